Background: an optimization exercise with open tools, aiming at small area, a short achievable clock period and few clock cycles. Do not read the settings as production practice.
RTL that was checked went through simulation tests only; none was proved equivalent to the original.
The runs stand in the order in which they began. Some may have run side by side, so a run need not build on the results above it, and the first need not be the original design.
Not every run is shown, and edits may drop behaviour that the tests do not exercise.
For runs 15, 16 and 20 to 23, only the layout was checked, not whether the RTL still works.
Power figures rest on the tool's default switching activity, not on a simulated workload.

[flow/run.sh]
#!/bin/bash
# synth_recipe.tcl (not shown) runs the flow's synth.tcl, then flattens the netlist and writes it again
# the make line also repeats each setting of config.mk as NAME=value (left out here)
make -C /OpenROAD-flow-scripts/flow DESIGN_CONFIG=/design/flow/config.mk WORK_HOME=/design/flow/orfs CLKGATE_MAP_FILE= SYNTH_SCRIPT=/design/flow/synth_recipe.tcl finish
[flow/design.v]
module dgs_sha256 (
    input  wire         clk,
    input  wire         rst,         
    input  wire         start,
    input  wire         load_state,
    input  wire         partial,
    input  wire [255:0] state_in,    
    input  wire [63:0]  count_in,    
    output wire         idle,
    input  wire         in_valid,
    output wire         in_ready,
    input  wire [31:0]  in_data,     
    input  wire         in_last,
    input  wire [2:0]   in_nbytes,   
    output reg          done,
    output wire         err,
    output wire [255:0] digest,
    output wire [63:0]  count_out
);
    localparam [1:0] S_IDLE  = 2'd0,
                     S_LOAD  = 2'd1,
                     S_ROUND = 2'd2,
                     S_ADD   = 2'd3;
    localparam [255:0] IV = {32'h6a09e667, 32'hbb67ae85, 32'h3c6ef372, 32'ha54ff53a,
                             32'h510e527f, 32'h9b05688c, 32'h1f83d9ab, 32'h5be0cd19};
    function [31:0] rotr(input [31:0] x, input integer n);
        rotr = (x >> n) | (x << (32 - n));
    endfunction
    reg [1:0]   state;
    reg [255:0] hv;              
    reg [31:0]  a, b, c, d, e, f, g, h;
    reg [511:0] wv;              
    reg [5:0]   t;               
    reg [3:0]   widx;            
    reg [63:0]  tot;             
    reg         part_r;          
    reg         err_r;           
    reg         ended;           
    reg         placed80;        
    reg         lenblk;          
    reg         final_blk;       
    assign idle     = (state == S_IDLE);
    assign in_ready = (state == S_LOAD) && !ended;
    assign err       = err_r;
    assign digest    = err_r ? 256'd0 : hv;
    assign count_out = err_r ? 64'd0 : tot;
    wire [2:0] nb = in_last ? in_nbytes : 3'd4;
    reg [31:0] byte_mask, pad_byte;
    always @(*) begin
        case (nb)
            3'd0:    begin byte_mask = 32'h00000000; pad_byte = 32'h80000000; end
            3'd1:    begin byte_mask = 32'hff000000; pad_byte = 32'h00800000; end
            3'd2:    begin byte_mask = 32'hffff0000; pad_byte = 32'h00008000; end
            3'd3:    begin byte_mask = 32'hffffff00; pad_byte = 32'h00000080; end
            default: begin byte_mask = 32'hffffffff; pad_byte = 32'h00000000; end
        endcase
    end
    wire [31:0] data_word = (in_data & byte_mask) | (in_last ? pad_byte : 32'd0);
    wire [63:0] bit_len = {tot[60:0], 3'b000};
    wire [31:0] pad_word = !placed80                ? 32'h80000000 :
                           (lenblk && widx == 4'd14) ? bit_len[63:32] :
                           (lenblk && widx == 4'd15) ? bit_len[31:0]  : 32'd0;
    wire take = in_valid && in_ready;
    reg [31:0] k_t;
    always @(*) begin
        case (t)
            6'd0:  k_t = 32'h428a2f98;  6'd1:  k_t = 32'h71374491;
            6'd2:  k_t = 32'hb5c0fbcf;  6'd3:  k_t = 32'he9b5dba5;
            6'd4:  k_t = 32'h3956c25b;  6'd5:  k_t = 32'h59f111f1;
            6'd6:  k_t = 32'h923f82a4;  6'd7:  k_t = 32'hab1c5ed5;
            6'd8:  k_t = 32'hd807aa98;  6'd9:  k_t = 32'h12835b01;
            6'd10: k_t = 32'h243185be;  6'd11: k_t = 32'h550c7dc3;
            6'd12: k_t = 32'h72be5d74;  6'd13: k_t = 32'h80deb1fe;
            6'd14: k_t = 32'h9bdc06a7;  6'd15: k_t = 32'hc19bf174;
            6'd16: k_t = 32'he49b69c1;  6'd17: k_t = 32'hefbe4786;
            6'd18: k_t = 32'h0fc19dc6;  6'd19: k_t = 32'h240ca1cc;
            6'd20: k_t = 32'h2de92c6f;  6'd21: k_t = 32'h4a7484aa;
            6'd22: k_t = 32'h5cb0a9dc;  6'd23: k_t = 32'h76f988da;
            6'd24: k_t = 32'h983e5152;  6'd25: k_t = 32'ha831c66d;
            6'd26: k_t = 32'hb00327c8;  6'd27: k_t = 32'hbf597fc7;
            6'd28: k_t = 32'hc6e00bf3;  6'd29: k_t = 32'hd5a79147;
            6'd30: k_t = 32'h06ca6351;  6'd31: k_t = 32'h14292967;
            6'd32: k_t = 32'h27b70a85;  6'd33: k_t = 32'h2e1b2138;
            6'd34: k_t = 32'h4d2c6dfc;  6'd35: k_t = 32'h53380d13;
            6'd36: k_t = 32'h650a7354;  6'd37: k_t = 32'h766a0abb;
            6'd38: k_t = 32'h81c2c92e;  6'd39: k_t = 32'h92722c85;
            6'd40: k_t = 32'ha2bfe8a1;  6'd41: k_t = 32'ha81a664b;
            6'd42: k_t = 32'hc24b8b70;  6'd43: k_t = 32'hc76c51a3;
            6'd44: k_t = 32'hd192e819;  6'd45: k_t = 32'hd6990624;
            6'd46: k_t = 32'hf40e3585;  6'd47: k_t = 32'h106aa070;
            6'd48: k_t = 32'h19a4c116;  6'd49: k_t = 32'h1e376c08;
            6'd50: k_t = 32'h2748774c;  6'd51: k_t = 32'h34b0bcb5;
            6'd52: k_t = 32'h391c0cb3;  6'd53: k_t = 32'h4ed8aa4a;
            6'd54: k_t = 32'h5b9cca4f;  6'd55: k_t = 32'h682e6ff3;
            6'd56: k_t = 32'h748f82ee;  6'd57: k_t = 32'h78a5636f;
            6'd58: k_t = 32'h84c87814;  6'd59: k_t = 32'h8cc70208;
            6'd60: k_t = 32'h90befffa;  6'd61: k_t = 32'ha4506ceb;
            6'd62: k_t = 32'hbef9a3f7;  default: k_t = 32'hc67178f2;
        endcase
    end
    wire [31:0] w0  = wv[511:480];
    wire [31:0] w1  = wv[479:448];
    wire [31:0] w9  = wv[223:192];
    wire [31:0] w14 = wv[63:32];
    wire [31:0] s0 = rotr(w1, 7)  ^ rotr(w1, 18)  ^ (w1 >> 3);
    wire [31:0] s1 = rotr(w14, 17) ^ rotr(w14, 19) ^ (w14 >> 10);
    wire [31:0] w_new = s1 + w9 + s0 + w0;
    wire [31:0] big_s1 = rotr(e, 6) ^ rotr(e, 11) ^ rotr(e, 25);
    wire [31:0] big_s0 = rotr(a, 2) ^ rotr(a, 13) ^ rotr(a, 22);
    wire [31:0] ch     = (e & f) ^ (~e & g);
    wire [31:0] maj    = (a & b) ^ (a & c) ^ (b & c);
    wire [31:0] t1     = h + big_s1 + ch + k_t + w0;
    wire [31:0] t2     = big_s0 + maj;
    always @(posedge clk) begin
        if (rst) begin
            state <= S_IDLE;
            done  <= 1'b0;
        end else begin
            done <= 1'b0;
            case (state)
                S_IDLE: begin
                    if (start) begin
                        hv       <= load_state ? state_in : IV;
                        tot      <= load_state ? count_in : 64'd0;
                        err_r    <= load_state && (count_in[5:0] != 6'd0);
                        part_r   <= partial;
                        ended    <= 1'b0;
                        placed80 <= 1'b0;
                        lenblk   <= 1'b0;
                        widx     <= 4'd0;
                        state    <= S_LOAD;
                    end
                end
                S_LOAD: begin
                    if (!ended) begin
                        if (take) begin
                            tot <= tot + {61'd0, nb};
                            if (part_r && in_last) begin
                                if (in_nbytes == 3'd4 && widx == 4'd15) begin
                                    wv        <= {wv[479:0], in_data};
                                    ended     <= 1'b1;
                                    final_blk <= 1'b1;
                                    {a, b, c, d, e, f, g, h} <= hv;
                                    t         <= 6'd0;
                                    state     <= S_ROUND;
                                end else if (in_nbytes == 3'd0 && widx == 4'd0) begin
                                    done  <= 1'b1;
                                    state <= S_IDLE;
                                end else begin
                                    err_r <= 1'b1;
                                    done  <= 1'b1;
                                    state <= S_IDLE;
                                end
                            end else begin
                                wv   <= {wv[479:0], part_r ? in_data : data_word};
                                widx <= widx + 4'd1;
                                if (in_last) begin
                                    ended <= 1'b1;
                                    if (nb != 3'd4) begin
                                        placed80 <= 1'b1;
                                        if (widx <= 4'd13)
                                            lenblk <= 1'b1;
                                    end
                                end
                                if (widx == 4'd15) begin
                                    final_blk <= 1'b0;
                                    {a, b, c, d, e, f, g, h} <= hv;
                                    t     <= 6'd0;
                                    state <= S_ROUND;
                                end
                            end
                        end
                    end else begin
                        wv       <= {wv[479:0], pad_word};
                        widx     <= widx + 4'd1;
                        placed80 <= 1'b1;
                        if (!placed80 && widx <= 4'd13)
                            lenblk <= 1'b1;
                        if (widx == 4'd15) begin
                            final_blk <= lenblk;
                            {a, b, c, d, e, f, g, h} <= hv;
                            t     <= 6'd0;
                            state <= S_ROUND;
                        end
                    end
                end
                S_ROUND: begin
                    a  <= t1 + t2;
                    b  <= a;
                    c  <= b;
                    d  <= c;
                    e  <= d + t1;
                    f  <= e;
                    g  <= f;
                    h  <= g;
                    wv <= {wv[479:0], w_new};
                    t  <= t + 6'd1;
                    if (t == 6'd63)
                        state <= S_ADD;
                end
                S_ADD: begin
                    hv <= {hv[255:224] + a, hv[223:192] + b, hv[191:160] + c, hv[159:128] + d,
                           hv[127:96]  + e, hv[95:64]   + f, hv[63:32]   + g, hv[31:0]    + h};
                    if (final_blk) begin
                        done  <= 1'b1;
                        state <= S_IDLE;
                    end else begin
                        if (ended && placed80)
                            lenblk <= 1'b1;
                        state <= S_LOAD;
                    end
                end
            endcase
        end
    end
endmodule
[flow/config.mk]
export PLATFORM = sky130hd
export DESIGN_NAME = dgs_sha256
export DESIGN_NICKNAME = dgs_sha256
export VERILOG_FILES = /design/flow/design.v
export SDC_FILE = /design/flow/constraint.sdc
export NUM_CORES = 4
export LEC_CHECK = 0
export CAP_MARGIN = 20
export CORE_MARGIN = 2
export CORE_UTILIZATION = 40
export SLEW_MARGIN = 20
[flow/constraint.sdc]
create_clock -name core_clock -period 10.0 [get_ports {clk}]
set_input_delay 2.0000 -clock core_clock [delete_from_list [all_inputs] [get_ports {clk}]]
set_output_delay 2.0000 -clock core_clock [all_outputs]
set_load 0.01 [all_outputs]
==> report_table.html, run 1 <==
<table>
<tr><th>Metric</th><th>Value</th></tr>
<tr><th colspan="2">Yosys</th></tr>
<tr><td>Xor/xnor share of the synthesized area</td><td>roughly 7.4%</td></tr>
<tr><td>Fraction of post-synthesis cell area in the top cell type by area</td><td>44.0%</td></tr>
<tr><td>Compound-Gate Fraction of Synth Area</td><td>between 10% and 20%</td></tr>
<tr><td>Adder-Cell Fraction of Synth Area</td><td>12.2%</td></tr>
<tr><td>Cells after Synth</td><td>7,276</td></tr>
<tr><td>Most used flip-flop cell after synthesis</td><td>sky130_fd_sc_hd__edfxtp_1</td></tr>
<tr><td>Mean area per synthesized cell</td><td>around 10 um^2</td></tr>
<tr><td>Yosys cell types</td><td>94</td></tr>
<tr><td>FFs w/ async S/R, synth</td><td>0%</td></tr>
<tr><td>Cell area after technology mapping</td><td>between 0.07 and 0.08 mm^2</td></tr>
<tr><td>Sequential fraction of the synthesis area</td><td>between 40% and 50%</td></tr>
<tr><td>Number of warnings issued by yosys</td><td>1</td></tr>
<tr><td>Post-synthesis share of cell area spent on and, or, nand and nor gates</td><td>between 10% and 20%</td></tr>
<tr><td>Nets in the synthesized netlist</td><td>about 8,000</td></tr>
<tr><td>Most instantiated library cell after synthesis</td><td>sky130_fd_sc_hd__edfxtp_1</td></tr>
<tr><td>Flop and latch count out of synthesis</td><td>between 1,000 and 1,500</td></tr>
<tr><td>Combinational family with the most area after synthesis</td><td>compound AO/OA/AOI/OAI gates</td></tr>
<tr><td>Leading post-synthesis cells by cell area</td><td>sky130_fd_sc_hd__edfxtp_1 44%, sky130_fd_sc_hd__ha_1 6.7%, sky130_fd_sc_hd__fa_1 5.2%</td></tr>
<tr><td>Number of enable flip-flop cells after synthesis</td><td>~1,100</td></tr>
<tr><td>Most frequent cells after synthesis</td><td>1,104 x sky130_fd_sc_hd__edfxtp_1, 626 x sky130_fd_sc_hd__nand2_1, 626 x sky130_fd_sc_hd__o21ai_0</td></tr>
<tr><td>Post-synth top area cell</td><td>sky130_fd_sc_hd__edfxtp_1</td></tr>
<tr><td>Mux contribution to synthesized area</td><td>between 3 and 4%</td></tr>
<tr><th colspan="2">Timing</th></tr>
<tr><td>Finish-stage setup viols</td><td>0</td></tr>
<tr><td>RSZ-0062 raised after global routing</td><td>no</td></tr>
<tr><td>Pin slew with the least headroom to its limit</td><td>approximately 1300 ps</td></tr>
<tr><td>Shortest period the worst path allows</td><td>about 8000 ps</td></tr>
<tr><td>Setup Total Neg Slack</td><td>0 ps</td></tr>
<tr><td>Final period utilization</td><td>80.0%</td></tr>
<tr><td>Setup Skew</td><td>about 51 ps</td></tr>
<tr><td>Normalized max-slew margin</td><td>16.1%</td></tr>
<tr><td>FMAX</td><td>0.125 GHz</td></tr>
<tr><td>Endpoints failing hold</td><td>0</td></tr>
<tr><td>Max-slew violation count</td><td>0</td></tr>
<tr><th colspan="2">Finish</th></tr>
<tr><td>Register bank with the most flops</td><td>wv</td></tr>
<tr><td>Flip-flop count of the largest register, all copies and words added</td><td>512</td></tr>
<tr><td>Total area of multi-input combinational cells</td><td>slightly below 0.04 mm^2</td></tr>
<tr><td>Sequential standard cell area</td><td>0.0339 mm^2</td></tr>
<tr><td>Fill cell total of the finished layout</td><td>between 15,000 and 20,000</td></tr>
<tr><td>Final std cell area, no fill</td><td>0.0892 mm^2</td></tr>
<tr><td>Layout cell share with drive strength beyond 1</td><td>4.23%</td></tr>
<tr><td>Area growth from synthesis to layout</td><td>18.5%</td></tr>
<tr><td>Cell Count, Final, Fillers Out</td><td>~10,000</td></tr>
<tr><td>Largest registers</td><td>wv: 512 flops, hv: 256 flops, tot: 64 flops</td></tr>
<tr><td>NumNets Final</td><td>8,767</td></tr>
<tr><th colspan="2">Placement</th></tr>
<tr><td>Final weighted congestion in routability-driven placement</td><td>0.959</td></tr>
<tr><td>HPWL after DPL</td><td>approximately 220,000 um</td></tr>
<tr><td>Cell count after placement</td><td>~10,000</td></tr>
<tr><td>Buffers added on ports</td><td>approximately 690</td></tr>
<tr><td>Cell area after placement</td><td>roughly 0.085 mm^2</td></tr>
<tr><th colspan="2">Global route</th></tr>
<tr><td>Met2 track utilization from global routing</td><td>~47%</td></tr>
<tr><td>Pin count of the biggest net entering global routing</td><td>slightly below 200</td></tr>
<tr><td>Wire length of the first global-routing pass</td><td>416,000 um</td></tr>
<tr><td>Initial antenna violation count</td><td>17</td></tr>
<tr><td>Global Route met1 Usage</td><td>41.4%</td></tr>
<tr><td>GR peak layer</td><td>met2</td></tr>
<tr><td>Total overflow reported by the global router</td><td>0</td></tr>
<tr><td>Via count of the first global-routing pass</td><td>57,400</td></tr>
<tr><td>GR Util All Layers</td><td>between 20% and 30%</td></tr>
<tr><td>Global-route track usage on met3</td><td>between 4 and 5%</td></tr>
<tr><th colspan="2">Critical path</th></tr>
<tr><td>Required time of the critical path</td><td>10,580 ps</td></tr>
<tr><td>Crit path capture type</td><td>flop</td></tr>
<tr><td>Arrival @ worst endpoint</td><td>~8600 ps</td></tr>
<tr><td>CP max FO</td><td>7</td></tr>
<tr><td>Kind of launch point of the worst setup path</td><td>flop</td></tr>
<tr><td>Type of the setup path with the least slack</td><td>reg -&gt; reg</td></tr>
<tr><th colspan="2">Drt</th></tr>
<tr><td>Initial detailed-routing violation count</td><td>~6,300</td></tr>
<tr><td>Count of antenna-violating nets left after detailed routing</td><td>0</td></tr>
<tr><td>Vias per inst</td><td>around 5.7</td></tr>
<tr><td>Via Count</td><td>~60,000</td></tr>
<tr><td>WL/cell</td><td>~28 um</td></tr>
<tr><td>Total Wirelength</td><td>between 200,000 and 300,000 um</td></tr>
<tr><td>Pre-antenna DRT Iters</td><td>6</td></tr>
<tr><td>Number of remaining DRC errors</td><td>0</td></tr>
<tr><th colspan="2">Floorplan</th></tr>
<tr><td>Number of primary I/O pins</td><td>between 600 and 700</td></tr>
<tr><td>Die area</td><td>between 0.15 and 0.2 mm^2</td></tr>
<tr><td>Die height</td><td>roughly 440 um</td></tr>
<tr><td>Placeable core region</td><td>0.187 mm^2</td></tr>
<tr><td>Effective utilization at floorplan</td><td>between 40% and 50%</td></tr>
<tr><td>Die W</td><td>438 um</td></tr>
<tr><td>Placement row count</td><td>roughly 160</td></tr>
<tr><th colspan="2">CTS</th></tr>
<tr><td>Number of hold buffers added after CTS</td><td>0</td></tr>
<tr><td>Sinks on Clock Net</td><td>1,139</td></tr>
<tr><td>Clock tree from TritonCTS</td><td>built</td></tr>
<tr><td>Worst-skew pair later-pin latency</td><td>between 800 and 900 ps</td></tr>
<tr><td>Number of buffers inserted to repair setup after CTS</td><td>0</td></tr>
<tr><td>Clock root buffer</td><td>sky130_fd_sc_hd__clkbuf_16</td></tr>
<tr><td>Maximum clock path buffer count</td><td>3</td></tr>
<tr><td>Clock slew at reported path FFs</td><td>70 ps</td></tr>
<tr><td>Number of instances resized during post-cts repair</td><td>0</td></tr>
<tr><td>Deepest level of the CTS H-tree</td><td>4</td></tr>
<tr><td>Cts bufs inserted</td><td>136</td></tr>
<tr><th colspan="2">Flow run</th></tr>
<tr><td>Number of max-cap violations</td><td>0</td></tr>
<tr><th colspan="2">Status</th></tr>
<tr><td>Outcome</td><td>no timing/DRC/antenna violations</td></tr>
<tr><th colspan="2">Worst hold path</th></tr>
<tr><td>Class of the tightest hold or removal check</td><td>reg -&gt; reg</td></tr>
</table>
[through the flow]
stage               hold slack, ps  worst slack, ps  util, %
finish                         394             2000     47.6
global route                   402             1570     47.6
CTS                            397             2060     47.6
detailed placement             405             2120     45.2
global placement               400             2160     45.2
floorplan                      400              352        -
[critical path, stage by stage (launching register included)]
cell and delay [ps]:
sky130_fd_sc_hd__edfxtp_1 550, sky130_fd_sc_hd__xor2_1 230, sky130_fd_sc_hd__xnor2_1 490, sky130_fd_sc_hd__fa_1 510
sky130_fd_sc_hd__fa_1 440, sky130_fd_sc_hd__inv_1 70, sky130_fd_sc_hd__ha_1 160, sky130_fd_sc_hd__inv_1 60
sky130_fd_sc_hd__fa_1 470, sky130_fd_sc_hd__nor2b_1 190, sky130_fd_sc_hd__o31a_1 230, sky130_fd_sc_hd__o2111ai_1 180
sky130_fd_sc_hd__a21oi_1 210, sky130_fd_sc_hd__o2111ai_1 150, sky130_fd_sc_hd__a21boi_0 350, sky130_fd_sc_hd__nor2_1 130
sky130_fd_sc_hd__xnor2_1 630, sky130_fd_sc_hd__fa_1 540, sky130_fd_sc_hd__ha_1 360, sky130_fd_sc_hd__a21o_1 180
sky130_fd_sc_hd__a21oi_1 210, sky130_fd_sc_hd__inv_1 60, sky130_fd_sc_hd__a2111oi_0 440, sky130_fd_sc_hd__o21bai_1 200
sky130_fd_sc_hd__a31o_2 280, sky130_fd_sc_hd__a21oi_1 170, sky130_fd_sc_hd__xnor2_1 80, sky130_fd_sc_hd__a21o_1 170
[routing by layer]
| layer | part of all wire [%] | routed length (um) |
|---|---|---|
| met5 | 0.032 | 95 |
| met1 | 43 | 127000 |
| met2 | 45 | 133000 |
| met3 | 6.8 | 19900 |
| met4 | 4.2 | 12200 |
[layout make-up]
cell class,count,area share (%)
diodes,2,0.00561
inverters,468,1.97
well taps,2495,3.50
flip-flops and latches,1139,37.9
repair buffers,751,8.37
clock inverters,86,1.14
clock buffers,167,3.94
multi-input cells,5311,43.1
[logic make-up after synthesis]
logic type / count (synthesis)
flip-flops: 1139
buffers and inverters: 826
XOR/XNOR: 632
adder cells (fa/ha/maj): 621
AO/OA/AOI/OAI: 1941
AND/OR/NAND/NOR: 1839
multiplexers: 278
[cells in the final DEF (no fill, tap or decap), drive strengths merged, types with 106 or more instances in the layout]
cell type      netlist  layout
xor2               235     235
clkdlybuf4s50        0     685
nor2b              351     351
ha                 402     402
a21o               179     179
mux2i              267     267
edfxtp            1104    1104
nand3              106     106
a21oi              551     551
clkbuf             309     167
nor2               410     410
inv                467     475
nand2              626     626
xnor2              395     395
o21ai              635     635
fa                 196     196
[worst paths after layout]
| check | cells after the start | slack [ps] | start | endpoint |
|---|---|---|---|---|
| setup / recovery | 27 | 2000 | e[26]$_DFFE_PP_ | a[30]$_DFFE_PP_ |
| hold / removal | 0 | 390 | wv[363]$_DFFE_PP_ | wv[395]$_DFFE_PP_ |
| setup reg to reg | 27 | 2000 | e[26]$_DFFE_PP_ | a[30]$_DFFE_PP_ |
| hold reg to reg | 0 | 390 | wv[363]$_DFFE_PP_ | wv[395]$_DFFE_PP_ |
Testbench counts, summed over its fixed seeds: cycles 38,764.
Power of run 1 is not shown: default switching activity piles up to over one toggle a cycle in this logic, so the estimate is an artifact.
==> run 2, diff against run 1 <==
==> flow/design.v (replaced) <==
module dgs_sha256 (
    input  wire         clk,
    input  wire         rst,         
    input  wire         start,
    input  wire         load_state,
    input  wire         partial,
    input  wire [255:0] state_in,    
    input  wire [63:0]  count_in,    
    output wire         idle,
    input  wire         in_valid,
    output wire         in_ready,
    input  wire [31:0]  in_data,     
    input  wire         in_last,
    input  wire [2:0]   in_nbytes,   
    output reg          done,
    output wire         err,
    output wire [255:0] digest,
    output wire [63:0]  count_out
);
    localparam [255:0] IV = {32'h6a09e667, 32'hbb67ae85, 32'h3c6ef372, 32'ha54ff53a,
                             32'h510e527f, 32'h9b05688c, 32'h1f83d9ab, 32'h5be0cd19};
    function [31:0] rotr(input [31:0] x, input integer n);
        rotr = (x >> n) | (x << (32 - n));
    endfunction
    reg         busy;
    reg [31:0]  a, b, c, d, e, f, g, h;    
    reg [255:0] hv;              
    reg [511:0] wv;              
    reg [5:0]   na;              
    reg         pb;              
    reg [5:0]   nb_i;
    reg         pc;              
    reg         fold;            
    reg         r0;              
    reg [31:0]  hkw;
    reg [63:0]  tot;             
    reg         part_r;          
    reg         err_r;           
    reg         ended;           
    reg         placed80;        
    reg         lenblk;          
    reg         fin;             
    assign idle     = !busy;
    assign in_ready = busy && !ended && !fin && (na[5:4] == 2'd0);
    assign err       = err_r;
    assign digest    = err_r ? 256'd0 : {a, b, c, d, e, f, g, h};
    assign count_out = err_r ? 64'd0 : tot;
    wire [2:0] nbytes = in_last ? in_nbytes : 3'd4;
    reg [31:0] byte_mask, pad_byte;
    always @(*) begin
        case (nbytes)
            3'd0:    begin byte_mask = 32'h00000000; pad_byte = 32'h80000000; end
            3'd1:    begin byte_mask = 32'hff000000; pad_byte = 32'h00800000; end
            3'd2:    begin byte_mask = 32'hffff0000; pad_byte = 32'h00008000; end
            3'd3:    begin byte_mask = 32'hffffff00; pad_byte = 32'h00000080; end
            default: begin byte_mask = 32'hffffffff; pad_byte = 32'h00000000; end
        endcase
    end
    wire [31:0] data_word = (in_data & byte_mask) | pad_byte;
    wire [63:0] bit_len = {tot[60:0], 3'b000};
    wire [31:0] pad_word = !placed80                 ? 32'h80000000 :
                           (lenblk && na == 6'd14)   ? bit_len[63:32] :
                           (lenblk && na == 6'd15)   ? bit_len[31:0]  : 32'd0;
    wire [31:0] wm2  = wv[63:32];      
    wire [31:0] wm7  = wv[223:192];    
    wire [31:0] wm15 = wv[479:448];    
    wire [31:0] wm16 = wv[511:480];    
    wire [31:0] ss0 = rotr(wm15, 7)  ^ rotr(wm15, 18) ^ (wm15 >> 3);
    wire [31:0] ss1 = rotr(wm2, 17)  ^ rotr(wm2, 19)  ^ (wm2 >> 10);
    wire [31:0] w_sched = ss1 + wm7 + ss0 + wm16;
    wire take = in_valid && in_ready;
    wire sched = (na[5:4] != 2'd0);
    wire pad_go = busy && ended && !fin && !sched;
    wire p_full  = (in_nbytes == 3'd4) && (na == 6'd15);    
    wire p_empty = (in_nbytes == 3'd0) && (na == 6'd0);     
    wire p_end   = take && part_r && in_last;
    wire a_go = sched || pad_go || (take && !(p_end && !p_full));
    wire [31:0] a_word = sched ? w_sched : ended ? pad_word : data_word;
    reg [31:0] k_n;
    always @(*) begin
        case (nb_i)
            6'd0:  k_n = 32'h428a2f98;  6'd1:  k_n = 32'h71374491;
            6'd2:  k_n = 32'hb5c0fbcf;  6'd3:  k_n = 32'he9b5dba5;
            6'd4:  k_n = 32'h3956c25b;  6'd5:  k_n = 32'h59f111f1;
            6'd6:  k_n = 32'h923f82a4;  6'd7:  k_n = 32'hab1c5ed5;
            6'd8:  k_n = 32'hd807aa98;  6'd9:  k_n = 32'h12835b01;
            6'd10: k_n = 32'h243185be;  6'd11: k_n = 32'h550c7dc3;
            6'd12: k_n = 32'h72be5d74;  6'd13: k_n = 32'h80deb1fe;
            6'd14: k_n = 32'h9bdc06a7;  6'd15: k_n = 32'hc19bf174;
            6'd16: k_n = 32'he49b69c1;  6'd17: k_n = 32'hefbe4786;
            6'd18: k_n = 32'h0fc19dc6;  6'd19: k_n = 32'h240ca1cc;
            6'd20: k_n = 32'h2de92c6f;  6'd21: k_n = 32'h4a7484aa;
            6'd22: k_n = 32'h5cb0a9dc;  6'd23: k_n = 32'h76f988da;
            6'd24: k_n = 32'h983e5152;  6'd25: k_n = 32'ha831c66d;
            6'd26: k_n = 32'hb00327c8;  6'd27: k_n = 32'hbf597fc7;
            6'd28: k_n = 32'hc6e00bf3;  6'd29: k_n = 32'hd5a79147;
            6'd30: k_n = 32'h06ca6351;  6'd31: k_n = 32'h14292967;
            6'd32: k_n = 32'h27b70a85;  6'd33: k_n = 32'h2e1b2138;
            6'd34: k_n = 32'h4d2c6dfc;  6'd35: k_n = 32'h53380d13;
            6'd36: k_n = 32'h650a7354;  6'd37: k_n = 32'h766a0abb;
            6'd38: k_n = 32'h81c2c92e;  6'd39: k_n = 32'h92722c85;
            6'd40: k_n = 32'ha2bfe8a1;  6'd41: k_n = 32'ha81a664b;
            6'd42: k_n = 32'hc24b8b70;  6'd43: k_n = 32'hc76c51a3;
            6'd44: k_n = 32'hd192e819;  6'd45: k_n = 32'hd6990624;
            6'd46: k_n = 32'hf40e3585;  6'd47: k_n = 32'h106aa070;
            6'd48: k_n = 32'h19a4c116;  6'd49: k_n = 32'h1e376c08;
            6'd50: k_n = 32'h2748774c;  6'd51: k_n = 32'h34b0bcb5;
            6'd52: k_n = 32'h391c0cb3;  6'd53: k_n = 32'h4ed8aa4a;
            6'd54: k_n = 32'h5b9cca4f;  6'd55: k_n = 32'h682e6ff3;
            6'd56: k_n = 32'h748f82ee;  6'd57: k_n = 32'h78a5636f;
            6'd58: k_n = 32'h84c87814;  6'd59: k_n = 32'h8cc70208;
            6'd60: k_n = 32'h90befffa;  6'd61: k_n = 32'ha4506ceb;
            6'd62: k_n = 32'hbef9a3f7;  default: k_n = 32'hc67178f2;
        endcase
    end
    wire [31:0] m0 = fold ? hv[255:224] : 32'd0;
    wire [31:0] m1 = fold ? hv[223:192] : 32'd0;
    wire [31:0] m2 = fold ? hv[191:160] : 32'd0;
    wire [31:0] m3 = fold ? hv[159:128] : 32'd0;
    wire [31:0] m4 = fold ? hv[127:96]  : 32'd0;
    wire [31:0] m5 = fold ? hv[95:64]   : 32'd0;
    wire [31:0] m6 = fold ? hv[63:32]   : 32'd0;
    wire [31:0] m7 = fold ? hv[31:0]    : 32'd0;
    wire [31:0] h_src = pc ? g : h;
    wire [31:0] hkw_n = h_src + m7 + k_n + wv[31:0];
    wire [31:0] big_s1 = rotr(e, 6) ^ rotr(e, 11) ^ rotr(e, 25);
    wire [31:0] big_s0 = rotr(a, 2) ^ rotr(a, 13) ^ rotr(a, 22);
    wire [31:0] ch     = (e & f) ^ (~e & g);
    wire [31:0] maj    = (a & b) ^ (a & c) ^ (b & c);
    wire [31:0] a1s = hkw ^ big_s1 ^ ch;
    wire [31:0] a1c = {((hkw & big_s1) | (hkw & ch) | (big_s1 & ch)), 1'b0} ;
    wire [31:0] a2s = big_s0 ^ maj ^ m0;
    wire [31:0] a2c = {((big_s0 & maj) | (big_s0 & m0) | (maj & m0)), 1'b0};
    wire [31:0] a3s = a1s ^ a1c ^ a2s;
    wire [31:0] a3c = {((a1s & a1c) | (a1s & a2s) | (a1c & a2s)), 1'b0};
    wire [31:0] a4s = a3s ^ a3c ^ a2c;
    wire [31:0] a4c = {((a3s & a3c) | (a3s & a2c) | (a3c & a2c)), 1'b0};
    wire [31:0] a_n = a4s + a4c;
    wire [31:0] e1s = hkw ^ d ^ m4;
    wire [31:0] e1c = {((hkw & d) | (hkw & m4) | (d & m4)), 1'b0};
    wire [31:0] e2s = e1s ^ e1c ^ big_s1;
    wire [31:0] e2c = {((e1s & e1c) | (e1s & big_s1) | (e1c & big_s1)), 1'b0};
    wire [31:0] e3s = e2s ^ e2c ^ ch;
    wire [31:0] e3c = {((e2s & e2c) | (e2s & ch) | (e2c & ch)), 1'b0};
    wire [31:0] e_n = e3s + e3c;
    always @(posedge clk) begin
        if (rst) begin
            busy <= 1'b0;
            done <= 1'b0;
            pb   <= 1'b0;
            pc   <= 1'b0;
            fold <= 1'b0;
        end else begin
            done <= 1'b0;
            if (!busy) begin
                if (start) begin
                    {a, b, c, d, e, f, g, h} <= load_state ? state_in : IV;
                    tot      <= load_state ? count_in : 64'd0;
                    err_r    <= load_state && (count_in[5:0] != 6'd0);
                    part_r   <= partial;
                    ended    <= 1'b0;
                    placed80 <= 1'b0;
                    lenblk   <= 1'b0;
                    fin      <= 1'b0;
                    na       <= 6'd0;
                    pb       <= 1'b0;
                    pc       <= 1'b0;
                    fold     <= 1'b0;
                    busy     <= 1'b1;
                end
            end else begin
                if (take)
                    tot <= tot + {61'd0, nbytes};
                if (a_go) begin
                    wv <= {wv[479:0], a_word};
                    na <= na + 6'd1;
                end
                if (take && in_last) begin
                    ended <= 1'b1;
                    if (part_r) begin
                        if (p_full)
                            fin <= 1'b1;
                    end else if (nbytes != 3'd4) begin
                        placed80 <= 1'b1;
                        if (na[3:0] <= 4'd13 || na[3:0] == 4'd15)
                            lenblk <= 1'b1;    
                    end
                end
                if (pad_go) begin
                    placed80 <= 1'b1;
                    if (!placed80 && na[3:0] <= 4'd13)
                        lenblk <= 1'b1;
                    if (na[3:0] == 4'd15) begin
                        if (lenblk)
                            fin <= 1'b1;
                        else
                            lenblk <= 1'b1;    
                    end
                end
                pb   <= a_go;
                nb_i <= na;
                if (pb)
                    hkw <= hkw_n;
                pc   <= pb;
                fold <= pb && (nb_i == 6'd63);
                r0   <= pb && (nb_i == 6'd0);
                if (pc) begin
                    if (r0)
                        hv <= {a, b, c, d, e, f, g, h};
                    a <= a_n;
                    b <= a + m1;
                    c <= b + m2;
                    d <= c + m3;
                    e <= e_n;
                    f <= e + m5;
                    g <= f + m6;
                    h <= g + m7;
                end
                if (p_end && !p_full) begin
                    if (!p_empty)
                        err_r <= 1'b1;           
                    if (!p_empty || !(pb || pc)) begin
                        done <= 1'b1;
                        busy <= 1'b0;
                        pb   <= 1'b0;
                        pc   <= 1'b0;
                        fold <= 1'b0;
                    end else
                        fin <= 1'b1;
                end else if (fin && fold) begin
                    done <= 1'b1;
                    busy <= 1'b0;
                end
            end
        end
    end
endmodule
==> report_table.html, run 2 <==
<table>
<tr><th>Metric</th><th>Value</th></tr>
<tr><th colspan="2">Drt</th></tr>
<tr><td>Initial detailed-routing violation count</td><td>~6,400</td></tr>
<tr><td>Count of antenna-violating nets left after detailed routing</td><td>0</td></tr>
<tr><td>WL/cell</td><td>~30 um</td></tr>
<tr><td>Via Count</td><td>around 56,000</td></tr>
<tr><td>Vias per inst</td><td>roughly 5.7</td></tr>
<tr><td>Total Wirelength</td><td>300,000 um</td></tr>
<tr><td>Number of remaining DRC errors</td><td>0</td></tr>
<tr><td>Pre-antenna DRT Iters</td><td>5</td></tr>
<tr><th colspan="2">CTS</th></tr>
<tr><td>Number of hold buffers added after CTS</td><td>0</td></tr>
<tr><td>Maximum clock path buffer count</td><td>3</td></tr>
<tr><td>Deepest level of the CTS H-tree</td><td>4</td></tr>
<tr><td>Clock slew at reported path FFs</td><td>around 60 ps</td></tr>
<tr><td>Number of buffers inserted to repair setup after CTS</td><td>0</td></tr>
<tr><td>Number of instances resized during post-cts repair</td><td>0</td></tr>
<tr><td>Clock root buffer</td><td>sky130_fd_sc_hd__clkbuf_16</td></tr>
<tr><td>Worst-skew pair later-pin latency</td><td>~860 ps</td></tr>
<tr><td>Cts bufs inserted</td><td>~140</td></tr>
<tr><td>Sinks on Clock Net</td><td>roughly 1,200</td></tr>
<tr><td>Clock tree from TritonCTS</td><td>built</td></tr>
<tr><th colspan="2">Critical path</th></tr>
<tr><td>Crit path capture type</td><td>flop</td></tr>
<tr><td>Kind of launch point of the worst setup path</td><td>flop</td></tr>
<tr><td>Type of the setup path with the least slack</td><td>reg -&gt; reg</td></tr>
<tr><td>Arrival @ worst endpoint</td><td>approximately 7500 ps</td></tr>
<tr><td>Critical Path Max Stage Delay</td><td>roughly 840 ps</td></tr>
<tr><td>Crit-path cells</td><td>buf_4 &gt; and2_1 &gt; fa_1 &gt; ha_1 &gt; xnor2_1 &gt; fa_1 &gt; inv_1 &gt; ha_1 &gt; inv_1 &gt; fa_1 &gt; nor2b_1 &gt; o21ai_0 &gt; a2111o_1 &gt; o211ai_1 &gt; a211oi_1 &gt; or3_1 &gt; a21oi_1 &gt; a211o_1 &gt; a21oi_1 &gt; xnor2_1 &gt; o21ai_0</td></tr>
<tr><td>Required time of the critical path</td><td>10,540 ps</td></tr>
<tr><td>Slowest cell on crit path</td><td>sky130_fd_sc_hd__dfxtp_4</td></tr>
<tr><td>Cell mode on critical path</td><td>sky130_fd_sc_hd__fa_1</td></tr>
<tr><td>CP max FO</td><td>between 70 and 80</td></tr>
<tr><th colspan="2">Global route</th></tr>
<tr><td>Wire length of the first global-routing pass</td><td>approximately 410,000 um</td></tr>
<tr><td>Pin count of the biggest net entering global routing</td><td>~180</td></tr>
<tr><td>Initial antenna violation count</td><td>28</td></tr>
<tr><td>GR Util All Layers</td><td>approximately a third</td></tr>
<tr><td>Via count of the first global-routing pass</td><td>roughly 53,000</td></tr>
<tr><td>Total overflow reported by the global router</td><td>0</td></tr>
<tr><th colspan="2">Yosys</th></tr>
<tr><td>Post-synth top area cell</td><td>sky130_fd_sc_hd__edfxtp_1</td></tr>
<tr><td>Cells after Synth</td><td>6,588</td></tr>
<tr><td>Sequential fraction of the synthesis area</td><td>~48%</td></tr>
<tr><td>Compound-Gate Fraction of Synth Area</td><td>12.7%</td></tr>
<tr><td>Xor/xnor share of the synthesized area</td><td>between 7 and 8%</td></tr>
<tr><td>Mux contribution to synthesized area</td><td>roughly 1.2%</td></tr>
<tr><td>Cell area after technology mapping</td><td>about 0.073 mm^2</td></tr>
<tr><td>Flop and latch count out of synthesis</td><td>~1,200</td></tr>
<tr><td>Most instantiated library cell after synthesis</td><td>sky130_fd_sc_hd__edfxtp_1</td></tr>
<tr><td>Fraction of post-synthesis cell area in the top cell type by area</td><td>approximately 47%</td></tr>
<tr><td>Number of enable flip-flop cells after synthesis</td><td>1,139</td></tr>
<tr><td>Adder-Cell Fraction of Synth Area</td><td>between 10% and 20%</td></tr>
<tr><td>Nets in the synthesized netlist</td><td>7,631</td></tr>
<tr><td>Post-synthesis share of cell area spent on and, or, nand and nor gates</td><td>12.0%</td></tr>
<tr><td>Mean area per synthesized cell</td><td>11.1 um^2</td></tr>
<tr><td>Most frequent cells after synthesis</td><td>1,139 x sky130_fd_sc_hd__edfxtp_1, 545 x sky130_fd_sc_hd__inv_1, 452 x sky130_fd_sc_hd__nand2_1</td></tr>
<tr><td>Yosys cell types</td><td>about 80</td></tr>
<tr><td>FFs w/ async S/R, synth</td><td>0%</td></tr>
<tr><td>Combinational family with the most area after synthesis</td><td>adder cells</td></tr>
<tr><td>Number of warnings issued by yosys</td><td>1</td></tr>
<tr><td>Most used flip-flop cell after synthesis</td><td>sky130_fd_sc_hd__edfxtp_1</td></tr>
<tr><td>Leading post-synthesis cells by cell area</td><td>sky130_fd_sc_hd__edfxtp_1 47%, sky130_fd_sc_hd__fa_1 9.4%, sky130_fd_sc_hd__ha_1 5.8%</td></tr>
<tr><th colspan="2">Status</th></tr>
<tr><td>Outcome</td><td>no timing/DRC/antenna violations</td></tr>
<tr><th colspan="2">Finish</th></tr>
<tr><td>Most common library cell in the layout ignoring fill and taps</td><td>sky130_fd_sc_hd__edfxtp_1</td></tr>
<tr><td>Register bank with the most flops</td><td>wv</td></tr>
<tr><td>Largest registers</td><td>wv: 512 flops, hv: 256 flops, tot: 64 flops</td></tr>
<tr><td>NumNets Final</td><td>8,269</td></tr>
<tr><td>Commonest non-fill, non-tap cells in the layout</td><td>1,139 x sky130_fd_sc_hd__edfxtp_1, 685 x sky130_fd_sc_hd__clkdlybuf4s50_1, 545 x sky130_fd_sc_hd__inv_1, 450 x sky130_fd_sc_hd__nand2_1, 431 x sky130_fd_sc_hd__a21oi_1</td></tr>
<tr><td>Area growth from synthesis to layout</td><td>19.6%</td></tr>
<tr><td>Layout cell share with drive strength beyond 1</td><td>under 10%</td></tr>
<tr><td>Final std cell area, no fill</td><td>between 0.08 and 0.09 mm^2</td></tr>
<tr><td>Flip-flop count of the largest register, all copies and words added</td><td>about 500</td></tr>
<tr><th colspan="2">Flow run</th></tr>
<tr><td>Number of max-cap violations</td><td>0</td></tr>
<tr><th colspan="2">Timing</th></tr>
<tr><td>Shortest period the worst path allows</td><td>6970 ps</td></tr>
<tr><td>Normalized max-slew margin</td><td>around 25%</td></tr>
<tr><td>Endpoints failing hold</td><td>0</td></tr>
<tr><td>Max-slew violation count</td><td>0</td></tr>
<tr><td>Finish-stage setup viols</td><td>0</td></tr>
<tr><td>Final period utilization</td><td>roughly 70%</td></tr>
<tr><td>FMAX</td><td>approximately 0.14 GHz</td></tr>
<tr><td>Pin slew with the least headroom to its limit</td><td>approximately 1100 ps</td></tr>
<tr><td>Setup Total Neg Slack</td><td>0 ps</td></tr>
<tr><td>RSZ-0062 raised after global routing</td><td>no</td></tr>
<tr><td>Setup Skew</td><td>51.6 ps</td></tr>
<tr><th colspan="2">Floorplan</th></tr>
<tr><td>Placement row count</td><td>157</td></tr>
<tr><td>Die W</td><td>432 um</td></tr>
<tr><td>Number of primary I/O pins</td><td>686</td></tr>
<tr><td>Placeable core region</td><td>roughly 0.18 mm^2</td></tr>
<tr><td>Effective utilization at floorplan</td><td>between 40% and 50%</td></tr>
<tr><td>Die height</td><td>between 400 and 500 um</td></tr>
<tr><td>Die area</td><td>around 0.19 mm^2</td></tr>
<tr><th colspan="2">Pwr</th></tr>
<tr><td>Peak ir drop on the vdd network</td><td>slightly above 0.6 mV</td></tr>
<tr><td>Pwr/cell area</td><td>roughly 330 mW/mm^2</td></tr>
<tr><td>Leakage</td><td>between 30 and 40 nW</td></tr>
<tr><th colspan="2">Placement</th></tr>
<tr><td>Final weighted congestion in routability-driven placement</td><td>roughly 0.99</td></tr>
<tr><td>HPWL after DPL</td><td>228,000 um</td></tr>
<tr><td>Cell area after placement</td><td>0.0829 mm^2</td></tr>
<tr><td>Buffers added on ports</td><td>between 600 and 700</td></tr>
<tr><th colspan="2">Worst hold path</th></tr>
<tr><td>Class of the tightest hold or removal check</td><td>reg -&gt; reg</td></tr>
</table>
-- run 2: cell count changes after synthesis, sizes merged, moves of 118 or more --
cell and change:
mux2i -233, o21ai -216, and2 +202, nand2 -174, fa +147, a21oi -118
-- run 2: worst paths after layout --
check	start	end	slack, ps	depth (start not counted)
setup / recovery	fold$_SDFFE_PP0N_	e[31]$_DFFE_PP_	3030	21
setup reg to reg	fold$_SDFFE_PP0N_	e[31]$_DFFE_PP_	3030	21
hold / removal	wv[96]$_DFFE_PP_	wv[128]$_DFFE_PP_	410	0
hold reg to reg	wv[96]$_DFFE_PP_	wv[128]$_DFFE_PP_	410	0
-- run 2: per-stage QoR --
stage                     cells  setup slack, ps  util [%]  hold WS (ps)  power, mW
after global placement     9467             3160      45.4           400       23.1
after floorplan            6588              500         -           400       17.6
after detailed placement   9467             3180      45.4           405       23.1
final                      9730             3030      48.1           412       28.7
after global routing       9723             2750      48.0           415       30.5
after CTS                  9721             3080      48.0           412       28.5
-- run 2: logic make-up (layout without fill, tap and decap cells) --
family,count (synthesis),after routing
compound gates,1494,1494
xor+xnor,595,595
fa+ha+maj,685,685
buf+inv,811,1560
flops,1176,1176
mux,78,78
other cells,0,8
simple gates,1749,1749
-- run 2: layout make-up --
| type | count | area, um^2 |
|---|---|---|
| fillers | 16700 | 94800 |
| multi-input cells | 4601 | 35400 |
| flip-flops and latches | 1176 | 35000 |
| repair buffers | 758 | 7540 |
| clock buffers | 169 | 3640 |
| well taps | 2385 | 2980 |
| inverters | 548 | 2060 |
| clock inverters | 85 | 1090 |
| diodes | 8 | 20.0 |
-- run 2: critical path: cells and delay by family, from the launching register on --
| family | cells | cell delay, ps |
|---|---|---|
| xor gates and xnor gates | 2 | 340 |
| adders and majority gates | 5 | 1780 |
| and+or+nand+nor | 3 | 760 |
| AOI/OAI and AO/OA | 8 | 1940 |
| DFF | 1 | 840 |
| buffers and inverters | 3 | 860 |
-- run 2: power by group --
group,internal [mW],switching (mW)
combinational,6.62,10.0
clock,3.01,2.31
sequential,6.05,0.677
total,15.7,13.0
-- run 2: routing by layer --
metal	up-vias	GRT usage (%)	share of wire, %
li1	24400	-	-
met1	27900	44.6	43
met2	2738	46.4	43
met3	494	7.16	9.0
met4	8	13.2	4.7
met5	-	0	0.016
Testbench counts for the RTL of run 2, summed over its fixed seeds: cycles 31,040.
==> run 3, diff against run 2 <==
--- a/flow/config.mk
+++ b/flow/config.mk
@@ -8,4 +8,5 @@
 export CAP_MARGIN = 20
 export CORE_MARGIN = 2
 export CORE_UTILIZATION = 40
+export SETUP_SLACK_MARGIN = 5
 export SLEW_MARGIN = 20
==> report_table.html, run 3 <==
<table>
<tr><th>Metric</th><th>Value</th></tr>
<tr><th colspan="2">Floorplan</th></tr>
<tr><td>Placeable core region</td><td>about 0.18 mm^2</td></tr>
<tr><td>Die height</td><td>approximately 430 um</td></tr>
<tr><td>Die W</td><td>432 um</td></tr>
<tr><td>Number of primary I/O pins</td><td>about 700</td></tr>
<tr><td>Effective utilization at floorplan</td><td>roughly two fifths</td></tr>
<tr><td>Placement row count</td><td>about 160</td></tr>
<tr><td>Die area</td><td>around 0.19 mm^2</td></tr>
<tr><th colspan="2">Pwr</th></tr>
<tr><td>Leakage</td><td>about 35 nW</td></tr>
<tr><td>Pwr/cell area</td><td>approximately 350 mW/mm^2</td></tr>
<tr><td>Peak ir drop on the vdd network</td><td>about 0.63 mV</td></tr>
<tr><th colspan="2">CTS</th></tr>
<tr><td>Clock tree from TritonCTS</td><td>built</td></tr>
<tr><td>Number of hold buffers added after CTS</td><td>0</td></tr>
<tr><td>Deepest level of the CTS H-tree</td><td>4</td></tr>
<tr><td>Maximum clock path buffer count</td><td>3</td></tr>
<tr><td>Cts bufs inserted</td><td>142</td></tr>
<tr><td>Sinks on Clock Net</td><td>roughly 1,200</td></tr>
<tr><td>Clock root buffer</td><td>sky130_fd_sc_hd__clkbuf_16</td></tr>
<tr><td>Clock slew at reported path FFs</td><td>~60 ps</td></tr>
<tr><td>Worst-skew pair later-pin latency</td><td>around 840 ps</td></tr>
<tr><th colspan="2">Timing</th></tr>
<tr><td>RSZ-0062 raised after global routing</td><td>yes</td></tr>
<tr><td>Shortest period the worst path allows</td><td>5590 ps</td></tr>
<tr><td>Normalized max-slew margin</td><td>about 28%</td></tr>
<tr><td>Setup Total Neg Slack</td><td>0 ps</td></tr>
<tr><td>Setup Skew</td><td>50.9 ps</td></tr>
<tr><td>Finish-stage setup viols</td><td>0</td></tr>
<tr><td>FMAX</td><td>approximately 0.18 GHz</td></tr>
<tr><td>Pin slew with the least headroom to its limit</td><td>roughly 1100 ps</td></tr>
<tr><td>Endpoints failing hold</td><td>0</td></tr>
<tr><td>Max-slew violation count</td><td>0</td></tr>
<tr><td>Slack of the critical path</td><td>around 4400 ps</td></tr>
<tr><td>Final period utilization</td><td>between 50% and 60%</td></tr>
<tr><th colspan="2">Critical path</th></tr>
<tr><td>Crit-path cells</td><td>buf_4 &gt; buf_4 &gt; xnor2_1 &gt; xnor2_2 &gt; fa_1 &gt; inv_1 &gt; fa_1 &gt; inv_1 &gt; fa_1 &gt; ha_1 &gt; a211o_1 &gt; o31a_1 &gt; a221o_1 &gt; a31oi_1 &gt; mux2i_1 &gt; a311oi_1</td></tr>
<tr><td>Arrival @ worst endpoint</td><td>just over 6000 ps</td></tr>
<tr><td>Cell mode on critical path</td><td>sky130_fd_sc_hd__fa_1</td></tr>
<tr><td>Crit path capture type</td><td>flop</td></tr>
<tr><td>Required time of the critical path</td><td>10,530 ps</td></tr>
<tr><td>Type of the setup path with the least slack</td><td>reg -&gt; reg</td></tr>
<tr><td>Delay-heaviest family, CP</td><td>adder cells</td></tr>
<tr><td>CP max FO</td><td>5</td></tr>
<tr><td>Bufs and invs on worst path</td><td>4</td></tr>
<tr><td>Critical Path Max Stage Delay</td><td>roughly 760 ps</td></tr>
<tr><td>Kind of launch point of the worst setup path</td><td>flop</td></tr>
<tr><td>Slowest cell on crit path</td><td>sky130_fd_sc_hd__fa_1</td></tr>
<tr><th colspan="2">Global route</th></tr>
<tr><td>Wire length of the first global-routing pass</td><td>between 400,000 and 500,000 um</td></tr>
<tr><td>Pin count of the biggest net entering global routing</td><td>150</td></tr>
<tr><td>Initial antenna violation count</td><td>32</td></tr>
<tr><td>GR Util All Layers</td><td>a little under a third</td></tr>
<tr><td>Total overflow reported by the global router</td><td>0</td></tr>
<tr><td>Via count of the first global-routing pass</td><td>around 55,000</td></tr>
<tr><th colspan="2">Placement</th></tr>
<tr><td>Final weighted congestion in routability-driven placement</td><td>0.978</td></tr>
<tr><td>Buffers added on ports</td><td>685</td></tr>
<tr><td>Setup WS pre-CTS</td><td>~3700 ps</td></tr>
<tr><td>HPWL after DPL</td><td>221,000 um</td></tr>
<tr><th colspan="2">Yosys</th></tr>
<tr><td>Number of enable flip-flop cells after synthesis</td><td>between 1,000 and 1,500</td></tr>
<tr><td>Nets in the synthesized netlist</td><td>approximately 7,600</td></tr>
<tr><td>Cells after Synth</td><td>6,588</td></tr>
<tr><td>Number of warnings issued by yosys</td><td>1</td></tr>
<tr><td>Yosys cell types</td><td>between 70 and 80</td></tr>
<tr><td>Sequential fraction of the synthesis area</td><td>between 40 and 50%</td></tr>
<tr><td>Post-synth top area cell</td><td>sky130_fd_sc_hd__edfxtp_1</td></tr>
<tr><td>Cell area after technology mapping</td><td>around 0.073 mm^2</td></tr>
<tr><td>Leading post-synthesis cells by cell area</td><td>sky130_fd_sc_hd__edfxtp_1 47%, sky130_fd_sc_hd__fa_1 9.4%, sky130_fd_sc_hd__ha_1 5.8%</td></tr>
<tr><td>Flop and latch count out of synthesis</td><td>1,176</td></tr>
<tr><td>FFs w/ async S/R, synth</td><td>0%</td></tr>
<tr><td>Most used flip-flop cell after synthesis</td><td>sky130_fd_sc_hd__edfxtp_1</td></tr>
<tr><td>Most instantiated library cell after synthesis</td><td>sky130_fd_sc_hd__edfxtp_1</td></tr>
<tr><td>Fraction of post-synthesis cell area in the top cell type by area</td><td>46.7%</td></tr>
<tr><td>Most frequent cells after synthesis</td><td>1,139 x sky130_fd_sc_hd__edfxtp_1, 545 x sky130_fd_sc_hd__inv_1, 452 x sky130_fd_sc_hd__nand2_1</td></tr>
<tr><td>Mean area per synthesized cell</td><td>between 10 and 15 um^2</td></tr>
<tr><th colspan="2">Status</th></tr>
<tr><td>Outcome</td><td>no timing/DRC/antenna violations</td></tr>
<tr><th colspan="2">Finish</th></tr>
<tr><td>Register bank with the most flops</td><td>wv</td></tr>
<tr><td>NumNets Final</td><td>~8,500</td></tr>
<tr><td>Area growth from synthesis to layout</td><td>24.0%</td></tr>
<tr><td>Sequential standard cell area</td><td>roughly 0.035 mm^2</td></tr>
<tr><td>Fill cell total of the finished layout</td><td>approximately 16,000</td></tr>
<tr><td>Layout cell share with drive strength beyond 1</td><td>between 10% and 20%</td></tr>
<tr><td>Total area of multi-input combinational cells</td><td>~0.037 mm^2</td></tr>
<tr><td>Largest registers</td><td>wv: 512 flops, hv: 256 flops, tot: 64 flops</td></tr>
<tr><td>Flip-flop count of the largest register, all copies and words added</td><td>about 500</td></tr>
<tr><td>Commonest non-fill, non-tap cells in the layout</td><td>1,139 x sky130_fd_sc_hd__edfxtp_1, 685 x sky130_fd_sc_hd__clkdlybuf4s50_1, 529 x sky130_fd_sc_hd__inv_1, 448 x sky130_fd_sc_hd__nand2_1, 405 x sky130_fd_sc_hd__a21oi_1</td></tr>
<tr><td>Most common library cell in the layout ignoring fill and taps</td><td>sky130_fd_sc_hd__edfxtp_1</td></tr>
<tr><th colspan="2">Drt</th></tr>
<tr><td>WL/cell</td><td>about 30 um</td></tr>
<tr><td>Pre-antenna DRT Iters</td><td>7</td></tr>
<tr><td>Number of remaining DRC errors</td><td>0</td></tr>
<tr><td>Vias per inst</td><td>5.70</td></tr>
<tr><td>Initial detailed-routing violation count</td><td>around 7,000</td></tr>
<tr><td>Via Count</td><td>about 57,000</td></tr>
<tr><td>Count of antenna-violating nets left after detailed routing</td><td>0</td></tr>
<tr><td>Total Wirelength</td><td>between 300,000 and 400,000 um</td></tr>
<tr><th colspan="2">Flow run</th></tr>
<tr><td>Number of max-cap violations</td><td>0</td></tr>
<tr><th colspan="2">Worst hold path</th></tr>
<tr><td>Class of the tightest hold or removal check</td><td>reg -&gt; reg</td></tr>
</table>
-- run 3: cell counts after synthesis --
Identical to the previous run, type by type.
-- run 3: metrics by stage --
stage / instances / power [mW] / cell area [um^2] / hold WS [ps] / util [%]
6_report: 9938 / 31.4 / 90900 / 405 / 49.8
3_5_place_dp: 9477 / 22.5 / 83000 / 405 / 45.5
5_1_grt: 9933 / 33.3 / 90900 / 416 / 49.8
2_1_floorplan: 6588 / 17.7 / 73400 / 400 / -
3_3_place_gp: 9477 / 22.6 / 83000 / 400 / 45.5
4_1_cts: 9873 / 29.7 / 89700 / 408 / 49.2
-- run 3: cell families after synthesis --
| logic type | count (synthesis) | synth area share (%) |
|---|---|---|
| AND/OR/NAND/NOR | 1749 | 12.0 |
| AO/OA/AOI/OAI | 1494 | 12.7 |
| flip-flops | 1176 | 47.7 |
| buffers and inverters | 811 | 4.16 |
| adder cells (fa/ha/maj) | 685 | 15.2 |
| XOR/XNOR | 595 | 7.11 |
| multiplexers | 78 | 1.16 |
-- run 3: report_power, final --
group / leakage (nW) / switching (mW) / internal [mW]
logic: 21.8 / 11.2 / 8.39
registers: 10.7 / 0.467 / 6.04
clock network: 2.29 / 2.31 / 3.04
total: 34.9 / 14.0 / 17.5
-- run 3: final timing paths --
check                                       start  depth (start not counted)           endpoint  slack (ps)
worst max-delay path              e[26]$_DFFE_PP_                         16    a[29]$_DFFE_PP_        4410
worst min-delay path            wv[145]$_DFFE_PP_                          0  wv[177]$_DFFE_PP_         410
worst max register to register    e[26]$_DFFE_PP_                         16    a[29]$_DFFE_PP_        4410
worst min register to register  wv[145]$_DFFE_PP_                          0  wv[177]$_DFFE_PP_         410
-- run 3: layer usage --
metal	wire length [um]	GRT usage, %	vias up
met5	108	0	-
met4	14200	13.8	18
met3	26800	6.79	497
met2	131000	46.8	2753
met1	129000	44.1	28500
li1	-	-	24900
-- run 3: area by class of cell --
type | count | share of cell area, %
inverters | 548 | 2.29
repair inverters | 1 | 0.00551
well taps | 2385 | 3.28
multi-input cells | 4601 | 40.4
clock buffers | 173 | 4.05
repair buffers | 956 | 10.3
diodes | 11 | 0.0303
clock inverters | 87 | 1.17
flip-flops and latches | 1176 | 38.5
-- run 3: timing repair --
action / 4_1_cts / 5_1_grt
endpoints found under the setup margin: 443 / 163
pin swaps: 64 / 109
gates cloned: 5 / 3
setup buffers: 131 / 51
gates resized for setup: 207 / 142
==> run 4, diff against run 3 <==
--- a/flow/design.v
+++ b/flow/design.v
@@ -22,6 +22,26 @@
     function [31:0] rotr(input [31:0] x, input integer n);
         rotr = (x >> n) | (x << (32 - n));
     endfunction
+    function [31:0] bk_add(input [31:0] x, input [31:0] y);
+        reg [31:0] p, g, p0;
+        integer i, j;
+        begin
+            p = x ^ y;
+            g = x & y;
+            p0 = p;
+            for (i = 1; i <= 5; i = i + 1)
+                for (j = 2**i - 1; j < 32; j = j + 2**i) begin
+                    g[j] = g[j] | (p[j] & g[j - 2**(i-1)]);
+                    p[j] = p[j] & p[j - 2**(i-1)];
+                end
+            for (i = 5; i > 0; i = i - 1)
+                for (j = 2**i + 2**(i-1) - 1; j < 32; j = j + 2**i) begin
+                    g[j] = g[j] | (p[j] & g[j - 2**(i-1)]);
+                    p[j] = p[j] & p[j - 2**(i-1)];
+                end
+            bk_add = p0 ^ {g[30:0], 1'b0};
+        end
+    endfunction
     reg         busy;
     reg [31:0]  a, b, c, d, e, f, g, h;    
     reg [255:0] hv;              
@@ -43,8 +63,8 @@
     assign idle     = !busy;
     assign in_ready = busy && !ended && !fin && (na[5:4] == 2'd0);
     assign err       = err_r;
-    assign digest    = err_r ? 256'd0 : {a, b, c, d, e, f, g, h};
-    assign count_out = err_r ? 64'd0 : tot;
+    assign digest    = {a, b, c, d, e, f, g, h};
+    assign count_out = tot;
     wire [2:0] nbytes = in_last ? in_nbytes : 3'd4;
     reg [31:0] byte_mask, pad_byte;
     always @(*) begin
@@ -74,7 +94,7 @@
     wire p_full  = (in_nbytes == 3'd4) && (na == 6'd15);    
     wire p_empty = (in_nbytes == 3'd0) && (na == 6'd0);     
     wire p_end   = take && part_r && in_last;
-    wire a_go = sched || pad_go || (take && !(p_end && !p_full));
+    wire a_go = !err_r && (sched || pad_go || (take && !(p_end && !p_full)));
     wire [31:0] a_word = sched ? w_sched : ended ? pad_word : data_word;
     reg [31:0] k_n;
     always @(*) begin
@@ -143,6 +163,52 @@
     wire [31:0] e3s = e2s ^ e2c ^ ch;
     wire [31:0] e3c = {((e2s & e2c) | (e2s & ch) | (e2c & ch)), 1'b0};
     wire [31:0] e_n = e3s + e3c;
+    wire [3:0]  lo_n = {1'b0, tot[2:0]} + {1'b0, nbytes};
+    reg  [60:0] pre;             
+    reg  [60:0] inc_m;
+    integer     ii, ll;
+    always @(*) begin
+        pre = tot[63:3];
+        for (ll = 0; ll < 6; ll = ll + 1)
+            for (ii = 0; ii < 61; ii = ii + 1)
+                if (ii[ll])
+                    pre[ii] = pre[ii] & pre[((ii >> ll) << ll) - 1];
+        inc_m = {pre[59:0] & {60{lo_n[3]}}, lo_n[3]};
+    end
+    wire [63:0] tot_n = {tot[63:3] ^ inc_m, lo_n[2:0]};
+    wire err0  = load_state && (count_in[5:0] != 6'd0);
+    wire perr  = p_end && !p_full && !p_empty && !err_r;    
+    wire ld    = busy ? perr : start;
+    wire         use_in = !busy && !err0 && load_state;
+    wire         use_iv = !busy && !err0 && !load_state;
+    wire [255:0] init_v = ({256{use_in}} & state_in) | ({256{use_iv}} & IV);
+    wire [63:0]  init_t = {64{use_in}} & count_in;
+    always @(posedge clk) begin
+        if (ld) begin
+            {a, b, c, d, e, f, g, h} <= init_v;
+            tot <= init_t;
+        end else begin
+            if (pc) begin
+                a <= a_n;
+                b <= bk_add(a, m1);
+                c <= bk_add(b, m2);
+                d <= bk_add(c, m3);
+                e <= e_n;
+                f <= bk_add(e, m5);
+                g <= bk_add(f, m6);
+                h <= bk_add(g, m7);
+            end
+            if (take && !err_r)
+                tot <= tot_n;
+        end
+        if (pc && r0)
+            hv <= {a, b, c, d, e, f, g, h};
+        if (a_go)
+            wv <= {wv[479:0], a_word};
+        hkw  <= hkw_n;
+        nb_i <= na;
+        r0   <= pb && (nb_i == 6'd0);
+    end
     always @(posedge clk) begin
         if (rst) begin
             busy <= 1'b0;
@@ -154,9 +220,7 @@
             done <= 1'b0;
             if (!busy) begin
                 if (start) begin
-                    {a, b, c, d, e, f, g, h} <= load_state ? state_in : IV;
-                    tot      <= load_state ? count_in : 64'd0;
-                    err_r    <= load_state && (count_in[5:0] != 6'd0);
+                    err_r    <= err0;
                     part_r   <= partial;
                     ended    <= 1'b0;
                     placed80 <= 1'b0;
@@ -169,12 +233,8 @@
                     busy     <= 1'b1;
                 end
             end else begin
-                if (take)
-                    tot <= tot + {61'd0, nbytes};
-                if (a_go) begin
-                    wv <= {wv[479:0], a_word};
+                if (a_go)
                     na <= na + 6'd1;
-                end
                 if (take && in_last) begin
                     ended <= 1'b1;
                     if (part_r) begin
@@ -198,35 +258,20 @@
                     end
                 end
                 pb   <= a_go;
-                nb_i <= na;
-                if (pb)
-                    hkw <= hkw_n;
                 pc   <= pb;
                 fold <= pb && (nb_i == 6'd63);
-                r0   <= pb && (nb_i == 6'd0);
-                if (pc) begin
-                    if (r0)
-                        hv <= {a, b, c, d, e, f, g, h};
-                    a <= a_n;
-                    b <= a + m1;
-                    c <= b + m2;
-                    d <= c + m3;
-                    e <= e_n;
-                    f <= e + m5;
-                    g <= f + m6;
-                    h <= g + m7;
-                end
-                if (p_end && !p_full) begin
-                    if (!p_empty)
-                        err_r <= 1'b1;           
-                    if (!p_empty || !(pb || pc)) begin
-                        done <= 1'b1;
-                        busy <= 1'b0;
-                        pb   <= 1'b0;
-                        pc   <= 1'b0;
-                        fold <= 1'b0;
-                    end else
-                        fin <= 1'b1;
+                if (take && in_last && (err_r || perr)) begin
+                    err_r <= 1'b1;
+                    done  <= 1'b1;
+                    busy  <= 1'b0;
+                    pb    <= 1'b0;
+                    pc    <= 1'b0;
+                    fold  <= 1'b0;
+                end else if (p_end && p_empty && !(pb || pc)) begin
+                    done <= 1'b1;
+                    busy <= 1'b0;
+                end else if (p_end && p_empty) begin
+                    fin <= 1'b1;
                 end else if (fin && fold) begin
                     done <= 1'b1;
                     busy <= 1'b0;
==> report_table.html, run 4 <==
<table>
<tr><th>Metric</th><th>Value</th></tr>
<tr><th colspan="2">Placement</th></tr>
<tr><td>HPWL after DPL</td><td>205,000 um</td></tr>
<tr><td>Buffers added on ports</td><td>around 690</td></tr>
<tr><td>Final weighted congestion in routability-driven placement</td><td>between 0.9 and 1</td></tr>
<tr><th colspan="2">Yosys</th></tr>
<tr><td>Number of enable flip-flop cells after synthesis</td><td>around 1,100</td></tr>
<tr><td>Yosys cell types</td><td>roughly 80</td></tr>
<tr><td>Leading post-synthesis cells by cell area</td><td>sky130_fd_sc_hd__edfxtp_1 47%, sky130_fd_sc_hd__fa_1 12%, sky130_fd_sc_hd__ha_1 5.7%</td></tr>
<tr><td>Cells after Synth</td><td>about 6,000</td></tr>
<tr><td>Flop and latch count out of synthesis</td><td>roughly 1,200</td></tr>
<tr><td>Sequential fraction of the synthesis area</td><td>about half</td></tr>
<tr><td>Post-synth top area cell</td><td>sky130_fd_sc_hd__edfxtp_1</td></tr>
<tr><td>Number of warnings issued by yosys</td><td>1</td></tr>
<tr><td>Fraction of post-synthesis cell area in the top cell type by area</td><td>a little under half</td></tr>
<tr><td>Most instantiated library cell after synthesis</td><td>sky130_fd_sc_hd__edfxtp_1</td></tr>
<tr><td>Most used flip-flop cell after synthesis</td><td>sky130_fd_sc_hd__edfxtp_1</td></tr>
<tr><td>FFs w/ async S/R, synth</td><td>0%</td></tr>
<tr><td>Most frequent cells after synthesis</td><td>1,100 x sky130_fd_sc_hd__edfxtp_1, 547 x sky130_fd_sc_hd__inv_1, 433 x sky130_fd_sc_hd__fa_1</td></tr>
<tr><td>Nets in the synthesized netlist</td><td>7,061</td></tr>
<tr><td>Cell area after technology mapping</td><td>0.0702 mm^2</td></tr>
<tr><td>Mean area per synthesized cell</td><td>around 12 um^2</td></tr>
<tr><th colspan="2">Critical path</th></tr>
<tr><td>Required time of the critical path</td><td>about 11,000 ps</td></tr>
<tr><td>Kind of launch point of the worst setup path</td><td>flop</td></tr>
<tr><td>Length in cells of the worst reg-to-reg path</td><td>18</td></tr>
<tr><td>Type of the setup path with the least slack</td><td>reg -&gt; reg</td></tr>
<tr><td>Origin of the critical flop-to-flop path</td><td>a[24]$_DFFE_PP_</td></tr>
<tr><td>CP max FO</td><td>5</td></tr>
<tr><td>Crit path capture type</td><td>flop</td></tr>
<tr><td>Arrival @ worst endpoint</td><td>roughly 5800 ps</td></tr>
<tr><td>R2r endpoint</td><td>a[29]$_DFFE_PP_</td></tr>
<tr><td>Worst reg2reg setup slack</td><td>4840 ps</td></tr>
<tr><th colspan="2">Worst hold path</th></tr>
<tr><td>Hold Crit Start</td><td>wv[74]$_DFFE_PP_</td></tr>
<tr><td>Class of the tightest hold or removal check</td><td>reg -&gt; reg</td></tr>
<tr><td>Hold path cells</td><td>0</td></tr>
<tr><td>Worst-case hold path end point</td><td>wv[106]$_DFFE_PP_</td></tr>
<tr><th colspan="2">Finish</th></tr>
<tr><td>Sequential standard cell area</td><td>approximately 0.035 mm^2</td></tr>
<tr><td>Register bank with the most flops</td><td>wv</td></tr>
<tr><td>Flip-flop count of the largest register, all copies and words added</td><td>slightly above 500</td></tr>
<tr><td>Fill cell total of the finished layout</td><td>between 15,000 and 20,000</td></tr>
<tr><td>Total area of multi-input combinational cells</td><td>around 0.034 mm^2</td></tr>
<tr><td>Largest registers</td><td>wv: 512 flops, hv: 256 flops, tot: 64 flops</td></tr>
<tr><td>Layout cell share with drive strength beyond 1</td><td>11.6%</td></tr>
<tr><td>Most common library cell in the layout ignoring fill and taps</td><td>sky130_fd_sc_hd__edfxtp_1</td></tr>
<tr><td>Area growth from synthesis to layout</td><td>25.1%</td></tr>
<tr><td>NumNets Final</td><td>about 7,900</td></tr>
<tr><td>Commonest non-fill, non-tap cells in the layout</td><td>1,100 x sky130_fd_sc_hd__edfxtp_1, 683 x sky130_fd_sc_hd__clkdlybuf4s50_1, 537 x sky130_fd_sc_hd__inv_1, 415 x sky130_fd_sc_hd__fa_1, 390 x sky130_fd_sc_hd__nand2_1</td></tr>
<tr><th colspan="2">Timing</th></tr>
<tr><td>Finish-stage setup viols</td><td>0</td></tr>
<tr><td>Endpoints failing hold</td><td>0</td></tr>
<tr><td>RSZ-0062 raised after global routing</td><td>yes</td></tr>
<tr><td>Shortest period the worst path allows</td><td>just over 5000 ps</td></tr>
<tr><td>Normalized max-slew margin</td><td>approximately 28%</td></tr>
<tr><td>Setup Total Neg Slack</td><td>0 ps</td></tr>
<tr><td>Final period utilization</td><td>51.6%</td></tr>
<tr><td>Max-slew violation count</td><td>0</td></tr>
<tr><td>Setup Skew</td><td>roughly 57 ps</td></tr>
<tr><td>Pin slew with the least headroom to its limit</td><td>about 1100 ps</td></tr>
<tr><td>FMAX</td><td>roughly 0.19 GHz</td></tr>
<tr><th colspan="2">CTS</th></tr>
<tr><td>Worst-skew pair later-pin latency</td><td>between 800 and 900 ps</td></tr>
<tr><td>Clock tree from TritonCTS</td><td>built</td></tr>
<tr><td>Clock root buffer</td><td>sky130_fd_sc_hd__clkbuf_16</td></tr>
<tr><td>Clock slew at reported path FFs</td><td>~60 ps</td></tr>
<tr><td>Sinks on Clock Net</td><td>1,176</td></tr>
<tr><td>Number of hold buffers added after CTS</td><td>0</td></tr>
<tr><td>Cts bufs inserted</td><td>139</td></tr>
<tr><td>Maximum clock path buffer count</td><td>3</td></tr>
<tr><td>Deepest level of the CTS H-tree</td><td>4</td></tr>
<tr><th colspan="2">Global route</th></tr>
<tr><td>Initial antenna violation count</td><td>20</td></tr>
<tr><td>Via count of the first global-routing pass</td><td>a little over 50,000</td></tr>
<tr><td>GR Util All Layers</td><td>30.2%</td></tr>
<tr><td>Wire length of the first global-routing pass</td><td>roughly 390,000 um</td></tr>
<tr><td>Total overflow reported by the global router</td><td>0</td></tr>
<tr><td>Pin count of the biggest net entering global routing</td><td>roughly 170</td></tr>
<tr><th colspan="2">Drt</th></tr>
<tr><td>Count of antenna-violating nets left after detailed routing</td><td>0</td></tr>
<tr><td>WL/cell</td><td>29.7 um</td></tr>
<tr><td>Initial detailed-routing violation count</td><td>slightly above 6,000</td></tr>
<tr><td>Via Count</td><td>between 50,000 and 60,000</td></tr>
<tr><td>Total Wirelength</td><td>around 280,000 um</td></tr>
<tr><td>Number of remaining DRC errors</td><td>0</td></tr>
<tr><td>Vias per inst</td><td>roughly 5.6</td></tr>
<tr><td>Pre-antenna DRT Iters</td><td>6</td></tr>
<tr><th colspan="2">Status</th></tr>
<tr><td>Outcome</td><td>no timing/DRC/antenna violations</td></tr>
<tr><th colspan="2">Flow run</th></tr>
<tr><td>Number of max-cap violations</td><td>0</td></tr>
<tr><th colspan="2">Floorplan</th></tr>
<tr><td>Placement row count</td><td>approximately 150</td></tr>
<tr><td>Die W</td><td>roughly 420 um</td></tr>
<tr><td>Number of primary I/O pins</td><td>686</td></tr>
<tr><td>Die area</td><td>roughly 0.18 mm^2</td></tr>
<tr><td>Effective utilization at floorplan</td><td>40.3%</td></tr>
<tr><td>Placeable core region</td><td>roughly 0.17 mm^2</td></tr>
<tr><td>Die height</td><td>between 400 and 500 um</td></tr>
</table>
[run 4: changes by cell type in the layout (fill, tap and decap cells not counted), moves of 86 or more]
cell,change
sky130_fd_sc_hd__o21ai_1,+186
sky130_fd_sc_hd__fa_1,+89
sky130_fd_sc_hd__nand3_1,+163
sky130_fd_sc_hd__xor2_1,-86
sky130_fd_sc_hd__nor2b_1,-318
sky130_fd_sc_hd__nor2_1,-156
sky130_fd_sc_hd__o21ai_0,-242
[run 4: area by class of cell]
class / count / share of cell area, %
sequential: 1176 / 39.3
tap: 2325 / 3.31
multi-input combinational: 3963 / 39.0
antenna: 15 / 0.0427
clock inverter: 86 / 0.917
timing repair buffer: 993 / 10.8
inverter: 550 / 2.37
clock buffer: 169 / 4.21
[run 4: routing by layer]
metal	GRT usage (%)	vias up	routed length, um
li1	-	22800	-
met3	5.76	533	21500
met5	0	-	59
met2	45.0	2448	122000
met4	16.3	8	16600
met1	41.7	26600	115000
[run 4: what timing repair did]
item | in CTS | in global routing
pin swaps | 59 | 109
hold endpoints to repair | 0 | 0
setup endpoints to repair | 73 | 87
cloned | 3 | 0
gates resized for setup | 167 | 135
setup buffers | 165 | 75
[run 4: cell families after synthesis]
group | count (synthesis) | share of synthesized area [%]
simple gates | 1315 | 9.17
compound gates | 1281 | 11.2
flops | 1176 | 49.2
buf+inv | 805 | 4.32
fa+ha+maj | 759 | 18.1
xor+xnor | 528 | 6.58
mux | 80 | 1.35
[run 4: stage by stage]
stage               area (um^2)  setup slack (ps)  utilization, %  instances  hold WS [ps]
floorplan                 70300             -1450               -       5944           346
global route              87900              4750            50.4       9272           420
finish                    87900              4840            50.4       9277           407
CTS                       86500              4830            49.7       9187           414
detailed placement        79700              3690            45.8       8764           405
global placement          79700              3800            45.8       8764           400
[run 4: worst max path at each step]
| stage | from | end | cells after the start |
|---|---|---|---|
| 2_1_floorplan | in_nbytes[1] | na[0]$_SDFFCE_PN0P_ | 7 |
| 3_3_place_gp | e[10]$_DFFE_PP_ | a[29]$_DFFE_PP_ | 18 |
| 3_5_place_dp | e[10]$_DFFE_PP_ | a[29]$_DFFE_PP_ | 18 |
| 4_1_cts | a[24]$_DFFE_PP_ | a[16]$_DFFE_PP_ | 18 |
| 5_1_grt | a[24]$_DFFE_PP_ | a[29]$_DFFE_PP_ | 18 |
| 6_report | a[24]$_DFFE_PP_ | a[29]$_DFFE_PP_ | 18 |
[run 4: worst max-delay path, cell delays in order, from the launching register on]
cell	delay (ps)
sky130_fd_sc_hd__edfxtp_1	510
sky130_fd_sc_hd__buf_6	180
sky130_fd_sc_hd__xor2_4	190
sky130_fd_sc_hd__xnor2_4	290
sky130_fd_sc_hd__fa_1	490
sky130_fd_sc_hd__fa_1	490
sky130_fd_sc_hd__inv_1	50
sky130_fd_sc_hd__fa_1	550
sky130_fd_sc_hd__ha_4	230
sky130_fd_sc_hd__and3_4	160
sky130_fd_sc_hd__or3_4	390
sky130_fd_sc_hd__a31oi_4	230
sky130_fd_sc_hd__a21o_1	190
sky130_fd_sc_hd__o211ai_1	100
sky130_fd_sc_hd__buf_4	150
sky130_fd_sc_hd__a21o_1	180
sky130_fd_sc_hd__o21a_1	210
sky130_fd_sc_hd__o21a_1	170
sky130_fd_sc_hd__o31ai_1	180
Testbench counts for the RTL of run 4, summed over its fixed seeds: cycles 31,040.
Power of run 4 is left out: the tool's default activity adds up to more than one toggle a clock period on the data nets, which glitch-free logic cannot reach.
==> run 5, diff against run 4 <==
--- a/flow/config.mk
+++ b/flow/config.mk
@@ -7,6 +7,6 @@
 export LEC_CHECK = 0
 export CAP_MARGIN = 20
 export CORE_MARGIN = 2
-export CORE_UTILIZATION = 40
+export CORE_UTILIZATION = 60
 export SETUP_SLACK_MARGIN = 5
 export SLEW_MARGIN = 20
==> report_table.html, run 5 <==
<table>
<tr><th>Metric</th><th>Value</th></tr>
<tr><th colspan="2">Global route</th></tr>
<tr><td>Wire length of the first global-routing pass</td><td>around 360,000 um</td></tr>
<tr><td>Met2 track utilization from global routing</td><td>~60%</td></tr>
<tr><td>GR Util All Layers</td><td>a little over two fifths</td></tr>
<tr><td>Global Route met1 Usage</td><td>59.2%</td></tr>
<tr><td>Via count of the first global-routing pass</td><td>approximately 53,000</td></tr>
<tr><td>Pin count of the biggest net entering global routing</td><td>~170</td></tr>
<tr><td>Initial antenna violation count</td><td>12</td></tr>
<tr><td>Total overflow reported by the global router</td><td>0</td></tr>
<tr><td>Global-route track usage on met3</td><td>10.8%</td></tr>
<tr><td>GR peak layer</td><td>met2</td></tr>
<tr><th colspan="2">CTS</th></tr>
<tr><td>Worst-skew pair later-pin latency</td><td>810 ps</td></tr>
<tr><td>Clock slew at reported path FFs</td><td>about 80 ps</td></tr>
<tr><td>Cts bufs inserted</td><td>121</td></tr>
<tr><td>Clock root buffer</td><td>sky130_fd_sc_hd__clkbuf_16</td></tr>
<tr><td>Number of hold buffers added after CTS</td><td>0</td></tr>
<tr><td>Maximum clock path buffer count</td><td>3</td></tr>
<tr><td>Sinks on Clock Net</td><td>between 1,000 and 1,500</td></tr>
<tr><td>Clock tree from TritonCTS</td><td>built</td></tr>
<tr><td>Deepest level of the CTS H-tree</td><td>3</td></tr>
<tr><th colspan="2">Yosys</th></tr>
<tr><td>Yosys cell types</td><td>slightly above 80</td></tr>
<tr><td>Mean area per synthesized cell</td><td>11.8 um^2</td></tr>
<tr><td>Most frequent cells after synthesis</td><td>1,100 x sky130_fd_sc_hd__edfxtp_1, 547 x sky130_fd_sc_hd__inv_1, 433 x sky130_fd_sc_hd__fa_1</td></tr>
<tr><td>Sequential fraction of the synthesis area</td><td>49.2%</td></tr>
<tr><td>Cell area after technology mapping</td><td>around 0.070 mm^2</td></tr>
<tr><td>Leading post-synthesis cells by cell area</td><td>sky130_fd_sc_hd__edfxtp_1 47%, sky130_fd_sc_hd__fa_1 12%, sky130_fd_sc_hd__ha_1 5.7%</td></tr>
<tr><td>Cells after Synth</td><td>approximately 5,900</td></tr>
<tr><td>Nets in the synthesized netlist</td><td>7,061</td></tr>
<tr><td>Fraction of post-synthesis cell area in the top cell type by area</td><td>~47%</td></tr>
<tr><td>Post-synth top area cell</td><td>sky130_fd_sc_hd__edfxtp_1</td></tr>
<tr><td>Most instantiated library cell after synthesis</td><td>sky130_fd_sc_hd__edfxtp_1</td></tr>
<tr><td>FFs w/ async S/R, synth</td><td>0%</td></tr>
<tr><td>Flop and latch count out of synthesis</td><td>around 1,200</td></tr>
<tr><td>Most used flip-flop cell after synthesis</td><td>sky130_fd_sc_hd__edfxtp_1</td></tr>
<tr><td>Number of enable flip-flop cells after synthesis</td><td>1,100</td></tr>
<tr><td>Number of warnings issued by yosys</td><td>1</td></tr>
<tr><th colspan="2">Critical path</th></tr>
<tr><td>Type of the setup path with the least slack</td><td>reg -&gt; reg</td></tr>
<tr><td>Worst reg2reg setup slack</td><td>roughly 4700 ps</td></tr>
<tr><td>Crit-path cells</td><td>xor2_2 &gt; xnor2_4 &gt; fa_2 &gt; fa_1 &gt; inv_1 &gt; fa_1 &gt; ha_4 &gt; and3_1 &gt; and4_4 &gt; a21o_1 &gt; a31oi_4 &gt; o211a_4 &gt; o31ai_4 &gt; a21oi_2 &gt; buf_4 &gt; a21oi_2 &gt; xnor2_1 &gt; a21oi_1</td></tr>
<tr><td>Arrival @ worst endpoint</td><td>5740 ps</td></tr>
<tr><td>CP max FO</td><td>6</td></tr>
<tr><td>Required time of the critical path</td><td>between 10,000 and 15,000 ps</td></tr>
<tr><td>Kind of launch point of the worst setup path</td><td>flop</td></tr>
<tr><td>Bufs and invs on worst path</td><td>2</td></tr>
<tr><td>Critical Path Max Stage Delay</td><td>roughly 570 ps</td></tr>
<tr><td>Delay-heaviest family, CP</td><td>adder cells</td></tr>
<tr><td>Slowest cell on crit path</td><td>sky130_fd_sc_hd__edfxtp_1</td></tr>
<tr><td>Crit path capture type</td><td>flop</td></tr>
<tr><th colspan="2">Flow run</th></tr>
<tr><td>Number of max-cap violations</td><td>0</td></tr>
<tr><th colspan="2">Floorplan</th></tr>
<tr><td>Placeable core region</td><td>~0.12 mm^2</td></tr>
<tr><td>Effective utilization at floorplan</td><td>approximately 60%</td></tr>
<tr><td>Number of primary I/O pins</td><td>a little under 700</td></tr>
<tr><td>Die area</td><td>0.120 mm^2</td></tr>
<tr><td>Placement row count</td><td>around 130</td></tr>
<tr><td>Die W</td><td>around 350 um</td></tr>
<tr><td>Die height</td><td>between 300 and 400 um</td></tr>
<tr><th colspan="2">Timing</th></tr>
<tr><td>Shortest period the worst path allows</td><td>5280 ps</td></tr>
<tr><td>FMAX</td><td>~0.19 GHz</td></tr>
<tr><td>Endpoints failing hold</td><td>0</td></tr>
<tr><td>Max-slew violation count</td><td>0</td></tr>
<tr><td>Normalized max-slew margin</td><td>around 13%</td></tr>
<tr><td>RSZ-0062 raised after global routing</td><td>yes</td></tr>
<tr><td>Setup Total Neg Slack</td><td>0 ps</td></tr>
<tr><td>Finish-stage setup viols</td><td>0</td></tr>
<tr><td>Pin slew with the least headroom to its limit</td><td>approximately 1300 ps</td></tr>
<tr><td>Setup Skew</td><td>approximately 110 ps</td></tr>
<tr><td>Final period utilization</td><td>52.8%</td></tr>
<tr><td>Slack of the critical path</td><td>4720 ps</td></tr>
<tr><th colspan="2">Drt</th></tr>
<tr><td>Count of antenna-violating nets left after detailed routing</td><td>0</td></tr>
<tr><td>Total Wirelength</td><td>roughly 260,000 um</td></tr>
<tr><td>WL/cell</td><td>about 30 um</td></tr>
<tr><td>Vias per inst</td><td>between 6 and 7</td></tr>
<tr><td>Initial detailed-routing violation count</td><td>8,255</td></tr>
<tr><td>Number of remaining DRC errors</td><td>0</td></tr>
<tr><td>Via Count</td><td>around 55,000</td></tr>
<tr><td>Pre-antenna DRT Iters</td><td>8</td></tr>
<tr><th colspan="2">Finish</th></tr>
<tr><td>Most common library cell in the layout ignoring fill and taps</td><td>sky130_fd_sc_hd__edfxtp_1</td></tr>
<tr><td>Largest registers</td><td>wv: 512 flops, hv: 256 flops, tot: 64 flops</td></tr>
<tr><td>Share of the core filled with cells</td><td>74.3%</td></tr>
<tr><td>Layout cell share with drive strength beyond 1</td><td>11.6%</td></tr>
<tr><td>Register bank with the most flops</td><td>wv</td></tr>
<tr><td>Cell Count, Final, Fillers Out</td><td>8,472</td></tr>
<tr><td>Flip-flop count of the largest register, all copies and words added</td><td>approximately 510</td></tr>
<tr><td>Area growth from synthesis to layout</td><td>23.0%</td></tr>
<tr><td>NumNets Final</td><td>7,952</td></tr>
<tr><td>Commonest non-fill, non-tap cells in the layout</td><td>1,100 x sky130_fd_sc_hd__edfxtp_1, 684 x sky130_fd_sc_hd__clkdlybuf4s50_1, 535 x sky130_fd_sc_hd__inv_1, 407 x sky130_fd_sc_hd__fa_1, 390 x sky130_fd_sc_hd__nand2_1</td></tr>
<tr><th colspan="2">Placement</th></tr>
<tr><td>Buffers added on ports</td><td>between 600 and 700</td></tr>
<tr><td>HPWL after DPL</td><td>around 180,000 um</td></tr>
<tr><td>Cell count after placement</td><td>7,949</td></tr>
<tr><td>Setup WS pre-CTS</td><td>~3500 ps</td></tr>
<tr><td>Final weighted congestion in routability-driven placement</td><td>1.00</td></tr>
<tr><th colspan="2">Status</th></tr>
<tr><td>Outcome</td><td>no timing/DRC/antenna violations</td></tr>
<tr><th colspan="2">Worst hold path</th></tr>
<tr><td>Class of the tightest hold or removal check</td><td>reg -&gt; reg</td></tr>
</table>
==> run 5: final cells by class <==
cell class / instances / area [um^2]
Sequential cell: 1176 / 34600
Antenna cell: 5 / 12.5
Tap cell: 1524 / 1910
Timing Repair Buffer: 1023 / 9780
Fill cell: 7473 / 29800
Inverter: 550 / 2080
Clock inverter: 83 / 758
Multi-Input combinational cell: 3963 / 34100
Clock buffer: 148 / 3230
==> run 5: metal layers <==
metal  vias up  part of all wire, %
met4        10                  6.3
met3       857                   13
li1      22700                    -
met1     26700                   38
met5         -                0.059
met2      4304                   43
==> run 5: cells by family (layout without fill, tap and decap cells) <==
kind of cell,after synthesis,in the layout,synth area share (%)
AO/OA/AOI/OAI,1281,1281,11.2
multiplexers,80,80,1.35
AND/OR/NAND/NOR,1315,1315,9.17
XOR/XNOR,528,528,6.58
adder cells (fa/ha/maj),759,759,18.1
buffers and inverters,805,1804,4.32
other,0,5,0
flip-flops,1176,1176,49.2
==> run 5: path summary, 6_finish.rpt <==
kind                     startpoint           endpoint  cells past startpoint
setup / recovery    a[26]$_DFFE_PP_    a[30]$_DFFE_PP_                     18
hold / removal    wv[122]$_DFFE_PP_  wv[154]$_DFFE_PP_                      0
setup reg to reg    a[26]$_DFFE_PP_    a[30]$_DFFE_PP_                     18
hold reg to reg   wv[122]$_DFFE_PP_  wv[154]$_DFFE_PP_                      0
==> run 5: metrics by stage <==
stage	hold slack (ps)	cell area, um^2
detailed placement	405	78600
global placement	400	78600
CTS	351	85400
global route	362	86400
finish	352	86400
floorplan	346	70300
==> run 5: repair_timing <==
item | in CTS | in global routing
setup endpoints to repair | 118 | 322
gates resized for setup | 194 | 103
pin swaps | 91 | 73
gates cloned | 1 | 0
setup buffers | 211 | 74
==> run 5: worst reg2reg max path, delay by kind of cell (launching register included) <==
kind	cells	cell delay (ps)
adder cells (fa/ha/maj)	4	1890
XOR/XNOR	3	720
AND/OR/NAND/NOR	2	410
flip-flops	1	570
buffers and inverters	2	210
AO/OA/AOI/OAI	7	1200
Power of run 5 is left out for the same reason.
==> run 6, diff against run 5 <==
==> flow/flow/run.sh (new file) <==
#!/bin/bash
# The standard layout, with the port buffers made of the smallest buffer cell.
set -euo pipefail
export BUFFER_PORTS_ARGS="-buffer_cell sky130_fd_sc_hd__buf_1"
bash standard.sh > standard.log 2>&1
==> flow/standard.sh (new file) <==
#!/bin/bash
# synth_recipe.tcl (not shown) runs the flow's synth.tcl, then flattens the netlist and writes it again
# the make line also repeats each setting of config.mk as NAME=value (left out here)
make -C /OpenROAD-flow-scripts/flow DESIGN_CONFIG=/design/flow/config.mk WORK_HOME=/design/flow/orfs CLKGATE_MAP_FILE= SYNTH_SCRIPT=/design/flow/synth_recipe.tcl "${@:-finish}"
--- a/flow/config.mk
+++ b/flow/config.mk
@@ -7,6 +7,6 @@
 export LEC_CHECK = 0
 export CAP_MARGIN = 20
 export CORE_MARGIN = 2
-export CORE_UTILIZATION = 60
+export CORE_UTILIZATION = 40
 export SETUP_SLACK_MARGIN = 5
 export SLEW_MARGIN = 20
removed: flow/run.sh
==> report_table.html, run 6 <==
<table>
<tr><th>Metric</th><th>Value</th></tr>
<tr><th colspan="2">Worst hold path</th></tr>
<tr><td>Class of the tightest hold or removal check</td><td>reg -&gt; reg</td></tr>
<tr><th colspan="2">Placement</th></tr>
<tr><td>Final weighted congestion in routability-driven placement</td><td>between 0.9 and 1</td></tr>
<tr><td>Setup WS pre-CTS</td><td>approximately 3600 ps</td></tr>
<tr><td>Buffers added on ports</td><td>685</td></tr>
<tr><td>HPWL after DPL</td><td>slightly above 200,000 um</td></tr>
<tr><th colspan="2">Drt</th></tr>
<tr><td>Count of antenna-violating nets left after detailed routing</td><td>0</td></tr>
<tr><td>Total Wirelength</td><td>approximately 270,000 um</td></tr>
<tr><td>Vias per inst</td><td>between 5 and 6</td></tr>
<tr><td>Via Count</td><td>roughly 52,000</td></tr>
<tr><td>WL/cell</td><td>~29 um</td></tr>
<tr><td>Initial detailed-routing violation count</td><td>a little over 6,000</td></tr>
<tr><td>Pre-antenna DRT Iters</td><td>6</td></tr>
<tr><td>Number of remaining DRC errors</td><td>0</td></tr>
<tr><th colspan="2">Finish</th></tr>
<tr><td>Commonest non-fill, non-tap cells in the layout</td><td>1,100 x sky130_fd_sc_hd__edfxtp_1, 685 x sky130_fd_sc_hd__buf_1, 531 x sky130_fd_sc_hd__inv_1, 422 x sky130_fd_sc_hd__fa_1, 389 x sky130_fd_sc_hd__nand2_1</td></tr>
<tr><td>Flip-flop count of the largest register, all copies and words added</td><td>around 510</td></tr>
<tr><td>Share of the core filled with cells</td><td>between 40% and 50%</td></tr>
<tr><td>Largest registers</td><td>wv: 512 flops, hv: 256 flops, tot: 64 flops</td></tr>
<tr><td>Layout cell share with drive strength beyond 1</td><td>a little under an eighth</td></tr>
<tr><td>Total area of multi-input combinational cells</td><td>roughly 0.034 mm^2</td></tr>
<tr><td>NumNets Final</td><td>a little under 8,000</td></tr>
<tr><td>Sequential standard cell area</td><td>~0.035 mm^2</td></tr>
<tr><td>Area growth from synthesis to layout</td><td>18.8%</td></tr>
<tr><td>Most common library cell in the layout ignoring fill and taps</td><td>sky130_fd_sc_hd__edfxtp_1</td></tr>
<tr><td>Register bank with the most flops</td><td>wv</td></tr>
<tr><td>Fill cell total of the finished layout</td><td>roughly 16,000</td></tr>
<tr><th colspan="2">Critical path</th></tr>
<tr><td>Arrival @ worst endpoint</td><td>a little under 6000 ps</td></tr>
<tr><td>Required time of the critical path</td><td>approximately 11,000 ps</td></tr>
<tr><td>Critical Path Max Stage Delay</td><td>580 ps</td></tr>
<tr><td>Type of the setup path with the least slack</td><td>reg -&gt; reg</td></tr>
<tr><td>Crit path capture type</td><td>flop</td></tr>
<tr><td>CP max FO</td><td>3</td></tr>
<tr><td>Kind of launch point of the worst setup path</td><td>flop</td></tr>
<tr><td>Slowest cell on crit path</td><td>sky130_fd_sc_hd__edfxtp_1</td></tr>
<tr><td>Crit-path cells</td><td>mux2i_4 &gt; inv_1 &gt; fa_1 &gt; inv_1 &gt; fa_1 &gt; fa_1 &gt; inv_1 &gt; ha_1 &gt; a211oi_2 &gt; o21a_1 &gt; o211ai_1 &gt; a31oi_4 &gt; a21o_1 &gt; o211ai_1 &gt; buf_4 &gt; a21o_1 &gt; nor4bb_1 &gt; a21oi_1 &gt; a41oi_1</td></tr>
<tr><th colspan="2">Global route</th></tr>
<tr><td>GR Util All Layers</td><td>29.5%</td></tr>
<tr><td>Wire length of the first global-routing pass</td><td>about 380,000 um</td></tr>
<tr><td>Initial antenna violation count</td><td>20</td></tr>
<tr><td>Pin count of the biggest net entering global routing</td><td>~170</td></tr>
<tr><td>Via count of the first global-routing pass</td><td>roughly 51,000</td></tr>
<tr><td>Total overflow reported by the global router</td><td>0</td></tr>
<tr><th colspan="2">Timing</th></tr>
<tr><td>Pin slew with the least headroom to its limit</td><td>roughly 1200 ps</td></tr>
<tr><td>Final period utilization</td><td>between 50% and 60%</td></tr>
<tr><td>Worst Hold Slack</td><td>409 ps</td></tr>
<tr><td>Finish-stage setup viols</td><td>0</td></tr>
<tr><td>Endpoints failing hold</td><td>0</td></tr>
<tr><td>Normalized max-slew margin</td><td>17.7%</td></tr>
<tr><td>Shortest period the worst path allows</td><td>a little over 5000 ps</td></tr>
<tr><td>FMAX</td><td>a little under 0.2 GHz</td></tr>
<tr><td>Slack of the critical path</td><td>a little under 5000 ps</td></tr>
<tr><td>Max-slew violation count</td><td>0</td></tr>
<tr><td>RSZ-0062 raised after global routing</td><td>yes</td></tr>
<tr><td>Setup Skew</td><td>around 43 ps</td></tr>
<tr><th colspan="2">Floorplan</th></tr>
<tr><td>Placeable core region</td><td>approximately 0.17 mm^2</td></tr>
<tr><td>Die W</td><td>~420 um</td></tr>
<tr><td>Die height</td><td>approximately 420 um</td></tr>
<tr><td>Die area</td><td>about 0.18 mm^2</td></tr>
<tr><td>Number of primary I/O pins</td><td>approximately 690</td></tr>
<tr><td>Placement row count</td><td>approximately 150</td></tr>
<tr><td>Effective utilization at floorplan</td><td>40.3%</td></tr>
<tr><th colspan="2">Status</th></tr>
<tr><td>Outcome</td><td>no timing/DRC/antenna violations</td></tr>
<tr><th colspan="2">CTS</th></tr>
<tr><td>Cts bufs inserted</td><td>136</td></tr>
<tr><td>Clock slew at reported path FFs</td><td>around 60 ps</td></tr>
<tr><td>Number of hold buffers added after CTS</td><td>0</td></tr>
<tr><td>Deepest level of the CTS H-tree</td><td>4</td></tr>
<tr><td>Sinks on Clock Net</td><td>between 1,000 and 1,500</td></tr>
<tr><td>Clock root buffer</td><td>sky130_fd_sc_hd__clkbuf_16</td></tr>
<tr><td>Clock tree from TritonCTS</td><td>built</td></tr>
<tr><td>Maximum clock path buffer count</td><td>3</td></tr>
<tr><td>Worst-skew pair later-pin latency</td><td>between 800 and 900 ps</td></tr>
<tr><th colspan="2">Yosys</th></tr>
<tr><td>Leading post-synthesis cells by cell area</td><td>sky130_fd_sc_hd__edfxtp_1 47%, sky130_fd_sc_hd__fa_1 12%, sky130_fd_sc_hd__ha_1 5.7%</td></tr>
<tr><td>Nets in the synthesized netlist</td><td>around 7,000</td></tr>
<tr><td>Cells after Synth</td><td>between 5,000 and 6,000</td></tr>
<tr><td>Mean area per synthesized cell</td><td>11.8 um^2</td></tr>
<tr><td>Cell area after technology mapping</td><td>between 0.07 and 0.08 mm^2</td></tr>
<tr><td>Flop and latch count out of synthesis</td><td>1,176</td></tr>
<tr><td>Yosys cell types</td><td>just over 80</td></tr>
<tr><td>Number of enable flip-flop cells after synthesis</td><td>~1,100</td></tr>
<tr><td>Post-synth top area cell</td><td>sky130_fd_sc_hd__edfxtp_1</td></tr>
<tr><td>Number of warnings issued by yosys</td><td>1</td></tr>
<tr><td>Most used flip-flop cell after synthesis</td><td>sky130_fd_sc_hd__edfxtp_1</td></tr>
<tr><td>Most instantiated library cell after synthesis</td><td>sky130_fd_sc_hd__edfxtp_1</td></tr>
<tr><td>Fraction of post-synthesis cell area in the top cell type by area</td><td>between 40 and 50%</td></tr>
<tr><td>Most frequent cells after synthesis</td><td>1,100 x sky130_fd_sc_hd__edfxtp_1, 547 x sky130_fd_sc_hd__inv_1, 433 x sky130_fd_sc_hd__fa_1</td></tr>
<tr><td>FFs w/ async S/R, synth</td><td>0%</td></tr>
<tr><td>Sequential fraction of the synthesis area</td><td>49.2%</td></tr>
<tr><th colspan="2">Flow run</th></tr>
<tr><td>Number of max-cap violations</td><td>0</td></tr>
</table>
-- run 6: cell counts after synthesis --
Identical to the previous run, type by type.
-- run 6: final cells by class --
cell class                      instances  area share, %
Antenna cell                           25         0.0750
Clock inverter                         73          0.973
Multi-Input combinational cell       3963           40.7
Clock buffer                          174           4.38
Sequential cell                      1176           41.4
Tap cell                             2325           3.49
Timing Repair Buffer                 1006           6.47
Inverter                              550           2.49
-- run 6: path summary, 6_finish.rpt --
| path | startpoint | cells past startpoint | slack [ps] | endpoint |
|---|---|---|---|---|
| min | wv[71]$_DFFE_PP_ | 0 | 410 | wv[103]$_DFFE_PP_ |
| max reg2reg | e[3]$_DFFE_PP_ | 19 | 4810 | a[31]$_DFFE_PP_ |
| min reg2reg | wv[71]$_DFFE_PP_ | 0 | 410 | wv[103]$_DFFE_PP_ |
| max | e[3]$_DFFE_PP_ | 19 | 4810 | a[31]$_DFFE_PP_ |
-- run 6: logic make-up (layout without fill, tap and decap cells) --
group / after synthesis / count (layout) / share of synthesized area [%]
simple gates: 1315 / 1315 / 9.17
other cells: 0 / 25 / 0
compound gates: 1281 / 1281 / 11.2
fa+ha+maj: 759 / 759 / 18.1
buf+inv: 805 / 1803 / 4.32
flops: 1176 / 1176 / 49.2
xor+xnor: 528 / 528 / 6.58
mux: 80 / 80 / 1.35
-- run 6: what timing repair did --
| item | CTS | global route |
|---|---|---|
| setup endpoints to repair | 105 | 50 |
| setup buffers | 181 | 77 |
| gates resized for setup | 136 | 122 |
| endpoints found under the hold margin | 0 | 0 |
| pin swaps | 43 | 97 |
| cloned | 2 | 4 |
-- run 6: routing by layer --
metal  vias up  track usage (%)  share of wire [%]
met5         -                0             0.0048
met4         2             15.5                6.1
met3       531             5.33                7.9
met2      2530             43.8                 44
met1     26600             41.2                 42
li1      22800                -                  -
-- run 6: critical path, delay by kind of cell (launching register included) --
family          cells  cell delay, ps
compound gates      9            1590
fa+ha+maj           4            1780
buf+inv             4             400
flops               1             580
mux                 1             370
simple gates        1             290
-- run 6: per-stage QoR --
step	cell area (um^2)	setup TNS [ps]	std cells
floorplan	70300	-668650	5944
global placement	75400	0	8756
detailed placement	75400	0	8756
CTS	82100	0	9186
global route	83500	0	9287
finish	83500	0	9292
Power of run 6 is left out for the same reason.
==> run 7, diff against run 6 <==
--- a/flow/design.v
+++ b/flow/design.v
@@ -51,6 +51,7 @@
     reg [5:0]   nb_i;
     reg         pc;              
     reg         fold;            
+    reg         r61, r62;        
     reg         r0;              
     reg [31:0]  hkw;
     reg [63:0]  tot;             
@@ -134,15 +135,13 @@
         endcase
     end
     wire [31:0] m0 = fold ? hv[255:224] : 32'd0;
-    wire [31:0] m1 = fold ? hv[223:192] : 32'd0;
-    wire [31:0] m2 = fold ? hv[191:160] : 32'd0;
-    wire [31:0] m3 = fold ? hv[159:128] : 32'd0;
     wire [31:0] m4 = fold ? hv[127:96]  : 32'd0;
-    wire [31:0] m5 = fold ? hv[95:64]   : 32'd0;
-    wire [31:0] m6 = fold ? hv[63:32]   : 32'd0;
-    wire [31:0] m7 = fold ? hv[31:0]    : 32'd0;
-    wire [31:0] h_src = pc ? g : h;
-    wire [31:0] hkw_n = h_src + m7 + k_n + wv[31:0];
+    wire [31:0] fa_h = r61 ? hv[159:128] : r62 ? hv[191:160] : hv[223:192];    
+    wire [31:0] fe_h = r61 ? hv[31:0]    : r62 ? hv[63:32]   : hv[95:64];      
+    wire [31:0] fa_s = bk_add(a, fa_h);
+    wire [31:0] fe_s = bk_add(e, fe_h);
+    wire [31:0] h_src = fold ? hv[31:0] : pc ? g : h;
+    wire [31:0] hkw_n = h_src + k_n + wv[31:0];
     wire [31:0] big_s1 = rotr(e, 6) ^ rotr(e, 11) ^ rotr(e, 25);
     wire [31:0] big_s0 = rotr(a, 2) ^ rotr(a, 13) ^ rotr(a, 22);
     wire [31:0] ch     = (e & f) ^ (~e & g);
@@ -190,19 +189,27 @@
         end else begin
             if (pc) begin
                 a <= a_n;
-                b <= bk_add(a, m1);
-                c <= bk_add(b, m2);
-                d <= bk_add(c, m3);
+                b <= fold ? fa_s : a;
+                c <= fold ? hv[191:160] : b;
+                d <= fold ? hv[159:128] : c;
                 e <= e_n;
-                f <= bk_add(e, m5);
-                g <= bk_add(f, m6);
-                h <= bk_add(g, m7);
+                f <= fold ? fe_s : e;
+                g <= fold ? hv[63:32] : f;
+                h <= fold ? hv[31:0] : g;
             end
             if (take && !err_r)
                 tot <= tot_n;
         end
         if (pc && r0)
             hv <= {a, b, c, d, e, f, g, h};
+        if (r61) begin
+            hv[159:128] <= fa_s;
+            hv[31:0]    <= fe_s;
+        end
+        if (r62) begin
+            hv[191:160] <= fa_s;
+            hv[63:32]   <= fe_s;
+        end
         if (a_go)
             wv <= {wv[479:0], a_word};
         hkw  <= hkw_n;
@@ -216,6 +223,8 @@
             pb   <= 1'b0;
             pc   <= 1'b0;
             fold <= 1'b0;
+            r61  <= 1'b0;
+            r62  <= 1'b0;
         end else begin
             done <= 1'b0;
             if (!busy) begin
@@ -230,6 +239,8 @@
                     pb       <= 1'b0;
                     pc       <= 1'b0;
                     fold     <= 1'b0;
+                    r61      <= 1'b0;
+                    r62      <= 1'b0;
                     busy     <= 1'b1;
                 end
             end else begin
@@ -260,6 +271,8 @@
                 pb   <= a_go;
                 pc   <= pb;
                 fold <= pb && (nb_i == 6'd63);
+                r61  <= pb && (nb_i == 6'd61);
+                r62  <= pb && (nb_i == 6'd62);
                 if (take && in_last && (err_r || perr)) begin
                     err_r <= 1'b1;
                     done  <= 1'b1;
@@ -267,6 +280,8 @@
                     pb    <= 1'b0;
                     pc    <= 1'b0;
                     fold  <= 1'b0;
+                    r61   <= 1'b0;
+                    r62   <= 1'b0;
                 end else if (p_end && p_empty && !(pb || pc)) begin
                     done <= 1'b1;
                     busy <= 1'b0;
==> flow/run.sh (new file) <==
#!/bin/bash
# synth_recipe.tcl (not shown) runs the flow's synth.tcl, then flattens the netlist and writes it again
# the make line also repeats each setting of config.mk as NAME=value (left out here)
make -C /OpenROAD-flow-scripts/flow DESIGN_CONFIG=/design/flow/config.mk WORK_HOME=/design/flow/orfs CLKGATE_MAP_FILE= SYNTH_SCRIPT=/design/flow/synth_recipe.tcl finish
removed: flow/flow/run.sh
removed: flow/standard.sh
==> report_table.html, run 7 <==
<table>
<tr><th>Metric</th><th>Value</th></tr>
<tr><th colspan="2">Yosys</th></tr>
<tr><td>Yosys cell types</td><td>90</td></tr>
<tr><td>Flop and latch count out of synthesis</td><td>about 1,200</td></tr>
<tr><td>Leading post-synthesis cells by cell area</td><td>sky130_fd_sc_hd__edfxtp_1 48%, sky130_fd_sc_hd__fa_1 9.8%, sky130_fd_sc_hd__mux2i_1 4.1%</td></tr>
<tr><td>Mean area per synthesized cell</td><td>around 12 um^2</td></tr>
<tr><td>Post-synth top area cell</td><td>sky130_fd_sc_hd__edfxtp_1</td></tr>
<tr><td>Number of enable flip-flop cells after synthesis</td><td>about 1,100</td></tr>
<tr><td>Number of warnings issued by yosys</td><td>1</td></tr>
<tr><td>Cell area after technology mapping</td><td>0.0691 mm^2</td></tr>
<tr><td>Most frequent cells after synthesis</td><td>1,100 x sky130_fd_sc_hd__edfxtp_1, 531 x sky130_fd_sc_hd__inv_1, 423 x sky130_fd_sc_hd__o21ai_0</td></tr>
<tr><td>Most instantiated library cell after synthesis</td><td>sky130_fd_sc_hd__edfxtp_1</td></tr>
<tr><td>Most used flip-flop cell after synthesis</td><td>sky130_fd_sc_hd__edfxtp_1</td></tr>
<tr><td>Cells after Synth</td><td>about 6,000</td></tr>
<tr><td>FFs w/ async S/R, synth</td><td>0%</td></tr>
<tr><td>Sequential fraction of the synthesis area</td><td>50.0%</td></tr>
<tr><td>Fraction of post-synthesis cell area in the top cell type by area</td><td>between 40 and 50%</td></tr>
<tr><td>Nets in the synthesized netlist</td><td>between 6,000 and 7,000</td></tr>
<tr><th colspan="2">Finish</th></tr>
<tr><td>Sequential standard cell area</td><td>0.0346 mm^2</td></tr>
<tr><td>Layout cell share with drive strength beyond 1</td><td>a little under an eighth</td></tr>
<tr><td>Final std cell area, no fill</td><td>between 0.08 and 0.09 mm^2</td></tr>
<tr><td>Fill cell total of the finished layout</td><td>15,400</td></tr>
<tr><td>Most common library cell in the layout ignoring fill and taps</td><td>sky130_fd_sc_hd__edfxtp_1</td></tr>
<tr><td>Register bank with the most flops</td><td>wv</td></tr>
<tr><td>Flip-flop count of the largest register, all copies and words added</td><td>just over 500</td></tr>
<tr><td>Cell Count, Final, Fillers Out</td><td>just over 9,000</td></tr>
<tr><td>Area growth from synthesis to layout</td><td>24.6%</td></tr>
<tr><td>NumNets Final</td><td>7,626</td></tr>
<tr><td>Commonest non-fill, non-tap cells in the layout</td><td>1,100 x sky130_fd_sc_hd__edfxtp_1, 684 x sky130_fd_sc_hd__clkdlybuf4s50_1, 527 x sky130_fd_sc_hd__inv_1, 398 x sky130_fd_sc_hd__o21ai_0, 360 x sky130_fd_sc_hd__nand2_1</td></tr>
<tr><td>Total area of multi-input combinational cells</td><td>~0.032 mm^2</td></tr>
<tr><td>Largest registers</td><td>wv: 512 flops, hv: 256 flops, tot: 64 flops</td></tr>
<tr><th colspan="2">Global route</th></tr>
<tr><td>Via count of the first global-routing pass</td><td>51,100</td></tr>
<tr><td>Pin count of the biggest net entering global routing</td><td>195</td></tr>
<tr><td>Total overflow reported by the global router</td><td>0</td></tr>
<tr><td>Wire length of the first global-routing pass</td><td>388,000 um</td></tr>
<tr><td>GR Util All Layers</td><td>approximately 31%</td></tr>
<tr><td>Initial antenna violation count</td><td>35</td></tr>
<tr><th colspan="2">Floorplan</th></tr>
<tr><td>Die W</td><td>about 420 um</td></tr>
<tr><td>Die height</td><td>420 um</td></tr>
<tr><td>Effective utilization at floorplan</td><td>between 40% and 50%</td></tr>
<tr><td>Placement row count</td><td>152</td></tr>
<tr><td>Number of primary I/O pins</td><td>just under 700</td></tr>
<tr><td>Placeable core region</td><td>~0.17 mm^2</td></tr>
<tr><td>Die area</td><td>around 0.18 mm^2</td></tr>
<tr><th colspan="2">Flow run</th></tr>
<tr><td>Number of max-cap violations</td><td>0</td></tr>
<tr><th colspan="2">Timing</th></tr>
<tr><td>Pin slew with the least headroom to its limit</td><td>about 1200 ps</td></tr>
<tr><td>Setup Skew</td><td>54.2 ps</td></tr>
<tr><td>Setup Total Neg Slack</td><td>0 ps</td></tr>
<tr><td>Normalized max-slew margin</td><td>between 10% and 20%</td></tr>
<tr><td>Shortest period the worst path allows</td><td>5070 ps</td></tr>
<tr><td>FMAX</td><td>between 0.15 and 0.2 GHz</td></tr>
<tr><td>Finish-stage setup viols</td><td>0</td></tr>
<tr><td>Endpoints failing hold</td><td>0</td></tr>
<tr><td>Max-slew violation count</td><td>0</td></tr>
<tr><td>RSZ-0062 raised after global routing</td><td>yes</td></tr>
<tr><td>Final period utilization</td><td>between 50% and 60%</td></tr>
<tr><td>Slack of the critical path</td><td>approximately 5000 ps</td></tr>
<tr><th colspan="2">Drt</th></tr>
<tr><td>Total Wirelength</td><td>between 200,000 and 300,000 um</td></tr>
<tr><td>Pre-antenna DRT Iters</td><td>8</td></tr>
<tr><td>WL/cell</td><td>30.6 um</td></tr>
<tr><td>Via Count</td><td>between 50,000 and 60,000</td></tr>
<tr><td>Initial detailed-routing violation count</td><td>5,490</td></tr>
<tr><td>Vias per inst</td><td>between 5 and 6</td></tr>
<tr><td>Number of remaining DRC errors</td><td>0</td></tr>
<tr><td>Count of antenna-violating nets left after detailed routing</td><td>0</td></tr>
<tr><th colspan="2">Placement</th></tr>
<tr><td>Buffers added on ports</td><td>between 600 and 700</td></tr>
<tr><td>Cell count after placement</td><td>between 8,000 and 9,000</td></tr>
<tr><td>Final weighted congestion in routability-driven placement</td><td>around 0.98</td></tr>
<tr><td>HPWL after DPL</td><td>208,000 um</td></tr>
<tr><td>Cell area after placement</td><td>about 0.08 mm^2</td></tr>
<tr><td>Setup WS pre-CTS</td><td>3920 ps</td></tr>
<tr><th colspan="2">Critical path</th></tr>
<tr><td>Type of the setup path with the least slack</td><td>reg -&gt; reg</td></tr>
<tr><td>Arrival @ worst endpoint</td><td>between 5000 and 6000 ps</td></tr>
<tr><td>CP max FO</td><td>7</td></tr>
<tr><td>Required time of the critical path</td><td>around 11,000 ps</td></tr>
<tr><td>Crit path capture type</td><td>flop</td></tr>
<tr><td>Kind of launch point of the worst setup path</td><td>flop</td></tr>
<tr><th colspan="2">Status</th></tr>
<tr><td>Outcome</td><td>no timing/DRC/antenna violations</td></tr>
<tr><th colspan="2">CTS</th></tr>
<tr><td>Number of hold buffers added after CTS</td><td>0</td></tr>
<tr><td>Maximum clock path buffer count</td><td>3</td></tr>
<tr><td>Clock root buffer</td><td>sky130_fd_sc_hd__clkbuf_16</td></tr>
<tr><td>Clock slew at reported path FFs</td><td>around 60 ps</td></tr>
<tr><td>Deepest level of the CTS H-tree</td><td>4</td></tr>
<tr><td>Sinks on Clock Net</td><td>about 1,200</td></tr>
<tr><td>Cts bufs inserted</td><td>approximately 140</td></tr>
<tr><td>Worst-skew pair later-pin latency</td><td>~820 ps</td></tr>
<tr><td>Clock tree from TritonCTS</td><td>built</td></tr>
<tr><th colspan="2">Worst hold path</th></tr>
<tr><td>Class of the tightest hold or removal check</td><td>reg -&gt; reg</td></tr>
</table>
## run 7: cell types whose count changed after synthesis, moves of 75 or more
cell,delta
sky130_fd_sc_hd__ha_1,-117
sky130_fd_sc_hd__o21ai_0,+270
sky130_fd_sc_hd__and2_1,-185
sky130_fd_sc_hd__fa_1,-94
sky130_fd_sc_hd__mux2i_1,+248
sky130_fd_sc_hd__a21o_1,-76
sky130_fd_sc_hd__xnor2_1,-75
sky130_fd_sc_hd__o21ai_1,-206
## run 7: final cells by class
type / count / area share (%)
clock inverters: 83 / 1.07
clock buffers: 161 / 4.20
repair buffers: 977 / 11.2
flip-flops and latches: 1178 / 40.2
inverters: 534 / 2.33
multi-input cells: 3893 / 37.6
well taps: 2310 / 3.35
diodes: 27 / 0.0784
## run 7: cell families after synthesis
group,synth area share (%)
mux,5.38
xor+xnor,5.86
flops,50.0
fa+ha+maj,13.6
compound gates,12.4
simple gates,7.78
buf+inv,5.02
## run 7: worst max-delay path: stages, from the launching register on
cell and delay (ps):
sky130_fd_sc_hd__edfxtp_1 370, sky130_fd_sc_hd__buf_4 190, sky130_fd_sc_hd__buf_4 210, sky130_fd_sc_hd__xnor2_2 260, sky130_fd_sc_hd__fa_1 490, sky130_fd_sc_hd__fa_1 550
sky130_fd_sc_hd__inv_1 60, sky130_fd_sc_hd__fa_1 440, sky130_fd_sc_hd__ha_1 400, sky130_fd_sc_hd__a21o_1 250, sky130_fd_sc_hd__a31oi_1 190, sky130_fd_sc_hd__nor2_1 100
sky130_fd_sc_hd__nor3_4 320, sky130_fd_sc_hd__buf_4 170, sky130_fd_sc_hd__buf_6 110, sky130_fd_sc_hd__o21a_1 120, sky130_fd_sc_hd__o21bai_1 80, sky130_fd_sc_hd__a21oi_1 200
sky130_fd_sc_hd__xor2_1 170, sky130_fd_sc_hd__o21ai_1 70
## run 7: what timing repair did
action | in CTS | in global routing
hold endpoints to repair | 0 | 0
gates resized for setup | 116 | 166
pin swaps | 27 | 78
setup buffers | 125 | 70
endpoints found under the setup margin | 165 | 82
cloned | 3 | 2
## run 7: path summary, 6_finish.rpt
check	slack, ps	endpoint	depth (start not counted)	from
hold reg to reg	400	wv[138]$_DFFE_PP_	0	wv[106]$_DFFE_PP_
hold / removal	400	wv[138]$_DFFE_PP_	0	wv[106]$_DFFE_PP_
setup / recovery	4930	a[24]$_DFFE_PP_	19	a[25]$_DFFE_PP_
setup reg to reg	4930	a[24]$_DFFE_PP_	19	a[25]$_DFFE_PP_
## run 7: layer usage
layer  up-vias  GRT usage [%]  share of wire, %
met2      2117           49.8                47
li1      22900              -                 -
met3       505           5.56               6.6
met5         -              0            0.0046
met4         2           17.4               6.3
met1     26600           40.1                40
## run 7: stage by stage
step / hold WS [ps] / utilization (%)
finish: 403 / 50.2
global route: 400 / 50.2
CTS: 391 / 49.3
detailed placement: 405 / 45.6
global placement: 400 / 45.6
floorplan: 343 / -
Testbench counts for the RTL of run 7, summed over its fixed seeds: cycles 31,040.
Power of run 7 is left out for the same reason.
==> run 8, diff against run 7 <==
==> flow/flow/run.sh (new file) <==
#!/bin/bash
# The standard layout, with the port buffers made of the smallest buffer cell
# and timing repair aiming 6 ns below the clock period.
set -euo pipefail
export BUFFER_PORTS_ARGS="-buffer_cell sky130_fd_sc_hd__buf_1"
export SETUP_SLACK_MARGIN=6
bash standard.sh > standard.log 2>&1
==> flow/standard.sh (new file) <==
#!/bin/bash
# synth_recipe.tcl (not shown) runs the flow's synth.tcl, then flattens the netlist and writes it again
# the make line also repeats each setting of config.mk as NAME=value (left out here)
make -C /OpenROAD-flow-scripts/flow DESIGN_CONFIG=/design/flow/config.mk WORK_HOME=/design/flow/orfs CLKGATE_MAP_FILE= SYNTH_SCRIPT=/design/flow/synth_recipe.tcl "${@:-finish}"
--- a/flow/config.mk
+++ b/flow/config.mk
@@ -8,5 +8,4 @@
 export CAP_MARGIN = 20
 export CORE_MARGIN = 2
 export CORE_UTILIZATION = 40
-export SETUP_SLACK_MARGIN = 5
 export SLEW_MARGIN = 20
removed: flow/run.sh
==> report_table.html, run 8 <==
<table>
<tr><th>Metric</th><th>Value</th></tr>
<tr><th colspan="2">Worst hold path</th></tr>
<tr><td>Hold path cells</td><td>0</td></tr>
<tr><td>Hold Crit Start</td><td>wv[182]$_DFFE_PP_</td></tr>
<tr><td>Worst-case hold path end point</td><td>wv[214]$_DFFE_PP_</td></tr>
<tr><td>Class of the tightest hold or removal check</td><td>reg -&gt; reg</td></tr>
<tr><th colspan="2">Drt</th></tr>
<tr><td>Number of remaining DRC errors</td><td>0</td></tr>
<tr><td>Via Count</td><td>between 50,000 and 60,000</td></tr>
<tr><td>Initial detailed-routing violation count</td><td>roughly 6,500</td></tr>
<tr><td>Total Wirelength</td><td>between 200,000 and 300,000 um</td></tr>
<tr><td>Pre-antenna DRT Iters</td><td>6</td></tr>
<tr><td>Count of antenna-violating nets left after detailed routing</td><td>0</td></tr>
<tr><td>WL/cell</td><td>~30 um</td></tr>
<tr><td>Vias per inst</td><td>about 5.8</td></tr>
<tr><th colspan="2">Critical path</th></tr>
<tr><td>R2r endpoint</td><td>a[24]$_DFFE_PP_</td></tr>
<tr><td>Arrival @ worst endpoint</td><td>around 5500 ps</td></tr>
<tr><td>Crit path capture type</td><td>flop</td></tr>
<tr><td>Length in cells of the worst reg-to-reg path</td><td>21</td></tr>
<tr><td>Type of the setup path with the least slack</td><td>reg -&gt; reg</td></tr>
<tr><td>Required time of the critical path</td><td>around 11,000 ps</td></tr>
<tr><td>Origin of the critical flop-to-flop path</td><td>e[27]$_DFFE_PP_</td></tr>
<tr><td>Kind of launch point of the worst setup path</td><td>flop</td></tr>
<tr><td>CP max FO</td><td>4</td></tr>
<tr><td>Worst reg2reg setup slack</td><td>between 5000 and 6000 ps</td></tr>
<tr><th colspan="2">CTS</th></tr>
<tr><td>Sinks on Clock Net</td><td>1,178</td></tr>
<tr><td>Clock tree from TritonCTS</td><td>built</td></tr>
<tr><td>Worst-skew pair later-pin latency</td><td>roughly 800 ps</td></tr>
<tr><td>Number of hold buffers added after CTS</td><td>0</td></tr>
<tr><td>Deepest level of the CTS H-tree</td><td>4</td></tr>
<tr><td>Cts bufs inserted</td><td>139</td></tr>
<tr><td>Clock slew at reported path FFs</td><td>approximately 60 ps</td></tr>
<tr><td>Clock root buffer</td><td>sky130_fd_sc_hd__clkbuf_16</td></tr>
<tr><td>Maximum clock path buffer count</td><td>3</td></tr>
<tr><th colspan="2">Timing</th></tr>
<tr><td>Normalized max-slew margin</td><td>about a fifth</td></tr>
<tr><td>Pin slew with the least headroom to its limit</td><td>1210 ps</td></tr>
<tr><td>Setup Total Neg Slack</td><td>0 ps</td></tr>
<tr><td>Final period utilization</td><td>approximately half</td></tr>
<tr><td>Max-slew violation count</td><td>0</td></tr>
<tr><td>Endpoints failing hold</td><td>0</td></tr>
<tr><td>RSZ-0062 raised after global routing</td><td>yes</td></tr>
<tr><td>Finish-stage setup viols</td><td>0</td></tr>
<tr><td>Setup Skew</td><td>about 43 ps</td></tr>
<tr><td>FMAX</td><td>0.200 GHz</td></tr>
<tr><td>Shortest period the worst path allows</td><td>about 5000 ps</td></tr>
<tr><td>Worst Hold Slack</td><td>a little over 400 ps</td></tr>
<tr><th colspan="2">Yosys</th></tr>
<tr><td>Mean area per synthesized cell</td><td>11.6 um^2</td></tr>
<tr><td>Leading post-synthesis cells by cell area</td><td>sky130_fd_sc_hd__edfxtp_1 48%, sky130_fd_sc_hd__fa_1 9.8%, sky130_fd_sc_hd__mux2i_1 4.1%</td></tr>
<tr><td>Cells after Synth</td><td>5,963</td></tr>
<tr><td>Number of warnings issued by yosys</td><td>1</td></tr>
<tr><td>Cell area after technology mapping</td><td>just under 0.07 mm^2</td></tr>
<tr><td>Most instantiated library cell after synthesis</td><td>sky130_fd_sc_hd__edfxtp_1</td></tr>
<tr><td>Most frequent cells after synthesis</td><td>1,100 x sky130_fd_sc_hd__edfxtp_1, 531 x sky130_fd_sc_hd__inv_1, 423 x sky130_fd_sc_hd__o21ai_0</td></tr>
<tr><td>Sequential fraction of the synthesis area</td><td>about half</td></tr>
<tr><td>Post-synth top area cell</td><td>sky130_fd_sc_hd__edfxtp_1</td></tr>
<tr><td>Nets in the synthesized netlist</td><td>roughly 6,900</td></tr>
<tr><td>Fraction of post-synthesis cell area in the top cell type by area</td><td>47.8%</td></tr>
<tr><td>Yosys cell types</td><td>90</td></tr>
<tr><td>FFs w/ async S/R, synth</td><td>0%</td></tr>
<tr><td>Flop and latch count out of synthesis</td><td>approximately 1,200</td></tr>
<tr><td>Most used flip-flop cell after synthesis</td><td>sky130_fd_sc_hd__edfxtp_1</td></tr>
<tr><td>Number of enable flip-flop cells after synthesis</td><td>approximately 1,100</td></tr>
<tr><th colspan="2">Finish</th></tr>
<tr><td>Share of the core filled with cells</td><td>between 50% and 60%</td></tr>
<tr><td>Layout cell share with drive strength beyond 1</td><td>between 10% and 20%</td></tr>
<tr><td>Final std cell area, no fill</td><td>about 0.086 mm^2</td></tr>
<tr><td>Register bank with the most flops</td><td>wv</td></tr>
<tr><td>Most common library cell in the layout ignoring fill and taps</td><td>sky130_fd_sc_hd__edfxtp_1</td></tr>
<tr><td>Sequential standard cell area</td><td>0.0346 mm^2</td></tr>
<tr><td>NumNets Final</td><td>7,829</td></tr>
<tr><td>Area growth from synthesis to layout</td><td>24.6%</td></tr>
<tr><td>Flip-flop count of the largest register, all copies and words added</td><td>about 510</td></tr>
<tr><td>Commonest non-fill, non-tap cells in the layout</td><td>1,100 x sky130_fd_sc_hd__edfxtp_1, 680 x sky130_fd_sc_hd__buf_1, 504 x sky130_fd_sc_hd__inv_1, 356 x sky130_fd_sc_hd__buf_4, 351 x sky130_fd_sc_hd__nand2_1</td></tr>
<tr><td>Largest registers</td><td>wv: 512 flops, hv: 256 flops, tot: 64 flops</td></tr>
<tr><td>Fill cell total of the finished layout</td><td>approximately 15,000</td></tr>
<tr><td>Total area of multi-input combinational cells</td><td>approximately 0.034 mm^2</td></tr>
<tr><th colspan="2">Flow run</th></tr>
<tr><td>Number of max-cap violations</td><td>0</td></tr>
<tr><th colspan="2">Global route</th></tr>
<tr><td>Via count of the first global-routing pass</td><td>~52,000</td></tr>
<tr><td>Pin count of the biggest net entering global routing</td><td>around 200</td></tr>
<tr><td>Wire length of the first global-routing pass</td><td>about 390,000 um</td></tr>
<tr><td>Total overflow reported by the global router</td><td>0</td></tr>
<tr><td>GR Util All Layers</td><td>a little under a third</td></tr>
<tr><td>Initial antenna violation count</td><td>31</td></tr>
<tr><th colspan="2">Floorplan</th></tr>
<tr><td>Die area</td><td>0.176 mm^2</td></tr>
<tr><td>Die height</td><td>~420 um</td></tr>
<tr><td>Number of primary I/O pins</td><td>686</td></tr>
<tr><td>Placement row count</td><td>~150</td></tr>
<tr><td>Placeable core region</td><td>between 0.15 and 0.2 mm^2</td></tr>
<tr><td>Die W</td><td>around 420 um</td></tr>
<tr><td>Effective utilization at floorplan</td><td>between 40 and 50%</td></tr>
<tr><th colspan="2">Placement</th></tr>
<tr><td>Cell area after placement</td><td>0.0742 mm^2</td></tr>
<tr><td>Buffers added on ports</td><td>approximately 700</td></tr>
<tr><td>HPWL after DPL</td><td>200,000 um</td></tr>
<tr><td>Final weighted congestion in routability-driven placement</td><td>about 0.97</td></tr>
<tr><th colspan="2">Status</th></tr>
<tr><td>Outcome</td><td>no timing/DRC/antenna violations</td></tr>
</table>
==> run 8: cell counts after synthesis <==
Identical to the previous run, type by type.
==> run 8: layout make-up <==
type / count / area share, %
tap: 2310 / 3.36
timing repair buffer: 1174 / 8.79
antenna: 22 / 0.0639
multi-input combinational: 3896 / 39.9
sequential: 1178 / 40.2
clock inverter: 81 / 1.05
inverter: 534 / 2.34
clock buffer: 174 / 4.36
==> run 8: cells by family after synthesis <==
kind of cell,Yosys count,share of synthesized area (%)
compound gates,1385,12.4
flops,1178,50.0
simple gates,1139,7.78
buf+inv,892,5.02
fa+ha+maj,547,13.6
xor+xnor,463,5.86
mux,359,5.38
==> run 8: worst max-delay path by stage <==
stage | from | to | slack [ps] | cells past startpoint
global route | a[4]$_DFFE_PP_ | a[31]$_DFFE_PP_ | 4900 | 17
floorplan | in_nbytes[1] | na[0]$_SDFFCE_PN0P_ | -660 | 6
detailed placement | fold$_SDFFE_PP0N_ | e[24]$_DFFE_PP_ | 3900 | 17
finish | e[27]$_DFFE_PP_ | a[24]$_DFFE_PP_ | 5010 | 21
global placement | fold$_SDFFE_PP0N_ | e[24]$_DFFE_PP_ | 3930 | 17
CTS | e[27]$_DFFE_PP_ | a[24]$_DFFE_PP_ | 5120 | 20
==> run 8: metal layers <==
| metal | GRT usage [%] | routed length (um) |
|---|---|---|
| met1 | 41.0 | 110000 |
| met2 | 47.6 | 128000 |
| met3 | 5.72 | 22500 |
| met4 | 19.4 | 20800 |
| met5 | 0 | 83 |
==> run 8: worst max-delay path, cell delays in order (launching register included) <==
cell	delay (ps)
sky130_fd_sc_hd__edfxtp_1	370
sky130_fd_sc_hd__buf_4	180
sky130_fd_sc_hd__xnor2_2	230
sky130_fd_sc_hd__xnor2_2	100
sky130_fd_sc_hd__buf_4	160
sky130_fd_sc_hd__fa_1	520
sky130_fd_sc_hd__inv_2	50
sky130_fd_sc_hd__fa_1	530
sky130_fd_sc_hd__inv_1	50
sky130_fd_sc_hd__fa_2	430
sky130_fd_sc_hd__ha_4	190
sky130_fd_sc_hd__fa_2	380
sky130_fd_sc_hd__nand3_2	100
sky130_fd_sc_hd__a31o_4	210
sky130_fd_sc_hd__a21oi_4	70
sky130_fd_sc_hd__nor3_4	290
sky130_fd_sc_hd__buf_6	180
sky130_fd_sc_hd__o21a_1	140
sky130_fd_sc_hd__o21bai_1	70
sky130_fd_sc_hd__a21oi_1	170
sky130_fd_sc_hd__xor2_1	190
sky130_fd_sc_hd__o21ai_1	90
==> run 8: what timing repair did <==
action | in CTS | in global routing
setup endpoints to repair | 703 | 389
setup buffers | 296 | 100
cloned | 19 | 4
pin swaps | 212 | 158
resized for setup | 495 | 256
==> run 8: per-stage QoR <==
| stage | cells | setup WS [ps] |
|---|---|---|
| floorplan | 5963 | -665 |
| detailed placement | 8672 | 3900 |
| global placement | 8672 | 3930 |
| global route | 9361 | 4900 |
| finish | 9369 | 5010 |
| CTS | 9242 | 5120 |
Power of run 8 is left out for the same reason.
==> run 9, diff against run 8 <==
==> flow/flow/run.sh (replaced) <==
#!/bin/bash
# The standard layout, with the port buffers made of the smallest buffer cell
# and a clock tree of smaller buffers without dummy loads.
set -euo pipefail
export BUFFER_PORTS_ARGS="-buffer_cell sky130_fd_sc_hd__buf_1"
export CTS_ARGS="-sink_clustering_enable -repair_clock_nets -dont_use_dummy_load -buf_list sky130_fd_sc_hd__clkbuf_4"
bash standard.sh > standard.log 2>&1
--- a/flow/config.mk
+++ b/flow/config.mk
@@ -8,4 +8,5 @@
 export CAP_MARGIN = 20
 export CORE_MARGIN = 2
 export CORE_UTILIZATION = 40
+export SETUP_SLACK_MARGIN = 5
 export SLEW_MARGIN = 20
==> report_table.html, run 9 <==
<table>
<tr><th>Metric</th><th>Value</th></tr>
<tr><th colspan="2">Critical path</th></tr>
<tr><td>Arrival @ worst endpoint</td><td>just over 6000 ps</td></tr>
<tr><td>Worst reg2reg setup slack</td><td>4920 ps</td></tr>
<tr><td>Type of the setup path with the least slack</td><td>reg -&gt; reg</td></tr>
<tr><td>Length in cells of the worst reg-to-reg path</td><td>18</td></tr>
<tr><td>Crit path capture type</td><td>flop</td></tr>
<tr><td>Kind of launch point of the worst setup path</td><td>flop</td></tr>
<tr><td>CP max FO</td><td>7</td></tr>
<tr><td>Required time of the critical path</td><td>around 11,000 ps</td></tr>
<tr><td>Origin of the critical flop-to-flop path</td><td>fold$_SDFFE_PP0N_</td></tr>
<tr><td>R2r endpoint</td><td>e[27]$_DFFE_PP_</td></tr>
<tr><th colspan="2">Yosys</th></tr>
<tr><td>Cell area after technology mapping</td><td>0.0691 mm^2</td></tr>
<tr><td>Cells after Synth</td><td>~6,000</td></tr>
<tr><td>Fraction of post-synthesis cell area in the top cell type by area</td><td>~48%</td></tr>
<tr><td>Number of enable flip-flop cells after synthesis</td><td>~1,100</td></tr>
<tr><td>Nets in the synthesized netlist</td><td>about 6,900</td></tr>
<tr><td>Number of warnings issued by yosys</td><td>1</td></tr>
<tr><td>Most used flip-flop cell after synthesis</td><td>sky130_fd_sc_hd__edfxtp_1</td></tr>
<tr><td>Most instantiated library cell after synthesis</td><td>sky130_fd_sc_hd__edfxtp_1</td></tr>
<tr><td>Sequential fraction of the synthesis area</td><td>~50%</td></tr>
<tr><td>Mean area per synthesized cell</td><td>approximately 12 um^2</td></tr>
<tr><td>Leading post-synthesis cells by cell area</td><td>sky130_fd_sc_hd__edfxtp_1 48%, sky130_fd_sc_hd__fa_1 9.8%, sky130_fd_sc_hd__mux2i_1 4.1%</td></tr>
<tr><td>FFs w/ async S/R, synth</td><td>0%</td></tr>
<tr><td>Flop and latch count out of synthesis</td><td>approximately 1,200</td></tr>
<tr><td>Yosys cell types</td><td>90</td></tr>
<tr><td>Most frequent cells after synthesis</td><td>1,100 x sky130_fd_sc_hd__edfxtp_1, 531 x sky130_fd_sc_hd__inv_1, 423 x sky130_fd_sc_hd__o21ai_0</td></tr>
<tr><td>Post-synth top area cell</td><td>sky130_fd_sc_hd__edfxtp_1</td></tr>
<tr><th colspan="2">Timing</th></tr>
<tr><td>Final period utilization</td><td>50.8%</td></tr>
<tr><td>Max-slew violation count</td><td>0</td></tr>
<tr><td>Finish-stage setup viols</td><td>0</td></tr>
<tr><td>FMAX</td><td>around 0.2 GHz</td></tr>
<tr><td>RSZ-0062 raised after global routing</td><td>yes</td></tr>
<tr><td>Endpoints failing hold</td><td>0</td></tr>
<tr><td>Normalized max-slew margin</td><td>about a quarter</td></tr>
<tr><td>Shortest period the worst path allows</td><td>5080 ps</td></tr>
<tr><td>Pin slew with the least headroom to its limit</td><td>~1100 ps</td></tr>
<tr><td>Setup Skew</td><td>between 150 and 200 ps</td></tr>
<tr><th colspan="2">Floorplan</th></tr>
<tr><td>Placeable core region</td><td>0.172 mm^2</td></tr>
<tr><td>Die height</td><td>between 400 and 500 um</td></tr>
<tr><td>Number of primary I/O pins</td><td>between 600 and 700</td></tr>
<tr><td>Die W</td><td>between 400 and 500 um</td></tr>
<tr><td>Placement row count</td><td>about 150</td></tr>
<tr><td>Effective utilization at floorplan</td><td>roughly two fifths</td></tr>
<tr><td>Die area</td><td>around 0.18 mm^2</td></tr>
<tr><th colspan="2">CTS</th></tr>
<tr><td>Clock tree from TritonCTS</td><td>built</td></tr>
<tr><td>Number of hold buffers added after CTS</td><td>0</td></tr>
<tr><td>Deepest level of the CTS H-tree</td><td>5</td></tr>
<tr><td>Clock root buffer</td><td>sky130_fd_sc_hd__clkbuf_4</td></tr>
<tr><td>Cts bufs inserted</td><td>between 300 and 400</td></tr>
<tr><td>Clock slew at reported path FFs</td><td>60 ps</td></tr>
<tr><td>Worst-skew pair later-pin latency</td><td>~1400 ps</td></tr>
<tr><td>Sinks on Clock Net</td><td>about 1,200</td></tr>
<tr><td>Maximum clock path buffer count</td><td>4</td></tr>
<tr><th colspan="2">Finish</th></tr>
<tr><td>Total area of multi-input combinational cells</td><td>0.0325 mm^2</td></tr>
<tr><td>Largest registers</td><td>wv: 512 flops, hv: 256 flops, tot: 64 flops</td></tr>
<tr><td>Most common library cell in the layout ignoring fill and taps</td><td>sky130_fd_sc_hd__edfxtp_1</td></tr>
<tr><td>NumNets Final</td><td>approximately 7,900</td></tr>
<tr><td>Share of the core filled with cells</td><td>a little under half</td></tr>
<tr><td>Area growth from synthesis to layout</td><td>16.2%</td></tr>
<tr><td>Flip-flop count of the largest register, all copies and words added</td><td>slightly above 500</td></tr>
<tr><td>Commonest non-fill, non-tap cells in the layout</td><td>1,100 x sky130_fd_sc_hd__edfxtp_1, 685 x sky130_fd_sc_hd__buf_1, 522 x sky130_fd_sc_hd__inv_1, 397 x sky130_fd_sc_hd__o21ai_0, 359 x sky130_fd_sc_hd__nand2_1</td></tr>
<tr><td>Fill cell total of the finished layout</td><td>15,900</td></tr>
<tr><td>Sequential standard cell area</td><td>0.0346 mm^2</td></tr>
<tr><td>Layout cell share with drive strength beyond 1</td><td>between 10% and 20%</td></tr>
<tr><td>Final std cell area, no fill</td><td>about 0.08 mm^2</td></tr>
<tr><td>Register bank with the most flops</td><td>wv</td></tr>
<tr><th colspan="2">Drt</th></tr>
<tr><td>Initial detailed-routing violation count</td><td>a little under 6,000</td></tr>
<tr><td>Via Count</td><td>roughly 54,000</td></tr>
<tr><td>Number of remaining DRC errors</td><td>0</td></tr>
<tr><td>WL/cell</td><td>30.1 um</td></tr>
<tr><td>Total Wirelength</td><td>between 200,000 and 300,000 um</td></tr>
<tr><td>Vias per inst</td><td>5.79</td></tr>
<tr><td>Count of antenna-violating nets left after detailed routing</td><td>0</td></tr>
<tr><td>Pre-antenna DRT Iters</td><td>6</td></tr>
<tr><th colspan="2">Flow run</th></tr>
<tr><td>Number of max-cap violations</td><td>0</td></tr>
<tr><th colspan="2">Placement</th></tr>
<tr><td>HPWL after DPL</td><td>around 200,000 um</td></tr>
<tr><td>Buffers added on ports</td><td>approximately 690</td></tr>
<tr><td>Final weighted congestion in routability-driven placement</td><td>0.990</td></tr>
<tr><td>Cell area after placement</td><td>about 0.074 mm^2</td></tr>
<tr><th colspan="2">Worst hold path</th></tr>
<tr><td>Class of the tightest hold or removal check</td><td>reg -&gt; reg</td></tr>
<tr><td>Worst-case hold path end point</td><td>wv[381]$_DFFE_PP_</td></tr>
<tr><td>Hold path cells</td><td>0</td></tr>
<tr><td>Hold Crit Start</td><td>wv[349]$_DFFE_PP_</td></tr>
<tr><th colspan="2">Global route</th></tr>
<tr><td>Pin count of the biggest net entering global routing</td><td>approximately 190</td></tr>
<tr><td>Initial antenna violation count</td><td>35</td></tr>
<tr><td>Via count of the first global-routing pass</td><td>52,600</td></tr>
<tr><td>GR Util All Layers</td><td>between 30% and 40%</td></tr>
<tr><td>Wire length of the first global-routing pass</td><td>approximately 380,000 um</td></tr>
<tr><td>Total overflow reported by the global router</td><td>0</td></tr>
<tr><th colspan="2">Status</th></tr>
<tr><td>Outcome</td><td>no timing/DRC/antenna violations</td></tr>
</table>
-- run 9: cell counts after synthesis --
Identical to the previous run, type by type.
-- run 9: repair_timing --
action	4_1_cts	5_1_grt
setup buffers	134	83
gates cloned	11	4
endpoints found under the setup margin	113	165
resized for setup	112	161
pin swaps	34	82
-- run 9: how the worst max path moves through the flow --
stage	end	slack [ps]	start	cells past startpoint
2_1_floorplan	na[0]$_SDFFCE_PN0P_	-660	in_nbytes[1]	6
3_3_place_gp	e[31]$_DFFE_PP_	3930	fold$_SDFFE_PP0N_	17
3_5_place_dp	e[31]$_DFFE_PP_	3840	fold$_SDFFE_PP0N_	17
4_1_cts	e[27]$_DFFE_PP_	4910	fold$_SDFFE_PP0N_	18
5_1_grt	e[27]$_DFFE_PP_	4830	fold$_SDFFE_PP0N_	19
6_report	e[27]$_DFFE_PP_	4920	fold$_SDFFE_PP0N_	18
-- run 9: layer usage --
metal  vias up  routed length, um  share of wire (%)  global-route usage [%]
met5         -                 62              0.022                       0
met2      2810             125000                 45                    46.9
met4        10              21700                7.8                    20.8
met3       689              22500                8.1                    5.93
li1      23300                  -                  -                       -
met1     26900             109000                 39                    40.1
-- run 9: logic make-up (layout without fill, tap and decap cells) --
| family | count (synthesis) | in the layout | synth area share, % |
|---|---|---|---|
| flops | 1178 | 1178 | 50.0 |
| xor+xnor | 463 | 463 | 5.86 |
| mux | 359 | 359 | 5.38 |
| compound gates | 1385 | 1385 | 12.4 |
| other cells | 0 | 24 | 0 |
| buf+inv | 892 | 1874 | 5.02 |
| simple gates | 1139 | 1140 | 7.78 |
| fa+ha+maj | 547 | 547 | 13.6 |
-- run 9: per-stage QoR --
stage / worst slack [ps] / cells / setup TNS (ps) / hold slack [ps]
after floorplan: -665 / 5963 / -284850 / 343
after global placement: 3930 / 8676 / 0 / 400
after detailed placement: 3840 / 8677 / 0 / 405
after CTS: 4910 / 9169 / 0 / 324
after global routing: 4830 / 9276 / 0 / 332
final: 4920 / 9280 / 0 / 348
-- run 9: worst max-delay path, cell delays in order, from the launching register on --
cell	delay [ps]
sky130_fd_sc_hd__dfxtp_4	380
sky130_fd_sc_hd__buf_12	150
sky130_fd_sc_hd__buf_16	150
sky130_fd_sc_hd__and2_4	140
sky130_fd_sc_hd__fa_1	480
sky130_fd_sc_hd__inv_1	50
sky130_fd_sc_hd__fa_1	450
sky130_fd_sc_hd__fa_1	510
sky130_fd_sc_hd__inv_2	50
sky130_fd_sc_hd__ha_4	210
sky130_fd_sc_hd__nor2b_4	120
sky130_fd_sc_hd__o31a_1	270
sky130_fd_sc_hd__o31a_1	290
sky130_fd_sc_hd__a221o_2	470
sky130_fd_sc_hd__a311oi_4	470
sky130_fd_sc_hd__nor2_1	80
sky130_fd_sc_hd__a21oi_1	190
sky130_fd_sc_hd__xor2_1	160
sky130_fd_sc_hd__o21ai_1	70
-- run 9: layout make-up --
type,instances,share of cell area (%)
antenna,24,0.0747
clock buffer,347,3.24
inverter,534,2.49
multi-input combinational,3894,40.5
sequential,1178,43.1
tap,2310,3.60
timing repair buffer,993,7.06
Power of run 9 is left out for the same reason.
==> run 10, diff against run 9 <==
--- a/flow/config.mk
+++ b/flow/config.mk
@@ -8,5 +8,5 @@
 export CAP_MARGIN = 20
 export CORE_MARGIN = 2
 export CORE_UTILIZATION = 40
-export SETUP_SLACK_MARGIN = 5
+export SETUP_SLACK_MARGIN = 4.5
 export SLEW_MARGIN = 20
==> report_table.html, run 10 <==
<table>
<tr><th>Metric</th><th>Value</th></tr>
<tr><th colspan="2">Yosys</th></tr>
<tr><td>Flop and latch count out of synthesis</td><td>1,178</td></tr>
<tr><td>Number of warnings issued by yosys</td><td>1</td></tr>
<tr><td>Mean area per synthesized cell</td><td>11.6 um^2</td></tr>
<tr><td>Yosys cell types</td><td>90</td></tr>
<tr><td>Most frequent cells after synthesis</td><td>1,100 x sky130_fd_sc_hd__edfxtp_1, 531 x sky130_fd_sc_hd__inv_1, 423 x sky130_fd_sc_hd__o21ai_0</td></tr>
<tr><td>Cells after Synth</td><td>5,963</td></tr>
<tr><td>Fraction of post-synthesis cell area in the top cell type by area</td><td>47.8%</td></tr>
<tr><td>FFs w/ async S/R, synth</td><td>0%</td></tr>
<tr><td>Post-synth top area cell</td><td>sky130_fd_sc_hd__edfxtp_1</td></tr>
<tr><td>Most instantiated library cell after synthesis</td><td>sky130_fd_sc_hd__edfxtp_1</td></tr>
<tr><td>Leading post-synthesis cells by cell area</td><td>sky130_fd_sc_hd__edfxtp_1 48%, sky130_fd_sc_hd__fa_1 9.8%, sky130_fd_sc_hd__mux2i_1 4.1%</td></tr>
<tr><td>Sequential fraction of the synthesis area</td><td>approximately half</td></tr>
<tr><td>Cell area after technology mapping</td><td>0.0691 mm^2</td></tr>
<tr><td>Number of enable flip-flop cells after synthesis</td><td>around 1,100</td></tr>
<tr><td>Most used flip-flop cell after synthesis</td><td>sky130_fd_sc_hd__edfxtp_1</td></tr>
<tr><td>Nets in the synthesized netlist</td><td>between 6,000 and 7,000</td></tr>
<tr><th colspan="2">Finish</th></tr>
<tr><td>Commonest non-fill, non-tap cells in the layout</td><td>1,100 x sky130_fd_sc_hd__edfxtp_1, 685 x sky130_fd_sc_hd__buf_1, 531 x sky130_fd_sc_hd__inv_1, 401 x sky130_fd_sc_hd__o21ai_0, 369 x sky130_fd_sc_hd__a21oi_1</td></tr>
<tr><td>Layout cell share with drive strength beyond 1</td><td>10.4%</td></tr>
<tr><td>Largest registers</td><td>wv: 512 flops, hv: 256 flops, tot: 64 flops</td></tr>
<tr><td>Final std cell area, no fill</td><td>around 0.08 mm^2</td></tr>
<tr><td>NumNets Final</td><td>7,738</td></tr>
<tr><td>Fill cell total of the finished layout</td><td>~16,000</td></tr>
<tr><td>Area growth from synthesis to layout</td><td>12.6%</td></tr>
<tr><td>Cell Count, Final, Fillers Out</td><td>9,166</td></tr>
<tr><td>Flip-flop count of the largest register, all copies and words added</td><td>~510</td></tr>
<tr><td>Share of the core filled with cells</td><td>between 40 and 50%</td></tr>
<tr><td>Most common library cell in the layout ignoring fill and taps</td><td>sky130_fd_sc_hd__edfxtp_1</td></tr>
<tr><td>Register bank with the most flops</td><td>wv</td></tr>
<tr><th colspan="2">Global route</th></tr>
<tr><td>Initial antenna violation count</td><td>31</td></tr>
<tr><td>Pin count of the biggest net entering global routing</td><td>190</td></tr>
<tr><td>Via count of the first global-routing pass</td><td>about 51,000</td></tr>
<tr><td>Total overflow reported by the global router</td><td>0</td></tr>
<tr><td>GR Util All Layers</td><td>29.1%</td></tr>
<tr><td>Wire length of the first global-routing pass</td><td>368,000 um</td></tr>
<tr><th colspan="2">Timing</th></tr>
<tr><td>Max-slew violation count</td><td>0</td></tr>
<tr><td>Shortest period the worst path allows</td><td>~5300 ps</td></tr>
<tr><td>Normalized max-slew margin</td><td>roughly a fifth</td></tr>
<tr><td>FMAX</td><td>0.187 GHz</td></tr>
<tr><td>Final period utilization</td><td>53.4%</td></tr>
<tr><td>Pin slew with the least headroom to its limit</td><td>between 1000 and 1500 ps</td></tr>
<tr><td>RSZ-0062 raised after global routing</td><td>no</td></tr>
<tr><td>Finish-stage setup viols</td><td>0</td></tr>
<tr><td>Endpoints failing hold</td><td>0</td></tr>
<tr><td>Setup Skew</td><td>192 ps</td></tr>
<tr><th colspan="2">Critical path</th></tr>
<tr><td>Delay-heaviest family, CP</td><td>adder cells</td></tr>
<tr><td>CP max FO</td><td>6</td></tr>
<tr><td>Critical Path Max Stage Delay</td><td>slightly above 700 ps</td></tr>
<tr><td>Bufs and invs on worst path</td><td>4</td></tr>
<tr><td>Crit-path cells</td><td>buf_4 &gt; mux2i_2 &gt; inv_1 &gt; fa_1 &gt; inv_1 &gt; fa_1 &gt; inv_1 &gt; fa_1 &gt; ha_1 &gt; and3_1 &gt; nand4_1 &gt; o21ai_1 &gt; nor4_1 &gt; o41ai_1 &gt; xnor2_1 &gt; a21oi_1</td></tr>
<tr><td>Arrival @ worst endpoint</td><td>approximately 6400 ps</td></tr>
<tr><td>Type of the setup path with the least slack</td><td>reg -&gt; reg</td></tr>
<tr><td>Slowest cell on crit path</td><td>sky130_fd_sc_hd__fa_1</td></tr>
<tr><td>Crit path capture type</td><td>flop</td></tr>
<tr><td>Kind of launch point of the worst setup path</td><td>flop</td></tr>
<tr><td>Required time of the critical path</td><td>about 11,000 ps</td></tr>
<tr><th colspan="2">Placement</th></tr>
<tr><td>Buffers added on ports</td><td>685</td></tr>
<tr><td>Cell count after placement</td><td>around 8,700</td></tr>
<tr><td>Cell area after placement</td><td>between 0.07 and 0.08 mm^2</td></tr>
<tr><td>Final weighted congestion in routability-driven placement</td><td>between 1 and 1.5</td></tr>
<tr><td>HPWL after DPL</td><td>a little under 200,000 um</td></tr>
<tr><th colspan="2">Floorplan</th></tr>
<tr><td>Placeable core region</td><td>about 0.17 mm^2</td></tr>
<tr><td>Die W</td><td>420 um</td></tr>
<tr><td>Die area</td><td>0.176 mm^2</td></tr>
<tr><td>Placement row count</td><td>roughly 150</td></tr>
<tr><td>Die height</td><td>420 um</td></tr>
<tr><td>Number of primary I/O pins</td><td>686</td></tr>
<tr><td>Effective utilization at floorplan</td><td>40.3%</td></tr>
<tr><th colspan="2">CTS</th></tr>
<tr><td>Clock root buffer</td><td>sky130_fd_sc_hd__clkbuf_4</td></tr>
<tr><td>Worst-skew pair later-pin latency</td><td>1410 ps</td></tr>
<tr><td>Clock slew at reported path FFs</td><td>about 60 ps</td></tr>
<tr><td>Sinks on Clock Net</td><td>between 1,000 and 1,500</td></tr>
<tr><td>Clock tree from TritonCTS</td><td>built</td></tr>
<tr><td>Number of hold buffers added after CTS</td><td>0</td></tr>
<tr><td>Cts bufs inserted</td><td>340</td></tr>
<tr><td>Maximum clock path buffer count</td><td>4</td></tr>
<tr><td>Deepest level of the CTS H-tree</td><td>5</td></tr>
<tr><th colspan="2">Flow run</th></tr>
<tr><td>Number of max-cap violations</td><td>0</td></tr>
<tr><th colspan="2">Drt</th></tr>
<tr><td>Count of antenna-violating nets left after detailed routing</td><td>0</td></tr>
<tr><td>Total Wirelength</td><td>between 200,000 and 300,000 um</td></tr>
<tr><td>Initial detailed-routing violation count</td><td>approximately 5,500</td></tr>
<tr><td>Number of remaining DRC errors</td><td>0</td></tr>
<tr><td>Vias per inst</td><td>about 5.7</td></tr>
<tr><td>WL/cell</td><td>~29 um</td></tr>
<tr><td>Via Count</td><td>approximately 53,000</td></tr>
<tr><td>Pre-antenna DRT Iters</td><td>8</td></tr>
<tr><th colspan="2">Status</th></tr>
<tr><td>Outcome</td><td>no timing/DRC/antenna violations</td></tr>
<tr><th colspan="2">Worst hold path</th></tr>
<tr><td>Class of the tightest hold or removal check</td><td>reg -&gt; reg</td></tr>
</table>
[run 10: per-layer routing]
layer	vias up	routed length (um)	GRT usage (%)
li1	23100	-	-
met1	26300	106000	38.4
met2	2684	119000	44.9
met3	603	20500	5.44
met4	2	17100	16.9
met5	-	12	0
[run 10: path summary, 6_finish.rpt]
| check | endpoint | cells past startpoint | slack, ps | startpoint |
|---|---|---|---|---|
| max | a[30]$_DFFE_PP_ | 16 | 4660 | e[20]$_DFFE_PP_ |
| min reg2reg | wv[479]$_DFFE_PP_ | 0 | 310 | wv[447]$_DFFE_PP_ |
| max reg2reg | a[30]$_DFFE_PP_ | 16 | 4660 | e[20]$_DFFE_PP_ |
| min | wv[479]$_DFFE_PP_ | 0 | 310 | wv[447]$_DFFE_PP_ |
[run 10: through the flow]
stage | setup WS [ps] | hold WS (ps) | setup TNS [ps]
global placement | 3810 | 400 | 0
CTS | 4480 | 283 | 0
finish | 4660 | 310 | 0
floorplan | -665 | 343 | -284850
global route | 4500 | 312 | 0
detailed placement | 3790 | 405 | 0
[run 10: area by class of cell]
type / count / area, um^2 / area share [%]
sequential: 1178 / 34600 / 44.5
tap: 2310 / 2890 / 3.71
timing repair buffer: 885 / 4370 / 5.61
multi-input combinational: 3893 / 31400 / 40.3
inverter: 534 / 2000 / 2.57
clock buffer: 340 / 2550 / 3.28
antenna: 26 / 65.1 / 0.0836
[run 10: what timing repair did]
item / 4_1_cts / 5_1_grt
setup buffers: 37 / 80
endpoints found under the setup margin: 84 / 47
pin swaps: 0 / 0
gates cloned: 2 / 0
gates resized for setup: 19 / 50
[run 10: cell families (layout without fill, tap and decap cells)]
group                      count (synthesis)  after routing  synth area share (%)
adders and majority gates                547            547                  13.6
DFF                                     1178           1178                  50.0
muxes                                    359            359                  5.38
buffers and inverters                    892           1759                  5.02
and+or+nand+nor                         1139           1139                  7.78
other                                      0             26                     0
xor gates and xnor gates                 463            463                  5.86
AOI/OAI and AO/OA                       1385           1385                  12.4
[run 10: worst reg2reg max path, cell delays in order, from the launching register on]
cell,delay [ps]
sky130_fd_sc_hd__edfxtp_1,590
sky130_fd_sc_hd__buf_4,240
sky130_fd_sc_hd__mux2i_2,460
sky130_fd_sc_hd__inv_1,140
sky130_fd_sc_hd__fa_1,720
sky130_fd_sc_hd__inv_1,100
sky130_fd_sc_hd__fa_1,510
sky130_fd_sc_hd__inv_1,60
sky130_fd_sc_hd__fa_1,450
sky130_fd_sc_hd__ha_1,430
sky130_fd_sc_hd__and3_1,260
sky130_fd_sc_hd__nand4_1,120
sky130_fd_sc_hd__o21ai_1,260
sky130_fd_sc_hd__nor4_1,100
sky130_fd_sc_hd__o41ai_1,440
sky130_fd_sc_hd__xnor2_1,170
sky130_fd_sc_hd__a21oi_1,80
Power of run 10 is left out for the same reason.
==> run 11, diff against run 10 <==
==> flow/flow/run.sh (replaced) <==
#!/bin/bash
# The standard layout, with the port buffers made of the smallest buffer cell
# and a clock tree of smaller buffers without dummy loads.
set -euo pipefail
export BUFFER_PORTS_ARGS="-buffer_cell sky130_fd_sc_hd__buf_1"
export CTS_ARGS="-sink_clustering_enable -repair_clock_nets -dont_use_dummy_load -buf_list sky130_fd_sc_hd__clkbuf_8 -sink_clustering_size 12 -sink_clustering_max_diameter 40"
bash standard.sh > standard.log 2>&1
--- a/flow/config.mk
+++ b/flow/config.mk
@@ -8,5 +8,5 @@
 export CAP_MARGIN = 20
 export CORE_MARGIN = 2
 export CORE_UTILIZATION = 40
-export SETUP_SLACK_MARGIN = 4.5
+export SETUP_SLACK_MARGIN = 5
 export SLEW_MARGIN = 20
==> report_table.html, run 11 <==
<table>
<tr><th>Metric</th><th>Value</th></tr>
<tr><th colspan="2">Floorplan</th></tr>
<tr><td>Placeable core region</td><td>approximately 0.17 mm^2</td></tr>
<tr><td>Die W</td><td>around 420 um</td></tr>
<tr><td>Placement row count</td><td>~150</td></tr>
<tr><td>Die height</td><td>420 um</td></tr>
<tr><td>Effective utilization at floorplan</td><td>between 40% and 50%</td></tr>
<tr><td>Number of primary I/O pins</td><td>686</td></tr>
<tr><td>Die area</td><td>around 0.18 mm^2</td></tr>
<tr><th colspan="2">Finish</th></tr>
<tr><td>Area growth from synthesis to layout</td><td>16.5%</td></tr>
<tr><td>Most common library cell in the layout ignoring fill and taps</td><td>sky130_fd_sc_hd__edfxtp_1</td></tr>
<tr><td>Layout cell share with drive strength beyond 1</td><td>12.1%</td></tr>
<tr><td>Commonest non-fill, non-tap cells in the layout</td><td>1,100 x sky130_fd_sc_hd__edfxtp_1, 685 x sky130_fd_sc_hd__buf_1, 524 x sky130_fd_sc_hd__inv_1, 399 x sky130_fd_sc_hd__o21ai_0, 357 x sky130_fd_sc_hd__nand2_1</td></tr>
<tr><td>NumNets Final</td><td>between 7,000 and 8,000</td></tr>
<tr><td>Register bank with the most flops</td><td>wv</td></tr>
<tr><td>Flip-flop count of the largest register, all copies and words added</td><td>a little over 500</td></tr>
<tr><td>Largest registers</td><td>wv: 512 flops, hv: 256 flops, tot: 64 flops</td></tr>
<tr><td>Share of the core filled with cells</td><td>between 40% and 50%</td></tr>
<tr><th colspan="2">Yosys</th></tr>
<tr><td>Yosys cell types</td><td>90</td></tr>
<tr><td>Most used flip-flop cell after synthesis</td><td>sky130_fd_sc_hd__edfxtp_1</td></tr>
<tr><td>Flop and latch count out of synthesis</td><td>about 1,200</td></tr>
<tr><td>Cells after Synth</td><td>between 5,000 and 6,000</td></tr>
<tr><td>Cell area after technology mapping</td><td>0.0691 mm^2</td></tr>
<tr><td>Most instantiated library cell after synthesis</td><td>sky130_fd_sc_hd__edfxtp_1</td></tr>
<tr><td>Most frequent cells after synthesis</td><td>1,100 x sky130_fd_sc_hd__edfxtp_1, 531 x sky130_fd_sc_hd__inv_1, 423 x sky130_fd_sc_hd__o21ai_0</td></tr>
<tr><td>Leading post-synthesis cells by cell area</td><td>sky130_fd_sc_hd__edfxtp_1 48%, sky130_fd_sc_hd__fa_1 9.8%, sky130_fd_sc_hd__mux2i_1 4.1%</td></tr>
<tr><td>Number of warnings issued by yosys</td><td>1</td></tr>
<tr><td>Mean area per synthesized cell</td><td>roughly 12 um^2</td></tr>
<tr><td>Post-synth top area cell</td><td>sky130_fd_sc_hd__edfxtp_1</td></tr>
<tr><td>Nets in the synthesized netlist</td><td>6,869</td></tr>
<tr><td>FFs w/ async S/R, synth</td><td>0%</td></tr>
<tr><td>Number of enable flip-flop cells after synthesis</td><td>~1,100</td></tr>
<tr><td>Fraction of post-synthesis cell area in the top cell type by area</td><td>a little under half</td></tr>
<tr><td>Sequential fraction of the synthesis area</td><td>around 50%</td></tr>
<tr><th colspan="2">Status</th></tr>
<tr><td>Outcome</td><td>no timing/DRC/antenna violations</td></tr>
<tr><th colspan="2">Timing</th></tr>
<tr><td>Normalized max-slew margin</td><td>a little over a quarter</td></tr>
<tr><td>Endpoints failing hold</td><td>0</td></tr>
<tr><td>FMAX</td><td>about 0.20 GHz</td></tr>
<tr><td>Final period utilization</td><td>just over 50%</td></tr>
<tr><td>Shortest period the worst path allows</td><td>5080 ps</td></tr>
<tr><td>Finish-stage setup viols</td><td>0</td></tr>
<tr><td>Setup Skew</td><td>150 ps</td></tr>
<tr><td>Max-slew violation count</td><td>0</td></tr>
<tr><td>RSZ-0062 raised after global routing</td><td>yes</td></tr>
<tr><td>Pin slew with the least headroom to its limit</td><td>~1100 ps</td></tr>
<tr><th colspan="2">Placement</th></tr>
<tr><td>HPWL after DPL</td><td>203,000 um</td></tr>
<tr><td>Final weighted congestion in routability-driven placement</td><td>about 0.99</td></tr>
<tr><td>Buffers added on ports</td><td>685</td></tr>
<tr><th colspan="2">Critical path</th></tr>
<tr><td>CP max FO</td><td>8</td></tr>
<tr><td>Cell mode on critical path</td><td>sky130_fd_sc_hd__fa_1</td></tr>
<tr><td>Crit path capture type</td><td>flop</td></tr>
<tr><td>Type of the setup path with the least slack</td><td>reg -&gt; reg</td></tr>
<tr><td>Slowest cell on crit path</td><td>sky130_fd_sc_hd__fa_1</td></tr>
<tr><td>Crit-path cells</td><td>buf_12 &gt; buf_16 &gt; buf_8 &gt; and2_4 &gt; fa_1 &gt; inv_2 &gt; fa_1 &gt; fa_1 &gt; inv_2 &gt; ha_4 &gt; o21a_1 &gt; o31a_1 &gt; o31a_1 &gt; a221o_2 &gt; a311oi_4 &gt; nor2_1 &gt; a21oi_1 &gt; xor2_1 &gt; o21ai_1</td></tr>
<tr><td>Kind of launch point of the worst setup path</td><td>flop</td></tr>
<tr><td>Critical Path Max Stage Delay</td><td>around 530 ps</td></tr>
<tr><td>Required time of the critical path</td><td>roughly 11,000 ps</td></tr>
<tr><td>Arrival @ worst endpoint</td><td>5670 ps</td></tr>
<tr><th colspan="2">Drt</th></tr>
<tr><td>Initial detailed-routing violation count</td><td>roughly 6,000</td></tr>
<tr><td>WL/cell</td><td>30.4 um</td></tr>
<tr><td>Pre-antenna DRT Iters</td><td>7</td></tr>
<tr><td>Via Count</td><td>52,800</td></tr>
<tr><td>Count of antenna-violating nets left after detailed routing</td><td>0</td></tr>
<tr><td>Vias per inst</td><td>about 5.8</td></tr>
<tr><td>Total Wirelength</td><td>around 280,000 um</td></tr>
<tr><td>Number of remaining DRC errors</td><td>0</td></tr>
<tr><th colspan="2">CTS</th></tr>
<tr><td>Worst-skew pair later-pin latency</td><td>between 1000 and 1500 ps</td></tr>
<tr><td>Clock tree from TritonCTS</td><td>built</td></tr>
<tr><td>Clock slew at reported path FFs</td><td>around 70 ps</td></tr>
<tr><td>Maximum clock path buffer count</td><td>3</td></tr>
<tr><td>Deepest level of the CTS H-tree</td><td>4</td></tr>
<tr><td>Cts bufs inserted</td><td>202</td></tr>
<tr><td>Sinks on Clock Net</td><td>1,178</td></tr>
<tr><td>Clock root buffer</td><td>sky130_fd_sc_hd__clkbuf_8</td></tr>
<tr><th colspan="2">Global route</th></tr>
<tr><td>Initial antenna violation count</td><td>35</td></tr>
<tr><td>Total overflow reported by the global router</td><td>0</td></tr>
<tr><td>Via count of the first global-routing pass</td><td>a little over 50,000</td></tr>
<tr><td>Pin count of the biggest net entering global routing</td><td>about 190</td></tr>
<tr><td>GR Util All Layers</td><td>a little under a third</td></tr>
<tr><td>Wire length of the first global-routing pass</td><td>approximately 380,000 um</td></tr>
<tr><th colspan="2">Worst hold path</th></tr>
<tr><td>Class of the tightest hold or removal check</td><td>reg -&gt; reg</td></tr>
<tr><th colspan="2">Flow run</th></tr>
<tr><td>Number of max-cap violations</td><td>0</td></tr>
</table>
run 11: worst max-delay path, delay by kind of cell, from the launching register on:
kind | cells | cell delay (ps)
AOI/OAI and AO/OA | 7 | 1730
xor gates and xnor gates | 1 | 160
adders and majority gates | 4 | 1720
buffers and inverters | 5 | 500
DFF | 1 | 400
and+or+nand+nor | 2 | 210
run 11: timing repair:
action / CTS / global route
pin swaps: 33 / 92
endpoints found under the hold margin: 0 / 0
endpoints found under the setup margin: 171 / 546
cloned: 11 / 4
gates resized for setup: 105 / 174
hold buffers: 0 / 0
setup buffers: 134 / 86
run 11: stage by stage:
step	hold slack (ps)	worst slack, ps	TNS (ps)	cells	cell area, um^2
after floorplan	343	-665	-284850	5963	69200
after global placement	400	3930	0	8676	74000
after detailed placement	405	3840	0	8677	74000
after CTS	258	4940	0	9024	78800
after global routing	260	4850	0	9132	80500
final	270	4920	0	9134	80500
run 11: final cells by class:
cell class	count	area, um^2
diodes	20	50.0
clock buffers	202	2780
fillers	15800	91200
inverters	534	2000
multi-input cells	3894	32500
flip-flops and latches	1178	34600
well taps	2310	2890
repair buffers	996	5720
run 11: logic make-up (layout without fill, tap and decap cells):
logic type / count (synthesis) / after routing / synth area share (%)
other: 0 / 20 / 0
AND/OR/NAND/NOR: 1139 / 1140 / 7.78
AO/OA/AOI/OAI: 1385 / 1385 / 12.4
buffers and inverters: 892 / 1732 / 5.02
multiplexers: 359 / 359 / 5.38
XOR/XNOR: 463 / 463 / 5.86
adder cells (fa/ha/maj): 547 / 547 / 13.6
flip-flops: 1178 / 1178 / 50.0
run 11: worst paths after layout:
| check | depth (start not counted) | endpoint | slack (ps) | startpoint |
|---|---|---|---|---|
| setup / recovery | 19 | e[27]$_DFFE_PP_ | 4920 | fold$_SDFFE_PP0N_ |
| hold reg to reg | 0 | wv[293]$_DFFE_PP_ | 270 | wv[261]$_DFFE_PP_ |
| hold / removal | 0 | wv[293]$_DFFE_PP_ | 270 | wv[261]$_DFFE_PP_ |
| setup reg to reg | 19 | e[27]$_DFFE_PP_ | 4920 | fold$_SDFFE_PP0N_ |
run 11: layer usage:
metal	vias to the layer above	GRT usage, %	part of all wire, %
met5	-	0.222	0.036
met4	10	19.4	7.2
met3	569	5.37	7.5
met2	2634	47.1	45
met1	26800	40.3	40
li1	22800	-	-
Power of run 11 is left out for the same reason.
==> run 12, diff against run 11 <==
==> flow/flow/run.sh (replaced) <==
#!/bin/bash
# The standard layout, with the port buffers made of the smallest buffer cell
# and a clock tree of smaller buffers without dummy loads.
set -euo pipefail
export BUFFER_PORTS_ARGS="-buffer_cell sky130_fd_sc_hd__buf_1"
export CTS_ARGS="-sink_clustering_enable -repair_clock_nets -dont_use_dummy_load -buf_list sky130_fd_sc_hd__clkbuf_4"
bash standard.sh > standard.log 2>&1
--- a/flow/config.mk
+++ b/flow/config.mk
@@ -7,6 +7,6 @@
 export LEC_CHECK = 0
 export CAP_MARGIN = 20
 export CORE_MARGIN = 2
-export CORE_UTILIZATION = 40
+export CORE_UTILIZATION = 30
 export SETUP_SLACK_MARGIN = 5
 export SLEW_MARGIN = 20
==> report_table.html, run 12 <==
<table>
<tr><th>Metric</th><th>Value</th></tr>
<tr><th colspan="2">Floorplan</th></tr>
<tr><td>Die height</td><td>484 um</td></tr>
<tr><td>Die area</td><td>between 0.2 and 0.25 mm^2</td></tr>
<tr><td>Die W</td><td>between 400 and 500 um</td></tr>
<tr><td>Placement row count</td><td>between 150 and 200</td></tr>
<tr><td>Placeable core region</td><td>between 0.2 and 0.25 mm^2</td></tr>
<tr><td>Number of primary I/O pins</td><td>roughly 700</td></tr>
<tr><td>Effective utilization at floorplan</td><td>a little under a third</td></tr>
<tr><th colspan="2">Critical path</th></tr>
<tr><td>Arrival @ worst endpoint</td><td>between 6000 and 7000 ps</td></tr>
<tr><td>Slowest cell on crit path</td><td>sky130_fd_sc_hd__fa_1</td></tr>
<tr><td>Critical Path Max Stage Delay</td><td>between 500 and 600 ps</td></tr>
<tr><td>Required time of the critical path</td><td>10,890 ps</td></tr>
<tr><td>Cell mode on critical path</td><td>sky130_fd_sc_hd__fa_1</td></tr>
<tr><td>Kind of launch point of the worst setup path</td><td>flop</td></tr>
<tr><td>Origin of the critical flop-to-flop path</td><td>a[7]$_DFFE_PP_</td></tr>
<tr><td>Crit path capture type</td><td>flop</td></tr>
<tr><td>CP max FO</td><td>5</td></tr>
<tr><td>Type of the setup path with the least slack</td><td>reg -&gt; reg</td></tr>
<tr><td>Critical path startpoint</td><td>a[7]$_DFFE_PP_</td></tr>
<tr><td>Crit-path cells</td><td>xor2_2 &gt; xnor2_2 &gt; fa_1 &gt; fa_1 &gt; inv_1 &gt; fa_1 &gt; ha_4 &gt; nand2_2 &gt; o2111ai_4 &gt; nor4bb_4 &gt; o31a_1 &gt; o21ai_4 &gt; o211ai_1 &gt; a31oi_1 &gt; xnor2_1 &gt; o21ai_0</td></tr>
<tr><th colspan="2">Timing</th></tr>
<tr><td>Max-slew violation count</td><td>0</td></tr>
<tr><td>Setup Skew</td><td>~230 ps</td></tr>
<tr><td>Setup Total Neg Slack</td><td>0 ps</td></tr>
<tr><td>Endpoints failing hold</td><td>0</td></tr>
<tr><td>Finish-stage setup viols</td><td>0</td></tr>
<tr><td>Final period utilization</td><td>51.2%</td></tr>
<tr><td>RSZ-0062 raised after global routing</td><td>yes</td></tr>
<tr><td>Shortest period the worst path allows</td><td>5120 ps</td></tr>
<tr><td>Pin slew with the least headroom to its limit</td><td>~1200 ps</td></tr>
<tr><td>Worst Hold Slack</td><td>between 200 and 300 ps</td></tr>
<tr><td>FMAX</td><td>a little under 0.2 GHz</td></tr>
<tr><td>Normalized max-slew margin</td><td>17.3%</td></tr>
<tr><th colspan="2">CTS</th></tr>
<tr><td>Maximum clock path buffer count</td><td>4</td></tr>
<tr><td>Deepest level of the CTS H-tree</td><td>5</td></tr>
<tr><td>Worst-skew pair later-pin latency</td><td>about 1400 ps</td></tr>
<tr><td>Sinks on Clock Net</td><td>roughly 1,200</td></tr>
<tr><td>Number of hold buffers added after CTS</td><td>0</td></tr>
<tr><td>Clock tree from TritonCTS</td><td>built</td></tr>
<tr><td>Clock root buffer</td><td>sky130_fd_sc_hd__clkbuf_4</td></tr>
<tr><td>Clock slew at reported path FFs</td><td>~60 ps</td></tr>
<tr><td>Cts bufs inserted</td><td>345</td></tr>
<tr><th colspan="2">Drt</th></tr>
<tr><td>Initial detailed-routing violation count</td><td>between 6,000 and 7,000</td></tr>
<tr><td>Number of remaining DRC errors</td><td>0</td></tr>
<tr><td>Via Count</td><td>approximately 54,000</td></tr>
<tr><td>Pre-antenna DRT Iters</td><td>7</td></tr>
<tr><td>Total Wirelength</td><td>between 200,000 and 300,000 um</td></tr>
<tr><td>Count of antenna-violating nets left after detailed routing</td><td>0</td></tr>
<tr><td>Vias per inst</td><td>between 5 and 6</td></tr>
<tr><td>WL/cell</td><td>28.9 um</td></tr>
<tr><th colspan="2">Placement</th></tr>
<tr><td>Final weighted congestion in routability-driven placement</td><td>between 0.9 and 1</td></tr>
<tr><td>Buffers added on ports</td><td>between 600 and 700</td></tr>
<tr><td>HPWL after DPL</td><td>~210,000 um</td></tr>
<tr><th colspan="2">Global route</th></tr>
<tr><td>Initial antenna violation count</td><td>24</td></tr>
<tr><td>Pin count of the biggest net entering global routing</td><td>approximately 220</td></tr>
<tr><td>Wire length of the first global-routing pass</td><td>396,000 um</td></tr>
<tr><td>Via count of the first global-routing pass</td><td>about 52,000</td></tr>
<tr><td>Total overflow reported by the global router</td><td>0</td></tr>
<tr><td>GR Util All Layers</td><td>approximately a quarter</td></tr>
<tr><th colspan="2">Yosys</th></tr>
<tr><td>Fraction of post-synthesis cell area in the top cell type by area</td><td>a little under half</td></tr>
<tr><td>Post-synth top area cell</td><td>sky130_fd_sc_hd__edfxtp_1</td></tr>
<tr><td>Yosys cell types</td><td>90</td></tr>
<tr><td>Most frequent cells after synthesis</td><td>1,100 x sky130_fd_sc_hd__edfxtp_1, 531 x sky130_fd_sc_hd__inv_1, 423 x sky130_fd_sc_hd__o21ai_0</td></tr>
<tr><td>Cell area after technology mapping</td><td>0.0691 mm^2</td></tr>
<tr><td>Nets in the synthesized netlist</td><td>about 7,000</td></tr>
<tr><td>Most used flip-flop cell after synthesis</td><td>sky130_fd_sc_hd__edfxtp_1</td></tr>
<tr><td>Sequential fraction of the synthesis area</td><td>around half</td></tr>
<tr><td>Leading post-synthesis cells by cell area</td><td>sky130_fd_sc_hd__edfxtp_1 48%, sky130_fd_sc_hd__fa_1 9.8%, sky130_fd_sc_hd__mux2i_1 4.1%</td></tr>
<tr><td>FFs w/ async S/R, synth</td><td>0%</td></tr>
<tr><td>Number of enable flip-flop cells after synthesis</td><td>between 1,000 and 1,500</td></tr>
<tr><td>Cells after Synth</td><td>a little under 6,000</td></tr>
<tr><td>Flop and latch count out of synthesis</td><td>about 1,200</td></tr>
<tr><td>Mean area per synthesized cell</td><td>11.6 um^2</td></tr>
<tr><td>Most instantiated library cell after synthesis</td><td>sky130_fd_sc_hd__edfxtp_1</td></tr>
<tr><td>Number of warnings issued by yosys</td><td>1</td></tr>
<tr><th colspan="2">Worst hold path</th></tr>
<tr><td>Class of the tightest hold or removal check</td><td>reg -&gt; reg</td></tr>
<tr><td>Hold Crit Start</td><td>wv[278]$_DFFE_PP_</td></tr>
<tr><th colspan="2">Flow run</th></tr>
<tr><td>Number of max-cap violations</td><td>0</td></tr>
<tr><th colspan="2">Finish</th></tr>
<tr><td>Flip-flop count of the largest register, all copies and words added</td><td>slightly above 500</td></tr>
<tr><td>Most common library cell in the layout ignoring fill and taps</td><td>sky130_fd_sc_hd__edfxtp_1</td></tr>
<tr><td>Layout cell share with drive strength beyond 1</td><td>between 10% and 20%</td></tr>
<tr><td>Area growth from synthesis to layout</td><td>17.6%</td></tr>
<tr><td>Commonest non-fill, non-tap cells in the layout</td><td>1,100 x sky130_fd_sc_hd__edfxtp_1, 685 x sky130_fd_sc_hd__buf_1, 517 x sky130_fd_sc_hd__inv_1, 396 x sky130_fd_sc_hd__o21ai_0, 357 x sky130_fd_sc_hd__nand2_1</td></tr>
<tr><td>NumNets Final</td><td>7,868</td></tr>
<tr><td>Largest registers</td><td>wv: 512 flops, hv: 256 flops, tot: 64 flops</td></tr>
<tr><td>Fill cell total of the finished layout</td><td>about 23,000</td></tr>
<tr><td>Register bank with the most flops</td><td>wv</td></tr>
<tr><th colspan="2">Status</th></tr>
<tr><td>Outcome</td><td>no timing/DRC/antenna violations</td></tr>
</table>
-- run 12: kinds of logic (layout without fill, tap and decap cells) --
group / Yosys count / after routing / share of synthesized area [%]
multiplexers: 359 / 359 / 5.38
XOR/XNOR: 463 / 463 / 5.86
AND/OR/NAND/NOR: 1139 / 1139 / 7.78
flip-flops: 1178 / 1178 / 50.0
adder cells (fa/ha/maj): 547 / 547 / 13.6
buffers and inverters: 892 / 1889 / 5.02
other: 0 / 16 / 0
AO/OA/AOI/OAI: 1385 / 1385 / 12.4
-- run 12: layout make-up --
cell class / count / area, um^2 / area share, %
timing repair buffer: 1010 / 5690 / 7.00
antenna: 16 / 40.0 / 0.0492
sequential: 1178 / 34600 / 42.6
tap: 3026 / 3790 / 4.66
clock buffer: 345 / 2590 / 3.19
multi-input combinational: 3893 / 32600 / 40.1
inverter: 534 / 2000 / 2.47
-- run 12: metrics by stage --
| step | cell area, um^2 | util (%) | instances | setup WS (ps) |
|---|---|---|---|---|
| detailed placement | 74900 | 32.6 | 9403 | 3910 |
| finish | 81300 | 35.4 | 10000 | 4880 |
| global route | 81300 | 35.4 | 9999 | 4770 |
| global placement | 74900 | 32.6 | 9403 | 3980 |
| CTS | 79600 | 34.7 | 9897 | 4970 |
| floorplan | 69200 | - | 5963 | -665 |
-- run 12: worst max-delay path, delay by kind of cell (launching register included) --
family                     cells  cell delay (ps)
DFF                            1              540
and+or+nand+nor                2              450
AOI/OAI and AO/OA              6             1000
buffers and inverters          1               60
xor gates and xnor gates       3              740
adders and majority gates      4             1890
-- run 12: what timing repair did --
action                     4_1_cts  5_1_grt
gates resized for setup        163      167
cloned                           3        5
setup endpoints to repair      134       85
pin swaps                       34       80
setup buffers                  146       82
-- run 12: worst paths after layout --
kind / depth (start not counted) / slack [ps] / to
min reg2reg: 0 / 300 / wv[310]$_DFFE_PP_
max reg2reg: 16 / 4880 / a[31]$_DFFE_PP_
min: 0 / 300 / wv[310]$_DFFE_PP_
max: 16 / 4880 / a[31]$_DFFE_PP_
-- run 12: routing by layer --
metal / up-vias / global-route usage [%] / routed length [um]
li1: 23300 / - / -
met1: 26900 / 32.1 / 120000
met2: 2946 / 35.0 / 125000
met3: 563 / 4.93 / 25400
met4: 10 / 13.7 / 18300
met5: - / 0 / 70
Power of run 12 is left out for the same reason.
==> run 13, diff against run 12 <==
--- a/flow/config.mk
+++ b/flow/config.mk
@@ -7,6 +7,7 @@
 export LEC_CHECK = 0
 export CAP_MARGIN = 20
 export CORE_MARGIN = 2
-export CORE_UTILIZATION = 30
+export CORE_UTILIZATION = 40
+export PLACE_DENSITY = 0.75
 export SETUP_SLACK_MARGIN = 5
 export SLEW_MARGIN = 20
==> report_table.html, run 13 <==
<table>
<tr><th>Metric</th><th>Value</th></tr>
<tr><th colspan="2">Status</th></tr>
<tr><td>Outcome</td><td>no timing/DRC/antenna violations</td></tr>
<tr><th colspan="2">Drt</th></tr>
<tr><td>WL/cell</td><td>between 20 and 30 um</td></tr>
<tr><td>Via Count</td><td>between 50,000 and 60,000</td></tr>
<tr><td>Total Wirelength</td><td>around 270,000 um</td></tr>
<tr><td>Vias per inst</td><td>around 6.0</td></tr>
<tr><td>Pre-antenna DRT Iters</td><td>6</td></tr>
<tr><td>Initial detailed-routing violation count</td><td>7,776</td></tr>
<tr><td>Number of remaining DRC errors</td><td>0</td></tr>
<tr><td>Count of antenna-violating nets left after detailed routing</td><td>0</td></tr>
<tr><th colspan="2">Timing</th></tr>
<tr><td>Normalized max-slew margin</td><td>about a fifth</td></tr>
<tr><td>Max-slew violation count</td><td>0</td></tr>
<tr><td>FMAX</td><td>just under 0.2 GHz</td></tr>
<tr><td>Final period utilization</td><td>around half</td></tr>
<tr><td>Endpoints failing hold</td><td>0</td></tr>
<tr><td>Shortest period the worst path allows</td><td>~5100 ps</td></tr>
<tr><td>Setup Total Neg Slack</td><td>0 ps</td></tr>
<tr><td>Setup Skew</td><td>approximately 210 ps</td></tr>
<tr><td>Finish-stage setup viols</td><td>0</td></tr>
<tr><td>Pin slew with the least headroom to its limit</td><td>1210 ps</td></tr>
<tr><td>RSZ-0062 raised after global routing</td><td>yes</td></tr>
<tr><th colspan="2">CTS</th></tr>
<tr><td>Clock tree from TritonCTS</td><td>built</td></tr>
<tr><td>Number of hold buffers added after CTS</td><td>0</td></tr>
<tr><td>Sinks on Clock Net</td><td>roughly 1,200</td></tr>
<tr><td>Maximum clock path buffer count</td><td>4</td></tr>
<tr><td>Clock root buffer</td><td>sky130_fd_sc_hd__clkbuf_4</td></tr>
<tr><td>Worst-skew pair later-pin latency</td><td>1380 ps</td></tr>
<tr><td>Deepest level of the CTS H-tree</td><td>5</td></tr>
<tr><td>Clock slew at reported path FFs</td><td>about 60 ps</td></tr>
<tr><td>Cts bufs inserted</td><td>335</td></tr>
<tr><th colspan="2">Floorplan</th></tr>
<tr><td>Placeable core region</td><td>0.172 mm^2</td></tr>
<tr><td>Number of primary I/O pins</td><td>686</td></tr>
<tr><td>Die area</td><td>0.176 mm^2</td></tr>
<tr><td>Placement row count</td><td>152</td></tr>
<tr><td>Die height</td><td>between 400 and 500 um</td></tr>
<tr><td>Die W</td><td>between 400 and 500 um</td></tr>
<tr><td>Effective utilization at floorplan</td><td>about two fifths</td></tr>
<tr><th colspan="2">Yosys</th></tr>
<tr><td>Most frequent cells after synthesis</td><td>1,100 x sky130_fd_sc_hd__edfxtp_1, 531 x sky130_fd_sc_hd__inv_1, 423 x sky130_fd_sc_hd__o21ai_0</td></tr>
<tr><td>Mean area per synthesized cell</td><td>~12 um^2</td></tr>
<tr><td>Cells after Synth</td><td>between 5,000 and 6,000</td></tr>
<tr><td>FFs w/ async S/R, synth</td><td>0%</td></tr>
<tr><td>Yosys cell types</td><td>90</td></tr>
<tr><td>Most instantiated library cell after synthesis</td><td>sky130_fd_sc_hd__edfxtp_1</td></tr>
<tr><td>Cell area after technology mapping</td><td>0.0691 mm^2</td></tr>
<tr><td>Nets in the synthesized netlist</td><td>roughly 6,900</td></tr>
<tr><td>Leading post-synthesis cells by cell area</td><td>sky130_fd_sc_hd__edfxtp_1 48%, sky130_fd_sc_hd__fa_1 9.8%, sky130_fd_sc_hd__mux2i_1 4.1%</td></tr>
<tr><td>Post-synth top area cell</td><td>sky130_fd_sc_hd__edfxtp_1</td></tr>
<tr><td>Number of enable flip-flop cells after synthesis</td><td>about 1,100</td></tr>
<tr><td>Flop and latch count out of synthesis</td><td>1,178</td></tr>
<tr><td>Sequential fraction of the synthesis area</td><td>about 50%</td></tr>
<tr><td>Most used flip-flop cell after synthesis</td><td>sky130_fd_sc_hd__edfxtp_1</td></tr>
<tr><td>Number of warnings issued by yosys</td><td>1</td></tr>
<tr><td>Fraction of post-synthesis cell area in the top cell type by area</td><td>47.8%</td></tr>
<tr><th colspan="2">Global route</th></tr>
<tr><td>Initial antenna violation count</td><td>32</td></tr>
<tr><td>Total overflow reported by the global router</td><td>0</td></tr>
<tr><td>Via count of the first global-routing pass</td><td>between 50,000 and 60,000</td></tr>
<tr><td>Wire length of the first global-routing pass</td><td>between 300,000 and 400,000 um</td></tr>
<tr><td>GR Util All Layers</td><td>between 20% and 30%</td></tr>
<tr><td>Pin count of the biggest net entering global routing</td><td>~210</td></tr>
<tr><th colspan="2">Critical path</th></tr>
<tr><td>Path length in cells of the critical path</td><td>20</td></tr>
<tr><td>Crit path capture type</td><td>flop</td></tr>
<tr><td>Worst reg2reg setup slack</td><td>about 4900 ps</td></tr>
<tr><td>Required time of the critical path</td><td>about 11,000 ps</td></tr>
<tr><td>Crit-path cells</td><td>buf_6 &gt; xnor2_4 &gt; xnor2_2 &gt; buf_4 &gt; fa_1 &gt; inv_1 &gt; fa_1 &gt; inv_1 &gt; fa_1 &gt; ha_4 &gt; fa_2 &gt; nand3_4 &gt; a31o_4 &gt; a21oi_4 &gt; nor3_4 &gt; o21ai_2 &gt; nor4_4 &gt; or3_1 &gt; xor2_1 &gt; o21ai_0</td></tr>
<tr><td>R2r endpoint</td><td>a[28]$_DFFE_PP_</td></tr>
<tr><td>Origin of the critical flop-to-flop path</td><td>e[27]$_DFFE_PP_</td></tr>
<tr><td>Type of the setup path with the least slack</td><td>reg -&gt; reg</td></tr>
<tr><td>Length in cells of the worst reg-to-reg path</td><td>20</td></tr>
<tr><td>Critical path startpoint</td><td>e[27]$_DFFE_PP_</td></tr>
<tr><td>Slowest cell on crit path</td><td>sky130_fd_sc_hd__fa_1</td></tr>
<tr><td>Bufs and invs on worst path</td><td>4</td></tr>
<tr><td>Kind of launch point of the worst setup path</td><td>flop</td></tr>
<tr><td>Delay-heaviest family, CP</td><td>adder cells</td></tr>
<tr><td>Cell mode on critical path</td><td>sky130_fd_sc_hd__fa_1</td></tr>
<tr><td>Critical Path Max Stage Delay</td><td>~520 ps</td></tr>
<tr><td>Worst setup endpoint</td><td>a[28]$_DFFE_PP_</td></tr>
<tr><td>Arrival @ worst endpoint</td><td>6040 ps</td></tr>
<tr><td>CP max FO</td><td>2</td></tr>
<tr><th colspan="2">Worst hold path</th></tr>
<tr><td>Hold path cells</td><td>0</td></tr>
<tr><td>Class of the tightest hold or removal check</td><td>reg -&gt; reg</td></tr>
<tr><th colspan="2">Placement</th></tr>
<tr><td>HPWL after DPL</td><td>roughly 190,000 um</td></tr>
<tr><td>Final weighted congestion in routability-driven placement</td><td>between 1 and 1.5</td></tr>
<tr><td>Buffers added on ports</td><td>685</td></tr>
<tr><th colspan="2">Finish</th></tr>
<tr><td>Register bank with the most flops</td><td>wv</td></tr>
<tr><td>NumNets Final</td><td>about 7,800</td></tr>
<tr><td>Most common library cell in the layout ignoring fill and taps</td><td>sky130_fd_sc_hd__edfxtp_1</td></tr>
<tr><td>Commonest non-fill, non-tap cells in the layout</td><td>1,100 x sky130_fd_sc_hd__edfxtp_1, 685 x sky130_fd_sc_hd__buf_1, 520 x sky130_fd_sc_hd__inv_1, 398 x sky130_fd_sc_hd__o21ai_0, 359 x sky130_fd_sc_hd__nand2_1</td></tr>
<tr><td>Flip-flop count of the largest register, all copies and words added</td><td>a little over 500</td></tr>
<tr><td>Area growth from synthesis to layout</td><td>15.8%</td></tr>
<tr><td>Largest registers</td><td>wv: 512 flops, hv: 256 flops, tot: 64 flops</td></tr>
<tr><td>Layout cell share with drive strength beyond 1</td><td>approximately 14%</td></tr>
<tr><th colspan="2">Flow run</th></tr>
<tr><td>Number of max-cap violations</td><td>0</td></tr>
</table>
==> run 13: cell type report <==
type	count	area (um^2)
Clock buffer	335	2510
Timing Repair Buffer	974	5320
Multi-Input combinational cell	3896	32600
Tap cell	2310	2890
Sequential cell	1178	34600
Antenna cell	23	57.6
Inverter	534	2010
Fill cell	15500	91700
==> run 13: repair_timing <==
action,in CTS,in global routing
resized for setup,146,172
pin swaps,47,70
setup endpoints to repair,380,114
gates cloned,6,5
setup buffers,123,79
==> run 13: logic make-up (layout without fill, tap and decap cells) <==
family | Yosys count | in the layout | synth area share, %
flip-flops | 1178 | 1178 | 50.0
AO/OA/AOI/OAI | 1385 | 1385 | 12.4
AND/OR/NAND/NOR | 1139 | 1142 | 7.78
adder cells (fa/ha/maj) | 547 | 547 | 13.6
XOR/XNOR | 463 | 463 | 5.86
other | 0 | 23 | 0
buffers and inverters | 892 | 1843 | 5.02
multiplexers | 359 | 359 | 5.38
==> run 13: per-layer routing <==
layer / global-route usage [%] / vias up / part of all wire, %
met5: 0 / - / 0.070
li1: - / 23200 / -
met3: 8.20 / 930 / 11
met4: 21.9 / 28 / 8.9
met1: 36.3 / 27000 / 35
met2: 44.8 / 3913 / 44
==> run 13: worst min path at each step <==
stage | startpoint | endpoint | slack (ps)
finish | wv[317]$_DFFE_PP_ | wv[349]$_DFFE_PP_ | 270
global route | wv[424]$_DFFE_PP_ | wv[456]$_DFFE_PP_ | 300
CTS | wv[424]$_DFFE_PP_ | wv[456]$_DFFE_PP_ | 280
detailed placement | wv[82]$_DFFE_PP_ | wv[114]$_DFFE_PP_ | 400
global placement | wv[282]$_DFFE_PP_ | wv[314]$_DFFE_PP_ | 400
floorplan | na[3]$_SDFFCE_PN0P_ | nb_i[3]$_DFF_P_ | 340
==> run 13: stage by stage <==
step	setup slack, ps	hold slack [ps]	instances	utilization, %	instance area, um^2
6_report	4900	269	9250	46.6	80000
5_1_grt	4780	301	9240	46.6	80000
4_1_cts	4900	278	9142	45.6	78300
3_5_place_dp	4070	405	8678	43.0	73900
3_3_place_gp	4140	400	8677	43.0	73900
2_1_floorplan	-665	343	5963	-	69200
Power of run 13 is left out for the same reason.
==> run 14, diff against run 13 <==
--- a/flow/config.mk
+++ b/flow/config.mk
@@ -7,7 +7,6 @@
 export LEC_CHECK = 0
 export CAP_MARGIN = 20
 export CORE_MARGIN = 2
-export CORE_UTILIZATION = 40
-export PLACE_DENSITY = 0.75
+export CORE_UTILIZATION = 50
 export SETUP_SLACK_MARGIN = 5
 export SLEW_MARGIN = 20
==> report_table.html, run 14 <==
<table>
<tr><th>Metric</th><th>Value</th></tr>
<tr><th colspan="2">Critical path</th></tr>
<tr><td>Type of the setup path with the least slack</td><td>reg -&gt; reg</td></tr>
<tr><td>Worst reg2reg setup slack</td><td>5010 ps</td></tr>
<tr><td>CP max FO</td><td>5</td></tr>
<tr><td>Required time of the critical path</td><td>about 11,000 ps</td></tr>
<tr><td>Kind of launch point of the worst setup path</td><td>flop</td></tr>
<tr><td>Arrival @ worst endpoint</td><td>slightly below 6000 ps</td></tr>
<tr><td>Crit path capture type</td><td>flop</td></tr>
<tr><th colspan="2">Finish</th></tr>
<tr><td>Final std cell area, no fill</td><td>0.0789 mm^2</td></tr>
<tr><td>NumNets Final</td><td>roughly 7,800</td></tr>
<tr><td>Commonest non-fill, non-tap cells in the layout</td><td>1,100 x sky130_fd_sc_hd__edfxtp_1, 684 x sky130_fd_sc_hd__buf_1, 529 x sky130_fd_sc_hd__inv_1, 393 x sky130_fd_sc_hd__o21ai_0, 361 x sky130_fd_sc_hd__nand2_1</td></tr>
<tr><td>Area growth from synthesis to layout</td><td>14.1%</td></tr>
<tr><td>Cell Count, Final, Fillers Out</td><td>just under 9,000</td></tr>
<tr><td>Flip-flop count of the largest register, all copies and words added</td><td>512</td></tr>
<tr><td>Register bank with the most flops</td><td>wv</td></tr>
<tr><td>Layout cell share with drive strength beyond 1</td><td>12.9%</td></tr>
<tr><td>Most common library cell in the layout ignoring fill and taps</td><td>sky130_fd_sc_hd__edfxtp_1</td></tr>
<tr><td>Largest registers</td><td>wv: 512 flops, hv: 256 flops, tot: 64 flops</td></tr>
<tr><td>Fill cell total of the finished layout</td><td>approximately 12,000</td></tr>
<tr><th colspan="2">Floorplan</th></tr>
<tr><td>Placeable core region</td><td>0.137 mm^2</td></tr>
<tr><td>Placement row count</td><td>roughly 140</td></tr>
<tr><td>Die W</td><td>between 300 and 400 um</td></tr>
<tr><td>Die height</td><td>~380 um</td></tr>
<tr><td>Effective utilization at floorplan</td><td>a little over 50%</td></tr>
<tr><td>Number of primary I/O pins</td><td>686</td></tr>
<tr><td>Die area</td><td>0.141 mm^2</td></tr>
<tr><th colspan="2">Global route</th></tr>
<tr><td>GR Util All Layers</td><td>between 30% and 40%</td></tr>
<tr><td>Wire length of the first global-routing pass</td><td>about 370,000 um</td></tr>
<tr><td>Pin count of the biggest net entering global routing</td><td>162</td></tr>
<tr><td>Total overflow reported by the global router</td><td>0</td></tr>
<tr><td>Initial antenna violation count</td><td>24</td></tr>
<tr><td>Via count of the first global-routing pass</td><td>between 50,000 and 60,000</td></tr>
<tr><th colspan="2">Worst hold path</th></tr>
<tr><td>Class of the tightest hold or removal check</td><td>reg -&gt; reg</td></tr>
<tr><th colspan="2">Yosys</th></tr>
<tr><td>Most frequent cells after synthesis</td><td>1,100 x sky130_fd_sc_hd__edfxtp_1, 531 x sky130_fd_sc_hd__inv_1, 423 x sky130_fd_sc_hd__o21ai_0</td></tr>
<tr><td>Post-synthesis share of cell area spent on and, or, nand and nor gates</td><td>around 8%</td></tr>
<tr><td>Cells after Synth</td><td>just under 6,000</td></tr>
<tr><td>Yosys cell types</td><td>90</td></tr>
<tr><td>Most instantiated library cell after synthesis</td><td>sky130_fd_sc_hd__edfxtp_1</td></tr>
<tr><td>Nets in the synthesized netlist</td><td>between 6,000 and 7,000</td></tr>
<tr><td>Fraction of post-synthesis cell area in the top cell type by area</td><td>between 40% and 50%</td></tr>
<tr><td>Number of warnings issued by yosys</td><td>1</td></tr>
<tr><td>Xor/xnor share of the synthesized area</td><td>just under 6%</td></tr>
<tr><td>Compound-Gate Fraction of Synth Area</td><td>~12%</td></tr>
<tr><td>Mux contribution to synthesized area</td><td>approximately 5.4%</td></tr>
<tr><td>Adder-Cell Fraction of Synth Area</td><td>a little over an eighth</td></tr>
<tr><td>Post-synth top area cell</td><td>sky130_fd_sc_hd__edfxtp_1</td></tr>
<tr><td>Mean area per synthesized cell</td><td>roughly 12 um^2</td></tr>
<tr><td>Cell area after technology mapping</td><td>between 0.06 and 0.07 mm^2</td></tr>
<tr><td>Flop and latch count out of synthesis</td><td>around 1,200</td></tr>
<tr><td>Number of enable flip-flop cells after synthesis</td><td>about 1,100</td></tr>
<tr><td>FFs w/ async S/R, synth</td><td>0%</td></tr>
<tr><td>Sequential fraction of the synthesis area</td><td>about half</td></tr>
<tr><td>Leading post-synthesis cells by cell area</td><td>sky130_fd_sc_hd__edfxtp_1 48%, sky130_fd_sc_hd__fa_1 9.8%, sky130_fd_sc_hd__mux2i_1 4.1%</td></tr>
<tr><td>Combinational family with the most area after synthesis</td><td>adder cells</td></tr>
<tr><td>Most used flip-flop cell after synthesis</td><td>sky130_fd_sc_hd__edfxtp_1</td></tr>
<tr><th colspan="2">Drt</th></tr>
<tr><td>Via Count</td><td>between 50,000 and 60,000</td></tr>
<tr><td>Number of remaining DRC errors</td><td>0</td></tr>
<tr><td>Pre-antenna DRT Iters</td><td>6</td></tr>
<tr><td>Initial detailed-routing violation count</td><td>6,938</td></tr>
<tr><td>Count of antenna-violating nets left after detailed routing</td><td>0</td></tr>
<tr><td>WL/cell</td><td>around 30 um</td></tr>
<tr><td>Total Wirelength</td><td>between 200,000 and 300,000 um</td></tr>
<tr><td>Vias per inst</td><td>~6.1</td></tr>
<tr><th colspan="2">CTS</th></tr>
<tr><td>Maximum clock path buffer count</td><td>4</td></tr>
<tr><td>Cts bufs inserted</td><td>approximately 340</td></tr>
<tr><td>Clock slew at reported path FFs</td><td>around 60 ps</td></tr>
<tr><td>Number of hold buffers added after CTS</td><td>0</td></tr>
<tr><td>Clock root buffer</td><td>sky130_fd_sc_hd__clkbuf_4</td></tr>
<tr><td>Clock tree from TritonCTS</td><td>built</td></tr>
<tr><td>Deepest level of the CTS H-tree</td><td>5</td></tr>
<tr><td>Sinks on Clock Net</td><td>roughly 1,200</td></tr>
<tr><td>Worst-skew pair later-pin latency</td><td>approximately 1300 ps</td></tr>
<tr><th colspan="2">Placement</th></tr>
<tr><td>Buffers added on ports</td><td>just under 700</td></tr>
<tr><td>Cell area after placement</td><td>approximately 0.073 mm^2</td></tr>
<tr><td>Final weighted congestion in routability-driven placement</td><td>slightly below 1</td></tr>
<tr><td>HPWL after DPL</td><td>roughly 190,000 um</td></tr>
<tr><td>Cell count after placement</td><td>about 8,000</td></tr>
<tr><th colspan="2">Timing</th></tr>
<tr><td>Max-slew violation count</td><td>0</td></tr>
<tr><td>Final period utilization</td><td>about half</td></tr>
<tr><td>Pin slew with the least headroom to its limit</td><td>1280 ps</td></tr>
<tr><td>Normalized max-slew margin</td><td>between 10 and 15%</td></tr>
<tr><td>Finish-stage setup viols</td><td>0</td></tr>
<tr><td>Setup Skew</td><td>about 150 ps</td></tr>
<tr><td>Shortest period the worst path allows</td><td>between 4000 and 5000 ps</td></tr>
<tr><td>Endpoints failing hold</td><td>0</td></tr>
<tr><td>RSZ-0062 raised after global routing</td><td>yes</td></tr>
<tr><td>FMAX</td><td>roughly 0.20 GHz</td></tr>
<tr><th colspan="2">Flow run</th></tr>
<tr><td>Number of max-cap violations</td><td>0</td></tr>
<tr><th colspan="2">Status</th></tr>
<tr><td>Outcome</td><td>no timing/DRC/antenna violations</td></tr>
</table>
==> run 14: cell counts after synthesis <==
Identical to the previous run, type by type.
==> run 14: kinds of logic (layout without fill, tap and decap cells) <==
group,count (synthesis),in the layout
buffers and inverters,892,1838
AND/OR/NAND/NOR,1139,1139
XOR/XNOR,463,463
multiplexers,359,359
flip-flops,1178,1178
other,0,14
adder cells (fa/ha/maj),547,547
AO/OA/AOI/OAI,1385,1385
==> run 14: cell type report <==
type | instances | area [um^2] | area share (%)
inverter | 534 | 2000 | 2.54
sequential | 1178 | 34600 | 43.9
antenna | 14 | 35.0 | 0.0444
clock buffer | 338 | 2540 | 3.22
tap | 1794 | 2240 | 2.84
timing repair buffer | 966 | 5230 | 6.63
multi-input combinational | 3893 | 32200 | 40.9
==> run 14: through the flow <==
step           setup slack, ps  hold WS (ps)  utilization, %  TNS (ps)
6_report                  5010           364            57.5         0
5_1_grt                   4870           373            57.5         0
3_3_place_gp              3990           400            53.4         0
3_5_place_dp              4050           405            53.4         0
4_1_cts                   4970           371            56.4         0
2_1_floorplan             -665           343               -   -284850
==> run 14: path summary, 6_finish.rpt <==
path | startpoint | endpoint | cells past startpoint
worst max-delay path | e[21]$_DFFE_PP_ | a[29]$_DFFE_PP_ | 16
worst min-delay path | wv[188]$_DFFE_PP_ | wv[220]$_DFFE_PP_ | 0
worst max register to register | e[21]$_DFFE_PP_ | a[29]$_DFFE_PP_ | 16
worst min register to register | wv[188]$_DFFE_PP_ | wv[220]$_DFFE_PP_ | 0
==> run 14: worst max-delay path, stage by stage, from the launching register on <==
cell and delay, ps:
sky130_fd_sc_hd__edfxtp_1 400, sky130_fd_sc_hd__buf_4 180, sky130_fd_sc_hd__mux2i_1 730, sky130_fd_sc_hd__inv_1 140, sky130_fd_sc_hd__fa_1 620, sky130_fd_sc_hd__inv_1 80
sky130_fd_sc_hd__fa_1 470, sky130_fd_sc_hd__inv_1 50, sky130_fd_sc_hd__fa_1 480, sky130_fd_sc_hd__ha_1 400, sky130_fd_sc_hd__o21ai_0 350, sky130_fd_sc_hd__nand2b_1 150
sky130_fd_sc_hd__o21ai_4 120, sky130_fd_sc_hd__o211ai_1 120, sky130_fd_sc_hd__a21oi_1 170, sky130_fd_sc_hd__xor2_1 160, sky130_fd_sc_hd__a21oi_1 80
==> run 14: what timing repair did <==
action	in CTS	in global routing
setup buffers	120	79
setup endpoints to repair	116	94
cloned	7	1
resized for setup	100	132
endpoints found under the hold margin	0	0
pin swaps	14	56
==> run 14: metal layers <==
layer  GRT usage (%)  wire length [um]
met1            53.1            110000
met4            14.5             11400
met5               0               103
met3            8.35             28500
met2            51.9            111000
Power of run 14 is left out for the same reason.
==> run 15, diff against run 14 <==
--- a/flow/design.v
+++ b/flow/design.v
@@ -134,34 +134,42 @@
             6'd62: k_n = 32'hbef9a3f7;  default: k_n = 32'hc67178f2;
         endcase
     end
-    wire [31:0] m0 = fold ? hv[255:224] : 32'd0;
-    wire [31:0] m4 = fold ? hv[127:96]  : 32'd0;
+    function [31:0] csa_s(input [31:0] x, input [31:0] y, input [31:0] z);
+        csa_s = x ^ y ^ z;
+    endfunction
+    function [31:0] csa_c(input [31:0] x, input [31:0] y, input [31:0] z);
+        csa_c = {((x & y) | (x & z) | (y & z)), 1'b0};
+    endfunction
     wire [31:0] fa_h = r61 ? hv[159:128] : r62 ? hv[191:160] : hv[223:192];    
     wire [31:0] fe_h = r61 ? hv[31:0]    : r62 ? hv[63:32]   : hv[95:64];      
     wire [31:0] fa_s = bk_add(a, fa_h);
     wire [31:0] fe_s = bk_add(e, fe_h);
+    wire [31:0] dj_s = csa_s(c, hv[127:96], ~hv[255:224]);
+    wire [31:0] dj_c = csa_c(c, hv[127:96], ~hv[255:224]) | 32'd1;
+    wire [31:0] d_adj = bk_add(dj_s, dj_c);
     wire [31:0] h_src = fold ? hv[31:0] : pc ? g : h;
-    wire [31:0] hkw_n = h_src + k_n + wv[31:0];
+    wire [31:0] m0    = (nb_i == 6'd63) ? hv[255:224] : 32'd0;
+    wire [31:0] b1s   = csa_s(h_src, wv[31:0], m0);
+    wire [31:0] b1c   = csa_c(h_src, wv[31:0], m0);
+    wire [31:0] b2s   = csa_s(b1s, b1c, k_n);
+    wire [31:0] b2c   = csa_c(b1s, b1c, k_n);
+    wire [31:0] hkw_n = b2s + b2c;
     wire [31:0] big_s1 = rotr(e, 6) ^ rotr(e, 11) ^ rotr(e, 25);
     wire [31:0] big_s0 = rotr(a, 2) ^ rotr(a, 13) ^ rotr(a, 22);
     wire [31:0] ch     = (e & f) ^ (~e & g);
     wire [31:0] maj    = (a & b) ^ (a & c) ^ (b & c);
-    wire [31:0] a1s = hkw ^ big_s1 ^ ch;
-    wire [31:0] a1c = {((hkw & big_s1) | (hkw & ch) | (big_s1 & ch)), 1'b0} ;
-    wire [31:0] a2s = big_s0 ^ maj ^ m0;
-    wire [31:0] a2c = {((big_s0 & maj) | (big_s0 & m0) | (maj & m0)), 1'b0};
-    wire [31:0] a3s = a1s ^ a1c ^ a2s;
-    wire [31:0] a3c = {((a1s & a1c) | (a1s & a2s) | (a1c & a2s)), 1'b0};
-    wire [31:0] a4s = a3s ^ a3c ^ a2c;
-    wire [31:0] a4c = {((a3s & a3c) | (a3s & a2c) | (a3c & a2c)), 1'b0};
-    wire [31:0] a_n = a4s + a4c;
-    wire [31:0] e1s = hkw ^ d ^ m4;
-    wire [31:0] e1c = {((hkw & d) | (hkw & m4) | (d & m4)), 1'b0};
-    wire [31:0] e2s = e1s ^ e1c ^ big_s1;
-    wire [31:0] e2c = {((e1s & e1c) | (e1s & big_s1) | (e1c & big_s1)), 1'b0};
-    wire [31:0] e3s = e2s ^ e2c ^ ch;
-    wire [31:0] e3c = {((e2s & e2c) | (e2s & ch) | (e2c & ch)), 1'b0};
-    wire [31:0] e_n = e3s + e3c;
+    wire [31:0] a1s = csa_s(hkw, ch, maj);
+    wire [31:0] a1c = csa_c(hkw, ch, maj);
+    wire [31:0] a2s = csa_s(a1s, a1c, big_s1);
+    wire [31:0] a2c = csa_c(a1s, a1c, big_s1);
+    wire [31:0] a3s = csa_s(a2s, a2c, big_s0);
+    wire [31:0] a3c = csa_c(a2s, a2c, big_s0);
+    wire [31:0] a_n = a3s + a3c;
+    wire [31:0] e1s = csa_s(hkw, d, ch);
+    wire [31:0] e1c = csa_c(hkw, d, ch);
+    wire [31:0] e2s = csa_s(e1s, e1c, big_s1);
+    wire [31:0] e2c = csa_c(e1s, e1c, big_s1);
+    wire [31:0] e_n = e2s + e2c;
     wire [3:0]  lo_n = {1'b0, tot[2:0]} + {1'b0, nbytes};
     reg  [60:0] pre;             
     reg  [60:0] inc_m;
@@ -191,7 +199,7 @@
                 a <= a_n;
                 b <= fold ? fa_s : a;
                 c <= fold ? hv[191:160] : b;
-                d <= fold ? hv[159:128] : c;
+                d <= fold ? hv[159:128] : r62 ? d_adj : c;
                 e <= e_n;
                 f <= fold ? fe_s : e;
                 g <= fold ? hv[63:32] : f;
==> report_table.html, run 15 <==
<table>
<tr><th>Metric</th><th>Value</th></tr>
<tr><th colspan="2">Status</th></tr>
<tr><td>Outcome</td><td>no timing/DRC/antenna violations</td></tr>
<tr><th colspan="2">CTS</th></tr>
<tr><td>Clock tree from TritonCTS</td><td>built</td></tr>
<tr><td>Number of hold buffers added after CTS</td><td>0</td></tr>
<tr><td>Deepest level of the CTS H-tree</td><td>5</td></tr>
<tr><td>Sinks on Clock Net</td><td>around 1,200</td></tr>
<tr><td>Clock slew at reported path FFs</td><td>around 60 ps</td></tr>
<tr><td>Maximum clock path buffer count</td><td>4</td></tr>
<tr><td>Worst-skew pair later-pin latency</td><td>1300 ps</td></tr>
<tr><td>Clock root buffer</td><td>sky130_fd_sc_hd__clkbuf_4</td></tr>
<tr><td>Cts bufs inserted</td><td>approximately 330</td></tr>
<tr><th colspan="2">Critical path</th></tr>
<tr><td>Crit-path cells</td><td>o21ai_0 &gt; fa_1 &gt; inv_1 &gt; fa_1 &gt; fa_1 &gt; ha_1 &gt; a21o_1 &gt; a41o_1 &gt; a2111oi_4 &gt; o211ai_1 &gt; a31oi_1 &gt; xor2_1 &gt; mux2i_1</td></tr>
<tr><td>Type of the setup path with the least slack</td><td>reg -&gt; reg</td></tr>
<tr><td>Delay-heaviest family, CP</td><td>compound AO/OA/AOI/OAI gates</td></tr>
<tr><td>Crit path capture type</td><td>flop</td></tr>
<tr><td>Critical Path Max Stage Delay</td><td>a little over 800 ps</td></tr>
<tr><td>Kind of launch point of the worst setup path</td><td>flop</td></tr>
<tr><td>Required time of the critical path</td><td>roughly 11,000 ps</td></tr>
<tr><td>Origin of the critical flop-to-flop path</td><td>b[20]$_DFFE_PP_</td></tr>
<tr><td>CP max FO</td><td>5</td></tr>
<tr><td>Arrival @ worst endpoint</td><td>just over 6000 ps</td></tr>
<tr><td>Slowest cell on crit path</td><td>sky130_fd_sc_hd__o21ai_0</td></tr>
<tr><td>Bufs and invs on worst path</td><td>1</td></tr>
<tr><td>Cell mode on critical path</td><td>sky130_fd_sc_hd__fa_1</td></tr>
<tr><td>Critical path startpoint</td><td>b[20]$_DFFE_PP_</td></tr>
<tr><th colspan="2">Timing</th></tr>
<tr><td>Final period utilization</td><td>between 50% and 60%</td></tr>
<tr><td>Shortest period the worst path allows</td><td>between 5000 and 6000 ps</td></tr>
<tr><td>Slack of the critical path</td><td>4920 ps</td></tr>
<tr><td>Setup Total Neg Slack</td><td>0 ps</td></tr>
<tr><td>Endpoints failing hold</td><td>0</td></tr>
<tr><td>Setup Skew</td><td>~140 ps</td></tr>
<tr><td>FMAX</td><td>just under 0.2 GHz</td></tr>
<tr><td>Finish-stage setup viols</td><td>0</td></tr>
<tr><td>Pin slew with the least headroom to its limit</td><td>1190 ps</td></tr>
<tr><td>Normalized max-slew margin</td><td>20.3%</td></tr>
<tr><td>Max-slew violation count</td><td>0</td></tr>
<tr><td>RSZ-0062 raised after global routing</td><td>yes</td></tr>
<tr><th colspan="2">Yosys</th></tr>
<tr><td>Post-synth top area cell</td><td>sky130_fd_sc_hd__edfxtp_1</td></tr>
<tr><td>Fraction of post-synthesis cell area in the top cell type by area</td><td>46.6%</td></tr>
<tr><td>Most frequent cells after synthesis</td><td>1,100 x sky130_fd_sc_hd__edfxtp_1, 634 x sky130_fd_sc_hd__inv_1, 448 x sky130_fd_sc_hd__a21oi_1</td></tr>
<tr><td>Cells after Synth</td><td>about 6,200</td></tr>
<tr><td>Cell area after technology mapping</td><td>approximately 0.071 mm^2</td></tr>
<tr><td>Most used flip-flop cell after synthesis</td><td>sky130_fd_sc_hd__edfxtp_1</td></tr>
<tr><td>Mean area per synthesized cell</td><td>between 10 and 15 um^2</td></tr>
<tr><td>Sequential fraction of the synthesis area</td><td>slightly below 50%</td></tr>
<tr><td>Flop and latch count out of synthesis</td><td>between 1,000 and 1,500</td></tr>
<tr><td>Most instantiated library cell after synthesis</td><td>sky130_fd_sc_hd__edfxtp_1</td></tr>
<tr><td>FFs w/ async S/R, synth</td><td>0%</td></tr>
<tr><td>Number of warnings issued by yosys</td><td>1</td></tr>
<tr><td>Leading post-synthesis cells by cell area</td><td>sky130_fd_sc_hd__edfxtp_1 47%, sky130_fd_sc_hd__fa_1 10%, sky130_fd_sc_hd__xnor2_1 4.1%</td></tr>
<tr><td>Yosys cell types</td><td>95</td></tr>
<tr><td>Nets in the synthesized netlist</td><td>7,169</td></tr>
<tr><td>Number of enable flip-flop cells after synthesis</td><td>1,100</td></tr>
<tr><th colspan="2">Finish</th></tr>
<tr><td>Commonest non-fill, non-tap cells in the layout</td><td>1,100 x sky130_fd_sc_hd__edfxtp_1, 685 x sky130_fd_sc_hd__buf_1, 627 x sky130_fd_sc_hd__inv_1, 434 x sky130_fd_sc_hd__a21oi_1, 379 x sky130_fd_sc_hd__o21ai_0</td></tr>
<tr><td>Flip-flop count of the largest register, all copies and words added</td><td>approximately 510</td></tr>
<tr><td>Sequential standard cell area</td><td>around 0.035 mm^2</td></tr>
<tr><td>Largest registers</td><td>wv: 512 flops, hv: 256 flops, tot: 64 flops</td></tr>
<tr><td>Fill cell total of the finished layout</td><td>around 12,000</td></tr>
<tr><td>NumNets Final</td><td>roughly 8,100</td></tr>
<tr><td>Layout cell share with drive strength beyond 1</td><td>11.2%</td></tr>
<tr><td>Total area of multi-input combinational cells</td><td>around 0.033 mm^2</td></tr>
<tr><td>Area growth from synthesis to layout</td><td>13.1%</td></tr>
<tr><td>Most common library cell in the layout ignoring fill and taps</td><td>sky130_fd_sc_hd__edfxtp_1</td></tr>
<tr><td>Register bank with the most flops</td><td>wv</td></tr>
<tr><th colspan="2">Floorplan</th></tr>
<tr><td>Effective utilization at floorplan</td><td>between 50% and 60%</td></tr>
<tr><td>Number of primary I/O pins</td><td>roughly 700</td></tr>
<tr><td>Die W</td><td>approximately 380 um</td></tr>
<tr><td>Die height</td><td>380 um</td></tr>
<tr><td>Placeable core region</td><td>roughly 0.14 mm^2</td></tr>
<tr><td>Die area</td><td>~0.14 mm^2</td></tr>
<tr><td>Placement row count</td><td>approximately 140</td></tr>
<tr><th colspan="2">Drt</th></tr>
<tr><td>Initial detailed-routing violation count</td><td>between 7,000 and 8,000</td></tr>
<tr><td>WL/cell</td><td>31.1 um</td></tr>
<tr><td>Count of antenna-violating nets left after detailed routing</td><td>0</td></tr>
<tr><td>Total Wirelength</td><td>between 200,000 and 300,000 um</td></tr>
<tr><td>Pre-antenna DRT Iters</td><td>7</td></tr>
<tr><td>Via Count</td><td>approximately 56,000</td></tr>
<tr><td>Vias per inst</td><td>around 6.2</td></tr>
<tr><td>Number of remaining DRC errors</td><td>0</td></tr>
<tr><th colspan="2">Placement</th></tr>
<tr><td>HPWL after DPL</td><td>around 210,000 um</td></tr>
<tr><td>Setup WS pre-CTS</td><td>3820 ps</td></tr>
<tr><td>Final weighted congestion in routability-driven placement</td><td>0.967</td></tr>
<tr><td>Buffers added on ports</td><td>~690</td></tr>
<tr><th colspan="2">Global route</th></tr>
<tr><td>GR Util All Layers</td><td>a little under two fifths</td></tr>
<tr><td>Total overflow reported by the global router</td><td>0</td></tr>
<tr><td>Pin count of the biggest net entering global routing</td><td>169</td></tr>
<tr><td>Wire length of the first global-routing pass</td><td>386,000 um</td></tr>
<tr><td>Via count of the first global-routing pass</td><td>about 52,000</td></tr>
<tr><td>Initial antenna violation count</td><td>29</td></tr>
<tr><th colspan="2">Worst hold path</th></tr>
<tr><td>Hold Crit Start</td><td>wv[282]$_DFFE_PP_</td></tr>
<tr><td>Class of the tightest hold or removal check</td><td>reg -&gt; reg</td></tr>
<tr><th colspan="2">Flow run</th></tr>
<tr><td>Number of max-cap violations</td><td>0</td></tr>
</table>
## run 15: final timing paths
| path | end | slack [ps] | depth (start not counted) |
|---|---|---|---|
| max | a[29]$_DFFE_PP_ | 4920 | 13 |
| max reg2reg | a[29]$_DFFE_PP_ | 4920 | 13 |
| min reg2reg | wv[314]$_DFFE_PP_ | 380 | 0 |
| min | wv[314]$_DFFE_PP_ | 380 | 0 |
## run 15: logic make-up (layout without fill, tap and decap cells)
group / after synthesis / in the layout / synth area share [%]
compound gates: 1502 / 1502 / 13.1
xor+xnor: 468 / 468 / 5.78
fa+ha+maj: 591 / 591 / 14.2
buf+inv: 980 / 1883 / 5.31
flops: 1178 / 1178 / 48.8
mux: 344 / 344 / 5.05
other cells: 0 / 17 / 0
simple gates: 1154 / 1154 / 7.76
## run 15: worst reg2reg max path: cells and delay by family (launching register included)
kind,cells,cell delay [ps]
compound gates,6,2130
fa+ha+maj,4,1820
flops,1,520
xor+xnor,1,150
buf+inv,1,90
mux,1,80
## run 15: area by class of cell
cell class,count,area share [%]
inverters,635,2.97
clock buffers,334,3.13
repair buffers,914,6.14
flip-flops and latches,1178,43.2
diodes,17,0.0531
multi-input cells,4059,41.6
well taps,1890,2.95
## run 15: layer usage
| layer | routed length (um) | GRT usage, % | share of wire (%) | vias to the layer above |
|---|---|---|---|---|
| met2 | 118000 | 52.7 | 42 | 3400 |
| li1 | - | - | - | 24000 |
| met1 | 119000 | 55.8 | 42 | 27800 |
| met4 | 12000 | 14.7 | 4.3 | 12 |
| met3 | 32100 | 9.09 | 11 | 543 |
| met5 | 75 | 0 | 0.027 | - |
## run 15: what timing repair did
action / CTS / global route
pin swaps: 13 / 75
gates cloned: 1 / 9
endpoints found under the setup margin: 227 / 63
setup buffers: 48 / 85
gates resized for setup: 108 / 115
## run 15: through the flow
step	util (%)	hold slack, ps	area, um^2	cells
5_1_grt	56.8	327	80200	9023
6_report	56.8	377	80200	9027
4_1_cts	55.8	343	78700	8916
3_5_place_dp	53.3	405	75200	8533
3_3_place_gp	53.3	400	75200	8533
2_1_floorplan	-	365	70900	6217
Power of run 15 is left out for the same reason.
==> run 16, diff against run 15 <==
==> flow/flow/run.sh (replaced) <==
#!/bin/bash
# The standard layout, with the port buffers made of the smallest buffer cell,
# a clock tree of smaller buffers without dummy loads, and timing repair
# aiming 5.4 ns below the clock period.
set -euo pipefail
export BUFFER_PORTS_ARGS="-buffer_cell sky130_fd_sc_hd__buf_1"
export CTS_ARGS="-sink_clustering_enable -repair_clock_nets -dont_use_dummy_load -buf_list sky130_fd_sc_hd__clkbuf_4"
export SETUP_SLACK_MARGIN=5.4
bash standard.sh > standard.log 2>&1
--- a/flow/config.mk
+++ b/flow/config.mk
@@ -8,5 +8,4 @@
 export CAP_MARGIN = 20
 export CORE_MARGIN = 2
 export CORE_UTILIZATION = 50
-export SETUP_SLACK_MARGIN = 5
 export SLEW_MARGIN = 20
==> report_table.html, run 16 <==
<table>
<tr><th>Metric</th><th>Value</th></tr>
<tr><th colspan="2">Finish</th></tr>
<tr><td>Area growth from synthesis to layout</td><td>16.5%</td></tr>
<tr><td>Commonest non-fill, non-tap cells in the layout</td><td>1,100 x sky130_fd_sc_hd__edfxtp_1, 684 x sky130_fd_sc_hd__buf_1, 619 x sky130_fd_sc_hd__inv_1, 400 x sky130_fd_sc_hd__a21oi_1, 357 x sky130_fd_sc_hd__o21ai_0</td></tr>
<tr><td>NumNets Final</td><td>about 8,200</td></tr>
<tr><td>Final std cell area, no fill</td><td>around 0.083 mm^2</td></tr>
<tr><td>Share of the core filled with cells</td><td>58.5%</td></tr>
<tr><td>Largest registers</td><td>wv: 512 flops, hv: 256 flops, tot: 64 flops</td></tr>
<tr><td>Register bank with the most flops</td><td>wv</td></tr>
<tr><td>Most common library cell in the layout ignoring fill and taps</td><td>sky130_fd_sc_hd__edfxtp_1</td></tr>
<tr><td>Layout cell share with drive strength beyond 1</td><td>around 15%</td></tr>
<tr><td>Flip-flop count of the largest register, all copies and words added</td><td>approximately 510</td></tr>
<tr><th colspan="2">Timing</th></tr>
<tr><td>Final period utilization</td><td>between 40 and 50%</td></tr>
<tr><td>FMAX</td><td>between 0.2 and 0.25 GHz</td></tr>
<tr><td>Setup Total Neg Slack</td><td>0 ps</td></tr>
<tr><td>Setup Skew</td><td>~170 ps</td></tr>
<tr><td>Shortest period the worst path allows</td><td>~4900 ps</td></tr>
<tr><td>Normalized max-slew margin</td><td>20.3%</td></tr>
<tr><td>Pin slew with the least headroom to its limit</td><td>roughly 1200 ps</td></tr>
<tr><td>Finish-stage setup viols</td><td>0</td></tr>
<tr><td>Endpoints failing hold</td><td>0</td></tr>
<tr><td>Max-slew violation count</td><td>0</td></tr>
<tr><td>Slack of the critical path</td><td>around 5100 ps</td></tr>
<tr><td>RSZ-0062 raised after global routing</td><td>yes</td></tr>
<tr><th colspan="2">Critical path</th></tr>
<tr><td>Kind of launch point of the worst setup path</td><td>flop</td></tr>
<tr><td>Crit path capture type</td><td>flop</td></tr>
<tr><td>CP max FO</td><td>2</td></tr>
<tr><td>Required time of the critical path</td><td>between 10,000 and 15,000 ps</td></tr>
<tr><td>Type of the setup path with the least slack</td><td>reg -&gt; reg</td></tr>
<tr><td>Arrival @ worst endpoint</td><td>approximately 6000 ps</td></tr>
<tr><th colspan="2">CTS</th></tr>
<tr><td>Maximum clock path buffer count</td><td>4</td></tr>
<tr><td>Clock slew at reported path FFs</td><td>~60 ps</td></tr>
<tr><td>Clock root buffer</td><td>sky130_fd_sc_hd__clkbuf_4</td></tr>
<tr><td>Cts bufs inserted</td><td>approximately 340</td></tr>
<tr><td>Deepest level of the CTS H-tree</td><td>5</td></tr>
<tr><td>Clock tree from TritonCTS</td><td>built</td></tr>
<tr><td>Sinks on Clock Net</td><td>between 1,000 and 1,500</td></tr>
<tr><td>Worst-skew pair later-pin latency</td><td>approximately 1300 ps</td></tr>
<tr><th colspan="2">Placement</th></tr>
<tr><td>Buffers added on ports</td><td>a little under 700</td></tr>
<tr><td>Cell area after placement</td><td>~0.075 mm^2</td></tr>
<tr><td>Setup WS pre-CTS</td><td>3450 ps</td></tr>
<tr><td>Final weighted congestion in routability-driven placement</td><td>0.994</td></tr>
<tr><td>HPWL after DPL</td><td>~200,000 um</td></tr>
<tr><th colspan="2">Yosys</th></tr>
<tr><td>Mean area per synthesized cell</td><td>11.4 um^2</td></tr>
<tr><td>Most instantiated library cell after synthesis</td><td>sky130_fd_sc_hd__edfxtp_1</td></tr>
<tr><td>Cells after Synth</td><td>6,217</td></tr>
<tr><td>Flop and latch count out of synthesis</td><td>approximately 1,200</td></tr>
<tr><td>Number of warnings issued by yosys</td><td>1</td></tr>
<tr><td>Sequential fraction of the synthesis area</td><td>about half</td></tr>
<tr><td>Post-synth top area cell</td><td>sky130_fd_sc_hd__edfxtp_1</td></tr>
<tr><td>Cell area after technology mapping</td><td>approximately 0.071 mm^2</td></tr>
<tr><td>Number of enable flip-flop cells after synthesis</td><td>about 1,100</td></tr>
<tr><td>Yosys cell types</td><td>95</td></tr>
<tr><td>Most used flip-flop cell after synthesis</td><td>sky130_fd_sc_hd__edfxtp_1</td></tr>
<tr><td>Fraction of post-synthesis cell area in the top cell type by area</td><td>between 40% and 50%</td></tr>
<tr><td>Nets in the synthesized netlist</td><td>7,169</td></tr>
<tr><td>Leading post-synthesis cells by cell area</td><td>sky130_fd_sc_hd__edfxtp_1 47%, sky130_fd_sc_hd__fa_1 10%, sky130_fd_sc_hd__xnor2_1 4.1%</td></tr>
<tr><td>Most frequent cells after synthesis</td><td>1,100 x sky130_fd_sc_hd__edfxtp_1, 634 x sky130_fd_sc_hd__inv_1, 448 x sky130_fd_sc_hd__a21oi_1</td></tr>
<tr><td>FFs w/ async S/R, synth</td><td>0%</td></tr>
<tr><th colspan="2">Global route</th></tr>
<tr><td>Initial antenna violation count</td><td>29</td></tr>
<tr><td>Pin count of the biggest net entering global routing</td><td>about 180</td></tr>
<tr><td>Total overflow reported by the global router</td><td>0</td></tr>
<tr><td>Via count of the first global-routing pass</td><td>roughly 54,000</td></tr>
<tr><td>Wire length of the first global-routing pass</td><td>between 400,000 and 500,000 um</td></tr>
<tr><td>GR Util All Layers</td><td>39.0%</td></tr>
<tr><th colspan="2">Drt</th></tr>
<tr><td>Count of antenna-violating nets left after detailed routing</td><td>0</td></tr>
<tr><td>Total Wirelength</td><td>about 290,000 um</td></tr>
<tr><td>Number of remaining DRC errors</td><td>0</td></tr>
<tr><td>Vias per inst</td><td>between 6 and 7</td></tr>
<tr><td>Pre-antenna DRT Iters</td><td>9</td></tr>
<tr><td>WL/cell</td><td>31.4 um</td></tr>
<tr><td>Via Count</td><td>approximately 57,000</td></tr>
<tr><td>Initial detailed-routing violation count</td><td>7,955</td></tr>
<tr><th colspan="2">Floorplan</th></tr>
<tr><td>Placement row count</td><td>between 100 and 150</td></tr>
<tr><td>Effective utilization at floorplan</td><td>between 50% and 60%</td></tr>
<tr><td>Die height</td><td>approximately 380 um</td></tr>
<tr><td>Die W</td><td>380 um</td></tr>
<tr><td>Die area</td><td>between 0.1 and 0.15 mm^2</td></tr>
<tr><td>Number of primary I/O pins</td><td>approximately 690</td></tr>
<tr><td>Placeable core region</td><td>around 0.14 mm^2</td></tr>
<tr><th colspan="2">Flow run</th></tr>
<tr><td>Number of max-cap violations</td><td>0</td></tr>
<tr><th colspan="2">Worst hold path</th></tr>
<tr><td>Class of the tightest hold or removal check</td><td>reg -&gt; reg</td></tr>
<tr><th colspan="2">Status</th></tr>
<tr><td>Outcome</td><td>no timing/DRC/antenna violations</td></tr>
</table>
==> run 16: changes by cell type in the layout (fill, tap and decap cells not counted), sizes merged <==
cell      change
buf         +110
bufbuf        +9
clkbuf        -7
nand2b        +2
clkinvlp      +1
inv           -1
==> run 16: timing repair <==
action	4_1_cts	5_1_grt
hold buffers	0	0
pin swaps	137	107
setup buffers	187	54
setup endpoints to repair	447	173
cloned	18	0
resized for setup	283	189
==> run 16: cell families after synthesis <==
logic type / after synthesis / synth area share [%]
and+or+nand+nor: 1154 / 7.76
adders and majority gates: 591 / 14.2
buffers and inverters: 980 / 5.31
xor gates and xnor gates: 468 / 5.78
muxes: 344 / 5.05
AOI/OAI and AO/OA: 1502 / 13.1
DFF: 1178 / 48.8
==> run 16: metal layers <==
| metal | vias to the layer above | GRT usage (%) | part of all wire [%] |
|---|---|---|---|
| met5 | - | 0 | 0.043 |
| met4 | 18 | 15.1 | 4.5 |
| li1 | 24200 | - | - |
| met1 | 28200 | 57.3 | 42 |
| met2 | 3673 | 55.1 | 42 |
| met3 | 639 | 10.1 | 12 |
==> run 16: final cells by class <==
cell class | instances | area, um^2
diodes | 17 | 42.5
flip-flops and latches | 1178 | 34600
multi-input cells | 4061 | 34500
clock buffers | 336 | 2520
repair buffers | 1024 | 6110
fillers | 12200 | 58500
well taps | 1890 | 2360
inverters | 635 | 2390
==> run 16: path summary, 6_finish.rpt <==
path                                   startpoint           endpoint  slack, ps  depth (start not counted)
worst max-delay path            hv[225]$_DFFE_PP_    d[31]$_DFFE_PP_       5080                         19
worst min-delay path            wv[115]$_DFFE_PP_  wv[147]$_DFFE_PP_        320                          0
worst max register to register  hv[225]$_DFFE_PP_    d[31]$_DFFE_PP_       5080                         19
worst min register to register  wv[115]$_DFFE_PP_  wv[147]$_DFFE_PP_        320                          0
==> run 16: critical path, stage by stage, from the launching register on <==
cell                        delay [ps]
sky130_fd_sc_hd__edfxtp_1          470
sky130_fd_sc_hd__fa_1              530
sky130_fd_sc_hd__inv_2              50
sky130_fd_sc_hd__fa_2              390
sky130_fd_sc_hd__a21o_1            190
sky130_fd_sc_hd__a21o_4            230
sky130_fd_sc_hd__a2111oi_4         560
sky130_fd_sc_hd__nor3_2            110
sky130_fd_sc_hd__nor2_2            210
sky130_fd_sc_hd__o311a_4           220
sky130_fd_sc_hd__o311ai_4          100
sky130_fd_sc_hd__a21o_1            210
sky130_fd_sc_hd__a21o_1            170
sky130_fd_sc_hd__fa_2              340
sky130_fd_sc_hd__xor2_1            150
sky130_fd_sc_hd__xnor2_1           240
sky130_fd_sc_hd__nand2_1           110
sky130_fd_sc_hd__xnor2_1           140
sky130_fd_sc_hd__mux2i_1           140
sky130_fd_sc_hd__a21oi_1            80
==> run 16: stage by stage <==
stage               hold slack, ps  cells
detailed placement             405   8529
global route                   341   9133
CTS                            313   9070
global placement               400   8529
floorplan                      365   6217
finish                         320   9141
Power of run 16 is left out for the same reason.
==> run 17, diff against run 16 <==
==> flow/design.v: back to that of run 7 <==
==> report_table.html, run 17 <==
<table>
<tr><th>Metric</th><th>Value</th></tr>
<tr><th colspan="2">Timing</th></tr>
<tr><td>Pin slew with the least headroom to its limit</td><td>~1200 ps</td></tr>
<tr><td>Setup Total Neg Slack</td><td>0 ps</td></tr>
<tr><td>RSZ-0062 raised after global routing</td><td>yes</td></tr>
<tr><td>Endpoints failing hold</td><td>0</td></tr>
<tr><td>Max-slew violation count</td><td>0</td></tr>
<tr><td>Shortest period the worst path allows</td><td>between 4000 and 5000 ps</td></tr>
<tr><td>Normalized max-slew margin</td><td>a little under 20%</td></tr>
<tr><td>Final period utilization</td><td>about half</td></tr>
<tr><td>Finish-stage setup viols</td><td>0</td></tr>
<tr><td>FMAX</td><td>between 0.2 and 0.25 GHz</td></tr>
<tr><td>Setup Skew</td><td>about 170 ps</td></tr>
<tr><th colspan="2">Finish</th></tr>
<tr><td>Largest registers</td><td>wv: 512 flops, hv: 256 flops, tot: 64 flops</td></tr>
<tr><td>Area growth from synthesis to layout</td><td>18.6%</td></tr>
<tr><td>Commonest non-fill, non-tap cells in the layout</td><td>1,100 x sky130_fd_sc_hd__edfxtp_1, 684 x sky130_fd_sc_hd__buf_1, 501 x sky130_fd_sc_hd__inv_1, 357 x sky130_fd_sc_hd__nand2_1, 356 x sky130_fd_sc_hd__o21ai_0</td></tr>
<tr><td>NumNets Final</td><td>about 8,000</td></tr>
<tr><td>Share of the core filled with cells</td><td>59.7%</td></tr>
<tr><td>Register bank with the most flops</td><td>wv</td></tr>
<tr><td>Flip-flop count of the largest register, all copies and words added</td><td>a little over 500</td></tr>
<tr><td>Cell Count, Final, Fillers Out</td><td>between 8,000 and 9,000</td></tr>
<tr><td>Most common library cell in the layout ignoring fill and taps</td><td>sky130_fd_sc_hd__edfxtp_1</td></tr>
<tr><td>Layout cell share with drive strength beyond 1</td><td>17.4%</td></tr>
<tr><th colspan="2">Yosys</th></tr>
<tr><td>Yosys cell types</td><td>90</td></tr>
<tr><td>Sequential fraction of the synthesis area</td><td>between 50% and 60%</td></tr>
<tr><td>FFs w/ async S/R, synth</td><td>0%</td></tr>
<tr><td>Fraction of post-synthesis cell area in the top cell type by area</td><td>between 40 and 50%</td></tr>
<tr><td>Compound-Gate Fraction of Synth Area</td><td>12.4%</td></tr>
<tr><td>Number of enable flip-flop cells after synthesis</td><td>about 1,100</td></tr>
<tr><td>Post-synthesis share of cell area spent on and, or, nand and nor gates</td><td>under 10%</td></tr>
<tr><td>Cells after Synth</td><td>slightly below 6,000</td></tr>
<tr><td>Post-synth top area cell</td><td>sky130_fd_sc_hd__edfxtp_1</td></tr>
<tr><td>Mux contribution to synthesized area</td><td>between 5 and 6%</td></tr>
<tr><td>Mean area per synthesized cell</td><td>about 12 um^2</td></tr>
<tr><td>Leading post-synthesis cells by cell area</td><td>sky130_fd_sc_hd__edfxtp_1 48%, sky130_fd_sc_hd__fa_1 9.8%, sky130_fd_sc_hd__mux2i_1 4.1%</td></tr>
<tr><td>Nets in the synthesized netlist</td><td>6,869</td></tr>
<tr><td>Most frequent cells after synthesis</td><td>1,100 x sky130_fd_sc_hd__edfxtp_1, 531 x sky130_fd_sc_hd__inv_1, 423 x sky130_fd_sc_hd__o21ai_0</td></tr>
<tr><td>Combinational family with the most area after synthesis</td><td>adder cells</td></tr>
<tr><td>Most used flip-flop cell after synthesis</td><td>sky130_fd_sc_hd__edfxtp_1</td></tr>
<tr><td>Number of warnings issued by yosys</td><td>1</td></tr>
<tr><td>Flop and latch count out of synthesis</td><td>about 1,200</td></tr>
<tr><td>Xor/xnor share of the synthesized area</td><td>under 10%</td></tr>
<tr><td>Cell area after technology mapping</td><td>roughly 0.069 mm^2</td></tr>
<tr><td>Adder-Cell Fraction of Synth Area</td><td>a little over an eighth</td></tr>
<tr><td>Most instantiated library cell after synthesis</td><td>sky130_fd_sc_hd__edfxtp_1</td></tr>
<tr><th colspan="2">Worst hold path</th></tr>
<tr><td>Class of the tightest hold or removal check</td><td>reg -&gt; reg</td></tr>
<tr><td>Hold Crit Start</td><td>wv[435]$_DFFE_PP_</td></tr>
<tr><td>Hold path cells</td><td>0</td></tr>
<tr><td>Worst-case hold path end point</td><td>wv[467]$_DFFE_PP_</td></tr>
<tr><th colspan="2">Drt</th></tr>
<tr><td>Number of remaining DRC errors</td><td>0</td></tr>
<tr><td>WL/cell</td><td>around 30 um</td></tr>
<tr><td>Total Wirelength</td><td>about 270,000 um</td></tr>
<tr><td>Vias per inst</td><td>just over 6</td></tr>
<tr><td>Initial detailed-routing violation count</td><td>6,775</td></tr>
<tr><td>Via Count</td><td>~55,000</td></tr>
<tr><td>Count of antenna-violating nets left after detailed routing</td><td>0</td></tr>
<tr><td>Pre-antenna DRT Iters</td><td>6</td></tr>
<tr><th colspan="2">Placement</th></tr>
<tr><td>HPWL after DPL</td><td>195,000 um</td></tr>
<tr><td>Buffers added on ports</td><td>between 600 and 700</td></tr>
<tr><td>Final weighted congestion in routability-driven placement</td><td>~1</td></tr>
<tr><td>Cell count after placement</td><td>a little over 8,000</td></tr>
<tr><th colspan="2">Critical path</th></tr>
<tr><td>Required time of the critical path</td><td>~11,000 ps</td></tr>
<tr><td>Type of the setup path with the least slack</td><td>reg -&gt; reg</td></tr>
<tr><td>Path length in cells of the critical path</td><td>11</td></tr>
<tr><td>Delay-heaviest family, CP</td><td>simple AND/OR/NAND/NOR gates</td></tr>
<tr><td>Critical Path Max Stage Delay</td><td>630 ps</td></tr>
<tr><td>R2r endpoint</td><td>a[27]$_DFFE_PP_</td></tr>
<tr><td>Arrival @ worst endpoint</td><td>about 5600 ps</td></tr>
<tr><td>CP max FO</td><td>between 100 and 150</td></tr>
<tr><td>Worst reg2reg setup slack</td><td>a little over 5000 ps</td></tr>
<tr><td>Kind of launch point of the worst setup path</td><td>flop</td></tr>
<tr><td>Bufs and invs on worst path</td><td>3</td></tr>
<tr><td>Origin of the critical flop-to-flop path</td><td>na[1]$_SDFFCE_PN0P_</td></tr>
<tr><td>Length in cells of the worst reg-to-reg path</td><td>11</td></tr>
<tr><td>Slowest cell on crit path</td><td>sky130_fd_sc_hd__and2_4</td></tr>
<tr><td>Crit path capture type</td><td>flop</td></tr>
<tr><td>Crit-path cells</td><td>buf_4 &gt; inv_1 &gt; ha_2 &gt; nand2b_1 &gt; or3_1 &gt; a21oi_2 &gt; nor3b_2 &gt; nand3b_1 &gt; and2_4 &gt; nand2b_4 &gt; buf_12</td></tr>
<tr><th colspan="2">CTS</th></tr>
<tr><td>Worst-skew pair later-pin latency</td><td>1330 ps</td></tr>
<tr><td>Clock tree from TritonCTS</td><td>built</td></tr>
<tr><td>Cts bufs inserted</td><td>around 340</td></tr>
<tr><td>Clock slew at reported path FFs</td><td>around 60 ps</td></tr>
<tr><td>Maximum clock path buffer count</td><td>4</td></tr>
<tr><td>Sinks on Clock Net</td><td>roughly 1,200</td></tr>
<tr><td>Deepest level of the CTS H-tree</td><td>5</td></tr>
<tr><td>Clock root buffer</td><td>sky130_fd_sc_hd__clkbuf_4</td></tr>
<tr><th colspan="2">Global route</th></tr>
<tr><td>Via count of the first global-routing pass</td><td>~53,000</td></tr>
<tr><td>Wire length of the first global-routing pass</td><td>around 380,000 um</td></tr>
<tr><td>Total overflow reported by the global router</td><td>0</td></tr>
<tr><td>GR Util All Layers</td><td>between 30% and 40%</td></tr>
<tr><td>Pin count of the biggest net entering global routing</td><td>roughly 180</td></tr>
<tr><td>Initial antenna violation count</td><td>18</td></tr>
<tr><th colspan="2">Floorplan</th></tr>
<tr><td>Number of primary I/O pins</td><td>~690</td></tr>
<tr><td>Placement row count</td><td>roughly 140</td></tr>
<tr><td>Die area</td><td>roughly 0.14 mm^2</td></tr>
<tr><td>Die W</td><td>roughly 380 um</td></tr>
<tr><td>Effective utilization at floorplan</td><td>50.4%</td></tr>
<tr><td>Die height</td><td>around 380 um</td></tr>
<tr><td>Placeable core region</td><td>0.137 mm^2</td></tr>
<tr><th colspan="2">Status</th></tr>
<tr><td>Outcome</td><td>no timing/DRC/antenna violations</td></tr>
<tr><th colspan="2">Flow run</th></tr>
<tr><td>Number of max-cap violations</td><td>0</td></tr>
</table>
==> run 17: worst max-delay path by stage <==
| stage | start | endpoint | slack [ps] |
|---|---|---|---|
| after detailed placement | fold$_SDFFE_PP0N_ | e[29]$_DFFE_PP_ | 3940 |
| after floorplan | in_nbytes[1] | na[0]$_SDFFCE_PN0P_ | -660 |
| after global routing | a[12]$_DFFE_PP_ | a[31]$_DFFE_PP_ | 5000 |
| final | na[1]$_SDFFCE_PN0P_ | a[27]$_DFFE_PP_ | 5090 |
| after global placement | fold$_SDFFE_PP0N_ | e[29]$_DFFE_PP_ | 3970 |
| after CTS | e[13]$_DFFE_PP_ | a[31]$_DFFE_PP_ | 5150 |
==> run 17: timing repair <==
action	in CTS	in global routing
setup endpoints to repair	504	172
hold buffers	0	0
gates resized for setup	347	186
pin swaps	153	156
setup buffers	276	64
gates cloned	15	2
==> run 17: routing by layer <==
metal | vias to the layer above | global-route usage (%) | wire length [um]
li1 | 23500 | - | -
met1 | 27200 | 54.5 | 113000
met2 | 3283 | 54.4 | 117000
met3 | 652 | 9.38 | 29800
met4 | 16 | 16.7 | 13600
met5 | - | 0 | 92
==> run 17: cell families after synthesis <==
group	Yosys count
flip-flops	1178
buffers and inverters	892
multiplexers	359
AND/OR/NAND/NOR	1139
XOR/XNOR	463
adder cells (fa/ha/maj)	547
AO/OA/AOI/OAI	1385
==> run 17: metrics by stage <==
step | hold slack [ps] | instance area [um^2] | worst slack (ps)
global route | 336 | 82000 | 5000
finish | 329 | 82000 | 5090
global placement | 400 | 73500 | 3970
CTS | 281 | 80500 | 5150
detailed placement | 405 | 73500 | 3940
floorplan | 343 | 69500 | -665
==> run 17: layout make-up <==
| type | instances | area (um^2) |
|---|---|---|
| antenna | 14 | 35.0 |
| clock buffer | 342 | 2570 |
| fill | 11600 | 55300 |
| inverter | 534 | 2010 |
| multi-input combinational | 3894 | 33500 |
| sequential | 1178 | 34600 |
| tap | 1794 | 2240 |
| timing repair buffer | 1123 | 7030 |
==> run 17: worst register-to-register path, stage by stage, from the launching register on <==
cell and delay (ps):
sky130_fd_sc_hd__edfxtp_1 350, sky130_fd_sc_hd__buf_4 260, sky130_fd_sc_hd__inv_1 420, sky130_fd_sc_hd__ha_2 510, sky130_fd_sc_hd__nand2b_1 160, sky130_fd_sc_hd__or3_1 380
sky130_fd_sc_hd__a21oi_2 160, sky130_fd_sc_hd__nor3b_2 60, sky130_fd_sc_hd__nand3b_1 290, sky130_fd_sc_hd__and2_4 630, sky130_fd_sc_hd__nand2b_4 460, sky130_fd_sc_hd__buf_12 390
Testbench counts for the RTL of run 17, summed over its fixed seeds: cycles 31,040.
Power of run 17 is left out for the same reason.
==> run 18, diff against run 17 <==
==> flow/flow/run.sh (replaced) <==
#!/bin/bash
# The standard layout, with the port buffers made of the smallest buffer cell
# and a clock tree of smaller buffers without dummy loads.
set -euo pipefail
export BUFFER_PORTS_ARGS="-buffer_cell sky130_fd_sc_hd__buf_1"
export CTS_ARGS="-sink_clustering_enable -repair_clock_nets -dont_use_dummy_load -buf_list sky130_fd_sc_hd__clkbuf_4"
bash standard.sh > standard.log 2>&1
--- a/flow/config.mk
+++ b/flow/config.mk
@@ -7,5 +7,6 @@
 export LEC_CHECK = 0
 export CAP_MARGIN = 20
 export CORE_MARGIN = 2
-export CORE_UTILIZATION = 50
+export CORE_UTILIZATION = 60
+export SETUP_SLACK_MARGIN = 5
 export SLEW_MARGIN = 20
==> report_table.html, run 18 <==
<table>
<tr><th>Metric</th><th>Value</th></tr>
<tr><th colspan="2">Status</th></tr>
<tr><td>Outcome</td><td>no timing/DRC/antenna violations</td></tr>
<tr><th colspan="2">Critical path</th></tr>
<tr><td>Crit path capture type</td><td>flop</td></tr>
<tr><td>Worst reg2reg setup slack</td><td>about 4800 ps</td></tr>
<tr><td>R2r endpoint</td><td>a[31]$_DFFE_PP_</td></tr>
<tr><td>Length in cells of the worst reg-to-reg path</td><td>15</td></tr>
<tr><td>Required time of the critical path</td><td>between 10,000 and 15,000 ps</td></tr>
<tr><td>Kind of launch point of the worst setup path</td><td>flop</td></tr>
<tr><td>Origin of the critical flop-to-flop path</td><td>a[23]$_DFFE_PP_</td></tr>
<tr><td>Bufs and invs on worst path</td><td>2</td></tr>
<tr><td>CP max FO</td><td>6</td></tr>
<tr><td>Type of the setup path with the least slack</td><td>reg -&gt; reg</td></tr>
<tr><td>Path length in cells of the critical path</td><td>15</td></tr>
<tr><td>Slowest cell on crit path</td><td>sky130_fd_sc_hd__o21ai_0</td></tr>
<tr><td>Worst setup endpoint</td><td>a[31]$_DFFE_PP_</td></tr>
<tr><td>Crit-path cells</td><td>buf_4 &gt; o21ai_0 &gt; fa_1 &gt; fa_1 &gt; inv_1 &gt; fa_1 &gt; ha_1 &gt; a21o_1 &gt; a21oi_1 &gt; nor2b_1 &gt; o21ai_0 &gt; o211ai_1 &gt; a31oi_1 &gt; xnor2_1 &gt; o21ai_0</td></tr>
<tr><td>Arrival @ worst endpoint</td><td>6210 ps</td></tr>
<tr><td>Critical path startpoint</td><td>a[23]$_DFFE_PP_</td></tr>
<tr><td>Delay-heaviest family, CP</td><td>adder cells</td></tr>
<tr><td>Critical Path Max Stage Delay</td><td>slightly below 600 ps</td></tr>
<tr><th colspan="2">Floorplan</th></tr>
<tr><td>Die area</td><td>0.118 mm^2</td></tr>
<tr><td>Placeable core region</td><td>between 0.1 and 0.15 mm^2</td></tr>
<tr><td>Placement row count</td><td>124</td></tr>
<tr><td>Die W</td><td>between 300 and 400 um</td></tr>
<tr><td>Number of primary I/O pins</td><td>between 600 and 700</td></tr>
<tr><td>Die height</td><td>around 340 um</td></tr>
<tr><td>Effective utilization at floorplan</td><td>~60%</td></tr>
<tr><th colspan="2">Finish</th></tr>
<tr><td>Most common library cell in the layout ignoring fill and taps</td><td>sky130_fd_sc_hd__edfxtp_1</td></tr>
<tr><td>Cell Count, Final, Fillers Out</td><td>approximately 8,400</td></tr>
<tr><td>Area growth from synthesis to layout</td><td>13.7%</td></tr>
<tr><td>Share of the core filled with cells</td><td>roughly 69%</td></tr>
<tr><td>Commonest non-fill, non-tap cells in the layout</td><td>1,100 x sky130_fd_sc_hd__edfxtp_1, 685 x sky130_fd_sc_hd__buf_1, 523 x sky130_fd_sc_hd__inv_1, 401 x sky130_fd_sc_hd__o21ai_0, 359 x sky130_fd_sc_hd__nand2_1</td></tr>
<tr><td>NumNets Final</td><td>around 8,000</td></tr>
<tr><td>Layout cell share with drive strength beyond 1</td><td>about an eighth</td></tr>
<tr><td>Flip-flop count of the largest register, all copies and words added</td><td>~510</td></tr>
<tr><td>Largest registers</td><td>wv: 512 flops, hv: 256 flops, tot: 64 flops</td></tr>
<tr><td>Register bank with the most flops</td><td>wv</td></tr>
<tr><th colspan="2">Worst hold path</th></tr>
<tr><td>Hold Crit Start</td><td>wv[299]$_DFFE_PP_</td></tr>
<tr><td>Class of the tightest hold or removal check</td><td>reg -&gt; reg</td></tr>
<tr><th colspan="2">Placement</th></tr>
<tr><td>Setup WS pre-CTS</td><td>approximately 4000 ps</td></tr>
<tr><td>Final weighted congestion in routability-driven placement</td><td>approximately 0.99</td></tr>
<tr><td>HPWL after DPL</td><td>approximately 180,000 um</td></tr>
<tr><td>Buffers added on ports</td><td>between 600 and 700</td></tr>
<tr><td>Cell count after placement</td><td>around 7,900</td></tr>
<tr><th colspan="2">Timing</th></tr>
<tr><td>Max-slew violation count</td><td>0</td></tr>
<tr><td>Worst Hold Slack</td><td>about 280 ps</td></tr>
<tr><td>Pin slew with the least headroom to its limit</td><td>1200 ps</td></tr>
<tr><td>Setup Skew</td><td>165 ps</td></tr>
<tr><td>Endpoints failing hold</td><td>0</td></tr>
<tr><td>FMAX</td><td>just under 0.2 GHz</td></tr>
<tr><td>Slack of the critical path</td><td>4800 ps</td></tr>
<tr><td>Final period utilization</td><td>a little over half</td></tr>
<tr><td>RSZ-0062 raised after global routing</td><td>yes</td></tr>
<tr><td>Finish-stage setup viols</td><td>0</td></tr>
<tr><td>Shortest period the worst path allows</td><td>between 5000 and 6000 ps</td></tr>
<tr><td>Normalized max-slew margin</td><td>20.3%</td></tr>
<tr><th colspan="2">Drt</th></tr>
<tr><td>Number of remaining DRC errors</td><td>0</td></tr>
<tr><td>Vias per inst</td><td>approximately 6.5</td></tr>
<tr><td>Pre-antenna DRT Iters</td><td>6</td></tr>
<tr><td>Count of antenna-violating nets left after detailed routing</td><td>0</td></tr>
<tr><td>Via Count</td><td>54,600</td></tr>
<tr><td>WL/cell</td><td>between 30 and 40 um</td></tr>
<tr><td>Total Wirelength</td><td>255,000 um</td></tr>
<tr><td>Initial detailed-routing violation count</td><td>roughly 7,400</td></tr>
<tr><th colspan="2">Yosys</th></tr>
<tr><td>Number of enable flip-flop cells after synthesis</td><td>around 1,100</td></tr>
<tr><td>Compound-Gate Fraction of Synth Area</td><td>around 12%</td></tr>
<tr><td>Yosys cell types</td><td>90</td></tr>
<tr><td>Xor/xnor share of the synthesized area</td><td>under 10%</td></tr>
<tr><td>Leading post-synthesis cells by cell area</td><td>sky130_fd_sc_hd__edfxtp_1 48%, sky130_fd_sc_hd__fa_1 9.8%, sky130_fd_sc_hd__mux2i_1 4.1%</td></tr>
<tr><td>Cell area after technology mapping</td><td>0.0691 mm^2</td></tr>
<tr><td>Fraction of post-synthesis cell area in the top cell type by area</td><td>between 40% and 50%</td></tr>
<tr><td>Mean area per synthesized cell</td><td>11.6 um^2</td></tr>
<tr><td>Post-synthesis share of cell area spent on and, or, nand and nor gates</td><td>7.78%</td></tr>
<tr><td>Flop and latch count out of synthesis</td><td>between 1,000 and 1,500</td></tr>
<tr><td>Nets in the synthesized netlist</td><td>around 7,000</td></tr>
<tr><td>Mux contribution to synthesized area</td><td>5.38%</td></tr>
<tr><td>FFs w/ async S/R, synth</td><td>0%</td></tr>
<tr><td>Number of warnings issued by yosys</td><td>1</td></tr>
<tr><td>Adder-Cell Fraction of Synth Area</td><td>around 14%</td></tr>
<tr><td>Cells after Synth</td><td>slightly below 6,000</td></tr>
<tr><td>Sequential fraction of the synthesis area</td><td>50.0%</td></tr>
<tr><td>Most used flip-flop cell after synthesis</td><td>sky130_fd_sc_hd__edfxtp_1</td></tr>
<tr><td>Most frequent cells after synthesis</td><td>1,100 x sky130_fd_sc_hd__edfxtp_1, 531 x sky130_fd_sc_hd__inv_1, 423 x sky130_fd_sc_hd__o21ai_0</td></tr>
<tr><td>Most instantiated library cell after synthesis</td><td>sky130_fd_sc_hd__edfxtp_1</td></tr>
<tr><td>Combinational family with the most area after synthesis</td><td>adder cells</td></tr>
<tr><td>Post-synth top area cell</td><td>sky130_fd_sc_hd__edfxtp_1</td></tr>
<tr><th colspan="2">CTS</th></tr>
<tr><td>Worst-skew pair later-pin latency</td><td>roughly 1400 ps</td></tr>
<tr><td>Clock tree from TritonCTS</td><td>built</td></tr>
<tr><td>Maximum clock path buffer count</td><td>4</td></tr>
<tr><td>Sinks on Clock Net</td><td>around 1,200</td></tr>
<tr><td>Number of hold buffers added after CTS</td><td>0</td></tr>
<tr><td>Clock slew at reported path FFs</td><td>about 80 ps</td></tr>
<tr><td>Clock root buffer</td><td>sky130_fd_sc_hd__clkbuf_4</td></tr>
<tr><td>Deepest level of the CTS H-tree</td><td>5</td></tr>
<tr><td>Cts bufs inserted</td><td>between 300 and 400</td></tr>
<tr><th colspan="2">Global route</th></tr>
<tr><td>Initial antenna violation count</td><td>17</td></tr>
<tr><td>Pin count of the biggest net entering global routing</td><td>between 150 and 200</td></tr>
<tr><td>Via count of the first global-routing pass</td><td>a little over 50,000</td></tr>
<tr><td>GR Util All Layers</td><td>a little over two fifths</td></tr>
<tr><td>Wire length of the first global-routing pass</td><td>356,000 um</td></tr>
<tr><td>Total overflow reported by the global router</td><td>0</td></tr>
<tr><th colspan="2">Flow run</th></tr>
<tr><td>Number of max-cap violations</td><td>0</td></tr>
</table>
-- run 18: cell families (layout without fill, tap and decap cells) --
kind of cell             after synthesis  after routing
AND/OR/NAND/NOR                     1139           1139
other                                  0             14
flip-flops                          1178           1178
adder cells (fa/ha/maj)              547            547
AO/OA/AOI/OAI                       1385           1385
multiplexers                         359            359
XOR/XNOR                             463            463
buffers and inverters                892           1828
-- run 18: worst min-delay path by stage --
stage,end,cells after the start,slack (ps)
after floorplan,nb_i[3]$_DFF_P_,0,340
after global placement,wv[178]$_DFFE_PP_,0,400
after detailed placement,wv[149]$_DFFE_PP_,0,400
after CTS,wv[331]$_DFFE_PP_,0,290
after global routing,wv[331]$_DFFE_PP_,0,320
final,wv[331]$_DFFE_PP_,0,280
-- run 18: layout make-up --
cell class | count | area [um^2]
tap | 1512 | 1890
clock buffer | 325 | 2440
sequential | 1178 | 34600
multi-input combinational | 3893 | 32300
antenna | 14 | 35.0
fill | 8572 | 35800
timing repair buffer | 969 | 5360
inverter | 534 | 2000
-- run 18: routing by layer --
layer | vias to the layer above | GRT usage, % | routed length [um] | share of wire (%)
met3 | 742 | 12.2 | 34400 | 14
met1 | 26500 | 59.4 | 96200 | 38
met2 | 4124 | 61.1 | 110000 | 43
li1 | 23200 | - | - | -
met4 | 4 | 20.0 | 14000 | 5.5
met5 | - | 0 | 22 | 0.0086
-- run 18: metrics by stage --
step                      instance area (um^2)  setup TNS (ps)
after floorplan                          69200         -284850
after global placement                   72900               0
after detailed placement                 72900               0
after CTS                                77100               0
after global routing                     78600               0
final                                    78600               0
-- run 18: repair_timing --
action                     CTS  global route
gates resized for setup    102           143
setup buffers              128            79
cloned                       4             3
setup endpoints to repair  139           225
pin swaps                   28            74
hold endpoints to repair     0             0
Power of run 18 is left out for the same reason.
==> run 19, diff against run 18 <==
==> flow/flow/run.sh (replaced) <==
#!/bin/bash
# The standard layout, with the port buffers made of the smallest buffer cell
# and a clock tree of smaller buffers without dummy loads.
set -euo pipefail
export BUFFER_PORTS_ARGS="-buffer_cell sky130_fd_sc_hd__buf_1"
export CTS_ARGS="-sink_clustering_enable -repair_clock_nets -dont_use_dummy_load -buf_list sky130_fd_sc_hd__clkbuf_8 -sink_clustering_size 12 -sink_clustering_max_diameter 40"
bash standard.sh > standard.log 2>&1
--- a/flow/config.mk
+++ b/flow/config.mk
@@ -7,6 +7,6 @@
 export LEC_CHECK = 0
 export CAP_MARGIN = 20
 export CORE_MARGIN = 2
-export CORE_UTILIZATION = 60
+export CORE_UTILIZATION = 50
 export SETUP_SLACK_MARGIN = 5
 export SLEW_MARGIN = 20
==> report_table.html, run 19 <==
<table>
<tr><th>Metric</th><th>Value</th></tr>
<tr><th colspan="2">Status</th></tr>
<tr><td>Outcome</td><td>no timing/DRC/antenna violations</td></tr>
<tr><th colspan="2">Finish</th></tr>
<tr><td>Layout cell share with drive strength beyond 1</td><td>between 10% and 20%</td></tr>
<tr><td>Area growth from synthesis to layout</td><td>14.4%</td></tr>
<tr><td>Fill cell total of the finished layout</td><td>around 12,000</td></tr>
<tr><td>Most common library cell in the layout ignoring fill and taps</td><td>sky130_fd_sc_hd__edfxtp_1</td></tr>
<tr><td>NumNets Final</td><td>~7,700</td></tr>
<tr><td>Final std cell area, no fill</td><td>roughly 0.08 mm^2</td></tr>
<tr><td>Register bank with the most flops</td><td>wv</td></tr>
<tr><td>Largest registers</td><td>wv: 512 flops, hv: 256 flops, tot: 64 flops</td></tr>
<tr><td>Commonest non-fill, non-tap cells in the layout</td><td>1,100 x sky130_fd_sc_hd__edfxtp_1, 685 x sky130_fd_sc_hd__buf_1, 527 x sky130_fd_sc_hd__inv_1, 393 x sky130_fd_sc_hd__o21ai_0, 361 x sky130_fd_sc_hd__nand2_1</td></tr>
<tr><td>Flip-flop count of the largest register, all copies and words added</td><td>512</td></tr>
<tr><th colspan="2">Yosys</th></tr>
<tr><td>Sequential fraction of the synthesis area</td><td>between 50% and 60%</td></tr>
<tr><td>Most frequent cells after synthesis</td><td>1,100 x sky130_fd_sc_hd__edfxtp_1, 531 x sky130_fd_sc_hd__inv_1, 423 x sky130_fd_sc_hd__o21ai_0</td></tr>
<tr><td>Cells after Synth</td><td>just under 6,000</td></tr>
<tr><td>Number of warnings issued by yosys</td><td>1</td></tr>
<tr><td>Nets in the synthesized netlist</td><td>approximately 7,000</td></tr>
<tr><td>Most used flip-flop cell after synthesis</td><td>sky130_fd_sc_hd__edfxtp_1</td></tr>
<tr><td>Most instantiated library cell after synthesis</td><td>sky130_fd_sc_hd__edfxtp_1</td></tr>
<tr><td>Flop and latch count out of synthesis</td><td>roughly 1,200</td></tr>
<tr><td>Yosys cell types</td><td>90</td></tr>
<tr><td>Cell area after technology mapping</td><td>0.0691 mm^2</td></tr>
<tr><td>Number of enable flip-flop cells after synthesis</td><td>1,100</td></tr>
<tr><td>Post-synth top area cell</td><td>sky130_fd_sc_hd__edfxtp_1</td></tr>
<tr><td>Adder-Cell Fraction of Synth Area</td><td>a little over an eighth</td></tr>
<tr><td>FFs w/ async S/R, synth</td><td>0%</td></tr>
<tr><td>Fraction of post-synthesis cell area in the top cell type by area</td><td>47.8%</td></tr>
<tr><td>Compound-Gate Fraction of Synth Area</td><td>between 10 and 15%</td></tr>
<tr><td>Post-synthesis share of cell area spent on and, or, nand and nor gates</td><td>just under 8%</td></tr>
<tr><td>Leading post-synthesis cells by cell area</td><td>sky130_fd_sc_hd__edfxtp_1 48%, sky130_fd_sc_hd__fa_1 9.8%, sky130_fd_sc_hd__mux2i_1 4.1%</td></tr>
<tr><td>Combinational family with the most area after synthesis</td><td>adder cells</td></tr>
<tr><td>Mux contribution to synthesized area</td><td>5.38%</td></tr>
<tr><td>Xor/xnor share of the synthesized area</td><td>around 5.9%</td></tr>
<tr><td>Mean area per synthesized cell</td><td>~12 um^2</td></tr>
<tr><th colspan="2">Timing</th></tr>
<tr><td>Final period utilization</td><td>about 50%</td></tr>
<tr><td>Slack of the critical path</td><td>around 5000 ps</td></tr>
<tr><td>Worst Hold Slack</td><td>roughly 380 ps</td></tr>
<tr><td>RSZ-0062 raised after global routing</td><td>yes</td></tr>
<tr><td>FMAX</td><td>0.200 GHz</td></tr>
<tr><td>Pin slew with the least headroom to its limit</td><td>approximately 1100 ps</td></tr>
<tr><td>Setup Skew</td><td>between 90 and 100 ps</td></tr>
<tr><td>Max-slew violation count</td><td>0</td></tr>
<tr><td>Setup Total Neg Slack</td><td>0 ps</td></tr>
<tr><td>Finish-stage setup viols</td><td>0</td></tr>
<tr><td>Shortest period the worst path allows</td><td>approximately 5000 ps</td></tr>
<tr><td>Normalized max-slew margin</td><td>around a quarter</td></tr>
<tr><td>Endpoints failing hold</td><td>0</td></tr>
<tr><th colspan="2">Floorplan</th></tr>
<tr><td>Effective utilization at floorplan</td><td>roughly half</td></tr>
<tr><td>Placement row count</td><td>136</td></tr>
<tr><td>Placeable core region</td><td>0.137 mm^2</td></tr>
<tr><td>Die W</td><td>376 um</td></tr>
<tr><td>Number of primary I/O pins</td><td>between 600 and 700</td></tr>
<tr><td>Die area</td><td>~0.14 mm^2</td></tr>
<tr><td>Die height</td><td>376 um</td></tr>
<tr><th colspan="2">CTS</th></tr>
<tr><td>Cts bufs inserted</td><td>roughly 180</td></tr>
<tr><td>Number of hold buffers added after CTS</td><td>0</td></tr>
<tr><td>Clock root buffer</td><td>sky130_fd_sc_hd__clkbuf_8</td></tr>
<tr><td>Worst-skew pair later-pin latency</td><td>920 ps</td></tr>
<tr><td>Clock slew at reported path FFs</td><td>~70 ps</td></tr>
<tr><td>Sinks on Clock Net</td><td>1,178</td></tr>
<tr><td>Maximum clock path buffer count</td><td>3</td></tr>
<tr><td>Clock tree from TritonCTS</td><td>built</td></tr>
<tr><td>Deepest level of the CTS H-tree</td><td>4</td></tr>
<tr><th colspan="2">Critical path</th></tr>
<tr><td>Bufs and invs on worst path</td><td>5</td></tr>
<tr><td>Worst reg2reg setup slack</td><td>between 5000 and 6000 ps</td></tr>
<tr><td>Required time of the critical path</td><td>approximately 11,000 ps</td></tr>
<tr><td>Critical Path Max Stage Delay</td><td>520 ps</td></tr>
<tr><td>CP max FO</td><td>8</td></tr>
<tr><td>Type of the setup path with the least slack</td><td>reg -&gt; reg</td></tr>
<tr><td>Critical path startpoint</td><td>fold$_SDFFE_PP0N_</td></tr>
<tr><td>Arrival @ worst endpoint</td><td>approximately 5600 ps</td></tr>
<tr><td>Crit path capture type</td><td>flop</td></tr>
<tr><td>Kind of launch point of the worst setup path</td><td>flop</td></tr>
<tr><td>Origin of the critical flop-to-flop path</td><td>fold$_SDFFE_PP0N_</td></tr>
<tr><td>Slowest cell on crit path</td><td>sky130_fd_sc_hd__fa_1</td></tr>
<tr><td>Cell mode on critical path</td><td>sky130_fd_sc_hd__fa_1</td></tr>
<tr><td>Crit-path cells</td><td>buf_16 &gt; buf_8 &gt; buf_4 &gt; and2_4 &gt; fa_1 &gt; inv_2 &gt; fa_1 &gt; fa_1 &gt; inv_1 &gt; ha_4 &gt; a211oi_2 &gt; o21bai_1 &gt; a21o_1 &gt; a221o_2 &gt; a311oi_4 &gt; nor3_4 &gt; o31ai_2 &gt; xnor2_1 &gt; o21ai_1</td></tr>
<tr><td>Delay-heaviest family, CP</td><td>adder cells</td></tr>
<tr><td>R2r endpoint</td><td>e[31]$_DFFE_PP_</td></tr>
<tr><td>Length in cells of the worst reg-to-reg path</td><td>19</td></tr>
<tr><th colspan="2">Placement</th></tr>
<tr><td>HPWL after DPL</td><td>between 150,000 and 200,000 um</td></tr>
<tr><td>Setup WS pre-CTS</td><td>~4000 ps</td></tr>
<tr><td>Final weighted congestion in routability-driven placement</td><td>0.975</td></tr>
<tr><td>Cell area after placement</td><td>0.0733 mm^2</td></tr>
<tr><td>Buffers added on ports</td><td>~700</td></tr>
<tr><th colspan="2">Drt</th></tr>
<tr><td>Pre-antenna DRT Iters</td><td>9</td></tr>
<tr><td>Vias per inst</td><td>between 6 and 7</td></tr>
<tr><td>Total Wirelength</td><td>between 200,000 and 300,000 um</td></tr>
<tr><td>Via Count</td><td>52,600</td></tr>
<tr><td>Initial detailed-routing violation count</td><td>7,136</td></tr>
<tr><td>WL/cell</td><td>~30 um</td></tr>
<tr><td>Number of remaining DRC errors</td><td>0</td></tr>
<tr><td>Count of antenna-violating nets left after detailed routing</td><td>0</td></tr>
<tr><th colspan="2">Global route</th></tr>
<tr><td>Wire length of the first global-routing pass</td><td>362,000 um</td></tr>
<tr><td>Global Route met1 Usage</td><td>about 53%</td></tr>
<tr><td>Global-route track usage on met3</td><td>~8.5%</td></tr>
<tr><td>Total overflow reported by the global router</td><td>0</td></tr>
<tr><td>Via count of the first global-routing pass</td><td>about 50,000</td></tr>
<tr><td>Met2 track utilization from global routing</td><td>roughly 52%</td></tr>
<tr><td>Initial antenna violation count</td><td>22</td></tr>
<tr><td>GR Util All Layers</td><td>35.8%</td></tr>
<tr><td>Pin count of the biggest net entering global routing</td><td>162</td></tr>
<tr><td>GR peak layer</td><td>met1</td></tr>
<tr><th colspan="2">Worst hold path</th></tr>
<tr><td>Worst-case hold path end point</td><td>wv[290]$_DFFE_PP_</td></tr>
<tr><td>Class of the tightest hold or removal check</td><td>reg -&gt; reg</td></tr>
<tr><td>Hold path cells</td><td>0</td></tr>
<tr><td>Hold Crit Start</td><td>wv[258]$_DFFE_PP_</td></tr>
<tr><th colspan="2">Flow run</th></tr>
<tr><td>Number of max-cap violations</td><td>0</td></tr>
</table>
[run 19: cell counts after synthesis]
Identical to the previous run, type by type.
[run 19: cell type report]
cell class / count / area, um^2 / share of cell area (%)
flip-flops and latches: 1178 / 34600 / 43.7
multi-input cells: 3893 / 32400 / 40.9
repair buffers: 975 / 5330 / 6.74
clock buffers: 183 / 2520 / 3.18
well taps: 1794 / 2240 / 2.84
inverters: 534 / 2000 / 2.53
diodes: 7 / 17.5 / 0.0221
[run 19: cell families after synthesis]
| group | after synthesis |
|---|---|
| AO/OA/AOI/OAI | 1385 |
| flip-flops | 1178 |
| AND/OR/NAND/NOR | 1139 |
| buffers and inverters | 892 |
| adder cells (fa/ha/maj) | 547 |
| XOR/XNOR | 463 |
| multiplexers | 359 |
[run 19: worst max path at each step]
stage,slack [ps],cells after the start,end
floorplan,-660,6,na[0]$_SDFFCE_PN0P_
global placement,3990,18,hv[31]$_DFFE_PP_
detailed placement,4050,16,hv[191]$_DFFE_PP_
CTS,4940,18,hv[63]$_DFFE_PP_
global route,4840,18,e[24]$_DFFE_PP_
finish,5000,19,e[31]$_DFFE_PP_
[run 19: timing repair]
action                     CTS  global route
cloned                       6             2
setup endpoints to repair  120            96
resized for setup          104           146
pin swaps                   13            40
setup buffers              124            85
[run 19: per-layer routing]
metal  wire length (um)  share of wire (%)
met4              11200                4.3
met2             110000                 42
met3              29400                 11
met5                 66              0.025
met1             109000                 42
[run 19: worst reg2reg max path: stages (launching register included)]
cell                       delay [ps]
sky130_fd_sc_hd__dfxtp_4          370
sky130_fd_sc_hd__buf_16           160
sky130_fd_sc_hd__buf_8            140
sky130_fd_sc_hd__buf_4            150
sky130_fd_sc_hd__and2_4           140
sky130_fd_sc_hd__fa_1             490
sky130_fd_sc_hd__inv_2             40
sky130_fd_sc_hd__fa_1             480
sky130_fd_sc_hd__fa_1             520
sky130_fd_sc_hd__inv_1             60
sky130_fd_sc_hd__ha_4             210
sky130_fd_sc_hd__a211oi_2         220
sky130_fd_sc_hd__o21bai_1          80
sky130_fd_sc_hd__a21o_1           170
sky130_fd_sc_hd__a221o_2          490
sky130_fd_sc_hd__a311oi_4         380
sky130_fd_sc_hd__nor3_4           100
sky130_fd_sc_hd__o31ai_2          240
sky130_fd_sc_hd__xnor2_1          150
sky130_fd_sc_hd__o21ai_1           80
[run 19: per-stage QoR]
stage	util [%]	cells
6_report	57.6	8564
3_3_place_gp	53.4	8157
5_1_grt	57.6	8561
4_1_cts	56.4	8470
2_1_floorplan	-	5963
3_5_place_dp	53.4	8157
Power of run 19 is left out for the same reason.
==> run 20, diff against run 19 <==
--- a/flow/design.v
+++ b/flow/design.v
@@ -61,6 +61,7 @@
     reg         placed80;        
     reg         lenblk;          
     reg         fin;             
+    reg         perr_r;          
     assign idle     = !busy;
     assign in_ready = busy && !ended && !fin && (na[5:4] == 2'd0);
     assign err       = err_r;
@@ -177,7 +178,7 @@
     wire [63:0] tot_n = {tot[63:3] ^ inc_m, lo_n[2:0]};
     wire err0  = load_state && (count_in[5:0] != 6'd0);
     wire perr  = p_end && !p_full && !p_empty && !err_r;    
-    wire ld    = busy ? perr : start;
+    wire ld    = !busy || perr_r;
     wire         use_in = !busy && !err0 && load_state;
     wire         use_iv = !busy && !err0 && !load_state;
     wire [255:0] init_v = ({256{use_in}} & state_in) | ({256{use_iv}} & IV);
@@ -225,6 +226,7 @@
             fold <= 1'b0;
             r61  <= 1'b0;
             r62  <= 1'b0;
+            perr_r <= 1'b0;
         end else begin
             done <= 1'b0;
             if (!busy) begin
@@ -235,6 +237,7 @@
                     placed80 <= 1'b0;
                     lenblk   <= 1'b0;
                     fin      <= 1'b0;
+                    perr_r   <= 1'b0;
                     na       <= 6'd0;
                     pb       <= 1'b0;
                     pc       <= 1'b0;
@@ -273,15 +276,19 @@
                 fold <= pb && (nb_i == 6'd63);
                 r61  <= pb && (nb_i == 6'd61);
                 r62  <= pb && (nb_i == 6'd62);
-                if (take && in_last && (err_r || perr)) begin
-                    err_r <= 1'b1;
-                    done  <= 1'b1;
-                    busy  <= 1'b0;
-                    pb    <= 1'b0;
-                    pc    <= 1'b0;
-                    fold  <= 1'b0;
-                    r61   <= 1'b0;
-                    r62   <= 1'b0;
+                if (perr_r) begin
+                    done <= 1'b1;
+                    busy <= 1'b0;
+                end else if (take && in_last && (err_r || perr)) begin
+                    err_r  <= 1'b1;
+                    done   <= err_r;
+                    busy   <= !err_r;
+                    perr_r <= !err_r;
+                    pb     <= 1'b0;
+                    pc     <= 1'b0;
+                    fold   <= 1'b0;
+                    r61    <= 1'b0;
+                    r62    <= 1'b0;
                 end else if (p_end && p_empty && !(pb || pc)) begin
                     done <= 1'b1;
                     busy <= 1'b0;
==> flow/flow/run.sh (replaced) <==
#!/bin/bash
# The standard layout, with the port buffers made of the smallest buffer cell
# and a clock tree of smaller buffers without dummy loads.
set -euo pipefail
export BUFFER_PORTS_ARGS="-buffer_cell sky130_fd_sc_hd__buf_1"
export CTS_ARGS="-sink_clustering_enable -repair_clock_nets -dont_use_dummy_load -buf_list sky130_fd_sc_hd__clkbuf_4"
bash standard.sh > standard.log 2>&1
==> report_table.html, run 20 <==
<table>
<tr><th>Metric</th><th>Value</th></tr>
<tr><th colspan="2">Status</th></tr>
<tr><td>Outcome</td><td>no timing/DRC/antenna violations</td></tr>
<tr><th colspan="2">Yosys</th></tr>
<tr><td>Most frequent cells after synthesis</td><td>1,100 x sky130_fd_sc_hd__edfxtp_1, 540 x sky130_fd_sc_hd__inv_1, 537 x sky130_fd_sc_hd__nand2_1</td></tr>
<tr><td>Post-synth top area cell</td><td>sky130_fd_sc_hd__edfxtp_1</td></tr>
<tr><td>Cell area after technology mapping</td><td>about 0.068 mm^2</td></tr>
<tr><td>Most used flip-flop cell after synthesis</td><td>sky130_fd_sc_hd__edfxtp_1</td></tr>
<tr><td>Cells after Synth</td><td>between 5,000 and 6,000</td></tr>
<tr><td>Nets in the synthesized netlist</td><td>roughly 6,700</td></tr>
<tr><td>Yosys cell types</td><td>90</td></tr>
<tr><td>Number of enable flip-flop cells after synthesis</td><td>between 1,000 and 1,500</td></tr>
<tr><td>FFs w/ async S/R, synth</td><td>0%</td></tr>
<tr><td>Sequential fraction of the synthesis area</td><td>about half</td></tr>
<tr><td>Number of warnings issued by yosys</td><td>1</td></tr>
<tr><td>Flop and latch count out of synthesis</td><td>1,179</td></tr>
<tr><td>Mean area per synthesized cell</td><td>around 12 um^2</td></tr>
<tr><td>Leading post-synthesis cells by cell area</td><td>sky130_fd_sc_hd__edfxtp_1 48%, sky130_fd_sc_hd__fa_1 9.9%, sky130_fd_sc_hd__xnor2_1 4.0%</td></tr>
<tr><td>Fraction of post-synthesis cell area in the top cell type by area</td><td>48.4%</td></tr>
<tr><td>Most instantiated library cell after synthesis</td><td>sky130_fd_sc_hd__edfxtp_1</td></tr>
<tr><th colspan="2">Finish</th></tr>
<tr><td>Area growth from synthesis to layout</td><td>15.2%</td></tr>
<tr><td>NumNets Final</td><td>roughly 7,700</td></tr>
<tr><td>Commonest non-fill, non-tap cells in the layout</td><td>1,100 x sky130_fd_sc_hd__edfxtp_1, 685 x sky130_fd_sc_hd__buf_1, 536 x sky130_fd_sc_hd__nand2_1, 522 x sky130_fd_sc_hd__inv_1, 441 x sky130_fd_sc_hd__o21ai_0</td></tr>
<tr><td>Most common library cell in the layout ignoring fill and taps</td><td>sky130_fd_sc_hd__edfxtp_1</td></tr>
<tr><td>Register bank with the most flops</td><td>wv</td></tr>
<tr><td>Share of the core filled with cells</td><td>between 50% and 60%</td></tr>
<tr><td>Final std cell area, no fill</td><td>approximately 0.079 mm^2</td></tr>
<tr><td>Layout cell share with drive strength beyond 1</td><td>approximately 15%</td></tr>
<tr><td>Largest registers</td><td>wv: 512 flops, hv: 256 flops, tot: 64 flops</td></tr>
<tr><td>Flip-flop count of the largest register, all copies and words added</td><td>slightly above 500</td></tr>
<tr><th colspan="2">Timing</th></tr>
<tr><td>FMAX</td><td>about 0.19 GHz</td></tr>
<tr><td>Final period utilization</td><td>around 54%</td></tr>
<tr><td>Setup Skew</td><td>about 150 ps</td></tr>
<tr><td>RSZ-0062 raised after global routing</td><td>yes</td></tr>
<tr><td>Max-slew violation count</td><td>0</td></tr>
<tr><td>Finish-stage setup viols</td><td>0</td></tr>
<tr><td>Slack of the critical path</td><td>4650 ps</td></tr>
<tr><td>Shortest period the worst path allows</td><td>5350 ps</td></tr>
<tr><td>Normalized max-slew margin</td><td>a little over a fifth</td></tr>
<tr><td>Endpoints failing hold</td><td>0</td></tr>
<tr><td>Worst Hold Slack</td><td>around 310 ps</td></tr>
<tr><td>Pin slew with the least headroom to its limit</td><td>around 1200 ps</td></tr>
<tr><th colspan="2">Global route</th></tr>
<tr><td>Total overflow reported by the global router</td><td>0</td></tr>
<tr><td>Via count of the first global-routing pass</td><td>around 50,000</td></tr>
<tr><td>Initial antenna violation count</td><td>22</td></tr>
<tr><td>Global-route track usage on met3</td><td>under 10%</td></tr>
<tr><td>Global Route met1 Usage</td><td>a little over half</td></tr>
<tr><td>GR Util All Layers</td><td>approximately 37%</td></tr>
<tr><td>Pin count of the biggest net entering global routing</td><td>between 150 and 200</td></tr>
<tr><td>Wire length of the first global-routing pass</td><td>between 300,000 and 400,000 um</td></tr>
<tr><td>GR peak layer</td><td>met1</td></tr>
<tr><td>Met2 track utilization from global routing</td><td>a little over half</td></tr>
<tr><th colspan="2">Floorplan</th></tr>
<tr><td>Die height</td><td>~370 um</td></tr>
<tr><td>Placeable core region</td><td>between 0.1 and 0.15 mm^2</td></tr>
<tr><td>Effective utilization at floorplan</td><td>roughly 50%</td></tr>
<tr><td>Die area</td><td>0.140 mm^2</td></tr>
<tr><td>Die W</td><td>374 um</td></tr>
<tr><td>Number of primary I/O pins</td><td>686</td></tr>
<tr><td>Placement row count</td><td>around 140</td></tr>
<tr><th colspan="2">Drt</th></tr>
<tr><td>Pre-antenna DRT Iters</td><td>6</td></tr>
<tr><td>Via Count</td><td>about 52,000</td></tr>
<tr><td>Initial detailed-routing violation count</td><td>~6,700</td></tr>
<tr><td>Count of antenna-violating nets left after detailed routing</td><td>0</td></tr>
<tr><td>WL/cell</td><td>30.4 um</td></tr>
<tr><td>Vias per inst</td><td>6.09</td></tr>
<tr><td>Total Wirelength</td><td>roughly 260,000 um</td></tr>
<tr><td>Number of remaining DRC errors</td><td>0</td></tr>
<tr><th colspan="2">CTS</th></tr>
<tr><td>Worst-skew pair later-pin latency</td><td>1290 ps</td></tr>
<tr><td>Deepest level of the CTS H-tree</td><td>5</td></tr>
<tr><td>Cts bufs inserted</td><td>~340</td></tr>
<tr><td>Sinks on Clock Net</td><td>about 1,200</td></tr>
<tr><td>Clock slew at reported path FFs</td><td>~60 ps</td></tr>
<tr><td>Maximum clock path buffer count</td><td>4</td></tr>
<tr><td>Clock root buffer</td><td>sky130_fd_sc_hd__clkbuf_4</td></tr>
<tr><td>Clock tree from TritonCTS</td><td>built</td></tr>
<tr><th colspan="2">Critical path</th></tr>
<tr><td>Crit path capture type</td><td>flop</td></tr>
<tr><td>Kind of launch point of the worst setup path</td><td>flop</td></tr>
<tr><td>Required time of the critical path</td><td>~11,000 ps</td></tr>
<tr><td>Arrival @ worst endpoint</td><td>6280 ps</td></tr>
<tr><td>CP max FO</td><td>4</td></tr>
<tr><td>Type of the setup path with the least slack</td><td>reg -&gt; reg</td></tr>
<tr><th colspan="2">Worst hold path</th></tr>
<tr><td>Class of the tightest hold or removal check</td><td>reg -&gt; reg</td></tr>
<tr><th colspan="2">Placement</th></tr>
<tr><td>Buffers added on ports</td><td>~690</td></tr>
<tr><td>Cell area after placement</td><td>roughly 0.073 mm^2</td></tr>
<tr><td>HPWL after DPL</td><td>roughly 190,000 um</td></tr>
<tr><td>Final weighted congestion in routability-driven placement</td><td>slightly below 1</td></tr>
<tr><td>Setup WS pre-CTS</td><td>just under 4000 ps</td></tr>
<tr><th colspan="2">Flow run</th></tr>
<tr><td>Number of max-cap violations</td><td>0</td></tr>
</table>
==> run 20: cell count changes in the layout (fill, tap and decap cells not counted), moves of 51 or more <==
| cell | before | now |
|---|---|---|
| sky130_fd_sc_hd__a211oi_1 | 166 | 35 |
| sky130_fd_sc_hd__a21oi_1 | 356 | 265 |
| sky130_fd_sc_hd__a221o_1 | 4 | 95 |
| sky130_fd_sc_hd__clkbuf_4 | 0 | 338 |
| sky130_fd_sc_hd__clkbuf_8 | 183 | 0 |
| sky130_fd_sc_hd__mux2_2 | 73 | 129 |
| sky130_fd_sc_hd__mux2i_1 | 255 | 204 |
| sky130_fd_sc_hd__nand2_1 | 361 | 536 |
| sky130_fd_sc_hd__nand3_1 | 254 | 59 |
==> run 20: final cells by class <==
cell class                      instances  area (um^2)
Antenna cell                           16         40.0
Clock buffer                          338         2540
Fill cell                           11800        56800
Inverter                              544         2050
Multi-Input combinational cell       3779        31800
Sequential cell                      1179        34600
Tap cell                             1781         2230
Timing Repair Buffer                  969         5370
==> run 20: final timing paths <==
kind	start	cells after the start	end	slack, ps
worst min register to register	wv[157]$_DFFE_PP_	0	wv[189]$_DFFE_PP_	310
worst max-delay path	e[21]$_DFFE_PP_	20	a[30]$_DFFE_PP_	4650
worst max register to register	e[21]$_DFFE_PP_	20	a[30]$_DFFE_PP_	4650
worst min-delay path	wv[157]$_DFFE_PP_	0	wv[189]$_DFFE_PP_	310
==> run 20: kinds of logic (layout without fill, tap and decap cells) <==
kind of cell	Yosys count	in the layout	synth area share, %
AND/OR/NAND/NOR	1102	1102	7.14
adder cells (fa/ha/maj)	547	547	13.7
multiplexers	352	352	5.60
other	0	16	0
XOR/XNOR	465	465	5.96
buffers and inverters	857	1851	4.72
AO/OA/AOI/OAI	1313	1313	12.2
flip-flops	1179	1179	50.7
==> run 20: what timing repair did <==
item                       CTS  global route
pin swaps                   50            97
cloned                       6             6
resized for setup          161           130
setup buffers              142            46
setup endpoints to repair  113            51
hold buffers                 0             0
==> run 20: per-layer routing <==
metal	up-vias	wire length, um	part of all wire [%]
met2	3154	114000	44
met5	-	48	0.018
met4	8	9640	3.7
met3	494	27900	11
met1	26100	110000	42
li1	22600	-	-
==> run 20: worst max-delay path, cell delays in order (launching register included) <==
cell and delay, ps:
sky130_fd_sc_hd__edfxtp_1 550, sky130_fd_sc_hd__buf_6 190, sky130_fd_sc_hd__buf_6 110, sky130_fd_sc_hd__xnor2_4 200, sky130_fd_sc_hd__xnor2_4 180, sky130_fd_sc_hd__fa_1 490
sky130_fd_sc_hd__inv_1 90, sky130_fd_sc_hd__fa_1 400, sky130_fd_sc_hd__inv_1 110, sky130_fd_sc_hd__fa_2 450, sky130_fd_sc_hd__ha_2 210, sky130_fd_sc_hd__a21o_1 150
sky130_fd_sc_hd__a21o_1 200, sky130_fd_sc_hd__a21oi_4 200, sky130_fd_sc_hd__o221ai_4 150, sky130_fd_sc_hd__o31a_1 350, sky130_fd_sc_hd__o41ai_4 370, sky130_fd_sc_hd__buf_4 190
sky130_fd_sc_hd__a21oi_2 50, sky130_fd_sc_hd__a311oi_1 280, sky130_fd_sc_hd__o21ai_1 90
==> run 20: through the flow <==
stage | setup TNS, ps | instances
finish | 0 | 8606
floorplan | -717070 | 5815
global placement | 0 | 8050
detailed placement | 0 | 8052
global route | 0 | 8598
CTS | 0 | 8538
Power of run 20 is left out for the same reason.
==> run 21, diff against run 20 <==
==> flow/flow/run.sh (replaced) <==
#!/bin/bash
# The standard layout, with the port buffers made of the smallest buffer cell,
# a clock tree of smaller buffers without dummy loads, and timing repair
# aiming 5.4 ns below the clock period.
set -euo pipefail
export BUFFER_PORTS_ARGS="-buffer_cell sky130_fd_sc_hd__buf_1"
export CTS_ARGS="-sink_clustering_enable -repair_clock_nets -dont_use_dummy_load -buf_list sky130_fd_sc_hd__clkbuf_4"
export SETUP_SLACK_MARGIN=5.4
bash standard.sh > standard.log 2>&1
--- a/flow/config.mk
+++ b/flow/config.mk
@@ -8,5 +8,4 @@
 export CAP_MARGIN = 20
 export CORE_MARGIN = 2
 export CORE_UTILIZATION = 50
-export SETUP_SLACK_MARGIN = 5
 export SLEW_MARGIN = 20
==> report_table.html, run 21 <==
<table>
<tr><th>Metric</th><th>Value</th></tr>
<tr><th colspan="2">Yosys</th></tr>
<tr><td>Yosys cell types</td><td>90</td></tr>
<tr><td>Flop and latch count out of synthesis</td><td>~1,200</td></tr>
<tr><td>Nets in the synthesized netlist</td><td>between 6,000 and 7,000</td></tr>
<tr><td>Number of enable flip-flop cells after synthesis</td><td>roughly 1,100</td></tr>
<tr><td>Fraction of post-synthesis cell area in the top cell type by area</td><td>between 40% and 50%</td></tr>
<tr><td>Number of warnings issued by yosys</td><td>1</td></tr>
<tr><td>Leading post-synthesis cells by cell area</td><td>sky130_fd_sc_hd__edfxtp_1 48%, sky130_fd_sc_hd__fa_1 9.9%, sky130_fd_sc_hd__xnor2_1 4.0%</td></tr>
<tr><td>FFs w/ async S/R, synth</td><td>0%</td></tr>
<tr><td>Most frequent cells after synthesis</td><td>1,100 x sky130_fd_sc_hd__edfxtp_1, 540 x sky130_fd_sc_hd__inv_1, 537 x sky130_fd_sc_hd__nand2_1</td></tr>
<tr><td>Mean area per synthesized cell</td><td>around 12 um^2</td></tr>
<tr><td>Most used flip-flop cell after synthesis</td><td>sky130_fd_sc_hd__edfxtp_1</td></tr>
<tr><td>Post-synth top area cell</td><td>sky130_fd_sc_hd__edfxtp_1</td></tr>
<tr><td>Sequential fraction of the synthesis area</td><td>between 50% and 60%</td></tr>
<tr><td>Most instantiated library cell after synthesis</td><td>sky130_fd_sc_hd__edfxtp_1</td></tr>
<tr><td>Cell area after technology mapping</td><td>just under 0.07 mm^2</td></tr>
<tr><td>Cells after Synth</td><td>5,815</td></tr>
<tr><th colspan="2">Drt</th></tr>
<tr><td>Count of antenna-violating nets left after detailed routing</td><td>0</td></tr>
<tr><td>WL/cell</td><td>a little over 30 um</td></tr>
<tr><td>Initial detailed-routing violation count</td><td>around 7,000</td></tr>
<tr><td>Total Wirelength</td><td>approximately 270,000 um</td></tr>
<tr><td>Pre-antenna DRT Iters</td><td>6</td></tr>
<tr><td>Via Count</td><td>roughly 54,000</td></tr>
<tr><td>Number of remaining DRC errors</td><td>0</td></tr>
<tr><td>Vias per inst</td><td>between 6 and 7</td></tr>
<tr><th colspan="2">CTS</th></tr>
<tr><td>Number of hold buffers added after CTS</td><td>0</td></tr>
<tr><td>Cts bufs inserted</td><td>338</td></tr>
<tr><td>Worst-skew pair later-pin latency</td><td>approximately 1400 ps</td></tr>
<tr><td>Maximum clock path buffer count</td><td>4</td></tr>
<tr><td>Clock root buffer</td><td>sky130_fd_sc_hd__clkbuf_4</td></tr>
<tr><td>Deepest level of the CTS H-tree</td><td>5</td></tr>
<tr><td>Clock slew at reported path FFs</td><td>around 60 ps</td></tr>
<tr><td>Sinks on Clock Net</td><td>between 1,000 and 1,500</td></tr>
<tr><td>Clock tree from TritonCTS</td><td>built</td></tr>
<tr><th colspan="2">Finish</th></tr>
<tr><td>Layout cell share with drive strength beyond 1</td><td>between 10% and 20%</td></tr>
<tr><td>Area growth from synthesis to layout</td><td>18.3%</td></tr>
<tr><td>Total area of multi-input combinational cells</td><td>around 0.033 mm^2</td></tr>
<tr><td>Register bank with the most flops</td><td>wv</td></tr>
<tr><td>Commonest non-fill, non-tap cells in the layout</td><td>1,100 x sky130_fd_sc_hd__edfxtp_1, 684 x sky130_fd_sc_hd__buf_1, 529 x sky130_fd_sc_hd__nand2_1, 522 x sky130_fd_sc_hd__inv_1, 404 x sky130_fd_sc_hd__o21ai_0</td></tr>
<tr><td>Fill cell total of the finished layout</td><td>~12,000</td></tr>
<tr><td>NumNets Final</td><td>around 7,800</td></tr>
<tr><td>Final std cell area, no fill</td><td>0.0808 mm^2</td></tr>
<tr><td>Largest registers</td><td>wv: 512 flops, hv: 256 flops, tot: 64 flops</td></tr>
<tr><td>Sequential standard cell area</td><td>between 0.03 and 0.04 mm^2</td></tr>
<tr><td>Flip-flop count of the largest register, all copies and words added</td><td>slightly above 500</td></tr>
<tr><td>Most common library cell in the layout ignoring fill and taps</td><td>sky130_fd_sc_hd__edfxtp_1</td></tr>
<tr><th colspan="2">Timing</th></tr>
<tr><td>Max-slew violation count</td><td>0</td></tr>
<tr><td>Normalized max-slew margin</td><td>between 10% and 20%</td></tr>
<tr><td>Shortest period the worst path allows</td><td>5350 ps</td></tr>
<tr><td>Pin slew with the least headroom to its limit</td><td>approximately 1200 ps</td></tr>
<tr><td>FMAX</td><td>0.187 GHz</td></tr>
<tr><td>Setup Skew</td><td>between 150 and 200 ps</td></tr>
<tr><td>RSZ-0062 raised after global routing</td><td>yes</td></tr>
<tr><td>Endpoints failing hold</td><td>0</td></tr>
<tr><td>Finish-stage setup viols</td><td>0</td></tr>
<tr><td>Final period utilization</td><td>roughly 53%</td></tr>
<tr><th colspan="2">Critical path</th></tr>
<tr><td>CP max FO</td><td>4</td></tr>
<tr><td>Type of the setup path with the least slack</td><td>reg -&gt; reg</td></tr>
<tr><td>Kind of launch point of the worst setup path</td><td>flop</td></tr>
<tr><td>Arrival @ worst endpoint</td><td>around 6300 ps</td></tr>
<tr><td>Required time of the critical path</td><td>10,960 ps</td></tr>
<tr><td>Crit path capture type</td><td>flop</td></tr>
<tr><th colspan="2">Floorplan</th></tr>
<tr><td>Placeable core region</td><td>approximately 0.14 mm^2</td></tr>
<tr><td>Die W</td><td>around 370 um</td></tr>
<tr><td>Effective utilization at floorplan</td><td>between 50 and 60%</td></tr>
<tr><td>Die height</td><td>approximately 370 um</td></tr>
<tr><td>Placement row count</td><td>approximately 140</td></tr>
<tr><td>Die area</td><td>between 0.1 and 0.15 mm^2</td></tr>
<tr><td>Number of primary I/O pins</td><td>686</td></tr>
<tr><th colspan="2">Global route</th></tr>
<tr><td>GR Util All Layers</td><td>about 38%</td></tr>
<tr><td>Via count of the first global-routing pass</td><td>about 52,000</td></tr>
<tr><td>Total overflow reported by the global router</td><td>0</td></tr>
<tr><td>Pin count of the biggest net entering global routing</td><td>181</td></tr>
<tr><td>Initial antenna violation count</td><td>22</td></tr>
<tr><td>Wire length of the first global-routing pass</td><td>~380,000 um</td></tr>
<tr><th colspan="2">Placement</th></tr>
<tr><td>Cell area after placement</td><td>roughly 0.073 mm^2</td></tr>
<tr><td>Buffers added on ports</td><td>about 700</td></tr>
<tr><td>Final weighted congestion in routability-driven placement</td><td>between 0.9 and 1</td></tr>
<tr><td>HPWL after DPL</td><td>approximately 190,000 um</td></tr>
<tr><th colspan="2">Flow run</th></tr>
<tr><td>Number of max-cap violations</td><td>0</td></tr>
<tr><th colspan="2">Worst hold path</th></tr>
<tr><td>Class of the tightest hold or removal check</td><td>reg -&gt; reg</td></tr>
<tr><th colspan="2">Status</th></tr>
<tr><td>Outcome</td><td>no timing/DRC/antenna violations</td></tr>
</table>
-- run 21: cell type report --
type | instances | share of cell area, %
Sequential cell | 1179 | 42.9
Timing Repair Buffer | 1081 | 8.15
Inverter | 544 | 2.53
Tap cell | 1781 | 2.76
Multi-Input combinational cell | 3779 | 40.5
Clock buffer | 338 | 3.14
Antenna cell | 8 | 0.0248
-- run 21: cell families (layout without fill, tap and decap cells) --
| family | count (synthesis) | in the layout | share of synthesized area, % |
|---|---|---|---|
| other | 0 | 8 | 0 |
| muxes | 352 | 352 | 5.60 |
| xor gates and xnor gates | 465 | 465 | 5.96 |
| buffers and inverters | 857 | 1963 | 4.72 |
| and+or+nand+nor | 1102 | 1102 | 7.14 |
| DFF | 1179 | 1179 | 50.7 |
| adders and majority gates | 547 | 547 | 13.7 |
| AOI/OAI and AO/OA | 1313 | 1313 | 12.2 |
-- run 21: layer usage --
layer	share of wire (%)	GRT usage (%)	wire (um)	vias to the layer above
li1	-	-	-	22800
met1	42	54.9	113000	26900
met2	43	54.1	115000	3279
met3	11	10.3	30600	468
met4	3.5	13.1	9520	12
met5	0.029	0	77	-
-- run 21: path summary, 6_finish.rpt --
| kind | from | endpoint | slack, ps | cells past startpoint |
|---|---|---|---|---|
| worst max-delay path | e[27]$_DFFE_PP_ | a[28]$_DFFE_PP_ | 4650 | 20 |
| worst min-delay path | wv[144]$_DFFE_PP_ | wv[176]$_DFFE_PP_ | 340 | 0 |
| worst max register to register | e[27]$_DFFE_PP_ | a[28]$_DFFE_PP_ | 4650 | 20 |
| worst min register to register | wv[144]$_DFFE_PP_ | wv[176]$_DFFE_PP_ | 340 | 0 |
-- run 21: what timing repair did --
item	CTS	global route
pin swaps	125	145
setup buffers	225	85
resized for setup	294	204
hold endpoints to repair	0	0
setup endpoints to repair	375	308
gates cloned	16	3
-- run 21: through the flow --
| step | hold slack [ps] | TNS, ps | setup WS, ps | std cells | utilization, % |
|---|---|---|---|---|---|
| 3_5_place_dp | 405 | 0 | 4160 | 8035 | 53.8 |
| 2_1_floorplan | 346 | -717070 | -1550 | 5815 | - |
| 4_1_cts | 330 | 0 | 4740 | 8614 | 58.4 |
| 5_1_grt | 333 | 0 | 4550 | 8705 | 59.6 |
| 6_report | 341 | 0 | 4650 | 8710 | 59.6 |
| 3_3_place_gp | 400 | 0 | 4180 | 8035 | 53.8 |
-- run 21: worst max-delay path: stages (launching register included) --
cell	delay, ps
sky130_fd_sc_hd__edfxtp_1	490
sky130_fd_sc_hd__xnor2_2	270
sky130_fd_sc_hd__xnor2_2	160
sky130_fd_sc_hd__fa_1	570
sky130_fd_sc_hd__inv_2	60
sky130_fd_sc_hd__fa_2	570
sky130_fd_sc_hd__inv_2	40
sky130_fd_sc_hd__fa_1	440
sky130_fd_sc_hd__ha_2	200
sky130_fd_sc_hd__fa_2	350
sky130_fd_sc_hd__a21o_1	190
sky130_fd_sc_hd__nand2_2	80
sky130_fd_sc_hd__a21boi_4	70
sky130_fd_sc_hd__o2111a_1	270
sky130_fd_sc_hd__o31a_1	310
sky130_fd_sc_hd__o41ai_4	310
sky130_fd_sc_hd__buf_4	190
sky130_fd_sc_hd__a21oi_1	70
sky130_fd_sc_hd__a21oi_1	160
sky130_fd_sc_hd__xor2_1	150
sky130_fd_sc_hd__o21ai_1	60
Power of run 21 is left out for the same reason.
==> run 22, diff against run 21 <==
--- a/flow/design.v
+++ b/flow/design.v
@@ -22,6 +22,16 @@
     function [31:0] rotr(input [31:0] x, input integer n);
         rotr = (x >> n) | (x << (32 - n));
     endfunction
+    function [31:0] cs_add(input [31:0] x, input [31:0] y);
+        reg [16:0] lo;
+        reg [15:0] hi0, hi1;
+        begin
+            lo  = {1'b0, x[15:0]} + {1'b0, y[15:0]};
+            hi0 = x[31:16] + y[31:16];
+            hi1 = x[31:16] + y[31:16] + 16'd1;
+            cs_add = {lo[16] ? hi1 : hi0, lo[15:0]};
+        end
+    endfunction
     function [31:0] bk_add(input [31:0] x, input [31:0] y);
         reg [31:0] p, g, p0;
         integer i, j;
@@ -61,7 +71,6 @@
     reg         placed80;        
     reg         lenblk;          
     reg         fin;             
-    reg         perr_r;          
     assign idle     = !busy;
     assign in_ready = busy && !ended && !fin && (na[5:4] == 2'd0);
     assign err       = err_r;
@@ -155,14 +164,14 @@
     wire [31:0] a3c = {((a1s & a1c) | (a1s & a2s) | (a1c & a2s)), 1'b0};
     wire [31:0] a4s = a3s ^ a3c ^ a2c;
     wire [31:0] a4c = {((a3s & a3c) | (a3s & a2c) | (a3c & a2c)), 1'b0};
-    wire [31:0] a_n = a4s + a4c;
+    wire [31:0] a_n = cs_add(a4s, a4c);
     wire [31:0] e1s = hkw ^ d ^ m4;
     wire [31:0] e1c = {((hkw & d) | (hkw & m4) | (d & m4)), 1'b0};
     wire [31:0] e2s = e1s ^ e1c ^ big_s1;
     wire [31:0] e2c = {((e1s & e1c) | (e1s & big_s1) | (e1c & big_s1)), 1'b0};
     wire [31:0] e3s = e2s ^ e2c ^ ch;
     wire [31:0] e3c = {((e2s & e2c) | (e2s & ch) | (e2c & ch)), 1'b0};
-    wire [31:0] e_n = e3s + e3c;
+    wire [31:0] e_n = cs_add(e3s, e3c);
     wire [3:0]  lo_n = {1'b0, tot[2:0]} + {1'b0, nbytes};
     reg  [60:0] pre;             
     reg  [60:0] inc_m;
@@ -178,7 +187,7 @@
     wire [63:0] tot_n = {tot[63:3] ^ inc_m, lo_n[2:0]};
     wire err0  = load_state && (count_in[5:0] != 6'd0);
     wire perr  = p_end && !p_full && !p_empty && !err_r;    
-    wire ld    = !busy || perr_r;
+    wire ld    = busy ? perr : start;
     wire         use_in = !busy && !err0 && load_state;
     wire         use_iv = !busy && !err0 && !load_state;
     wire [255:0] init_v = ({256{use_in}} & state_in) | ({256{use_iv}} & IV);
@@ -226,7 +235,6 @@
             fold <= 1'b0;
             r61  <= 1'b0;
             r62  <= 1'b0;
-            perr_r <= 1'b0;
         end else begin
             done <= 1'b0;
             if (!busy) begin
@@ -237,7 +245,6 @@
                     placed80 <= 1'b0;
                     lenblk   <= 1'b0;
                     fin      <= 1'b0;
-                    perr_r   <= 1'b0;
                     na       <= 6'd0;
                     pb       <= 1'b0;
                     pc       <= 1'b0;
@@ -276,19 +283,15 @@
                 fold <= pb && (nb_i == 6'd63);
                 r61  <= pb && (nb_i == 6'd61);
                 r62  <= pb && (nb_i == 6'd62);
-                if (perr_r) begin
-                    done <= 1'b1;
-                    busy <= 1'b0;
-                end else if (take && in_last && (err_r || perr)) begin
-                    err_r  <= 1'b1;
-                    done   <= err_r;
-                    busy   <= !err_r;
-                    perr_r <= !err_r;
-                    pb     <= 1'b0;
-                    pc     <= 1'b0;
-                    fold   <= 1'b0;
-                    r61    <= 1'b0;
-                    r62    <= 1'b0;
+                if (take && in_last && (err_r || perr)) begin
+                    err_r <= 1'b1;
+                    done  <= 1'b1;
+                    busy  <= 1'b0;
+                    pb    <= 1'b0;
+                    pc    <= 1'b0;
+                    fold  <= 1'b0;
+                    r61   <= 1'b0;
+                    r62   <= 1'b0;
                 end else if (p_end && p_empty && !(pb || pc)) begin
                     done <= 1'b1;
                     busy <= 1'b0;
==> flow/flow/run.sh (replaced) <==
#!/bin/bash
# The standard layout, with the port buffers made of the smallest buffer cell
# and a clock tree of smaller buffers without dummy loads.
set -euo pipefail
export BUFFER_PORTS_ARGS="-buffer_cell sky130_fd_sc_hd__buf_1"
export CTS_ARGS="-sink_clustering_enable -repair_clock_nets -dont_use_dummy_load -buf_list sky130_fd_sc_hd__clkbuf_4"
bash standard.sh > standard.log 2>&1
--- a/flow/config.mk
+++ b/flow/config.mk
@@ -8,4 +8,5 @@
 export CAP_MARGIN = 20
 export CORE_MARGIN = 2
 export CORE_UTILIZATION = 50
+export SETUP_SLACK_MARGIN = 5
 export SLEW_MARGIN = 20
==> report_table.html, run 22 <==
<table>
<tr><th>Metric</th><th>Value</th></tr>
<tr><th colspan="2">CTS</th></tr>
<tr><td>Clock root buffer</td><td>sky130_fd_sc_hd__clkbuf_4</td></tr>
<tr><td>Clock tree from TritonCTS</td><td>built</td></tr>
<tr><td>Sinks on Clock Net</td><td>1,178</td></tr>
<tr><td>Clock slew at reported path FFs</td><td>approximately 60 ps</td></tr>
<tr><td>Maximum clock path buffer count</td><td>4</td></tr>
<tr><td>Worst-skew pair later-pin latency</td><td>1320 ps</td></tr>
<tr><td>Number of hold buffers added after CTS</td><td>0</td></tr>
<tr><td>Deepest level of the CTS H-tree</td><td>5</td></tr>
<tr><td>Cts bufs inserted</td><td>roughly 340</td></tr>
<tr><th colspan="2">Critical path</th></tr>
<tr><td>Crit path capture type</td><td>flop</td></tr>
<tr><td>Crit-path cells</td><td>buf_6 &gt; xnor2_4 &gt; xnor2_4 &gt; fa_1 &gt; fa_1 &gt; inv_1 &gt; fa_1 &gt; inv_1 &gt; ha_2 &gt; inv_2 &gt; fa_2 &gt; nor2b_2 &gt; o31a_1 &gt; o21bai_2 &gt; a31oi_4 &gt; o41ai_4 &gt; buf_4 &gt; buf_6 &gt; nor4b_4 &gt; buf_4 &gt; nand2_2 &gt; xor2_1 &gt; o21ai_1</td></tr>
<tr><td>Cell mode on critical path</td><td>sky130_fd_sc_hd__fa_1</td></tr>
<tr><td>R2r endpoint</td><td>a[26]$_DFFE_PP_</td></tr>
<tr><td>Kind of launch point of the worst setup path</td><td>flop</td></tr>
<tr><td>Length in cells of the worst reg-to-reg path</td><td>23</td></tr>
<tr><td>Slowest cell on crit path</td><td>sky130_fd_sc_hd__fa_1</td></tr>
<tr><td>Worst reg2reg setup slack</td><td>around 4700 ps</td></tr>
<tr><td>Bufs and invs on worst path</td><td>7</td></tr>
<tr><td>CP max FO</td><td>3</td></tr>
<tr><td>Delay-heaviest family, CP</td><td>adder cells</td></tr>
<tr><td>Critical Path Max Stage Delay</td><td>approximately 500 ps</td></tr>
<tr><td>Arrival @ worst endpoint</td><td>roughly 6300 ps</td></tr>
<tr><td>Required time of the critical path</td><td>~11,000 ps</td></tr>
<tr><td>Origin of the critical flop-to-flop path</td><td>e[26]$_DFFE_PP_</td></tr>
<tr><td>Type of the setup path with the least slack</td><td>reg -&gt; reg</td></tr>
<tr><th colspan="2">Timing</th></tr>
<tr><td>RSZ-0062 raised after global routing</td><td>yes</td></tr>
<tr><td>Shortest period the worst path allows</td><td>between 5000 and 6000 ps</td></tr>
<tr><td>Endpoints failing hold</td><td>0</td></tr>
<tr><td>Setup Skew</td><td>approximately 170 ps</td></tr>
<tr><td>Finish-stage setup viols</td><td>0</td></tr>
<tr><td>Max-slew violation count</td><td>0</td></tr>
<tr><td>FMAX</td><td>around 0.19 GHz</td></tr>
<tr><td>Worst Hold Slack</td><td>~360 ps</td></tr>
<tr><td>Normalized max-slew margin</td><td>a little under a quarter</td></tr>
<tr><td>Setup Total Neg Slack</td><td>0 ps</td></tr>
<tr><td>Pin slew with the least headroom to its limit</td><td>1140 ps</td></tr>
<tr><td>Final period utilization</td><td>roughly 53%</td></tr>
<tr><th colspan="2">Yosys</th></tr>
<tr><td>Fraction of post-synthesis cell area in the top cell type by area</td><td>a little under half</td></tr>
<tr><td>Leading post-synthesis cells by cell area</td><td>sky130_fd_sc_hd__edfxtp_1 48%, sky130_fd_sc_hd__fa_1 9.9%, sky130_fd_sc_hd__mux2i_1 4.0%</td></tr>
<tr><td>Number of enable flip-flop cells after synthesis</td><td>between 1,000 and 1,500</td></tr>
<tr><td>Number of warnings issued by yosys</td><td>1</td></tr>
<tr><td>Sequential fraction of the synthesis area</td><td>about half</td></tr>
<tr><td>Yosys cell types</td><td>91</td></tr>
<tr><td>Most instantiated library cell after synthesis</td><td>sky130_fd_sc_hd__edfxtp_1</td></tr>
<tr><td>Most used flip-flop cell after synthesis</td><td>sky130_fd_sc_hd__edfxtp_1</td></tr>
<tr><td>Flop and latch count out of synthesis</td><td>about 1,200</td></tr>
<tr><td>Mean area per synthesized cell</td><td>around 12 um^2</td></tr>
<tr><td>Most frequent cells after synthesis</td><td>1,100 x sky130_fd_sc_hd__edfxtp_1, 446 x sky130_fd_sc_hd__inv_1, 431 x sky130_fd_sc_hd__o21ai_0</td></tr>
<tr><td>Cell area after technology mapping</td><td>~0.069 mm^2</td></tr>
<tr><td>Nets in the synthesized netlist</td><td>6,830</td></tr>
<tr><td>FFs w/ async S/R, synth</td><td>0%</td></tr>
<tr><td>Post-synth top area cell</td><td>sky130_fd_sc_hd__edfxtp_1</td></tr>
<tr><td>Cells after Synth</td><td>just under 6,000</td></tr>
<tr><th colspan="2">Finish</th></tr>
<tr><td>Commonest non-fill, non-tap cells in the layout</td><td>1,100 x sky130_fd_sc_hd__edfxtp_1, 684 x sky130_fd_sc_hd__buf_1, 435 x sky130_fd_sc_hd__inv_1, 395 x sky130_fd_sc_hd__o21ai_0, 344 x sky130_fd_sc_hd__nand2_1</td></tr>
<tr><td>Most common library cell in the layout ignoring fill and taps</td><td>sky130_fd_sc_hd__edfxtp_1</td></tr>
<tr><td>Area growth from synthesis to layout</td><td>15.4%</td></tr>
<tr><td>Largest registers</td><td>wv: 512 flops, hv: 256 flops, tot: 64 flops</td></tr>
<tr><td>Fill cell total of the finished layout</td><td>between 10,000 and 15,000</td></tr>
<tr><td>Total area of multi-input combinational cells</td><td>about 0.033 mm^2</td></tr>
<tr><td>NumNets Final</td><td>a little under 8,000</td></tr>
<tr><td>Flip-flop count of the largest register, all copies and words added</td><td>around 500</td></tr>
<tr><td>Layout cell share with drive strength beyond 1</td><td>between 10% and 20%</td></tr>
<tr><td>Final std cell area, no fill</td><td>around 0.08 mm^2</td></tr>
<tr><td>Register bank with the most flops</td><td>wv</td></tr>
<tr><td>Sequential standard cell area</td><td>between 0.03 and 0.04 mm^2</td></tr>
<tr><th colspan="2">Worst hold path</th></tr>
<tr><td>Worst-case hold path end point</td><td>wv[150]$_DFFE_PP_</td></tr>
<tr><td>Hold Crit Start</td><td>wv[118]$_DFFE_PP_</td></tr>
<tr><td>Class of the tightest hold or removal check</td><td>reg -&gt; reg</td></tr>
<tr><td>Hold path cells</td><td>0</td></tr>
<tr><th colspan="2">Drt</th></tr>
<tr><td>Vias per inst</td><td>approximately 6.2</td></tr>
<tr><td>Number of remaining DRC errors</td><td>0</td></tr>
<tr><td>Via Count</td><td>between 50,000 and 60,000</td></tr>
<tr><td>Pre-antenna DRT Iters</td><td>7</td></tr>
<tr><td>Total Wirelength</td><td>263,000 um</td></tr>
<tr><td>WL/cell</td><td>around 30 um</td></tr>
<tr><td>Initial detailed-routing violation count</td><td>between 6,000 and 7,000</td></tr>
<tr><td>Count of antenna-violating nets left after detailed routing</td><td>0</td></tr>
<tr><th colspan="2">Floorplan</th></tr>
<tr><td>Number of primary I/O pins</td><td>about 690</td></tr>
<tr><td>Die area</td><td>0.141 mm^2</td></tr>
<tr><td>Die W</td><td>376 um</td></tr>
<tr><td>Placeable core region</td><td>about 0.14 mm^2</td></tr>
<tr><td>Effective utilization at floorplan</td><td>50.3%</td></tr>
<tr><td>Placement row count</td><td>136</td></tr>
<tr><td>Die height</td><td>376 um</td></tr>
<tr><th colspan="2">Placement</th></tr>
<tr><td>HPWL after DPL</td><td>around 190,000 um</td></tr>
<tr><td>Buffers added on ports</td><td>between 600 and 700</td></tr>
<tr><td>Final weighted congestion in routability-driven placement</td><td>0.979</td></tr>
<tr><td>Cell area after placement</td><td>between 0.07 and 0.08 mm^2</td></tr>
<tr><th colspan="2">Global route</th></tr>
<tr><td>GR Util All Layers</td><td>a little over a third</td></tr>
<tr><td>Total overflow reported by the global router</td><td>0</td></tr>
<tr><td>Initial antenna violation count</td><td>20</td></tr>
<tr><td>Via count of the first global-routing pass</td><td>51,700</td></tr>
<tr><td>Wire length of the first global-routing pass</td><td>~370,000 um</td></tr>
<tr><td>Pin count of the biggest net entering global routing</td><td>roughly 180</td></tr>
<tr><th colspan="2">Flow run</th></tr>
<tr><td>Number of max-cap violations</td><td>0</td></tr>
<tr><th colspan="2">Status</th></tr>
<tr><td>Outcome</td><td>no timing/DRC/antenna violations</td></tr>
</table>
## run 22: changes by cell type in the layout (fill, tap and decap cells not counted), sizes merged, moves of 45 or more
cell	delta
inv	-96
a221o	-89
o21ai	-76
mux2	-45
mux2i	+64
nand2	-190
nand3	+193
buf	-83
a21oi	+58
a21o	-50
a211oi	+126
## run 22: cell type report
class                           instances  share of cell area (%)
Tap cell                             1794                    2.81
Clock buffer                          338                    3.18
Sequential cell                      1178                    43.3
Timing Repair Buffer                  997                    7.14
Multi-Input combinational cell       3947                    41.4
Inverter                              447                    2.10
Antenna cell                           20                  0.0626
## run 22: per-layer routing
layer	vias to the layer above	share of wire, %	global-route usage, %
li1	23300	-	-
met1	26800	41	51.9
met2	3231	42	50.9
met3	557	12	10.6
met4	14	4.5	14.6
met5	-	0.030	0
## run 22: metrics by stage
stage	worst slack, ps	std cells	utilization (%)
3_5_place_dp	3840	8126	53.5
2_1_floorplan	-696	5920	-
3_3_place_gp	3940	8126	53.5
6_report	4740	8721	58.1
4_1_cts	4710	8616	56.9
5_1_grt	4570	8714	58.1
## run 22: worst max-delay path by stage
stage                 startpoint                  end  slack, ps  cells past startpoint
4_1_cts           a[2]$_DFFE_PP_      a[26]$_DFFE_PP_       4710                     22
5_1_grt          e[27]$_DFFE_PP_      a[26]$_DFFE_PP_       4570                     22
2_1_floorplan       in_nbytes[1]  na[0]$_SDFFCE_PN0P_       -700                      6
3_3_place_gp   fold$_SDFFE_PP0N_      e[24]$_DFFE_PP_       3940                     17
6_report         e[26]$_DFFE_PP_      a[26]$_DFFE_PP_       4740                     23
3_5_place_dp   fold$_SDFFE_PP0N_      e[24]$_DFFE_PP_       3840                     17
## run 22: repair_timing
action,4_1_cts,5_1_grt
setup buffers,144,80
endpoints found under the hold margin,0,0
cloned,8,5
setup endpoints to repair,102,323
resized for setup,146,184
pin swaps,48,75
## run 22: cell families (layout without fill, tap and decap cells)
kind of cell | count (synthesis) | in the layout | synth area share (%)
other | 0 | 20 | 0
adder cells (fa/ha/maj) | 572 | 572 | 14.0
AO/OA/AOI/OAI | 1320 | 1320 | 11.7
XOR/XNOR | 459 | 459 | 5.81
flip-flops | 1178 | 1178 | 50.0
multiplexers | 366 | 366 | 5.55
buffers and inverters | 795 | 1782 | 4.32
AND/OR/NAND/NOR | 1230 | 1230 | 8.61
## run 22: worst register-to-register path, cell delays in order, from the launching register on
cell	delay [ps]
sky130_fd_sc_hd__edfxtp_1	480
sky130_fd_sc_hd__buf_6	190
sky130_fd_sc_hd__xnor2_4	160
sky130_fd_sc_hd__xnor2_4	250
sky130_fd_sc_hd__fa_1	510
sky130_fd_sc_hd__fa_1	500
sky130_fd_sc_hd__inv_1	60
sky130_fd_sc_hd__fa_1	370
sky130_fd_sc_hd__inv_1	70
sky130_fd_sc_hd__ha_2	190
sky130_fd_sc_hd__inv_2	50
sky130_fd_sc_hd__fa_2	380
sky130_fd_sc_hd__nor2b_2	170
sky130_fd_sc_hd__o31a_1	230
sky130_fd_sc_hd__o21bai_2	100
sky130_fd_sc_hd__a31oi_4	190
sky130_fd_sc_hd__o41ai_4	80
sky130_fd_sc_hd__buf_4	160
sky130_fd_sc_hd__buf_6	120
sky130_fd_sc_hd__nor4b_4	290
sky130_fd_sc_hd__buf_4	180
sky130_fd_sc_hd__nand2_2	40
sky130_fd_sc_hd__xor2_1	160
sky130_fd_sc_hd__o21ai_1	80
Power of run 22 is left out for the same reason.
==> run 23, diff against run 22 <==
--- a/flow/design.v
+++ b/flow/design.v
@@ -71,6 +71,7 @@
     reg         placed80;        
     reg         lenblk;          
     reg         fin;             
+    reg         perr_r;          
     assign idle     = !busy;
     assign in_ready = busy && !ended && !fin && (na[5:4] == 2'd0);
     assign err       = err_r;
@@ -187,7 +188,7 @@
     wire [63:0] tot_n = {tot[63:3] ^ inc_m, lo_n[2:0]};
     wire err0  = load_state && (count_in[5:0] != 6'd0);
     wire perr  = p_end && !p_full && !p_empty && !err_r;    
-    wire ld    = busy ? perr : start;
+    wire ld    = !busy || perr_r;
     wire         use_in = !busy && !err0 && load_state;
     wire         use_iv = !busy && !err0 && !load_state;
     wire [255:0] init_v = ({256{use_in}} & state_in) | ({256{use_iv}} & IV);
@@ -235,6 +236,7 @@
             fold <= 1'b0;
             r61  <= 1'b0;
             r62  <= 1'b0;
+            perr_r <= 1'b0;
         end else begin
             done <= 1'b0;
             if (!busy) begin
@@ -245,6 +247,7 @@
                     placed80 <= 1'b0;
                     lenblk   <= 1'b0;
                     fin      <= 1'b0;
+                    perr_r   <= 1'b0;
                     na       <= 6'd0;
                     pb       <= 1'b0;
                     pc       <= 1'b0;
@@ -283,15 +286,19 @@
                 fold <= pb && (nb_i == 6'd63);
                 r61  <= pb && (nb_i == 6'd61);
                 r62  <= pb && (nb_i == 6'd62);
-                if (take && in_last && (err_r || perr)) begin
-                    err_r <= 1'b1;
-                    done  <= 1'b1;
-                    busy  <= 1'b0;
-                    pb    <= 1'b0;
-                    pc    <= 1'b0;
-                    fold  <= 1'b0;
-                    r61   <= 1'b0;
-                    r62   <= 1'b0;
+                if (perr_r) begin
+                    done <= 1'b1;
+                    busy <= 1'b0;
+                end else if (take && in_last && (err_r || perr)) begin
+                    err_r  <= 1'b1;
+                    done   <= err_r;
+                    busy   <= !err_r;
+                    perr_r <= !err_r;
+                    pb     <= 1'b0;
+                    pc     <= 1'b0;
+                    fold   <= 1'b0;
+                    r61    <= 1'b0;
+                    r62    <= 1'b0;
                 end else if (p_end && p_empty && !(pb || pc)) begin
                     done <= 1'b1;
                     busy <= 1'b0;
==> report_table.html, run 23 <==
<table>
<tr><th>Metric</th><th>Value</th></tr>
<tr><th colspan="2">Status</th></tr>
<tr><td>Outcome</td><td>no timing/DRC/antenna violations</td></tr>
<tr><th colspan="2">Yosys</th></tr>
<tr><td>Nets in the synthesized netlist</td><td>6,725</td></tr>
<tr><td>Yosys cell types</td><td>80</td></tr>
<tr><td>Mean area per synthesized cell</td><td>between 10 and 15 um^2</td></tr>
<tr><td>Flop and latch count out of synthesis</td><td>~1,200</td></tr>
<tr><td>Cell area after technology mapping</td><td>just under 0.07 mm^2</td></tr>
<tr><td>Number of warnings issued by yosys</td><td>1</td></tr>
<tr><td>Number of enable flip-flop cells after synthesis</td><td>1,100</td></tr>
<tr><td>Most instantiated library cell after synthesis</td><td>sky130_fd_sc_hd__edfxtp_1</td></tr>
<tr><td>Post-synth top area cell</td><td>sky130_fd_sc_hd__edfxtp_1</td></tr>
<tr><td>Fraction of post-synthesis cell area in the top cell type by area</td><td>48.2%</td></tr>
<tr><td>Most used flip-flop cell after synthesis</td><td>sky130_fd_sc_hd__edfxtp_1</td></tr>
<tr><td>Cells after Synth</td><td>between 5,000 and 6,000</td></tr>
<tr><td>Sequential fraction of the synthesis area</td><td>about half</td></tr>
<tr><td>Leading post-synthesis cells by cell area</td><td>sky130_fd_sc_hd__edfxtp_1 48%, sky130_fd_sc_hd__fa_1 10%, sky130_fd_sc_hd__xnor2_1 4.2%</td></tr>
<tr><td>Most frequent cells after synthesis</td><td>1,100 x sky130_fd_sc_hd__edfxtp_1, 531 x sky130_fd_sc_hd__nand2_1, 483 x sky130_fd_sc_hd__o21ai_0</td></tr>
<tr><td>FFs w/ async S/R, synth</td><td>0%</td></tr>
<tr><th colspan="2">Placement</th></tr>
<tr><td>Cell area after placement</td><td>0.0730 mm^2</td></tr>
<tr><td>Buffers added on ports</td><td>~690</td></tr>
<tr><td>Final weighted congestion in routability-driven placement</td><td>approximately 1</td></tr>
<tr><td>Setup WS pre-CTS</td><td>between 3000 and 4000 ps</td></tr>
<tr><td>HPWL after DPL</td><td>185,000 um</td></tr>
<tr><th colspan="2">CTS</th></tr>
<tr><td>Clock slew at reported path FFs</td><td>60 ps</td></tr>
<tr><td>Worst-skew pair later-pin latency</td><td>about 1300 ps</td></tr>
<tr><td>Clock root buffer</td><td>sky130_fd_sc_hd__clkbuf_4</td></tr>
<tr><td>Number of hold buffers added after CTS</td><td>0</td></tr>
<tr><td>Sinks on Clock Net</td><td>1,179</td></tr>
<tr><td>Deepest level of the CTS H-tree</td><td>5</td></tr>
<tr><td>Maximum clock path buffer count</td><td>4</td></tr>
<tr><td>Cts bufs inserted</td><td>around 340</td></tr>
<tr><td>Clock tree from TritonCTS</td><td>built</td></tr>
<tr><th colspan="2">Timing</th></tr>
<tr><td>Normalized max-slew margin</td><td>about a quarter</td></tr>
<tr><td>Pin slew with the least headroom to its limit</td><td>between 1000 and 1500 ps</td></tr>
<tr><td>Shortest period the worst path allows</td><td>about 5300 ps</td></tr>
<tr><td>Slack of the critical path</td><td>4670 ps</td></tr>
<tr><td>Max-slew violation count</td><td>0</td></tr>
<tr><td>RSZ-0062 raised after global routing</td><td>yes</td></tr>
<tr><td>Worst Hold Slack</td><td>335 ps</td></tr>
<tr><td>Setup Skew</td><td>about 120 ps</td></tr>
<tr><td>Endpoints failing hold</td><td>0</td></tr>
<tr><td>Final period utilization</td><td>between 50% and 60%</td></tr>
<tr><td>Finish-stage setup viols</td><td>0</td></tr>
<tr><td>FMAX</td><td>roughly 0.19 GHz</td></tr>
<tr><th colspan="2">Finish</th></tr>
<tr><td>Sequential standard cell area</td><td>roughly 0.035 mm^2</td></tr>
<tr><td>Final std cell area, no fill</td><td>a little under 0.08 mm^2</td></tr>
<tr><td>Total area of multi-input combinational cells</td><td>~0.032 mm^2</td></tr>
<tr><td>Commonest non-fill, non-tap cells in the layout</td><td>1,100 x sky130_fd_sc_hd__edfxtp_1, 685 x sky130_fd_sc_hd__buf_1, 528 x sky130_fd_sc_hd__nand2_1, 458 x sky130_fd_sc_hd__inv_1, 452 x sky130_fd_sc_hd__o21ai_0</td></tr>
<tr><td>NumNets Final</td><td>roughly 7,700</td></tr>
<tr><td>Layout cell share with drive strength beyond 1</td><td>~14%</td></tr>
<tr><td>Largest registers</td><td>wv: 512 flops, hv: 256 flops, tot: 64 flops</td></tr>
<tr><td>Flip-flop count of the largest register, all copies and words added</td><td>around 500</td></tr>
<tr><td>Register bank with the most flops</td><td>wv</td></tr>
<tr><td>Fill cell total of the finished layout</td><td>around 12,000</td></tr>
<tr><td>Share of the core filled with cells</td><td>a little under three fifths</td></tr>
<tr><td>Area growth from synthesis to layout</td><td>14.0%</td></tr>
<tr><td>Most common library cell in the layout ignoring fill and taps</td><td>sky130_fd_sc_hd__edfxtp_1</td></tr>
<tr><th colspan="2">Drt</th></tr>
<tr><td>WL/cell</td><td>29.6 um</td></tr>
<tr><td>Count of antenna-violating nets left after detailed routing</td><td>0</td></tr>
<tr><td>Number of remaining DRC errors</td><td>0</td></tr>
<tr><td>Pre-antenna DRT Iters</td><td>6</td></tr>
<tr><td>Vias per inst</td><td>~6.1</td></tr>
<tr><td>Total Wirelength</td><td>254,000 um</td></tr>
<tr><td>Initial detailed-routing violation count</td><td>roughly 6,600</td></tr>
<tr><td>Via Count</td><td>roughly 52,000</td></tr>
<tr><th colspan="2">Worst hold path</th></tr>
<tr><td>Class of the tightest hold or removal check</td><td>reg -&gt; reg</td></tr>
<tr><th colspan="2">Global route</th></tr>
<tr><td>Wire length of the first global-routing pass</td><td>359,000 um</td></tr>
<tr><td>Initial antenna violation count</td><td>23</td></tr>
<tr><td>Total overflow reported by the global router</td><td>0</td></tr>
<tr><td>Pin count of the biggest net entering global routing</td><td>208</td></tr>
<tr><td>GR Util All Layers</td><td>roughly 36%</td></tr>
<tr><td>Via count of the first global-routing pass</td><td>50,500</td></tr>
<tr><th colspan="2">Critical path</th></tr>
<tr><td>Slowest cell on crit path</td><td>sky130_fd_sc_hd__fa_1</td></tr>
<tr><td>Critical Path Max Stage Delay</td><td>around 540 ps</td></tr>
<tr><td>Kind of launch point of the worst setup path</td><td>flop</td></tr>
<tr><td>Bufs and invs on worst path</td><td>3</td></tr>
<tr><td>Cell mode on critical path</td><td>sky130_fd_sc_hd__fa_1</td></tr>
<tr><td>Crit path capture type</td><td>flop</td></tr>
<tr><td>Crit-path cells</td><td>xnor2_2 &gt; xnor2_4 &gt; fa_1 &gt; inv_2 &gt; fa_1 &gt; inv_1 &gt; fa_1 &gt; ha_2 &gt; inv_2 &gt; fa_2 &gt; nor2b_1 &gt; o21a_1 &gt; o21ai_4 &gt; a211o_4 &gt; a311o_1 &gt; and4b_2 &gt; nand3_2 &gt; xor2_1 &gt; o21ai_1</td></tr>
<tr><td>Arrival @ worst endpoint</td><td>6270 ps</td></tr>
<tr><td>Delay-heaviest family, CP</td><td>adder cells</td></tr>
<tr><td>CP max FO</td><td>4</td></tr>
<tr><td>Type of the setup path with the least slack</td><td>reg -&gt; reg</td></tr>
<tr><td>Required time of the critical path</td><td>10,940 ps</td></tr>
<tr><th colspan="2">Floorplan</th></tr>
<tr><td>Effective utilization at floorplan</td><td>between 50% and 60%</td></tr>
<tr><td>Placeable core region</td><td>approximately 0.14 mm^2</td></tr>
<tr><td>Die W</td><td>374 um</td></tr>
<tr><td>Placement row count</td><td>135</td></tr>
<tr><td>Number of primary I/O pins</td><td>between 600 and 700</td></tr>
<tr><td>Die height</td><td>about 370 um</td></tr>
<tr><td>Die area</td><td>between 0.1 and 0.15 mm^2</td></tr>
<tr><th colspan="2">Flow run</th></tr>
<tr><td>Number of max-cap violations</td><td>0</td></tr>
</table>
## run 23: final timing paths
check                           cells past startpoint  slack, ps         startpoint                 to
worst max register to register                     19       4670    e[27]$_DFFE_PP_    a[26]$_DFFE_PP_
worst min register to register                      0        340  wv[143]$_DFFE_PP_  wv[175]$_DFFE_PP_
worst max-delay path                               19       4670    e[27]$_DFFE_PP_    a[26]$_DFFE_PP_
worst min-delay path                                0        340  wv[143]$_DFFE_PP_  wv[175]$_DFFE_PP_
## run 23: worst register-to-register path: cells and delay by family, from the launching register on
kind | cells | cell delay [ps]
adder cells (fa/ha/maj) | 5 | 2100
AND/OR/NAND/NOR | 3 | 580
flip-flops | 1 | 520
XOR/XNOR | 3 | 620
AO/OA/AOI/OAI | 5 | 1040
buffers and inverters | 3 | 150
## run 23: kinds of logic after synthesis
group                    count (synthesis)  synth area share (%)
XOR/XNOR                               462                  5.90
flip-flops                            1179                  50.5
AO/OA/AOI/OAI                         1304                  12.1
buffers and inverters                  790                  4.33
multiplexers                           336                  5.23
AND/OR/NAND/NOR                       1172                  7.87
adder cells (fa/ha/maj)                572                  14.1
## run 23: layout make-up
type,count,area share [%]
diodes,21,0.0673
clock buffers,338,3.25
inverters,464,2.23
multi-input cells,3846,40.8
flip-flops and latches,1179,44.3
well taps,1781,2.85
repair buffers,953,6.45
## run 23: stage by stage
step           cells  setup TNS [ps]
2_1_floorplan   5815         -316580
3_3_place_gp    8037               0
3_5_place_dp    8037               0
4_1_cts         8523               0
5_1_grt         8574               0
6_report        8582               0
## run 23: metal layers
metal | global-route usage (%) | share of wire (%) | up-vias
met5 | 0 | 0.062 | -
met4 | 12.4 | 3.6 | 22
met3 | 8.98 | 11 | 508
met2 | 51.1 | 43 | 3010
met1 | 52.3 | 42 | 26000
li1 | - | - | 22800
## run 23: what timing repair did
action,4_1_cts,5_1_grt
gates cloned,5,1
gates resized for setup,104,85
setup endpoints to repair,310,60
pin swaps,59,34
setup buffers,143,35
Power of run 23 is left out for the same reason.
==> run 24, diff against run 23 <==
==> flow/design.v: back to that of run 7 <==
--- a/flow/config.mk
+++ b/flow/config.mk
@@ -5,8 +5,8 @@
 export SDC_FILE = /design/flow/constraint.sdc
 export NUM_CORES = 4
 export LEC_CHECK = 0
-export CAP_MARGIN = 20
+export CAP_MARGIN = 10
 export CORE_MARGIN = 2
 export CORE_UTILIZATION = 50
 export SETUP_SLACK_MARGIN = 5
-export SLEW_MARGIN = 20
+export SLEW_MARGIN = 10
==> report_table.html, run 24 <==
<table>
<tr><th>Metric</th><th>Value</th></tr>
<tr><th colspan="2">Yosys</th></tr>
<tr><td>Flop and latch count out of synthesis</td><td>roughly 1,200</td></tr>
<tr><td>Number of warnings issued by yosys</td><td>1</td></tr>
<tr><td>FFs w/ async S/R, synth</td><td>0%</td></tr>
<tr><td>Most instantiated library cell after synthesis</td><td>sky130_fd_sc_hd__edfxtp_1</td></tr>
<tr><td>Post-synth top area cell</td><td>sky130_fd_sc_hd__edfxtp_1</td></tr>
<tr><td>Most used flip-flop cell after synthesis</td><td>sky130_fd_sc_hd__edfxtp_1</td></tr>
<tr><td>Mean area per synthesized cell</td><td>between 10 and 15 um^2</td></tr>
<tr><td>Nets in the synthesized netlist</td><td>6,869</td></tr>
<tr><td>Leading post-synthesis cells by cell area</td><td>sky130_fd_sc_hd__edfxtp_1 48%, sky130_fd_sc_hd__fa_1 9.8%, sky130_fd_sc_hd__mux2i_1 4.1%</td></tr>
<tr><td>Number of enable flip-flop cells after synthesis</td><td>approximately 1,100</td></tr>
<tr><td>Fraction of post-synthesis cell area in the top cell type by area</td><td>a little under half</td></tr>
<tr><td>Cell area after technology mapping</td><td>0.0691 mm^2</td></tr>
<tr><td>Yosys cell types</td><td>90</td></tr>
<tr><td>Most frequent cells after synthesis</td><td>1,100 x sky130_fd_sc_hd__edfxtp_1, 531 x sky130_fd_sc_hd__inv_1, 423 x sky130_fd_sc_hd__o21ai_0</td></tr>
<tr><td>Sequential fraction of the synthesis area</td><td>~50%</td></tr>
<tr><td>Cells after Synth</td><td>~6,000</td></tr>
<tr><th colspan="2">Critical path</th></tr>
<tr><td>Delay-heaviest family, CP</td><td>adder cells</td></tr>
<tr><td>Crit path capture type</td><td>flop</td></tr>
<tr><td>Arrival @ worst endpoint</td><td>5940 ps</td></tr>
<tr><td>Slowest cell on crit path</td><td>sky130_fd_sc_hd__mux2i_1</td></tr>
<tr><td>Bufs and invs on worst path</td><td>4</td></tr>
<tr><td>Kind of launch point of the worst setup path</td><td>flop</td></tr>
<tr><td>Critical Path Max Stage Delay</td><td>~750 ps</td></tr>
<tr><td>Type of the setup path with the least slack</td><td>reg -&gt; reg</td></tr>
<tr><td>CP max FO</td><td>5</td></tr>
<tr><td>Crit-path cells</td><td>buf_4 &gt; mux2i_1 &gt; inv_1 &gt; fa_1 &gt; inv_1 &gt; fa_1 &gt; inv_1 &gt; fa_1 &gt; ha_1 &gt; o21ai_0 &gt; nand2b_1 &gt; o21ai_4 &gt; o211ai_1 &gt; a21oi_1 &gt; xor2_1 &gt; a21oi_1</td></tr>
<tr><td>Required time of the critical path</td><td>approximately 11,000 ps</td></tr>
<tr><th colspan="2">Floorplan</th></tr>
<tr><td>Placeable core region</td><td>0.137 mm^2</td></tr>
<tr><td>Effective utilization at floorplan</td><td>between 50% and 60%</td></tr>
<tr><td>Die W</td><td>about 380 um</td></tr>
<tr><td>Die height</td><td>around 380 um</td></tr>
<tr><td>Placement row count</td><td>about 140</td></tr>
<tr><td>Die area</td><td>0.141 mm^2</td></tr>
<tr><td>Number of primary I/O pins</td><td>between 600 and 700</td></tr>
<tr><th colspan="2">Timing</th></tr>
<tr><td>Max-slew violation count</td><td>0</td></tr>
<tr><td>Endpoints failing hold</td><td>0</td></tr>
<tr><td>Setup Total Neg Slack</td><td>0 ps</td></tr>
<tr><td>Final period utilization</td><td>49.6%</td></tr>
<tr><td>RSZ-0062 raised after global routing</td><td>yes</td></tr>
<tr><td>Finish-stage setup viols</td><td>0</td></tr>
<tr><td>Pin slew with the least headroom to its limit</td><td>between 1000 and 1500 ps</td></tr>
<tr><td>Normalized max-slew margin</td><td>8.22%</td></tr>
<tr><td>Shortest period the worst path allows</td><td>roughly 5000 ps</td></tr>
<tr><td>Slack of the critical path</td><td>5040 ps</td></tr>
<tr><td>FMAX</td><td>roughly 0.2 GHz</td></tr>
<tr><td>Worst Hold Slack</td><td>roughly 370 ps</td></tr>
<tr><td>Setup Skew</td><td>around 150 ps</td></tr>
<tr><th colspan="2">Drt</th></tr>
<tr><td>Count of antenna-violating nets left after detailed routing</td><td>0</td></tr>
<tr><td>Pre-antenna DRT Iters</td><td>6</td></tr>
<tr><td>Via Count</td><td>approximately 54,000</td></tr>
<tr><td>Total Wirelength</td><td>between 200,000 and 300,000 um</td></tr>
<tr><td>Initial detailed-routing violation count</td><td>roughly 7,000</td></tr>
<tr><td>Vias per inst</td><td>6.14</td></tr>
<tr><td>Number of remaining DRC errors</td><td>0</td></tr>
<tr><td>WL/cell</td><td>around 30 um</td></tr>
<tr><th colspan="2">Status</th></tr>
<tr><td>Outcome</td><td>no timing/DRC/antenna violations</td></tr>
<tr><th colspan="2">Global route</th></tr>
<tr><td>Pin count of the biggest net entering global routing</td><td>between 150 and 200</td></tr>
<tr><td>GR Util All Layers</td><td>approximately 36%</td></tr>
<tr><td>Via count of the first global-routing pass</td><td>50,700</td></tr>
<tr><td>Met2 track utilization from global routing</td><td>~52%</td></tr>
<tr><td>Initial antenna violation count</td><td>24</td></tr>
<tr><td>Global Route met1 Usage</td><td>53.1%</td></tr>
<tr><td>Global-route track usage on met3</td><td>under 10%</td></tr>
<tr><td>Wire length of the first global-routing pass</td><td>around 370,000 um</td></tr>
<tr><td>Total overflow reported by the global router</td><td>0</td></tr>
<tr><td>GR peak layer</td><td>met1</td></tr>
<tr><th colspan="2">Finish</th></tr>
<tr><td>Layout cell share with drive strength beyond 1</td><td>between 10% and 20%</td></tr>
<tr><td>Largest registers</td><td>wv: 512 flops, hv: 256 flops, tot: 64 flops</td></tr>
<tr><td>Most common library cell in the layout ignoring fill and taps</td><td>sky130_fd_sc_hd__edfxtp_1</td></tr>
<tr><td>NumNets Final</td><td>~7,800</td></tr>
<tr><td>Commonest non-fill, non-tap cells in the layout</td><td>1,100 x sky130_fd_sc_hd__edfxtp_1, 684 x sky130_fd_sc_hd__buf_1, 529 x sky130_fd_sc_hd__inv_1, 393 x sky130_fd_sc_hd__o21ai_0, 361 x sky130_fd_sc_hd__nand2_1</td></tr>
<tr><td>Register bank with the most flops</td><td>wv</td></tr>
<tr><td>Area growth from synthesis to layout</td><td>14.1%</td></tr>
<tr><td>Flip-flop count of the largest register, all copies and words added</td><td>512</td></tr>
<tr><td>Cell Count, Final, Fillers Out</td><td>8,720</td></tr>
<tr><td>Fill cell total of the finished layout</td><td>12,000</td></tr>
<tr><th colspan="2">CTS</th></tr>
<tr><td>Clock root buffer</td><td>sky130_fd_sc_hd__clkbuf_4</td></tr>
<tr><td>Worst-skew pair later-pin latency</td><td>approximately 1300 ps</td></tr>
<tr><td>Deepest level of the CTS H-tree</td><td>5</td></tr>
<tr><td>Cts bufs inserted</td><td>338</td></tr>
<tr><td>Maximum clock path buffer count</td><td>4</td></tr>
<tr><td>Sinks on Clock Net</td><td>between 1,000 and 1,500</td></tr>
<tr><td>Clock tree from TritonCTS</td><td>built</td></tr>
<tr><td>Clock slew at reported path FFs</td><td>60 ps</td></tr>
<tr><th colspan="2">Placement</th></tr>
<tr><td>HPWL after DPL</td><td>190,000 um</td></tr>
<tr><td>Setup WS pre-CTS</td><td>around 4100 ps</td></tr>
<tr><td>Cell count after placement</td><td>8,157</td></tr>
<tr><td>Buffers added on ports</td><td>between 600 and 700</td></tr>
<tr><td>Final weighted congestion in routability-driven placement</td><td>between 0.9 and 1</td></tr>
<tr><th colspan="2">Flow run</th></tr>
<tr><td>Number of max-cap violations</td><td>0</td></tr>
<tr><th colspan="2">Worst hold path</th></tr>
<tr><td>Class of the tightest hold or removal check</td><td>reg -&gt; reg</td></tr>
</table>
[run 24: changes by cell type in the layout (fill, tap and decap cells not counted), sizes merged, moves of 21 or more]
cell / change
nand3: +187
nand2: -167
a211oi: +139
a221o: -94
mux2i: +90
a21oi: +80
inv: +68
mux2: -66
o21ai: -49
a21o: +27
and2: -22
maj3: -21
[run 24: path summary, 6_finish.rpt]
path | to | slack [ps] | cells past startpoint | start
max | a[29]$_DFFE_PP_ | 5040 | 16 | e[21]$_DFFE_PP_
max reg2reg | a[29]$_DFFE_PP_ | 5040 | 16 | e[21]$_DFFE_PP_
min reg2reg | wv[220]$_DFFE_PP_ | 370 | 0 | wv[188]$_DFFE_PP_
min | wv[220]$_DFFE_PP_ | 370 | 0 | wv[188]$_DFFE_PP_
[run 24: kinds of logic (layout without fill, tap and decap cells)]
group	after synthesis	count (layout)	synth area share, %
mux	359	359	5.38
simple gates	1139	1139	7.78
xor+xnor	463	463	5.86
buf+inv	892	1837	5.02
flops	1178	1178	50.0
compound gates	1385	1385	12.4
other cells	0	18	0
fa+ha+maj	547	547	13.6
[run 24: timing repair]
action / CTS / global route
cloned: 7 / 1
setup buffers: 120 / 79
hold endpoints to repair: 0 / 0
hold buffers: 0 / 0
endpoints found under the setup margin: 117 / 94
gates resized for setup: 101 / 132
pin swaps: 14 / 56
[run 24: layout make-up]
cell class	instances	area, um^2	share of cell area (%)
tap	1794	2240	2.84
inverter	534	2000	2.54
sequential	1178	34600	43.9
antenna	18	45.0	0.0571
multi-input combinational	3893	32200	40.9
timing repair buffer	965	5230	6.62
clock buffer	338	2540	3.22
[run 24: metrics by stage]
step / cell area (um^2) / util (%)
2_1_floorplan: 69200 / -
3_3_place_gp: 73300 / 53.4
3_5_place_dp: 73300 / 53.4
4_1_cts: 77400 / 56.4
5_1_grt: 78900 / 57.4
6_report: 78900 / 57.5
[run 24: per-layer routing]
metal	part of all wire, %	wire (um)
met3	11	29300
met1	42	110000
met4	4.6	12100
met2	42	111000
met5	0.039	102
Testbench counts for the RTL of run 24, summed over its fixed seeds: cycles 31,040.
Power of run 24 is left out for the same reason.
==> run 25, diff against run 24 <==
--- a/flow/config.mk
+++ b/flow/config.mk
@@ -5,8 +5,8 @@
 export SDC_FILE = /design/flow/constraint.sdc
 export NUM_CORES = 4
 export LEC_CHECK = 0
-export CAP_MARGIN = 10
+export CAP_MARGIN = 5
 export CORE_MARGIN = 2
 export CORE_UTILIZATION = 50
 export SETUP_SLACK_MARGIN = 5
-export SLEW_MARGIN = 10
+export SLEW_MARGIN = 5
==> report_table.html, run 25 <==
<table>
<tr><th>Metric</th><th>Value</th></tr>
<tr><th colspan="2">Global route</th></tr>
<tr><td>GR Util All Layers</td><td>a little over a third</td></tr>
<tr><td>Wire length of the first global-routing pass</td><td>365,000 um</td></tr>
<tr><td>Initial antenna violation count</td><td>24</td></tr>
<tr><td>Pin count of the biggest net entering global routing</td><td>between 150 and 200</td></tr>
<tr><td>Via count of the first global-routing pass</td><td>roughly 51,000</td></tr>
<tr><td>Total overflow reported by the global router</td><td>0</td></tr>
<tr><th colspan="2">Critical path</th></tr>
<tr><td>Crit path capture type</td><td>flop</td></tr>
<tr><td>Required time of the critical path</td><td>around 11,000 ps</td></tr>
<tr><td>Kind of launch point of the worst setup path</td><td>flop</td></tr>
<tr><td>CP max FO</td><td>5</td></tr>
<tr><td>Arrival @ worst endpoint</td><td>5940 ps</td></tr>
<tr><td>Worst reg2reg setup slack</td><td>5040 ps</td></tr>
<tr><td>Type of the setup path with the least slack</td><td>reg -&gt; reg</td></tr>
<tr><th colspan="2">Placement</th></tr>
<tr><td>Final weighted congestion in routability-driven placement</td><td>approximately 1</td></tr>
<tr><td>Cell count after placement</td><td>approximately 8,000</td></tr>
<tr><td>Buffers added on ports</td><td>685</td></tr>
<tr><td>HPWL after DPL</td><td>roughly 190,000 um</td></tr>
<tr><th colspan="2">Yosys</th></tr>
<tr><td>Most instantiated library cell after synthesis</td><td>sky130_fd_sc_hd__edfxtp_1</td></tr>
<tr><td>Yosys cell types</td><td>90</td></tr>
<tr><td>Cells after Synth</td><td>5,963</td></tr>
<tr><td>Most frequent cells after synthesis</td><td>1,100 x sky130_fd_sc_hd__edfxtp_1, 531 x sky130_fd_sc_hd__inv_1, 423 x sky130_fd_sc_hd__o21ai_0</td></tr>
<tr><td>Number of warnings issued by yosys</td><td>1</td></tr>
<tr><td>FFs w/ async S/R, synth</td><td>0%</td></tr>
<tr><td>Post-synth top area cell</td><td>sky130_fd_sc_hd__edfxtp_1</td></tr>
<tr><td>Flop and latch count out of synthesis</td><td>~1,200</td></tr>
<tr><td>Number of enable flip-flop cells after synthesis</td><td>1,100</td></tr>
<tr><td>Fraction of post-synthesis cell area in the top cell type by area</td><td>between 40% and 50%</td></tr>
<tr><td>Nets in the synthesized netlist</td><td>just under 7,000</td></tr>
<tr><td>Mean area per synthesized cell</td><td>approximately 12 um^2</td></tr>
<tr><td>Sequential fraction of the synthesis area</td><td>about 50%</td></tr>
<tr><td>Most used flip-flop cell after synthesis</td><td>sky130_fd_sc_hd__edfxtp_1</td></tr>
<tr><td>Cell area after technology mapping</td><td>around 0.07 mm^2</td></tr>
<tr><td>Leading post-synthesis cells by cell area</td><td>sky130_fd_sc_hd__edfxtp_1 48%, sky130_fd_sc_hd__fa_1 9.8%, sky130_fd_sc_hd__mux2i_1 4.1%</td></tr>
<tr><th colspan="2">Finish</th></tr>
<tr><td>NumNets Final</td><td>just under 8,000</td></tr>
<tr><td>Area growth from synthesis to layout</td><td>14.1%</td></tr>
<tr><td>Flip-flop count of the largest register, all copies and words added</td><td>between 500 and 600</td></tr>
<tr><td>Commonest non-fill, non-tap cells in the layout</td><td>1,100 x sky130_fd_sc_hd__edfxtp_1, 684 x sky130_fd_sc_hd__buf_1, 529 x sky130_fd_sc_hd__inv_1, 393 x sky130_fd_sc_hd__o21ai_0, 361 x sky130_fd_sc_hd__nand2_1</td></tr>
<tr><td>Layout cell share with drive strength beyond 1</td><td>12.9%</td></tr>
<tr><td>Most common library cell in the layout ignoring fill and taps</td><td>sky130_fd_sc_hd__edfxtp_1</td></tr>
<tr><td>Cell Count, Final, Fillers Out</td><td>between 8,000 and 9,000</td></tr>
<tr><td>Share of the core filled with cells</td><td>57.5%</td></tr>
<tr><td>Register bank with the most flops</td><td>wv</td></tr>
<tr><td>Largest registers</td><td>wv: 512 flops, hv: 256 flops, tot: 64 flops</td></tr>
<tr><th colspan="2">Timing</th></tr>
<tr><td>Pin slew with the least headroom to its limit</td><td>~1400 ps</td></tr>
<tr><td>Endpoints failing hold</td><td>0</td></tr>
<tr><td>Setup Total Neg Slack</td><td>0 ps</td></tr>
<tr><td>Finish-stage setup viols</td><td>0</td></tr>
<tr><td>RSZ-0062 raised after global routing</td><td>yes</td></tr>
<tr><td>Normalized max-slew margin</td><td>between 8 and 9%</td></tr>
<tr><td>Final period utilization</td><td>between 40% and 50%</td></tr>
<tr><td>Worst Hold Slack</td><td>about 370 ps</td></tr>
<tr><td>Shortest period the worst path allows</td><td>4960 ps</td></tr>
<tr><td>Max-slew violation count</td><td>0</td></tr>
<tr><td>Setup Skew</td><td>about 150 ps</td></tr>
<tr><td>FMAX</td><td>just over 0.2 GHz</td></tr>
<tr><th colspan="2">Drt</th></tr>
<tr><td>Count of antenna-violating nets left after detailed routing</td><td>0</td></tr>
<tr><td>Vias per inst</td><td>between 6 and 7</td></tr>
<tr><td>Pre-antenna DRT Iters</td><td>6</td></tr>
<tr><td>Initial detailed-routing violation count</td><td>around 7,100</td></tr>
<tr><td>WL/cell</td><td>approximately 30 um</td></tr>
<tr><td>Via Count</td><td>53,500</td></tr>
<tr><td>Number of remaining DRC errors</td><td>0</td></tr>
<tr><td>Total Wirelength</td><td>roughly 260,000 um</td></tr>
<tr><th colspan="2">CTS</th></tr>
<tr><td>Worst-skew pair later-pin latency</td><td>between 1000 and 1500 ps</td></tr>
<tr><td>Maximum clock path buffer count</td><td>4</td></tr>
<tr><td>Cts bufs inserted</td><td>~340</td></tr>
<tr><td>Clock root buffer</td><td>sky130_fd_sc_hd__clkbuf_4</td></tr>
<tr><td>Deepest level of the CTS H-tree</td><td>5</td></tr>
<tr><td>Number of hold buffers added after CTS</td><td>0</td></tr>
<tr><td>Clock tree from TritonCTS</td><td>built</td></tr>
<tr><td>Clock slew at reported path FFs</td><td>roughly 60 ps</td></tr>
<tr><td>Sinks on Clock Net</td><td>around 1,200</td></tr>
<tr><th colspan="2">Floorplan</th></tr>
<tr><td>Die area</td><td>~0.14 mm^2</td></tr>
<tr><td>Placeable core region</td><td>~0.14 mm^2</td></tr>
<tr><td>Number of primary I/O pins</td><td>686</td></tr>
<tr><td>Effective utilization at floorplan</td><td>between 50 and 60%</td></tr>
<tr><td>Placement row count</td><td>~140</td></tr>
<tr><td>Die W</td><td>approximately 380 um</td></tr>
<tr><td>Die height</td><td>between 300 and 400 um</td></tr>
<tr><th colspan="2">Status</th></tr>
<tr><td>Outcome</td><td>no timing/DRC/antenna violations</td></tr>
<tr><th colspan="2">Worst hold path</th></tr>
<tr><td>Class of the tightest hold or removal check</td><td>reg -&gt; reg</td></tr>
<tr><th colspan="2">Flow run</th></tr>
<tr><td>Number of max-cap violations</td><td>0</td></tr>
</table>
## run 25: cell counts after synthesis
Identical to the previous run, type by type.
## run 25: routing by layer
metal  wire length (um)  share of wire [%]  track usage, %  vias up
met3              29300                 11            8.35      595
met2             111000                 42            51.9     3300
met5                102              0.039               0        -
met4              12100                4.6            14.5       16
li1                   -                  -               -    23200
met1             110000                 42            53.1    26400
## run 25: cell families after synthesis
logic type,Yosys count,synth area share [%]
flip-flops,1178,50.0
XOR/XNOR,463,5.86
AO/OA/AOI/OAI,1385,12.4
AND/OR/NAND/NOR,1139,7.78
multiplexers,359,5.38
buffers and inverters,892,5.02
adder cells (fa/ha/maj),547,13.6
## run 25: what timing repair did
action,CTS,global route
pin swaps,14,56
gates resized for setup,101,132
setup endpoints to repair,117,94
gates cloned,7,1
setup buffers,120,79
## run 25: final timing paths
path	from	to	depth (start not counted)
setup reg to reg	e[21]$_DFFE_PP_	a[29]$_DFFE_PP_	16
setup / recovery	e[21]$_DFFE_PP_	a[29]$_DFFE_PP_	16
hold reg to reg	wv[188]$_DFFE_PP_	wv[220]$_DFFE_PP_	0
hold / removal	wv[188]$_DFFE_PP_	wv[220]$_DFFE_PP_	0
## run 25: through the flow
| stage | setup slack, ps | cell area (um^2) |
|---|---|---|
| floorplan | -665 | 69200 |
| global placement | 3990 | 73300 |
| detailed placement | 4050 | 73300 |
| CTS | 4970 | 77400 |
| global route | 4870 | 78900 |
| finish | 5040 | 78900 |
## run 25: final cells by class
| cell class | instances | area [um^2] |
|---|---|---|
| diodes | 18 | 45.0 |
| clock buffers | 338 | 2540 |
| fillers | 12000 | 58400 |
| inverters | 534 | 2000 |
| multi-input cells | 3893 | 32200 |
| flip-flops and latches | 1178 | 34600 |
| well taps | 1794 | 2240 |
| repair buffers | 965 | 5230 |
## run 25: critical path, stage by stage, from the launching register on
cell                       delay [ps]
sky130_fd_sc_hd__edfxtp_1         400
sky130_fd_sc_hd__buf_4            180
sky130_fd_sc_hd__mux2i_1          750
sky130_fd_sc_hd__inv_1            150
sky130_fd_sc_hd__fa_1             610
sky130_fd_sc_hd__inv_1             70
sky130_fd_sc_hd__fa_1             470
sky130_fd_sc_hd__inv_1             50
sky130_fd_sc_hd__fa_1             470
sky130_fd_sc_hd__ha_1             400
sky130_fd_sc_hd__o21ai_0          340
sky130_fd_sc_hd__nand2b_1         150
sky130_fd_sc_hd__o21ai_4          120
sky130_fd_sc_hd__o211ai_1         120
sky130_fd_sc_hd__a21oi_1          170
sky130_fd_sc_hd__xor2_1           160
sky130_fd_sc_hd__a21oi_1           80
Power of run 25 is left out for the same reason.

## static timing again, ports no longer ideal
The results above use ideal ports. As a check the final layouts listed here were re-extracted and re-timed, cells and wires unchanged. Step 1 assumes that a clkbuf_16 drives the clock port and a buf_2 every other input. Step 2, shift: input delay + t, output delay - t, t = (earliest + latest rising clock arrival at the registers) / 2. This alone moves slack from input paths to output paths. Slacks: ideal / step 1 / step 2; pairs: ideal / step 1.
run	t, ns	setup WS [ns]	hold WS [ns]	pins driven straight from the clock port
run 1	0.904	1.996 / 1.996 / 1.996	0.394 / 0.394 / 0.394	1
run 2	0.919	3.035 / 3.035 / 3.035	0.412 / 0.412 / 0.412	1
run 3	0.899	4.407 / 4.407 / 4.220	0.405 / 0.405 / 0.405	1
run 4	0.876	4.836 / 4.836 / 4.259	0.407 / 0.407 / 0.407	1
run 5	0.835	4.721 / 4.721 / 4.355	0.352 / 0.352 / 0.352	1
run 6	0.871	4.810 / 4.810 / 4.300	0.409 / 0.409 / 0.409	1
run 7	0.875	4.934 / 4.934 / 4.253	0.403 / 0.403 / 0.403	1
run 8	0.864	5.011 / 5.011 / 5.011	0.404 / 0.404 / 0.404	1
run 9	1.361	4.920 / 4.920 / 4.356	0.348 / 0.348 / 0.348	1
run 10	1.387	4.663 / 4.663 / 4.270	0.310 / 0.310 / 0.310	1
run 11	1.016	4.924 / 4.924 / 4.331	0.270 / 0.270 / 0.270	1
run 12	1.344	4.877 / 4.877 / 4.345	0.297 / 0.297 / 0.297	1
run 13	1.365	4.904 / 4.904 / 4.001	0.269 / 0.269 / 0.269	1
run 14	1.319	5.015 / 5.015 / 4.239	0.364 / 0.364 / 0.364	1
run 15	1.315	4.922 / 4.922 / 4.356	0.377 / 0.377 / 0.377	1
run 16	1.336	5.075 / 5.075 / 4.605	0.320 / 0.320 / 0.320	1
run 17	1.331	5.095 / 5.095 / 4.351	0.329 / 0.329 / 0.329	1
run 18	1.369	4.796 / 4.796 / 3.917	0.276 / 0.276 / 0.276	1
run 19	0.964	5.001 / 5.001 / 4.302	0.379 / 0.379 / 0.379	1
run 20	1.296	4.649 / 4.649 / 4.290	0.314 / 0.314 / 0.314	1
run 21	1.365	4.652 / 4.652 / 4.299	0.341 / 0.341 / 0.341	1
run 22	1.323	4.744 / 4.744 / 4.285	0.360 / 0.360 / 0.360	1
run 23	1.347	4.674 / 4.674 / 4.178	0.335 / 0.335 / 0.335	1
run 24	1.321	5.035 / 5.035 / 4.256	0.367 / 0.367 / 0.367	1
run 25	1.321	5.035 / 5.035 / 4.256	0.367 / 0.367 / 0.367	1
After both steps every run listed still meets setup and hold. For run 13, which loses most, drivers alone change the setup slack by 0.000 ns; drivers and shift together by -0.903 ns.
